This design comes from an exercise in tuning for small area and a short achievable clock period on the open sky130 flow, not from production work. RTL that was checked went through simulation tests only; none was proved equivalent to the original. Runs are listed by start time; runs that overlapped did not see each other's results, and the first one shown may already differ from the original design. Not every run is shown, and edits may drop behaviour that the tests do not exercise. Function not checked in runs 1 to 4, 12 and 16: the RTL went through the layout flow alone.

<file path="design/flow/run.sh">
#!/bin/bash
# synth_recipe.tcl (not shown) runs the flow's synth.tcl, then flattens the netlist and writes it again
# the make line also repeats each setting of config.mk as NAME=value (left out here)
make -C /OpenROAD-flow-scripts/flow DESIGN_CONFIG=/design/flow/config.mk WORK_HOME=/design/flow/orfs CLKGATE_MAP_FILE= SYNTH_SCRIPT=/design/flow/synth_recipe.tcl finish
</file>
<file path="design/flow/config.mk">
export PLATFORM = sky130hd
export DESIGN_NAME = cwu_codec
export DESIGN_NICKNAME = cwu_codec
export VERILOG_FILES = /design/flow/design.v
export SDC_FILE = /design/flow/constraint.sdc
export NUM_CORES = 4
export LEC_CHECK = 0
export CAP_MARGIN = 20
export CORE_MARGIN = 2
export CORE_UTILIZATION = 25
export GPL_ROUTABILITY_DRIVEN = 1
export SLEW_MARGIN = 20
</file>
<file path="design/flow/constraint.sdc">
create_clock -name core_clock -period 28.0 [get_ports {clk}]
set_input_delay 5.6000 -clock core_clock [delete_from_list [all_inputs] [get_ports {clk}]]
set_output_delay 5.6000 -clock core_clock [all_outputs]
set_load 0.01 [all_outputs]
</file>
<file path="design/flow/design.v">
module cwu_codec (
    input  wire        clk,
    input  wire        rst,
    input  wire        enc_valid,
    input  wire [63:0] enc_data,
    input  wire [35:0] enc_h,
    input  wire [2:0]  enc_word,
    input  wire        enc_poison,
    output reg         enc_out_valid,
    output reg  [23:0] enc_check,
    input  wire        dec_valid,
    input  wire [63:0] dec_data,
    input  wire [23:0] dec_check,
    input  wire [35:0] dec_h,
    input  wire [2:0]  dec_word,
    input  wire        dec_erase_en,
    input  wire [3:0]  dec_erase_dev,
    output reg         dec_out_valid,
    output reg  [63:0] dec_out_data,
    output reg  [2:0]  dec_outcome,
    output reg  [3:0]  dec_position,
    output reg  [23:0] dec_synd
);
    localparam [2:0] OUT_NONE      = 3'd0;
    localparam [2:0] OUT_CORRECTED = 3'd1;
    localparam [2:0] OUT_POISON    = 3'd2;
    localparam [2:0] OUT_ADDRESS   = 3'd3;
    localparam [2:0] OUT_UNCORR    = 3'd4;
    function [7:0] gf_mul;
        input [7:0] a;
        input [7:0] b;
        integer i;
        reg [7:0] acc;
        reg [7:0] sh;
        begin
            acc = 8'h00;
            sh  = a;
            for (i = 0; i < 8; i = i + 1) begin
                if (b[i])
                    acc = acc ^ sh;
                sh = {sh[6:0], 1'b0} ^ (sh[7] ? 8'h1D : 8'h00);
            end
            gf_mul = acc;
        end
    endfunction
    function [7:0] gf_exp;
        input [7:0] k;
        integer i;
        reg [7:0] x;
        begin
            x = 8'h01;
            gf_exp = 8'h01;
            for (i = 0; i < 255; i = i + 1) begin
                if (k == i[7:0])
                    gf_exp = x;
                x = {x[6:0], 1'b0} ^ (x[7] ? 8'h1D : 8'h00);
            end
        end
    endfunction
    function [7:0] gf_log;
        input [7:0] x;
        integer i;
        reg [7:0] y;
        begin
            y = 8'h01;
            gf_log = 8'h00;
            for (i = 0; i < 255; i = i + 1) begin
                if (x == y)
                    gf_log = i[7:0];
                y = {y[6:0], 1'b0} ^ (y[7] ? 8'h1D : 8'h00);
            end
        end
    endfunction
    function [7:0] gf_div;
        input [7:0] a;
        input [7:0] b;
        reg [8:0] d;
        begin
            if (a == 8'h00) begin
                gf_div = 8'h00;
            end else begin
                d = {1'b0, gf_log(a)} + 9'd255 - {1'b0, gf_log(b)};
                if (d >= 9'd255)
                    d = d - 9'd255;
                gf_div = gf_exp(d[7:0]);
            end
        end
    endfunction
    function [7:0] fold21;
        input [20:0] m;
        integer k;
        begin
            fold21 = 8'h00;
            for (k = 0; k < 21; k = k + 1)
                if (m[k])
                    fold21 = fold21 ^ gf_exp(k + 8);
        end
    endfunction
    reg        e_valid;
    reg [63:0] e_data;
    reg [35:0] e_h;
    reg [2:0]  e_word;
    reg        e_poison;
    always @(posedge clk) begin
        if (rst)
            e_valid <= 1'b0;
        else
            e_valid <= enc_valid;
        e_data   <= enc_data;
        e_h      <= enc_h;
        e_word   <= enc_word;
        e_poison <= enc_poison;
    end
    reg [7:0]  ev0, ev1;
    reg [7:0]  et0, et1, et2;
    reg [7:0]  ec8, ec9, ec10;
    reg [7:0]  esym;
    integer    ei;
    always @(*) begin
        ev0 = fold21({e_word, e_h[17:0]});
        ev1 = fold21({3'b000, e_h[35:18]});
        et0 = 8'h00;
        et1 = 8'h00;
        et2 = 8'h00;
        for (ei = 0; ei < 8; ei = ei + 1) begin
            esym = e_data[8*ei +: 8];
            et0 = et0 ^ esym;
            et1 = et1 ^ gf_mul(esym, gf_exp(ei));
            et2 = et2 ^ gf_mul(esym, gf_exp(2 * ei));
        end
        et0 = et0 ^ ev0 ^ ev1;
        et1 = et1 ^ gf_mul(ev0, gf_exp(11)) ^ gf_mul(ev1, gf_exp(12));
        et2 = et2 ^ gf_mul(ev0, gf_exp(22)) ^ gf_mul(ev1, gf_exp(24));
        ec8  = gf_mul(gf_exp(164), et2 ^ gf_mul(gf_exp(34), et1) ^ gf_mul(gf_exp(19), et0));
        ec9  = gf_mul(gf_exp(188), et2 ^ gf_mul(gf_exp(58), et1) ^ gf_mul(gf_exp(18), et0));
        ec10 = gf_mul(gf_exp(163), et2 ^ gf_mul(gf_exp(33), et1) ^ gf_mul(gf_exp(17), et0));
        if (e_poison) begin
            ec8  = ec8  ^ 8'hC6;
            ec9  = ec9  ^ 8'hA5;
            ec10 = ec10 ^ 8'h63;
        end
    end
    always @(posedge clk) begin
        if (rst)
            enc_out_valid <= 1'b0;
        else
            enc_out_valid <= e_valid;
        enc_check <= {ec10, ec9, ec8};
    end
    reg        d_valid;
    reg [63:0] d_data;
    reg [23:0] d_check;
    reg [35:0] d_h;
    reg [2:0]  d_word;
    reg        d_erase;
    reg [3:0]  d_dev;
    always @(posedge clk) begin
        if (rst)
            d_valid <= 1'b0;
        else
            d_valid <= dec_valid;
        d_data  <= dec_data;
        d_check <= dec_check;
        d_h     <= dec_h;
        d_word  <= dec_word;
        d_erase <= dec_erase_en;
        d_dev   <= dec_erase_dev;
    end
    reg [7:0]  c [0:12];
    reg [7:0]  s0, s1, s2;
    reg [7:0]  big_a;
    reg [7:0]  t0, t1;
    reg [7:0]  num, den;
    reg [7:0]  ratio;
    reg [7:0]  p;
    reg [7:0]  e;
    reg [2:0]  outcome;
    reg [3:0]  position;
    reg [63:0] fixed;
    integer    di;
    always @(*) begin
        for (di = 0; di < 8; di = di + 1)
            c[di] = d_data[8*di +: 8];
        c[8]  = d_check[7:0];
        c[9]  = d_check[15:8];
        c[10] = d_check[23:16];
        c[11] = fold21({d_word, d_h[17:0]});
        c[12] = fold21({3'b000, d_h[35:18]});
        s0 = 8'h00;
        s1 = 8'h00;
        s2 = 8'h00;
        for (di = 0; di < 13; di = di + 1) begin
            s0 = s0 ^ c[di];
            s1 = s1 ^ gf_mul(c[di], gf_exp(di));
            s2 = s2 ^ gf_mul(c[di], gf_exp(2 * di));
        end
        big_a = gf_exp({4'h0, d_dev});
        t0 = s1 ^ gf_mul(big_a, s0);
        t1 = s2 ^ gf_mul(big_a, s1);
        num   = d_erase ? t1 : s1;
        den   = d_erase ? t0 : s0;
        ratio = gf_div(num, den);
        p     = gf_log(ratio);
        e     = gf_div(t0, ratio ^ big_a);
        outcome  = OUT_UNCORR;
        position = 4'hF;
        fixed    = d_data;
        if (!d_erase) begin
            if (s0 == 8'h00 && s1 == 8'h00 && s2 == 8'h00) begin
                outcome = OUT_NONE;
            end else if (s0 == 8'h00 && s1 == 8'h00 && s2 == 8'h01) begin
                outcome = OUT_POISON;
            end else if (s0 != 8'h00 && s1 != 8'h00 && gf_mul(s1, s1) == gf_mul(s0, s2)) begin
                if (p <= 8'd10) begin
                    outcome  = OUT_CORRECTED;
                    position = p[3:0];
                    if (p <= 8'd7)
                        fixed[8*p[2:0] +: 8] = fixed[8*p[2:0] +: 8] ^ s0;
                end else if (p == 8'd11 || p == 8'd12) begin
                    outcome  = OUT_ADDRESS;
                    position = p[3:0];
                end
            end
        end else begin
            if (t0 == 8'h00 && t1 == 8'h00) begin
                outcome = OUT_NONE;
                if (d_dev <= 4'd7)
                    fixed[8*d_dev[2:0] +: 8] = fixed[8*d_dev[2:0] +: 8] ^ s0;
            end else if (t0 == 8'h00 && t1 == 8'h01) begin
                outcome = OUT_POISON;
            end else if (t0 != 8'h00 && t1 != 8'h00) begin
                if (p == {4'h0, d_dev} || p > 8'd12) begin
                    outcome = OUT_UNCORR;
                end else if (p <= 8'd10) begin
                    outcome  = OUT_CORRECTED;
                    position = p[3:0];
                    if (p <= 8'd7)
                        fixed[8*p[2:0] +: 8] = fixed[8*p[2:0] +: 8] ^ e;
                    if (d_dev <= 4'd7)
                        fixed[8*d_dev[2:0] +: 8] = fixed[8*d_dev[2:0] +: 8] ^ s0 ^ e;
                end else begin
                    outcome  = OUT_ADDRESS;
                    position = p[3:0];
                end
            end
        end
    end
    always @(posedge clk) begin
        if (rst)
            dec_out_valid <= 1'b0;
        else
            dec_out_valid <= d_valid;
        dec_out_data <= fixed;
        dec_outcome  <= outcome;
        dec_position <= position;
        dec_synd     <= {s2, s1, s0};
    end
endmodule
</file>
==> results.txt, run 1 <==
- The worst hold path belongs to the class register to register.
- The reg-to-reg setup timing slack is around 1.1 ns.
- TritonCTS created 40 clock buffers.
- Routability-driven placement finished with a final weighted congestion of around 1.1.
- The die covers 221000 um^2.
- The most common cell in the synthesized netlist is xnor2_1.
- The final critical delay including setup and external delays is about 27 ns.
- The launch point of the worst reg-to-reg path is d_data[45].
- The run finished with no timing, DRC or antenna violations.
- The count of pins on the block boundary is 361.
- The number of optimization iterations in the first detailed-route pass is 10.
- TritonCTS built the clock tree.
- The part of the Yosys area used for sequential elements is 0.133.
- The via count of the first global-routing pass was a little under 70000.
- The detail route stage leaves a number of antenna-violating nets equal to 0.
- The width of the die is 470 um.
- The H-tree level count is 2.
- Once the clock tree was built, the setup fixing pass inserted 0 buffers.
- The clock tree buffer depth is 3.
- The die span in y is roughly 470 um.
- The wire length per cell is around 32 um.
- The synthesized design contains 0 enable-type register cells.
- The cell seen most often among critical-path stages is buf_4.
- The detailed placer's ending HPWL is 265000 um.
- Of all nets on the critical path, the largest fanout is 17.
- Across every metal layer, demand over resource in global routing totals 0.301.
- The most area-hungry cell type in the Yosys netlist is xnor2_1.
- The final count of pins violating max slew is 0.
- The data required time at the worst endpoint is roughly 29 ns.
- The first routing iteration left 13200 violations.
- The cell sitting at the root of the clock tree is a clkbuf_16.
- At the pin with the least slew margin, the transition time is 1.30 ns.
- In the synthesized netlist, the number of instances is 7586.
- In the post-synthesis netlist, the biggest area contributors are xnor2_1 (16%), dfxtp_1 (13%), nor2_1 (5.8%), nand2_1 (5.2%), o22ai_1 (4.7%).
- The total DRC errors in the routed layout is 0.
- By count the netlist is led by xnor2_1 (975), nor2_1 (844), nand2_1 (754).
- The average via count per standard cell is 6.42.
- Across the routed clock network, the largest skew measured is ~0.045 ns.
- The largest incremental delay on the critical path is ~1.0 ns.
- The later-pin clock latency in the skew report is 0.67 ns.
- Wires add up to 354000 um.
- Dividing the final minimum period by the clock period gives 0.962.
- On the critical path, the stage with the largest delay is an instance of dfxtp_1.
- The layout has 23200 filler cells.
- The share of synthesized area in the top cell type comes to 0.157.
- Detailed routing inserted a total of 71000 vias.
- The terminus of the critical flop-to-flop path is dec_out_data[36].
- The number of hold buffers added after CTS was 0.
- When the netlist entered floorplanning its net count stood at 7864.
- The unique cell type count in the Yosys netlist is 120.
- For this run, asynchronously set or reset flops after synthesis account for 0.
- Setup repair after global routing left no endpoint under its margin.
- By startpoint and endpoint, the worst setup path is classified as register to register.
- For this run, the number of Yosys warnings is 2.
- The accumulated negative setup slack is 0 ns.
- The startpoint of the worst setup timing path is d_data[45].
- For this run, the post-layout net count is 8455.
- The area growth from synthesis to layout is 23.2%.
- The critical path endpoint category is a register.
- Synthesis inferred 359 register bits.
- In the final layout, the share of cells above drive strength 1 is 0.134.
- Entering global routing, the biggest net connects 91 pins.
- The worst setup path is launched from a register.
- The overall overflow remaining after global route is 0.
- The highest achievable clock rate is approximately 0.037 GHz.
- The total of endpoints with negative setup slack in the final report is 0.
- The average cell area after synthesis is 7.15 um^2.
- The initialized floorplan defines 170 standard-cell rows.
- In this run the tightest slew margin relative to its limit is 0.127.
- The number of clock sinks is 359.
- In this run the tool buffered the top-level ports with 360 buffer cells.
- Among all flip-flop cells after synthesis, the most frequent one is dfxtp_1.
- The standard cell core area is 215000 um^2.
- The post-synthesis cell area is 54200 um^2.
- The final count of hold timing violations is 0.
- The number of antenna violations at the first check in global routing is 17.
- In this run the worst setup path terminates at dec_out_data[36].
- The critical path arrival is 27.56 ns.
- The initial utilization of the core area, before any placement, comes to 0.252.
- The first global-routing pass estimated 502000 um of wire.
- The clock-pin transition on the worst setup and hold timing paths is 0.06 ns.
- The number of max-cap violations is 0.
- The count of cells along the worst register-to-register path is 87.
[final cells by class]
cell class,count,area (um^2),share of cell area
antenna,3,7.51,0.000112
clock buffer,56,1160,0.0174
clock inverter,18,208,0.00311
inverter,84,315,0.00472
multi-input combinational,6541,44700,0.669
sequential,359,7190,0.108
tap,2838,3550,0.0531
timing repair buffer,1151,9650,0.144
[through the flow]
step                      setup slack (ns)  hold WS (ns)  instances   util  instance area, um^2
after floorplan                       7.26         0.414       7586      -                54200
after global placement                1.14         0.419      11000  0.304                65400
after detailed placement              1.46         0.441      11000  0.304                65400
after CTS                             1.38         0.460      11000  0.311                66800
after global routing                 0.119         0.469      11000  0.311                66800
final                                 1.06         0.447      11100  0.311                66800
[cells by family (layout without fill, tap and decap cells)]
group / after synthesis / in the layout / share of synthesized area
and+or+nand+nor: 2595 / 2595 / 0.222
AOI/OAI and AO/OA: 2423 / 2423 / 0.304
xor gates and xnor gates: 1383 / 1383 / 0.259
buffers and inverters: 686 / 1309 / 0.0501
DFF: 359 / 359 / 0.133
muxes: 102 / 102 / 0.0243
adders and majority gates: 38 / 38 / 0.00905
other: 0 / 3 / 0
[cell usage in the layout, fill, tap and decap left out, drive strengths merged, types with 40 or more instances in the layout]
master | synthesis | final
a31oi | 96 | 96
nand3 | 198 | 198
a221oi | 153 | 153
mux2i | 62 | 62
nor3 | 219 | 219
a21oi | 510 | 510
nor2b | 40 | 40
xnor3 | 104 | 104
a22o | 41 | 41
nor2 | 845 | 845
o2111ai | 44 | 44
buf | 127 | 791
xnor2 | 1000 | 1000
o211ai | 57 | 57
o22ai | 406 | 406
o31ai | 41 | 41
and2 | 54 | 54
nand2 | 755 | 755
o21ai | 393 | 393
xor2 | 266 | 266
o221ai | 57 | 57
clkdlybuf4s50 | 0 | 360
and3 | 41 | 41
clkbuf | 475 | 56
inv | 79 | 86
a22oi | 135 | 135
nand4 | 124 | 124
a211oi | 90 | 90
nor4 | 151 | 151
o32ai | 51 | 51
dfxtp | 359 | 359
[state kept, by name, summed over array words and instances (netlist names)]
| name | count |
|---|---|
| d_dev | 4 |
| dec_out_valid | 1 |
| e_data | 64 |
| e_valid | 1 |
| d_data | 64 |
| e_h | 36 |
| d_word | 3 |
| d_h | 36 |
| enc_out_valid | 1 |
| dec_position | 4 |
| d_valid | 1 |
| dec_outcome | 3 |
| dec_out_data | 64 |
| e_word | 3 |
| d_check | 24 |
| dec_synd | 24 |
| d_erase | 1 |
| enc_check | 24 |
| e_poison | 1 |
[per-layer routing]
metal  share of wire  vias to the layer above  track usage
met3            0.12                     1810       0.0798
met5         0.00028                        -            0
met1            0.38                    33400        0.378
met2            0.42                     6340        0.457
met4           0.082                       14        0.190
li1                -                    29400            -
[worst max-delay path, delay by kind of cell, from the launching register on]
family	cells	cell delay, ns
buf+inv	15	2.96
simple gates	27	7.29
xor+xnor	13	3.94
flops	1	1.04
mux	3	0.84
compound gates	24	8.56
fa+ha+maj	5	2.15
[how the worst min path moves through the flow]
stage	from	to	slack, ns	cells after the start
final	d_valid	dec_out_valid	0.45	1
after global routing	d_valid	dec_out_valid	0.47	1
after CTS	d_valid	dec_out_valid	0.46	1
after detailed placement	d_valid	dec_out_valid	0.44	1
after global placement	e_valid	enc_out_valid	0.42	1
after floorplan	d_valid	dec_out_valid	0.41	1
[what timing repair did]
item                       in CTS  in global routing
gates resized for setup         0                  5
hold endpoints to repair        0                  0
setup endpoints to repair       0                 33
Power of run 1 is left out: the tool's default activity adds up to more than one toggle a clock period on the data nets, which glitch-free logic cannot reach.
==> inputs of run 2 (changes only) <==
==> design/flow/design.v (replaced) <==
module cwu_codec (
    input  wire        clk,
    input  wire        rst,
    input  wire        enc_valid,
    input  wire [63:0] enc_data,
    input  wire [35:0] enc_h,
    input  wire [2:0]  enc_word,
    input  wire        enc_poison,
    output reg         enc_out_valid,
    output reg  [23:0] enc_check,
    input  wire        dec_valid,
    input  wire [63:0] dec_data,
    input  wire [23:0] dec_check,
    input  wire [35:0] dec_h,
    input  wire [2:0]  dec_word,
    input  wire        dec_erase_en,
    input  wire [3:0]  dec_erase_dev,
    output reg         dec_out_valid,
    output reg  [63:0] dec_out_data,
    output reg  [2:0]  dec_outcome,
    output reg  [3:0]  dec_position,
    output reg  [23:0] dec_synd
);
    wire [23:0] enc_lin;
    wire ex0, ex1, ex2, ex3, ex4, ex5, ex6, ex7, ex8, ex9, ex10, ex11, ex12, ex13, ex14, ex15, ex16, ex17, ex18, ex19, ex20, ex21, ex22, ex23, ex24, ex25, ex26, ex27, ex28, ex29, ex30, ex31, ex32, ex33, ex34, ex35, ex36, ex37, ex38, ex39, ex40, ex41, ex42, ex43, ex44, ex45, ex46, ex47, ex48, ex49, ex50, ex51, ex52, ex53, ex54, ex55, ex56, ex57, ex58, ex59, ex60, ex61, ex62, ex63, ex64, ex65, ex66, ex67, ex68, ex69, ex70, ex71, ex72, ex73, ex74, ex75, ex76, ex77, ex78, ex79, ex80, ex81, ex82, ex83, ex84, ex85, ex86, ex87, ex88, ex89, ex90, ex91, ex92, ex93, ex94, ex95, ex96, ex97, ex98, ex99, ex100, ex101, ex102, ex103, ex104, ex105, ex106, ex107, ex108, ex109, ex110, ex111, ex112, ex113, ex114, ex115, ex116, ex117, ex118, ex119, ex120, ex121, ex122, ex123, ex124, ex125, ex126, ex127, ex128, ex129, ex130, ex131, ex132, ex133, ex134, ex135, ex136, ex137, ex138, ex139, ex140, ex141, ex142, ex143, ex144, ex145, ex146, ex147, ex148, ex149, ex150, ex151, ex152, ex153, ex154, ex155, ex156, ex157, ex158, ex159, ex160, ex161, ex162, ex163, ex164, ex165, ex166, ex167, ex168, ex169, ex170, ex171, ex172, ex173, ex174, ex175, ex176, ex177, ex178, ex179, ex180, ex181, ex182, ex183, ex184, ex185, ex186, ex187, ex188, ex189, ex190, ex191, ex192, ex193, ex194, ex195, ex196, ex197, ex198, ex199, ex200, ex201, ex202, ex203, ex204, ex205, ex206, ex207, ex208, ex209, ex210, ex211, ex212, ex213, ex214, ex215, ex216, ex217, ex218, ex219, ex220, ex221, ex222, ex223, ex224, ex225, ex226, ex227, ex228, ex229, ex230, ex231, ex232, ex233, ex234, ex235, ex236, ex237, ex238, ex239, ex240, ex241, ex242, ex243, ex244, ex245, ex246, ex247, ex248, ex249, ex250, ex251, ex252, ex253, ex254, ex255, ex256, ex257, ex258, ex259, ex260, ex261, ex262, ex263, ex264, ex265, ex266, ex267, ex268, ex269, ex270, ex271, ex272, ex273, ex274, ex275, ex276, ex277, ex278, ex279, ex280, ex281, ex282, ex283, ex284, ex285, ex286, ex287, ex288, ex289, ex290, ex291, ex292, ex293, ex294, ex295, ex296, ex297, ex298, ex299, ex300, ex301, ex302, ex303, ex304, ex305, ex306, ex307, ex308, ex309, ex310, ex311, ex312, ex313, ex314, ex315, ex316, ex317, ex318, ex319, ex320, ex321, ex322, ex323, ex324, ex325, ex326, ex327, ex328, ex329, ex330, ex331, ex332, ex333, ex334, ex335, ex336, ex337, ex338, ex339, ex340, ex341, ex342, ex343, ex344, ex345, ex346, ex347, ex348, ex349, ex350, ex351, ex352, ex353, ex354, ex355, ex356, ex357, ex358, ex359, ex360, ex361, ex362, ex363, ex364, ex365, ex366, ex367, ex368, ex369, ex370, ex371, ex372, ex373, ex374, ex375, ex376, ex377, ex378, ex379, ex380, ex381, ex382, ex383, ex384, ex385, ex386, ex387, ex388, ex389, ex390, ex391, ex392, ex393, ex394, ex395, ex396, ex397, ex398, ex399, ex400, ex401, ex402, ex403, ex404, ex405, ex406, ex407, ex408, ex409, ex410, ex411, ex412, ex413, ex414, ex415, ex416, ex417, ex418, ex419, ex420, ex421, ex422, ex423, ex424, ex425, ex426, ex427, ex428, ex429, ex430, ex431, ex432, ex433, ex434, ex435, ex436, ex437, ex438, ex439, ex440, ex441, ex442, ex443, ex444, ex445, ex446, ex447, ex448, ex449, ex450, ex451, ex452, ex453, ex454, ex455, ex456, ex457, ex458, ex459, ex460, ex461, ex462, ex463, ex464, ex465, ex466, ex467, ex468, ex469, ex470, ex471, ex472, ex473, ex474, ex475, ex476, ex477, ex478, ex479, ex480, ex481, ex482, ex483, ex484, ex485, ex486, ex487, ex488, ex489, ex490, ex491, ex492, ex493, ex494, ex495, ex496, ex497, ex498, ex499, ex500, ex501, ex502;
    assign ex0 = enc_data[8] ^ enc_data[23];
    assign ex1 = enc_data[14] ^ enc_data[32];
    assign ex2 = enc_data[6] ^ enc_h[8];
    assign ex3 = enc_data[24] ^ enc_h[27];
    assign ex4 = enc_data[7] ^ enc_data[45];
    assign ex5 = enc_data[16] ^ enc_h[9];
    assign ex6 = enc_data[9] ^ ex0;
    assign ex7 = enc_data[10] ^ enc_h[26];
    assign ex8 = enc_data[11] ^ enc_data[34];
    assign ex9 = enc_data[15] ^ enc_data[33];
    assign ex10 = enc_data[49] ^ enc_h[7];
    assign ex11 = enc_data[50] ^ enc_h[13];
    assign ex12 = enc_data[35] ^ enc_data[36];
    assign ex13 = enc_data[4] ^ enc_data[25];
    assign ex14 = enc_h[6] ^ ex1;
    assign ex15 = enc_data[13] ^ enc_h[24];
    assign ex16 = enc_data[48] ^ enc_h[11];
    assign ex17 = enc_data[38] ^ enc_h[29];
    assign ex18 = ex2 ^ ex13;
    assign ex19 = enc_data[21] ^ ex6;
    assign ex20 = enc_data[12] ^ enc_h[23];
    assign ex21 = enc_data[19] ^ enc_h[10];
    assign ex22 = enc_data[22] ^ enc_h[25];
    assign ex23 = enc_data[43] ^ enc_data[47];
    assign ex24 = enc_h[1] ^ enc_h[5];
    assign ex25 = enc_data[37] ^ enc_h[0];
    assign ex26 = enc_data[56] ^ enc_h[35];
    assign ex27 = enc_data[3] ^ enc_data[5];
    assign ex28 = enc_data[27] ^ ex5;
    assign ex29 = enc_data[39] ^ enc_h[30];
    assign ex30 = enc_data[42] ^ enc_data[44];
    assign ex31 = enc_h[2] ^ enc_h[4];
    assign ex32 = enc_h[28] ^ enc_h[33];
    assign ex33 = enc_data[57] ^ ex11;
    assign ex34 = ex3 ^ ex8;
    assign ex35 = ex7 ^ ex9;
    assign ex36 = enc_data[26] ^ ex4;
    assign ex37 = enc_data[1] ^ ex14;
    assign ex38 = enc_data[2] ^ ex18;
    assign ex39 = enc_data[29] ^ enc_h[12];
    assign ex40 = enc_data[52] ^ enc_data[58];
    assign ex41 = enc_data[20] ^ enc_data[30];
    assign ex42 = enc_data[41] ^ enc_h[22];
    assign ex43 = enc_h[18] ^ enc_h[31];
    assign ex44 = enc_h[3] ^ ex10;
    assign ex45 = ex12 ^ ex17;
    assign ex46 = enc_data[62] ^ ex19;
    assign ex47 = enc_data[51] ^ enc_h[14];
    assign ex48 = enc_h[19] ^ enc_h[32];
    assign ex49 = enc_data[0] ^ enc_h[34];
    assign ex50 = enc_data[17] ^ enc_data[28];
    assign ex51 = enc_data[18] ^ enc_data[40];
    assign ex52 = ex15 ^ ex20;
    assign ex53 = enc_h[15] ^ ex31;
    assign ex54 = enc_data[53] ^ ex21;
    assign ex55 = enc_data[54] ^ ex16;
    assign ex56 = enc_data[55] ^ ex26;
    assign ex57 = enc_data[31] ^ enc_h[20];
    assign ex58 = enc_data[46] ^ ex22;
    assign ex59 = enc_h[16] ^ ex24;
    assign ex60 = enc_h[17] ^ ex39;
    assign ex61 = enc_word[0] ^ ex41;
    assign ex62 = ex34 ^ ex48;
    assign ex63 = ex28 ^ ex53;
    assign ex64 = ex27 ^ ex36;
    assign ex65 = enc_data[59] ^ enc_data[60];
    assign ex66 = enc_data[20] ^ enc_data[61];
    assign ex67 = enc_data[0] ^ ex30;
    assign ex68 = ex40 ^ ex47;
    assign ex69 = enc_data[12] ^ ex32;
    assign ex70 = enc_h[20] ^ ex42;
    assign ex71 = ex23 ^ ex43;
    assign ex72 = ex23 ^ ex49;
    assign ex73 = enc_h[21] ^ ex10;
    assign ex74 = enc_word[2] ^ ex25;
    assign ex75 = enc_data[18] ^ ex50;
    assign ex76 = enc_data[40] ^ ex33;
    assign ex77 = ex35 ^ ex44;
    assign ex78 = enc_data[63] ^ ex52;
    assign ex79 = ex37 ^ ex55;
    assign ex80 = ex38 ^ ex61;
    assign ex81 = enc_data[25] ^ enc_h[25];
    assign ex82 = enc_data[19] ^ enc_h[26];
    assign ex83 = enc_data[11] ^ enc_h[12];
    assign ex84 = enc_data[17] ^ enc_h[10];
    assign ex85 = enc_data[58] ^ enc_h[11];
    assign ex86 = enc_data[24] ^ enc_h[29];
    assign ex87 = enc_data[34] ^ enc_h[7];
    assign ex88 = enc_data[41] ^ ex29;
    assign ex89 = enc_data[52] ^ ex25;
    assign ex90 = enc_h[31] ^ ex2;
    assign ex91 = enc_data[55] ^ ex51;
    assign ex92 = enc_word[1] ^ ex5;
    assign ex93 = enc_h[22] ^ ex29;
    assign ex94 = enc_data[3] ^ ex40;
    assign ex95 = enc_data[23] ^ ex69;
    assign ex96 = ex70 ^ ex71;
    assign ex97 = enc_data[22] ^ ex54;
    assign ex98 = ex45 ^ ex59;
    assign ex99 = ex60 ^ ex89;
    assign ex100 = enc_data[42] ^ ex45;
    assign ex101 = ex74 ^ ex84;
    assign ex102 = ex62 ^ ex77;
    assign ex103 = ex63 ^ ex76;
    assign ex104 = enc_data[43] ^ ex64;
    assign ex105 = ex24 ^ ex37;
    assign ex106 = enc_h[19] ^ ex46;
    assign ex107 = enc_h[4] ^ ex46;
    assign ex108 = enc_data[6] ^ enc_data[38];
    assign ex109 = enc_data[27] ^ enc_h[21];
    assign ex110 = enc_data[45] ^ enc_h[1];
    assign ex111 = enc_data[1] ^ enc_data[35];
    assign ex112 = enc_data[9] ^ enc_data[59];
    assign ex113 = enc_data[39] ^ enc_data[42];
    assign ex114 = enc_data[46] ^ enc_h[3];
    assign ex115 = enc_data[53] ^ enc_h[8];
    assign ex116 = enc_data[2] ^ enc_data[31];
    assign ex117 = enc_data[26] ^ enc_data[32];
    assign ex118 = enc_data[37] ^ enc_data[60];
    assign ex119 = enc_data[61] ^ enc_h[23];
    assign ex120 = enc_h[9] ^ enc_h[21];
    assign ex121 = enc_h[0] ^ enc_h[24];
    assign ex122 = enc_data[36] ^ enc_data[50];
    assign ex123 = enc_data[5] ^ enc_data[33];
    assign ex124 = enc_data[44] ^ enc_data[56];
    assign ex125 = enc_data[4] ^ enc_data[47];
    assign ex126 = enc_data[7] ^ enc_data[37];
    assign ex127 = enc_data[13] ^ enc_data[50];
    assign ex128 = enc_h[14] ^ enc_h[33];
    assign ex129 = enc_h[15] ^ enc_word[1];
    assign ex130 = enc_data[5] ^ enc_h[30];
    assign ex131 = enc_data[29] ^ enc_h[5];
    assign ex132 = enc_data[30] ^ enc_h[12];
    assign ex133 = enc_data[21] ^ enc_h[28];
    assign ex134 = ex39 ^ ex108;
    assign ex135 = enc_data[28] ^ ex4;
    assign ex136 = ex1 ^ ex11;
    assign ex137 = ex15 ^ ex81;
    assign ex138 = ex16 ^ ex112;
    assign ex139 = enc_data[54] ^ ex116;
    assign ex140 = enc_data[15] ^ ex82;
    assign ex141 = ex50 ^ ex66;
    assign ex142 = enc_data[48] ^ ex8;
    assign ex143 = enc_h[6] ^ ex30;
    assign ex144 = ex7 ^ ex119;
    assign ex145 = enc_data[63] ^ ex3;
    assign ex146 = enc_h[18] ^ ex42;
    assign ex147 = enc_h[34] ^ ex20;
    assign ex148 = enc_data[49] ^ ex83;
    assign ex149 = enc_data[51] ^ ex17;
    assign ex150 = ex27 ^ ex126;
    assign ex151 = enc_data[47] ^ ex57;
    assign ex152 = enc_h[16] ^ ex51;
    assign ex153 = enc_data[4] ^ ex22;
    assign ex154 = enc_word[2] ^ ex86;
    assign ex155 = ex9 ^ ex32;
    assign ex156 = ex31 ^ ex131;
    assign ex157 = enc_data[57] ^ ex12;
    assign ex158 = enc_h[13] ^ ex25;
    assign ex159 = ex21 ^ ex67;
    assign ex160 = ex58 ^ ex109;
    assign ex161 = ex68 ^ ex88;
    assign ex162 = ex35 ^ ex113;
    assign ex163 = enc_data[36] ^ ex59;
    assign ex164 = ex33 ^ ex36;
    assign ex165 = ex56 ^ ex65;
    assign ex166 = enc_data[10] ^ ex55;
    assign ex167 = ex57 ^ ex73;
    assign ex168 = ex18 ^ ex93;
    assign ex169 = ex30 ^ ex56;
    assign ex170 = ex16 ^ ex91;
    assign ex171 = enc_h[10] ^ ex75;
    assign ex172 = ex94 ^ ex128;
    assign ex173 = ex33 ^ ex129;
    assign ex174 = ex27 ^ ex72;
    assign ex175 = ex60 ^ ex154;
    assign ex176 = ex26 ^ ex58;
    assign ex177 = ex35 ^ ex43;
    assign ex178 = enc_h[30] ^ ex56;
    assign ex179 = ex90 ^ ex157;
    assign ex180 = ex92 ^ ex132;
    assign ex181 = ex54 ^ ex75;
    assign ex182 = ex0 ^ ex28;
    assign ex183 = ex95 ^ ex115;
    assign ex184 = ex96 ^ ex136;
    assign ex185 = ex98 ^ ex117;
    assign ex186 = ex100 ^ ex147;
    assign ex187 = enc_data[20] ^ ex101;
    assign ex188 = ex78 ^ ex148;
    assign ex189 = ex19 ^ ex22;
    assign ex190 = ex63 ^ ex99;
    assign ex191 = ex64 ^ ex179;
    assign ex192 = enc_h[32] ^ ex38;
    assign ex193 = ex38 ^ ex87;
    assign ex194 = ex79 ^ ex140;
    assign ex195 = enc_data[35] ^ ex80;
    assign ex196 = ex47 ^ ex102;
    assign ex197 = ex44 ^ ex105;
    assign ex198 = ex104 ^ ex193;
    assign ex199 = ex106 ^ ex195;
    assign ex200 = ex66 ^ ex107;
    assign ex201 = enc_h[2] ^ ex1;
    assign ex202 = ex110 ^ ex6;
    assign ex203 = ex52 ^ ex201;
    assign ex204 = ex134 ^ ex76;
    assign ex205 = ex202 ^ ex203;
    assign ex206 = ex159 ^ ex160;
    assign ex207 = ex161 ^ ex102;
    assign ex208 = ex204 ^ ex205;
    assign ex209 = ex206 ^ ex207;
    assign ex210 = ex208 ^ ex209;
    assign ex211 = ex41 ^ ex111;
    assign ex212 = ex114 ^ ex34;
    assign ex213 = ex53 ^ ex68;
    assign ex214 = ex211 ^ ex135;
    assign ex215 = ex137 ^ ex138;
    assign ex216 = ex212 ^ ex213;
    assign ex217 = ex214 ^ ex215;
    assign ex218 = ex162 ^ ex216;
    assign ex219 = ex217 ^ ex183;
    assign ex220 = ex184 ^ ex218;
    assign ex221 = ex219 ^ ex220;
    assign ex222 = enc_data[6] ^ enc_data[25];
    assign ex223 = enc_data[45] ^ enc_data[58];
    assign ex224 = enc_h[7] ^ enc_h[24];
    assign ex225 = enc_h[28] ^ ex65;
    assign ex226 = ex222 ^ ex223;
    assign ex227 = ex224 ^ ex72;
    assign ex228 = ex88 ^ ex225;
    assign ex229 = ex226 ^ ex139;
    assign ex230 = ex19 ^ ex97;
    assign ex231 = ex227 ^ ex228;
    assign ex232 = ex229 ^ ex103;
    assign ex233 = ex230 ^ ex231;
    assign ex234 = ex185 ^ ex232;
    assign ex235 = ex233 ^ ex234;
    assign ex236 = enc_data[3] ^ ex17;
    assign ex237 = ex52 ^ ex73;
    assign ex238 = ex90 ^ ex236;
    assign ex239 = ex141 ^ ex62;
    assign ex240 = ex99 ^ ex237;
    assign ex241 = ex238 ^ ex163;
    assign ex242 = ex164 ^ ex165;
    assign ex243 = ex239 ^ ex240;
    assign ex244 = ex241 ^ ex242;
    assign ex245 = ex243 ^ ex244;
    assign ex246 = ex194 ^ ex245;
    assign ex247 = enc_data[52] ^ enc_h[3];
    assign ex248 = enc_h[17] ^ ex4;
    assign ex249 = ex32 ^ ex118;
    assign ex250 = ex120 ^ ex247;
    assign ex251 = ex70 ^ ex91;
    assign ex252 = ex142 ^ ex143;
    assign ex253 = ex144 ^ ex248;
    assign ex254 = ex249 ^ ex250;
    assign ex255 = ex97 ^ ex251;
    assign ex256 = ex252 ^ ex253;
    assign ex257 = ex254 ^ ex255;
    assign ex258 = ex256 ^ ex257;
    assign ex259 = ex258 ^ ex199;
    assign ex260 = enc_data[11] ^ enc_data[46];
    assign ex261 = enc_word[0] ^ ex121;
    assign ex262 = ex260 ^ ex92;
    assign ex263 = ex145 ^ ex146;
    assign ex264 = ex261 ^ ex97;
    assign ex265 = ex262 ^ ex263;
    assign ex266 = ex166 ^ ex167;
    assign ex267 = ex104 ^ ex264;
    assign ex268 = ex265 ^ ex266;
    assign ex269 = ex186 ^ ex267;
    assign ex270 = ex268 ^ ex269;
    assign ex271 = ex200 ^ ex270;
    assign ex272 = enc_data[32] ^ enc_data[40];
    assign ex273 = enc_h[28] ^ enc_word[1];
    assign ex274 = ex23 ^ ex24;
    assign ex275 = ex122 ^ ex272;
    assign ex276 = ex273 ^ ex274;
    assign ex277 = ex275 ^ ex160;
    assign ex278 = ex166 ^ ex168;
    assign ex279 = ex169 ^ ex276;
    assign ex280 = ex277 ^ ex278;
    assign ex281 = ex279 ^ ex187;
    assign ex282 = ex188 ^ ex106;
    assign ex283 = ex280 ^ ex281;
    assign ex284 = ex282 ^ ex283;
    assign ex285 = enc_data[28] ^ enc_h[1];
    assign ex286 = enc_h[2] ^ enc_h[9];
    assign ex287 = ex7 ^ ex123;
    assign ex288 = ex124 ^ ex285;
    assign ex289 = ex286 ^ ex14;
    assign ex290 = ex74 ^ ex149;
    assign ex291 = ex287 ^ ex288;
    assign ex292 = ex96 ^ ex164;
    assign ex293 = ex170 ^ ex289;
    assign ex294 = ex290 ^ ex291;
    assign ex295 = ex188 ^ ex189;
    assign ex296 = ex292 ^ ex293;
    assign ex297 = ex294 ^ ex295;
    assign ex298 = ex296 ^ ex297;
    assign ex299 = enc_data[59] ^ ex49;
    assign ex300 = ex85 ^ ex120;
    assign ex301 = ex125 ^ ex127;
    assign ex302 = ex146 ^ ex150;
    assign ex303 = ex299 ^ ex300;
    assign ex304 = ex301 ^ ex171;
    assign ex305 = ex302 ^ ex303;
    assign ex306 = ex183 ^ ex185;
    assign ex307 = ex304 ^ ex305;
    assign ex308 = ex196 ^ ex306;
    assign ex309 = ex307 ^ ex308;
    assign ex310 = enc_data[8] ^ enc_data[18];
    assign ex311 = enc_data[51] ^ enc_h[19];
    assign ex312 = enc_h[20] ^ enc_h[35];
    assign ex313 = ex21 ^ ex32;
    assign ex314 = ex65 ^ ex123;
    assign ex315 = ex127 ^ ex310;
    assign ex316 = ex311 ^ ex312;
    assign ex317 = ex34 ^ ex313;
    assign ex318 = ex314 ^ ex315;
    assign ex319 = ex316 ^ ex168;
    assign ex320 = ex317 ^ ex318;
    assign ex321 = ex79 ^ ex186;
    assign ex322 = ex190 ^ ex319;
    assign ex323 = ex320 ^ ex321;
    assign ex324 = ex322 ^ ex323;
    assign ex325 = enc_data[19] ^ ex3;
    assign ex326 = ex29 ^ ex48;
    assign ex327 = ex51 ^ ex83;
    assign ex328 = ex121 ^ ex6;
    assign ex329 = ex144 ^ ex325;
    assign ex330 = ex326 ^ ex327;
    assign ex331 = ex165 ^ ex172;
    assign ex332 = ex328 ^ ex329;
    assign ex333 = ex330 ^ ex80;
    assign ex334 = ex184 ^ ex331;
    assign ex335 = ex332 ^ ex333;
    assign ex336 = ex334 ^ ex335;
    assign ex337 = enc_data[16] ^ enc_data[34];
    assign ex338 = enc_h[5] ^ enc_h[8];
    assign ex339 = enc_h[22] ^ enc_h[23];
    assign ex340 = enc_h[26] ^ ex43;
    assign ex341 = ex85 ^ ex118;
    assign ex342 = ex337 ^ ex338;
    assign ex343 = ex339 ^ ex44;
    assign ex344 = ex45 ^ ex137;
    assign ex345 = ex141 ^ ex151;
    assign ex346 = ex152 ^ ex340;
    assign ex347 = ex341 ^ ex342;
    assign ex348 = ex159 ^ ex173;
    assign ex349 = ex343 ^ ex344;
    assign ex350 = ex345 ^ ex346;
    assign ex351 = ex347 ^ ex46;
    assign ex352 = ex348 ^ ex349;
    assign ex353 = ex350 ^ ex351;
    assign ex354 = ex352 ^ ex353;
    assign ex355 = enc_h[18] ^ ex8;
    assign ex356 = ex54 ^ ex93;
    assign ex357 = ex135 ^ ex153;
    assign ex358 = ex155 ^ ex355;
    assign ex359 = ex78 ^ ex174;
    assign ex360 = ex175 ^ ex356;
    assign ex361 = ex357 ^ ex358;
    assign ex362 = ex359 ^ ex360;
    assign ex363 = ex361 ^ ex197;
    assign ex364 = ex362 ^ ex200;
    assign ex365 = ex363 ^ ex364;
    assign ex366 = enc_data[44] ^ enc_h[0];
    assign ex367 = enc_h[29] ^ ex11;
    assign ex368 = ex49 ^ ex87;
    assign ex369 = ex130 ^ ex366;
    assign ex370 = ex156 ^ ex367;
    assign ex371 = ex368 ^ ex369;
    assign ex372 = ex78 ^ ex176;
    assign ex373 = ex177 ^ ex370;
    assign ex374 = ex371 ^ ex79;
    assign ex375 = ex372 ^ ex373;
    assign ex376 = ex374 ^ ex375;
    assign ex377 = ex199 ^ ex376;
    assign ex378 = enc_data[2] ^ enc_data[48];
    assign ex379 = enc_data[63] ^ ex15;
    assign ex380 = ex378 ^ ex151;
    assign ex381 = ex379 ^ ex178;
    assign ex382 = ex180 ^ ex380;
    assign ex383 = ex105 ^ ex189;
    assign ex384 = ex191 ^ ex381;
    assign ex385 = ex382 ^ ex196;
    assign ex386 = ex383 ^ ex384;
    assign ex387 = ex385 ^ ex386;
    assign ex388 = enc_data[7] ^ enc_data[9];
    assign ex389 = enc_h[27] ^ ex12;
    assign ex390 = ex388 ^ ex14;
    assign ex391 = ex58 ^ ex94;
    assign ex392 = ex142 ^ ex389;
    assign ex393 = ex95 ^ ex101;
    assign ex394 = ex167 ^ ex177;
    assign ex395 = ex390 ^ ex391;
    assign ex396 = ex392 ^ ex103;
    assign ex397 = ex192 ^ ex393;
    assign ex398 = ex394 ^ ex395;
    assign ex399 = ex396 ^ ex397;
    assign ex400 = ex398 ^ ex399;
    assign ex401 = ex29 ^ ex86;
    assign ex402 = ex125 ^ ex14;
    assign ex403 = ex67 ^ ex138;
    assign ex404 = ex401 ^ ex176;
    assign ex405 = ex181 ^ ex402;
    assign ex406 = ex403 ^ ex190;
    assign ex407 = ex191 ^ ex404;
    assign ex408 = ex405 ^ ex406;
    assign ex409 = ex407 ^ ex408;
    assign ex410 = enc_data[1] ^ enc_data[46];
    assign ex411 = enc_data[54] ^ enc_data[57];
    assign ex412 = enc_data[60] ^ enc_h[32];
    assign ex413 = ex4 ^ ex13;
    assign ex414 = ex85 ^ ex130;
    assign ex415 = ex410 ^ ex411;
    assign ex416 = ex412 ^ ex61;
    assign ex417 = ex71 ^ ex134;
    assign ex418 = ex158 ^ ex413;
    assign ex419 = ex414 ^ ex415;
    assign ex420 = ex77 ^ ex163;
    assign ex421 = ex181 ^ ex182;
    assign ex422 = ex416 ^ ex417;
    assign ex423 = ex418 ^ ex419;
    assign ex424 = ex420 ^ ex421;
    assign ex425 = ex422 ^ ex423;
    assign ex426 = ex424 ^ ex425;
    assign ex427 = enc_data[0] ^ enc_data[14];
    assign ex428 = enc_data[21] ^ enc_data[53];
    assign ex429 = enc_data[61] ^ ex41;
    assign ex430 = ex110 ^ ex427;
    assign ex431 = ex428 ^ ex28;
    assign ex432 = ex139 ^ ex153;
    assign ex433 = ex429 ^ ex430;
    assign ex434 = ex62 ^ ex100;
    assign ex435 = ex172 ^ ex173;
    assign ex436 = ex178 ^ ex431;
    assign ex437 = ex432 ^ ex433;
    assign ex438 = ex434 ^ ex435;
    assign ex439 = ex436 ^ ex437;
    assign ex440 = ex438 ^ ex439;
    assign ex441 = ex2 ^ ex57;
    assign ex442 = ex81 ^ ex28;
    assign ex443 = ex36 ^ ex68;
    assign ex444 = ex69 ^ ex72;
    assign ex445 = ex152 ^ ex441;
    assign ex446 = ex169 ^ ex175;
    assign ex447 = ex442 ^ ex443;
    assign ex448 = ex444 ^ ex445;
    assign ex449 = ex446 ^ ex447;
    assign ex450 = ex448 ^ ex107;
    assign ex451 = ex194 ^ ex449;
    assign ex452 = ex450 ^ ex451;
    assign ex453 = enc_data[13] ^ enc_data[41];
    assign ex454 = enc_h[25] ^ enc_h[31];
    assign ex455 = ex12 ^ ex453;
    assign ex456 = ex454 ^ ex73;
    assign ex457 = ex145 ^ ex156;
    assign ex458 = ex158 ^ ex455;
    assign ex459 = ex37 ^ ex162;
    assign ex460 = ex170 ^ ex174;
    assign ex461 = ex456 ^ ex457;
    assign ex462 = ex458 ^ ex80;
    assign ex463 = ex459 ^ ex460;
    assign ex464 = ex461 ^ ex462;
    assign ex465 = ex463 ^ ex464;
    assign ex466 = enc_data[26] ^ enc_data[31];
    assign ex467 = enc_data[38] ^ enc_data[43];
    assign ex468 = enc_h[14] ^ ex9;
    assign ex469 = ex26 ^ ex42;
    assign ex470 = ex82 ^ ex122;
    assign ex471 = ex133 ^ ex466;
    assign ex472 = ex467 ^ ex34;
    assign ex473 = ex67 ^ ex150;
    assign ex474 = ex468 ^ ex469;
    assign ex475 = ex470 ^ ex471;
    assign ex476 = ex180 ^ ex472;
    assign ex477 = ex473 ^ ex474;
    assign ex478 = ex475 ^ ex192;
    assign ex479 = ex476 ^ ex477;
    assign ex480 = ex197 ^ ex478;
    assign ex481 = ex479 ^ ex480;
    assign ex482 = enc_data[22] ^ enc_data[31];
    assign ex483 = enc_data[39] ^ ex3;
    assign ex484 = ex20 ^ ex111;
    assign ex485 = ex482 ^ ex143;
    assign ex486 = ex149 ^ ex155;
    assign ex487 = ex483 ^ ex484;
    assign ex488 = ex485 ^ ex486;
    assign ex489 = ex487 ^ ex103;
    assign ex490 = ex187 ^ ex488;
    assign ex491 = ex198 ^ ex489;
    assign ex492 = ex490 ^ ex491;
    assign ex493 = enc_h[11] ^ enc_h[34];
    assign ex494 = ex15 ^ ex114;
    assign ex495 = ex124 ^ ex133;
    assign ex496 = ex493 ^ ex494;
    assign ex497 = ex495 ^ ex98;
    assign ex498 = ex161 ^ ex171;
    assign ex499 = ex182 ^ ex496;
    assign ex500 = ex497 ^ ex498;
    assign ex501 = ex499 ^ ex198;
    assign ex502 = ex500 ^ ex501;
    assign enc_lin[0] = ex210;
    assign enc_lin[1] = ex221;
    assign enc_lin[2] = ex235;
    assign enc_lin[3] = ex246;
    assign enc_lin[4] = ex259;
    assign enc_lin[5] = ex271;
    assign enc_lin[6] = ex284;
    assign enc_lin[7] = ex298;
    assign enc_lin[8] = ex309;
    assign enc_lin[9] = ex324;
    assign enc_lin[10] = ex336;
    assign enc_lin[11] = ex354;
    assign enc_lin[12] = ex365;
    assign enc_lin[13] = ex377;
    assign enc_lin[14] = ex387;
    assign enc_lin[15] = ex400;
    assign enc_lin[16] = ex409;
    assign enc_lin[17] = ex426;
    assign enc_lin[18] = ex440;
    assign enc_lin[19] = ex452;
    assign enc_lin[20] = ex465;
    assign enc_lin[21] = ex481;
    assign enc_lin[22] = ex492;
    assign enc_lin[23] = ex502;
    wire [23:0] dec_lin;
    wire dx0, dx1, dx2, dx3, dx4, dx5, dx6, dx7, dx8, dx9, dx10, dx11, dx12, dx13, dx14, dx15, dx16, dx17, dx18, dx19, dx20, dx21, dx22, dx23, dx24, dx25, dx26, dx27, dx28, dx29, dx30, dx31, dx32, dx33, dx34, dx35, dx36, dx37, dx38, dx39, dx40, dx41, dx42, dx43, dx44, dx45, dx46, dx47, dx48, dx49, dx50, dx51, dx52, dx53, dx54, dx55, dx56, dx57, dx58, dx59, dx60, dx61, dx62, dx63, dx64, dx65, dx66, dx67, dx68, dx69, dx70, dx71, dx72, dx73, dx74, dx75, dx76, dx77, dx78, dx79, dx80, dx81, dx82, dx83, dx84, dx85, dx86, dx87, dx88, dx89, dx90, dx91, dx92, dx93, dx94, dx95, dx96, dx97, dx98, dx99, dx100, dx101, dx102, dx103, dx104, dx105, dx106, dx107, dx108, dx109, dx110, dx111, dx112, dx113, dx114, dx115, dx116, dx117, dx118, dx119, dx120, dx121, dx122, dx123, dx124, dx125, dx126, dx127, dx128, dx129, dx130, dx131, dx132, dx133, dx134, dx135, dx136, dx137, dx138, dx139, dx140, dx141, dx142, dx143, dx144, dx145, dx146, dx147, dx148, dx149, dx150, dx151, dx152, dx153, dx154, dx155, dx156, dx157, dx158, dx159, dx160, dx161, dx162, dx163, dx164, dx165, dx166, dx167, dx168, dx169, dx170, dx171, dx172, dx173, dx174, dx175, dx176, dx177, dx178, dx179, dx180, dx181, dx182, dx183, dx184, dx185, dx186, dx187, dx188, dx189, dx190, dx191, dx192, dx193, dx194, dx195, dx196, dx197, dx198, dx199, dx200, dx201, dx202, dx203, dx204, dx205, dx206, dx207, dx208, dx209, dx210, dx211, dx212, dx213, dx214, dx215, dx216, dx217, dx218, dx219, dx220, dx221, dx222, dx223, dx224, dx225, dx226, dx227, dx228, dx229, dx230, dx231, dx232, dx233, dx234, dx235, dx236, dx237, dx238, dx239, dx240, dx241, dx242, dx243, dx244, dx245, dx246, dx247, dx248, dx249, dx250, dx251, dx252, dx253, dx254, dx255, dx256, dx257, dx258, dx259, dx260, dx261, dx262, dx263, dx264, dx265, dx266, dx267, dx268, dx269, dx270, dx271, dx272, dx273, dx274, dx275, dx276, dx277, dx278, dx279, dx280, dx281, dx282, dx283, dx284, dx285, dx286, dx287, dx288, dx289, dx290, dx291, dx292, dx293, dx294, dx295, dx296, dx297, dx298, dx299, dx300, dx301, dx302, dx303, dx304, dx305, dx306, dx307, dx308, dx309, dx310, dx311, dx312, dx313, dx314, dx315, dx316, dx317, dx318, dx319, dx320, dx321, dx322, dx323, dx324, dx325, dx326, dx327, dx328, dx329, dx330, dx331, dx332, dx333, dx334, dx335, dx336, dx337, dx338, dx339, dx340, dx341, dx342, dx343, dx344, dx345, dx346, dx347, dx348, dx349, dx350, dx351, dx352, dx353, dx354, dx355, dx356, dx357, dx358, dx359, dx360, dx361, dx362, dx363, dx364, dx365, dx366, dx367, dx368, dx369, dx370, dx371, dx372, dx373, dx374, dx375, dx376, dx377, dx378, dx379, dx380, dx381, dx382, dx383, dx384, dx385, dx386, dx387, dx388, dx389, dx390, dx391, dx392, dx393, dx394, dx395, dx396, dx397, dx398, dx399, dx400, dx401, dx402, dx403, dx404, dx405, dx406, dx407, dx408, dx409, dx410, dx411, dx412, dx413, dx414, dx415, dx416, dx417, dx418, dx419, dx420, dx421, dx422, dx423, dx424, dx425, dx426, dx427, dx428, dx429, dx430, dx431, dx432, dx433, dx434, dx435, dx436, dx437, dx438, dx439, dx440, dx441, dx442, dx443, dx444, dx445, dx446, dx447, dx448, dx449, dx450, dx451, dx452, dx453, dx454, dx455, dx456, dx457, dx458, dx459, dx460, dx461, dx462, dx463, dx464, dx465, dx466, dx467, dx468, dx469, dx470, dx471, dx472, dx473, dx474, dx475, dx476, dx477, dx478, dx479, dx480, dx481, dx482, dx483, dx484, dx485, dx486, dx487, dx488, dx489, dx490, dx491, dx492, dx493, dx494, dx495, dx496, dx497, dx498, dx499, dx500, dx501, dx502, dx503, dx504, dx505, dx506, dx507, dx508;
    assign dx0 = dec_h[13] ^ dec_h[30];
    assign dx1 = dec_h[5] ^ dec_h[16];
    assign dx2 = dec_h[14] ^ dec_h[32];
    assign dx3 = dec_h[2] ^ dec_h[18];
    assign dx4 = dec_h[4] ^ dec_h[22];
    assign dx5 = dec_h[3] ^ dec_h[20];
    assign dx6 = dec_check[17] ^ dec_h[29];
    assign dx7 = dec_h[12] ^ dec_h[28];
    assign dx8 = dec_h[19] ^ dec_word[2];
    assign dx9 = dec_data[47] ^ dec_h[21];
    assign dx10 = dec_data[54] ^ dec_check[11];
    assign dx11 = dec_data[61] ^ dec_check[18];
    assign dx12 = dec_h[15] ^ dec_h[31];
    assign dx13 = dec_h[23] ^ dec_h[34];
    assign dx14 = dec_h[10] ^ dec_h[26];
    assign dx15 = dec_h[11] ^ dec_h[27];
    assign dx16 = dec_data[36] ^ dec_check[20];
    assign dx17 = dec_data[30] ^ dec_check[14];
    assign dx18 = dec_data[55] ^ dec_check[12];
    assign dx19 = dec_data[62] ^ dec_check[4];
    assign dx20 = dec_data[63] ^ dec_check[5];
    assign dx21 = dec_check[2] ^ dx3;
    assign dx22 = dec_data[29] ^ dx0;
    assign dx23 = dec_data[43] ^ dec_h[33];
    assign dx24 = dec_data[23] ^ dec_check[7];
    assign dx25 = dec_data[15] ^ dec_data[22];
    assign dx26 = dec_check[6] ^ dec_check[13];
    assign dx27 = dec_data[37] ^ dec_data[44];
    assign dx28 = dec_data[51] ^ dec_check[8];
    assign dx29 = dec_data[31] ^ dec_data[38];
    assign dx30 = dec_data[45] ^ dec_check[16];
    assign dx31 = dec_data[52] ^ dec_check[9];
    assign dx32 = dec_data[39] ^ dec_data[60];
    assign dx33 = dec_data[46] ^ dec_check[3];
    assign dx34 = dec_data[53] ^ dec_check[10];
    assign dx35 = dec_h[24] ^ dx1;
    assign dx36 = dec_h[7] ^ dx2;
    assign dx37 = dec_h[25] ^ dx7;
    assign dx38 = dec_check[19] ^ dx18;
    assign dx39 = dec_data[48] ^ dec_h[35];
    assign dx40 = dec_h[6] ^ dec_h[17];
    assign dx41 = dec_data[42] ^ dec_word[1];
    assign dx42 = dec_data[58] ^ dec_h[0];
    assign dx43 = dec_data[59] ^ dec_h[1];
    assign dx44 = dec_data[50] ^ dec_data[57];
    assign dx45 = dec_h[8] ^ dx4;
    assign dx46 = dec_h[9] ^ dx8;
    assign dx47 = dec_check[22] ^ dx5;
    assign dx48 = dec_check[0] ^ dx11;
    assign dx49 = dx10 ^ dx19;
    assign dx50 = dx9 ^ dx34;
    assign dx51 = dec_data[34] ^ dx6;
    assign dx52 = dec_data[26] ^ dx21;
    assign dx53 = dx22 ^ dx25;
    assign dx54 = dec_data[33] ^ dec_check[1];
    assign dx55 = dec_data[14] ^ dec_data[20];
    assign dx56 = dec_data[21] ^ dec_data[27];
    assign dx57 = dec_data[28] ^ dec_data[40];
    assign dx58 = dec_data[35] ^ dec_data[41];
    assign dx59 = dec_word[0] ^ dx13;
    assign dx60 = dec_h[16] ^ dx23;
    assign dx61 = dx12 ^ dx17;
    assign dx62 = dec_check[23] ^ dx1;
    assign dx63 = dx16 ^ dx26;
    assign dx64 = dec_check[21] ^ dx27;
    assign dx65 = dec_check[15] ^ dx29;
    assign dx66 = dx30 ^ dx31;
    assign dx67 = dx28 ^ dx32;
    assign dx68 = dec_data[32] ^ dx55;
    assign dx69 = dx20 ^ dx57;
    assign dx70 = dx38 ^ dx48;
    assign dx71 = dx51 ^ dx69;
    assign dx72 = dx44 ^ dx53;
    assign dx73 = dec_data[56] ^ dec_h[13];
    assign dx74 = dec_data[0] ^ dx40;
    assign dx75 = dec_h[33] ^ dx4;
    assign dx76 = dec_data[49] ^ dx6;
    assign dx77 = dec_data[18] ^ dx14;
    assign dx78 = dx0 ^ dx41;
    assign dx79 = dec_data[19] ^ dx15;
    assign dx80 = dec_h[21] ^ dx2;
    assign dx81 = dec_h[34] ^ dx43;
    assign dx82 = dec_h[30] ^ dx24;
    assign dx83 = dec_check[1] ^ dx42;
    assign dx84 = dec_h[32] ^ dx10;
    assign dx85 = dec_data[58] ^ dx17;
    assign dx86 = dec_h[4] ^ dx33;
    assign dx87 = dx14 ^ dx56;
    assign dx88 = dec_data[16] ^ dx35;
    assign dx89 = dec_data[1] ^ dx36;
    assign dx90 = dec_data[50] ^ dx37;
    assign dx91 = dx45 ^ dx80;
    assign dx92 = dx46 ^ dx60;
    assign dx93 = dec_word[0] ^ dx47;
    assign dx94 = dx52 ^ dx85;
    assign dx95 = dx15 ^ dx71;
    assign dx96 = dec_data[8] ^ dec_check[0];
    assign dx97 = dec_data[40] ^ dec_h[10];
    assign dx98 = dec_h[0] ^ dec_h[18];
    assign dx99 = dec_data[9] ^ dec_h[25];
    assign dx100 = dec_data[17] ^ dec_data[57];
    assign dx101 = dec_data[41] ^ dec_h[11];
    assign dx102 = dec_check[9] ^ dec_h[19];
    assign dx103 = dec_data[2] ^ dec_check[10];
    assign dx104 = dec_h[7] ^ dec_h[20];
    assign dx105 = dec_data[3] ^ dec_h[15];
    assign dx106 = dec_data[11] ^ dec_h[3];
    assign dx107 = dec_data[51] ^ dec_check[3];
    assign dx108 = dec_data[4] ^ dec_data[44];
    assign dx109 = dec_data[12] ^ dec_h[1];
    assign dx110 = dec_data[20] ^ dec_check[4];
    assign dx111 = dec_data[28] ^ dec_h[12];
    assign dx112 = dec_data[52] ^ dec_h[6];
    assign dx113 = dec_data[60] ^ dec_h[20];
    assign dx114 = dec_check[12] ^ dec_h[0];
    assign dx115 = dec_data[5] ^ dec_h[19];
    assign dx116 = dec_data[13] ^ dec_data[37];
    assign dx117 = dec_data[21] ^ dec_check[5];
    assign dx118 = dec_h[2] ^ dec_h[31];
    assign dx119 = dec_data[6] ^ dec_data[22];
    assign dx120 = dec_check[6] ^ dec_h[29];
    assign dx121 = dec_data[7] ^ dec_data[31];
    assign dx122 = dec_data[15] ^ dec_data[39];
    assign dx123 = dec_data[55] ^ dec_h[9];
    assign dx124 = dec_data[63] ^ dec_h[27];
    assign dx125 = dec_check[7] ^ dec_h[22];
    assign dx126 = dec_check[14] ^ dec_h[17];
    assign dx127 = dec_data[23] ^ dec_data[30];
    assign dx128 = dec_data[24] ^ dec_data[36];
    assign dx129 = dec_data[42] ^ dec_data[48];
    assign dx130 = dec_data[43] ^ dec_data[49];
    assign dx131 = dec_check[16] ^ dec_h[8];
    assign dx132 = dec_check[8] ^ dx39;
    assign dx133 = dec_h[28] ^ dx97;
    assign dx134 = dx40 ^ dx100;
    assign dx135 = dx42 ^ dx104;
    assign dx136 = dx3 ^ dx108;
    assign dx137 = dx16 ^ dx112;
    assign dx138 = dec_h[1] ^ dx5;
    assign dx139 = dx2 ^ dx121;
    assign dx140 = dx9 ^ dx13;
    assign dx141 = dec_h[5] ^ dx20;
    assign dx142 = dec_h[14] ^ dx8;
    assign dx143 = dx5 ^ dx24;
    assign dx144 = dec_check[17] ^ dx33;
    assign dx145 = dx27 ^ dx127;
    assign dx146 = dec_data[25] ^ dx43;
    assign dx147 = dx7 ^ dx39;
    assign dx148 = dx11 ^ dx32;
    assign dx149 = dec_data[29] ^ dx41;
    assign dx150 = dec_data[59] ^ dx54;
    assign dx151 = dx31 ^ dx58;
    assign dx152 = dx19 ^ dx131;
    assign dx153 = dec_check[18] ^ dx58;
    assign dx154 = dx73 ^ dx74;
    assign dx155 = dx59 ^ dx102;
    assign dx156 = dec_data[10] ^ dx45;
    assign dx157 = dx59 ^ dx77;
    assign dx158 = dx78 ^ dx103;
    assign dx159 = dec_check[19] ^ dx79;
    assign dx160 = dec_word[1] ^ dx81;
    assign dx161 = dx46 ^ dx137;
    assign dx162 = dec_data[53] ^ dx36;
    assign dx163 = dx37 ^ dx115;
    assign dx164 = dx117 ^ dx138;
    assign dx165 = dec_data[62] ^ dx61;
    assign dx166 = dx47 ^ dx120;
    assign dx167 = dec_check[15] ^ dx62;
    assign dx168 = dx82 ^ dx139;
    assign dx169 = dec_check[20] ^ dx64;
    assign dx170 = dec_h[35] ^ dx83;
    assign dx171 = dx21 ^ dx66;
    assign dx172 = dx65 ^ dx125;
    assign dx173 = dec_h[9] ^ dx67;
    assign dx174 = dx50 ^ dx84;
    assign dx175 = dx63 ^ dx146;
    assign dx176 = dec_data[33] ^ dx87;
    assign dx177 = dx30 ^ dx49;
    assign dx178 = dx35 ^ dx130;
    assign dx179 = dx68 ^ dx150;
    assign dx180 = dx86 ^ dx151;
    assign dx181 = dx50 ^ dx152;
    assign dx182 = dx12 ^ dx88;
    assign dx183 = dx89 ^ dx155;
    assign dx184 = dx52 ^ dx90;
    assign dx185 = dx135 ^ dx157;
    assign dx186 = dec_data[46] ^ dx91;
    assign dx187 = dx49 ^ dx70;
    assign dx188 = dx93 ^ dx174;
    assign dx189 = dx70 ^ dx180;
    assign dx190 = dx72 ^ dx187;
    assign dx191 = dx72 ^ dx145;
    assign dx192 = dx67 ^ dx94;
    assign dx193 = dec_check[11] ^ dx95;
    assign dx194 = dec_data[24] ^ dec_data[32];
    assign dx195 = dec_check[16] ^ dx13;
    assign dx196 = dx194 ^ dx96;
    assign dx197 = dx98 ^ dx195;
    assign dx198 = dx196 ^ dx75;
    assign dx199 = dx132 ^ dx133;
    assign dx200 = dx197 ^ dx198;
    assign dx201 = dx199 ^ dx154;
    assign dx202 = dx200 ^ dx201;
    assign dx203 = dx182 ^ dx202;
    assign dx204 = dec_data[25] ^ dec_h[1];
    assign dx205 = dec_h[35] ^ dx54;
    assign dx206 = dx204 ^ dx99;
    assign dx207 = dx101 ^ dx35;
    assign dx208 = dx76 ^ dx205;
    assign dx209 = dx206 ^ dx134;
    assign dx210 = dx207 ^ dx208;
    assign dx211 = dx209 ^ dx210;
    assign dx212 = dx183 ^ dx211;
    assign dx213 = dec_data[34] ^ dec_check[18];
    assign dx214 = dec_h[31] ^ dx1;
    assign dx215 = dx213 ^ dx214;
    assign dx216 = dx215 ^ dx156;
    assign dx217 = dx158 ^ dx216;
    assign dx218 = dx184 ^ dx185;
    assign dx219 = dx217 ^ dx218;
    assign dx220 = dec_data[27] ^ dec_data[35];
    assign dx221 = dec_check[11] ^ dec_h[28];
    assign dx222 = dec_h[29] ^ dx14;
    assign dx223 = dx220 ^ dx221;
    assign dx224 = dx98 ^ dx105;
    assign dx225 = dx106 ^ dx107;
    assign dx226 = dx222 ^ dx223;
    assign dx227 = dx224 ^ dx225;
    assign dx228 = dx91 ^ dx92;
    assign dx229 = dx226 ^ dx227;
    assign dx230 = dx159 ^ dx160;
    assign dx231 = dx228 ^ dx229;
    assign dx232 = dx230 ^ dx231;
    assign dx233 = dec_h[24] ^ dec_h[29];
    assign dx234 = dec_h[31] ^ dx0;
    assign dx235 = dx15 ^ dx233;
    assign dx236 = dx109 ^ dx110;
    assign dx237 = dx111 ^ dx113;
    assign dx238 = dx114 ^ dx234;
    assign dx239 = dx235 ^ dx236;
    assign dx240 = dx237 ^ dx136;
    assign dx241 = dx238 ^ dx239;
    assign dx242 = dx240 ^ dx161;
    assign dx243 = dx241 ^ dx242;
    assign dx244 = dec_data[45] ^ dec_data[61];
    assign dx245 = dec_check[13] ^ dec_check[21];
    assign dx246 = dec_h[10] ^ dec_h[21];
    assign dx247 = dx116 ^ dx118;
    assign dx248 = dx244 ^ dx245;
    assign dx249 = dx246 ^ dx22;
    assign dx250 = dx247 ^ dx248;
    assign dx251 = dx249 ^ dx250;
    assign dx252 = dx162 ^ dx163;
    assign dx253 = dx164 ^ dx251;
    assign dx254 = dx252 ^ dx253;
    assign dx255 = dec_data[14] ^ dec_data[38];
    assign dx256 = dec_data[54] ^ dec_h[2];
    assign dx257 = dec_h[11] ^ dec_h[13];
    assign dx258 = dec_h[26] ^ dec_h[33];
    assign dx259 = dx119 ^ dx255;
    assign dx260 = dx256 ^ dx257;
    assign dx261 = dx258 ^ dx259;
    assign dx262 = dx260 ^ dx261;
    assign dx263 = dx165 ^ dx166;
    assign dx264 = dx262 ^ dx263;
    assign dx265 = dx186 ^ dx264;
    assign dx266 = dec_h[3] ^ dec_h[12];
    assign dx267 = dec_h[15] ^ dx122;
    assign dx268 = dx123 ^ dx124;
    assign dx269 = dx266 ^ dx75;
    assign dx270 = dx140 ^ dx267;
    assign dx271 = dx268 ^ dx269;
    assign dx272 = dx270 ^ dx167;
    assign dx273 = dx168 ^ dx271;
    assign dx274 = dx272 ^ dx273;
    assign dx275 = dec_data[43] ^ dx4;
    assign dx276 = dx118 ^ dx63;
    assign dx277 = dx74 ^ dx140;
    assign dx278 = dx141 ^ dx142;
    assign dx279 = dx275 ^ dx276;
    assign dx280 = dx277 ^ dx278;
    assign dx281 = dx279 ^ dx280;
    assign dx282 = dx281 ^ dx190;
    assign dx283 = dec_data[8] ^ dec_h[6];
    assign dx284 = dec_h[22] ^ dec_h[23];
    assign dx285 = dec_h[24] ^ dec_word[0];
    assign dx286 = dx26 ^ dx28;
    assign dx287 = dx283 ^ dx284;
    assign dx288 = dx285 ^ dx38;
    assign dx289 = dx141 ^ dx143;
    assign dx290 = dx286 ^ dx287;
    assign dx291 = dx89 ^ dx288;
    assign dx292 = dx289 ^ dx290;
    assign dx293 = dx165 ^ dx169;
    assign dx294 = dx170 ^ dx291;
    assign dx295 = dx292 ^ dx293;
    assign dx296 = dx294 ^ dx295;
    assign dx297 = dec_data[2] ^ dec_data[36];
    assign dx298 = dec_data[47] ^ dec_check[5];
    assign dx299 = dec_check[21] ^ dec_check[22];
    assign dx300 = dec_h[8] ^ dx8;
    assign dx301 = dx23 ^ dx99;
    assign dx302 = dx126 ^ dx297;
    assign dx303 = dx298 ^ dx299;
    assign dx304 = dx36 ^ dx300;
    assign dx305 = dx301 ^ dx302;
    assign dx306 = dx303 ^ dx160;
    assign dx307 = dx171 ^ dx172;
    assign dx308 = dx304 ^ dx305;
    assign dx309 = dx306 ^ dx307;
    assign dx310 = dx182 ^ dx308;
    assign dx311 = dx309 ^ dx310;
    assign dx312 = dx190 ^ dx311;
    assign dx313 = dec_data[17] ^ dec_check[4];
    assign dx314 = dec_h[25] ^ dec_h[26];
    assign dx315 = dx23 ^ dx105;
    assign dx316 = dx128 ^ dx313;
    assign dx317 = dx314 ^ dx48;
    assign dx318 = dx144 ^ dx315;
    assign dx319 = dx316 ^ dx156;
    assign dx320 = dx167 ^ dx170;
    assign dx321 = dx173 ^ dx317;
    assign dx322 = dx318 ^ dx188;
    assign dx323 = dx319 ^ dx320;
    assign dx324 = dx321 ^ dx191;
    assign dx325 = dx322 ^ dx323;
    assign dx326 = dx324 ^ dx325;
    assign dx327 = dec_data[4] ^ dec_data[11];
    assign dx328 = dec_data[32] ^ dec_check[0];
    assign dx329 = dec_check[23] ^ dec_word[1];
    assign dx330 = dx28 ^ dx29;
    assign dx331 = dx124 ^ dx327;
    assign dx332 = dx328 ^ dx329;
    assign dx333 = dx77 ^ dx83;
    assign dx334 = dx330 ^ dx331;
    assign dx335 = dx332 ^ dx92;
    assign dx336 = dx171 ^ dx175;
    assign dx337 = dx333 ^ dx334;
    assign dx338 = dx335 ^ dx336;
    assign dx339 = dx337 ^ dx191;
    assign dx340 = dx338 ^ dx339;
    assign dx341 = dec_data[5] ^ dec_data[12];
    assign dx342 = dec_h[17] ^ dec_h[31];
    assign dx343 = dx29 ^ dx34;
    assign dx344 = dx54 ^ dx341;
    assign dx345 = dx342 ^ dx64;
    assign dx346 = dx66 ^ dx79;
    assign dx347 = dx81 ^ dx133;
    assign dx348 = dx142 ^ dx143;
    assign dx349 = dx144 ^ dx343;
    assign dx350 = dx344 ^ dx345;
    assign dx351 = dx346 ^ dx347;
    assign dx352 = dx348 ^ dx349;
    assign dx353 = dx350 ^ dx351;
    assign dx354 = dx352 ^ dx192;
    assign dx355 = dx353 ^ dx354;
    assign dx356 = dec_data[6] ^ dec_data[13];
    assign dx357 = dec_data[27] ^ dec_data[59];
    assign dx358 = dec_check[2] ^ dec_h[0];
    assign dx359 = dec_h[2] ^ dec_h[15];
    assign dx360 = dec_h[19] ^ dx101;
    assign dx361 = dx110 ^ dx356;
    assign dx362 = dx357 ^ dx358;
    assign dx363 = dx359 ^ dx51;
    assign dx364 = dx65 ^ dx66;
    assign dx365 = dx86 ^ dx147;
    assign dx366 = dx148 ^ dx360;
    assign dx367 = dx361 ^ dx362;
    assign dx368 = dx363 ^ dx364;
    assign dx369 = dx365 ^ dx366;
    assign dx370 = dx367 ^ dx188;
    assign dx371 = dx368 ^ dx369;
    assign dx372 = dx370 ^ dx371;
    assign dx373 = dec_data[7] ^ dec_data[14];
    assign dx374 = dec_data[35] ^ dec_data[56];
    assign dx375 = dec_h[18] ^ dx33;
    assign dx376 = dx111 ^ dx373;
    assign dx377 = dx374 ^ dx38;
    assign dx378 = dx49 ^ dx50;
    assign dx379 = dx62 ^ dx75;
    assign dx380 = dx76 ^ dx78;
    assign dx381 = dx148 ^ dx375;
    assign dx382 = dx376 ^ dx164;
    assign dx383 = dx377 ^ dx378;
    assign dx384 = dx379 ^ dx380;
    assign dx385 = dx381 ^ dx382;
    assign dx386 = dx383 ^ dx384;
    assign dx387 = dx385 ^ dx386;
    assign dx388 = dec_data[60] ^ dec_check[8];
    assign dx389 = dec_check[13] ^ dec_check[19];
    assign dx390 = dec_h[3] ^ dx16;
    assign dx391 = dx20 ^ dx129;
    assign dx392 = dx388 ^ dx389;
    assign dx393 = dx61 ^ dx64;
    assign dx394 = dx68 ^ dx76;
    assign dx395 = dx84 ^ dx390;
    assign dx396 = dx391 ^ dx392;
    assign dx397 = dx92 ^ dx154;
    assign dx398 = dx172 ^ dx393;
    assign dx399 = dx394 ^ dx395;
    assign dx400 = dx396 ^ dx184;
    assign dx401 = dx397 ^ dx398;
    assign dx402 = dx399 ^ dx400;
    assign dx403 = dx401 ^ dx402;
    assign dx404 = dec_data[45] ^ dec_data[49];
    assign dx405 = dec_data[56] ^ dec_h[4];
    assign dx406 = dx0 ^ dx11;
    assign dx407 = dx18 ^ dx44;
    assign dx408 = dx107 ^ dx122;
    assign dx409 = dx126 ^ dx404;
    assign dx410 = dx405 ^ dx60;
    assign dx411 = dx65 ^ dx406;
    assign dx412 = dx407 ^ dx408;
    assign dx413 = dx409 ^ dx166;
    assign dx414 = dx169 ^ dx176;
    assign dx415 = dx410 ^ dx411;
    assign dx416 = dx412 ^ dx183;
    assign dx417 = dx413 ^ dx414;
    assign dx418 = dx415 ^ dx416;
    assign dx419 = dx417 ^ dx418;
    assign dx420 = dec_data[22] ^ dec_data[31];
    assign dx421 = dec_data[37] ^ dec_data[57];
    assign dx422 = dec_check[23] ^ dec_h[34];
    assign dx423 = dx39 ^ dx96;
    assign dx424 = dx420 ^ dx421;
    assign dx425 = dx422 ^ dx37;
    assign dx426 = dx68 ^ dx423;
    assign dx427 = dx424 ^ dx93;
    assign dx428 = dx158 ^ dx161;
    assign dx429 = dx177 ^ dx178;
    assign dx430 = dx425 ^ dx426;
    assign dx431 = dx95 ^ dx186;
    assign dx432 = dx427 ^ dx428;
    assign dx433 = dx429 ^ dx430;
    assign dx434 = dx192 ^ dx431;
    assign dx435 = dx432 ^ dx433;
    assign dx436 = dx434 ^ dx435;
    assign dx437 = dec_data[3] ^ dec_data[9];
    assign dx438 = dec_data[15] ^ dec_data[54];
    assign dx439 = dec_h[23] ^ dx9;
    assign dx440 = dx113 ^ dx437;
    assign dx441 = dx438 ^ dx62;
    assign dx442 = dx63 ^ dx82;
    assign dx443 = dx87 ^ dx132;
    assign dx444 = dx149 ^ dx439;
    assign dx445 = dx440 ^ dx162;
    assign dx446 = dx179 ^ dx441;
    assign dx447 = dx442 ^ dx443;
    assign dx448 = dx444 ^ dx94;
    assign dx449 = dx189 ^ dx445;
    assign dx450 = dx446 ^ dx447;
    assign dx451 = dx448 ^ dx449;
    assign dx452 = dx450 ^ dx451;
    assign dx453 = dec_data[10] ^ dec_data[26];
    assign dx454 = dec_data[38] ^ dec_data[61];
    assign dx455 = dec_check[3] ^ dec_check[9];
    assign dx456 = dec_h[32] ^ dx25;
    assign dx457 = dx56 ^ dx73;
    assign dx458 = dx123 ^ dx453;
    assign dx459 = dx454 ^ dx455;
    assign dx460 = dx136 ^ dx456;
    assign dx461 = dx457 ^ dx458;
    assign dx462 = dx459 ^ dx88;
    assign dx463 = dx90 ^ dx179;
    assign dx464 = dx181 ^ dx460;
    assign dx465 = dx461 ^ dx462;
    assign dx466 = dx463 ^ dx464;
    assign dx467 = dx193 ^ dx465;
    assign dx468 = dx466 ^ dx467;
    assign dx469 = dec_data[23] ^ dec_check[2];
    assign dx470 = dec_check[6] ^ dec_check[10];
    assign dx471 = dec_h[14] ^ dec_h[22];
    assign dx472 = dec_h[33] ^ dx106;
    assign dx473 = dx114 ^ dx469;
    assign dx474 = dx470 ^ dx471;
    assign dx475 = dx134 ^ dx153;
    assign dx476 = dx472 ^ dx473;
    assign dx477 = dx474 ^ dx53;
    assign dx478 = dx71 ^ dx163;
    assign dx479 = dx173 ^ dx176;
    assign dx480 = dx177 ^ dx475;
    assign dx481 = dx476 ^ dx477;
    assign dx482 = dx478 ^ dx479;
    assign dx483 = dx480 ^ dx481;
    assign dx484 = dx482 ^ dx483;
    assign dx485 = dec_data[30] ^ dec_h[14];
    assign dx486 = dx12 ^ dx24;
    assign dx487 = dx26 ^ dx109;
    assign dx488 = dx119 ^ dx128;
    assign dx489 = dx129 ^ dx485;
    assign dx490 = dx22 ^ dx486;
    assign dx491 = dx487 ^ dx488;
    assign dx492 = dx489 ^ dx490;
    assign dx493 = dx491 ^ dx185;
    assign dx494 = dx189 ^ dx492;
    assign dx495 = dx193 ^ dx493;
    assign dx496 = dx494 ^ dx495;
    assign dx497 = dec_check[1] ^ dec_check[12];
    assign dx498 = dx3 ^ dx116;
    assign dx499 = dx497 ^ dx61;
    assign dx500 = dx147 ^ dx149;
    assign dx501 = dx153 ^ dx498;
    assign dx502 = dx159 ^ dx168;
    assign dx503 = dx175 ^ dx178;
    assign dx504 = dx181 ^ dx499;
    assign dx505 = dx500 ^ dx501;
    assign dx506 = dx502 ^ dx503;
    assign dx507 = dx504 ^ dx505;
    assign dx508 = dx506 ^ dx507;
    assign dec_lin[0] = dx203;
    assign dec_lin[1] = dx212;
    assign dec_lin[2] = dx219;
    assign dec_lin[3] = dx232;
    assign dec_lin[4] = dx243;
    assign dec_lin[5] = dx254;
    assign dec_lin[6] = dx265;
    assign dec_lin[7] = dx274;
    assign dec_lin[8] = dx282;
    assign dec_lin[9] = dx296;
    assign dec_lin[10] = dx312;
    assign dec_lin[11] = dx326;
    assign dec_lin[12] = dx340;
    assign dec_lin[13] = dx355;
    assign dec_lin[14] = dx372;
    assign dec_lin[15] = dx387;
    assign dec_lin[16] = dx403;
    assign dec_lin[17] = dx419;
    assign dec_lin[18] = dx436;
    assign dec_lin[19] = dx452;
    assign dec_lin[20] = dx468;
    assign dec_lin[21] = dx484;
    assign dec_lin[22] = dx496;
    assign dec_lin[23] = dx508;
    always @(posedge clk) begin
        if (rst)
            enc_out_valid <= 1'b0;
        else
            enc_out_valid <= enc_valid;
        enc_check <= enc_lin ^ (enc_poison ? 24'h63A5C6 : 24'h000000);
    end
    reg        r_v;
    reg [7:0]  r_s0, r_s1, r_s2;
    reg [63:0] r_data;
    reg        r_er;
    reg [3:0]  r_a;
    always @(posedge clk) begin
        if (rst)
            r_v <= 1'b0;
        else
            r_v <= dec_valid;
        r_s0   <= dec_lin[7:0];
        r_s1   <= dec_lin[15:8];
        r_s2   <= dec_lin[23:16];
        r_data <= dec_data;
        r_er   <= dec_erase_en;
        r_a    <= dec_erase_dev;
    end
    function [7:0] mul_a1;
        input [7:0] x;
        mul_a1 = {x[6:0], 1'b0} ^ (x[7] ? 8'h1D : 8'h00);
    endfunction
    function [7:0] mul_ak;
        input [7:0] x;
        input integer k;
        integer i;
        begin
            mul_ak = x;
            for (i = 0; i < k; i = i + 1)
                mul_ak = mul_a1(mul_ak);
        end
    endfunction
    function [7:0] mul_pow;
        input [7:0] x;
        input [3:0] a;
        reg [7:0] y;
        begin
            y = x;
            if (a[0]) y = mul_ak(y, 1);
            if (a[1]) y = mul_ak(y, 2);
            if (a[2]) y = mul_ak(y, 4);
            if (a[3]) y = mul_ak(y, 8);
            mul_pow = y;
        end
    endfunction
    function [7:0] gf_mul;
        input [7:0] a;
        input [7:0] b;
        integer i;
        reg [7:0] acc;
        reg [7:0] sh;
        begin
            acc = 8'h00;
            sh  = a;
            for (i = 0; i < 8; i = i + 1) begin
                if (b[i])
                    acc = acc ^ sh;
                sh = mul_a1(sh);
            end
            gf_mul = acc;
        end
    endfunction
    function [7:0] kinv;
        input [3:0] p;
        input [3:0] a;
        begin
            case ({p, a})
            8'h01: kinv = 8'hf4;
            8'h02: kinv = 8'ha7;
            8'h03: kinv = 8'h9d;
            8'h04: kinv = 8'h72;
            8'h05: kinv = 8'hed;
            8'h06: kinv = 8'h5f;
            8'h07: kinv = 8'h54;
            8'h08: kinv = 8'ha0;
            8'h09: kinv = 8'ha9;
            8'h0a: kinv = 8'hfb;
            8'h10: kinv = 8'hf4;
            8'h12: kinv = 8'h7a;
            8'h13: kinv = 8'hdd;
            8'h14: kinv = 8'hc0;
            8'h15: kinv = 8'h39;
            8'h16: kinv = 8'hf8;
            8'h17: kinv = 8'ha1;
            8'h18: kinv = 8'h2a;
            8'h19: kinv = 8'h50;
            8'h1a: kinv = 8'hda;
            8'h20: kinv = 8'ha7;
            8'h21: kinv = 8'h7a;
            8'h23: kinv = 8'h3d;
            8'h24: kinv = 8'he0;
            8'h25: kinv = 8'h60;
            8'h26: kinv = 8'h92;
            8'h27: kinv = 8'h7c;
            8'h28: kinv = 8'hde;
            8'h29: kinv = 8'h15;
            8'h2a: kinv = 8'h28;
            8'h30: kinv = 8'h9d;
            8'h31: kinv = 8'hdd;
            8'h32: kinv = 8'h3d;
            8'h34: kinv = 8'h90;
            8'h35: kinv = 8'h70;
            8'h36: kinv = 8'h30;
            8'h37: kinv = 8'h49;
            8'h38: kinv = 8'h3e;
            8'h39: kinv = 8'h6f;
            8'h3a: kinv = 8'h84;
            8'h40: kinv = 8'h72;
            8'h41: kinv = 8'hc0;
            8'h42: kinv = 8'he0;
            8'h43: kinv = 8'h90;
            8'h45: kinv = 8'h48;
            8'h46: kinv = 8'h38;
            8'h47: kinv = 8'h18;
            8'h48: kinv = 8'haa;
            8'h49: kinv = 8'h1f;
            8'h4a: kinv = 8'hb9;
            8'h50: kinv = 8'hed;
            8'h51: kinv = 8'h39;
            8'h52: kinv = 8'h60;
            8'h53: kinv = 8'h70;
            8'h54: kinv = 8'h48;
            8'h56: kinv = 8'h24;
            8'h57: kinv = 8'h1c;
            8'h58: kinv = 8'h0c;
            8'h59: kinv = 8'h55;
            8'h5a: kinv = 8'h81;
            8'h60: kinv = 8'h5f;
            8'h61: kinv = 8'hf8;
            8'h62: kinv = 8'h92;
            8'h63: kinv = 8'h30;
            8'h64: kinv = 8'h38;
            8'h65: kinv = 8'h24;
            8'h67: kinv = 8'h12;
            8'h68: kinv = 8'h0e;
            8'h69: kinv = 8'h06;
            8'h6a: kinv = 8'ha4;
            8'h70: kinv = 8'h54;
            8'h71: kinv = 8'ha1;
            8'h72: kinv = 8'h7c;
            8'h73: kinv = 8'h49;
            8'h74: kinv = 8'h18;
            8'h75: kinv = 8'h1c;
            8'h76: kinv = 8'h12;
            8'h78: kinv = 8'h09;
            8'h79: kinv = 8'h07;
            8'h7a: kinv = 8'h03;
            8'h80: kinv = 8'ha0;
            8'h81: kinv = 8'h2a;
            8'h82: kinv = 8'hde;
            8'h83: kinv = 8'h3e;
            8'h84: kinv = 8'haa;
            8'h85: kinv = 8'h0c;
            8'h86: kinv = 8'h0e;
            8'h87: kinv = 8'h09;
            8'h89: kinv = 8'h8a;
            8'h8a: kinv = 8'h8d;
            8'h90: kinv = 8'ha9;
            8'h91: kinv = 8'h50;
            8'h92: kinv = 8'h15;
            8'h93: kinv = 8'h6f;
            8'h94: kinv = 8'h1f;
            8'h95: kinv = 8'h55;
            8'h96: kinv = 8'h06;
            8'h97: kinv = 8'h07;
            8'h98: kinv = 8'h8a;
            8'h9a: kinv = 8'h45;
            8'ha0: kinv = 8'hfb;
            8'ha1: kinv = 8'hda;
            8'ha2: kinv = 8'h28;
            8'ha3: kinv = 8'h84;
            8'ha4: kinv = 8'hb9;
            8'ha5: kinv = 8'h81;
            8'ha6: kinv = 8'ha4;
            8'ha7: kinv = 8'h03;
            8'ha8: kinv = 8'h8d;
            8'ha9: kinv = 8'h45;
            default: kinv = 8'h00;
            endcase
        end
    endfunction
    wire [7:0] t0 = r_s1 ^ mul_pow(r_s0, r_a);
    wire [7:0] t1 = r_s2 ^ mul_pow(r_s1, r_a);
    wire [7:0] x0 = r_er ? t0 : r_s0;
    wire [7:0] x1 = r_er ? t1 : r_s1;
    wire [7:0] ap_x0 [0:12];
    wire [7:0] ap_s1 [0:12];
    assign ap_x0[0] = {x0[7], x0[6], x0[5], x0[4], x0[3], x0[2], x0[1], x0[0]};
    assign ap_s1[0] = {r_s1[7], r_s1[6], r_s1[5], r_s1[4], r_s1[3], r_s1[2], r_s1[1], r_s1[0]};
    assign ap_x0[1] = {x0[6], x0[5], x0[4], x0[3] ^ x0[7], x0[2] ^ x0[7], x0[1] ^ x0[7], x0[0], x0[7]};
    assign ap_s1[1] = {r_s1[6], r_s1[5], r_s1[4], r_s1[3] ^ r_s1[7], r_s1[2] ^ r_s1[7], r_s1[1] ^ r_s1[7], r_s1[0], r_s1[7]};
    assign ap_x0[2] = {x0[5], x0[4], x0[3] ^ x0[7], x0[2] ^ x0[6] ^ x0[7], x0[1] ^ x0[6] ^ x0[7], x0[0] ^ x0[6], x0[7], x0[6]};
    assign ap_s1[2] = {r_s1[5], r_s1[4], r_s1[3] ^ r_s1[7], r_s1[2] ^ r_s1[6] ^ r_s1[7], r_s1[1] ^ r_s1[6] ^ r_s1[7], r_s1[0] ^ r_s1[6], r_s1[7], r_s1[6]};
    assign ap_x0[3] = {x0[4], x0[3] ^ x0[7], x0[2] ^ x0[6] ^ x0[7], x0[1] ^ x0[5] ^ x0[6] ^ x0[7], x0[0] ^ x0[5] ^ x0[6], x0[5] ^ x0[7], x0[6], x0[5]};
    assign ap_s1[3] = {r_s1[4], r_s1[3] ^ r_s1[7], r_s1[2] ^ r_s1[6] ^ r_s1[7], r_s1[1] ^ r_s1[5] ^ r_s1[6] ^ r_s1[7], r_s1[0] ^ r_s1[5] ^ r_s1[6], r_s1[5] ^ r_s1[7], r_s1[6], r_s1[5]};
    assign ap_x0[4] = {x0[3] ^ x0[7], x0[2] ^ x0[6] ^ x0[7], x0[1] ^ x0[5] ^ x0[6] ^ x0[7], x0[0] ^ x0[4] ^ x0[5] ^ x0[6], x0[4] ^ x0[5] ^ x0[7], x0[4] ^ x0[6], x0[5], x0[4]};
    assign ap_s1[4] = {r_s1[3] ^ r_s1[7], r_s1[2] ^ r_s1[6] ^ r_s1[7], r_s1[1] ^ r_s1[5] ^ r_s1[6] ^ r_s1[7], r_s1[0] ^ r_s1[4] ^ r_s1[5] ^ r_s1[6], r_s1[4] ^ r_s1[5] ^ r_s1[7], r_s1[4] ^ r_s1[6], r_s1[5], r_s1[4]};
    assign ap_x0[5] = {x0[2] ^ x0[6] ^ x0[7], x0[1] ^ x0[5] ^ x0[6] ^ x0[7], x0[0] ^ x0[4] ^ x0[5] ^ x0[6], x0[3] ^ x0[4] ^ x0[5], x0[3] ^ x0[4] ^ x0[6] ^ x0[7], x0[3] ^ x0[5] ^ x0[7], x0[4], x0[3] ^ x0[7]};
    assign ap_s1[5] = {r_s1[2] ^ r_s1[6] ^ r_s1[7], r_s1[1] ^ r_s1[5] ^ r_s1[6] ^ r_s1[7], r_s1[0] ^ r_s1[4] ^ r_s1[5] ^ r_s1[6], r_s1[3] ^ r_s1[4] ^ r_s1[5], r_s1[3] ^ r_s1[4] ^ r_s1[6] ^ r_s1[7], r_s1[3] ^ r_s1[5] ^ r_s1[7], r_s1[4], r_s1[3] ^ r_s1[7]};
    assign ap_x0[6] = {x0[1] ^ x0[5] ^ x0[6] ^ x0[7], x0[0] ^ x0[4] ^ x0[5] ^ x0[6], x0[3] ^ x0[4] ^ x0[5], x0[2] ^ x0[3] ^ x0[4], x0[2] ^ x0[3] ^ x0[5] ^ x0[6], x0[2] ^ x0[4] ^ x0[6] ^ x0[7], x0[3] ^ x0[7], x0[2] ^ x0[6] ^ x0[7]};
    assign ap_s1[6] = {r_s1[1] ^ r_s1[5] ^ r_s1[6] ^ r_s1[7], r_s1[0] ^ r_s1[4] ^ r_s1[5] ^ r_s1[6], r_s1[3] ^ r_s1[4] ^ r_s1[5], r_s1[2] ^ r_s1[3] ^ r_s1[4], r_s1[2] ^ r_s1[3] ^ r_s1[5] ^ r_s1[6], r_s1[2] ^ r_s1[4] ^ r_s1[6] ^ r_s1[7], r_s1[3] ^ r_s1[7], r_s1[2] ^ r_s1[6] ^ r_s1[7]};
    assign ap_x0[7] = {x0[0] ^ x0[4] ^ x0[5] ^ x0[6], x0[3] ^ x0[4] ^ x0[5], x0[2] ^ x0[3] ^ x0[4], x0[1] ^ x0[2] ^ x0[3] ^ x0[7], x0[1] ^ x0[2] ^ x0[4] ^ x0[5], x0[1] ^ x0[3] ^ x0[5] ^ x0[6], x0[2] ^ x0[6] ^ x0[7], x0[1] ^ x0[5] ^ x0[6] ^ x0[7]};
    assign ap_s1[7] = {r_s1[0] ^ r_s1[4] ^ r_s1[5] ^ r_s1[6], r_s1[3] ^ r_s1[4] ^ r_s1[5], r_s1[2] ^ r_s1[3] ^ r_s1[4], r_s1[1] ^ r_s1[2] ^ r_s1[3] ^ r_s1[7], r_s1[1] ^ r_s1[2] ^ r_s1[4] ^ r_s1[5], r_s1[1] ^ r_s1[3] ^ r_s1[5] ^ r_s1[6], r_s1[2] ^ r_s1[6] ^ r_s1[7], r_s1[1] ^ r_s1[5] ^ r_s1[6] ^ r_s1[7]};
    assign ap_x0[8] = {x0[3] ^ x0[4] ^ x0[5], x0[2] ^ x0[3] ^ x0[4], x0[1] ^ x0[2] ^ x0[3] ^ x0[7], x0[0] ^ x0[1] ^ x0[2] ^ x0[6], x0[0] ^ x0[1] ^ x0[3] ^ x0[4], x0[0] ^ x0[2] ^ x0[4] ^ x0[5] ^ x0[7], x0[1] ^ x0[5] ^ x0[6] ^ x0[7], x0[0] ^ x0[4] ^ x0[5] ^ x0[6]};
    assign ap_s1[8] = {r_s1[3] ^ r_s1[4] ^ r_s1[5], r_s1[2] ^ r_s1[3] ^ r_s1[4], r_s1[1] ^ r_s1[2] ^ r_s1[3] ^ r_s1[7], r_s1[0] ^ r_s1[1] ^ r_s1[2] ^ r_s1[6], r_s1[0] ^ r_s1[1] ^ r_s1[3] ^ r_s1[4], r_s1[0] ^ r_s1[2] ^ r_s1[4] ^ r_s1[5] ^ r_s1[7], r_s1[1] ^ r_s1[5] ^ r_s1[6] ^ r_s1[7], r_s1[0] ^ r_s1[4] ^ r_s1[5] ^ r_s1[6]};
    assign ap_x0[9] = {x0[2] ^ x0[3] ^ x0[4], x0[1] ^ x0[2] ^ x0[3] ^ x0[7], x0[0] ^ x0[1] ^ x0[2] ^ x0[6], x0[0] ^ x0[1] ^ x0[5], x0[0] ^ x0[2] ^ x0[3] ^ x0[7], x0[1] ^ x0[3] ^ x0[4] ^ x0[6] ^ x0[7], x0[0] ^ x0[4] ^ x0[5] ^ x0[6], x0[3] ^ x0[4] ^ x0[5]};
    assign ap_s1[9] = {r_s1[2] ^ r_s1[3] ^ r_s1[4], r_s1[1] ^ r_s1[2] ^ r_s1[3] ^ r_s1[7], r_s1[0] ^ r_s1[1] ^ r_s1[2] ^ r_s1[6], r_s1[0] ^ r_s1[1] ^ r_s1[5], r_s1[0] ^ r_s1[2] ^ r_s1[3] ^ r_s1[7], r_s1[1] ^ r_s1[3] ^ r_s1[4] ^ r_s1[6] ^ r_s1[7], r_s1[0] ^ r_s1[4] ^ r_s1[5] ^ r_s1[6], r_s1[3] ^ r_s1[4] ^ r_s1[5]};
    assign ap_x0[10] = {x0[1] ^ x0[2] ^ x0[3] ^ x0[7], x0[0] ^ x0[1] ^ x0[2] ^ x0[6], x0[0] ^ x0[1] ^ x0[5], x0[0] ^ x0[4] ^ x0[7], x0[1] ^ x0[2] ^ x0[6] ^ x0[7], x0[0] ^ x0[2] ^ x0[3] ^ x0[5] ^ x0[6], x0[3] ^ x0[4] ^ x0[5], x0[2] ^ x0[3] ^ x0[4]};
    assign ap_s1[10] = {r_s1[1] ^ r_s1[2] ^ r_s1[3] ^ r_s1[7], r_s1[0] ^ r_s1[1] ^ r_s1[2] ^ r_s1[6], r_s1[0] ^ r_s1[1] ^ r_s1[5], r_s1[0] ^ r_s1[4] ^ r_s1[7], r_s1[1] ^ r_s1[2] ^ r_s1[6] ^ r_s1[7], r_s1[0] ^ r_s1[2] ^ r_s1[3] ^ r_s1[5] ^ r_s1[6], r_s1[3] ^ r_s1[4] ^ r_s1[5], r_s1[2] ^ r_s1[3] ^ r_s1[4]};
    assign ap_x0[11] = {x0[0] ^ x0[1] ^ x0[2] ^ x0[6], x0[0] ^ x0[1] ^ x0[5], x0[0] ^ x0[4] ^ x0[7], x0[3] ^ x0[6], x0[0] ^ x0[1] ^ x0[5] ^ x0[6] ^ x0[7], x0[1] ^ x0[2] ^ x0[4] ^ x0[5] ^ x0[7], x0[2] ^ x0[3] ^ x0[4], x0[1] ^ x0[2] ^ x0[3] ^ x0[7]};
    assign ap_s1[11] = {r_s1[0] ^ r_s1[1] ^ r_s1[2] ^ r_s1[6], r_s1[0] ^ r_s1[1] ^ r_s1[5], r_s1[0] ^ r_s1[4] ^ r_s1[7], r_s1[3] ^ r_s1[6], r_s1[0] ^ r_s1[1] ^ r_s1[5] ^ r_s1[6] ^ r_s1[7], r_s1[1] ^ r_s1[2] ^ r_s1[4] ^ r_s1[5] ^ r_s1[7], r_s1[2] ^ r_s1[3] ^ r_s1[4], r_s1[1] ^ r_s1[2] ^ r_s1[3] ^ r_s1[7]};
    assign ap_x0[12] = {x0[0] ^ x0[1] ^ x0[5], x0[0] ^ x0[4] ^ x0[7], x0[3] ^ x0[6], x0[2] ^ x0[5] ^ x0[7], x0[0] ^ x0[4] ^ x0[5] ^ x0[6] ^ x0[7], x0[0] ^ x0[1] ^ x0[3] ^ x0[4] ^ x0[6], x0[1] ^ x0[2] ^ x0[3] ^ x0[7], x0[0] ^ x0[1] ^ x0[2] ^ x0[6]};
    assign ap_s1[12] = {r_s1[0] ^ r_s1[1] ^ r_s1[5], r_s1[0] ^ r_s1[4] ^ r_s1[7], r_s1[3] ^ r_s1[6], r_s1[2] ^ r_s1[5] ^ r_s1[7], r_s1[0] ^ r_s1[4] ^ r_s1[5] ^ r_s1[6] ^ r_s1[7], r_s1[0] ^ r_s1[1] ^ r_s1[3] ^ r_s1[4] ^ r_s1[6], r_s1[1] ^ r_s1[2] ^ r_s1[3] ^ r_s1[7], r_s1[0] ^ r_s1[1] ^ r_s1[2] ^ r_s1[6]};
    reg [12:0] q;
    reg [7:0]  y;
    reg [3:0]  pe;
    reg [10:0] a_oh;
    integer    k;
    always @(*) begin
        y  = 8'h00;
        pe = 4'h0;
        for (k = 0; k < 13; k = k + 1) begin
            q[k] = (x1 == ap_x0[k]);
            if (q[k]) begin
                y  = y | ap_s1[k];
                pe = pe | k[3:0];
            end
        end
        for (k = 0; k < 11; k = k + 1)
            a_oh[k] = (r_a == k[3:0]);
    end
    wire s0z = (r_s0 == 8'h00);
    wire s1z = (r_s1 == 8'h00);
    wire s2z = (r_s2 == 8'h00);
    wire s2o = (r_s2 == 8'h01);
    wire t0z = (t0 == 8'h00);
    wire t1z = (t1 == 8'h00);
    wire t1o = (t1 == 8'h01);
    wire yok = (y == r_s2);
    wire none_n   = s0z & s1z & s2z;
    wire poison_n = s0z & s1z & s2o;
    wire none_e   = t0z & t1z;
    wire poison_e = t0z & t1o;
    wire is_none   = r_er ? none_e : none_n;
    wire is_poison = r_er ? poison_e : poison_n;
    wire [12:0] hit = q & {13{r_er ? ~t0z : (~s0z & yok)}} & ~({2'b00, a_oh} & {13{r_er}});
    wire corr = |hit[10:0];
    wire addr = hit[11] | hit[12];
    wire [7:0] ee   = gf_mul(t0, kinv(pe, r_a));
    wire [7:0] ev   = r_er ? ee : r_s0;
    wire [7:0] fa   = r_s0 ^ ee;
    wire       a_ok = r_er & (is_none | corr);
    reg [63:0] fixed;
    reg [2:0]  outcome;
    reg [3:0]  position;
    always @(*) begin
        for (k = 0; k < 8; k = k + 1)
            fixed[8*k +: 8] = r_data[8*k +: 8] ^
                (hit[k] ? ev : ((a_ok & a_oh[k]) ? fa : 8'h00));
        if (is_none)        outcome = 3'd0;
        else if (is_poison) outcome = 3'd2;
        else if (corr)      outcome = 3'd1;
        else if (addr)      outcome = 3'd3;
        else                outcome = 3'd4;
        position = (~is_none & ~is_poison & (corr | addr)) ? pe : 4'hF;
    end
    generate if (1) begin : g_outreg
        always @(posedge clk) begin
            if (rst)
                dec_out_valid <= 1'b0;
            else
                dec_out_valid <= r_v;
            dec_out_data <= fixed;
            dec_outcome  <= outcome;
            dec_position <= position;
            dec_synd     <= {r_s2, r_s1, r_s0};
        end
    end else begin : g_outcomb
        always @(*) begin
            dec_out_valid = r_v;
            dec_out_data  = fixed;
            dec_outcome   = outcome;
            dec_position  = position;
            dec_synd      = {r_s2, r_s1, r_s0};
        end
    end endgenerate
endmodule
==> design/flow/flow/run.sh (new file) <==
#!/bin/bash
# Own flow: the standard layout, except that ABC maps the logic with
# flow/abc.script (an area-oriented mapping followed by ABC's buffering and
# sizing) instead of ORFS's abc_speed/abc_area script. Everything else,
# including the synthesis passes before and after ABC, is standard.sh's.
set -euo pipefail
W=$(pwd)
cp flow/abc.script "$W/abc_custom.script"
cat > "$W/custom_synth.tcl" <<EOT
proc abc {args} {
  set i [lsearch -exact \$args -script]
  if {\$i >= 0} { lset args [expr {\$i + 1}] $W/abc_custom.script }
  puts "custom abc script: $W/abc_custom.script"
  yosys abc {*}\$args
}
source $W/synth_recipe.tcl
EOT
sed "s#SYNTH_SCRIPT=[^ ]*#SYNTH_SCRIPT=$W/custom_synth.tcl#" standard.sh > "$W/custom_standard.sh"
grep -q "SYNTH_SCRIPT=$W/custom_synth.tcl" "$W/custom_standard.sh"
bash "$W/custom_standard.sh" > "$W/make_flow.log" 2>&1
==> design/flow/flow/abc.script (new file) <==
strash
ifraig
scorr
dc2
dch -f
&get -n
&st
&dch
&nf -R 1000
&put
buffer -c
topo
stime -c
upsize -c
dnsize -c
==> design/flow/standard.sh (new file) <==
#!/bin/bash
# synth_recipe.tcl (not shown) runs the flow's synth.tcl, then flattens the netlist and writes it again
# the make line also repeats each setting of config.mk as NAME=value (left out here)
make -C /OpenROAD-flow-scripts/flow DESIGN_CONFIG=/design/flow/config.mk WORK_HOME=/design/flow/orfs CLKGATE_MAP_FILE= SYNTH_SCRIPT=/design/flow/synth_recipe.tcl "${@:-finish}"
--- a/design/flow/config.mk
+++ b/design/flow/config.mk
@@ -8,5 +8,5 @@
 export CAP_MARGIN = 20
 export CORE_MARGIN = 2
-export CORE_UTILIZATION = 25
+export CORE_UTILIZATION = 50
 export GPL_ROUTABILITY_DRIVEN = 1
 export SLEW_MARGIN = 20
removed: design/flow/run.sh
==> run 2 against run 1 <==
Sequential cell count down 144. Largest cell class unchanged. Highest routed layer unchanged. Count of clock-buffer cells in the layout down 24. Register-to-register slack gained 17 ns. Still clean on timing, DRC and antenna. Fmax rose to 2.7 times the previous value. Area after synthesis is 58% lower. Worst hold slack worse by 0.023 ns. Critical path depth is 56 lower. Cell count down 68%. Setup slack better by 17 ns. Clock skew is 0.0026 ns lower.
==> results.txt, run 2 <==
- Outcome: no timing/DRC/antenna violations (unchanged).
- The proportion of netlist area held by the largest area contributor is 0.376 (was 0.157).
- The average via count per standard cell came to 5.82 (was 6.42).
- The post-synth net total is 2806 (was 7864).
- The final count of pins violating max slew came to 0 (unchanged).
- The clock tree buffer depth was 3 (unchanged).
- The critical path arrival came to 10.51 ns (was 27.56 ns).
- The data required time at the worst endpoint came to 28.43 ns (was 28.61 ns).
- The top metal layer carrying routed signals is met5 (unchanged).
- The wire length on met2 came to 41400 um (was 148000 um).
- The starting density of the core is 0.508 (was 0.252).
- The row count is 77 (was 170).
- The worst hold path stage count was 1 (unchanged).
- The number of storage elements in the synthesis netlist is 215 (was 359).
- The number of optimization iterations in the first detailed-route pass is 9 (was 10).
- The class of the tightest hold or removal check is register to register (unchanged).
- The start point of the worst hold path is r_data[14] (was d_valid).
- The total via count after detailed routing is 20400 (was 71000).
- The final core area utilization came to 0.623 (was 0.311).
- The growth of design area from synthesis to finish came to 22.5% (was 23.2%).
- The adder and majority cell fraction of the synthesized area was 0.00778 (was 0.00905).
- The number of max-cap violations is 0 (unchanged).
- The total DRC errors in the routed layout came to 0 (unchanged).
- Commonest non-fill, non-tap cells in the layout: xnor2_1 (967), xor2_1 (419), clkdlybuf4s50_1 (360) (was xnor2_1 (959), nor2_1 (837), buf_4 (780)).
- The simple-gate share of the synthesized area is 0.0936 (was 0.222).
- The number of input and output port buffers inserted was 360 (unchanged).
- The cell chosen for the clock root is clkbuf_16 (unchanged).
- The launch point of the worst reg-to-reg path was r_a[1] (was d_data[45]).
- The number of warnings reported in the yosys synthesis log is 1 (was 2).
- The largest family of logic cells by synthesized area is XOR/XNOR gates (was compound AO/OA/AOI/OAI gates).
- The share of the synthesized netlist area taken by xor and xnor gates is 0.572 (was 0.259).
- The unique cell type count in the Yosys netlist is 84 (was 120).
- The wire length per cell is 26.5 um (was 32.1 um).
- The net count of the finished layout is 3145 (was 8455).
- The kind of critical path is register to register (unchanged).
- The length of routed wiring on met1 came to 36800 um (was 133000 um).
- The pin count of the biggest net entering global routing came to 63 (was 91).
- The standard cell core area is 44300 um^2 (was 215000 um^2).
- The overall fraction of global-route tracks in use is 0.385 (was 0.301).
- The number of instances in the synthesized netlist was 2552 (was 7586).
- The highest achievable clock rate was 0.0992 GHz (was 0.0371 GHz).
- The slowest library cell on the worst path is dfxtp_1 (unchanged).
- The terminus of the critical flop-to-flop path is dec_out_data[49] (was dec_out_data[36]).
- The final RePlAce weighted congestion is 1.08 (was 1.05).
- The most frequent standard cell in the layout excluding fill and tap cells is xnor2_1 (unchanged).
- The endpoint of the worst hold-timing path is dec_out_data[14] (was dec_out_valid).
- The count of pins on the block boundary is 361 (unchanged).
- The accumulated negative setup slack is 0 ns (unchanged).
- The final count of hold timing violations is 0 (unchanged).
- The worst path buffer plus inverter count was 2 (was 15).
- The final critical delay including setup and external delays is 10.08 ns (was 26.94 ns).
- The cell seen most often among critical-path stages is xnor2_1 (was buf_4).
- The number of antenna violations at the first check in global routing came to 2 (was 17).
- The count of flip-flops with a built-in enable after synthesis is 0 (unchanged).
- Biggest regs: dec_out_data: 64 flops, r_data: 64 flops (was d_data: 64 flops, dec_out_data: 64 flops, e_data: 64 flops).
- The reg-to-reg setup timing slack is 17.92 ns (was 1.06 ns).
- The count of antenna-violating nets left after detailed routing was 0 (unchanged).
- The flip-flop cell with the highest count after synthesis is dfxtp_1 (unchanged).
- The post-CTS setup repair buffer count is 0 (unchanged).
- The critical path endpoint category was a register (unchanged).
- The clock-pin transition on the worst setup and hold timing paths is 0.06 ns (about the same).
- The final wirelength is 92900 um (was 354000 um).
- The total length of routed met3 wires is 9290 um (was 43700 um).
- The detailed placer's ending HPWL came to 76300 um (was 265000 um).
- The number of clock sinks is 215 (was 359).
- The overall overflow remaining after global route is 0 (unchanged).
- The worst relative slew slack came to 0.285 (was 0.127).
- The critical path startpoint category was a register (unchanged).
- The number of buffers added by the clock tree synthesis step is 26 (was 40).
- The first-pass GRT wire length is 134000 um (was 502000 um).
- The transition at the pin with the smallest max-transition slack is 1.07 ns (was 1.30 ns).
- The most common cell in the synthesized netlist is xnor2_1 (unchanged).
- The area fraction in compound gates after synthesis is 0.102 (was 0.304).
- The post-synthesis cell area is 22500 um^2 (was 54200 um^2).
- The largest incremental delay on the critical path is 0.96 ns (was 1.04 ns).
- Unrepaired setup endpoints after global routing: no (unchanged).
- The ratio of cells with drive above 1 in the final layout is 0.0704 (was 0.134).
- The total of endpoints with negative setup slack in the final report is 0 (unchanged).
- Most numerous cell types in the synthesized netlist: xnor2_1 (967), xor2_1 (419), dfxtp_1 (215) (was xnor2_1 (975), nor2_1 (844), nand2_1 (754)).
- The die footprint was 46700 um^2 (was 221000 um^2).
- The final clock skew came to 0.0423 ns (was 0.0449 ns).
- The die span in y was 216 um (was 470 um).
- The average cell area after synthesis was 8.82 um^2 (was 7.15 um^2).
- The portion of the clock cycle consumed by the worst path in the final layout is 0.360 (was 0.962).
- The kind of cell adding the most delay to the critical path is XOR/XNOR gates (was compound AO/OA/AOI/OAI gates).
- The violation count after the first detailed-route iteration came to 3009 (was 13200).
- The portion of netlist area occupied by mux cells came to 0.0111 (was 0.0243).
- The H-tree level count came to 1 (was 2).
- The most area-hungry cell type in the Yosys netlist is xnor2_1 (unchanged).
- The share of async-settable or async-resettable flops after synthesis is 0 (unchanged).
- The total of cells resized after clock tree synthesis is 0 (unchanged).
- The part of the Yosys area used for sequential elements is 0.191 (was 0.133).
- The fill cell total of the finished layout is 3793 (was 23200).
- The via count of the first global-routing pass is 20200 (was 67400).
- The width of the die is 216 um (was 470 um).
- The count of cells along the worst register-to-register path is 31 (was 87).
- The later-pin clock latency in the skew report is 0.58 ns (was 0.67 ns).
- The maximum fanout encountered on the critical timing path was 26 (was 17).
- Ranking of synthesized cells by area: xnor2_1 (38%), dfxtp_1 (19%), xor2_1 (16%), nand2_1 (2.9%), nor2_1 (1.9%) (was xnor2_1 (16%), dfxtp_1 (13%), nor2_1 (5.8%), nand2_1 (5.2%), o22ai_1 (4.7%)).
- The CTS tree is built (unchanged).
- The post-cts hold buffer count came to 0 (unchanged).
-- run 2: changes by cell type after synthesis, moves of 127 or more --
cell,before,now
xor2_1,256,419
a22oi_1,135,8
nor4_1,144,17
nand2_1,754,171
a21oi_1,507,73
dfxtp_1,359,215
o22ai_1,406,30
nand3_1,196,33
clkbuf_1,475,34
o21ai_0,374,44
nor2_1,844,116
nor3_1,213,10
a221oi_1,151,4
-- run 2: cells by family (layout without fill, tap and decap cells) --
kind of cell / Yosys count / after routing
simple gates: 427 / 427
fa+ha+maj: 14 / 14
xor+xnor: 1426 / 1426
compound gates: 338 / 338
other cells: 0 / 1
flops: 215 / 215
buf+inv: 110 / 468
mux: 22 / 22
-- run 2: routing by layer --
metal  vias to the layer above  global-route usage
li1                       8986                   -
met1                      9693               0.506
met2                      1401               0.609
met3                       319              0.0655
met4                         2               0.193
met5                         -                   0
-- run 2: worst max path at each step --
stage | start | to | cells past startpoint
floorplan | enc_data[8] | enc_check[5] | 8
global placement | r_a[1] | dec_out_data[12] | 38
detailed placement | r_a[1] | dec_out_data[57] | 31
CTS | r_a[1] | dec_out_data[57] | 31
global route | r_a[1] | dec_out_data[8] | 32
finish | r_a[1] | dec_out_data[49] | 31
-- run 2: worst reg2reg max path, delay by kind of cell (launching register included) --
family	cells	cell delay, ns
DFF	1	0.96
and+or+nand+nor	8	2.66
buffers and inverters	2	0.61
xor gates and xnor gates	14	4.31
AOI/OAI and AO/OA	7	1.44
-- run 2: layout make-up --
class	instances	area, um^2	area share
Multi-Input combinational cell	2227	17700	0.643
Sequential cell	215	4310	0.156
Timing Repair Buffer	389	3820	0.139
Tap cell	592	741	0.0268
Clock buffer	32	703	0.0255
Clock inverter	15	159	0.00576
Inverter	32	120	0.00435
Antenna cell	1	2.50	0.0000907
-- run 2: metrics by stage --
step	hold WS [ns]	instance area (um^2)	cells	setup WS [ns]
3_5_place_dp	0.415	26700	3455	18.19
2_1_floorplan	0.326	22500	2552	20.35
4_1_cts	0.423	27600	3502	18.16
3_3_place_gp	0.413	26700	3455	18.40
6_report	0.424	27600	3503	17.92
5_1_grt	0.435	27600	3502	17.33
Power of run 2 is left out for the same reason.
==> inputs of run 3 (changes only) <==
--- a/design/flow/config.mk
+++ b/design/flow/config.mk
@@ -6,7 +6,7 @@
 export NUM_CORES = 4
 export LEC_CHECK = 0
-export CAP_MARGIN = 20
+export CAP_MARGIN = 50
 export CORE_MARGIN = 2
 export CORE_UTILIZATION = 50
 export GPL_ROUTABILITY_DRIVEN = 1
-export SLEW_MARGIN = 20
+export SLEW_MARGIN = 80
==> run 3 against run 2 <==
Still clean on timing, DRC and antenna. Clock skew is 0.025 ns lower. Sequential share of layout area decreased by 3.6 points. Wire length is 19% higher. Utilization increased by 19 points. Die area did not move. Non-clock buffer count increased by 330. Global-route usage grew 4.0 points. First-iteration DRC count grew 6.4%. Cell area rose by 31%. Highest routed layer is now met4.
==> results.txt, run 3 <==
- Outcome: no timing/DRC/antenna violations (unchanged).
- The net count of the finished layout is 3475 (was 3145).
- The cell seen most often among critical-path stages is buf_2 (was xnor2_1).
- The post-synthesis cell area is 22500 um^2 (unchanged).
- The count of cells along the worst register-to-register path is 51 (was 31).
- Ranking of synthesized cells by area: xnor2_1 (38%), dfxtp_1 (19%), xor2_1 (16%), nand2_1 (2.9%), nor2_1 (1.9%) (unchanged).
- The data required time at the worst endpoint is 28.49 ns (was 28.43 ns).
- The flip-flop cell with the highest count after synthesis is dfxtp_1 (unchanged).
- The growth of design area from synthesis to finish was 60.5% (was 22.5%).
- The final count of hold timing violations was 0 (unchanged).
- The worst path buffer plus inverter count is 16 (was 2).
- Unrepaired setup endpoints after global routing: no (unchanged).
- The accumulated negative setup slack is 0 ns (unchanged).
- The overall fraction of global-route tracks in use was 0.425 (was 0.385).
- The top metal layer carrying routed signals is met4 (was met5).
- The part of the Yosys area used for sequential elements is 0.191 (unchanged).
- The later-pin clock latency in the skew report is 0.57 ns (was 0.58 ns).
- The CTS tree is built (unchanged).
- The critical path arrival is 11.31 ns (was 10.51 ns).
- The die footprint is 46700 um^2 (unchanged).
- The length of routed wiring on met1 is 38300 um (was 36800 um).
- The total of endpoints with negative setup slack in the final report came to 0 (unchanged).
- The final critical delay including setup and external delays is 10.82 ns (was 10.08 ns).
- The number of clock sinks is 215 (unchanged).
- The number of input and output port buffers inserted is 360 (unchanged).
- The average via count per standard cell is 6.11 (was 5.82).
- The wire length per cell is 28.9 um (was 26.5 um).
- The die span in y was 216 um (unchanged).
- The number of logic stages on the critical path including buffering is 51 (was 31).
- The count of flip-flops with a built-in enable after synthesis is 0 (unchanged).
- The average cell area after synthesis is 8.82 um^2 (unchanged).
- The launch point of the worst reg-to-reg path is r_a[0] (was r_a[1]).
- The highest achievable clock rate is 0.0924 GHz (was 0.0992 GHz).
- The clock-pin transition on the worst setup and hold timing paths was 0.07 ns (was 0.06 ns).
- The count of antenna-violating nets left after detailed routing is 0 (unchanged).
- The class of the tightest hold or removal check is register to register (unchanged).
- The kind of cell adding the most delay to the critical path is buffers and inverters (was XOR/XNOR gates).
- The pin count of the biggest net entering global routing is 33 (was 63).
- The wire length on met2 is 49700 um (was 41400 um).
- The worst hold path stage count is 1 (unchanged).
- The design area is 36100 um^2 (was 27600 um^2).
- The H-tree level count came to 1 (unchanged).
- The total via count after detailed routing is 23400 (was 20400).
- The worst relative slew slack is 0.712 (was 0.285).
- The ratio of cells with drive above 1 in the final layout is 0.408 (was 0.0704).
- The count of pins on the block boundary was 361 (unchanged).
- The critical path endpoint category is a register (unchanged).
- The final clock skew is 0.0173 ns (was 0.0423 ns).
- The width of the die is 216 um (unchanged).
- The reg-to-reg setup timing slack is 17.18 ns (was 17.92 ns).
- The total length of routed met3 wires was 12800 um (was 9290 um).
- The slowest library cell on the worst path is clkdlybuf4s50_1 (was dfxtp_1).
- The most common cell in the synthesized netlist is xnor2_1 (unchanged).
- The largest incremental delay on the critical path is 0.54 ns (was 0.96 ns).
- The end of the critical path is dec_out_data[12] (was dec_out_data[49]).
- The first-pass GRT wire length is 147000 um (was 134000 um).
- The final count of pins violating max slew is 0 (unchanged).
- The number of optimization iterations in the first detailed-route pass came to 8 (was 9).
- The proportion of netlist area held by the largest area contributor was 0.376 (unchanged).
- The row count is 77 (unchanged).
- The post-synth net total is 2806 (unchanged).
- Most numerous cell types in the synthesized netlist: xnor2_1 (967), xor2_1 (419), dfxtp_1 (215) (unchanged).
- The starting density of the core is 0.508 (unchanged).
- Commonest non-fill, non-tap cells in the layout: xnor2_1 (567), xnor2_2 (352), buf_2 (310) (was xnor2_1 (967), xor2_1 (419), clkdlybuf4s50_1 (360)).
- The maximum fanout encountered on the critical timing path was 17 (was 26).
- The number of max-cap violations is 0 (unchanged).
- The number of instances in the synthesized netlist is 2552 (unchanged).
- The share of async-settable or async-resettable flops after synthesis is 0 (unchanged).
- The kind of critical path is register to register (unchanged).
- The terminus of the critical flop-to-flop path is dec_out_data[12] (was dec_out_data[49]).
- The clock tree buffer depth was 3 (unchanged).
- The fill cell total of the finished layout is 2456 (was 3793).
- The portion of the clock cycle consumed by the worst path in the final layout is 0.386 (was 0.360).
- The via count of the first global-routing pass is 22800 (was 20200).
- The total of cells resized after clock tree synthesis is 0 (unchanged).
- The final RePlAce weighted congestion is 1.08 (unchanged).
- The standard cell core area came to 44300 um^2 (unchanged).
- The number of storage elements in the synthesis netlist is 215 (unchanged).
- The final wirelength is 111000 um (was 92900 um).
- The post-CTS setup repair buffer count came to 0 (unchanged).
- The startpoint of the worst setup timing path is r_a[0] (was r_a[1]).
- The number of antenna violations at the first check in global routing is 2 (unchanged).
- The detailed placer's ending HPWL is 83900 um (was 76300 um).
- The cell chosen for the clock root is clkbuf_16 (unchanged).
- The most area-hungry cell type in the Yosys netlist is xnor2_1 (unchanged).
- Biggest regs: dec_out_data: 64 flops, r_data: 64 flops (unchanged).
- The overall overflow remaining after global route is 0 (unchanged).
- The transition at the pin with the smallest max-transition slack is 0.428 ns (was 1.07 ns).
- The post-cts hold buffer count is 0 (unchanged).
- The unique cell type count in the Yosys netlist is 84 (unchanged).
- The number of buffers added by the clock tree synthesis step is 26 (unchanged).
- The violation count after the first detailed-route iteration is 3203 (was 3009).
- The total DRC errors in the routed layout is 0 (unchanged).
- The number of warnings reported in the yosys synthesis log is 1 (unchanged).
- The most frequent standard cell in the layout excluding fill and tap cells was xnor2_1 (unchanged).
- The cell area after placement is 32700 um^2 (was 26700 um^2).
- The critical path startpoint category is a register (unchanged).
-- run 3: cell counts after synthesis --
Identical to the previous run, type by type.
-- run 3: worst min path at each step --
stage,startpoint,end
final,r_data[29],dec_out_data[29]
after global routing,r_s2[0],dec_synd[16]
after CTS,r_data[29],dec_out_data[29]
after detailed placement,r_data[49],dec_out_data[49]
after global placement,r_data[19],dec_out_data[19]
after floorplan,r_s1[3],dec_synd[11]
-- run 3: logic make-up after synthesis --
| group | share of synthesized area |
|---|---|
| buffers and inverters | 0.0224 |
| xor gates and xnor gates | 0.572 |
| muxes | 0.0111 |
| AOI/OAI and AO/OA | 0.102 |
| and+or+nand+nor | 0.0936 |
| adders and majority gates | 0.00778 |
| DFF | 0.191 |
-- run 3: worst reg2reg max path, delay by kind of cell (launching register included) --
family                    cells  cell delay (ns)
and+or+nand+nor              12             1.84
AOI/OAI and AO/OA            11             2.06
muxes                         1             0.39
buffers and inverters        16             3.87
DFF                           1             0.35
xor gates and xnor gates     11             2.24
-- run 3: metal layers --
layer  track usage  vias up
met2         0.674     1978
li1              -     9574
met1         0.531    11200
met4         0.260        0
met3        0.0879      648
met5             0        -
-- run 3: area by class of cell --
type                            instances  area [um^2]  share of cell area
Tap cell                              592          741              0.0205
Antenna cell                            1         2.50           0.0000692
Sequential cell                       215         4360               0.121
Timing Repair Buffer                  719         4940               0.137
Clock buffer                           31          689              0.0191
Multi-Input combinational cell       2227        25100               0.693
Clock inverter                         16          210             0.00582
Inverter                               32          136             0.00377
-- run 3: stage by stage --
stage,util,hold slack [ns],setup slack [ns],std cells
3_3_place_gp,0.603,0.413,18.40,3455
4_1_cts,0.759,0.422,17.49,3779
3_5_place_dp,0.739,0.416,17.57,3732
2_1_floorplan,-,0.326,20.35,2552
5_1_grt,0.815,0.425,16.79,3832
6_report,0.815,0.423,17.18,3833
Power of run 3 is left out for the same reason.
==> inputs of run 4 (changes only) <==
--- a/design/flow/design.v
+++ b/design/flow/design.v
@@ -23,5 +23,5 @@
 );
     wire [23:0] enc_lin;
-    wire ex0, ex1, ex2, ex3, ex4, ex5, ex6, ex7, ex8, ex9, ex10, ex11, ex12, ex13, ex14, ex15, ex16, ex17, ex18, ex19, ex20, ex21, ex22, ex23, ex24, ex25, ex26, ex27, ex28, ex29, ex30, ex31, ex32, ex33, ex34, ex35, ex36, ex37, ex38, ex39, ex40, ex41, ex42, ex43, ex44, ex45, ex46, ex47, ex48, ex49, ex50, ex51, ex52, ex53, ex54, ex55, ex56, ex57, ex58, ex59, ex60, ex61, ex62, ex63, ex64, ex65, ex66, ex67, ex68, ex69, ex70, ex71, ex72, ex73, ex74, ex75, ex76, ex77, ex78, ex79, ex80, ex81, ex82, ex83, ex84, ex85, ex86, ex87, ex88, ex89, ex90, ex91, ex92, ex93, ex94, ex95, ex96, ex97, ex98, ex99, ex100, ex101, ex102, ex103, ex104, ex105, ex106, ex107, ex108, ex109, ex110, ex111, ex112, ex113, ex114, ex115, ex116, ex117, ex118, ex119, ex120, ex121, ex122, ex123, ex124, ex125, ex126, ex127, ex128, ex129, ex130, ex131, ex132, ex133, ex134, ex135, ex136, ex137, ex138, ex139, ex140, ex141, ex142, ex143, ex144, ex145, ex146, ex147, ex148, ex149, ex150, ex151, ex152, ex153, ex154, ex155, ex156, ex157, ex158, ex159, ex160, ex161, ex162, ex163, ex164, ex165, ex166, ex167, ex168, ex169, ex170, ex171, ex172, ex173, ex174, ex175, ex176, ex177, ex178, ex179, ex180, ex181, ex182, ex183, ex184, ex185, ex186, ex187, ex188, ex189, ex190, ex191, ex192, ex193, ex194, ex195, ex196, ex197, ex198, ex199, ex200, ex201, ex202, ex203, ex204, ex205, ex206, ex207, ex208, ex209, ex210, ex211, ex212, ex213, ex214, ex215, ex216, ex217, ex218, ex219, ex220, ex221, ex222, ex223, ex224, ex225, ex226, ex227, ex228, ex229, ex230, ex231, ex232, ex233, ex234, ex235, ex236, ex237, ex238, ex239, ex240, ex241, ex242, ex243, ex244, ex245, ex246, ex247, ex248, ex249, ex250, ex251, ex252, ex253, ex254, ex255, ex256, ex257, ex258, ex259, ex260, ex261, ex262, ex263, ex264, ex265, ex266, ex267, ex268, ex269, ex270, ex271, ex272, ex273, ex274, ex275, ex276, ex277, ex278, ex279, ex280, ex281, ex282, ex283, ex284, ex285, ex286, ex287, ex288, ex289, ex290, ex291, ex292, ex293, ex294, ex295, ex296, ex297, ex298, ex299, ex300, ex301, ex302, ex303, ex304, ex305, ex306, ex307, ex308, ex309, ex310, ex311, ex312, ex313, ex314, ex315, ex316, ex317, ex318, ex319, ex320, ex321, ex322, ex323, ex324, ex325, ex326, ex327, ex328, ex329, ex330, ex331, ex332, ex333, ex334, ex335, ex336, ex337, ex338, ex339, ex340, ex341, ex342, ex343, ex344, ex345, ex346, ex347, ex348, ex349, ex350, ex351, ex352, ex353, ex354, ex355, ex356, ex357, ex358, ex359, ex360, ex361, ex362, ex363, ex364, ex365, ex366, ex367, ex368, ex369, ex370, ex371, ex372, ex373, ex374, ex375, ex376, ex377, ex378, ex379, ex380, ex381, ex382, ex383, ex384, ex385, ex386, ex387, ex388, ex389, ex390, ex391, ex392, ex393, ex394, ex395, ex396, ex397, ex398, ex399, ex400, ex401, ex402, ex403, ex404, ex405, ex406, ex407, ex408, ex409, ex410, ex411, ex412, ex413, ex414, ex415, ex416, ex417, ex418, ex419, ex420, ex421, ex422, ex423, ex424, ex425, ex426, ex427, ex428, ex429, ex430, ex431, ex432, ex433, ex434, ex435, ex436, ex437, ex438, ex439, ex440, ex441, ex442, ex443, ex444, ex445, ex446, ex447, ex448, ex449, ex450, ex451, ex452, ex453, ex454, ex455, ex456, ex457, ex458, ex459, ex460, ex461, ex462, ex463, ex464, ex465, ex466, ex467, ex468, ex469, ex470, ex471, ex472, ex473, ex474, ex475, ex476, ex477, ex478, ex479, ex480, ex481, ex482, ex483, ex484, ex485, ex486, ex487, ex488, ex489, ex490, ex491, ex492, ex493, ex494, ex495, ex496, ex497, ex498, ex499, ex500, ex501, ex502;
+    wire ex0, ex1, ex2, ex3, ex4, ex5, ex6, ex7, ex8, ex9, ex10, ex11, ex12, ex13, ex14, ex15, ex16, ex17, ex18, ex19, ex20, ex21, ex22, ex23, ex24, ex25, ex26, ex27, ex28, ex29, ex30, ex31, ex32, ex33, ex34, ex35, ex36, ex37, ex38, ex39, ex40, ex41, ex42, ex43, ex44, ex45, ex46, ex47, ex48, ex49, ex50, ex51, ex52, ex53, ex54, ex55, ex56, ex57, ex58, ex59, ex60, ex61, ex62, ex63, ex64, ex65, ex66, ex67, ex68, ex69, ex70, ex71, ex72, ex73, ex74, ex75, ex76, ex77, ex78, ex79, ex80, ex81, ex82, ex83, ex84, ex85, ex86, ex87, ex88, ex89, ex90, ex91, ex92, ex93, ex94, ex95, ex96, ex97, ex98, ex99, ex100, ex101, ex102, ex103, ex104, ex105, ex106, ex107, ex108, ex109, ex110, ex111, ex112, ex113, ex114, ex115, ex116, ex117, ex118, ex119, ex120, ex121, ex122, ex123, ex124, ex125, ex126, ex127, ex128, ex129, ex130, ex131, ex132, ex133, ex134, ex135, ex136, ex137, ex138, ex139, ex140, ex141, ex142, ex143, ex144, ex145, ex146, ex147, ex148, ex149, ex150, ex151, ex152, ex153, ex154, ex155, ex156, ex157, ex158, ex159, ex160, ex161, ex162, ex163, ex164, ex165, ex166, ex167, ex168, ex169, ex170, ex171, ex172, ex173, ex174, ex175, ex176, ex177, ex178, ex179, ex180, ex181, ex182, ex183, ex184, ex185, ex186, ex187, ex188, ex189, ex190, ex191, ex192, ex193, ex194, ex195, ex196, ex197, ex198, ex199, ex200, ex201, ex202, ex203, ex204, ex205, ex206, ex207, ex208, ex209, ex210, ex211, ex212, ex213, ex214, ex215, ex216, ex217, ex218, ex219, ex220, ex221, ex222, ex223, ex224, ex225, ex226, ex227, ex228, ex229, ex230, ex231, ex232, ex233, ex234, ex235, ex236, ex237, ex238, ex239, ex240, ex241, ex242, ex243, ex244, ex245, ex246, ex247, ex248, ex249, ex250, ex251, ex252, ex253, ex254, ex255, ex256, ex257, ex258, ex259, ex260, ex261, ex262, ex263, ex264, ex265, ex266, ex267, ex268, ex269, ex270, ex271, ex272, ex273, ex274, ex275, ex276, ex277, ex278, ex279, ex280, ex281, ex282, ex283, ex284, ex285, ex286, ex287, ex288, ex289, ex290, ex291, ex292, ex293, ex294, ex295, ex296, ex297, ex298, ex299, ex300, ex301, ex302, ex303, ex304, ex305, ex306, ex307, ex308, ex309, ex310, ex311, ex312, ex313, ex314, ex315, ex316, ex317, ex318, ex319, ex320, ex321, ex322, ex323, ex324, ex325, ex326, ex327, ex328, ex329, ex330, ex331, ex332, ex333, ex334, ex335, ex336, ex337, ex338, ex339, ex340, ex341, ex342, ex343, ex344, ex345, ex346, ex347, ex348, ex349, ex350, ex351, ex352, ex353, ex354, ex355, ex356, ex357, ex358, ex359, ex360, ex361, ex362, ex363, ex364, ex365, ex366, ex367, ex368, ex369, ex370, ex371, ex372, ex373, ex374, ex375, ex376, ex377, ex378, ex379, ex380, ex381, ex382, ex383, ex384, ex385, ex386, ex387, ex388, ex389, ex390, ex391, ex392, ex393, ex394, ex395, ex396, ex397, ex398, ex399, ex400, ex401, ex402, ex403, ex404, ex405, ex406, ex407, ex408, ex409, ex410, ex411, ex412, ex413, ex414, ex415, ex416, ex417, ex418, ex419, ex420, ex421, ex422, ex423, ex424, ex425, ex426, ex427, ex428, ex429, ex430, ex431, ex432, ex433, ex434, ex435, ex436, ex437, ex438, ex439, ex440, ex441, ex442, ex443, ex444, ex445, ex446, ex447, ex448, ex449, ex450, ex451, ex452, ex453, ex454, ex455, ex456, ex457, ex458, ex459, ex460, ex461, ex462, ex463, ex464, ex465, ex466, ex467, ex468, ex469, ex470, ex471, ex472, ex473, ex474, ex475, ex476, ex477, ex478, ex479, ex480, ex481, ex482, ex483, ex484, ex485, ex486, ex487, ex488, ex489, ex490, ex491, ex492, ex493, ex494, ex495, ex496, ex497, ex498, ex499, ex500, ex501, ex502, ex503;
     assign ex0 = enc_data[8] ^ enc_data[23];
     assign ex1 = enc_data[14] ^ enc_data[32];
@@ -224,76 +224,76 @@
     assign ex198 = ex104 ^ ex193;
     assign ex199 = ex106 ^ ex195;
-    assign ex200 = ex66 ^ ex107;
-    assign ex201 = enc_h[2] ^ ex1;
-    assign ex202 = ex110 ^ ex6;
-    assign ex203 = ex52 ^ ex201;
-    assign ex204 = ex134 ^ ex76;
-    assign ex205 = ex202 ^ ex203;
-    assign ex206 = ex159 ^ ex160;
-    assign ex207 = ex161 ^ ex102;
-    assign ex208 = ex204 ^ ex205;
-    assign ex209 = ex206 ^ ex207;
-    assign ex210 = ex208 ^ ex209;
-    assign ex211 = ex41 ^ ex111;
-    assign ex212 = ex114 ^ ex34;
-    assign ex213 = ex53 ^ ex68;
-    assign ex214 = ex211 ^ ex135;
-    assign ex215 = ex137 ^ ex138;
+    assign ex200 = enc_h[2] ^ ex1;
+    assign ex201 = ex110 ^ ex6;
+    assign ex202 = ex52 ^ ex134;
+    assign ex203 = ex200 ^ ex76;
+    assign ex204 = ex159 ^ ex160;
+    assign ex205 = ex161 ^ ex201;
+    assign ex206 = ex202 ^ ex102;
+    assign ex207 = ex203 ^ ex204;
+    assign ex208 = ex205 ^ ex206;
+    assign ex209 = ex207 ^ ex208;
+    assign ex210 = ex41 ^ ex111;
+    assign ex211 = ex114 ^ ex34;
+    assign ex212 = ex53 ^ ex68;
+    assign ex213 = ex135 ^ ex137;
+    assign ex214 = ex138 ^ ex210;
+    assign ex215 = ex162 ^ ex211;
     assign ex216 = ex212 ^ ex213;
-    assign ex217 = ex214 ^ ex215;
-    assign ex218 = ex162 ^ ex216;
-    assign ex219 = ex217 ^ ex183;
-    assign ex220 = ex184 ^ ex218;
-    assign ex221 = ex219 ^ ex220;
-    assign ex222 = enc_data[6] ^ enc_data[25];
-    assign ex223 = enc_data[45] ^ enc_data[58];
-    assign ex224 = enc_h[7] ^ enc_h[24];
-    assign ex225 = enc_h[28] ^ ex65;
-    assign ex226 = ex222 ^ ex223;
-    assign ex227 = ex224 ^ ex72;
-    assign ex228 = ex88 ^ ex225;
-    assign ex229 = ex226 ^ ex139;
-    assign ex230 = ex19 ^ ex97;
-    assign ex231 = ex227 ^ ex228;
-    assign ex232 = ex229 ^ ex103;
+    assign ex217 = ex214 ^ ex183;
+    assign ex218 = ex184 ^ ex215;
+    assign ex219 = ex216 ^ ex217;
+    assign ex220 = ex218 ^ ex219;
+    assign ex221 = enc_data[6] ^ enc_data[25];
+    assign ex222 = enc_data[45] ^ enc_data[58];
+    assign ex223 = enc_h[7] ^ enc_h[24];
+    assign ex224 = enc_h[28] ^ ex65;
+    assign ex225 = ex221 ^ ex222;
+    assign ex226 = ex223 ^ ex72;
+    assign ex227 = ex88 ^ ex139;
+    assign ex228 = ex224 ^ ex225;
+    assign ex229 = ex19 ^ ex97;
+    assign ex230 = ex226 ^ ex227;
+    assign ex231 = ex228 ^ ex103;
+    assign ex232 = ex185 ^ ex229;
     assign ex233 = ex230 ^ ex231;
-    assign ex234 = ex185 ^ ex232;
-    assign ex235 = ex233 ^ ex234;
-    assign ex236 = enc_data[3] ^ ex17;
-    assign ex237 = ex52 ^ ex73;
-    assign ex238 = ex90 ^ ex236;
-    assign ex239 = ex141 ^ ex62;
-    assign ex240 = ex99 ^ ex237;
-    assign ex241 = ex238 ^ ex163;
-    assign ex242 = ex164 ^ ex165;
-    assign ex243 = ex239 ^ ex240;
-    assign ex244 = ex241 ^ ex242;
+    assign ex234 = ex232 ^ ex233;
+    assign ex235 = enc_data[3] ^ ex17;
+    assign ex236 = ex52 ^ ex73;
+    assign ex237 = ex90 ^ ex141;
+    assign ex238 = ex235 ^ ex62;
+    assign ex239 = ex99 ^ ex163;
+    assign ex240 = ex164 ^ ex165;
+    assign ex241 = ex236 ^ ex237;
+    assign ex242 = ex238 ^ ex239;
+    assign ex243 = ex240 ^ ex241;
+    assign ex244 = ex194 ^ ex242;
     assign ex245 = ex243 ^ ex244;
-    assign ex246 = ex194 ^ ex245;
-    assign ex247 = enc_data[52] ^ enc_h[3];
-    assign ex248 = enc_h[17] ^ ex4;
-    assign ex249 = ex32 ^ ex118;
-    assign ex250 = ex120 ^ ex247;
-    assign ex251 = ex70 ^ ex91;
-    assign ex252 = ex142 ^ ex143;
-    assign ex253 = ex144 ^ ex248;
-    assign ex254 = ex249 ^ ex250;
-    assign ex255 = ex97 ^ ex251;
-    assign ex256 = ex252 ^ ex253;
-    assign ex257 = ex254 ^ ex255;
-    assign ex258 = ex256 ^ ex257;
-    assign ex259 = ex258 ^ ex199;
-    assign ex260 = enc_data[11] ^ enc_data[46];
-    assign ex261 = enc_word[0] ^ ex121;
-    assign ex262 = ex260 ^ ex92;
-    assign ex263 = ex145 ^ ex146;
+    assign ex246 = enc_data[52] ^ enc_h[3];
+    assign ex247 = enc_h[17] ^ ex4;
+    assign ex248 = ex32 ^ ex118;
+    assign ex249 = ex120 ^ ex246;
+    assign ex250 = ex70 ^ ex91;
+    assign ex251 = ex142 ^ ex143;
+    assign ex252 = ex144 ^ ex247;
+    assign ex253 = ex248 ^ ex249;
+    assign ex254 = ex97 ^ ex250;
+    assign ex255 = ex251 ^ ex252;
+    assign ex256 = ex253 ^ ex254;
+    assign ex257 = ex255 ^ ex256;
+    assign ex258 = ex199 ^ ex257;
+    assign ex259 = enc_data[11] ^ enc_data[46];
+    assign ex260 = enc_word[0] ^ ex66;
+    assign ex261 = ex121 ^ ex259;
+    assign ex262 = ex92 ^ ex145;
+    assign ex263 = ex146 ^ ex260;
     assign ex264 = ex261 ^ ex97;
-    assign ex265 = ex262 ^ ex263;
-    assign ex266 = ex166 ^ ex167;
-    assign ex267 = ex104 ^ ex264;
-    assign ex268 = ex265 ^ ex266;
-    assign ex269 = ex186 ^ ex267;
-    assign ex270 = ex268 ^ ex269;
-    assign ex271 = ex200 ^ ex270;
+    assign ex265 = ex166 ^ ex167;
+    assign ex266 = ex262 ^ ex263;
+    assign ex267 = ex104 ^ ex186;
+    assign ex268 = ex264 ^ ex265;
+    assign ex269 = ex266 ^ ex107;
+    assign ex270 = ex267 ^ ex268;
+    assign ex271 = ex269 ^ ex270;
     assign ex272 = enc_data[32] ^ enc_data[40];
     assign ex273 = enc_h[28] ^ enc_word[1];
@@ -304,7 +304,7 @@
     assign ex278 = ex166 ^ ex168;
     assign ex279 = ex169 ^ ex276;
-    assign ex280 = ex277 ^ ex278;
-    assign ex281 = ex279 ^ ex187;
-    assign ex282 = ex188 ^ ex106;
+    assign ex280 = ex187 ^ ex188;
+    assign ex281 = ex277 ^ ex278;
+    assign ex282 = ex279 ^ ex106;
     assign ex283 = ex280 ^ ex281;
     assign ex284 = ex282 ^ ex283;
@@ -380,156 +380,157 @@
     assign ex354 = ex352 ^ ex353;
     assign ex355 = enc_h[18] ^ ex8;
-    assign ex356 = ex54 ^ ex93;
-    assign ex357 = ex135 ^ ex153;
-    assign ex358 = ex155 ^ ex355;
-    assign ex359 = ex78 ^ ex174;
-    assign ex360 = ex175 ^ ex356;
-    assign ex361 = ex357 ^ ex358;
-    assign ex362 = ex359 ^ ex360;
-    assign ex363 = ex361 ^ ex197;
-    assign ex364 = ex362 ^ ex200;
-    assign ex365 = ex363 ^ ex364;
-    assign ex366 = enc_data[44] ^ enc_h[0];
-    assign ex367 = enc_h[29] ^ ex11;
-    assign ex368 = ex49 ^ ex87;
-    assign ex369 = ex130 ^ ex366;
-    assign ex370 = ex156 ^ ex367;
-    assign ex371 = ex368 ^ ex369;
-    assign ex372 = ex78 ^ ex176;
-    assign ex373 = ex177 ^ ex370;
-    assign ex374 = ex371 ^ ex79;
-    assign ex375 = ex372 ^ ex373;
-    assign ex376 = ex374 ^ ex375;
-    assign ex377 = ex199 ^ ex376;
-    assign ex378 = enc_data[2] ^ enc_data[48];
-    assign ex379 = enc_data[63] ^ ex15;
-    assign ex380 = ex378 ^ ex151;
-    assign ex381 = ex379 ^ ex178;
-    assign ex382 = ex180 ^ ex380;
-    assign ex383 = ex105 ^ ex189;
-    assign ex384 = ex191 ^ ex381;
-    assign ex385 = ex382 ^ ex196;
-    assign ex386 = ex383 ^ ex384;
-    assign ex387 = ex385 ^ ex386;
-    assign ex388 = enc_data[7] ^ enc_data[9];
-    assign ex389 = enc_h[27] ^ ex12;
-    assign ex390 = ex388 ^ ex14;
-    assign ex391 = ex58 ^ ex94;
-    assign ex392 = ex142 ^ ex389;
-    assign ex393 = ex95 ^ ex101;
-    assign ex394 = ex167 ^ ex177;
-    assign ex395 = ex390 ^ ex391;
-    assign ex396 = ex392 ^ ex103;
-    assign ex397 = ex192 ^ ex393;
-    assign ex398 = ex394 ^ ex395;
-    assign ex399 = ex396 ^ ex397;
-    assign ex400 = ex398 ^ ex399;
-    assign ex401 = ex29 ^ ex86;
-    assign ex402 = ex125 ^ ex14;
-    assign ex403 = ex67 ^ ex138;
-    assign ex404 = ex401 ^ ex176;
-    assign ex405 = ex181 ^ ex402;
-    assign ex406 = ex403 ^ ex190;
-    assign ex407 = ex191 ^ ex404;
-    assign ex408 = ex405 ^ ex406;
-    assign ex409 = ex407 ^ ex408;
-    assign ex410 = enc_data[1] ^ enc_data[46];
-    assign ex411 = enc_data[54] ^ enc_data[57];
-    assign ex412 = enc_data[60] ^ enc_h[32];
-    assign ex413 = ex4 ^ ex13;
-    assign ex414 = ex85 ^ ex130;
-    assign ex415 = ex410 ^ ex411;
-    assign ex416 = ex412 ^ ex61;
-    assign ex417 = ex71 ^ ex134;
-    assign ex418 = ex158 ^ ex413;
-    assign ex419 = ex414 ^ ex415;
-    assign ex420 = ex77 ^ ex163;
-    assign ex421 = ex181 ^ ex182;
-    assign ex422 = ex416 ^ ex417;
-    assign ex423 = ex418 ^ ex419;
-    assign ex424 = ex420 ^ ex421;
-    assign ex425 = ex422 ^ ex423;
-    assign ex426 = ex424 ^ ex425;
-    assign ex427 = enc_data[0] ^ enc_data[14];
-    assign ex428 = enc_data[21] ^ enc_data[53];
-    assign ex429 = enc_data[61] ^ ex41;
-    assign ex430 = ex110 ^ ex427;
-    assign ex431 = ex428 ^ ex28;
-    assign ex432 = ex139 ^ ex153;
-    assign ex433 = ex429 ^ ex430;
-    assign ex434 = ex62 ^ ex100;
-    assign ex435 = ex172 ^ ex173;
-    assign ex436 = ex178 ^ ex431;
-    assign ex437 = ex432 ^ ex433;
-    assign ex438 = ex434 ^ ex435;
-    assign ex439 = ex436 ^ ex437;
-    assign ex440 = ex438 ^ ex439;
-    assign ex441 = ex2 ^ ex57;
-    assign ex442 = ex81 ^ ex28;
-    assign ex443 = ex36 ^ ex68;
-    assign ex444 = ex69 ^ ex72;
-    assign ex445 = ex152 ^ ex441;
-    assign ex446 = ex169 ^ ex175;
-    assign ex447 = ex442 ^ ex443;
-    assign ex448 = ex444 ^ ex445;
-    assign ex449 = ex446 ^ ex447;
-    assign ex450 = ex448 ^ ex107;
-    assign ex451 = ex194 ^ ex449;
-    assign ex452 = ex450 ^ ex451;
-    assign ex453 = enc_data[13] ^ enc_data[41];
-    assign ex454 = enc_h[25] ^ enc_h[31];
-    assign ex455 = ex12 ^ ex453;
-    assign ex456 = ex454 ^ ex73;
-    assign ex457 = ex145 ^ ex156;
-    assign ex458 = ex158 ^ ex455;
-    assign ex459 = ex37 ^ ex162;
-    assign ex460 = ex170 ^ ex174;
-    assign ex461 = ex456 ^ ex457;
-    assign ex462 = ex458 ^ ex80;
-    assign ex463 = ex459 ^ ex460;
-    assign ex464 = ex461 ^ ex462;
-    assign ex465 = ex463 ^ ex464;
-    assign ex466 = enc_data[26] ^ enc_data[31];
-    assign ex467 = enc_data[38] ^ enc_data[43];
-    assign ex468 = enc_h[14] ^ ex9;
-    assign ex469 = ex26 ^ ex42;
-    assign ex470 = ex82 ^ ex122;
-    assign ex471 = ex133 ^ ex466;
-    assign ex472 = ex467 ^ ex34;
-    assign ex473 = ex67 ^ ex150;
-    assign ex474 = ex468 ^ ex469;
-    assign ex475 = ex470 ^ ex471;
-    assign ex476 = ex180 ^ ex472;
-    assign ex477 = ex473 ^ ex474;
-    assign ex478 = ex475 ^ ex192;
-    assign ex479 = ex476 ^ ex477;
-    assign ex480 = ex197 ^ ex478;
-    assign ex481 = ex479 ^ ex480;
-    assign ex482 = enc_data[22] ^ enc_data[31];
-    assign ex483 = enc_data[39] ^ ex3;
-    assign ex484 = ex20 ^ ex111;
-    assign ex485 = ex482 ^ ex143;
-    assign ex486 = ex149 ^ ex155;
-    assign ex487 = ex483 ^ ex484;
-    assign ex488 = ex485 ^ ex486;
-    assign ex489 = ex487 ^ ex103;
-    assign ex490 = ex187 ^ ex488;
-    assign ex491 = ex198 ^ ex489;
-    assign ex492 = ex490 ^ ex491;
-    assign ex493 = enc_h[11] ^ enc_h[34];
-    assign ex494 = ex15 ^ ex114;
-    assign ex495 = ex124 ^ ex133;
-    assign ex496 = ex493 ^ ex494;
-    assign ex497 = ex495 ^ ex98;
-    assign ex498 = ex161 ^ ex171;
-    assign ex499 = ex182 ^ ex496;
-    assign ex500 = ex497 ^ ex498;
-    assign ex501 = ex499 ^ ex198;
-    assign ex502 = ex500 ^ ex501;
-    assign enc_lin[0] = ex210;
-    assign enc_lin[1] = ex221;
-    assign enc_lin[2] = ex235;
-    assign enc_lin[3] = ex246;
-    assign enc_lin[4] = ex259;
+    assign ex356 = ex66 ^ ex54;
+    assign ex357 = ex93 ^ ex135;
+    assign ex358 = ex153 ^ ex155;
+    assign ex359 = ex355 ^ ex78;
+    assign ex360 = ex174 ^ ex175;
+    assign ex361 = ex356 ^ ex357;
+    assign ex362 = ex358 ^ ex359;
+    assign ex363 = ex360 ^ ex361;
+    assign ex364 = ex107 ^ ex197;
+    assign ex365 = ex362 ^ ex363;
+    assign ex366 = ex364 ^ ex365;
+    assign ex367 = enc_data[44] ^ enc_h[0];
+    assign ex368 = enc_h[29] ^ ex11;
+    assign ex369 = ex49 ^ ex87;
+    assign ex370 = ex130 ^ ex367;
+    assign ex371 = ex156 ^ ex368;
+    assign ex372 = ex369 ^ ex370;
+    assign ex373 = ex78 ^ ex176;
+    assign ex374 = ex177 ^ ex371;
+    assign ex375 = ex372 ^ ex79;
+    assign ex376 = ex373 ^ ex374;
+    assign ex377 = ex375 ^ ex376;
+    assign ex378 = ex199 ^ ex377;
+    assign ex379 = enc_data[2] ^ enc_data[48];
+    assign ex380 = enc_data[63] ^ ex15;
+    assign ex381 = ex379 ^ ex151;
+    assign ex382 = ex380 ^ ex178;
+    assign ex383 = ex180 ^ ex381;
+    assign ex384 = ex105 ^ ex189;
+    assign ex385 = ex191 ^ ex382;
+    assign ex386 = ex383 ^ ex196;
+    assign ex387 = ex384 ^ ex385;
+    assign ex388 = ex386 ^ ex387;
+    assign ex389 = enc_data[7] ^ enc_data[9];
+    assign ex390 = enc_h[27] ^ ex12;
+    assign ex391 = ex389 ^ ex14;
+    assign ex392 = ex58 ^ ex94;
+    assign ex393 = ex142 ^ ex390;
+    assign ex394 = ex95 ^ ex101;
+    assign ex395 = ex167 ^ ex177;
+    assign ex396 = ex391 ^ ex392;
+    assign ex397 = ex393 ^ ex103;
+    assign ex398 = ex192 ^ ex394;
+    assign ex399 = ex395 ^ ex396;
+    assign ex400 = ex397 ^ ex398;
+    assign ex401 = ex399 ^ ex400;
+    assign ex402 = ex29 ^ ex86;
+    assign ex403 = ex125 ^ ex14;
+    assign ex404 = ex67 ^ ex138;
+    assign ex405 = ex402 ^ ex176;
+    assign ex406 = ex181 ^ ex403;
+    assign ex407 = ex404 ^ ex190;
+    assign ex408 = ex191 ^ ex405;
+    assign ex409 = ex406 ^ ex407;
+    assign ex410 = ex408 ^ ex409;
+    assign ex411 = enc_data[1] ^ enc_data[46];
+    assign ex412 = enc_data[54] ^ enc_data[57];
+    assign ex413 = enc_data[60] ^ enc_h[32];
+    assign ex414 = ex4 ^ ex13;
+    assign ex415 = ex85 ^ ex130;
+    assign ex416 = ex411 ^ ex412;
+    assign ex417 = ex413 ^ ex61;
+    assign ex418 = ex71 ^ ex134;
+    assign ex419 = ex158 ^ ex414;
+    assign ex420 = ex415 ^ ex416;
+    assign ex421 = ex77 ^ ex163;
+    assign ex422 = ex181 ^ ex182;
+    assign ex423 = ex417 ^ ex418;
+    assign ex424 = ex419 ^ ex420;
+    assign ex425 = ex421 ^ ex422;
+    assign ex426 = ex423 ^ ex424;
+    assign ex427 = ex425 ^ ex426;
+    assign ex428 = enc_data[0] ^ enc_data[14];
+    assign ex429 = enc_data[21] ^ enc_data[53];
+    assign ex430 = enc_data[61] ^ ex41;
+    assign ex431 = ex110 ^ ex428;
+    assign ex432 = ex429 ^ ex28;
+    assign ex433 = ex139 ^ ex153;
+    assign ex434 = ex430 ^ ex431;
+    assign ex435 = ex62 ^ ex100;
+    assign ex436 = ex172 ^ ex173;
+    assign ex437 = ex178 ^ ex432;
+    assign ex438 = ex433 ^ ex434;
+    assign ex439 = ex435 ^ ex436;
+    assign ex440 = ex437 ^ ex438;
+    assign ex441 = ex439 ^ ex440;
+    assign ex442 = ex2 ^ ex57;
+    assign ex443 = ex81 ^ ex28;
+    assign ex444 = ex36 ^ ex68;
+    assign ex445 = ex69 ^ ex72;
+    assign ex446 = ex152 ^ ex442;
+    assign ex447 = ex169 ^ ex175;
+    assign ex448 = ex443 ^ ex444;
+    assign ex449 = ex445 ^ ex446;
+    assign ex450 = ex447 ^ ex448;
+    assign ex451 = ex449 ^ ex107;
+    assign ex452 = ex194 ^ ex450;
+    assign ex453 = ex451 ^ ex452;
+    assign ex454 = enc_data[13] ^ enc_data[41];
+    assign ex455 = enc_h[25] ^ enc_h[31];
+    assign ex456 = ex12 ^ ex454;
+    assign ex457 = ex455 ^ ex73;
+    assign ex458 = ex145 ^ ex156;
+    assign ex459 = ex158 ^ ex456;
+    assign ex460 = ex37 ^ ex162;
+    assign ex461 = ex170 ^ ex174;
+    assign ex462 = ex457 ^ ex458;
+    assign ex463 = ex459 ^ ex80;
+    assign ex464 = ex460 ^ ex461;
+    assign ex465 = ex462 ^ ex463;
+    assign ex466 = ex464 ^ ex465;
+    assign ex467 = enc_data[26] ^ enc_data[31];
+    assign ex468 = enc_data[38] ^ enc_data[43];
+    assign ex469 = enc_h[14] ^ ex9;
+    assign ex470 = ex26 ^ ex42;
+    assign ex471 = ex82 ^ ex122;
+    assign ex472 = ex133 ^ ex467;
+    assign ex473 = ex468 ^ ex34;
+    assign ex474 = ex67 ^ ex150;
+    assign ex475 = ex469 ^ ex470;
+    assign ex476 = ex471 ^ ex472;
+    assign ex477 = ex180 ^ ex473;
+    assign ex478 = ex474 ^ ex475;
+    assign ex479 = ex476 ^ ex192;
+    assign ex480 = ex477 ^ ex478;
+    assign ex481 = ex197 ^ ex479;
+    assign ex482 = ex480 ^ ex481;
+    assign ex483 = enc_data[22] ^ enc_data[31];
+    assign ex484 = enc_data[39] ^ ex3;
+    assign ex485 = ex20 ^ ex111;
+    assign ex486 = ex483 ^ ex143;
+    assign ex487 = ex149 ^ ex155;
+    assign ex488 = ex484 ^ ex485;
+    assign ex489 = ex486 ^ ex487;
+    assign ex490 = ex488 ^ ex103;
+    assign ex491 = ex187 ^ ex489;
+    assign ex492 = ex198 ^ ex490;
+    assign ex493 = ex491 ^ ex492;
+    assign ex494 = enc_h[11] ^ enc_h[34];
+    assign ex495 = ex15 ^ ex114;
+    assign ex496 = ex124 ^ ex133;
+    assign ex497 = ex494 ^ ex495;
+    assign ex498 = ex496 ^ ex98;
+    assign ex499 = ex161 ^ ex171;
+    assign ex500 = ex182 ^ ex497;
+    assign ex501 = ex498 ^ ex499;
+    assign ex502 = ex500 ^ ex198;
+    assign ex503 = ex501 ^ ex502;
+    assign enc_lin[0] = ex209;
+    assign enc_lin[1] = ex220;
+    assign enc_lin[2] = ex234;
+    assign enc_lin[3] = ex245;
+    assign enc_lin[4] = ex258;
     assign enc_lin[5] = ex271;
     assign enc_lin[6] = ex284;
@@ -539,16 +540,16 @@
     assign enc_lin[10] = ex336;
     assign enc_lin[11] = ex354;
-    assign enc_lin[12] = ex365;
-    assign enc_lin[13] = ex377;
-    assign enc_lin[14] = ex387;
-    assign enc_lin[15] = ex400;
-    assign enc_lin[16] = ex409;
-    assign enc_lin[17] = ex426;
-    assign enc_lin[18] = ex440;
-    assign enc_lin[19] = ex452;
-    assign enc_lin[20] = ex465;
-    assign enc_lin[21] = ex481;
-    assign enc_lin[22] = ex492;
-    assign enc_lin[23] = ex502;
+    assign enc_lin[12] = ex366;
+    assign enc_lin[13] = ex378;
+    assign enc_lin[14] = ex388;
+    assign enc_lin[15] = ex401;
+    assign enc_lin[16] = ex410;
+    assign enc_lin[17] = ex427;
+    assign enc_lin[18] = ex441;
+    assign enc_lin[19] = ex453;
+    assign enc_lin[20] = ex466;
+    assign enc_lin[21] = ex482;
+    assign enc_lin[22] = ex493;
+    assign enc_lin[23] = ex503;
     wire [23:0] dec_lin;
     wire dx0, dx1, dx2, dx3, dx4, dx5, dx6, dx7, dx8, dx9, dx10, dx11, dx12, dx13, dx14, dx15, dx16, dx17, dx18, dx19, dx20, dx21, dx22, dx23, dx24, dx25, dx26, dx27, dx28, dx29, dx30, dx31, dx32, dx33, dx34, dx35, dx36, dx37, dx38, dx39, dx40, dx41, dx42, dx43, dx44, dx45, dx46, dx47, dx48, dx49, dx50, dx51, dx52, dx53, dx54, dx55, dx56, dx57, dx58, dx59, dx60, dx61, dx62, dx63, dx64, dx65, dx66, dx67, dx68, dx69, dx70, dx71, dx72, dx73, dx74, dx75, dx76, dx77, dx78, dx79, dx80, dx81, dx82, dx83, dx84, dx85, dx86, dx87, dx88, dx89, dx90, dx91, dx92, dx93, dx94, dx95, dx96, dx97, dx98, dx99, dx100, dx101, dx102, dx103, dx104, dx105, dx106, dx107, dx108, dx109, dx110, dx111, dx112, dx113, dx114, dx115, dx116, dx117, dx118, dx119, dx120, dx121, dx122, dx123, dx124, dx125, dx126, dx127, dx128, dx129, dx130, dx131, dx132, dx133, dx134, dx135, dx136, dx137, dx138, dx139, dx140, dx141, dx142, dx143, dx144, dx145, dx146, dx147, dx148, dx149, dx150, dx151, dx152, dx153, dx154, dx155, dx156, dx157, dx158, dx159, dx160, dx161, dx162, dx163, dx164, dx165, dx166, dx167, dx168, dx169, dx170, dx171, dx172, dx173, dx174, dx175, dx176, dx177, dx178, dx179, dx180, dx181, dx182, dx183, dx184, dx185, dx186, dx187, dx188, dx189, dx190, dx191, dx192, dx193, dx194, dx195, dx196, dx197, dx198, dx199, dx200, dx201, dx202, dx203, dx204, dx205, dx206, dx207, dx208, dx209, dx210, dx211, dx212, dx213, dx214, dx215, dx216, dx217, dx218, dx219, dx220, dx221, dx222, dx223, dx224, dx225, dx226, dx227, dx228, dx229, dx230, dx231, dx232, dx233, dx234, dx235, dx236, dx237, dx238, dx239, dx240, dx241, dx242, dx243, dx244, dx245, dx246, dx247, dx248, dx249, dx250, dx251, dx252, dx253, dx254, dx255, dx256, dx257, dx258, dx259, dx260, dx261, dx262, dx263, dx264, dx265, dx266, dx267, dx268, dx269, dx270, dx271, dx272, dx273, dx274, dx275, dx276, dx277, dx278, dx279, dx280, dx281, dx282, dx283, dx284, dx285, dx286, dx287, dx288, dx289, dx290, dx291, dx292, dx293, dx294, dx295, dx296, dx297, dx298, dx299, dx300, dx301, dx302, dx303, dx304, dx305, dx306, dx307, dx308, dx309, dx310, dx311, dx312, dx313, dx314, dx315, dx316, dx317, dx318, dx319, dx320, dx321, dx322, dx323, dx324, dx325, dx326, dx327, dx328, dx329, dx330, dx331, dx332, dx333, dx334, dx335, dx336, dx337, dx338, dx339, dx340, dx341, dx342, dx343, dx344, dx345, dx346, dx347, dx348, dx349, dx350, dx351, dx352, dx353, dx354, dx355, dx356, dx357, dx358, dx359, dx360, dx361, dx362, dx363, dx364, dx365, dx366, dx367, dx368, dx369, dx370, dx371, dx372, dx373, dx374, dx375, dx376, dx377, dx378, dx379, dx380, dx381, dx382, dx383, dx384, dx385, dx386, dx387, dx388, dx389, dx390, dx391, dx392, dx393, dx394, dx395, dx396, dx397, dx398, dx399, dx400, dx401, dx402, dx403, dx404, dx405, dx406, dx407, dx408, dx409, dx410, dx411, dx412, dx413, dx414, dx415, dx416, dx417, dx418, dx419, dx420, dx421, dx422, dx423, dx424, dx425, dx426, dx427, dx428, dx429, dx430, dx431, dx432, dx433, dx434, dx435, dx436, dx437, dx438, dx439, dx440, dx441, dx442, dx443, dx444, dx445, dx446, dx447, dx448, dx449, dx450, dx451, dx452, dx453, dx454, dx455, dx456, dx457, dx458, dx459, dx460, dx461, dx462, dx463, dx464, dx465, dx466, dx467, dx468, dx469, dx470, dx471, dx472, dx473, dx474, dx475, dx476, dx477, dx478, dx479, dx480, dx481, dx482, dx483, dx484, dx485, dx486, dx487, dx488, dx489, dx490, dx491, dx492, dx493, dx494, dx495, dx496, dx497, dx498, dx499, dx500, dx501, dx502, dx503, dx504, dx505, dx506, dx507, dx508;
@@ -749,51 +750,51 @@
     assign dx194 = dec_data[24] ^ dec_data[32];
     assign dx195 = dec_check[16] ^ dx13;
-    assign dx196 = dx194 ^ dx96;
-    assign dx197 = dx98 ^ dx195;
-    assign dx198 = dx196 ^ dx75;
-    assign dx199 = dx132 ^ dx133;
-    assign dx200 = dx197 ^ dx198;
-    assign dx201 = dx199 ^ dx154;
-    assign dx202 = dx200 ^ dx201;
-    assign dx203 = dx182 ^ dx202;
+    assign dx196 = dx96 ^ dx98;
+    assign dx197 = dx194 ^ dx75;
+    assign dx198 = dx132 ^ dx133;
+    assign dx199 = dx195 ^ dx196;
+    assign dx200 = dx154 ^ dx197;
+    assign dx201 = dx198 ^ dx199;
+    assign dx202 = dx182 ^ dx200;
+    assign dx203 = dx201 ^ dx202;
     assign dx204 = dec_data[25] ^ dec_h[1];
     assign dx205 = dec_h[35] ^ dx54;
-    assign dx206 = dx204 ^ dx99;
-    assign dx207 = dx101 ^ dx35;
-    assign dx208 = dx76 ^ dx205;
-    assign dx209 = dx206 ^ dx134;
+    assign dx206 = dx99 ^ dx101;
+    assign dx207 = dx204 ^ dx35;
+    assign dx208 = dx76 ^ dx134;
+    assign dx209 = dx205 ^ dx206;
     assign dx210 = dx207 ^ dx208;
-    assign dx211 = dx209 ^ dx210;
-    assign dx212 = dx183 ^ dx211;
+    assign dx211 = dx209 ^ dx183;
+    assign dx212 = dx210 ^ dx211;
     assign dx213 = dec_data[34] ^ dec_check[18];
     assign dx214 = dec_h[31] ^ dx1;
     assign dx215 = dx213 ^ dx214;
-    assign dx216 = dx215 ^ dx156;
-    assign dx217 = dx158 ^ dx216;
-    assign dx218 = dx184 ^ dx185;
+    assign dx216 = dx156 ^ dx158;
+    assign dx217 = dx215 ^ dx184;
+    assign dx218 = dx185 ^ dx216;
     assign dx219 = dx217 ^ dx218;
     assign dx220 = dec_data[27] ^ dec_data[35];
     assign dx221 = dec_check[11] ^ dec_h[28];
     assign dx222 = dec_h[29] ^ dx14;
-    assign dx223 = dx220 ^ dx221;
-    assign dx224 = dx98 ^ dx105;
-    assign dx225 = dx106 ^ dx107;
+    assign dx223 = dx98 ^ dx105;
+    assign dx224 = dx106 ^ dx107;
+    assign dx225 = dx220 ^ dx221;
     assign dx226 = dx222 ^ dx223;
     assign dx227 = dx224 ^ dx225;
     assign dx228 = dx91 ^ dx92;
-    assign dx229 = dx226 ^ dx227;
-    assign dx230 = dx159 ^ dx160;
+    assign dx229 = dx159 ^ dx160;
+    assign dx230 = dx226 ^ dx227;
     assign dx231 = dx228 ^ dx229;
     assign dx232 = dx230 ^ dx231;
     assign dx233 = dec_h[24] ^ dec_h[29];
     assign dx234 = dec_h[31] ^ dx0;
-    assign dx235 = dx15 ^ dx233;
-    assign dx236 = dx109 ^ dx110;
-    assign dx237 = dx111 ^ dx113;
-    assign dx238 = dx114 ^ dx234;
-    assign dx239 = dx235 ^ dx236;
-    assign dx240 = dx237 ^ dx136;
-    assign dx241 = dx238 ^ dx239;
-    assign dx242 = dx240 ^ dx161;
+    assign dx235 = dx15 ^ dx109;
+    assign dx236 = dx110 ^ dx111;
+    assign dx237 = dx113 ^ dx114;
+    assign dx238 = dx233 ^ dx136;
+    assign dx239 = dx234 ^ dx235;
+    assign dx240 = dx236 ^ dx237;
+    assign dx241 = dx161 ^ dx238;
+    assign dx242 = dx239 ^ dx240;
     assign dx243 = dx241 ^ dx242;
     assign dx244 = dec_data[45] ^ dec_data[61];
@@ -804,7 +805,7 @@
     assign dx249 = dx246 ^ dx22;
     assign dx250 = dx247 ^ dx248;
-    assign dx251 = dx249 ^ dx250;
-    assign dx252 = dx162 ^ dx163;
-    assign dx253 = dx164 ^ dx251;
+    assign dx251 = dx162 ^ dx163;
+    assign dx252 = dx164 ^ dx249;
+    assign dx253 = dx250 ^ dx251;
     assign dx254 = dx252 ^ dx253;
     assign dx255 = dec_data[14] ^ dec_data[38];
@@ -815,8 +816,8 @@
     assign dx260 = dx256 ^ dx257;
     assign dx261 = dx258 ^ dx259;
-    assign dx262 = dx260 ^ dx261;
-    assign dx263 = dx165 ^ dx166;
-    assign dx264 = dx262 ^ dx263;
-    assign dx265 = dx186 ^ dx264;
+    assign dx262 = dx260 ^ dx165;
+    assign dx263 = dx166 ^ dx261;
+    assign dx264 = dx186 ^ dx262;
+    assign dx265 = dx263 ^ dx264;
     assign dx266 = dec_h[3] ^ dec_h[12];
     assign dx267 = dec_h[15] ^ dx122;
@@ -824,7 +825,7 @@
     assign dx269 = dx266 ^ dx75;
     assign dx270 = dx140 ^ dx267;
-    assign dx271 = dx268 ^ dx269;
-    assign dx272 = dx270 ^ dx167;
-    assign dx273 = dx168 ^ dx271;
+    assign dx271 = dx268 ^ dx167;
+    assign dx272 = dx168 ^ dx269;
+    assign dx273 = dx270 ^ dx271;
     assign dx274 = dx272 ^ dx273;
     assign dx275 = dec_data[43] ^ dx4;
@@ -835,5 +836,5 @@
     assign dx280 = dx277 ^ dx278;
     assign dx281 = dx279 ^ dx280;
-    assign dx282 = dx281 ^ dx190;
+    assign dx282 = dx190 ^ dx281;
     assign dx283 = dec_data[8] ^ dec_h[6];
     assign dx284 = dec_h[22] ^ dec_h[23];
@@ -844,8 +845,8 @@
     assign dx289 = dx141 ^ dx143;
     assign dx290 = dx286 ^ dx287;
-    assign dx291 = dx89 ^ dx288;
-    assign dx292 = dx289 ^ dx290;
-    assign dx293 = dx165 ^ dx169;
-    assign dx294 = dx170 ^ dx291;
+    assign dx291 = dx89 ^ dx165;
+    assign dx292 = dx169 ^ dx170;
+    assign dx293 = dx288 ^ dx289;
+    assign dx294 = dx290 ^ dx291;
     assign dx295 = dx292 ^ dx293;
     assign dx296 = dx294 ^ dx295;
@@ -862,8 +863,8 @@
     assign dx307 = dx171 ^ dx172;
     assign dx308 = dx304 ^ dx305;
-    assign dx309 = dx306 ^ dx307;
-    assign dx310 = dx182 ^ dx308;
-    assign dx311 = dx309 ^ dx310;
-    assign dx312 = dx190 ^ dx311;
+    assign dx309 = dx182 ^ dx306;
+    assign dx310 = dx307 ^ dx308;
+    assign dx311 = dx190 ^ dx309;
+    assign dx312 = dx310 ^ dx311;
     assign dx313 = dec_data[17] ^ dec_check[4];
     assign dx314 = dec_h[25] ^ dec_h[26];
@@ -1096,6 +1097,6 @@
     reg [7:0]  r_s0, r_s1, r_s2;
     reg [63:0] r_data;
-    reg        r_er;
-    reg [3:0]  r_a;
+    reg [10:0] r_ea;
+    integer    k;
     always @(posedge clk) begin
         if (rst)
@@ -1107,6 +1108,6 @@
         r_s2   <= dec_lin[23:16];
         r_data <= dec_data;
-        r_er   <= dec_erase_en;
-        r_a    <= dec_erase_dev;
+        for (k = 0; k < 11; k = k + 1)
+            r_ea[k] <= dec_erase_en & (dec_erase_dev == k[3:0]);
     end
     function [7:0] mul_a1;
@@ -1114,234 +1115,97 @@
         mul_a1 = {x[6:0], 1'b0} ^ (x[7] ? 8'h1D : 8'h00);
     endfunction
-    function [7:0] mul_ak;
+    function [7:0] mul_k;
         input [7:0] x;
         input integer k;
-        integer i;
         begin
-            mul_ak = x;
-            for (i = 0; i < k; i = i + 1)
-                mul_ak = mul_a1(mul_ak);
-        end
-    endfunction
-    function [7:0] mul_pow;
-        input [7:0] x;
-        input [3:0] a;
-        reg [7:0] y;
-        begin
-            y = x;
-            if (a[0]) y = mul_ak(y, 1);
-            if (a[1]) y = mul_ak(y, 2);
-            if (a[2]) y = mul_ak(y, 4);
-            if (a[3]) y = mul_ak(y, 8);
-            mul_pow = y;
-        end
-    endfunction
-    function [7:0] gf_mul;
-        input [7:0] a;
-        input [7:0] b;
-        integer i;
-        reg [7:0] acc;
-        reg [7:0] sh;
-        begin
-            acc = 8'h00;
-            sh  = a;
-            for (i = 0; i < 8; i = i + 1) begin
-                if (b[i])
-                    acc = acc ^ sh;
-                sh = mul_a1(sh);
-            end
-            gf_mul = acc;
+            case (k)
+            0: mul_k = {x[7], x[6], x[5], x[4], x[3], x[2], x[1], x[0]};
+            1: mul_k = {x[6], x[5], x[4], x[3] ^ x[7], x[2] ^ x[7], x[1] ^ x[7], x[0], x[7]};
+            2: mul_k = {x[5], x[4], x[3] ^ x[7], x[2] ^ x[6] ^ x[7], x[1] ^ x[6] ^ x[7], x[0] ^ x[6], x[7], x[6]};
+            3: mul_k = {x[4], x[3] ^ x[7], x[2] ^ x[6] ^ x[7], x[1] ^ x[5] ^ x[6] ^ x[7], x[0] ^ x[5] ^ x[6], x[5] ^ x[7], x[6], x[5]};
+            4: mul_k = {x[3] ^ x[7], x[2] ^ x[6] ^ x[7], x[1] ^ x[5] ^ x[6] ^ x[7], x[0] ^ x[4] ^ x[5] ^ x[6], x[4] ^ x[5] ^ x[7], x[4] ^ x[6], x[5], x[4]};
+            5: mul_k = {x[2] ^ x[6] ^ x[7], x[1] ^ x[5] ^ x[6] ^ x[7], x[0] ^ x[4] ^ x[5] ^ x[6], x[3] ^ x[4] ^ x[5], x[3] ^ x[4] ^ x[6] ^ x[7], x[3] ^ x[5] ^ x[7], x[4], x[3] ^ x[7]};
+            6: mul_k = {x[1] ^ x[5] ^ x[6] ^ x[7], x[0] ^ x[4] ^ x[5] ^ x[6], x[3] ^ x[4] ^ x[5], x[2] ^ x[3] ^ x[4], x[2] ^ x[3] ^ x[5] ^ x[6], x[2] ^ x[4] ^ x[6] ^ x[7], x[3] ^ x[7], x[2] ^ x[6] ^ x[7]};
+            7: mul_k = {x[0] ^ x[4] ^ x[5] ^ x[6], x[3] ^ x[4] ^ x[5], x[2] ^ x[3] ^ x[4], x[1] ^ x[2] ^ x[3] ^ x[7], x[1] ^ x[2] ^ x[4] ^ x[5], x[1] ^ x[3] ^ x[5] ^ x[6], x[2] ^ x[6] ^ x[7], x[1] ^ x[5] ^ x[6] ^ x[7]};
+            8: mul_k = {x[3] ^ x[4] ^ x[5], x[2] ^ x[3] ^ x[4], x[1] ^ x[2] ^ x[3] ^ x[7], x[0] ^ x[1] ^ x[2] ^ x[6], x[0] ^ x[1] ^ x[3] ^ x[4], x[0] ^ x[2] ^ x[4] ^ x[5] ^ x[7], x[1] ^ x[5] ^ x[6] ^ x[7], x[0] ^ x[4] ^ x[5] ^ x[6]};
+            9: mul_k = {x[2] ^ x[3] ^ x[4], x[1] ^ x[2] ^ x[3] ^ x[7], x[0] ^ x[1] ^ x[2] ^ x[6], x[0] ^ x[1] ^ x[5], x[0] ^ x[2] ^ x[3] ^ x[7], x[1] ^ x[3] ^ x[4] ^ x[6] ^ x[7], x[0] ^ x[4] ^ x[5] ^ x[6], x[3] ^ x[4] ^ x[5]};
+            10: mul_k = {x[1] ^ x[2] ^ x[3] ^ x[7], x[0] ^ x[1] ^ x[2] ^ x[6], x[0] ^ x[1] ^ x[5], x[0] ^ x[4] ^ x[7], x[1] ^ x[2] ^ x[6] ^ x[7], x[0] ^ x[2] ^ x[3] ^ x[5] ^ x[6], x[3] ^ x[4] ^ x[5], x[2] ^ x[3] ^ x[4]};
+            11: mul_k = {x[0] ^ x[1] ^ x[2] ^ x[6], x[0] ^ x[1] ^ x[5], x[0] ^ x[4] ^ x[7], x[3] ^ x[6], x[0] ^ x[1] ^ x[5] ^ x[6] ^ x[7], x[1] ^ x[2] ^ x[4] ^ x[5] ^ x[7], x[2] ^ x[3] ^ x[4], x[1] ^ x[2] ^ x[3] ^ x[7]};
+            12: mul_k = {x[0] ^ x[1] ^ x[5], x[0] ^ x[4] ^ x[7], x[3] ^ x[6], x[2] ^ x[5] ^ x[7], x[0] ^ x[4] ^ x[5] ^ x[6] ^ x[7], x[0] ^ x[1] ^ x[3] ^ x[4] ^ x[6], x[1] ^ x[2] ^ x[3] ^ x[7], x[0] ^ x[1] ^ x[2] ^ x[6]};
+            default: mul_k = 8'h00;
+            endcase
         end
     endfunction
     function [7:0] kinv;
-        input [3:0] p;
-        input [3:0] a;
+        input integer p;
+        input [10:0] ea;
+        integer a;
         begin
-            case ({p, a})
-            8'h01: kinv = 8'hf4;
-            8'h02: kinv = 8'ha7;
-            8'h03: kinv = 8'h9d;
-            8'h04: kinv = 8'h72;
-            8'h05: kinv = 8'hed;
-            8'h06: kinv = 8'h5f;
-            8'h07: kinv = 8'h54;
-            8'h08: kinv = 8'ha0;
-            8'h09: kinv = 8'ha9;
-            8'h0a: kinv = 8'hfb;
-            8'h10: kinv = 8'hf4;
-            8'h12: kinv = 8'h7a;
-            8'h13: kinv = 8'hdd;
-            8'h14: kinv = 8'hc0;
-            8'h15: kinv = 8'h39;
-            8'h16: kinv = 8'hf8;
-            8'h17: kinv = 8'ha1;
-            8'h18: kinv = 8'h2a;
-            8'h19: kinv = 8'h50;
-            8'h1a: kinv = 8'hda;
-            8'h20: kinv = 8'ha7;
-            8'h21: kinv = 8'h7a;
-            8'h23: kinv = 8'h3d;
-            8'h24: kinv = 8'he0;
-            8'h25: kinv = 8'h60;
-            8'h26: kinv = 8'h92;
-            8'h27: kinv = 8'h7c;
-            8'h28: kinv = 8'hde;
-            8'h29: kinv = 8'h15;
-            8'h2a: kinv = 8'h28;
-            8'h30: kinv = 8'h9d;
-            8'h31: kinv = 8'hdd;
-            8'h32: kinv = 8'h3d;
-            8'h34: kinv = 8'h90;
-            8'h35: kinv = 8'h70;
-            8'h36: kinv = 8'h30;
-            8'h37: kinv = 8'h49;
-            8'h38: kinv = 8'h3e;
-            8'h39: kinv = 8'h6f;
-            8'h3a: kinv = 8'h84;
-            8'h40: kinv = 8'h72;
-            8'h41: kinv = 8'hc0;
-            8'h42: kinv = 8'he0;
-            8'h43: kinv = 8'h90;
-            8'h45: kinv = 8'h48;
-            8'h46: kinv = 8'h38;
-            8'h47: kinv = 8'h18;
-            8'h48: kinv = 8'haa;
-            8'h49: kinv = 8'h1f;
-            8'h4a: kinv = 8'hb9;
-            8'h50: kinv = 8'hed;
-            8'h51: kinv = 8'h39;
-            8'h52: kinv = 8'h60;
-            8'h53: kinv = 8'h70;
-            8'h54: kinv = 8'h48;
-            8'h56: kinv = 8'h24;
-            8'h57: kinv = 8'h1c;
-            8'h58: kinv = 8'h0c;
-            8'h59: kinv = 8'h55;
-            8'h5a: kinv = 8'h81;
-            8'h60: kinv = 8'h5f;
-            8'h61: kinv = 8'hf8;
-            8'h62: kinv = 8'h92;
-            8'h63: kinv = 8'h30;
-            8'h64: kinv = 8'h38;
-            8'h65: kinv = 8'h24;
-            8'h67: kinv = 8'h12;
-            8'h68: kinv = 8'h0e;
-            8'h69: kinv = 8'h06;
-            8'h6a: kinv = 8'ha4;
-            8'h70: kinv = 8'h54;
-            8'h71: kinv = 8'ha1;
-            8'h72: kinv = 8'h7c;
-            8'h73: kinv = 8'h49;
-            8'h74: kinv = 8'h18;
-            8'h75: kinv = 8'h1c;
-            8'h76: kinv = 8'h12;
-            8'h78: kinv = 8'h09;
-            8'h79: kinv = 8'h07;
-            8'h7a: kinv = 8'h03;
-            8'h80: kinv = 8'ha0;
-            8'h81: kinv = 8'h2a;
-            8'h82: kinv = 8'hde;
-            8'h83: kinv = 8'h3e;
-            8'h84: kinv = 8'haa;
-            8'h85: kinv = 8'h0c;
-            8'h86: kinv = 8'h0e;
-            8'h87: kinv = 8'h09;
-            8'h89: kinv = 8'h8a;
-            8'h8a: kinv = 8'h8d;
-            8'h90: kinv = 8'ha9;
-            8'h91: kinv = 8'h50;
-            8'h92: kinv = 8'h15;
-            8'h93: kinv = 8'h6f;
-            8'h94: kinv = 8'h1f;
-            8'h95: kinv = 8'h55;
-            8'h96: kinv = 8'h06;
-            8'h97: kinv = 8'h07;
-            8'h98: kinv = 8'h8a;
-            8'h9a: kinv = 8'h45;
-            8'ha0: kinv = 8'hfb;
-            8'ha1: kinv = 8'hda;
-            8'ha2: kinv = 8'h28;
-            8'ha3: kinv = 8'h84;
-            8'ha4: kinv = 8'hb9;
-            8'ha5: kinv = 8'h81;
-            8'ha6: kinv = 8'ha4;
-            8'ha7: kinv = 8'h03;
-            8'ha8: kinv = 8'h8d;
-            8'ha9: kinv = 8'h45;
+            kinv = 8'h00;
+            case (p)
+            0: kinv = ((ea == 11'd0) ? 8'h01 : 8'h00) | ({8{ea[1]}} & 8'hf4) | ({8{ea[2]}} & 8'ha7) | ({8{ea[3]}} & 8'h9d) | ({8{ea[4]}} & 8'h72) | ({8{ea[5]}} & 8'hed) | ({8{ea[6]}} & 8'h5f) | ({8{ea[7]}} & 8'h54) | ({8{ea[8]}} & 8'ha0) | ({8{ea[9]}} & 8'ha9) | ({8{ea[10]}} & 8'hfb);
+            1: kinv = ((ea == 11'd0) ? 8'h8e : 8'h00) | ({8{ea[0]}} & 8'hf4) | ({8{ea[2]}} & 8'h7a) | ({8{ea[3]}} & 8'hdd) | ({8{ea[4]}} & 8'hc0) | ({8{ea[5]}} & 8'h39) | ({8{ea[6]}} & 8'hf8) | ({8{ea[7]}} & 8'ha1) | ({8{ea[8]}} & 8'h2a) | ({8{ea[9]}} & 8'h50) | ({8{ea[10]}} & 8'hda);
+            2: kinv = ((ea == 11'd0) ? 8'h47 : 8'h00) | ({8{ea[0]}} & 8'ha7) | ({8{ea[1]}} & 8'h7a) | ({8{ea[3]}} & 8'h3d) | ({8{ea[4]}} & 8'he0) | ({8{ea[5]}} & 8'h60) | ({8{ea[6]}} & 8'h92) | ({8{ea[7]}} & 8'h7c) | ({8{ea[8]}} & 8'hde) | ({8{ea[9]}} & 8'h15) | ({8{ea[10]}} & 8'h28);
+            3: kinv = ((ea == 11'd0) ? 8'had : 8'h00) | ({8{ea[0]}} & 8'h9d) | ({8{ea[1]}} & 8'hdd) | ({8{ea[2]}} & 8'h3d) | ({8{ea[4]}} & 8'h90) | ({8{ea[5]}} & 8'h70) | ({8{ea[6]}} & 8'h30) | ({8{ea[7]}} & 8'h49) | ({8{ea[8]}} & 8'h3e) | ({8{ea[9]}} & 8'h6f) | ({8{ea[10]}} & 8'h84);
+            4: kinv = ((ea == 11'd0) ? 8'hd8 : 8'h00) | ({8{ea[0]}} & 8'h72) | ({8{ea[1]}} & 8'hc0) | ({8{ea[2]}} & 8'he0) | ({8{ea[3]}} & 8'h90) | ({8{ea[5]}} & 8'h48) | ({8{ea[6]}} & 8'h38) | ({8{ea[7]}} & 8'h18) | ({8{ea[8]}} & 8'haa) | ({8{ea[9]}} & 8'h1f) | ({8{ea[10]}} & 8'hb9);
+            5: kinv = ((ea == 11'd0) ? 8'h6c : 8'h00) | ({8{ea[0]}} & 8'hed) | ({8{ea[1]}} & 8'h39) | ({8{ea[2]}} & 8'h60) | ({8{ea[3]}} & 8'h70) | ({8{ea[4]}} & 8'h48) | ({8{ea[6]}} & 8'h24) | ({8{ea[7]}} & 8'h1c) | ({8{ea[8]}} & 8'h0c) | ({8{ea[9]}} & 8'h55) | ({8{ea[10]}} & 8'h81);
+            6: kinv = ((ea == 11'd0) ? 8'h36 : 8'h00) | ({8{ea[0]}} & 8'h5f) | ({8{ea[1]}} & 8'hf8) | ({8{ea[2]}} & 8'h92) | ({8{ea[3]}} & 8'h30) | ({8{ea[4]}} & 8'h38) | ({8{ea[5]}} & 8'h24) | ({8{ea[7]}} & 8'h12) | ({8{ea[8]}} & 8'h0e) | ({8{ea[9]}} & 8'h06) | ({8{ea[10]}} & 8'ha4);
+            7: kinv = ((ea == 11'd0) ? 8'h1b : 8'h00) | ({8{ea[0]}} & 8'h54) | ({8{ea[1]}} & 8'ha1) | ({8{ea[2]}} & 8'h7c) | ({8{ea[3]}} & 8'h49) | ({8{ea[4]}} & 8'h18) | ({8{ea[5]}} & 8'h1c) | ({8{ea[6]}} & 8'h12) | ({8{ea[8]}} & 8'h09) | ({8{ea[9]}} & 8'h07) | ({8{ea[10]}} & 8'h03);
+            8: kinv = ((ea == 11'd0) ? 8'h83 : 8'h00) | ({8{ea[0]}} & 8'ha0) | ({8{ea[1]}} & 8'h2a) | ({8{ea[2]}} & 8'hde) | ({8{ea[3]}} & 8'h3e) | ({8{ea[4]}} & 8'haa) | ({8{ea[5]}} & 8'h0c) | ({8{ea[6]}} & 8'h0e) | ({8{ea[7]}} & 8'h09) | ({8{ea[9]}} & 8'h8a) | ({8{ea[10]}} & 8'h8d);
+            9: kinv = ((ea == 11'd0) ? 8'hcf : 8'h00) | ({8{ea[0]}} & 8'ha9) | ({8{ea[1]}} & 8'h50) | ({8{ea[2]}} & 8'h15) | ({8{ea[3]}} & 8'h6f) | ({8{ea[4]}} & 8'h1f) | ({8{ea[5]}} & 8'h55) | ({8{ea[6]}} & 8'h06) | ({8{ea[7]}} & 8'h07) | ({8{ea[8]}} & 8'h8a) | ({8{ea[10]}} & 8'h45);
+            10: kinv = ((ea == 11'd0) ? 8'he9 : 8'h00) | ({8{ea[0]}} & 8'hfb) | ({8{ea[1]}} & 8'hda) | ({8{ea[2]}} & 8'h28) | ({8{ea[3]}} & 8'h84) | ({8{ea[4]}} & 8'hb9) | ({8{ea[5]}} & 8'h81) | ({8{ea[6]}} & 8'ha4) | ({8{ea[7]}} & 8'h03) | ({8{ea[8]}} & 8'h8d) | ({8{ea[9]}} & 8'h45);
             default: kinv = 8'h00;
             endcase
         end
     endfunction
-    wire [7:0] t0 = r_s1 ^ mul_pow(r_s0, r_a);
-    wire [7:0] t1 = r_s2 ^ mul_pow(r_s1, r_a);
-    wire [7:0] x0 = r_er ? t0 : r_s0;
-    wire [7:0] x1 = r_er ? t1 : r_s1;
-    wire [7:0] ap_x0 [0:12];
-    wire [7:0] ap_s1 [0:12];
-    assign ap_x0[0] = {x0[7], x0[6], x0[5], x0[4], x0[3], x0[2], x0[1], x0[0]};
-    assign ap_s1[0] = {r_s1[7], r_s1[6], r_s1[5], r_s1[4], r_s1[3], r_s1[2], r_s1[1], r_s1[0]};
-    assign ap_x0[1] = {x0[6], x0[5], x0[4], x0[3] ^ x0[7], x0[2] ^ x0[7], x0[1] ^ x0[7], x0[0], x0[7]};
-    assign ap_s1[1] = {r_s1[6], r_s1[5], r_s1[4], r_s1[3] ^ r_s1[7], r_s1[2] ^ r_s1[7], r_s1[1] ^ r_s1[7], r_s1[0], r_s1[7]};
-    assign ap_x0[2] = {x0[5], x0[4], x0[3] ^ x0[7], x0[2] ^ x0[6] ^ x0[7], x0[1] ^ x0[6] ^ x0[7], x0[0] ^ x0[6], x0[7], x0[6]};
-    assign ap_s1[2] = {r_s1[5], r_s1[4], r_s1[3] ^ r_s1[7], r_s1[2] ^ r_s1[6] ^ r_s1[7], r_s1[1] ^ r_s1[6] ^ r_s1[7], r_s1[0] ^ r_s1[6], r_s1[7], r_s1[6]};
-    assign ap_x0[3] = {x0[4], x0[3] ^ x0[7], x0[2] ^ x0[6] ^ x0[7], x0[1] ^ x0[5] ^ x0[6] ^ x0[7], x0[0] ^ x0[5] ^ x0[6], x0[5] ^ x0[7], x0[6], x0[5]};
-    assign ap_s1[3] = {r_s1[4], r_s1[3] ^ r_s1[7], r_s1[2] ^ r_s1[6] ^ r_s1[7], r_s1[1] ^ r_s1[5] ^ r_s1[6] ^ r_s1[7], r_s1[0] ^ r_s1[5] ^ r_s1[6], r_s1[5] ^ r_s1[7], r_s1[6], r_s1[5]};
-    assign ap_x0[4] = {x0[3] ^ x0[7], x0[2] ^ x0[6] ^ x0[7], x0[1] ^ x0[5] ^ x0[6] ^ x0[7], x0[0] ^ x0[4] ^ x0[5] ^ x0[6], x0[4] ^ x0[5] ^ x0[7], x0[4] ^ x0[6], x0[5], x0[4]};
-    assign ap_s1[4] = {r_s1[3] ^ r_s1[7], r_s1[2] ^ r_s1[6] ^ r_s1[7], r_s1[1] ^ r_s1[5] ^ r_s1[6] ^ r_s1[7], r_s1[0] ^ r_s1[4] ^ r_s1[5] ^ r_s1[6], r_s1[4] ^ r_s1[5] ^ r_s1[7], r_s1[4] ^ r_s1[6], r_s1[5], r_s1[4]};
-    assign ap_x0[5] = {x0[2] ^ x0[6] ^ x0[7], x0[1] ^ x0[5] ^ x0[6] ^ x0[7], x0[0] ^ x0[4] ^ x0[5] ^ x0[6], x0[3] ^ x0[4] ^ x0[5], x0[3] ^ x0[4] ^ x0[6] ^ x0[7], x0[3] ^ x0[5] ^ x0[7], x0[4], x0[3] ^ x0[7]};
-    assign ap_s1[5] = {r_s1[2] ^ r_s1[6] ^ r_s1[7], r_s1[1] ^ r_s1[5] ^ r_s1[6] ^ r_s1[7], r_s1[0] ^ r_s1[4] ^ r_s1[5] ^ r_s1[6], r_s1[3] ^ r_s1[4] ^ r_s1[5], r_s1[3] ^ r_s1[4] ^ r_s1[6] ^ r_s1[7], r_s1[3] ^ r_s1[5] ^ r_s1[7], r_s1[4], r_s1[3] ^ r_s1[7]};
-    assign ap_x0[6] = {x0[1] ^ x0[5] ^ x0[6] ^ x0[7], x0[0] ^ x0[4] ^ x0[5] ^ x0[6], x0[3] ^ x0[4] ^ x0[5], x0[2] ^ x0[3] ^ x0[4], x0[2] ^ x0[3] ^ x0[5] ^ x0[6], x0[2] ^ x0[4] ^ x0[6] ^ x0[7], x0[3] ^ x0[7], x0[2] ^ x0[6] ^ x0[7]};
-    assign ap_s1[6] = {r_s1[1] ^ r_s1[5] ^ r_s1[6] ^ r_s1[7], r_s1[0] ^ r_s1[4] ^ r_s1[5] ^ r_s1[6], r_s1[3] ^ r_s1[4] ^ r_s1[5], r_s1[2] ^ r_s1[3] ^ r_s1[4], r_s1[2] ^ r_s1[3] ^ r_s1[5] ^ r_s1[6], r_s1[2] ^ r_s1[4] ^ r_s1[6] ^ r_s1[7], r_s1[3] ^ r_s1[7], r_s1[2] ^ r_s1[6] ^ r_s1[7]};
-    assign ap_x0[7] = {x0[0] ^ x0[4] ^ x0[5] ^ x0[6], x0[3] ^ x0[4] ^ x0[5], x0[2] ^ x0[3] ^ x0[4], x0[1] ^ x0[2] ^ x0[3] ^ x0[7], x0[1] ^ x0[2] ^ x0[4] ^ x0[5], x0[1] ^ x0[3] ^ x0[5] ^ x0[6], x0[2] ^ x0[6] ^ x0[7], x0[1] ^ x0[5] ^ x0[6] ^ x0[7]};
-    assign ap_s1[7] = {r_s1[0] ^ r_s1[4] ^ r_s1[5] ^ r_s1[6], r_s1[3] ^ r_s1[4] ^ r_s1[5], r_s1[2] ^ r_s1[3] ^ r_s1[4], r_s1[1] ^ r_s1[2] ^ r_s1[3] ^ r_s1[7], r_s1[1] ^ r_s1[2] ^ r_s1[4] ^ r_s1[5], r_s1[1] ^ r_s1[3] ^ r_s1[5] ^ r_s1[6], r_s1[2] ^ r_s1[6] ^ r_s1[7], r_s1[1] ^ r_s1[5] ^ r_s1[6] ^ r_s1[7]};
-    assign ap_x0[8] = {x0[3] ^ x0[4] ^ x0[5], x0[2] ^ x0[3] ^ x0[4], x0[1] ^ x0[2] ^ x0[3] ^ x0[7], x0[0] ^ x0[1] ^ x0[2] ^ x0[6], x0[0] ^ x0[1] ^ x0[3] ^ x0[4], x0[0] ^ x0[2] ^ x0[4] ^ x0[5] ^ x0[7], x0[1] ^ x0[5] ^ x0[6] ^ x0[7], x0[0] ^ x0[4] ^ x0[5] ^ x0[6]};
-    assign ap_s1[8] = {r_s1[3] ^ r_s1[4] ^ r_s1[5], r_s1[2] ^ r_s1[3] ^ r_s1[4], r_s1[1] ^ r_s1[2] ^ r_s1[3] ^ r_s1[7], r_s1[0] ^ r_s1[1] ^ r_s1[2] ^ r_s1[6], r_s1[0] ^ r_s1[1] ^ r_s1[3] ^ r_s1[4], r_s1[0] ^ r_s1[2] ^ r_s1[4] ^ r_s1[5] ^ r_s1[7], r_s1[1] ^ r_s1[5] ^ r_s1[6] ^ r_s1[7], r_s1[0] ^ r_s1[4] ^ r_s1[5] ^ r_s1[6]};
-    assign ap_x0[9] = {x0[2] ^ x0[3] ^ x0[4], x0[1] ^ x0[2] ^ x0[3] ^ x0[7], x0[0] ^ x0[1] ^ x0[2] ^ x0[6], x0[0] ^ x0[1] ^ x0[5], x0[0] ^ x0[2] ^ x0[3] ^ x0[7], x0[1] ^ x0[3] ^ x0[4] ^ x0[6] ^ x0[7], x0[0] ^ x0[4] ^ x0[5] ^ x0[6], x0[3] ^ x0[4] ^ x0[5]};
-    assign ap_s1[9] = {r_s1[2] ^ r_s1[3] ^ r_s1[4], r_s1[1] ^ r_s1[2] ^ r_s1[3] ^ r_s1[7], r_s1[0] ^ r_s1[1] ^ r_s1[2] ^ r_s1[6], r_s1[0] ^ r_s1[1] ^ r_s1[5], r_s1[0] ^ r_s1[2] ^ r_s1[3] ^ r_s1[7], r_s1[1] ^ r_s1[3] ^ r_s1[4] ^ r_s1[6] ^ r_s1[7], r_s1[0] ^ r_s1[4] ^ r_s1[5] ^ r_s1[6], r_s1[3] ^ r_s1[4] ^ r_s1[5]};
-    assign ap_x0[10] = {x0[1] ^ x0[2] ^ x0[3] ^ x0[7], x0[0] ^ x0[1] ^ x0[2] ^ x0[6], x0[0] ^ x0[1] ^ x0[5], x0[0] ^ x0[4] ^ x0[7], x0[1] ^ x0[2] ^ x0[6] ^ x0[7], x0[0] ^ x0[2] ^ x0[3] ^ x0[5] ^ x0[6], x0[3] ^ x0[4] ^ x0[5], x0[2] ^ x0[3] ^ x0[4]};
-    assign ap_s1[10] = {r_s1[1] ^ r_s1[2] ^ r_s1[3] ^ r_s1[7], r_s1[0] ^ r_s1[1] ^ r_s1[2] ^ r_s1[6], r_s1[0] ^ r_s1[1] ^ r_s1[5], r_s1[0] ^ r_s1[4] ^ r_s1[7], r_s1[1] ^ r_s1[2] ^ r_s1[6] ^ r_s1[7], r_s1[0] ^ r_s1[2] ^ r_s1[3] ^ r_s1[5] ^ r_s1[6], r_s1[3] ^ r_s1[4] ^ r_s1[5], r_s1[2] ^ r_s1[3] ^ r_s1[4]};
-    assign ap_x0[11] = {x0[0] ^ x0[1] ^ x0[2] ^ x0[6], x0[0] ^ x0[1] ^ x0[5], x0[0] ^ x0[4] ^ x0[7], x0[3] ^ x0[6], x0[0] ^ x0[1] ^ x0[5] ^ x0[6] ^ x0[7], x0[1] ^ x0[2] ^ x0[4] ^ x0[5] ^ x0[7], x0[2] ^ x0[3] ^ x0[4], x0[1] ^ x0[2] ^ x0[3] ^ x0[7]};
-    assign ap_s1[11] = {r_s1[0] ^ r_s1[1] ^ r_s1[2] ^ r_s1[6], r_s1[0] ^ r_s1[1] ^ r_s1[5], r_s1[0] ^ r_s1[4] ^ r_s1[7], r_s1[3] ^ r_s1[6], r_s1[0] ^ r_s1[1] ^ r_s1[5] ^ r_s1[6] ^ r_s1[7], r_s1[1] ^ r_s1[2] ^ r_s1[4] ^ r_s1[5] ^ r_s1[7], r_s1[2] ^ r_s1[3] ^ r_s1[4], r_s1[1] ^ r_s1[2] ^ r_s1[3] ^ r_s1[7]};
-    assign ap_x0[12] = {x0[0] ^ x0[1] ^ x0[5], x0[0] ^ x0[4] ^ x0[7], x0[3] ^ x0[6], x0[2] ^ x0[5] ^ x0[7], x0[0] ^ x0[4] ^ x0[5] ^ x0[6] ^ x0[7], x0[0] ^ x0[1] ^ x0[3] ^ x0[4] ^ x0[6], x0[1] ^ x0[2] ^ x0[3] ^ x0[7], x0[0] ^ x0[1] ^ x0[2] ^ x0[6]};
-    assign ap_s1[12] = {r_s1[0] ^ r_s1[1] ^ r_s1[5], r_s1[0] ^ r_s1[4] ^ r_s1[7], r_s1[3] ^ r_s1[6], r_s1[2] ^ r_s1[5] ^ r_s1[7], r_s1[0] ^ r_s1[4] ^ r_s1[5] ^ r_s1[6] ^ r_s1[7], r_s1[0] ^ r_s1[1] ^ r_s1[3] ^ r_s1[4] ^ r_s1[6], r_s1[1] ^ r_s1[2] ^ r_s1[3] ^ r_s1[7], r_s1[0] ^ r_s1[1] ^ r_s1[2] ^ r_s1[6]};
+    wire       r_er = |r_ea;
+    reg [7:0]  as0, as1;
+    always @(*) begin
+        as0 = 8'h00;
+        as1 = 8'h00;
+        for (k = 0; k < 11; k = k + 1) begin
+            as0 = as0 | ({8{r_ea[k]}} & mul_k(r_s0, k));
+            as1 = as1 | ({8{r_ea[k]}} & mul_k(r_s1, k));
+        end
+    end
+    wire [7:0] t0 = r_s1 ^ as0;
+    wire [7:0] t1 = r_s2 ^ as1;
     reg [12:0] q;
     reg [7:0]  y;
     reg [3:0]  pe;
-    reg [10:0] a_oh;
-    integer    k;
+    reg [7:0]  kk;
     always @(*) begin
         y  = 8'h00;
         pe = 4'h0;
+        kk = 8'h00;
         for (k = 0; k < 13; k = k + 1) begin
-            q[k] = (x1 == ap_x0[k]);
+            q[k] = (t1 == mul_k(t0, k));
             if (q[k]) begin
-                y  = y | ap_s1[k];
+                y  = y | mul_k(r_s0, k);
                 pe = pe | k[3:0];
+                kk = kk | kinv(k, r_ea);
             end
         end
-        for (k = 0; k < 11; k = k + 1)
-            a_oh[k] = (r_a == k[3:0]);
     end
     wire s0z = (r_s0 == 8'h00);
-    wire s1z = (r_s1 == 8'h00);
-    wire s2z = (r_s2 == 8'h00);
-    wire s2o = (r_s2 == 8'h01);
     wire t0z = (t0 == 8'h00);
     wire t1z = (t1 == 8'h00);
     wire t1o = (t1 == 8'h01);
-    wire yok = (y == r_s2);
-    wire none_n   = s0z & s1z & s2z;
-    wire poison_n = s0z & s1z & s2o;
-    wire none_e   = t0z & t1z;
-    wire poison_e = t0z & t1o;
-    wire is_none   = r_er ? none_e : none_n;
-    wire is_poison = r_er ? poison_e : poison_n;
-    wire [12:0] hit = q & {13{r_er ? ~t0z : (~s0z & yok)}} & ~({2'b00, a_oh} & {13{r_er}});
+    wire yok = (y == r_s1);
+    wire zz        = t0z & (r_er | s0z);
+    wire is_none   = zz & t1z;
+    wire is_poison = zz & t1o;
+    wire [12:0] hit = q & {13{~t0z & (r_er | yok)}} & ~{2'b00, r_ea};
     wire corr = |hit[10:0];
     wire addr = hit[11] | hit[12];
-    wire [7:0] ee   = gf_mul(t0, kinv(pe, r_a));
-    wire [7:0] ev   = r_er ? ee : r_s0;
+    reg [7:0] ee;
+    always @(*) begin
+        ee = 8'h00;
+        for (k = 0; k < 8; k = k + 1)
+            if (kk[k])
+                ee = ee ^ mul_k(t0, k);
+    end
     wire [7:0] fa   = r_s0 ^ ee;
-    wire       a_ok = r_er & (is_none | corr);
+    wire       a_ok = is_none | corr;
     reg [63:0] fixed;
     reg [2:0]  outcome;
@@ -1350,5 +1214,5 @@
         for (k = 0; k < 8; k = k + 1)
             fixed[8*k +: 8] = r_data[8*k +: 8] ^
-                (hit[k] ? ev : ((a_ok & a_oh[k]) ? fa : 8'h00));
+                (hit[k] ? ee : ((a_ok & r_ea[k]) ? fa : 8'h00));
         if (is_none)        outcome = 3'd0;
         else if (is_poison) outcome = 3'd2;
@@ -1356,25 +1220,15 @@
         else if (addr)      outcome = 3'd3;
         else                outcome = 3'd4;
-        position = (~is_none & ~is_poison & (corr | addr)) ? pe : 4'hF;
+        position = (corr | addr) ? pe : 4'hF;
+    end
+    always @(posedge clk) begin
+        if (rst)
+            dec_out_valid <= 1'b0;
+        else
+            dec_out_valid <= r_v;
+        dec_out_data <= fixed;
+        dec_outcome  <= outcome;
+        dec_position <= position;
+        dec_synd     <= {r_s2, r_s1, r_s0};
     end
-    generate if (1) begin : g_outreg
-        always @(posedge clk) begin
-            if (rst)
-                dec_out_valid <= 1'b0;
-            else
-                dec_out_valid <= r_v;
-            dec_out_data <= fixed;
-            dec_outcome  <= outcome;
-            dec_position <= position;
-            dec_synd     <= {r_s2, r_s1, r_s0};
-        end
-    end else begin : g_outcomb
-        always @(*) begin
-            dec_out_valid = r_v;
-            dec_out_data  = fixed;
-            dec_outcome   = outcome;
-            dec_position  = position;
-            dec_synd      = {r_s2, r_s1, r_s0};
-        end
-    end endgenerate
 endmodule
==> design/flow/flow/run.sh (replaced) <==
#!/bin/bash
# Own flow: the standard layout (standard.sh) with two changes:
#  - ABC maps the logic with flow/abc.script (an area-oriented mapping
#    followed by ABC's buffering and sizing) instead of ORFS's
#    abc_speed/abc_area script; the synthesis passes before and after ABC
#    are standard.sh's own (synth_recipe.tcl);
#  - the port buffers that global placement inserts on every input and
#    output are sky130_fd_sc_hd__buf_2 cells.
# Each tool's output is in orfs/logs/ (per step) and make_flow.log.
set -euo pipefail
W=$(pwd)
cp flow/abc.script "$W/abc_custom.script"
cat > "$W/custom_synth.tcl" <<EOT
proc abc {args} {
  set i [lsearch -exact \$args -script]
  if {\$i >= 0} { lset args [expr {\$i + 1}] $W/abc_custom.script }
  puts "custom abc script: $W/abc_custom.script"
  yosys abc {*}\$args
}
source $W/synth_recipe.tcl
EOT
sed -e "s#SYNTH_SCRIPT=[^ ]*#SYNTH_SCRIPT=$W/custom_synth.tcl 'BUFFER_PORTS_ARGS=-buffer_cell sky130_fd_sc_hd__buf_2'#" standard.sh > "$W/custom_standard.sh"
grep -q "SYNTH_SCRIPT=$W/custom_synth.tcl" "$W/custom_standard.sh"
bash "$W/custom_standard.sh" > "$W/make_flow.log" 2>&1
--- a/design/flow/config.mk
+++ b/design/flow/config.mk
@@ -6,7 +6,7 @@
 export NUM_CORES = 4
 export LEC_CHECK = 0
-export CAP_MARGIN = 50
+export CAP_MARGIN = 20
 export CORE_MARGIN = 2
 export CORE_UTILIZATION = 50
 export GPL_ROUTABILITY_DRIVEN = 1
-export SLEW_MARGIN = 80
+export SLEW_MARGIN = 20
==> run 4 against run 3 <==
Still clean on timing, DRC and antenna. Non-clock buffer count down 316. Cell count down 14%. First-iteration DRC count down 8.0%. Count of clock-buffer cells in the layout up 2. Critical path type unchanged. Largest cell class unchanged.
==> results.txt, run 4 <==
- The start point of the worst hold path is r_s2[3] (was r_data[29]).
- The maximum fanout encountered on the critical timing path is 11 (was 17).
- The average cell area after synthesis is 9.22 um^2 (was 8.82 um^2).
- The via count of the first global-routing pass is 18800 (was 22800).
- The first-pass GRT wire length is 130000 um (was 147000 um).
- The cell seen most often among critical-path stages is xor2_1 (was buf_2).
- The starting density of the core was 0.507 (was 0.508).
- The transition at the pin with the smallest max-transition slack is 1.23 ns (was 0.428 ns).
- The post-synthesis cell area is 21800 um^2 (was 22500 um^2).
- The fill cell total of the finished layout is 4010 (was 2456).
- The CTS tree is built (unchanged).
- The critical path arrival is 9.69 ns (was 11.31 ns).
- The proportion of netlist area held by the largest area contributor is 0.395 (was 0.376).
- The number of optimization iterations in the first detailed-route pass is 9 (was 8).
- The most area-hungry cell type in the Yosys netlist is xnor2_1 (unchanged).
- The wire length per cell is 27.7 um (was 28.9 um).
- The total via count after detailed routing came to 19200 (was 23400).
- The count of pins on the block boundary is 361 (unchanged).
- The final critical-path setup slack came to 18.76 ns (was 17.18 ns).
- The portion of the clock cycle consumed by the worst path in the final layout is 0.330 (was 0.386).
- The standard cell core area is 43100 um^2 (was 44300 um^2).
- The count of flip-flops with a built-in enable after synthesis is 0 (unchanged).
- The most common cell in the synthesized netlist is xnor2_1 (unchanged).
- The overall overflow remaining after global route was 0 (unchanged).
- The worst hold slack is 0.385 ns (was 0.423 ns).
- The worst path buffer plus inverter count is 3 (was 16).
- The post-CTS setup repair buffer count came to 0 (unchanged).
- The antenna diode instance count was 0 (was 1).
- The part of the Yosys area used for sequential elements was 0.203 (was 0.191).
- The setup slack at placement is 19.00 ns (was 17.57 ns).
- The final clock skew is 0.0182 ns (was 0.0173 ns).
- The total DRC errors in the routed layout was 0 (unchanged).
- The accumulated negative setup slack was 0 ns (unchanged).
- The highest achievable clock rate came to 0.108 GHz (was 0.0924 GHz).
- The kind of critical path is register to register (unchanged).
- The critical path startpoint category is a register (unchanged).
- The number of clock sinks is 221 (was 215).
- The width of the die was 213 um (was 216 um).
- The number of instances in the synthesized netlist is 2370 (was 2552).
- The kind of cell adding the most delay to the critical path is XOR/XNOR gates (was buffers and inverters).
- The endpoint of the worst hold-timing path was dec_synd[19] (was dec_out_data[29]).
- The final wirelength is 91100 um (was 111000 um).
- The growth of design area from synthesis to finish is 14.4% (was 60.5%).
- The most frequent standard cell in the layout excluding fill and tap cells is xnor2_1 (unchanged).
- The post-cts hold buffer count is 0 (unchanged).
- Ranking of synthesized cells by area: xnor2_1 (40%), dfxtp_1 (20%), xor2_1 (14%), a22oi_1 (3.1%), a222oi_1 (2.1%) (was xnor2_1 (38%), dfxtp_1 (19%), xor2_1 (16%), nand2_1 (2.9%), nor2_1 (1.9%)).
- The slowest library cell on the worst path is dfxtp_1 (was clkdlybuf4s50_1).
- The final count of pins violating max slew is 0 (unchanged).
- The number of antenna violations at the first check in global routing is 1 (was 2).
- The net count of the finished layout is 2936 (was 3475).
- The H-tree level count is 1 (unchanged).
- The clock-pin transition on the worst setup and hold timing paths was 0.06 ns (was 0.07 ns).
- The pin count of the biggest net entering global routing is 39 (was 33).
- The row count came to 76 (was 77).
- The startpoint of the worst setup timing path was r_s0[3] (was r_a[0]).
- The final count of hold timing violations came to 0 (unchanged).
- The ratio of cells with drive above 1 in the final layout came to 0.191 (was 0.408).
- The detailed placer's ending HPWL is 73200 um (was 83900 um).
- The die span in y is 213 um (was 216 um).
- The violation count after the first detailed-route iteration was 2946 (was 3203).
- Commonest non-fill, non-tap cells in the layout: xnor2_1 (984), buf_2 (360), xor2_1 (353) (was xnor2_1 (567), xnor2_2 (352), buf_2 (310)).
- The number of warnings reported in the yosys synthesis log is 1 (unchanged).
- Unrepaired setup endpoints after global routing: no (unchanged).
- The number of buffers added by the clock tree synthesis step is 27 (was 26).
- The worst relative slew slack came to 0.176 (was 0.712).
- The share of async-settable or async-resettable flops after synthesis is 0 (unchanged).
- The worst hold path stage count came to 0 (was 1).
- The terminus of the critical flop-to-flop path is dec_out_data[48] (was dec_out_data[12]).
- The post-synth net total is 2615 (was 2806).
- The class of the tightest hold or removal check is register to register (unchanged).
- The count of cells along the worst register-to-register path is 27 (was 51).
- The overall fraction of global-route tracks in use is 0.395 (was 0.425).
- The critical path endpoint category is a register (unchanged).
- Most numerous cell types in the synthesized netlist: xnor2_1 (986), xor2_1 (353), dfxtp_1 (221) (was xnor2_1 (967), xor2_1 (419), dfxtp_1 (215)).
- The number of max-cap violations was 0 (unchanged).
- The die footprint is 45400 um^2 (was 46700 um^2).
- The flip-flop cell with the highest count after synthesis is dfxtp_1 (unchanged).
- The final critical delay including setup and external delays is 9.24 ns (was 10.82 ns).
- The cell chosen for the clock root is clkbuf_16 (unchanged).
- The clock tree buffer depth is 3 (unchanged).
- The unique cell type count in the Yosys netlist is 70 (was 84).
- The largest incremental delay on the critical path is 0.77 ns (was 0.54 ns).
- The final RePlAce weighted congestion was 1.04 (was 1.08).
- The average via count per standard cell is 5.83 (was 6.11).
- The reg-to-reg setup timing slack is 18.76 ns (was 17.18 ns).
- Outcome: no timing/DRC/antenna violations (unchanged).
- The number of storage elements in the synthesis netlist is 221 (was 215).
- The total of endpoints with negative setup slack in the final report came to 0 (unchanged).
- The total of cells resized after clock tree synthesis is 0 (unchanged).
- The launch point of the worst reg-to-reg path is r_s0[3] (was r_a[0]).
- The data required time at the worst endpoint was 28.45 ns (was 28.49 ns).
- The count of antenna-violating nets left after detailed routing came to 0 (unchanged).
- The later-pin clock latency in the skew report was 0.58 ns (was 0.57 ns).
- The number of input and output port buffers inserted is 360 (unchanged).
- Biggest regs: dec_out_data: 64 flops, r_data: 64 flops (unchanged).
run 4: cell count changes in the layout (fill, tap and decap cells not counted), sizes merged, moves of 21 or more:
cell | before | now
nor2 | 117 | 74
o21ai | 114 | 33
clkbuf | 60 | 33
xnor2 | 983 | 1004
buf | 490 | 403
xor2 | 440 | 378
a21oi | 99 | 34
a222oi | 8 | 45
clkdlybuf4s50 | 188 | 0
nand2 | 174 | 100
a22oi | 8 | 91
run 4: cell families (layout without fill, tap and decap cells):
family / Yosys count / after routing / synth area share
AO/OA/AOI/OAI: 286 / 286 / 0.0991
flip-flops: 221 / 221 / 0.203
XOR/XNOR: 1388 / 1388 / 0.585
adder cells (fa/ha/maj): 5 / 5 / 0.00286
AND/OR/NAND/NOR: 343 / 343 / 0.0794
buffers and inverters: 127 / 466 / 0.0307
run 4: metal layers:
metal  track usage  share of wire
met2         0.628           0.45
met3        0.0756           0.11
met1         0.527           0.40
met5             0              0
met4         0.155          0.047
run 4: final cells by class:
cell class,count,area [um^2],share of cell area
timing repair buffer,403,2120,0.0850
tap,585,732,0.0293
clock buffer,33,748,0.0299
inverter,16,60.1,0.00240
sequential,221,4420,0.177
multi-input combinational,2022,16800,0.672
clock inverter,14,118,0.00471
run 4: how the worst max path moves through the flow:
stage          depth (start not counted)  slack, ns               end
3_3_place_gp                          29      19.08  dec_out_data[41]
2_1_floorplan                          8      20.49      enc_check[6]
5_1_grt                               27      18.38  dec_out_data[48]
6_report                              27      18.76  dec_out_data[48]
3_5_place_dp                          28      19.00  dec_out_data[48]
4_1_cts                               28      19.00  dec_out_data[48]
run 4: per-stage QoR:
stage,cell area (um^2),util,std cells
2_1_floorplan,21800,-,2370
3_3_place_gp,24100,0.560,3246
3_5_place_dp,24100,0.560,3247
4_1_cts,25000,0.580,3294
5_1_grt,25000,0.580,3294
6_report,25000,0.580,3294
Power of run 4 is not shown: the default activity estimate is doubtful for this run.
--- run 5: outline of the changes from run 4 ---
design/flow/design.v: 1234 -> 1622 lines; modules unchanged: 0
  cwu_codec: edited, 1234 -> 1622 lines, shown in part
==> module cwu_codec as of run 5, first 24 of 1622 lines <==
module cwu_codec (
    input  wire        clk,
    input  wire        rst,
    input  wire        enc_valid,
    input  wire [63:0] enc_data,
    input  wire [35:0] enc_h,
    input  wire [2:0]  enc_word,
    input  wire        enc_poison,
    output reg         enc_out_valid,
    output reg  [23:0] enc_check,
    input  wire        dec_valid,
    input  wire [63:0] dec_data,
    input  wire [23:0] dec_check,
    input  wire [35:0] dec_h,
    input  wire [2:0]  dec_word,
    input  wire        dec_erase_en,
    input  wire [3:0]  dec_erase_dev,
    output reg         dec_out_valid,
    output reg  [63:0] dec_out_data,
    output reg  [2:0]  dec_outcome,
    output reg  [3:0]  dec_position,
    output reg  [23:0] dec_synd
);
    wire [23:0] enc_lin;
--- a/design/flow/flow/run.sh
+++ b/design/flow/flow/run.sh
@@ -20,5 +20,5 @@
 source $W/synth_recipe.tcl
 EOT
-sed -e "s#SYNTH_SCRIPT=[^ ]*#SYNTH_SCRIPT=$W/custom_synth.tcl 'BUFFER_PORTS_ARGS=-buffer_cell sky130_fd_sc_hd__buf_2'#" standard.sh > "$W/custom_standard.sh"
+sed -e "s#SYNTH_SCRIPT=[^ ]*#SYNTH_SCRIPT=$W/custom_synth.tcl 'BUFFER_PORTS_ARGS=-buffer_cell sky130_fd_sc_hd__buf_2' SETUP_SLACK_MARGIN=20#" standard.sh > "$W/custom_standard.sh"
 grep -q "SYNTH_SCRIPT=$W/custom_synth.tcl" "$W/custom_standard.sh"
 bash "$W/custom_standard.sh" > "$W/make_flow.log" 2>&1
==> run 5 against run 4 <==
Still clean on timing, DRC and antenna. Worst hold slack lost 0.0094 ns. Wire length shrank 1.4%. Critical path depth grew 1. Setup slack gained 1.4 ns. Count of clock-buffer cells in the layout shrank 1. Area after synthesis shrank 2.2%. Cell count shrank 1.9%. Fmax grew 18%. Critical path type unchanged. Largest cell class unchanged.
==> results.txt, run 5 <==
- The cell chosen for the clock root is clkbuf_16 (unchanged).
- The worst hold path stage count is 0 (unchanged).
- The final critical delay including setup and external delays came to 7.84 ns (was 9.24 ns).
- The most frequent standard cell in the layout excluding fill and tap cells is xnor2_1 (unchanged).
- The post-synth net total is 2585 (was 2615).
- The kind of critical path was register to register (unchanged).
- The count of flip-flops with a built-in enable after synthesis is 0 (unchanged).
- The clock-pin transition on the worst setup and hold timing paths is 0.06 ns (about the same).
- The average via count per standard cell is 5.96 (was 5.83).
- The cell seen most often among critical-path stages is xnor2_1 (was xor2_1).
- The average cell area after synthesis is 9.13 um^2 (was 9.22 um^2).
- The maximum fanout encountered on the critical timing path is 18 (was 11).
- The later-pin clock latency in the skew report is 0.56 ns (was 0.58 ns).
- The post-synthesis cell area is 21400 um^2 (was 21800 um^2).
- The number of max-cap violations is 0 (unchanged).
- The slowest library cell on the worst path is xnor2_1 (was dfxtp_1).
- The number of instances in the synthesized netlist is 2338 (was 2370).
- The growth of design area from synthesis to finish is 16.6% (was 14.4%).
- The number of input and output port buffers inserted came to 360 (unchanged).
- The count of cells along the worst register-to-register path is 28 (was 27).
- The final count of pins violating max slew is 0 (unchanged).
- The starting density of the core is 0.508 (was 0.507).
- The wire length per cell is 27.8 um (was 27.7 um).
- The unique cell type count in the Yosys netlist is 69 (was 70).
- The number of clock sinks is 221 (unchanged).
- The total via count after detailed routing is 19300 (was 19200).
- Unrepaired setup endpoints after global routing: yes (was no).
- The width of the die is 211 um (was 213 um).
- The ratio of cells with drive above 1 in the final layout came to 0.203 (was 0.191).
- The largest incremental delay on the critical path is 0.79 ns (was 0.77 ns).
- The portion of the clock cycle consumed by the worst path in the final layout is 0.280 (was 0.330).
- The accumulated negative setup slack is 0 ns (unchanged).
- The class of the tightest hold or removal check was register to register (unchanged).
- The number of storage elements in the synthesis netlist is 221 (unchanged).
- The die span in y is 211 um (was 213 um).
- The number of warnings reported in the yosys synthesis log is 1 (unchanged).
- The count of pins on the block boundary is 361 (unchanged).
- The transition at the pin with the smallest max-transition slack is 0.997 ns (was 1.23 ns).
- The total of endpoints with negative setup slack in the final report was 0 (unchanged).
- The final RePlAce weighted congestion is 1.06 (was 1.04).
- The critical path endpoint category was a register (unchanged).
- The critical path arrival was 8.28 ns (was 9.69 ns).
- The total DRC errors in the routed layout is 0 (unchanged).
- The pin count of the biggest net entering global routing is 41 (was 39).
- Ranking of synthesized cells by area: xnor2_1 (39%), dfxtp_1 (21%), xor2_1 (15%), a22oi_1 (3.1%), a222oi_1 (2.3%) (was xnor2_1 (40%), dfxtp_1 (20%), xor2_1 (14%), a22oi_1 (3.1%), a222oi_1 (2.1%)).
- The via count of the first global-routing pass is 18800 (about the same).
- The proportion of netlist area held by the largest area contributor is 0.385 (was 0.395).
- Commonest non-fill, non-tap cells in the layout: xnor2_1 (930), xor2_1 (363), buf_2 (360) (was xnor2_1 (984), buf_2 (360), xor2_1 (353)).
- The final wirelength is 89800 um (was 91100 um).
- The highest achievable clock rate is 0.128 GHz (was 0.108 GHz).
- The flip-flop cell with the highest count after synthesis was dfxtp_1 (unchanged).
- The most common cell in the synthesized netlist is xnor2_1 (unchanged).
- The part of the Yosys area used for sequential elements came to 0.207 (was 0.203).
- The H-tree level count is 1 (unchanged).
- The clock tree buffer depth came to 3 (unchanged).
- The final count of hold timing violations is 0 (unchanged).
- The count of antenna-violating nets left after detailed routing is 0 (unchanged).
- The detailed placer's ending HPWL came to 72400 um (was 73200 um).
- The data required time at the worst endpoint came to 28.44 ns (was 28.45 ns).
- The critical path startpoint category is a register (unchanged).
- The violation count after the first detailed-route iteration is 2835 (was 2946).
- The most area-hungry cell type in the Yosys netlist is xnor2_1 (unchanged).
- The number of buffers added by the clock tree synthesis step was 25 (was 27).
- The worst relative slew slack is 0.334 (was 0.176).
- The net count of the finished layout is 2921 (was 2936).
- The standard cell core area was 42000 um^2 (was 43100 um^2).
- Outcome: no timing/DRC/antenna violations (unchanged).
- The number of antenna violations at the first check in global routing is 2 (was 1).
- The die footprint was 44400 um^2 (was 45400 um^2).
- The share of async-settable or async-resettable flops after synthesis is 0 (unchanged).
- The CTS tree was built (unchanged).
- Most numerous cell types in the synthesized netlist: xnor2_1 (940), xor2_1 (363), dfxtp_1 (221) (was xnor2_1 (986), xor2_1 (353), dfxtp_1 (221)).
- The number of optimization iterations in the first detailed-route pass is 9 (unchanged).
- The first-pass GRT wire length is 129000 um (was 130000 um).
- The overall overflow remaining after global route is 0 (unchanged).
- Biggest regs: dec_out_data: 64 flops, r_data: 64 flops (unchanged).
- The final clock skew is 0.0148 ns (was 0.0182 ns).
- The overall fraction of global-route tracks in use is 0.394 (was 0.395).
- The row count came to 75 (was 76).
-- run 5: cell types whose count changed after synthesis, moves of 7 or more --
cell / delta
o2111ai_1: +8
clkbuf_1: +11
nand4_1: -11
xor2_4: -9
xnor2_1: -46
nand2_1: -16
and2_1: +12
o21ai_0: +7
a21oi_1: -7
inv_1: +17
xor2_1: +10
xnor2_2: +7
buf_6: -10
-- run 5: cells by family after synthesis --
| logic type | count (synthesis) | share of synthesized area |
|---|---|---|
| XOR/XNOR | 1346 | 0.574 |
| AO/OA/AOI/OAI | 305 | 0.109 |
| AND/OR/NAND/NOR | 321 | 0.0779 |
| flip-flops | 221 | 0.207 |
| adder cells (fa/ha/maj) | 7 | 0.00410 |
| buffers and inverters | 138 | 0.0284 |
-- run 5: through the flow --
| step | instances | worst slack [ns] | hold WS [ns] | area [um^2] | util |
|---|---|---|---|---|---|
| after global routing | 3231 | 19.93 | 0.381 | 24900 | 0.592 |
| after CTS | 3229 | 20.01 | 0.374 | 24800 | 0.589 |
| after global placement | 3178 | 19.18 | 0.365 | 23700 | 0.564 |
| after detailed placement | 3178 | 18.86 | 0.363 | 23700 | 0.564 |
| final | 3232 | 20.16 | 0.375 | 24900 | 0.592 |
| after floorplan | 2338 | 20.59 | 0.326 | 21400 | - |
-- run 5: path summary, 6_finish.rpt --
check,from,slack (ns),end
setup / recovery,r_s0[0],20.16,dec_out_data[29]
setup reg to reg,r_s0[0],20.16,dec_out_data[29]
hold / removal,r_s1[1],0.38,dec_synd[9]
hold reg to reg,r_s1[1],0.38,dec_synd[9]
-- run 5: what timing repair did --
item                                    4_1_cts  5_1_grt
setup buffers                                 6        2
hold buffers                                  0        0
endpoints found under the setup margin       71       67
resized for setup                            18       29
pin swaps                                     2        0
-- run 5: final cells by class --
cell class	count	area, um^2
diodes	1	2.50
clock buffers	32	682
clock inverters	13	199
fillers	3867	17100
inverters	31	120
multi-input cells	1979	16500
flip-flops and latches	221	4440
well taps	539	674
repair buffers	416	2250
-- run 5: layer usage --
layer / global-route usage / part of all wire / vias to the layer above
li1: - / - / 8479
met1: 0.507 / 0.39 / 9118
met2: 0.640 / 0.46 / 1344
met3: 0.0672 / 0.097 / 310
met4: 0.195 / 0.059 / 2
met5: 0 / 0.000089 / -
-- run 5: critical path, delay by kind of cell, from the launching register on --
kind	cells	cell delay (ns)
fa+ha+maj	1	0.40
compound gates	7	1.54
xor+xnor	9	2.86
flops	1	0.44
simple gates	7	1.51
buf+inv	4	0.94
Power of run 5 is not shown: default switching activity piles up to over one toggle a cycle in this logic, so the estimate is an artifact.
==> inputs of run 6 (changes only) <==
--- a/design/flow/flow/run.sh
+++ b/design/flow/flow/run.sh
@@ -20,5 +20,5 @@
 source $W/synth_recipe.tcl
 EOT
-sed -e "s#SYNTH_SCRIPT=[^ ]*#SYNTH_SCRIPT=$W/custom_synth.tcl 'BUFFER_PORTS_ARGS=-buffer_cell sky130_fd_sc_hd__buf_2' SETUP_SLACK_MARGIN=20#" standard.sh > "$W/custom_standard.sh"
+sed -e "s#SYNTH_SCRIPT=[^ ]*#SYNTH_SCRIPT=$W/custom_synth.tcl 'BUFFER_PORTS_ARGS=-buffer_cell sky130_fd_sc_hd__buf_2'#" standard.sh > "$W/custom_standard.sh"
 grep -q "SYNTH_SCRIPT=$W/custom_synth.tcl" "$W/custom_standard.sh"
 bash "$W/custom_standard.sh" > "$W/make_flow.log" 2>&1
==> run 6 against run 5 <==
Fmax fell by 15%. Largest cell class unchanged. Still clean on timing, DRC and antenna. Sequential cell count unchanged. First-iteration DRC count rose by 1.8%. Critical path depth is 2 lower. Setup slack got worse by 1.4 ns. Register-to-register slack got worse by 1.4 ns. Sequential share of layout area increased by 0.16 points. Cell area is 1.2% lower. Clock skew about the same. Cell count shrank 0.25%. Highest routed layer is now met4. Non-clock buffer count down 8. Wire length down 0.47%.
==> results.txt, run 6 <==
- The wire length per cell came to 27.7 um (was 27.8 um).
- The post-CTS setup repair buffer count is 0 (was 6).
- The ratio of cells with drive above 1 in the final layout is 0.188 (was 0.203).
- The die footprint is 44400 um^2 (unchanged).
- The critical path startpoint category was a register (unchanged).
- The kind of critical path is register to register (unchanged).
- The CTS tree is built (unchanged).
- Outcome: no timing/DRC/antenna violations (unchanged).
- The number of antenna violations at the first check in global routing is 1 (was 2).
- The class of the tightest hold or removal check is register to register (unchanged).
- The top metal layer carrying routed signals is met4 (was met5).
- The average cell area after synthesis is 9.13 um^2 (unchanged).
- The unique cell type count in the Yosys netlist was 69 (unchanged).
- The growth of design area from synthesis to finish was 15.2% (was 16.6%).
- The endpoint of the worst hold-timing path is dec_synd[9] (unchanged).
- The length of routed wiring on met1 is 35000 um (was 34900 um).
- The wire length on met2 is 41000 um (was 40900 um).
- Biggest regs: dec_out_data: 64 flops, r_data: 64 flops (unchanged).
- The worst relative slew slack is 0.233 (was 0.334).
- The final clock skew is 0.0144 ns (was 0.0148 ns).
- The count of cells along the worst register-to-register path is 26 (was 28).
- The clock tree buffer depth is 3 (unchanged).
- The pin count of the biggest net entering global routing came to 41 (unchanged).
- The data required time at the worst endpoint came to 28.45 ns (was 28.44 ns).
- Unrepaired setup endpoints after global routing: no (was yes).
- The fill cell total of the finished layout came to 3899 (was 3867).
- The overall fraction of global-route tracks in use is 0.393 (was 0.394).
- The accumulated negative setup slack is 0 ns (unchanged).
- The final critical delay including setup and external delays is 9.22 ns (was 7.84 ns).
- The post-synth net total is 2585 (unchanged).
- The worst hold path stage count is 0 (unchanged).
- The post-synthesis cell area came to 21400 um^2 (unchanged).
- The number of storage elements in the synthesis netlist was 221 (unchanged).
- The transition at the pin with the smallest max-transition slack is 1.14 ns (was 0.997 ns).
- The maximum fanout encountered on the critical timing path is 15 (was 18).
- The count of flip-flops with a built-in enable after synthesis is 0 (unchanged).
- The number of instances in the synthesized netlist is 2338 (unchanged).
- The first-pass GRT wire length is 128000 um (was 129000 um).
- The slowest library cell on the worst path was dfxtp_1 (was xnor2_1).
- Ranking of synthesized cells by area: xnor2_1 (39%), dfxtp_1 (21%), xor2_1 (15%), a22oi_1 (3.1%), a222oi_1 (2.3%) (unchanged).
- The cell chosen for the clock root is clkbuf_16 (unchanged).
- The number of max-cap violations is 0 (unchanged).
- The most frequent standard cell in the layout excluding fill and tap cells is xnor2_1 (unchanged).
- The clock-pin transition on the worst setup and hold timing paths is 0.07 ns (was 0.06 ns).
- The start point of the worst hold path is r_s1[1] (unchanged).
- The post-cts hold buffer count is 0 (unchanged).
- The cell seen most often among critical-path stages is xnor2_1 (unchanged).
- The number of optimization iterations in the first detailed-route pass was 11 (was 9).
- The highest achievable clock rate is 0.108 GHz (was 0.128 GHz).
- The number of buffers added by the clock tree synthesis step is 25 (unchanged).
- The violation count after the first detailed-route iteration came to 2885 (was 2835).
- The reg-to-reg setup timing slack is 18.78 ns (was 20.16 ns).
- The net count of the finished layout came to 2913 (was 2921).
- The multi-input gate area in the final layout is 16300 um^2 (was 16500 um^2).
- The width of the die is 211 um (unchanged).
- The number of input and output port buffers inserted is 360 (unchanged).
- The H-tree level count came to 1 (unchanged).
- Most numerous cell types in the synthesized netlist: xnor2_1 (940), xor2_1 (363), dfxtp_1 (221) (unchanged).
- The count of pins on the block boundary is 361 (unchanged).
- The part of the Yosys area used for sequential elements is 0.207 (unchanged).
- The proportion of netlist area held by the largest area contributor is 0.385 (unchanged).
- The most area-hungry cell type in the Yosys netlist is xnor2_1 (unchanged).
- The critical path endpoint category is a register (unchanged).
- The total DRC errors in the routed layout is 0 (unchanged).
- The flip-flop cell with the highest count after synthesis is dfxtp_1 (unchanged).
- The later-pin clock latency in the skew report is 0.56 ns (about the same).
- The final wirelength was 89400 um (was 89800 um).
- The final count of pins violating max slew is 0 (unchanged).
- The row count is 75 (unchanged).
- The most common cell in the synthesized netlist is xnor2_1 (unchanged).
- The final RePlAce weighted congestion was 1.06 (unchanged).
- The portion of the clock cycle consumed by the worst path in the final layout is 0.329 (was 0.280).
- The average via count per standard cell is 5.95 (was 5.96).
- The number of warnings reported in the yosys synthesis log was 1 (unchanged).
- The launch point of the worst reg-to-reg path is r_s0[6] (was r_s0[0]).
- The detailed placer's ending HPWL is 72400 um (unchanged).
- The terminus of the critical flop-to-flop path is dec_out_data[8] (was dec_out_data[29]).
- The flip-flop and latch area is 4420 um^2 (was 4440 um^2).
- The critical path arrival is 9.67 ns (was 8.28 ns).
- The count of antenna-violating nets left after detailed routing came to 0 (unchanged).
- The largest incremental delay on the critical path came to 0.88 ns (was 0.79 ns).
- The number of clock sinks is 221 (unchanged).
- The total length of routed met3 wires is 8440 um (was 8680 um).
- The via count of the first global-routing pass came to 18800 (about the same).
- The standard cell core area came to 42000 um^2 (unchanged).
- The total via count after detailed routing is 19200 (was 19300).
- The overall overflow remaining after global route is 0 (unchanged).
- The final count of hold timing violations came to 0 (unchanged).
- The total of endpoints with negative setup slack in the final report is 0 (unchanged).
- Commonest non-fill, non-tap cells in the layout: xnor2_1 (940), xor2_1 (363), buf_2 (360) (was xnor2_1 (930), xor2_1 (363), buf_2 (360)).
- The starting density of the core is 0.508 (unchanged).
- The die span in y is 211 um (unchanged).
- The total of cells resized after clock tree synthesis is 0 (was 18).
- The share of async-settable or async-resettable flops after synthesis came to 0 (unchanged).
==> run 6: worst max-delay path by stage <==
| stage | start | to | slack (ns) | cells past startpoint |
|---|---|---|---|---|
| after floorplan | enc_data[15] | enc_check[20] | 20.59 | 8 |
| after global placement | r_s0[4] | dec_out_data[10] | 19.18 | 26 |
| after detailed placement | r_s0[6] | dec_out_data[8] | 18.86 | 26 |
| after CTS | r_s0[6] | dec_out_data[8] | 18.83 | 26 |
| after global routing | r_s0[6] | dec_out_data[11] | 18.22 | 26 |
| final | r_s0[6] | dec_out_data[8] | 18.78 | 26 |
==> run 6: cell type report <==
| class | count | share of cell area |
|---|---|---|
| timing repair buffer | 408 | 0.0879 |
| multi-input combinational | 1979 | 0.664 |
| clock buffer | 32 | 0.0277 |
| antenna | 1 | 0.000102 |
| clock inverter | 13 | 0.00809 |
| sequential | 221 | 0.180 |
| inverter | 31 | 0.00473 |
| tap | 539 | 0.0274 |
==> run 6: stage by stage <==
| stage | hold slack, ns | area [um^2] | utilization | worst slack, ns | cells |
|---|---|---|---|---|---|
| 2_1_floorplan | 0.326 | 21400 | - | 20.59 | 2338 |
| 6_report | 0.375 | 24600 | 0.585 | 18.78 | 3224 |
| 5_1_grt | 0.381 | 24600 | 0.585 | 18.22 | 3223 |
| 4_1_cts | 0.374 | 24600 | 0.585 | 18.83 | 3223 |
| 3_5_place_dp | 0.363 | 23700 | 0.564 | 18.86 | 3178 |
| 3_3_place_gp | 0.365 | 23700 | 0.564 | 19.18 | 3178 |
==> run 6: worst max-delay path: cells and delay by family (launching register included) <==
family	cells	cell delay, ns
compound gates	8	2.17
buf+inv	4	1.54
xor+xnor	6	2.02
simple gates	7	2.00
fa+ha+maj	1	0.47
flops	1	0.88
==> run 6: logic make-up (layout without fill, tap and decap cells) <==
group,Yosys count,in the layout,synth area share
buf+inv,138,484,0.0284
compound gates,305,305,0.109
fa+ha+maj,7,7,0.00410
flops,221,221,0.207
xor+xnor,1346,1346,0.574
simple gates,321,321,0.0779
other cells,0,1,0
==> run 6: per-layer routing <==
metal | GRT usage | vias up
met1 | 0.507 | 9141
li1 | - | 8465
met3 | 0.0669 | 282
met2 | 0.640 | 1282
met5 | 0 | -
met4 | 0.188 | 0
Power of run 6 is left out for the same reason.
==> inputs of run 7 (changes only) <==
--- a/design/flow/flow/run.sh
+++ b/design/flow/flow/run.sh
@@ -20,5 +20,5 @@
 source $W/synth_recipe.tcl
 EOT
-sed -e "s#SYNTH_SCRIPT=[^ ]*#SYNTH_SCRIPT=$W/custom_synth.tcl 'BUFFER_PORTS_ARGS=-buffer_cell sky130_fd_sc_hd__buf_2'#" standard.sh > "$W/custom_standard.sh"
+sed -e "s#SYNTH_SCRIPT=[^ ]*#SYNTH_SCRIPT=$W/custom_synth.tcl 'BUFFER_PORTS_ARGS=-buffer_cell sky130_fd_sc_hd__buf_2' SETUP_SLACK_MARGIN=21#" standard.sh > "$W/custom_standard.sh"
 grep -q "SYNTH_SCRIPT=$W/custom_synth.tcl" "$W/custom_standard.sh"
 bash "$W/custom_standard.sh" > "$W/make_flow.log" 2>&1
==> run 7 against run 6 <==
Fmax increased by 31%. Clock skew decreased by 0.0046 ns. Wire length increased by 2.5%. Critical endpoint is now enc_check[18].
==> results.txt, run 7 <==
- The starting density of the core is 0.508 (unchanged).
- The number of antenna violations at the first check in global routing was 5 (was 1).
- The most frequent standard cell in the layout excluding fill and tap cells is xnor2_1 (unchanged).
- The clock tree buffer depth is 3 (unchanged).
- The overall fraction of global-route tracks in use was 0.397 (was 0.393).
- The final critical delay including setup and external delays is 7.03 ns (was 9.22 ns).
- The count of antenna-violating nets left after detailed routing is 0 (unchanged).
- The H-tree level count was 1 (unchanged).
- The cell chosen for the clock root is clkbuf_16 (unchanged).
- The unique cell type count in the Yosys netlist was 69 (unchanged).
- Ranking of synthesized cells by area: xnor2_1 (39%), dfxtp_1 (21%), xor2_1 (15%), a22oi_1 (3.1%), a222oi_1 (2.3%) (unchanged).
- The fill cell total of the finished layout is 3397 (was 3899).
- The data required time at the worst endpoint was 28.48 ns (was 28.45 ns).
- The width of the die was 211 um (unchanged).
- The standard cell core area is 42000 um^2 (unchanged).
- The number of input and output port buffers inserted is 360 (unchanged).
- The kind of critical path is input pin to register (was register to register).
- The critical path arrival is 7.51 ns (was 9.67 ns).
- Unrepaired setup endpoints after global routing: yes (was no).
- The most common cell in the synthesized netlist is xnor2_1 (unchanged).
- The overall overflow remaining after global route was 0 (unchanged).
- The total of endpoints with negative setup slack in the final report is 0 (unchanged).
- The violation count after the first detailed-route iteration was 2832 (was 2885).
- The via count of the first global-routing pass is 19300 (was 18800).
- The final wirelength is 91600 um (was 89400 um).
- The post-synthesis cell area came to 21400 um^2 (unchanged).
- The number of max-cap violations came to 0 (unchanged).
- The transition at the pin with the smallest max-transition slack is 1.15 ns (was 1.14 ns).
- The count of flip-flops with a built-in enable after synthesis is 0 (unchanged).
- The share of async-settable or async-resettable flops after synthesis is 0 (unchanged).
- The first-pass GRT wire length is 129000 um (was 128000 um).
- The growth of design area from synthesis to finish was 32.7% (was 15.2%).
- The ratio of cells with drive above 1 in the final layout is 0.315 (was 0.188).
- The die footprint was 44400 um^2 (unchanged).
- The flip-flop cell with the highest count after synthesis was dfxtp_1 (unchanged).
- The post-synth net total is 2585 (unchanged).
- The row count is 75 (unchanged).
- The total via count after detailed routing is 19800 (was 19200).
- The number of buffers added by the clock tree synthesis step was 24 (was 25).
- The net count of the finished layout was 3008 (was 2913).
- The detailed placer's ending HPWL is 72100 um (was 72400 um).
- The antenna diode instance count is 0 (was 1).
- The CTS tree is built (unchanged).
- The post-cts hold buffer count is 0 (unchanged).
- The clock-pin transition on the worst setup and hold timing paths is 0.06 ns (was 0.07 ns).
- The number of clock sinks came to 221 (unchanged).
- The number of optimization iterations in the first detailed-route pass is 10 (was 11).
- Biggest regs: dec_out_data: 64 flops, r_data: 64 flops (unchanged).
- The total DRC errors in the routed layout was 0 (unchanged).
- The average via count per standard cell was 5.97 (was 5.95).
- The critical path startpoint category was an input pin (was register).
- The wire length per cell is 27.6 um (was 27.7 um).
- The pin count of the biggest net entering global routing was 41 (unchanged).
- The critical path endpoint category is a register (unchanged).
- The average cell area after synthesis is 9.13 um^2 (unchanged).
- The most area-hungry cell type in the Yosys netlist is xnor2_1 (unchanged).
- The part of the Yosys area used for sequential elements is 0.207 (unchanged).
- The final clock skew is 0.00980 ns (was 0.0144 ns).
- The portion of the clock cycle consumed by the worst path in the final layout is 0.251 (was 0.329).
- Outcome: no timing/DRC/antenna violations (unchanged).
- The number of warnings reported in the yosys synthesis log is 1 (unchanged).
- Most numerous cell types in the synthesized netlist: xnor2_1 (940), xor2_1 (363), dfxtp_1 (221) (unchanged).
- Commonest non-fill, non-tap cells in the layout: xnor2_1 (805), buf_2 (356), xor2_1 (273) (was xnor2_1 (940), xor2_1 (363), buf_2 (360)).
- The highest achievable clock rate came to 0.142 GHz (was 0.108 GHz).
- The maximum fanout encountered on the critical timing path is 4 (was 15).
- The number of storage elements in the synthesis netlist came to 221 (unchanged).
- The final count of hold timing violations is 0 (unchanged).
- The final count of pins violating max slew was 0 (unchanged).
- The die span in y came to 211 um (unchanged).
- The final RePlAce weighted congestion came to 1.03 (was 1.06).
- The accumulated negative setup slack came to 0 ns (unchanged).
- The count of pins on the block boundary is 361 (unchanged).
- The worst relative slew slack is 0.225 (was 0.233).
- The number of instances in the synthesized netlist was 2338 (unchanged).
- The later-pin clock latency in the skew report is 0.55 ns (was 0.56 ns).
- The proportion of netlist area held by the largest area contributor is 0.385 (unchanged).
- The class of the tightest hold or removal check is register to register (unchanged).
run 7: cell counts after synthesis:
Identical to the previous run, type by type.
run 7: final timing paths:
path / startpoint / endpoint / slack (ns) / depth (start not counted)
hold / removal: r_s2[0] / dec_synd[16] / 0.37 / 0
setup reg to reg: r_s0[3] / dec_out_data[52] / 21.11 / 28
setup / recovery: enc_h[25] / enc_check[18] / 20.97 / 8
hold reg to reg: r_s2[0] / dec_synd[16] / 0.37 / 0
run 7: final cells by class:
| type | instances | area (um^2) | area share |
|---|---|---|---|
| Inverter | 31 | 130 | 0.00459 |
| Clock inverter | 14 | 230 | 0.00812 |
| Timing Repair Buffer | 503 | 3020 | 0.107 |
| Sequential cell | 221 | 4460 | 0.157 |
| Clock buffer | 30 | 683 | 0.0241 |
| Tap cell | 539 | 674 | 0.0238 |
| Multi-Input combinational cell | 1980 | 19100 | 0.675 |
run 7: logic make-up after synthesis:
kind of cell | synth area share
buffers and inverters | 0.0284
and+or+nand+nor | 0.0779
adders and majority gates | 0.00410
DFF | 0.207
xor gates and xnor gates | 0.574
AOI/OAI and AO/OA | 0.109
run 7: per-layer routing:
metal,routed length (um),up-vias,global-route usage
met5,21,-,0
met4,6210,4,0.218
met3,9100,353,0.0623
met2,42200,1391,0.643
met1,34100,9455,0.509
li1,-,8615,-
run 7: critical path, cell delays in order:
cell and delay [ns]:
buf_2 0.18, xnor2_4 0.35, xnor2_2 0.22, xor2_2 0.30
xnor2_1 0.15, xnor2_1 0.34, xnor2_1 0.20, xnor2_1 0.15
run 7: timing repair:
action / 4_1_cts / 5_1_grt
setup buffers: 37 / 64
setup endpoints to repair: 104 / 105
pin swaps: 23 / 49
gates resized for setup: 127 / 136
cloned: 0 / 1
run 7: through the flow:
stage,hold WS [ns],worst slack [ns],area [um^2],cells,utilization
finish,0.367,20.97,28300,3318,0.674
global route,0.372,20.91,28300,3318,0.674
CTS,0.367,20.93,26800,3253,0.637
detailed placement,0.358,18.70,24700,3172,0.588
global placement,0.361,18.91,24700,3171,0.588
floorplan,0.326,20.82,22400,2338,-
Power of run 7 is left out for the same reason.
==> inputs of run 8 (changes only) <==
--- a/design/flow/flow/run.sh
+++ b/design/flow/flow/run.sh
@@ -20,5 +20,5 @@
 source $W/synth_recipe.tcl
 EOT
-sed -e "s#SYNTH_SCRIPT=[^ ]*#SYNTH_SCRIPT=$W/custom_synth.tcl 'BUFFER_PORTS_ARGS=-buffer_cell sky130_fd_sc_hd__buf_2' SETUP_SLACK_MARGIN=21#" standard.sh > "$W/custom_standard.sh"
+sed -e "s#SYNTH_SCRIPT=[^ ]*#SYNTH_SCRIPT=$W/custom_synth.tcl 'BUFFER_PORTS_ARGS=-buffer_cell sky130_fd_sc_hd__buf_2' SETUP_SLACK_MARGIN=22#" standard.sh > "$W/custom_standard.sh"
 grep -q "SYNTH_SCRIPT=$W/custom_synth.tcl" "$W/custom_standard.sh"
 bash "$W/custom_standard.sh" > "$W/make_flow.log" 2>&1
==> run 8 against run 7 <==
The run now fails in global routing (5_1_grt). Area after synthesis stayed put. Synthesized cell count stayed put.
==> results.txt, run 8 <==
- Most numerous cell types in the synthesized netlist: xnor2_1 (940), xor2_1 (363), dfxtp_1 (221) (unchanged).
- The number of clock sinks is 221 (unchanged).
- The number of instances in the synthesized netlist is 2338 (unchanged).
- The number of input and output port buffers inserted is 360 (unchanged).
- The final RePlAce weighted congestion came to 1.04 (was 1.03).
- The first error in the log reads "[ERROR GRT-0232] Routing congestion too high. Check the congestion heatmap in the GUI".
- The overall fraction of global-route tracks in use is 0.789.
- Once global-route timing repair stopped, the endpoint with the least setup slack was enc_check[16]$_DFF_P_/D.
- The most common cell in the synthesized netlist is xnor2_1 (unchanged).
- The post-synthesis cell area is 21400 um^2 (unchanged).
- The post-synth net total is 2585 (unchanged).
- The width of the die came to 211 um (unchanged).
- The count of flip-flops with a built-in enable after synthesis is 0 (unchanged).
- Outcome: stopped before the end (was no timing/DRC/antenna violations).
- The starting density of the core is 0.508 (unchanged).
- The stage where the run came to a stop is global routing (5_1_grt).
- The detailed placer's ending HPWL is 72300 um (was 72100 um).
- The number of warnings reported in the yosys synthesis log is 1 (unchanged).
- The row count is 75 (unchanged).
- The die span in y came to 211 um (unchanged).
- The average cell area after synthesis is 9.13 um^2 (unchanged).
- The number of storage elements in the synthesis netlist was 221 (unchanged).
- The flip-flop cell with the highest count after synthesis is dfxtp_1 (unchanged).
- The share of async-settable or async-resettable flops after synthesis is 0 (unchanged).
- After the last repair the worst path ends at a register data pin.
- The H-tree level count came to 1 (unchanged).
- Entering global routing, the biggest net connects 41 pins.
- The most area-hungry cell type in the Yosys netlist is xnor2_1 (unchanged).
- The count of pins on the block boundary came to 361 (unchanged).
- Ranking of synthesized cells by area: xnor2_1 (39%), dfxtp_1 (21%), xor2_1 (15%), a22oi_1 (3.1%), a222oi_1 (2.3%) (unchanged).
- The cell chosen for the clock root is clkbuf_16 (unchanged).
- The proportion of netlist area held by the largest area contributor came to 0.385 (unchanged).
- The clock tree buffer depth is 3 (unchanged).
- The overall overflow remaining after global route is 34.
- The part of the Yosys area used for sequential elements is 0.207 (unchanged).
- The unique cell type count in the Yosys netlist is 69 (unchanged).
- The number of buffers added by the clock tree synthesis step came to 26 (was 24).
run 8: logic make-up after synthesis:
| group | after synthesis | synth area share |
|---|---|---|
| simple gates | 321 | 0.0779 |
| xor+xnor | 1346 | 0.574 |
| fa+ha+maj | 7 | 0.00410 |
| flops | 221 | 0.207 |
| buf+inv | 138 | 0.0284 |
| compound gates | 305 | 0.109 |
run 8: worst min path at each step:
stage,endpoint
after floorplan,dec_synd[10]
after global placement,dec_synd[21]
after detailed placement,dec_synd[21]
after CTS,dec_synd[22]
run 8: what timing repair did:
item,in CTS
pin swaps,417
setup endpoints to repair,240
hold buffers,0
gates cloned,2
setup buffers,320
gates resized for setup,946
run 8: per-stage QoR:
stage | utilization | std cells | hold WS (ns) | setup WS, ns | area (um^2)
CTS | 0.829 | 3540 | 0.369 | 21.14 | 34800
detailed placement | 0.612 | 3174 | 0.369 | 19.04 | 25700
global placement | 0.612 | 3173 | 0.359 | 19.13 | 25700
floorplan | - | 2338 | 0.326 | 20.82 | 23500
run 8: layer usage:
metal / GRT usage / overflow
met1: 0.794 / 0
met2: 0.939 / 13
met3: 0.655 / 2
met4: 0.771 / 19
met5: 0.329 / 0
==> inputs of run 9 (changes only) <==
--- a/design/flow/flow/run.sh
+++ b/design/flow/flow/run.sh
@@ -5,4 +5,5 @@
 #    abc_speed/abc_area script; the synthesis passes before and after ABC
 #    are standard.sh's own (synth_recipe.tcl);
+#  - repair_timing aims for SETUP_SLACK_MARGIN=20 ns of setup slack;
 #  - the port buffers that global placement inserts on every input and
 #    output are sky130_fd_sc_hd__buf_2 cells.
@@ -20,5 +21,5 @@
 source $W/synth_recipe.tcl
 EOT
-sed -e "s#SYNTH_SCRIPT=[^ ]*#SYNTH_SCRIPT=$W/custom_synth.tcl 'BUFFER_PORTS_ARGS=-buffer_cell sky130_fd_sc_hd__buf_2' SETUP_SLACK_MARGIN=22#" standard.sh > "$W/custom_standard.sh"
+sed -e "s#SYNTH_SCRIPT=[^ ]*#SYNTH_SCRIPT=$W/custom_synth.tcl 'BUFFER_PORTS_ARGS=-buffer_cell sky130_fd_sc_hd__buf_2' SETUP_SLACK_MARGIN=20#" standard.sh > "$W/custom_standard.sh"
 grep -q "SYNTH_SCRIPT=$W/custom_synth.tcl" "$W/custom_standard.sh"
 bash "$W/custom_standard.sh" > "$W/make_flow.log" 2>&1
==> run 9 against run 8 <==
Synthesized cell count is the same. Area after synthesis unchanged. The run now finishes clean.
==> results.txt, run 9 <==
- At the later pin of the worst-skew pair, clock insertion delay measures between 0.5 and 0.6 ns.
- The largest registers in the layout are dec_out_data: 64 flops, r_data: 64 flops.
- The placed instance count is 3178 (was 3174).
- The accumulated negative setup slack is 0 ns.
- The critical path endpoint category is a register.
- The count of pins on the block boundary is 361 (unchanged).
- The CTS tree is built.
- The critical path arrival is 8.28 ns.
- The via count of the first global-routing pass is between 15000 and 20000.
- The number of instances in the synthesized netlist came to 2338 (unchanged).
- For this run, the post-layout net count is slightly below 3000.
- The starting density of the core is 0.508 (unchanged).
- The kind of critical path is register to register.
- The final wirelength is 89800 um.
- The count of flip-flops with a built-in enable after synthesis is 0 (unchanged).
- For this run, the total global-route usage over all layers was measured as 0.394.
- The slowest stage of the critical path belongs to the cell xnor2_1.
- The transition at the pin with the smallest max-transition slack is 0.997 ns.
- The first global-routing pass estimated 129000 um of wire.
- After detailed routing, the average wire length per cell comes to 27.8 um.
- The standard cell core area is ~42000 um^2.
- The number of input and output port buffers inserted is 360 (unchanged).
- The largest incremental delay on the critical path is 0.79 ns.
- The final count of pins violating max slew is 0.
- The final count of hold timing violations is 0.
- In the routed design, unresolved DRC markers number 0.
- The number of warnings reported in the yosys synthesis log was 1 (unchanged).
- The count of antenna-violating nets left after detailed routing is 0.
- The most common cell in the synthesized netlist is xnor2_1 (unchanged).
- The row count came to 75 (unchanged).
- The design area is 24900 um^2.
- The number of buffers added by the clock tree synthesis step came to 25 (was 26).
- The share of async-settable or async-resettable flops after synthesis is 0 (unchanged).
- The proportion of netlist area held by the largest area contributor was 0.385 (unchanged).
- In the final layout, the share of cells above drive strength 1 is 0.203.
- The width of the die came to 211 um (unchanged).
- The number of antenna violations at the first check in global routing is 2.
- In this run the critical register-to-register path is launched from r_s0[0].
- The cell seen most often among critical-path stages is xnor2_1.
- The H-tree level count is 1 (unchanged).
- The unique cell type count in the Yosys netlist came to 69 (unchanged).
- The number of max-cap violations is 0.
- The critical path startpoint category is a register.
- The die span in y is 211 um (unchanged).
- For this run the aggregate overflow at the end of global routing stands at 0.
- Outcome: no timing/DRC/antenna violations (was stopped before the end).
- The worst hold path stage count is 0.
- The average cell area after synthesis is 9.13 um^2 (unchanged).
- After detailed routing, the number of vias per cell comes to 5.96.
- Data on the critical path is required at its endpoint by 28.44 ns.
- Ranking of synthesized cells by area: xnor2_1 (39%), dfxtp_1 (21%), xor2_1 (15%), a22oi_1 (3.1%), a222oi_1 (2.3%) (unchanged).
- The startpoint of the worst setup timing path is r_s0[0].
- Across all layers, the routed design uses 19300 vias.
- The number of optimization iterations in the first detailed-route pass is 9.
- The highest achievable clock rate is 0.128 GHz.
- The clock tree buffer depth was 3 (unchanged).
- The final clock skew is ~0.015 ns.
- The part of the Yosys area used for sequential elements is 0.207 (unchanged).
- The post-cts hold buffer count is 0 (unchanged).
- The final critical delay including setup and external delays is 7.84 ns.
- The start point of the worst hold path is r_s1[1].
- The detailed placer's ending HPWL is 72400 um (was 72300 um).
- The cell chosen for the clock root is clkbuf_16 (unchanged).
- The library cells used most frequently in the layout, excluding fill and tap cells, are xnor2_1 (930), xor2_1 (363), buf_2 (360).
- Measured against its own limit, the worst slew margin works out to 0.334.
- For this run, the number of standard cells in the final layout without fillers is 3232.
- The die footprint is 44400 um^2.
- The violation count after the first detailed-route iteration is about 2800.
- The number of clock sinks is 221 (unchanged).
- Setup repair after global routing could not meet its margin everywhere.
- The maximum fanout encountered on the critical timing path is 18.
- The post-synth net total is 2585 (unchanged).
- The flip-flop cell with the highest count after synthesis is dfxtp_1 (unchanged).
- Most numerous cell types in the synthesized netlist: xnor2_1 (940), xor2_1 (363), dfxtp_1 (221) (unchanged).
- The most area-hungry cell type in the Yosys netlist is xnor2_1 (unchanged).
- Leaving out fill and tap cells, the most frequent cell in the layout is xnor2_1.
- Clock-pin slew was measured on the worst setup and hold paths at 0.06 ns.
- The final RePlAce weighted congestion is 1.06 (was 1.04).
- Setup violations remaining at the end of the flow were counted as 0.
- The post-synthesis cell area came to 21400 um^2 (unchanged).
- The number of storage elements in the synthesis netlist came to 221 (unchanged).
- Entering global routing, the biggest net connects 41 pins.
- The worst register-to-register path has a depth of 28.
- The class of the tightest hold or removal check is register to register.
- The cell area after placement is 23700 um^2 (was 25700 um^2).
- The growth of design area from synthesis to finish is 16.6%.
- The portion of the clock cycle consumed by the worst path in the final layout is 0.280.
## run 9: worst paths after layout
kind	to	slack (ns)
worst min register to register	dec_synd[9]	0.38
worst max register to register	dec_out_data[29]	20.16
worst max-delay path	dec_out_data[29]	20.16
worst min-delay path	dec_synd[9]	0.38
## run 9: worst max-delay path, delay by kind of cell, from the launching register on
family | cells | cell delay, ns
adder cells (fa/ha/maj) | 1 | 0.40
AND/OR/NAND/NOR | 7 | 1.51
buffers and inverters | 4 | 0.94
XOR/XNOR | 9 | 2.86
AO/OA/AOI/OAI | 7 | 1.54
flip-flops | 1 | 0.44
## run 9: layout make-up
cell class              count  area [um^2]
inverters                  31          120
multi-input cells        1979        16500
repair buffers            416         2250
fillers                  3867        17100
diodes                      1         2.50
clock buffers              32          682
flip-flops and latches    221         4440
clock inverters            13          199
well taps                 539          674
## run 9: kinds of logic (layout without fill, tap and decap cells)
family	Yosys count	count (layout)	synth area share
xor+xnor	1346	1346	0.574
simple gates	321	321	0.0779
compound gates	305	305	0.109
flops	221	221	0.207
buf+inv	138	492	0.0284
fa+ha+maj	7	7	0.00410
other cells	0	1	0
## run 9: per-layer routing
| layer | GRT usage | vias up | share of wire |
|---|---|---|---|
| met4 | 0.195 | 2 | 0.059 |
| li1 | - | 8479 | - |
| met1 | 0.507 | 9118 | 0.39 |
| met2 | 0.640 | 1344 | 0.46 |
| met3 | 0.0672 | 310 | 0.097 |
| met5 | 0 | - | 0.000089 |
## run 9: repair_timing
item / 4_1_cts / 5_1_grt
resized for setup: 18 / 29
setup buffers: 6 / 2
setup endpoints to repair: 71 / 67
pin swaps: 2 / 0
## run 9: through the flow
| stage | util | hold WS [ns] | setup WS [ns] |
|---|---|---|---|
| finish | 0.592 | 0.375 | 20.16 |
| global route | 0.592 | 0.381 | 19.93 |
| CTS | 0.589 | 0.374 | 20.01 |
| detailed placement | 0.564 | 0.363 | 18.86 |
| global placement | 0.564 | 0.365 | 19.18 |
| floorplan | - | 0.326 | 20.59 |
Power of run 9 is left out for the same reason.
==> inputs of run 10 (changes only) <==
--- a/design/flow/flow/run.sh
+++ b/design/flow/flow/run.sh
@@ -5,7 +5,7 @@
 #    abc_speed/abc_area script; the synthesis passes before and after ABC
 #    are standard.sh's own (synth_recipe.tcl);
-#  - repair_timing aims for SETUP_SLACK_MARGIN=20 ns of setup slack;
+#  - repair_timing aims for SETUP_SLACK_MARGIN=20.5 ns of setup slack;
 #  - the port buffers that global placement inserts on every input and
-#    output are sky130_fd_sc_hd__buf_2 cells.
+#    output are sky130_fd_sc_hd__buf_1 cells.
 # Each tool's output is in orfs/logs/ (per step) and make_flow.log.
 set -euo pipefail
@@ -21,5 +21,5 @@
 source $W/synth_recipe.tcl
 EOT
-sed -e "s#SYNTH_SCRIPT=[^ ]*#SYNTH_SCRIPT=$W/custom_synth.tcl 'BUFFER_PORTS_ARGS=-buffer_cell sky130_fd_sc_hd__buf_2' SETUP_SLACK_MARGIN=20#" standard.sh > "$W/custom_standard.sh"
+sed -e "s#SYNTH_SCRIPT=[^ ]*#SYNTH_SCRIPT=$W/custom_synth.tcl 'BUFFER_PORTS_ARGS=-buffer_cell sky130_fd_sc_hd__buf_1' SETUP_SLACK_MARGIN=20.5#" standard.sh > "$W/custom_standard.sh"
 grep -q "SYNTH_SCRIPT=$W/custom_synth.tcl" "$W/custom_standard.sh"
 bash "$W/custom_standard.sh" > "$W/make_flow.log" 2>&1
==> run 10 against run 9 <==
Still clean. Worst hold slack improved by 0.042 ns. Via count increased by 0.26%. Synthesized cell count is the same. Setup slack better by 0.36 ns. Die area unchanged. Non-clock buffer count grew 25. Critical path depth down 20.
==> results.txt, run 10 <==
- The accumulated negative setup slack is 0 ns (unchanged).
- The clock-pin transition on the worst setup and hold timing paths is 0.07 ns (was 0.06 ns).
- The overall fraction of global-route tracks in use is 0.393 (was 0.394).
- The overall overflow remaining after global route is 0 (unchanged).
- The number of storage elements in the synthesis netlist is 221 (unchanged).
- The clock tree buffer depth was 3 (unchanged).
- The final cell count without fillers was 3261 (was 3232).
- The post-synth net total came to 2585 (unchanged).
- The average cell area after synthesis came to 9.13 um^2 (unchanged).
- The critical path endpoint category is a register (unchanged).
- The row count came to 75 (unchanged).
- The share of async-settable or async-resettable flops after synthesis is 0 (unchanged).
- The final clock skew is 0.0382 ns (was 0.0148 ns).
- The H-tree level count is 1 (unchanged).
- The critical path arrival came to 7.88 ns (was 8.28 ns).
- The most common cell in the synthesized netlist is xnor2_1 (unchanged).
- The starting density of the core was 0.508 (unchanged).
- The via count of the first global-routing pass is 18900 (was 18800).
- The final RePlAce weighted congestion came to 1.05 (was 1.06).
- Most numerous cell types in the synthesized netlist: xnor2_1 (940), xor2_1 (363), dfxtp_1 (221) (unchanged).
- The class of the tightest hold or removal check is register to register (unchanged).
- The final critical delay including setup and external delays came to 7.48 ns (was 7.84 ns).
- The number of antenna violations at the first check in global routing is 2 (unchanged).
- The proportion of netlist area held by the largest area contributor is 0.385 (unchanged).
- The width of the die was 211 um (unchanged).
- The top metal layer carrying routed signals is met5 (unchanged).
- The number of buffers added by the clock tree synthesis step is 26 (was 25).
- The number of warnings reported in the yosys synthesis log came to 1 (unchanged).
- Commonest non-fill, non-tap cells in the layout: xnor2_1 (907), buf_1 (360), xor2_1 (349) (was xnor2_1 (930), xor2_1 (363), buf_2 (360)).
- The final critical-path setup slack is 20.52 ns (was 20.16 ns).
- The cell area after placement was 23300 um^2 (was 23700 um^2).
- The most frequent standard cell in the layout excluding fill and tap cells is xnor2_1 (unchanged).
- The CTS tree is built (unchanged).
- The total via count after detailed routing is 19300 (about the same).
- The maximum fanout encountered on the critical timing path is 4 (was 18).
- The ratio of cells with drive above 1 in the final layout is 0.0937 (was 0.203).
- The transition at the pin with the smallest max-transition slack was 0.844 ns (was 0.997 ns).
- The length of routed wiring on met1 is 34300 um (was 34900 um).
- The pin count of the biggest net entering global routing is 41 (unchanged).
- The setup slack at placement came to 18.54 ns (was 18.86 ns).
- The final count of pins violating max slew was 0 (unchanged).
- The unique cell type count in the Yosys netlist is 69 (unchanged).
- The standard cell core area is 42000 um^2 (unchanged).
- The number of optimization iterations in the first detailed-route pass is 11 (was 9).
- The total of endpoints with negative setup slack in the final report is 0 (unchanged).
- The data required time at the worst endpoint is 28.40 ns (was 28.44 ns).
- The detailed placer's ending HPWL is 71200 um (was 72400 um).
- The growth of design area from synthesis to finish is 17.8% (was 16.6%).
- The final wirelength is 89500 um (was 89800 um).
- The kind of critical path was input pin to register (was register to register).
- The cell chosen for the clock root is clkbuf_16 (unchanged).
- The number of instances in the synthesized netlist is 2338 (unchanged).
- The critical path startpoint category was an input pin (was register).
- The count of flip-flops with a built-in enable after synthesis is 0 (unchanged).
- The die span in y is 211 um (unchanged).
- The wire length on met2 is 41100 um (was 40900 um).
- The net count of the finished layout is 2948 (was 2921).
- Biggest regs: dec_out_data: 64 flops, r_data: 64 flops (unchanged).
- The part of the Yosys area used for sequential elements is 0.207 (unchanged).
- The most area-hungry cell type in the Yosys netlist is xnor2_1 (unchanged).
- The highest achievable clock rate is 0.134 GHz (was 0.128 GHz).
- The worst relative slew slack is 0.433 (was 0.334).
- Outcome: no timing/DRC/antenna violations (unchanged).
- The total length of routed met3 wires is 9010 um (was 8680 um).
- The final count of hold timing violations came to 0 (unchanged).
- The post-synthesis cell area came to 21400 um^2 (unchanged).
- The number of input and output port buffers inserted was 360 (unchanged).
- Unrepaired setup endpoints after global routing: no (was yes).
- The count of pins on the block boundary is 361 (unchanged).
- The average via count per standard cell is 5.92 (was 5.96).
- The count of antenna-violating nets left after detailed routing is 0 (unchanged).
- The violation count after the first detailed-route iteration came to 2631 (was 2835).
- The number of clock sinks came to 221 (unchanged).
- The flip-flop cell with the highest count after synthesis was dfxtp_1 (unchanged).
- Ranking of synthesized cells by area: xnor2_1 (39%), dfxtp_1 (21%), xor2_1 (15%), a22oi_1 (3.1%), a222oi_1 (2.3%) (unchanged).
- The portion of the clock cycle consumed by the worst path in the final layout is 0.267 (was 0.280).
- The number of max-cap violations was 0 (unchanged).
- The die footprint is 44400 um^2 (unchanged).
- The first-pass GRT wire length is 128000 um (was 129000 um).
- The placed instance count came to 3184 (was 3178).
- The total DRC errors in the routed layout is 0 (unchanged).
- The wire length per cell is 27.5 um (was 27.8 um).
- The design area came to 25200 um^2 (was 24900 um^2).
- The later-pin clock latency in the skew report is 0.58 ns (was 0.56 ns).
-- run 10: layer usage --
metal / vias to the layer above / global-route usage
met5: - / 0
met4: 4 / 0.186
met3: 298 / 0.0580
met2: 1297 / 0.645
met1: 9169 / 0.508
li1: 8536 / -
-- run 10: cell type report --
type / instances / area [um^2]
timing repair buffer: 441 / 2050
clock inverter: 13 / 135
inverter: 31 / 120
antenna: 1 / 2.50
sequential: 221 / 4450
fill: 3815 / 16900
tap: 539 / 674
clock buffer: 35 / 724
multi-input combinational: 1980 / 17000
-- run 10: timing repair --
item                                    in CTS  in global routing
setup buffers                               12                 15
endpoints found under the hold margin        0                  0
resized for setup                           69                 48
hold buffers                                 0                  0
gates cloned                                 0                  1
pin swaps                                    3                 11
endpoints found under the setup margin      82                 87
-- run 10: worst paths after layout --
kind / startpoint / end / slack (ns) / cells after the start
worst max-delay path: dec_data[30] / r_s2[2] / 20.52 / 8
worst min-delay path: r_s2[2] / dec_synd[18] / 0.42 / 0
worst max register to register: r_s0[2] / dec_out_data[38] / 20.85 / 27
worst min register to register: r_s2[2] / dec_synd[18] / 0.42 / 0
-- run 10: critical path, cell delays in order --
cell,delay [ns]
buf_1,0.33
xor2_1,0.33
xnor2_2,0.21
xor2_2,0.32
xor2_2,0.28
xnor2_1,0.17
xnor2_1,0.15
xnor3_1,0.49
-- run 10: kinds of logic after synthesis --
logic type	Yosys count	share of synthesized area
buffers and inverters	138	0.0284
adders and majority gates	7	0.00410
xor gates and xnor gates	1346	0.574
DFF	221	0.207
and+or+nand+nor	321	0.0779
AOI/OAI and AO/OA	305	0.109
-- run 10: metrics by stage --
| stage | utilization | hold slack [ns] |
|---|---|---|
| 2_1_floorplan | - | 0.326 |
| 4_1_cts | 0.586 | 0.415 |
| 5_1_grt | 0.598 | 0.417 |
| 3_5_place_dp | 0.555 | 0.417 |
| 3_3_place_gp | 0.555 | 0.414 |
| 6_report | 0.598 | 0.417 |
Power of run 10 is left out for the same reason.
==> inputs of run 11 (changes only) <==
--- a/design/flow/config.mk
+++ b/design/flow/config.mk
@@ -9,4 +9,5 @@
 export CORE_MARGIN = 2
 export CORE_UTILIZATION = 50
+export CTS_BUF_LIST = sky130_fd_sc_hd__clkbuf_4 sky130_fd_sc_hd__clkbuf_8
 export GPL_ROUTABILITY_DRIVEN = 1
 export SLEW_MARGIN = 20
==> run 11 against run 10 <==
Worst hold slack improved by 0.0081 ns. Count of clock-buffer cells in the layout increased by 23. Fmax decreased by 0.52%. Synthesized cell count unchanged. Die area unchanged. Critical endpoint is now r_s1[4]. Highest routed layer unchanged. Register-to-register slack got worse by 0.02 ns.
==> results.txt, run 11 <==
- The proportion of netlist area held by the largest area contributor is 0.385 (unchanged).
- The top metal layer carrying routed signals is met5 (unchanged).
- The average via count per standard cell is 5.88 (was 5.92).
- The start point of the worst hold path is r_data[47] (was r_s2[2]).
- The total of endpoints with negative setup slack in the final report is 0 (unchanged).
- The number of optimization iterations in the first detailed-route pass came to 8 (was 11).
- The final wirelength is 89800 um (was 89500 um).
- The wire length per cell is 27.3 um (was 27.5 um).
- The final cell count without fillers is 3291 (was 3261).
- The clock-pin transition on the worst setup and hold timing paths was 0.07 ns (about the same).
- The number of storage elements in the synthesis netlist is 221 (unchanged).
- The count of cells along the worst register-to-register path was 27 (unchanged).
- The flip-flop cell with the highest count after synthesis is dfxtp_1 (unchanged).
- The via count of the first global-routing pass is 19000 (was 18900).
- The number of antenna violations at the first check in global routing is 2 (unchanged).
- The count of pins on the block boundary is 361 (unchanged).
- The die span in y is 211 um (unchanged).
- The total DRC errors in the routed layout was 0 (unchanged).
- The unique cell type count in the Yosys netlist is 69 (unchanged).
- The critical path endpoint category is a register (unchanged).
- The endpoint of the worst hold-timing path is dec_out_data[47] (was dec_synd[18]).
- The most area-hungry cell type in the Yosys netlist is xnor2_1 (unchanged).
- The pin count of the biggest net entering global routing is 41 (unchanged).
- The critical path startpoint category was an input pin (unchanged).
- The class of the tightest hold or removal check is register to register (unchanged).
- The first-pass GRT wire length is 129000 um (was 128000 um).
- The number of instances in the synthesized netlist is 2338 (unchanged).
- The reg-to-reg setup timing slack was 20.83 ns (was 20.85 ns).
- The data required time at the worst endpoint is 28.49 ns (was 28.40 ns).
- The startpoint of the worst setup timing path is dec_data[36] (was dec_data[30]).
- The net count of the finished layout came to 2970 (was 2948).
- The maximum fanout encountered on the critical timing path is 4 (unchanged).
- The total length of routed met3 wires is 8740 um (was 9010 um).
- The die footprint is 44400 um^2 (unchanged).
- The number of max-cap violations is 0 (unchanged).
- The part of the Yosys area used for sequential elements is 0.207 (unchanged).
- The overall overflow remaining after global route is 0 (unchanged).
- The final critical delay including setup and external delays is 7.52 ns (was 7.48 ns).
- The length of routed wiring on met1 came to 34900 um (was 34300 um).
- The starting density of the core came to 0.508 (unchanged).
- The final count of pins violating max slew is 0 (unchanged).
- The overall fraction of global-route tracks in use is 0.396 (was 0.393).
- The design area was 25200 um^2 (about the same).
- The number of warnings reported in the yosys synthesis log is 1 (unchanged).
- The final count of hold timing violations is 0 (unchanged).
- The number of buffers added by the clock tree synthesis step was 42 (was 26).
- The total via count after detailed routing is 19400 (was 19300).
- The share of async-settable or async-resettable flops after synthesis is 0 (unchanged).
- The standard cell core area was 42000 um^2 (unchanged).
- The launch point of the worst reg-to-reg path is r_s0[3] (was r_s0[2]).
- The transition at the pin with the smallest max-transition slack was 0.911 ns (was 0.844 ns).
- The number of clock sinks is 221 (unchanged).
- The CTS tree is built (unchanged).
- The growth of design area from synthesis to finish came to 18.1% (was 17.8%).
- The final RePlAce weighted congestion is 1.05 (unchanged).
- The number of input and output port buffers inserted came to 360 (unchanged).
- Outcome: no timing/DRC/antenna violations (unchanged).
- The later-pin clock latency in the skew report is 0.64 ns (was 0.58 ns).
- The H-tree level count is 2 (was 1).
- The worst relative slew slack is 0.388 (was 0.433).
- The antenna diode instance count was 0 (was 1).
- Unrepaired setup endpoints after global routing: no (unchanged).
- The count of flip-flops with a built-in enable after synthesis is 0 (unchanged).
- The width of the die came to 211 um (unchanged).
- Commonest non-fill, non-tap cells in the layout: xnor2_1 (912), buf_1 (360), xor2_1 (351) (was xnor2_1 (907), buf_1 (360), xor2_1 (349)).
- The kind of critical path is input pin to register (unchanged).
- The portion of the clock cycle consumed by the worst path in the final layout is 0.269 (was 0.267).
- The cell area after placement is 23300 um^2 (unchanged).
- The post-synthesis cell area is 21400 um^2 (unchanged).
- The critical path arrival is 8.01 ns (was 7.88 ns).
- The row count is 75 (unchanged).
- The terminus of the critical flop-to-flop path is dec_out_data[25] (was dec_out_data[38]).
- Ranking of synthesized cells by area: xnor2_1 (39%), dfxtp_1 (21%), xor2_1 (15%), a22oi_1 (3.1%), a222oi_1 (2.3%) (unchanged).
- The most frequent standard cell in the layout excluding fill and tap cells is xnor2_1 (unchanged).
- The violation count after the first detailed-route iteration is 2806 (was 2631).
- The ratio of cells with drive above 1 in the final layout is 0.103 (was 0.0937).
- The most common cell in the synthesized netlist is xnor2_1 (unchanged).
- The average cell area after synthesis is 9.13 um^2 (unchanged).
- The clock tree buffer depth is 3 (unchanged).
- The final clock skew came to 0.0377 ns (was 0.0382 ns).
- The accumulated negative setup slack is 0 ns (unchanged).
- The highest achievable clock rate came to 0.133 GHz (was 0.134 GHz).
- The post-synth net total is 2585 (unchanged).
- The post-cts hold buffer count is 0 (unchanged).
- Most numerous cell types in the synthesized netlist: xnor2_1 (940), xor2_1 (363), dfxtp_1 (221) (unchanged).
- The wire length on met2 is 41000 um (was 41100 um).
- The detailed placer's ending HPWL came to 71200 um (unchanged).
- The cell chosen for the clock root is clkbuf_8 (was clkbuf_16).
- The worst hold path stage count came to 1 (was 0).
- Biggest regs: dec_out_data: 64 flops, r_data: 64 flops (unchanged).
- The count of antenna-violating nets left after detailed routing was 0 (unchanged).
- The placed instance count is 3184 (unchanged).
==> run 11: changes by cell type in the layout (fill, tap and decap cells not counted), sizes merged <==
cell	change
clkbuf	+23
bufinv	+2
inv	-1
diode	-1
clkinvlp	-1
o21bai	-1
clkinv	+2
buf	+7
==> run 11: how the worst max path moves through the flow <==
| stage | slack, ns | to | cells after the start |
|---|---|---|---|
| floorplan | 20.59 | enc_check[20] | 8 |
| global placement | 18.82 | dec_out_data[10] | 26 |
| detailed placement | 18.54 | dec_out_data[8] | 25 |
| CTS | 20.48 | dec_out_data[8] | 31 |
| global route | 20.46 | dec_out_data[30] | 31 |
| finish | 20.48 | r_s1[4] | 8 |
==> run 11: timing repair <==
action / 4_1_cts / 5_1_grt
endpoints found under the setup margin: 78 / 84
setup buffers: 13 / 21
hold endpoints to repair: 0 / 0
pin swaps: 4 / 16
gates resized for setup: 62 / 52
==> run 11: area by class of cell <==
| cell class | instances | area [um^2] |
|---|---|---|
| multi-input cells | 1979 | 16900 |
| well taps | 539 | 674 |
| repair buffers | 448 | 2110 |
| clock inverters | 15 | 178 |
| clock buffers | 58 | 736 |
| fillers | 3807 | 16800 |
| flip-flops and latches | 221 | 4450 |
| inverters | 31 | 123 |
==> run 11: metrics by stage <==
stage | hold slack, ns | util | setup slack (ns)
after floorplan | 0.326 | - | 20.59
after global placement | 0.414 | 0.555 | 18.82
after detailed placement | 0.417 | 0.555 | 18.54
after CTS | 0.425 | 0.587 | 20.48
after global routing | 0.434 | 0.600 | 20.46
final | 0.425 | 0.600 | 20.48
==> run 11: worst max-delay path, cell delays in order <==
cell and delay [ns]:
buf_1 0.26, xnor2_1 0.64, xor2_1 0.36, xnor2_1 0.19, xnor2_1 0.11, xnor2_1 0.47
xnor2_1 0.21, xnor2_1 0.18
==> run 11: cells by family (layout without fill, tap and decap cells) <==
group,Yosys count,after routing,synth area share
adder cells (fa/ha/maj),7,7,0.00410
buffers and inverters,138,552,0.0284
AO/OA/AOI/OAI,305,305,0.109
XOR/XNOR,1346,1346,0.574
flip-flops,221,221,0.207
AND/OR/NAND/NOR,321,321,0.0779
==> run 11: layer usage <==
| layer | up-vias | GRT usage |
|---|---|---|
| li1 | 8598 | - |
| met1 | 9147 | 0.507 |
| met2 | 1321 | 0.645 |
| met3 | 295 | 0.0731 |
| met4 | 2 | 0.188 |
| met5 | - | 0 |
Power of run 11 is left out for the same reason.
==> inputs of run 12 (changes only) <==
--- a/design/flow/design.v
+++ b/design/flow/design.v
@@ -1089,55 +1089,49 @@
     end
     wire       r_er = |r_ea;
-    wire [7:0] s0k [0:12];
+    wire [7:0] s0k [0:10];
     wire [7:0] s1k [0:10];
-    wire ps0_0, ps0_1, ps0_2, ps0_3, ps0_4, ps0_5, ps0_6, ps0_7, ps0_8, ps0_9, ps0_10, ps0_11, ps0_12, ps0_13, ps0_14, ps0_15, ps0_16, ps0_17, ps0_18, ps0_19, ps0_20, ps0_21, ps0_22, ps0_23, ps0_24, ps0_25, ps0_26, ps0_27, ps0_28, ps0_29, ps0_30, ps0_31, ps0_32, ps0_33, ps0_34, ps0_35, ps0_36, ps0_37, ps0_38, ps0_39, ps0_40, ps0_41, ps0_42, ps0_43, ps0_44, ps0_45, ps0_46, ps0_47;
-    assign ps0_0 = r_s0[2] ^ r_s0[7];
-    assign ps0_1 = r_s0[5] ^ r_s0[6];
-    assign ps0_2 = r_s0[3] ^ r_s0[4];
-    assign ps0_3 = r_s0[0] ^ r_s0[1];
-    assign ps0_4 = r_s0[0] ^ r_s0[4];
-    assign ps0_5 = r_s0[1] ^ r_s0[7];
-    assign ps0_6 = r_s0[6] ^ ps0_0;
-    assign ps0_7 = r_s0[3] ^ r_s0[7];
-    assign ps0_8 = r_s0[1] ^ r_s0[3];
-    assign ps0_9 = ps0_1 ^ ps0_4;
-    assign ps0_10 = ps0_1 ^ ps0_5;
-    assign ps0_11 = r_s0[5] ^ ps0_2;
-    assign ps0_12 = r_s0[2] ^ ps0_2;
-    assign ps0_13 = ps0_0 ^ ps0_8;
-    assign ps0_14 = r_s0[6] ^ ps0_3;
-    assign ps0_15 = r_s0[2] ^ ps0_14;
-    assign ps0_16 = r_s0[5] ^ ps0_3;
-    assign ps0_17 = r_s0[4] ^ r_s0[5];
-    assign ps0_18 = r_s0[7] ^ ps0_4;
-    assign ps0_19 = r_s0[2] ^ r_s0[3];
-    assign ps0_20 = r_s0[3] ^ r_s0[6];
-    assign ps0_21 = r_s0[6] ^ ps0_5;
-    assign ps0_22 = r_s0[0] ^ ps0_1;
-    assign ps0_23 = r_s0[1] ^ ps0_17;
-    assign ps0_24 = r_s0[5] ^ ps0_0;
-    assign ps0_25 = r_s0[0] ^ r_s0[6];
-    assign ps0_26 = r_s0[5] ^ r_s0[7];
-    assign ps0_27 = r_s0[4] ^ r_s0[6];
-    assign ps0_28 = r_s0[7] ^ ps0_17;
-    assign ps0_29 = r_s0[5] ^ ps0_7;
-    assign ps0_30 = r_s0[6] ^ r_s0[7];
-    assign ps0_31 = ps0_2 ^ ps0_30;
-    assign ps0_32 = r_s0[4] ^ ps0_6;
-    assign ps0_33 = ps0_1 ^ ps0_19;
-    assign ps0_34 = ps0_1 ^ ps0_8;
-    assign ps0_35 = r_s0[2] ^ ps0_23;
-    assign ps0_36 = ps0_4 ^ ps0_24;
-    assign ps0_37 = ps0_2 ^ ps0_3;
-    assign ps0_38 = ps0_2 ^ ps0_21;
-    assign ps0_39 = r_s0[0] ^ r_s0[3];
-    assign ps0_40 = ps0_0 ^ ps0_39;
-    assign ps0_41 = ps0_19 ^ ps0_22;
-    assign ps0_42 = r_s0[1] ^ ps0_6;
-    assign ps0_43 = ps0_0 ^ ps0_23;
-    assign ps0_44 = r_s0[7] ^ ps0_1;
-    assign ps0_45 = ps0_3 ^ ps0_44;
-    assign ps0_46 = ps0_2 ^ ps0_14;
-    assign ps0_47 = r_s0[7] ^ ps0_9;
+    wire ps0_0, ps0_1, ps0_2, ps0_3, ps0_4, ps0_5, ps0_6, ps0_7, ps0_8, ps0_9, ps0_10, ps0_11, ps0_12, ps0_13, ps0_14, ps0_15, ps0_16, ps0_17, ps0_18, ps0_19, ps0_20, ps0_21, ps0_22, ps0_23, ps0_24, ps0_25, ps0_26, ps0_27, ps0_28, ps0_29, ps0_30, ps0_31, ps0_32, ps0_33, ps0_34, ps0_35, ps0_36, ps0_37, ps0_38, ps0_39, ps0_40, ps0_41;
+    assign ps0_0 = r_s0[6] ^ r_s0[7];
+    assign ps0_1 = r_s0[4] ^ r_s0[5];
+    assign ps0_2 = r_s0[3] ^ r_s0[7];
+    assign ps0_3 = r_s0[0] ^ r_s0[6];
+    assign ps0_4 = r_s0[1] ^ r_s0[5];
+    assign ps0_5 = r_s0[1] ^ r_s0[2];
+    assign ps0_6 = r_s0[3] ^ r_s0[4];
+    assign ps0_7 = r_s0[2] ^ ps0_0;
+    assign ps0_8 = ps0_0 ^ ps0_4;
+    assign ps0_9 = ps0_1 ^ ps0_3;
+    assign ps0_10 = r_s0[3] ^ ps0_1;
+    assign ps0_11 = r_s0[2] ^ ps0_6;
+    assign ps0_12 = ps0_2 ^ ps0_5;
+    assign ps0_13 = ps0_3 ^ ps0_5;
+    assign ps0_14 = r_s0[2] ^ r_s0[7];
+    assign ps0_15 = r_s0[2] ^ r_s0[3];
+    assign ps0_16 = r_s0[1] ^ ps0_0;
+    assign ps0_17 = r_s0[5] ^ ps0_3;
+    assign ps0_18 = r_s0[0] ^ ps0_4;
+    assign ps0_19 = r_s0[1] ^ r_s0[7];
+    assign ps0_20 = r_s0[5] ^ r_s0[7];
+    assign ps0_21 = r_s0[4] ^ r_s0[6];
+    assign ps0_22 = r_s0[7] ^ ps0_1;
+    assign ps0_23 = r_s0[5] ^ ps0_2;
+    assign ps0_24 = ps0_0 ^ ps0_6;
+    assign ps0_25 = r_s0[4] ^ ps0_7;
+    assign ps0_26 = r_s0[5] ^ r_s0[6];
+    assign ps0_27 = ps0_15 ^ ps0_26;
+    assign ps0_28 = r_s0[3] ^ r_s0[6];
+    assign ps0_29 = ps0_4 ^ ps0_28;
+    assign ps0_30 = ps0_1 ^ ps0_5;
+    assign ps0_31 = r_s0[0] ^ ps0_1;
+    assign ps0_32 = ps0_14 ^ ps0_31;
+    assign ps0_33 = r_s0[0] ^ r_s0[1];
+    assign ps0_34 = ps0_6 ^ ps0_33;
+    assign ps0_35 = ps0_6 ^ ps0_16;
+    assign ps0_36 = r_s0[0] ^ r_s0[2];
+    assign ps0_37 = ps0_2 ^ ps0_36;
+    assign ps0_38 = ps0_15 ^ ps0_17;
+    assign ps0_39 = ps0_0 ^ ps0_5;
+    assign ps0_40 = r_s0[0] ^ r_s0[4];
+    assign ps0_41 = r_s0[7] ^ ps0_40;
     assign s0k[0][0] = r_s0[0];
     assign s0k[0][1] = r_s0[1];
@@ -1150,7 +1144,7 @@
     assign s0k[1][0] = r_s0[7];
     assign s0k[1][1] = r_s0[0];
-    assign s0k[1][2] = ps0_5;
-    assign s0k[1][3] = ps0_0;
-    assign s0k[1][4] = ps0_7;
+    assign s0k[1][2] = ps0_19;
+    assign s0k[1][3] = ps0_14;
+    assign s0k[1][4] = ps0_2;
     assign s0k[1][5] = r_s0[4];
     assign s0k[1][6] = r_s0[5];
@@ -1158,90 +1152,74 @@
     assign s0k[2][0] = r_s0[6];
     assign s0k[2][1] = r_s0[7];
-    assign s0k[2][2] = ps0_25;
-    assign s0k[2][3] = ps0_21;
-    assign s0k[2][4] = ps0_6;
-    assign s0k[2][5] = ps0_7;
+    assign s0k[2][2] = ps0_3;
+    assign s0k[2][3] = ps0_16;
+    assign s0k[2][4] = ps0_7;
+    assign s0k[2][5] = ps0_2;
     assign s0k[2][6] = r_s0[4];
     assign s0k[2][7] = r_s0[5];
     assign s0k[3][0] = r_s0[5];
     assign s0k[3][1] = r_s0[6];
-    assign s0k[3][2] = ps0_26;
-    assign s0k[3][3] = ps0_22;
-    assign s0k[3][4] = ps0_10;
-    assign s0k[3][5] = ps0_6;
-    assign s0k[3][6] = ps0_7;
+    assign s0k[3][2] = ps0_20;
+    assign s0k[3][3] = ps0_17;
+    assign s0k[3][4] = ps0_8;
+    assign s0k[3][5] = ps0_7;
+    assign s0k[3][6] = ps0_2;
     assign s0k[3][7] = r_s0[4];
     assign s0k[4][0] = r_s0[4];
     assign s0k[4][1] = r_s0[5];
-    assign s0k[4][2] = ps0_27;
-    assign s0k[4][3] = ps0_28;
+    assign s0k[4][2] = ps0_21;
+    assign s0k[4][3] = ps0_22;
     assign s0k[4][4] = ps0_9;
-    assign s0k[4][5] = ps0_10;
-    assign s0k[4][6] = ps0_6;
-    assign s0k[4][7] = ps0_7;
-    assign s0k[5][0] = ps0_7;
+    assign s0k[4][5] = ps0_8;
+    assign s0k[4][6] = ps0_7;
+    assign s0k[4][7] = ps0_2;
+    assign s0k[5][0] = ps0_2;
     assign s0k[5][1] = r_s0[4];
-    assign s0k[5][2] = ps0_29;
-    assign s0k[5][3] = ps0_31;
-    assign s0k[5][4] = ps0_11;
+    assign s0k[5][2] = ps0_23;
+    assign s0k[5][3] = ps0_24;
+    assign s0k[5][4] = ps0_10;
     assign s0k[5][5] = ps0_9;
-    assign s0k[5][6] = ps0_10;
-    assign s0k[5][7] = ps0_6;
-    assign s0k[6][0] = ps0_6;
-    assign s0k[6][1] = ps0_7;
-    assign s0k[6][2] = ps0_32;
-    assign s0k[6][3] = ps0_33;
-    assign s0k[6][4] = ps0_12;
-    assign s0k[6][5] = ps0_11;
+    assign s0k[5][6] = ps0_8;
+    assign s0k[5][7] = ps0_7;
+    assign s0k[6][0] = ps0_7;
+    assign s0k[6][1] = ps0_2;
+    assign s0k[6][2] = ps0_25;
+    assign s0k[6][3] = ps0_27;
+    assign s0k[6][4] = ps0_11;
+    assign s0k[6][5] = ps0_10;
     assign s0k[6][6] = ps0_9;
-    assign s0k[6][7] = ps0_10;
-    assign s0k[7][0] = ps0_10;
-    assign s0k[7][1] = ps0_6;
-    assign s0k[7][2] = ps0_34;
-    assign s0k[7][3] = ps0_35;
-    assign s0k[7][4] = ps0_13;
-    assign s0k[7][5] = ps0_12;
-    assign s0k[7][6] = ps0_11;
+    assign s0k[6][7] = ps0_8;
+    assign s0k[7][0] = ps0_8;
+    assign s0k[7][1] = ps0_7;
+    assign s0k[7][2] = ps0_29;
+    assign s0k[7][3] = ps0_30;
+    assign s0k[7][4] = ps0_12;
+    assign s0k[7][5] = ps0_11;
+    assign s0k[7][6] = ps0_10;
     assign s0k[7][7] = ps0_9;
     assign s0k[8][0] = ps0_9;
-    assign s0k[8][1] = ps0_10;
-    assign s0k[8][2] = ps0_36;
-    assign s0k[8][3] = ps0_37;
-    assign s0k[8][4] = ps0_15;
-    assign s0k[8][5] = ps0_13;
-    assign s0k[8][6] = ps0_12;
-    assign s0k[8][7] = ps0_11;
-    assign s0k[9][0] = ps0_11;
+    assign s0k[8][1] = ps0_8;
+    assign s0k[8][2] = ps0_32;
+    assign s0k[8][3] = ps0_34;
+    assign s0k[8][4] = ps0_13;
+    assign s0k[8][5] = ps0_12;
+    assign s0k[8][6] = ps0_11;
+    assign s0k[8][7] = ps0_10;
+    assign s0k[9][0] = ps0_10;
     assign s0k[9][1] = ps0_9;
-    assign s0k[9][2] = ps0_38;
-    assign s0k[9][3] = ps0_40;
-    assign s0k[9][4] = ps0_16;
-    assign s0k[9][5] = ps0_15;
-    assign s0k[9][6] = ps0_13;
-    assign s0k[9][7] = ps0_12;
-    assign s0k[10][0] = ps0_12;
-    assign s0k[10][1] = ps0_11;
-    assign s0k[10][2] = ps0_41;
-    assign s0k[10][3] = ps0_42;
-    assign s0k[10][4] = ps0_18;
-    assign s0k[10][5] = ps0_16;
-    assign s0k[10][6] = ps0_15;
-    assign s0k[10][7] = ps0_13;
-    assign s0k[11][0] = ps0_13;
-    assign s0k[11][1] = ps0_12;
-    assign s0k[11][2] = ps0_43;
-    assign s0k[11][3] = ps0_45;
-    assign s0k[11][4] = ps0_20;
-    assign s0k[11][5] = ps0_18;
-    assign s0k[11][6] = ps0_16;
-    assign s0k[11][7] = ps0_15;
-    assign s0k[12][0] = ps0_15;
-    assign s0k[12][1] = ps0_13;
-    assign s0k[12][2] = ps0_46;
-    assign s0k[12][3] = ps0_47;
-    assign s0k[12][4] = ps0_24;
-    assign s0k[12][5] = ps0_20;
-    assign s0k[12][6] = ps0_18;
-    assign s0k[12][7] = ps0_16;
+    assign s0k[9][2] = ps0_35;
+    assign s0k[9][3] = ps0_37;
+    assign s0k[9][4] = ps0_18;
+    assign s0k[9][5] = ps0_13;
+    assign s0k[9][6] = ps0_12;
+    assign s0k[9][7] = ps0_11;
+    assign s0k[10][0] = ps0_11;
+    assign s0k[10][1] = ps0_10;
+    assign s0k[10][2] = ps0_38;
+    assign s0k[10][3] = ps0_39;
+    assign s0k[10][4] = ps0_41;
+    assign s0k[10][5] = ps0_18;
+    assign s0k[10][6] = ps0_13;
+    assign s0k[10][7] = ps0_12;
     wire ps1_0, ps1_1, ps1_2, ps1_3, ps1_4, ps1_5, ps1_6, ps1_7, ps1_8, ps1_9, ps1_10, ps1_11, ps1_12, ps1_13, ps1_14, ps1_15, ps1_16, ps1_17, ps1_18, ps1_19, ps1_20, ps1_21, ps1_22, ps1_23, ps1_24, ps1_25, ps1_26, ps1_27, ps1_28, ps1_29, ps1_30, ps1_31, ps1_32, ps1_33, ps1_34, ps1_35, ps1_36, ps1_37, ps1_38, ps1_39, ps1_40, ps1_41;
     assign ps1_0 = r_s1[6] ^ r_s1[7];
@@ -1556,4 +1534,6 @@
             9: kinv = ((ea == 11'd0) ? 8'hcf : 8'h00) | ({8{ea[0]}} & 8'ha9) | ({8{ea[1]}} & 8'h50) | ({8{ea[2]}} & 8'h15) | ({8{ea[3]}} & 8'h6f) | ({8{ea[4]}} & 8'h1f) | ({8{ea[5]}} & 8'h55) | ({8{ea[6]}} & 8'h06) | ({8{ea[7]}} & 8'h07) | ({8{ea[8]}} & 8'h8a) | ({8{ea[10]}} & 8'h45);
             10: kinv = ((ea == 11'd0) ? 8'he9 : 8'h00) | ({8{ea[0]}} & 8'hfb) | ({8{ea[1]}} & 8'hda) | ({8{ea[2]}} & 8'h28) | ({8{ea[3]}} & 8'h84) | ({8{ea[4]}} & 8'hb9) | ({8{ea[5]}} & 8'h81) | ({8{ea[6]}} & 8'ha4) | ({8{ea[7]}} & 8'h03) | ({8{ea[8]}} & 8'h8d) | ({8{ea[9]}} & 8'h45);
+            11: kinv = (ea == 11'd0) ? 8'hfa : 8'h00;
+            12: kinv = (ea == 11'd0) ? 8'h7d : 8'h00;
             default: kinv = 8'h00;
             endcase
@@ -1561,9 +1541,7 @@
     endfunction
     reg [12:0] q;
-    reg [7:0]  y;
     reg [3:0]  pe;
     reg [7:0]  kk;
     always @(*) begin
-        y  = 8'h00;
         pe = 4'h0;
         kk = 8'h00;
@@ -1571,5 +1549,4 @@
             q[k] = (t1 == t0k[k]);
             if (q[k]) begin
-                y  = y | s0k[k];
                 pe = pe | k[3:0];
                 kk = kk | kinv(k, r_ea);
@@ -1581,11 +1558,7 @@
     wire t1z = (t1 == 8'h00);
     wire t1o = (t1 == 8'h01);
-    wire yok = (y == r_s1);
     wire zz        = t0z & (r_er | s0z);
     wire is_none   = zz & t1z;
     wire is_poison = zz & t1o;
-    wire [12:0] hit = q & {13{~t0z & (r_er | yok)}} & ~{2'b00, r_ea};
-    wire corr = |hit[10:0];
-    wire addr = hit[11] | hit[12];
     reg [7:0] ee;
     always @(*) begin
@@ -1594,4 +1567,8 @@
             ee = ee ^ ({8{kk[k]}} & t0k[k]);
     end
+    wire yok = (ee == r_s0);
+    wire [12:0] hit = q & {13{~t0z & (r_er | yok)}} & ~{2'b00, r_ea};
+    wire corr = |hit[10:0];
+    wire addr = hit[11] | hit[12];
     wire [7:0] fa   = r_s0 ^ ee;
     wire       a_ok = is_none | corr;
==> design/flow/flow/abc.script (replaced) <==
strash
ifraig
scorr
dc2
dch -f
&get -n
&st
&dch
&nf -R 1000 -E 10
&put
buffer -c
topo
stime -c
upsize -c
dnsize -c
--- a/design/flow/config.mk
+++ b/design/flow/config.mk
@@ -9,5 +9,4 @@
 export CORE_MARGIN = 2
 export CORE_UTILIZATION = 50
-export CTS_BUF_LIST = sky130_fd_sc_hd__clkbuf_4 sky130_fd_sc_hd__clkbuf_8
 export GPL_ROUTABILITY_DRIVEN = 1
 export SLEW_MARGIN = 20
==> run 12 against run 11 <==
Still clean. Cell area is 6.3% higher. Via count is 1.0% lower. Die area is 2.5% lower. Utilization is 5.5 points higher. Fmax is 0.25% higher. Highest routed layer unchanged.
==> results.txt, run 12 <==
- Outcome: no timing/DRC/antenna violations (unchanged).
- The row count is 74 (was 75).
- The post-synth net total is 2519 (was 2585).
- The violation count after the first detailed-route iteration is 2614 (was 2806).
- The final cell count without fillers is 3286 (was 3291).
- The critical path startpoint category is a register (was input pin).
- The final RePlAce weighted congestion came to 1.06 (was 1.05).
- The via count of the first global-routing pass is 18700 (was 19000).
- The number of optimization iterations in the first detailed-route pass came to 11 (was 8).
- The number of antenna violations at the first check in global routing was 1 (was 2).
- The cell chosen for the clock root is clkbuf_16 (was clkbuf_8).
- The transition at the pin with the smallest max-transition slack came to 1.01 ns (was 0.911 ns).
- The total DRC errors in the routed layout is 0 (unchanged).
- The final count of pins violating max slew is 0 (unchanged).
- The width of the die was 208 um (was 211 um).
- The share of async-settable or async-resettable flops after synthesis is 0 (unchanged).
- The most frequent standard cell in the layout excluding fill and tap cells is xnor2_1 (unchanged).
- The post-cts hold buffer count is 0 (unchanged).
- The growth of design area from synthesis to finish is 28.8% (was 18.1%).
- Unrepaired setup endpoints after global routing: yes (was no).
- The critical path endpoint category was a register (unchanged).
- Ranking of synthesized cells by area: xnor2_1 (38%), dfxtp_1 (21%), xor2_1 (16%), xnor2_2 (2.5%), o22ai_1 (2.3%) (was xnor2_1 (39%), dfxtp_1 (21%), xor2_1 (15%), a22oi_1 (3.1%), a222oi_1 (2.3%)).
- The overall fraction of global-route tracks in use is 0.394 (was 0.396).
- The overall overflow remaining after global route is 0 (unchanged).
- The pin count of the biggest net entering global routing is 37 (was 41).
- The die span in y is 208 um (was 211 um).
- The number of warnings reported in the yosys synthesis log came to 1 (unchanged).
- The standard cell core area came to 40900 um^2 (was 42000 um^2).
- The cell area after placement is 22900 um^2 (was 23300 um^2).
- The final wirelength is 90400 um (was 89800 um).
- The count of flip-flops with a built-in enable after synthesis came to 0 (unchanged).
- The fill cell total of the finished layout is 3473 (was 3807).
- Commonest non-fill, non-tap cells in the layout: xnor2_1 (863), buf_1 (359), xor2_1 (348) (was xnor2_1 (912), buf_1 (360), xor2_1 (351)).
- The proportion of netlist area held by the largest area contributor is 0.383 (was 0.385).
- The portion of the clock cycle consumed by the worst path in the final layout is 0.268 (was 0.269).
- The number of buffers added by the clock tree synthesis step is 25 (was 42).
- The number of clock sinks is 221 (unchanged).
- The accumulated negative setup slack is 0 ns (unchanged).
- The number of instances in the synthesized netlist is 2272 (was 2338).
- The maximum fanout encountered on the critical timing path came to 8 (was 4).
- The most area-hungry cell type in the Yosys netlist is xnor2_1 (unchanged).
- Most numerous cell types in the synthesized netlist: xnor2_1 (909), xor2_1 (375), dfxtp_1 (221) (was xnor2_1 (940), xor2_1 (363), dfxtp_1 (221)).
- The average cell area after synthesis is 9.16 um^2 (was 9.13 um^2).
- The class of the tightest hold or removal check is register to register (unchanged).
- The number of storage elements in the synthesis netlist came to 221 (unchanged).
- The flip-flop and latch area is 4460 um^2 (was 4450 um^2).
- The final clock skew is 0.0241 ns (was 0.0377 ns).
- The largest incremental delay on the critical path was 0.49 ns (was 0.64 ns).
- The wire length per cell is 27.5 um (was 27.3 um).
- The critical path arrival is 7.97 ns (was 8.01 ns).
- The slowest library cell on the worst path is or4_4 (was xnor2_1).
- The antenna diode instance count came to 0 (unchanged).
- The H-tree level count came to 1 (was 2).
- The clock tree buffer depth was 3 (unchanged).
- The data required time at the worst endpoint is 28.47 ns (was 28.49 ns).
- The highest achievable clock rate came to 0.133 GHz (about the same).
- The count of pins on the block boundary is 361 (unchanged).
- The final core area utilization is 0.655 (was 0.600).
- The part of the Yosys area used for sequential elements came to 0.213 (was 0.207).
- The total of endpoints with negative setup slack in the final report is 0 (unchanged).
- The detailed placer's ending HPWL came to 70600 um (was 71200 um).
- Biggest regs: dec_out_data: 64 flops, r_data: 64 flops (unchanged).
- The kind of critical path is register to register (was input pin to register).
- The net count of the finished layout is 2984 (was 2970).
- The CTS tree is built (unchanged).
- The clock-pin transition on the worst setup and hold timing paths is 0.06 ns (was 0.07 ns).
- The count of antenna-violating nets left after detailed routing is 0 (unchanged).
- The multi-input gate area in the final layout is 17900 um^2 (was 16900 um^2).
- The starting density of the core is 0.508 (about the same).
- The post-synthesis cell area is 20800 um^2 (was 21400 um^2).
- The design area is 26800 um^2 (was 25200 um^2).
- The placed instance count is 3102 (was 3184).
- The first-pass GRT wire length is 127000 um (was 129000 um).
- The ratio of cells with drive above 1 in the final layout is 0.179 (was 0.103).
- The final count of hold timing violations is 0 (unchanged).
- The final critical delay including setup and external delays came to 7.50 ns (was 7.52 ns).
- The number of input and output port buffers inserted was 360 (unchanged).
- The number of max-cap violations is 0 (unchanged).
- The die footprint was 43300 um^2 (was 44400 um^2).
- The unique cell type count in the Yosys netlist is 71 (was 69).
- The reg-to-reg setup timing slack came to 20.50 ns (was 20.83 ns).
- The most common cell in the synthesized netlist is xnor2_1 (unchanged).
- The cell seen most often among critical-path stages is xnor2_4 (was xnor2_1).
- The later-pin clock latency in the skew report is 0.56 ns (was 0.64 ns).
- The worst relative slew slack is 0.310 (was 0.388).
- The flip-flop cell with the highest count after synthesis is dfxtp_1 (unchanged).
- The total via count after detailed routing came to 19200 (was 19400).
- The average via count per standard cell is 5.83 (was 5.88).
-- run 12: kinds of logic after synthesis --
family | count (synthesis) | share of synthesized area
and+or+nand+nor | 330 | 0.0852
AOI/OAI and AO/OA | 268 | 0.0878
DFF | 221 | 0.213
buffers and inverters | 110 | 0.0232
adders and majority gates | 7 | 0.00421
xor gates and xnor gates | 1336 | 0.587
-- run 12: path summary, 6_finish.rpt --
kind | depth (start not counted) | to | start
max reg2reg | 36 | dec_out_data[41] | r_s0[4]
min | 1 | dec_out_data[30] | r_data[30]
min reg2reg | 1 | dec_out_data[30] | r_data[30]
max | 36 | dec_out_data[41] | r_s0[4]
-- run 12: metal layers --
| layer | part of all wire | GRT usage | wire length (um) |
|---|---|---|---|
| met5 | 0.00014 | 0 | 13 |
| met4 | 0.050 | 0.154 | 4500 |
| met3 | 0.10 | 0.0714 | 9150 |
| met1 | 0.40 | 0.528 | 36400 |
| met2 | 0.45 | 0.628 | 40300 |
-- run 12: layout make-up --
type                            count  area share
Sequential cell                   221       0.166
Clock inverter                     12     0.00514
Inverter                           21     0.00486
Timing Repair Buffer              525       0.105
Clock buffer                       32      0.0258
Tap cell                          532      0.0248
Multi-Input combinational cell   1943       0.668
-- run 12: metrics by stage --
step	hold WS [ns]	setup WS (ns)
after floorplan	0.326	20.51
after global placement	0.414	17.88
after detailed placement	0.417	17.92
after CTS	0.422	20.51
after global routing	0.424	20.25
final	0.421	20.50
-- run 12: critical path, delay by kind of cell (launching register included) --
family                   cells  cell delay (ns)
AND/OR/NAND/NOR             12             2.26
XOR/XNOR                    10             1.82
AO/OA/AOI/OAI                7             1.60
buffers and inverters        5             0.78
adder cells (fa/ha/maj)      2             0.58
flip-flops                   1             0.36
-- run 12: timing repair --
action / 4_1_cts / 5_1_grt
endpoints found under the hold margin: 0 / 0
pin swaps: 53 / 111
setup endpoints to repair: 77 / 89
cloned: 0 / 3
setup buffers: 92 / 45
resized for setup: 109 / 176
Power of run 12 is left out for the same reason.
==> inputs of run 13 (changes only) <==
==> design/flow/design.v: back to that of run 5 <==
==> run 13 against run 12 <==
Cell count fell by 0.21%. Sequential cell count did not move. Setup slack improved by 0.0063 ns. Utilization shrank 5.5 points. Global-route usage increased by 0.13 points. Non-clock buffer count down 75. Sequential share of layout area increased by 1.1 points. Register-to-register slack better by 0.27 ns. Wire length increased by 0.13%. Critical path type is now input pin to register.
==> results.txt, run 13 <==
- Outcome: no timing/DRC/antenna violations (unchanged).
- The kind of critical path is input pin to register (was register to register).
- The part of the Yosys area used for sequential elements was 0.208 (was 0.213).
- The number of max-cap violations is 0 (unchanged).
- The average cell area after synthesis was 9.09 um^2 (was 9.16 um^2).
- The final critical delay including setup and external delays is 7.50 ns (about the same).
- The flip-flop and latch area came to 4460 um^2 (about the same).
- The violation count after the first detailed-route iteration was 2621 (was 2614).
- The detailed placer's ending HPWL is 72500 um (was 70600 um).
- The standard cell core area is 42000 um^2 (was 40900 um^2).
- The final wirelength is 90500 um (was 90400 um).
- The count of pins on the block boundary was 361 (unchanged).
- The worst relative slew slack is 0.351 (was 0.310).
- The largest incremental delay on the critical path is 0.67 ns (was 0.49 ns).
- The accumulated negative setup slack is 0 ns (unchanged).
- The worst hold path stage count is 0 (was 1).
- The number of antenna violations at the first check in global routing was 4 (was 1).
- The final clock skew is 0.0188 ns (was 0.0241 ns).
- The count of flip-flops with a built-in enable after synthesis is 0 (unchanged).
- Unrepaired setup endpoints after global routing: no (was yes).
- The number of storage elements in the synthesis netlist came to 221 (unchanged).
- The count of antenna-violating nets left after detailed routing was 0 (unchanged).
- The CTS tree is built (unchanged).
- The number of input and output port buffers inserted is 360 (unchanged).
- The multi-input gate area in the final layout is 16900 um^2 (was 17900 um^2).
- The end of the critical path is r_s1[6] (was dec_out_data[41]).
- The fill cell total of the finished layout came to 3804 (was 3473).
- The via count of the first global-routing pass is 19000 (was 18700).
- The die footprint was 44300 um^2 (was 43300 um^2).
- The total DRC errors in the routed layout is 0 (unchanged).
- The most common cell in the synthesized netlist was xnor2_1 (unchanged).
- The number of optimization iterations in the first detailed-route pass is 10 (was 11).
- The width of the die is 210 um (was 208 um).
- The first-pass GRT wire length is 129000 um (was 127000 um).
- Biggest regs: dec_out_data: 64 flops, r_data: 64 flops (unchanged).
- The starting density of the core is 0.507 (was 0.508).
- The flip-flop cell with the highest count after synthesis is dfxtp_1 (unchanged).
- The most area-hungry cell type in the Yosys netlist is xnor2_1 (unchanged).
- The reg-to-reg setup timing slack came to 20.77 ns (was 20.50 ns).
- The net count of the finished layout is 2968 (was 2984).
- Most numerous cell types in the synthesized netlist: xnor2_1 (880), xor2_1 (440), dfxtp_1 (221) (was xnor2_1 (909), xor2_1 (375), dfxtp_1 (221)).
- The cell seen most often among critical-path stages was xnor2_1 (was xnor2_4).
- The critical path arrival was 7.97 ns (about the same).
- The proportion of netlist area held by the largest area contributor is 0.362 (was 0.383).
- The overall fraction of global-route tracks in use is 0.395 (was 0.394).
- The transition at the pin with the smallest max-transition slack is 0.965 ns (was 1.01 ns).
- The number of instances in the synthesized netlist is 2345 (was 2272).
- The start point of the worst hold path is r_s2[2] (was r_data[30]).
- The unique cell type count in the Yosys netlist came to 71 (unchanged).
- The clock tree buffer depth is 3 (unchanged).
- The launch point of the worst reg-to-reg path was r_s0[2] (was r_s0[4]).
- The number of clock sinks came to 221 (unchanged).
- The kind of cell adding the most delay to the critical path is XOR/XNOR gates (was simple AND/OR/NAND/NOR gates).
- The count of cells along the worst register-to-register path is 29 (was 36).
- Traced cell by cell, the critical path runs through buf_1 > xor2_1 > xnor2_1 > xnor2_1 > xnor2_1 > xnor2_1 > xnor2_1 > xnor2_1.
- The H-tree level count is 1 (unchanged).
- The data required time at the worst endpoint is 28.47 ns (about the same).
- The post-synth net total is 2592 (was 2519).
- The final count of hold timing violations is 0 (unchanged).
- The class of the tightest hold or removal check is register to register (unchanged).
- Commonest non-fill, non-tap cells in the layout: xnor2_1 (853), xor2_1 (426), buf_1 (356) (was xnor2_1 (863), buf_1 (359), xor2_1 (348)).
- The maximum fanout encountered on the critical timing path is 3 (was 8).
- The number of logic stages on the critical path including buffering is 8 (was 36).
- The total via count after detailed routing is 19600 (was 19200).
- The final count of pins violating max slew is 0 (unchanged).
- The worst path buffer plus inverter count was 1 (was 5).
- The overall overflow remaining after global route came to 0 (unchanged).
- The antenna diode instance count came to 0 (unchanged).
- The wire length per cell came to 27.6 um (was 27.5 um).
- Ranking of synthesized cells by area: xnor2_1 (36%), dfxtp_1 (21%), xor2_1 (18%), o22ai_1 (2.1%), a222oi_1 (1.7%) (was xnor2_1 (38%), dfxtp_1 (21%), xor2_1 (16%), xnor2_2 (2.5%), o22ai_1 (2.3%)).
- The number of buffers added by the clock tree synthesis step came to 25 (unchanged).
- The die span in y is 210 um (was 208 um).
- The pin count of the biggest net entering global routing came to 39 (was 37).
- The later-pin clock latency in the skew report came to 0.56 ns (about the same).
- The startpoint of the worst setup timing path was dec_data[47] (was r_s0[4]).
- The row count is 75 (was 74).
- The portion of the clock cycle consumed by the worst path in the final layout is 0.268 (about the same).
- The total of endpoints with negative setup slack in the final report came to 0 (unchanged).
- The ratio of cells with drive above 1 in the final layout is 0.102 (was 0.179).
- The cell chosen for the clock root is clkbuf_16 (unchanged).
- The critical path endpoint category is a register (unchanged).
- The highest achievable clock rate is 0.133 GHz (about the same).
- The clock-pin transition on the worst setup and hold timing paths is 0.06 ns (about the same).
- The post-synthesis cell area is 21300 um^2 (was 20800 um^2).
- The terminus of the critical flop-to-flop path is dec_out_data[9] (was dec_out_data[41]).
- The most frequent standard cell in the layout excluding fill and tap cells is xnor2_1 (unchanged).
- The average via count per standard cell was 5.97 (was 5.83).
- The number of warnings reported in the yosys synthesis log is 1 (unchanged).
- The share of async-settable or async-resettable flops after synthesis is 0 (unchanged).
- The growth of design area from synthesis to finish is 18.3% (was 28.8%).
- The final RePlAce weighted congestion is 1.05 (was 1.06).
- The critical path startpoint category is an input pin (was register).
- The slowest library cell on the worst path was xor2_1 (was or4_4).
## run 13: per-layer routing
layer	up-vias	part of all wire	GRT usage
met5	-	0.00023	0
met2	1381	0.46	0.649
li1	8582	-	-
met1	9316	0.39	0.519
met4	4	0.047	0.163
met3	277	0.10	0.0593
## run 13: worst min-delay path by stage
| stage | endpoint | slack, ns |
|---|---|---|
| 2_1_floorplan | dec_synd[0] | 0.33 |
| 3_3_place_gp | dec_synd[18] | 0.36 |
| 3_5_place_dp | dec_synd[18] | 0.35 |
| 4_1_cts | dec_synd[18] | 0.36 |
| 5_1_grt | dec_synd[18] | 0.38 |
| 6_report | dec_synd[18] | 0.36 |
## run 13: worst reg2reg max path, delay by kind of cell, from the launching register on
kind | cells | cell delay, ns
AO/OA/AOI/OAI | 7 | 1.90
XOR/XNOR | 8 | 1.74
AND/OR/NAND/NOR | 7 | 1.48
buffers and inverters | 6 | 1.19
flip-flops | 1 | 0.47
adder cells (fa/ha/maj) | 1 | 0.40
## run 13: final cells by class
class,count,area share
clock buffers,25,0.0248
repair buffers,450,0.0830
well taps,539,0.0267
multi-input cells,1991,0.671
clock inverters,21,0.0125
inverters,32,0.00531
flip-flops and latches,221,0.177
## run 13: logic make-up after synthesis
kind of cell | Yosys count | share of synthesized area
DFF | 221 | 0.208
xor gates and xnor gates | 1360 | 0.577
AOI/OAI and AO/OA | 293 | 0.103
buffers and inverters | 133 | 0.0278
adders and majority gates | 7 | 0.00411
and+or+nand+nor | 331 | 0.0810
## run 13: repair_timing
action | in CTS | in global routing
endpoints found under the setup margin | 85 | 91
hold endpoints to repair | 0 | 0
setup buffers | 17 | 26
resized for setup | 53 | 61
pin swaps | 9 | 7
hold buffers | 0 | 0
## run 13: stage by stage
step                hold WS, ns  utilization  instances  instance area (um^2)  worst slack (ns)
global placement          0.357        0.553       3190                 23200             18.69
detailed placement        0.355        0.553       3190                 23200             19.08
floorplan                 0.326            -       2345                 21300             20.59
global route              0.376        0.600       3279                 25200             20.47
CTS                       0.364        0.586       3253                 24600             20.50
finish                    0.364        0.600       3279                 25200             20.50
Power of run 13 is not shown: the default activity estimate is doubtful for this run.
==> inputs of run 14 (changes only) <==
==> design/flow/flow/abc.script (replaced) <==
strash
ifraig
scorr
dc2
dch -f
&get -n
&st
&dch
&nf -R 1000
&put
buffer -c
topo
stime -c
upsize -c
dnsize -c
--- a/design/flow/config.mk
+++ b/design/flow/config.mk
@@ -8,5 +8,5 @@
 export CAP_MARGIN = 20
 export CORE_MARGIN = 2
-export CORE_UTILIZATION = 50
+export CORE_UTILIZATION = 56
 export GPL_ROUTABILITY_DRIVEN = 1
 export SLEW_MARGIN = 20
==> run 14 against run 13 <==
Still clean on timing, DRC and antenna. Sequential share of layout area is 0.14 points lower. Die area is 10% lower. Via count rose by 0.97%. Wire length down 2.2%. Register-to-register slack gained 0.09 ns. Count of clock-buffer cells in the layout increased by 9. Synthesized cell count is 0.30% lower. Setup slack better by 0.032 ns. Cell count fell by 1.1%. Sequential cell count unchanged. Cell area rose by 0.69%. Critical path type unchanged.
==> results.txt, run 14 <==
- Most numerous cell types in the synthesized netlist: xnor2_1 (940), xor2_1 (363), dfxtp_1 (221) (was xnor2_1 (880), xor2_1 (440), dfxtp_1 (221)).
- The number of storage elements in the synthesis netlist is 221 (unchanged).
- The pin count of the biggest net entering global routing is 41 (was 39).
- Ranking of synthesized cells by area: xnor2_1 (39%), dfxtp_1 (21%), xor2_1 (15%), a22oi_1 (3.1%), a222oi_1 (2.3%) (was xnor2_1 (36%), dfxtp_1 (21%), xor2_1 (18%), o22ai_1 (2.1%), a222oi_1 (1.7%)).
- The number of buffers added by the clock tree synthesis step is 25 (unchanged).
- Commonest non-fill, non-tap cells in the layout: xnor2_1 (910), buf_1 (359), xor2_1 (340) (was xnor2_1 (853), xor2_1 (426), buf_1 (356)).
- The post-synthesis cell area is 21400 um^2 (was 21300 um^2).
- The average via count per standard cell is 6.09 (was 5.97).
- The overall fraction of global-route tracks in use is 0.437 (was 0.395).
- The flip-flop and latch area is 4460 um^2 (about the same).
- The via count of the first global-routing pass is 19300 (was 19000).
- The unique cell type count in the Yosys netlist is 69 (was 71).
- The part of the Yosys area used for sequential elements is 0.207 (was 0.208).
- The largest incremental delay on the critical path is 0.43 ns (was 0.67 ns).
- The CTS tree is built (unchanged).
- The count of antenna-violating nets left after detailed routing is 0 (unchanged).
- The overall overflow remaining after global route is 0 (unchanged).
- The H-tree level count was 1 (unchanged).
- The ratio of cells with drive above 1 in the final layout was 0.103 (was 0.102).
- Outcome: no timing/DRC/antenna violations (unchanged).
- The antenna diode instance count is 0 (unchanged).
- The critical path endpoint category is a register (unchanged).
- The reg-to-reg setup timing slack is 20.86 ns (was 20.77 ns).
- The row count is 71 (was 75).
- The count of flip-flops with a built-in enable after synthesis is 0 (unchanged).
- The starting density of the core is 0.568 (was 0.507).
- The highest achievable clock rate is 0.134 GHz (was 0.133 GHz).
- The standard cell core area is 37600 um^2 (was 42000 um^2).
- The design area came to 25400 um^2 (was 25200 um^2).
- The growth of design area from synthesis to finish is 18.9% (was 18.3%).
- The maximum fanout encountered on the critical timing path was 3 (unchanged).
- The average cell area after synthesis is 9.13 um^2 (was 9.09 um^2).
- The worst path buffer plus inverter count is 1 (unchanged).
- The share of async-settable or async-resettable flops after synthesis is 0 (unchanged).
- The final RePlAce weighted congestion came to 1.08 (was 1.05).
- The width of the die is 199 um (was 210 um).
- The transition at the pin with the smallest max-transition slack is 1.14 ns (was 0.965 ns).
- The final clock skew came to 0.0212 ns (was 0.0188 ns).
- The number of optimization iterations in the first detailed-route pass is 10 (unchanged).
- The cell seen most often among critical-path stages is xnor2_1 (unchanged).
- The die span in y came to 199 um (was 210 um).
- The kind of critical path is input pin to register (unchanged).
- The number of antenna violations at the first check in global routing came to 0 (was 4).
- The most area-hungry cell type in the Yosys netlist is xnor2_1 (unchanged).
- The count of pins on the block boundary came to 361 (unchanged).
- The most frequent standard cell in the layout excluding fill and tap cells is xnor2_1 (unchanged).
- The multi-input gate area in the final layout came to 17100 um^2 (was 16900 um^2).
- The kind of cell adding the most delay to the critical path is XOR/XNOR gates (unchanged).
- The fill cell total of the finished layout is 3204 (was 3804).
- The final wirelength is 88600 um (was 90500 um).
- The number of max-cap violations is 0 (unchanged).
- The critical path arrival came to 7.89 ns (was 7.97 ns).
- The wire length per cell is 27.3 um (was 27.6 um).
- The clock-pin transition on the worst setup and hold timing paths is 0.07 ns (was 0.06 ns).
- The total via count after detailed routing is 19800 (was 19600).
- The first-pass GRT wire length came to 127000 um (was 129000 um).
- Biggest regs: dec_out_data: 64 flops, r_data: 64 flops (unchanged).
- The final core area utilization came to 0.676 (was 0.600).
- The flip-flop cell with the highest count after synthesis is dfxtp_1 (unchanged).
- The number of input and output port buffers inserted was 360 (unchanged).
- The net count of the finished layout is 2959 (was 2968).
- The die footprint is 39700 um^2 (was 44300 um^2).
- The data required time at the worst endpoint is 28.43 ns (was 28.47 ns).
- The final count of pins violating max slew was 0 (unchanged).
- The critical path startpoint category is an input pin (unchanged).
- The portion of the clock cycle consumed by the worst path in the final layout came to 0.267 (was 0.268).
- The number of instances in the synthesized netlist was 2338 (was 2345).
- The cell area after placement is 23200 um^2 (about the same).
- Cells traversed along the worst timing path: buf_1 > xor2_2 > xnor2_1 > xnor2_1 > xnor2_1 > xnor2_1 > xnor2_1 > xnor3_1 (was buf_1 > xor2_1 > xnor2_1 > xnor2_1 > xnor2_1 > xnor2_1 > xnor2_1 > xnor2_1).
- The worst relative slew slack is 0.243 (was 0.351).
- The cell chosen for the clock root is clkbuf_16 (unchanged).
- The final critical delay including setup and external delays is 7.46 ns (was 7.50 ns).
- The class of the tightest hold or removal check is register to register (unchanged).
- The number of clock sinks is 221 (unchanged).
- The most common cell in the synthesized netlist is xnor2_1 (unchanged).
- The number of warnings reported in the yosys synthesis log is 1 (unchanged).
- The proportion of netlist area held by the largest area contributor is 0.385 (was 0.362).
- The post-synth net total is 2585 (was 2592).
- The accumulated negative setup slack is 0 ns (unchanged).
- The final count of hold timing violations is 0 (unchanged).
- The total of endpoints with negative setup slack in the final report is 0 (unchanged).
- The later-pin clock latency in the skew report is 0.57 ns (was 0.56 ns).
- The slowest library cell on the worst path is xnor2_1 (was xor2_1).
- The violation count after the first detailed-route iteration is 2299 (was 2621).
- The detailed placer's ending HPWL is 69500 um (was 72500 um).
- The clock tree buffer depth came to 3 (unchanged).
- The total DRC errors in the routed layout is 0 (unchanged).
- Unrepaired setup endpoints after global routing: no (unchanged).
run 14: changes by cell type after synthesis, moves of 15 or more:
cell | before | now
a22oi_1 | 30 | 89
xor2_1 | 440 | 363
nor2_1 | 86 | 71
and2_1 | 1 | 19
xnor2_1 | 880 | 940
o22ai_1 | 70 | 9
run 14: timing repair:
item                                    4_1_cts  5_1_grt
setup buffers                                24       26
hold buffers                                  0        0
resized for setup                            68       59
endpoints found under the setup margin       84       88
pin swaps                                     6        9
run 14: cell type report:
class / count / area share
clock inverter: 12 / 0.00951
inverter: 31 / 0.00488
sequential: 221 / 0.176
multi-input combinational: 1979 / 0.672
timing repair buffer: 454 / 0.0848
clock buffer: 34 / 0.0279
tap: 511 / 0.0252
run 14: metal layers:
| layer | track usage | up-vias | routed length (um) | part of all wire |
|---|---|---|---|---|
| met5 | 0 | - | 0 | 0 |
| met4 | 0.260 | 0 | 6420 | 0.072 |
| li1 | - | 8547 | - | - |
| met3 | 0.0852 | 378 | 10300 | 0.12 |
| met2 | 0.691 | 1539 | 39300 | 0.44 |
| met1 | 0.552 | 9286 | 32600 | 0.37 |
run 14: logic make-up (layout without fill, tap and decap cells):
family                   count (synthesis)  count (layout)  share of synthesized area
AO/OA/AOI/OAI                          305             305                      0.109
XOR/XNOR                              1346            1346                      0.574
adder cells (fa/ha/maj)                  7               7                    0.00410
buffers and inverters                  138             531                     0.0284
flip-flops                             221             221                      0.207
AND/OR/NAND/NOR                        321             321                     0.0779
run 14: through the flow:
step	hold WS [ns]	cells	setup WS, ns
6_report	0.362	3242	20.54
5_1_grt	0.376	3242	20.47
4_1_cts	0.362	3216	20.51
3_5_place_dp	0.362	3146	18.30
3_3_place_gp	0.359	3145	18.29
2_1_floorplan	0.326	2338	20.59
run 14: worst reg2reg max path: stages (launching register included):
cell	delay [ns]
dfxtp_1	0.30
buf_4	0.21
xnor2_1	0.56
xnor2_1	0.29
a222oi_1	0.44
and4_1	0.26
nand2_1	0.16
xor2_4	0.43
inv_1	0.24
xnor2_1	0.35
o21ai_0	0.12
nor3_1	0.45
nand4_4	0.34
inv_2	0.35
a22o_1	0.20
a221oi_1	0.05
nand4_1	0.10
a211oi_1	0.06
xnor2_1	0.15
a2111oi_2	0.22
nand2_1	0.20
a21oi_4	0.23
nor3b_4	0.24
a21o_1	0.16
o21bai_4	0.23
and2_2	0.31
a22oi_1	0.13
xnor2_1	0.25
run 14: final timing paths:
path                                    from               end  depth (start not counted)
worst max register to register       r_s1[7]  dec_out_data[57]                         27
worst max-delay path            dec_check[5]           r_s2[2]                          8
worst min register to register       r_s2[5]      dec_synd[21]                          0
worst min-delay path                 r_s2[5]      dec_synd[21]                          0
Power of run 14 is not shown: default switching activity piles up to over one toggle a cycle in this logic, so the estimate is an artifact.
==> inputs of run 15 (changes only) <==
--- a/design/flow/flow/run.sh
+++ b/design/flow/flow/run.sh
@@ -5,5 +5,5 @@
 #    abc_speed/abc_area script; the synthesis passes before and after ABC
 #    are standard.sh's own (synth_recipe.tcl);
-#  - repair_timing aims for SETUP_SLACK_MARGIN=20.5 ns of setup slack;
+#  - repair_timing aims for SETUP_SLACK_MARGIN=20.8 ns of setup slack;
 #  - the port buffers that global placement inserts on every input and
 #    output are sky130_fd_sc_hd__buf_1 cells.
@@ -21,5 +21,5 @@
 source $W/synth_recipe.tcl
 EOT
-sed -e "s#SYNTH_SCRIPT=[^ ]*#SYNTH_SCRIPT=$W/custom_synth.tcl 'BUFFER_PORTS_ARGS=-buffer_cell sky130_fd_sc_hd__buf_1' SETUP_SLACK_MARGIN=20.5#" standard.sh > "$W/custom_standard.sh"
+sed -e "s#SYNTH_SCRIPT=[^ ]*#SYNTH_SCRIPT=$W/custom_synth.tcl 'BUFFER_PORTS_ARGS=-buffer_cell sky130_fd_sc_hd__buf_1' SETUP_SLACK_MARGIN=20.8#" standard.sh > "$W/custom_standard.sh"
 grep -q "SYNTH_SCRIPT=$W/custom_synth.tcl" "$W/custom_standard.sh"
 bash "$W/custom_standard.sh" > "$W/make_flow.log" 2>&1
--- a/design/flow/config.mk
+++ b/design/flow/config.mk
@@ -8,5 +8,5 @@
 export CAP_MARGIN = 20
 export CORE_MARGIN = 2
-export CORE_UTILIZATION = 56
+export CORE_UTILIZATION = 50
 export GPL_ROUTABILITY_DRIVEN = 1
 export SLEW_MARGIN = 20
==> run 15 against run 14 <==
Cell count grew 1.7%. Largest cell class unchanged. Synthesized cell count is the same. Still clean. Utilization decreased by 4.3 points. Critical path type unchanged. Clock skew grew 0.020 ns. Wire length is 3.2% higher. Via count down 1.1%. Fmax increased by 3.7%. First-iteration DRC count is 16% higher.
==> results.txt, run 15 <==
- The total via count after detailed routing is 19500 (was 19800).
- The unique cell type count in the Yosys netlist came to 69 (unchanged).
- The total DRC errors in the routed layout is 0 (unchanged).
- The post-cts hold buffer count is 0 (unchanged).
- The data required time at the worst endpoint was 28.49 ns (was 28.43 ns).
- The multi-input gate area in the final layout is 18100 um^2 (was 17100 um^2).
- The average cell area after synthesis was 9.13 um^2 (unchanged).
- The post-synthesis cell area is 21400 um^2 (unchanged).
- The final critical-path setup slack is 20.80 ns (was 20.54 ns).
- The critical path startpoint category is an input pin (unchanged).
- The class of the tightest hold or removal check is register to register (unchanged).
- The met1 track demand over resource in global routing is 0.510 (was 0.552).
- The count of antenna-violating nets left after detailed routing is 0 (unchanged).
- The pin count of the biggest net entering global routing is 41 (unchanged).
- The part of the Yosys area used for sequential elements was 0.207 (unchanged).
- Unrepaired setup endpoints after global routing: yes (was no).
- The count of pins on the block boundary is 361 (unchanged).
- The number of optimization iterations in the first detailed-route pass was 12 (was 10).
- The highest achievable clock rate is 0.139 GHz (was 0.134 GHz).
- The die span in y is 211 um (was 199 um).
- The number of max-cap violations is 0 (unchanged).
- The number of antenna violations at the first check in global routing is 2 (was 0).
- The final count of pins violating max slew is 0 (unchanged).
- Biggest regs: dec_out_data: 64 flops, r_data: 64 flops (unchanged).
- The overall fraction of global-route tracks in use is 0.398 (was 0.437).
- The most common cell in the synthesized netlist is xnor2_1 (unchanged).
- Most numerous cell types in the synthesized netlist: xnor2_1 (940), xor2_1 (363), dfxtp_1 (221) (unchanged).
- The ratio of cells with drive above 1 in the final layout was 0.162 (was 0.103).
- The first-pass GRT wire length is 129000 um (was 127000 um).
- The setup slack at placement is 18.87 ns (was 18.30 ns).
- The final clock skew came to 0.0416 ns (was 0.0212 ns).
- The die footprint is 44400 um^2 (was 39700 um^2).
- The launch point of the worst reg-to-reg path was r_s0[6] (was r_s1[7]).
- The cell seen most often among critical-path stages is xnor2_1 (unchanged).
- The most area-hungry cell type in the Yosys netlist is xnor2_1 (unchanged).
- The fill cell total of the finished layout is 3673 (was 3204).
- The number of instances in the synthesized netlist came to 2338 (unchanged).
- The number of input and output port buffers inserted was 360 (unchanged).
- Cells traversed along the worst timing path: buf_1 > xor2_1 > xnor2_1 > xnor2_1 > xnor2_1 > xnor2_1 > xnor2_1 > xnor2_1 (was buf_1 > xor2_2 > xnor2_1 > xnor2_1 > xnor2_1 > xnor2_1 > xnor2_1 > xnor3_1).
- The overall overflow remaining after global route is 0 (unchanged).
- The critical path arrival is 7.69 ns (was 7.89 ns).
- Commonest non-fill, non-tap cells in the layout: xnor2_1 (839), buf_1 (331), xor2_1 (300) (was xnor2_1 (910), buf_1 (359), xor2_1 (340)).
- The endpoint of the worst hold-timing path is dec_synd[8] (was dec_synd[21]).
- The detailed placer's ending HPWL is 71800 um (was 69500 um).
- The clock tree buffer depth was 3 (unchanged).
- The worst path buffer plus inverter count was 1 (unchanged).
- The final critical delay including setup and external delays is 7.20 ns (was 7.46 ns).
- The proportion of netlist area held by the largest area contributor came to 0.385 (unchanged).
- The cell area after placement was 23500 um^2 (was 23200 um^2).
- The standard cell core area is 42000 um^2 (was 37600 um^2).
- The critical path endpoint category is a register (unchanged).
- The number of clock sinks is 221 (unchanged).
- The largest incremental delay on the critical path is 0.48 ns (was 0.43 ns).
- The average via count per standard cell is 5.92 (was 6.09).
- The kind of cell adding the most delay to the critical path is XOR/XNOR gates (unchanged).
- The number of warnings reported in the yosys synthesis log was 1 (unchanged).
- The growth of design area from synthesis to finish is 24.5% (was 18.9%).
- The row count came to 75 (was 71).
- Outcome: no timing/DRC/antenna violations (unchanged).
- The terminus of the critical flop-to-flop path is dec_out_data[18] (was dec_out_data[57]).
- The global-route met2 utilization was 0.655 (was 0.691).
- The H-tree level count came to 1 (unchanged).
- The worst hold path stage count is 0 (unchanged).
- The starting density of the core is 0.508 (was 0.568).
- The final RePlAce weighted congestion is 1.03 (was 1.08).
- The slowest library cell on the worst path was xor2_1 (was xnor2_1).
- The cell chosen for the clock root was clkbuf_16 (unchanged).
- The kind of critical path is input pin to register (unchanged).
- The busiest layer in global routing is met2 (unchanged).
- The met3 track demand over resource is 0.0618 (was 0.0852).
- The worst relative slew slack was 0.340 (was 0.243).
- The via count of the first global-routing pass is 19000 (was 19300).
- The portion of the clock cycle consumed by the worst path in the final layout is 0.257 (was 0.267).
- The net count of the finished layout is 2993 (was 2959).
- The design area is 26600 um^2 (was 25400 um^2).
- The number of storage elements in the synthesis netlist is 221 (unchanged).
- The share of async-settable or async-resettable flops after synthesis is 0 (unchanged).
- The flip-flop cell with the highest count after synthesis is dfxtp_1 (unchanged).
- The number of buffers added by the clock tree synthesis step was 25 (unchanged).
- The final wirelength was 91400 um (was 88600 um).
- Ranking of synthesized cells by area: xnor2_1 (39%), dfxtp_1 (21%), xor2_1 (15%), a22oi_1 (3.1%), a222oi_1 (2.3%) (unchanged).
- The CTS tree is built (unchanged).
- The reg-to-reg setup timing slack is 20.85 ns (was 20.86 ns).
- The total of endpoints with negative setup slack in the final report was 0 (unchanged).
- The final count of hold timing violations came to 0 (unchanged).
- The post-synth net total is 2585 (unchanged).
- The antenna diode instance count was 0 (unchanged).
- The transition at the pin with the smallest max-transition slack is 0.989 ns (was 1.14 ns).
- The wire length per cell is 27.7 um (was 27.3 um).
- The maximum fanout encountered on the critical timing path is 3 (unchanged).
- The later-pin clock latency in the skew report is 0.57 ns (about the same).
- The flip-flop and latch area was 4450 um^2 (was 4460 um^2).
- The violation count after the first detailed-route iteration came to 2661 (was 2299).
- The count of cells along the worst register-to-register path is 26 (was 27).
- The start point of the worst hold path is r_s1[0] (was r_s2[5]).
- The accumulated negative setup slack came to 0 ns (unchanged).
- The count of flip-flops with a built-in enable after synthesis is 0 (unchanged).
- The most frequent standard cell in the layout excluding fill and tap cells is xnor2_1 (unchanged).
- The clock-pin transition on the worst setup and hold timing paths is 0.08 ns (was 0.07 ns).
- The width of the die is 211 um (was 199 um).
==> run 15: metrics by stage <==
step	utilization	instances	hold WS, ns
6_report	0.632	3296	0.386
5_1_grt	0.632	3296	0.396
4_1_cts	0.604	3245	0.383
3_5_place_dp	0.558	3178	0.389
3_3_place_gp	0.558	3177	0.386
2_1_floorplan	-	2338	0.326
==> run 15: logic make-up (layout without fill, tap and decap cells) <==
family | count (synthesis) | after routing | synth area share
compound gates | 305 | 306 | 0.109
xor+xnor | 1346 | 1346 | 0.574
fa+ha+maj | 7 | 7 | 0.00410
buf+inv | 138 | 556 | 0.0284
flops | 221 | 221 | 0.207
simple gates | 321 | 321 | 0.0779
==> run 15: repair_timing <==
action | in CTS | in global routing
setup buffers | 29 | 50
gates cloned | 0 | 1
endpoints found under the setup margin | 106 | 101
pin swaps | 14 | 27
resized for setup | 148 | 123
==> run 15: cell type report <==
type / instances / share of cell area
clock buffer: 29 / 0.0248
sequential: 221 / 0.168
tap: 539 / 0.0254
inverter: 31 / 0.00504
clock inverter: 9 / 0.00452
timing repair buffer: 487 / 0.0910
multi-input combinational: 1980 / 0.682
==> run 15: metal layers <==
metal / vias up / wire length (um)
met5: - / 17
met4: 4 / 5240
met3: 298 / 8470
met2: 1283 / 42400
met1: 9364 / 35200
li1: 8579 / -
==> run 15: worst max path at each step <==
| stage | start | endpoint | slack (ns) | cells past startpoint |
|---|---|---|---|---|
| 2_1_floorplan | enc_data[15] | enc_check[20] | 20.71 | 8 |
| 3_3_place_gp | r_s0[0] | dec_out_data[52] | 18.78 | 26 |
| 3_5_place_dp | r_s0[0] | dec_out_data[52] | 18.87 | 25 |
| 4_1_cts | r_s1[2] | dec_out_data[6] | 20.77 | 28 |
| 5_1_grt | r_s0[6] | dec_out_data[52] | 20.73 | 28 |
| 6_report | enc_data[51] | enc_check[7] | 20.80 | 8 |
Power of run 15 is left out for the same reason.
## Run 16: large edit since run 15, in outline
design/flow/design.v: 1622 -> 1708 lines; modules unchanged: 0
  cwu_codec: edited, 1622 -> 1708 lines, shown in part
==> module cwu_codec as of run 16, first 24 of 1708 lines <==
module cwu_codec (
    input  wire        clk,
    input  wire        rst,
    input  wire        enc_valid,
    input  wire [63:0] enc_data,
    input  wire [35:0] enc_h,
    input  wire [2:0]  enc_word,
    input  wire        enc_poison,
    output reg         enc_out_valid,
    output reg  [23:0] enc_check,
    input  wire        dec_valid,
    input  wire [63:0] dec_data,
    input  wire [23:0] dec_check,
    input  wire [35:0] dec_h,
    input  wire [2:0]  dec_word,
    input  wire        dec_erase_en,
    input  wire [3:0]  dec_erase_dev,
    output reg         dec_out_valid,
    output reg  [63:0] dec_out_data,
    output reg  [2:0]  dec_outcome,
    output reg  [3:0]  dec_position,
    output reg  [23:0] dec_synd
);
    wire [23:0] enc_lin;
--- a/design/flow/flow/run.sh
+++ b/design/flow/flow/run.sh
@@ -5,5 +5,5 @@
 #    abc_speed/abc_area script; the synthesis passes before and after ABC
 #    are standard.sh's own (synth_recipe.tcl);
-#  - repair_timing aims for SETUP_SLACK_MARGIN=20.8 ns of setup slack;
+#  - repair_timing aims for SETUP_SLACK_MARGIN=20.5 ns of setup slack;
 #  - the port buffers that global placement inserts on every input and
 #    output are sky130_fd_sc_hd__buf_1 cells.
@@ -21,5 +21,5 @@
 source $W/synth_recipe.tcl
 EOT
-sed -e "s#SYNTH_SCRIPT=[^ ]*#SYNTH_SCRIPT=$W/custom_synth.tcl 'BUFFER_PORTS_ARGS=-buffer_cell sky130_fd_sc_hd__buf_1' SETUP_SLACK_MARGIN=20.8#" standard.sh > "$W/custom_standard.sh"
+sed -e "s#SYNTH_SCRIPT=[^ ]*#SYNTH_SCRIPT=$W/custom_synth.tcl 'BUFFER_PORTS_ARGS=-buffer_cell sky130_fd_sc_hd__buf_1' SETUP_SLACK_MARGIN=20.5#" standard.sh > "$W/custom_standard.sh"
 grep -q "SYNTH_SCRIPT=$W/custom_synth.tcl" "$W/custom_standard.sh"
 bash "$W/custom_standard.sh" > "$W/make_flow.log" 2>&1
==> run 16 against run 15 <==
Wire length increased by 0.57%. Sequential cell count increased by 1. Setup slack got worse by 0.32 ns. Utilization decreased by 4.7 points. Critical path type unchanged. Highest routed layer unchanged.
==> results.txt, run 16 <==
- The overall fraction of global-route tracks in use is 0.385 (was 0.398).
- The number of max-cap violations is 0 (unchanged).
- The number of antenna violations at the first check in global routing came to 4 (was 2).
- The average cell area after synthesis is 9.17 um^2 (was 9.13 um^2).
- The number of input and output port buffers inserted is 360 (unchanged).
- The total DRC errors in the routed layout is 0 (unchanged).
- The detailed placer's ending HPWL was 74100 um (was 71800 um).
- The cell chosen for the clock root is clkbuf_16 (unchanged).
- The multi-input gate area in the final layout was 17600 um^2 (was 18100 um^2).
- The via count of the first global-routing pass is 19600 (was 19000).
- The violation count after the first detailed-route iteration is 3010 (was 2661).
- The number of optimization iterations in the first detailed-route pass is 8 (was 12).
- The post-cts hold buffer count is 0 (unchanged).
- The final wirelength is 91900 um (was 91400 um).
- The number of clock sinks came to 222 (was 221).
- Unrepaired setup endpoints after global routing: yes (unchanged).
- The number of storage elements in the synthesis netlist is 222 (was 221).
- The share of async-settable or async-resettable flops after synthesis was 0 (unchanged).
- Outcome: no timing/DRC/antenna violations (unchanged).
- The setup slack at placement is 19.35 ns (was 18.87 ns).
- The total via count after detailed routing is 19900 (was 19500).
- The data required time at the worst endpoint is 28.44 ns (was 28.49 ns).
- The H-tree level count was 1 (unchanged).
- The later-pin clock latency in the skew report is 0.56 ns (was 0.57 ns).
- The design area was 25800 um^2 (was 26600 um^2).
- The average via count per standard cell came to 5.89 (was 5.92).
- The final RePlAce weighted congestion is 1.08 (was 1.03).
- The die footprint is 46100 um^2 (was 44400 um^2).
- The most common cell in the synthesized netlist is xnor2_1 (unchanged).
- The portion of the clock cycle consumed by the worst path in the final layout came to 0.268 (was 0.257).
- The flip-flop and latch area was 4460 um^2 (was 4450 um^2).
- The part of the Yosys area used for sequential elements is 0.200 (was 0.207).
- The number of instances in the synthesized netlist is 2422 (was 2338).
- The maximum fanout encountered on the critical timing path is 3 (unchanged).
- The worst hold slack was 0.387 ns (was 0.386 ns).
- The critical path startpoint category was an input pin (unchanged).
- The width of the die was 215 um (was 211 um).
- The row count is 77 (was 75).
- The fill cell total of the finished layout is 4020 (was 3673).
- The wire length per cell is 27.2 um (was 27.7 um).
- The final critical delay including setup and external delays came to 7.51 ns (was 7.20 ns).
- Ranking of synthesized cells by area: xnor2_1 (39%), dfxtp_1 (20%), xor2_1 (15%), a22oi_1 (3.4%), a222oi_1 (2.4%) (was xnor2_1 (39%), dfxtp_1 (21%), xor2_1 (15%), a22oi_1 (3.1%), a222oi_1 (2.3%)).
- The critical path endpoint category is a register (unchanged).
- The final count of pins violating max slew came to 0 (unchanged).
- The unique cell type count in the Yosys netlist is 69 (unchanged).
- The cell area after placement is 24200 um^2 (was 23500 um^2).
- The count of pins on the block boundary is 361 (unchanged).
- The CTS tree is built (unchanged).
- The transition at the pin with the smallest max-transition slack is 1.03 ns (was 0.989 ns).
- Commonest non-fill, non-tap cells in the layout: xnor2_1 (976), xor2_1 (362), buf_1 (359) (was xnor2_1 (839), buf_1 (331), xor2_1 (300)).
- The starting density of the core was 0.504 (was 0.508).
- The overall overflow remaining after global route was 0 (unchanged).
- The proportion of netlist area held by the largest area contributor is 0.393 (was 0.385).
- The ratio of cells with drive above 1 in the final layout is 0.0871 (was 0.162).
- The total of endpoints with negative setup slack in the final report came to 0 (unchanged).
- The clock-pin transition on the worst setup and hold timing paths is 0.06 ns (was 0.08 ns).
- The pin count of the biggest net entering global routing is 38 (was 41).
- The clock tree buffer depth was 3 (unchanged).
- Biggest regs: dec_out_data: 64 flops, r_data: 64 flops (unchanged).
- The growth of design area from synthesis to finish came to 16.0% (was 24.5%).
- The final count of hold timing violations is 0 (unchanged).
- The accumulated negative setup slack came to 0 ns (unchanged).
- The final critical-path setup slack is 20.49 ns (was 20.80 ns).
- The highest achievable clock rate was 0.133 GHz (was 0.139 GHz).
- The first-pass GRT wire length is 132000 um (was 129000 um).
- The worst relative slew slack came to 0.307 (was 0.340).
- The most frequent standard cell in the layout excluding fill and tap cells is xnor2_1 (unchanged).
- The number of buffers added by the clock tree synthesis step is 26 (was 25).
- The number of warnings reported in the yosys synthesis log is 1 (unchanged).
- The kind of critical path is input pin to register (unchanged).
- The final clock skew came to 0.0190 ns (was 0.0416 ns).
- The standard cell core area is 44000 um^2 (was 42000 um^2).
- The post-synthesis cell area came to 22200 um^2 (was 21400 um^2).
- The class of the tightest hold or removal check is register to register (unchanged).
- The die span in y is 215 um (was 211 um).
- The critical path arrival was 7.95 ns (was 7.69 ns).
- Most numerous cell types in the synthesized netlist: xnor2_1 (996), xor2_1 (381), dfxtp_1 (222) (was xnor2_1 (940), xor2_1 (363), dfxtp_1 (221)).
- The count of antenna-violating nets left after detailed routing is 0 (unchanged).
- The post-synth net total came to 2669 (was 2585).
- The net count of the finished layout is 3006 (was 2993).
- The count of flip-flops with a built-in enable after synthesis is 0 (unchanged).
- The most area-hungry cell type in the Yosys netlist was xnor2_1 (unchanged).
- The flip-flop cell with the highest count after synthesis is dfxtp_1 (unchanged).
[run 16: cell type report]
class                           instances  share of cell area
Antenna cell                            1           0.0000971
Clock buffer                           32              0.0273
Clock inverter                         16             0.00932
Inverter                               23             0.00369
Multi-Input combinational cell       2061               0.685
Sequential cell                       222               0.173
Tap cell                              592              0.0287
Timing Repair Buffer                  425              0.0728
[run 16: cell families after synthesis]
group                      after synthesis  share of synthesized area
AOI/OAI and AO/OA                      298                      0.106
adders and majority gates                7                    0.00394
buffers and inverters                  139                     0.0285
and+or+nand+nor                        332                     0.0766
xor gates and xnor gates              1424                      0.585
DFF                                    222                      0.200
[run 16: final timing paths]
check	start	end	slack (ns)	cells past startpoint
min reg2reg	r_syn[22]	dec_synd[22]	0.39	0
max reg2reg	r_syn[0]	dec_out_data[3]	20.79	28
min	r_syn[22]	dec_synd[22]	0.39	0
max	dec_h[11]	r_syn[3]	20.49	7
[run 16: metrics by stage]
stage                util  instances
global route        0.585       3371
CTS                 0.576       3359
detailed placement  0.549       3307
finish              0.585       3372
global placement    0.549       3307
floorplan               -       2422
[run 16: routing by layer]
layer	track usage	share of wire	wire length (um)
met1	0.514	0.41	37500
met2	0.628	0.46	41800
met3	0.0528	0.090	8250
met4	0.152	0.047	4290
met5	0	0.00012	11
[run 16: critical path, cell delays in order]
cell and delay, ns:
buf_1 0.16, xnor2_1 0.55, xor2_1 0.51, xor2_1 0.46, xnor2_1 0.16, xnor2_1 0.29
xnor2_1 0.22
[run 16: what timing repair did]
item	CTS	global route
gates cloned	0	0
setup buffers	4	12
setup endpoints to repair	86	76
resized for setup	38	54
pin swaps	3	5
Power of run 16 is not shown: the default activity estimate is doubtful for this run.
==> inputs of run 17 (changes only) <==
==> design/flow/design.v: back to that of run 5 <==
--- a/design/flow/flow/run.sh
+++ b/design/flow/flow/run.sh
@@ -1,4 +1,4 @@
 #!/bin/bash
-# Own flow: the standard layout (standard.sh) with two changes:
+# Own flow: the standard layout (standard.sh) with these changes:
 #  - ABC maps the logic with flow/abc.script (an area-oriented mapping
 #    followed by ABC's buffering and sizing) instead of ORFS's
==> run 17 against run 16 <==
Still clean. Critical path depth rose by 1. Fmax rose by 0.44%. First-iteration DRC count fell by 13%. Die area fell by 3.8%. Sequential cell count fell by 1. Sequential share of layout area rose by 0.39 points. Count of clock-buffer cells in the layout rose by 3. Utilization rose by 1.3 points. Largest cell class unchanged.
==> results.txt, run 17 <==
- The total via count after detailed routing is 19300 (was 19900).
- The final count of hold timing violations is 0 (unchanged).
- The count of flip-flops with a built-in enable after synthesis came to 0 (unchanged).
- The row count is 75 (was 77).
- The number of antenna violations at the first check in global routing came to 2 (was 4).
- The total of endpoints with negative setup slack in the final report is 0 (unchanged).
- The number of max-cap violations is 0 (unchanged).
- The die span in y is 211 um (was 215 um).
- The slowest library cell on the worst path is xnor3_1 (was xnor2_1).
- The final critical delay including setup and external delays is 7.48 ns (was 7.51 ns).
- The fill cell total of the finished layout was 3815 (was 4020).
- The post-synth net total was 2585 (was 2669).
- The pin count of the biggest net entering global routing is 41 (was 38).
- The count of antenna-violating nets left after detailed routing is 0 (unchanged).
- Biggest regs: dec_out_data: 64 flops, r_data: 64 flops (unchanged).
- The first-pass GRT wire length is 128000 um (was 132000 um).
- The final cell count without fillers came to 3261 (was 3372).
- The number of storage elements in the synthesis netlist came to 221 (was 222).
- Most numerous cell types in the synthesized netlist: xnor2_1 (940), xor2_1 (363), dfxtp_1 (221) (was xnor2_1 (996), xor2_1 (381), dfxtp_1 (222)).
- The part of the Yosys area used for sequential elements is 0.207 (was 0.200).
- The most area-hungry cell type in the Yosys netlist is xnor2_1 (unchanged).
- The setup slack at placement is 18.54 ns (was 19.35 ns).
- The clock-pin transition on the worst setup and hold timing paths is 0.07 ns (was 0.06 ns).
- The number of clock sinks is 221 (was 222).
- Unrepaired setup endpoints after global routing: no (was yes).
- The largest incremental delay on the critical path is 0.49 ns (was 0.55 ns).
- The final clock skew is 0.0382 ns (was 0.0190 ns).
- The number of warnings reported in the yosys synthesis log came to 1 (unchanged).
- The most frequent standard cell in the layout excluding fill and tap cells is xnor2_1 (unchanged).
- The portion of the clock cycle consumed by the worst path in the final layout is 0.267 (was 0.268).
- The wire length per cell is 27.5 um (was 27.2 um).
- The transition at the pin with the smallest max-transition slack is 0.844 ns (was 1.03 ns).
- The cell chosen for the clock root is clkbuf_16 (unchanged).
- The average cell area after synthesis was 9.13 um^2 (was 9.17 um^2).
- The count of pins on the block boundary is 361 (unchanged).
- The number of optimization iterations in the first detailed-route pass came to 11 (was 8).
- The critical path startpoint category is an input pin (unchanged).
- The post-cts hold buffer count is 0 (unchanged).
- The unique cell type count in the Yosys netlist is 69 (unchanged).
- The final RePlAce weighted congestion is 1.05 (was 1.08).
- The share of async-settable or async-resettable flops after synthesis was 0 (unchanged).
- The final critical-path setup slack is 20.52 ns (was 20.49 ns).
- The overall fraction of global-route tracks in use was 0.393 (was 0.385).
- The maximum fanout encountered on the critical timing path was 4 (was 3).
- The number of instances in the synthesized netlist is 2338 (was 2422).
- The data required time at the worst endpoint came to 28.40 ns (was 28.44 ns).
- The kind of critical path is input pin to register (unchanged).
- The average via count per standard cell came to 5.92 (was 5.89).
- Ranking of synthesized cells by area: xnor2_1 (39%), dfxtp_1 (21%), xor2_1 (15%), a22oi_1 (3.1%), a222oi_1 (2.3%) (was xnor2_1 (39%), dfxtp_1 (20%), xor2_1 (15%), a22oi_1 (3.4%), a222oi_1 (2.4%)).
- The critical path endpoint category is a register (unchanged).
- The ratio of cells with drive above 1 in the final layout is 0.0937 (was 0.0871).
- The growth of design area from synthesis to finish is 17.8% (was 16.0%).
- The class of the tightest hold or removal check was register to register (unchanged).
- The proportion of netlist area held by the largest area contributor was 0.385 (was 0.393).
- Commonest non-fill, non-tap cells in the layout: xnor2_1 (907), buf_1 (360), xor2_1 (349) (was xnor2_1 (976), xor2_1 (362), buf_1 (359)).
- The clock tree buffer depth was 3 (unchanged).
- The critical path arrival is 7.88 ns (was 7.95 ns).
- The via count of the first global-routing pass is 18900 (was 19600).
- The standard cell core area is 42000 um^2 (was 44000 um^2).
- The net count of the finished layout is 2948 (was 3006).
- The flip-flop cell with the highest count after synthesis was dfxtp_1 (unchanged).
- The number of buffers added by the clock tree synthesis step came to 26 (unchanged).
- The violation count after the first detailed-route iteration was 2631 (was 3010).
- The worst path buffer plus inverter count is 1 (unchanged).
- The final wirelength is 89500 um (was 91900 um).
- The post-synthesis cell area came to 21400 um^2 (was 22200 um^2).
- The accumulated negative setup slack is 0 ns (unchanged).
- The overall overflow remaining after global route is 0 (unchanged).
- Outcome: no timing/DRC/antenna violations (unchanged).
- The highest achievable clock rate is 0.134 GHz (was 0.133 GHz).
- The number of input and output port buffers inserted is 360 (unchanged).
- The most common cell in the synthesized netlist is xnor2_1 (unchanged).
- The starting density of the core is 0.508 (was 0.504).
- The H-tree level count is 1 (unchanged).
- The placed instance count was 3184 (was 3307).
- The width of the die is 211 um (was 215 um).
- The die footprint came to 44400 um^2 (was 46100 um^2).
- The final count of pins violating max slew is 0 (unchanged).
- The total DRC errors in the routed layout is 0 (unchanged).
- The worst relative slew slack was 0.433 (was 0.307).
- The detailed placer's ending HPWL is 71200 um (was 74100 um).
- The kind of cell adding the most delay to the critical path is XOR/XNOR gates (unchanged).
- Cells traversed along the worst timing path: buf_1 > xor2_1 > xnor2_2 > xor2_2 > xor2_2 > xnor2_1 > xnor2_1 > xnor3_1 (was buf_1 > xnor2_1 > xor2_1 > xor2_1 > xnor2_1 > xnor2_1 > xnor2_1).
- The worst hold slack was 0.417 ns (was 0.387 ns).
- The later-pin clock latency in the skew report is 0.58 ns (was 0.56 ns).
- The CTS tree was built (unchanged).
-- run 17: cell count changes after synthesis, moves of 6 or more --
cell / delta
a22oi_1: -11
o2111ai_1: +7
o21ai_0: +10
nand3_1: -6
nor3_1: +6
xnor2_2: -7
xnor2_1: -56
nand2_1: -8
inv_1: +10
xor2_1: -18
a211oi_1: +6
-- run 17: final timing paths --
check        depth (start not counted)         start               end  slack [ns]
max                                  8  dec_data[30]           r_s2[2]       20.52
min reg2reg                          0       r_s2[2]      dec_synd[18]        0.42
min                                  0       r_s2[2]      dec_synd[18]        0.42
max reg2reg                         27       r_s0[2]  dec_out_data[38]       20.85
-- run 17: final cells by class --
cell class,count,area (um^2),share of cell area
clock buffer,35,724,0.0288
tap,539,674,0.0268
multi-input combinational,1980,17000,0.676
clock inverter,13,135,0.00537
inverter,31,120,0.00478
antenna,1,2.50,0.0000995
timing repair buffer,441,2050,0.0813
sequential,221,4450,0.177
-- run 17: per-stage QoR --
| step | area [um^2] | util |
|---|---|---|
| 6_report | 25200 | 0.598 |
| 5_1_grt | 25200 | 0.598 |
| 4_1_cts | 24700 | 0.586 |
| 3_5_place_dp | 23300 | 0.555 |
| 3_3_place_gp | 23300 | 0.555 |
| 2_1_floorplan | 21400 | - |
-- run 17: cells by family after synthesis --
kind of cell | share of synthesized area
DFF | 0.207
and+or+nand+nor | 0.0779
buffers and inverters | 0.0284
AOI/OAI and AO/OA | 0.109
adders and majority gates | 0.00410
xor gates and xnor gates | 0.574
-- run 17: timing repair --
item | CTS | global route
setup buffers | 12 | 15
pin swaps | 3 | 11
endpoints found under the setup margin | 82 | 87
gates resized for setup | 69 | 48
gates cloned | 0 | 1
-- run 17: layer usage --
metal,vias to the layer above,global-route usage,part of all wire
met5,-,0,0.00022
met4,4,0.186,0.057
met3,298,0.0580,0.10
met2,1297,0.645,0.46
met1,9169,0.508,0.38
li1,8536,-,-
Power of run 17 is not shown: default switching activity piles up to over one toggle a cycle in this logic, so the estimate is an artifact.
==> inputs of run 18 (changes only) <==
--- a/design/flow/flow/run.sh
+++ b/design/flow/flow/run.sh
@@ -1,4 +1,4 @@
 #!/bin/bash
-# Own flow: the standard layout (standard.sh) with these changes:
+# Own flow: the standard layout (standard.sh) with two changes:
 #  - ABC maps the logic with flow/abc.script (an area-oriented mapping
 #    followed by ABC's buffering and sizing) instead of ORFS's
==> design/flow/flow/abc.script (replaced) <==
strash
ifraig
scorr
dc2
dch -f
&get -n
&st
&dch
&nf -R 1000
&put
topo
==> run 18 against run 17 <==
Critical path type unchanged. Via count rose by 0.81%. Sequential cell count is the same. Critical path depth is the same. First-iteration DRC count up 4.4%. Still clean. Sequential share of layout area increased by 0.21 points.
==> results.txt, run 18 <==
- The share of async-settable or async-resettable flops after synthesis came to 0 (unchanged).
- The overall overflow remaining after global route is 0 (unchanged).
- The wire length per cell is 27.4 um (was 27.5 um).
- The average cell area after synthesis is 9.14 um^2 (was 9.13 um^2).
- The count of antenna-violating nets left after detailed routing was 0 (unchanged).
- The number of max-cap violations is 0 (unchanged).
- Outcome: no timing/DRC/antenna violations (unchanged).
- The flip-flop and latch area is 4440 um^2 (was 4450 um^2).
- The critical path startpoint category is an input pin (unchanged).
- Ranking of synthesized cells by area: xnor2_1 (41%), dfxtp_1 (22%), xor2_1 (16%), a22oi_1 (3.3%), a222oi_1 (2.4%) (was xnor2_1 (39%), dfxtp_1 (21%), xor2_1 (15%), a22oi_1 (3.1%), a222oi_1 (2.3%)).
- The final clock skew came to 0.0146 ns (was 0.0382 ns).
- The violation count after the first detailed-route iteration was 2747 (was 2631).
- The number of input and output port buffers inserted is 360 (unchanged).
- The clock-pin transition on the worst setup and hold timing paths is 0.06 ns (was 0.07 ns).
- The first-pass GRT wire length came to 127000 um (was 128000 um).
- The critical path arrival is 7.88 ns (about the same).
- The pin count of the biggest net entering global routing is 41 (unchanged).
- The via count of the first global-routing pass came to 19000 (was 18900).
- The final cell count without fillers is 3242 (was 3261).
- The post-cts hold buffer count came to 0 (unchanged).
- The critical path endpoint category is a register (unchanged).
- The startpoint of the worst setup timing path is dec_data[30] (unchanged).
- The count of pins on the block boundary is 361 (unchanged).
- The portion of the clock cycle consumed by the worst path in the final layout is 0.266 (was 0.267).
- The worst relative slew slack was 0.307 (was 0.433).
- The standard cell core area was 40000 um^2 (was 42000 um^2).
- The row count is 73 (was 75).
- The fill cell total of the finished layout is 3580 (was 3815).
- Commonest non-fill, non-tap cells in the layout: xnor2_1 (926), buf_1 (359), xor2_1 (354) (was xnor2_1 (907), buf_1 (360), xor2_1 (349)).
- The number of antenna violations at the first check in global routing came to 6 (was 2).
- The post-synthesis cell area came to 20400 um^2 (was 21400 um^2).
- The unique cell type count in the Yosys netlist is 46 (was 69).
- The average via count per standard cell is 6.00 (was 5.92).
- The cell chosen for the clock root is clkbuf_16 (unchanged).
- The flip-flop cell with the highest count after synthesis is dfxtp_1 (unchanged).
- The final wirelength is 88700 um (was 89500 um).
- The most common cell in the synthesized netlist is xnor2_1 (unchanged).
- The most area-hungry cell type in the Yosys netlist is xnor2_1 (unchanged).
- The number of buffers added by the clock tree synthesis step was 26 (unchanged).
- The number of instances in the synthesized netlist was 2231 (was 2338).
- The later-pin clock latency in the skew report is 0.57 ns (was 0.58 ns).
- The total via count after detailed routing came to 19500 (was 19300).
- The kind of critical path is input pin to register (unchanged).
- The design area was 24800 um^2 (was 25200 um^2).
- The multi-input gate area in the final layout is 16600 um^2 (was 17000 um^2).
- The final RePlAce weighted congestion is 1.07 (was 1.05).
- The final count of pins violating max slew was 0 (unchanged).
- The growth of design area from synthesis to finish is 21.7% (was 17.8%).
- The number of storage elements in the synthesis netlist is 221 (unchanged).
- The most frequent standard cell in the layout excluding fill and tap cells is xnor2_1 (unchanged).
- The proportion of netlist area held by the largest area contributor is 0.413 (was 0.385).
- The ratio of cells with drive above 1 in the final layout is 0.0832 (was 0.0937).
- The class of the tightest hold or removal check was register to register (unchanged).
- The launch point of the worst reg-to-reg path is r_s1[3] (was r_s0[2]).
- The post-synth net total is 2478 (was 2585).
- The highest achievable clock rate is 0.134 GHz (about the same).
- The width of the die is 206 um (was 211 um).
- The final count of hold timing violations is 0 (unchanged).
- The count of flip-flops with a built-in enable after synthesis is 0 (unchanged).
- The number of clock sinks was 221 (unchanged).
- The number of optimization iterations in the first detailed-route pass is 15 (was 11).
- The transition at the pin with the smallest max-transition slack came to 1.04 ns (was 0.844 ns).
- The final critical delay including setup and external delays is 7.46 ns (was 7.48 ns).
- The setup slack at placement was 18.25 ns (was 18.54 ns).
- The H-tree level count is 1 (unchanged).
- Unrepaired setup endpoints after global routing: no (unchanged).
- The net count of the finished layout is 2944 (was 2948).
- The data required time at the worst endpoint was 28.43 ns (was 28.40 ns).
- The final critical-path setup slack is 20.54 ns (was 20.52 ns).
- The starting density of the core is 0.510 (was 0.508).
- The detailed placer's ending HPWL is 70900 um (was 71200 um).
- The maximum fanout encountered on the critical timing path is 4 (unchanged).
- The cell area after placement is 23000 um^2 (was 23300 um^2).
- The clock tree buffer depth is 3 (unchanged).
- The overall fraction of global-route tracks in use is 0.409 (was 0.393).
- The CTS tree is built (unchanged).
- Most numerous cell types in the synthesized netlist: xnor2_1 (962), xor2_1 (376), dfxtp_1 (221) (was xnor2_1 (940), xor2_1 (363), dfxtp_1 (221)).
- The die span in y was 206 um (was 211 um).
- The number of warnings reported in the yosys synthesis log is 1 (unchanged).
- The total of endpoints with negative setup slack in the final report is 0 (unchanged).
- The part of the Yosys area used for sequential elements is 0.217 (was 0.207).
- The placed instance count is 3176 (was 3184).
- Biggest regs: dec_out_data: 64 flops, r_data: 64 flops (unchanged).
- The accumulated negative setup slack is 0 ns (unchanged).
- The total DRC errors in the routed layout was 0 (unchanged).
- The start point of the worst hold path is r_s2[5] (was r_s2[2]).
- The die footprint is 42400 um^2 (was 44400 um^2).
run 18: changes by cell type in the layout (fill, tap and decap cells not counted), moves of 11 or more:
cell      before  now
clkinv_1       1   23
xnor2_1      907  926
inv_1         27    0
and2_0         0   11
and2_1        11    0
xnor2_2       38   25
run 18: worst paths after layout:
kind / end / slack, ns / cells past startpoint
setup reg to reg: dec_out_data[6] / 20.82 / 27
hold / removal: dec_synd[21] / 0.37 / 0
setup / recovery: r_s2[2] / 20.54 / 8
hold reg to reg: dec_synd[21] / 0.37 / 0
run 18: critical path, cell delays in order:
cell and delay, ns:
buf_1 0.35, xor2_1 0.19, xnor2_1 0.39, xor2_2 0.31, xor2_2 0.29, xnor2_1 0.17, xnor2_1 0.14, xnor3_1 0.42
run 18: cells by family (layout without fill, tap and decap cells):
logic type	after synthesis	in the layout	share of synthesized area
xor gates and xnor gates	1346	1346	0.583
adders and majority gates	7	7	0.00429
buffers and inverters	31	515	0.00570
AOI/OAI and AO/OA	305	305	0.113
DFF	221	221	0.217
and+or+nand+nor	321	321	0.0770
other	0	2	0
run 18: cell type report:
| cell class | instances | share of cell area |
|---|---|---|
| multi-input combinational | 1979 | 0.671 |
| sequential | 221 | 0.179 |
| timing repair buffer | 438 | 0.0799 |
| clock buffer | 32 | 0.0287 |
| tap | 525 | 0.0265 |
| clock inverter | 14 | 0.00943 |
| inverter | 31 | 0.00555 |
| antenna | 2 | 0.000202 |
run 18: layer usage:
metal,routed length [um],global-route usage,up-vias
li1,-,-,8549
met1,32900,0.514,9089
met2,40600,0.664,1473
met3,9610,0.0747,342
met4,5600,0.220,8
met5,65,0,-
run 18: metrics by stage:
step	util	hold slack [ns]
after floorplan	-	0.349
after global placement	0.575	0.359
after detailed placement	0.575	0.365
after CTS	0.608	0.374
after global routing	0.620	0.379
final	0.620	0.371
run 18: what timing repair did:
action | 4_1_cts | 5_1_grt
setup buffers | 9 | 9
pin swaps | 4 | 5
endpoints found under the setup margin | 77 | 84
resized for setup | 74 | 57
gates cloned | 0 | 0
Power of run 18 is left out for the same reason.
==> inputs of run 19 (changes only) <==
--- a/design/flow/flow/run.sh
+++ b/design/flow/flow/run.sh
@@ -5,5 +5,5 @@
 #    abc_speed/abc_area script; the synthesis passes before and after ABC
 #    are standard.sh's own (synth_recipe.tcl);
-#  - repair_timing aims for SETUP_SLACK_MARGIN=20.5 ns of setup slack;
+#  - repair_timing aims for SETUP_SLACK_MARGIN=20.2 ns of setup slack;
 #  - the port buffers that global placement inserts on every input and
 #    output are sky130_fd_sc_hd__buf_1 cells.
@@ -21,5 +21,5 @@
 source $W/synth_recipe.tcl
 EOT
-sed -e "s#SYNTH_SCRIPT=[^ ]*#SYNTH_SCRIPT=$W/custom_synth.tcl 'BUFFER_PORTS_ARGS=-buffer_cell sky130_fd_sc_hd__buf_1' SETUP_SLACK_MARGIN=20.5#" standard.sh > "$W/custom_standard.sh"
+sed -e "s#SYNTH_SCRIPT=[^ ]*#SYNTH_SCRIPT=$W/custom_synth.tcl 'BUFFER_PORTS_ARGS=-buffer_cell sky130_fd_sc_hd__buf_1' SETUP_SLACK_MARGIN=20.2#" standard.sh > "$W/custom_standard.sh"
 grep -q "SYNTH_SCRIPT=$W/custom_synth.tcl" "$W/custom_standard.sh"
 bash "$W/custom_standard.sh" > "$W/make_flow.log" 2>&1
==> run 19 against run 18 <==
Still clean. Fmax shrank 3.7%. First-iteration DRC count shrank 0.22%. Area after synthesis is the same. Non-clock buffer count shrank 6. Count of clock-buffer cells in the layout grew 2. Via count shrank 1.3%. Critical path type unchanged. Critical endpoint is now r_s2[5]. Highest routed layer unchanged.
==> results.txt, run 19 <==
- The standard cell core area is 40000 um^2 (unchanged).
- The kind of cell adding the most delay to the critical path is XOR/XNOR gates (unchanged).
- The accumulated negative setup slack came to 0 ns (unchanged).
- The clock-pin transition on the worst setup and hold timing paths is 0.06 ns (about the same).
- The cell chosen for the clock root was clkbuf_16 (unchanged).
- The number of buffers added by the clock tree synthesis step is 26 (unchanged).
- The die footprint is 42400 um^2 (unchanged).
- The slowest library cell on the worst path was xnor2_1 (was xnor3_1).
- The count of flip-flops with a built-in enable after synthesis is 0 (unchanged).
- The final count of hold timing violations came to 0 (unchanged).
- The class of the tightest hold or removal check was register to register (unchanged).
- The maximum fanout encountered on the critical timing path is 3 (was 4).
- The total via count after detailed routing is 19200 (was 19500).
- The most area-hungry cell type in the Yosys netlist is xnor2_1 (unchanged).
- The average via count per standard cell is 5.93 (was 6.00).
- The final wirelength is 88300 um (was 88700 um).
- The count of pins on the block boundary is 361 (unchanged).
- The starting density of the core was 0.510 (unchanged).
- The count of antenna-violating nets left after detailed routing was 0 (unchanged).
- The worst path buffer plus inverter count was 1 (unchanged).
- The final RePlAce weighted congestion is 1.07 (unchanged).
- Cells traversed along the worst timing path: buf_1 > xor2_1 > xor2_1 > xnor2_1 > xnor2_1 > xnor2_1 > xnor2_1 > xnor2_1 (was buf_1 > xor2_1 > xnor2_1 > xor2_2 > xor2_2 > xnor2_1 > xnor2_1 > xnor3_1).
- Outcome: no timing/DRC/antenna violations (unchanged).
- The unique cell type count in the Yosys netlist was 46 (unchanged).
- The critical path endpoint category is a register (unchanged).
- The portion of the clock cycle consumed by the worst path in the final layout is 0.277 (was 0.266).
- The cell seen most often among critical-path stages is xnor2_1 (unchanged).
- The number of max-cap violations is 0 (unchanged).
- The most frequent standard cell in the layout excluding fill and tap cells is xnor2_1 (unchanged).
- The critical path startpoint category is an input pin (unchanged).
- The total DRC errors in the routed layout is 0 (unchanged).
- The largest incremental delay on the critical path is 0.60 ns (was 0.42 ns).
- The H-tree level count was 1 (unchanged).
- The growth of design area from synthesis to finish was 19.4% (was 21.7%).
- The post-cts hold buffer count was 0 (unchanged).
- The number of antenna violations at the first check in global routing came to 6 (unchanged).
- The highest achievable clock rate is 0.129 GHz (was 0.134 GHz).
- Unrepaired setup endpoints after global routing: no (unchanged).
- The critical path arrival is 8.17 ns (was 7.88 ns).
- The violation count after the first detailed-route iteration is 2741 (was 2747).
- Most numerous cell types in the synthesized netlist: xnor2_1 (962), xor2_1 (376), dfxtp_1 (221) (unchanged).
- The number of input and output port buffers inserted is 360 (unchanged).
- The average cell area after synthesis came to 9.14 um^2 (unchanged).
- The first-pass GRT wire length is 125000 um (was 127000 um).
- The net count of the finished layout is 2938 (was 2944).
- The part of the Yosys area used for sequential elements came to 0.217 (unchanged).
- The detailed placer's ending HPWL is 70700 um (was 70900 um).
- The post-synth net total is 2478 (unchanged).
- The number of optimization iterations in the first detailed-route pass is 8 (was 15).
- The share of async-settable or async-resettable flops after synthesis is 0 (unchanged).
- The proportion of netlist area held by the largest area contributor is 0.413 (unchanged).
- The data required time at the worst endpoint is 28.42 ns (was 28.43 ns).
- The final clock skew is 0.0198 ns (was 0.0146 ns).
- The total of endpoints with negative setup slack in the final report was 0 (unchanged).
- The overall fraction of global-route tracks in use was 0.405 (was 0.409).
- The via count of the first global-routing pass is 18700 (was 19000).
- The post-synthesis cell area is 20400 um^2 (unchanged).
- The overall overflow remaining after global route is 0 (unchanged).
- The pin count of the biggest net entering global routing is 41 (unchanged).
- The most common cell in the synthesized netlist is xnor2_1 (unchanged).
- The number of instances in the synthesized netlist was 2231 (unchanged).
- The number of storage elements in the synthesis netlist is 221 (unchanged).
- The row count came to 73 (unchanged).
- The number of warnings reported in the yosys synthesis log is 1 (unchanged).
- The transition at the pin with the smallest max-transition slack came to 1.14 ns (was 1.04 ns).
- The width of the die is 206 um (unchanged).
- Biggest regs: dec_out_data: 64 flops, r_data: 64 flops (unchanged).
- Ranking of synthesized cells by area: xnor2_1 (41%), dfxtp_1 (22%), xor2_1 (16%), a22oi_1 (3.3%), a222oi_1 (2.4%) (unchanged).
- The kind of critical path was input pin to register (unchanged).
- The CTS tree is built (unchanged).
- The die span in y is 206 um (unchanged).
- The final critical delay including setup and external delays is 7.75 ns (was 7.46 ns).
- The number of clock sinks came to 221 (unchanged).
- The flip-flop cell with the highest count after synthesis is dfxtp_1 (unchanged).
- The final count of pins violating max slew is 0 (unchanged).
- Commonest non-fill, non-tap cells in the layout: xnor2_1 (941), xor2_1 (363), buf_1 (359) (was xnor2_1 (926), buf_1 (359), xor2_1 (354)).
- The worst relative slew slack is 0.241 (was 0.307).
- The wire length per cell is 27.3 um (was 27.4 um).
- The later-pin clock latency in the skew report came to 0.57 ns (about the same).
- The clock tree buffer depth is 3 (unchanged).
- The ratio of cells with drive above 1 in the final layout is 0.0708 (was 0.0832).
==> run 19: layout make-up <==
| cell class | instances | area [um^2] |
|---|---|---|
| antenna | 3 | 7.51 |
| clock buffer | 34 | 741 |
| clock inverter | 14 | 171 |
| fill | 3631 | 15600 |
| inverter | 31 | 126 |
| multi-input combinational | 1979 | 16300 |
| sequential | 221 | 4440 |
| tap | 525 | 657 |
| timing repair buffer | 432 | 1910 |
==> run 19: final timing paths <==
| check | end | depth (start not counted) | startpoint | slack, ns |
|---|---|---|---|---|
| min reg2reg | dec_synd[21] | 0 | r_s2[5] | 0.37 |
| min | dec_synd[21] | 0 | r_s2[5] | 0.37 |
| max reg2reg | dec_out_data[48] | 28 | r_s0[0] | 20.48 |
| max | r_s2[5] | 8 | dec_check[11] | 20.25 |
==> run 19: worst register-to-register path, delay by kind of cell (launching register included) <==
kind	cells	cell delay (ns)
AO/OA/AOI/OAI	4	1.12
XOR/XNOR	8	1.88
adder cells (fa/ha/maj)	2	0.77
buffers and inverters	5	1.18
flip-flops	1	0.44
AND/OR/NAND/NOR	9	2.03
==> run 19: cell families after synthesis <==
family / share of synthesized area
adders and majority gates: 0.00429
DFF: 0.217
AOI/OAI and AO/OA: 0.113
and+or+nand+nor: 0.0770
xor gates and xnor gates: 0.583
buffers and inverters: 0.00570
==> run 19: stage by stage <==
step,instance area (um^2),cells,setup WS [ns],hold WS (ns),utilization
after floorplan,20500,2231,20.23,0.349,-
after global placement,23000,3175,18.12,0.361,0.574
after detailed placement,23000,3175,17.76,0.358,0.574
after CTS,24200,3232,20.21,0.370,0.604
after global routing,24400,3237,20.19,0.375,0.609
final,24400,3239,20.25,0.367,0.609
==> run 19: timing repair <==
action / in CTS / in global routing
resized for setup: 62 / 25
setup buffers: 9 / 4
endpoints found under the setup margin: 71 / 77
pin swaps: 4 / 2
==> run 19: metal layers <==
metal	up-vias	share of wire	global-route usage	wire length [um]
met3	308	0.096	0.0665	8520
met1	9076	0.38	0.506	33400
met2	1297	0.46	0.670	40900
met5	-	0.00028	0	25
met4	4	0.061	0.208	5360
li1	8517	-	-	-
Power of run 19 is left out for the same reason.
==> inputs of run 20 (changes only) <==
--- a/design/flow/flow/run.sh
+++ b/design/flow/flow/run.sh
@@ -5,5 +5,5 @@
 #    abc_speed/abc_area script; the synthesis passes before and after ABC
 #    are standard.sh's own (synth_recipe.tcl);
-#  - repair_timing aims for SETUP_SLACK_MARGIN=20.2 ns of setup slack;
+#  - repair_timing aims for SETUP_SLACK_MARGIN=20.7 ns of setup slack;
 #  - the port buffers that global placement inserts on every input and
 #    output are sky130_fd_sc_hd__buf_1 cells.
@@ -21,5 +21,5 @@
 source $W/synth_recipe.tcl
 EOT
-sed -e "s#SYNTH_SCRIPT=[^ ]*#SYNTH_SCRIPT=$W/custom_synth.tcl 'BUFFER_PORTS_ARGS=-buffer_cell sky130_fd_sc_hd__buf_1' SETUP_SLACK_MARGIN=20.2#" standard.sh > "$W/custom_standard.sh"
+sed -e "s#SYNTH_SCRIPT=[^ ]*#SYNTH_SCRIPT=$W/custom_synth.tcl 'BUFFER_PORTS_ARGS=-buffer_cell sky130_fd_sc_hd__buf_1' SETUP_SLACK_MARGIN=20.7#" standard.sh > "$W/custom_standard.sh"
 grep -q "SYNTH_SCRIPT=$W/custom_synth.tcl" "$W/custom_standard.sh"
 bash "$W/custom_standard.sh" > "$W/make_flow.log" 2>&1
==> run 20 against run 19 <==
Still clean. Area after synthesis is the same. First-iteration DRC count shrank 7.0%. Critical path depth is the same. Clock skew shrank 0.0020 ns. Fmax grew 4.7%. Count of clock-buffer cells in the layout grew 2. Synthesized cell count is the same. Critical endpoint is now enc_check[23].
==> results.txt, run 20 <==
- Commonest non-fill, non-tap cells in the layout: xnor2_1 (892), buf_1 (351), xor2_1 (327) (was xnor2_1 (941), xor2_1 (363), buf_1 (359)).
- The proportion of netlist area held by the largest area contributor was 0.413 (unchanged).
- Ranking of synthesized cells by area: xnor2_1 (41%), dfxtp_1 (22%), xor2_1 (16%), a22oi_1 (3.3%), a222oi_1 (2.4%) (unchanged).
- Biggest regs: dec_out_data: 64 flops, r_data: 64 flops (unchanged).
- The part of the Yosys area used for sequential elements is 0.217 (unchanged).
- The busiest layer in global routing is met2 (unchanged).
- The detailed placer's ending HPWL was 70800 um (was 70700 um).
- The number of warnings reported in the yosys synthesis log is 1 (unchanged).
- The kind of critical path is input pin to register (unchanged).
- The net count of the finished layout came to 2987 (was 2938).
- The clock tree buffer depth is 3 (unchanged).
- The cell chosen for the clock root is clkbuf_16 (unchanged).
- The CTS tree is built (unchanged).
- The number of optimization iterations in the first detailed-route pass is 9 (was 8).
- Most numerous cell types in the synthesized netlist: xnor2_1 (962), xor2_1 (376), dfxtp_1 (221) (unchanged).
- The number of instances in the synthesized netlist is 2231 (unchanged).
- The transition at the pin with the smallest max-transition slack is 1.13 ns (was 1.14 ns).
- The most common cell in the synthesized netlist was xnor2_1 (unchanged).
- The growth of design area from synthesis to finish is 26.0% (was 19.4%).
- The class of the tightest hold or removal check is register to register (unchanged).
- The overall overflow remaining after global route is 0 (unchanged).
- The number of max-cap violations is 0 (unchanged).
- The final RePlAce weighted congestion came to 1.09 (was 1.07).
- The number of buffers added by the clock tree synthesis step is 25 (was 26).
- The cell area after placement was 23100 um^2 (was 23000 um^2).
- The clock-pin transition on the worst setup and hold timing paths was 0.07 ns (was 0.06 ns).
- The H-tree level count is 1 (unchanged).
- The flip-flop cell with the highest count after synthesis is dfxtp_1 (unchanged).
- The post-synth net total is 2478 (unchanged).
- The highest achievable clock rate is 0.135 GHz (was 0.129 GHz).
- The met3 track demand over resource was 0.0708 (was 0.0665).
- The count of flip-flops with a built-in enable after synthesis was 0 (unchanged).
- The critical path arrival is 7.85 ns (was 8.17 ns).
- The final cell count without fillers is 3284 (was 3239).
- The share of async-settable or async-resettable flops after synthesis is 0 (unchanged).
- The data required time at the worst endpoint came to 28.46 ns (was 28.42 ns).
- The final clock skew was 0.0179 ns (was 0.0198 ns).
- The die footprint is 42400 um^2 (unchanged).
- The most frequent standard cell in the layout excluding fill and tap cells is xnor2_1 (unchanged).
- The final critical delay including setup and external delays is 7.40 ns (was 7.75 ns).
- The total DRC errors in the routed layout is 0 (unchanged).
- The wire length per cell was 27.6 um (was 27.3 um).
- The standard cell core area came to 40000 um^2 (unchanged).
- The accumulated negative setup slack is 0 ns (unchanged).
- The count of antenna-violating nets left after detailed routing is 0 (unchanged).
- The average via count per standard cell was 6.03 (was 5.93).
- The unique cell type count in the Yosys netlist was 46 (unchanged).
- The met1 track demand over resource in global routing is 0.532 (was 0.506).
- The most area-hungry cell type in the Yosys netlist is xnor2_1 (unchanged).
- The die span in y is 206 um (unchanged).
- The worst relative slew slack is 0.241 (about the same).
- The final wirelength was 90700 um (was 88300 um).
- The total via count after detailed routing is 19800 (was 19200).
- The violation count after the first detailed-route iteration came to 2549 (was 2741).
- The final core area utilization is 0.643 (was 0.609).
- The placed instance count is 3167 (was 3175).
- The first-pass GRT wire length is 129000 um (was 125000 um).
- The number of clock sinks was 221 (unchanged).
- Unrepaired setup endpoints after global routing: yes (was no).
- The ratio of cells with drive above 1 in the final layout is 0.124 (was 0.0708).
- The overall fraction of global-route tracks in use came to 0.415 (was 0.405).
- The starting density of the core was 0.510 (unchanged).
- The number of input and output port buffers inserted is 360 (unchanged).
- The average cell area after synthesis is 9.14 um^2 (unchanged).
- The design area came to 25700 um^2 (was 24400 um^2).
- The final count of pins violating max slew is 0 (unchanged).
- The width of the die came to 206 um (unchanged).
- The number of storage elements in the synthesis netlist is 221 (unchanged).
- The portion of the clock cycle consumed by the worst path in the final layout came to 0.264 (was 0.277).
- Outcome: no timing/DRC/antenna violations (unchanged).
- The maximum fanout encountered on the critical timing path is 3 (unchanged).
- The later-pin clock latency in the skew report was 0.57 ns (about the same).
- The pin count of the biggest net entering global routing is 41 (unchanged).
- The count of pins on the block boundary is 361 (unchanged).
- The number of antenna violations at the first check in global routing came to 3 (was 6).
- The critical path endpoint category is a register (unchanged).
- The via count of the first global-routing pass came to 19200 (was 18700).
- The row count is 73 (unchanged).
- The post-synthesis cell area is 20400 um^2 (unchanged).
- The global-route met2 utilization is 0.670 (about the same).
- The final count of hold timing violations is 0 (unchanged).
- The critical path startpoint category is an input pin (unchanged).
- The total of endpoints with negative setup slack in the final report came to 0 (unchanged).
run 20: timing repair:
| item | CTS | global route |
|---|---|---|
| setup buffers | 19 | 51 |
| pin swaps | 8 | 20 |
| setup endpoints to repair | 99 | 95 |
| gates cloned | 0 | 1 |
| gates resized for setup | 113 | 87 |
| hold buffers | 0 | 0 |
run 20: through the flow:
step           hold WS (ns)  setup WS [ns]
6_report              0.402          20.60
5_1_grt               0.399          20.56
4_1_cts               0.395          20.70
3_5_place_dp          0.385          18.42
3_3_place_gp          0.389          18.65
2_1_floorplan         0.349          20.71
run 20: path summary, 6_finish.rpt:
path	startpoint	endpoint	slack, ns	cells after the start
worst max-delay path	enc_data[25]	enc_check[23]	20.60	8
worst min-delay path	r_s2[7]	dec_synd[23]	0.40	0
worst max register to register	r_s1[7]	dec_out_data[35]	20.89	28
worst min register to register	r_s2[7]	dec_synd[23]	0.40	0
run 20: worst max-delay path, cell delays in order:
cell and delay, ns:
buf_1 0.26, xor2_1 0.28, xnor2_1 0.16, xnor2_1 0.46, xnor2_1 0.23, xnor2_1 0.51
xnor2_1 0.19, xnor2_1 0.16
run 20: per-layer routing:
metal | wire length, um | vias up
met5 | 27 | -
met4 | 5630 | 4
met3 | 9130 | 354
met2 | 41500 | 1406
met1 | 34400 | 9442
li1 | - | 8600
run 20: layout make-up:
cell class | instances | area (um^2)
fillers | 3541 | 14300
clock inverters | 9 | 100
diodes | 1 | 2.50
well taps | 525 | 657
multi-input cells | 1980 | 17300
clock buffers | 36 | 727
repair buffers | 481 | 2330
inverters | 31 | 133
flip-flops and latches | 221 | 4460
run 20: kinds of logic after synthesis:
kind of cell / share of synthesized area
xor gates and xnor gates: 0.583
buffers and inverters: 0.00570
adders and majority gates: 0.00429
AOI/OAI and AO/OA: 0.113
and+or+nand+nor: 0.0770
DFF: 0.217
Power of run 20 is left out for the same reason.
==> inputs of run 21 (changes only) <==
--- a/design/flow/flow/run.sh
+++ b/design/flow/flow/run.sh
@@ -5,5 +5,5 @@
 #    abc_speed/abc_area script; the synthesis passes before and after ABC
 #    are standard.sh's own (synth_recipe.tcl);
-#  - repair_timing aims for SETUP_SLACK_MARGIN=20.7 ns of setup slack;
+#  - repair_timing aims for SETUP_SLACK_MARGIN=20.5 ns of setup slack;
 #  - the port buffers that global placement inserts on every input and
 #    output are sky130_fd_sc_hd__buf_1 cells.
@@ -21,5 +21,5 @@
 source $W/synth_recipe.tcl
 EOT
-sed -e "s#SYNTH_SCRIPT=[^ ]*#SYNTH_SCRIPT=$W/custom_synth.tcl 'BUFFER_PORTS_ARGS=-buffer_cell sky130_fd_sc_hd__buf_1' SETUP_SLACK_MARGIN=20.7#" standard.sh > "$W/custom_standard.sh"
+sed -e "s#SYNTH_SCRIPT=[^ ]*#SYNTH_SCRIPT=$W/custom_synth.tcl 'BUFFER_PORTS_ARGS=-buffer_cell sky130_fd_sc_hd__buf_1' SETUP_SLACK_MARGIN=20.5#" standard.sh > "$W/custom_standard.sh"
 grep -q "SYNTH_SCRIPT=$W/custom_synth.tcl" "$W/custom_standard.sh"
 bash "$W/custom_standard.sh" > "$W/make_flow.log" 2>&1
==> design/flow/flow/abc.script (replaced) <==
strash
ifraig
scorr
dc2
dch -f
&get -n
&st
&dch
&nf -R 1000 -E 10
&put
topo
==> run 21 against run 20 <==
Cell area is 4.0% lower. First-iteration DRC count is 6.0% higher. Wire length is 1.6% lower. Worst hold slack better by 0.0027 ns. Count of clock-buffer cells in the layout stayed put. Non-clock buffer count is 33 lower. Critical endpoint is now r_s2[2].
==> results.txt, run 21 <==
- Outcome: no timing/DRC/antenna violations (unchanged).
- The class of the tightest hold or removal check is register to register (unchanged).
- The count of cells along the worst register-to-register path is 30 (was 28).
- The number of input and output port buffers inserted came to 360 (unchanged).
- The ratio of cells with drive above 1 in the final layout came to 0.0902 (was 0.124).
- The width of the die is 206 um (about the same).
- The violation count after the first detailed-route iteration is 2702 (was 2549).
- The growth of design area from synthesis to finish came to 21.5% (was 26.0%).
- The standard cell core area came to 39900 um^2 (was 40000 um^2).
- The kind of critical path is input pin to register (unchanged).
- The count of flip-flops with a built-in enable after synthesis is 0 (unchanged).
- The portion of the clock cycle consumed by the worst path in the final layout is 0.266 (was 0.264).
- The pin count of the biggest net entering global routing is 39 (was 41).
- The met3 track demand over resource came to 0.0809 (was 0.0708).
- The number of antenna violations at the first check in global routing is 3 (unchanged).
- The die footprint is 42300 um^2 (was 42400 um^2).
- The total of endpoints with negative setup slack in the final report came to 0 (unchanged).
- The final RePlAce weighted congestion is 1.07 (was 1.09).
- Most numerous cell types in the synthesized netlist: xnor2_1 (905), xor2_1 (454), dfxtp_1 (221) (was xnor2_1 (962), xor2_1 (376), dfxtp_1 (221)).
- The final count of pins violating max slew came to 0 (unchanged).
- The number of buffers added by the clock tree synthesis step came to 26 (was 25).
- The wire length per cell came to 27.4 um (was 27.6 um).
- The start point of the worst hold path is r_s2[3] (was r_s2[7]).
- The number of optimization iterations in the first detailed-route pass is 9 (unchanged).
- The overall fraction of global-route tracks in use was 0.413 (was 0.415).
- The row count was 73 (unchanged).
- The first-pass GRT wire length came to 128000 um (was 129000 um).
- The worst path buffer plus inverter count is 1 (unchanged).
- The fill cell total of the finished layout is 3604 (was 3541).
- The share of async-settable or async-resettable flops after synthesis came to 0 (unchanged).
- The global-route met2 utilization is 0.665 (was 0.670).
- The net count of the finished layout is 2967 (was 2987).
- The most frequent standard cell in the layout excluding fill and tap cells was xnor2_1 (unchanged).
- The clock tree buffer depth is 3 (unchanged).
- The setup slack at placement is 18.57 ns (was 18.42 ns).
- The accumulated negative setup slack is 0 ns (unchanged).
- The most common cell in the synthesized netlist is xnor2_1 (unchanged).
- The final count of hold timing violations is 0 (unchanged).
- The number of storage elements in the synthesis netlist is 221 (unchanged).
- The starting density of the core is 0.509 (was 0.510).
- The die span in y is 206 um (about the same).
- The cell chosen for the clock root is clkbuf_16 (unchanged).
- The number of instances in the synthesized netlist is 2244 (was 2231).
- The launch point of the worst reg-to-reg path is r_s0[4] (was r_s1[7]).
- Unrepaired setup endpoints after global routing: no (was yes).
- The cell seen most often among critical-path stages was xnor2_1 (unchanged).
- The met1 track demand over resource in global routing is 0.520 (was 0.532).
- Ranking of synthesized cells by area: xnor2_1 (39%), dfxtp_1 (22%), xor2_1 (20%), o22ai_1 (2.2%), a222oi_1 (1.8%) (was xnor2_1 (41%), dfxtp_1 (22%), xor2_1 (16%), a22oi_1 (3.3%), a222oi_1 (2.4%)).
- The endpoint of the worst hold-timing path is dec_synd[19] (was dec_synd[23]).
- The cell area after placement is 22900 um^2 (was 23100 um^2).
- The kind of cell adding the most delay to the critical path is XOR/XNOR gates (unchanged).
- The number of clock sinks is 221 (unchanged).
- The terminus of the critical flop-to-flop path is dec_out_data[30] (was dec_out_data[35]).
- The largest incremental delay on the critical path is 0.52 ns (was 0.51 ns).
- The final wirelength is 89300 um (was 90700 um).
- The total DRC errors in the routed layout was 0 (unchanged).
- The reg-to-reg setup timing slack came to 20.69 ns (was 20.89 ns).
- The clock-pin transition on the worst setup and hold timing paths is 0.07 ns (about the same).
- The critical path endpoint category is a register (unchanged).
- The flip-flop cell with the highest count after synthesis is dfxtp_1 (unchanged).
- Cells traversed along the worst timing path: buf_1 > xor2_1 > xnor2_1 > xnor2_1 > xnor2_1 > xnor2_1 > xnor2_1 > xnor2_1 (unchanged).
- The startpoint of the worst setup timing path is dec_check[5] (was enc_data[25]).
- The number of max-cap violations is 0 (unchanged).
- The busiest layer in global routing is met2 (unchanged).
- The final critical delay including setup and external delays is 7.45 ns (was 7.40 ns).
- The slowest library cell on the worst path is xor2_1 (was xnor2_1).
- The proportion of netlist area held by the largest area contributor is 0.390 (was 0.413).
- The post-synth net total is 2491 (was 2478).
- The average cell area after synthesis is 9.05 um^2 (was 9.14 um^2).
- The via count of the first global-routing pass was 19300 (was 19200).
- The data required time at the worst endpoint was 28.46 ns (about the same).
- The total via count after detailed routing is 19600 (was 19800).
- Biggest regs: dec_out_data: 64 flops, r_data: 64 flops (unchanged).
- The overall overflow remaining after global route came to 0 (unchanged).
- The transition at the pin with the smallest max-transition slack came to 1.02 ns (was 1.13 ns).
- The H-tree level count was 1 (unchanged).
- The critical path startpoint category is an input pin (unchanged).
- The most area-hungry cell type in the Yosys netlist is xnor2_1 (unchanged).
- The count of pins on the block boundary is 361 (unchanged).
- The final critical-path setup slack is 20.55 ns (was 20.60 ns).
- The highest achievable clock rate is 0.134 GHz (was 0.135 GHz).
- The final clock skew is 0.0136 ns (was 0.0179 ns).
- The CTS tree is built (unchanged).
- The average via count per standard cell was 6.01 (was 6.03).
- The post-synthesis cell area is 20300 um^2 (was 20400 um^2).
- The detailed placer's ending HPWL was 70200 um (was 70800 um).
- The worst relative slew slack is 0.317 (was 0.241).
- The unique cell type count in the Yosys netlist came to 47 (was 46).
- The worst hold path stage count came to 0 (unchanged).
- The number of warnings reported in the yosys synthesis log is 1 (unchanged).
- The worst hold slack is 0.404 ns (was 0.402 ns).
- The later-pin clock latency in the skew report came to 0.57 ns (about the same).
- The design area is 24700 um^2 (was 25700 um^2).
- The count of antenna-violating nets left after detailed routing is 0 (unchanged).
- The part of the Yosys area used for sequential elements came to 0.218 (was 0.217).
- The maximum fanout encountered on the critical timing path is 3 (unchanged).
- The critical path arrival is 7.91 ns (was 7.85 ns).
- Commonest non-fill, non-tap cells in the layout: xnor2_1 (867), xor2_1 (432), buf_1 (360) (was xnor2_1 (892), buf_1 (351), xor2_1 (327)).
run 21: cell types whose count changed after synthesis, sizes merged, moves of 11 or more:
cell    before  now
nand3       34   20
nand2b      10   21
xnor2      962  905
nand4       14   25
a22oi       89   30
a222oi      49   37
and2        19    2
o22ai        9   70
nor2        71   86
xor2       376  454
run 21: worst max-delay path by stage:
stage,slack [ns],depth (start not counted),to
after global routing,20.46,30,dec_out_data[30]
after global placement,18.83,28,dec_out_data[31]
final,20.55,8,r_s2[2]
after detailed placement,18.57,27,dec_out_data[27]
after floorplan,20.52,26,dec_out_data[24]
after CTS,20.52,8,enc_check[23]
run 21: area by class of cell:
class	count	area (um^2)	area share
inverters	32	163	0.00659
clock inverters	10	110	0.00446
well taps	525	657	0.0266
diodes	2	5.00	0.000203
multi-input cells	1991	16500	0.670
repair buffers	448	2040	0.0826
flip-flops and latches	221	4460	0.181
clock buffers	36	718	0.0291
run 21: timing repair:
item	4_1_cts	5_1_grt
setup buffers	11	11
endpoints found under the hold margin	0	0
hold buffers	0	0
endpoints found under the setup margin	83	87
pin swaps	4	6
resized for setup	59	74
run 21: layer usage:
layer	part of all wire	vias to the layer above	wire [um]
li1	-	8581	-
met1	0.38	9277	33500
met2	0.46	1396	40600
met3	0.11	378	9460
met4	0.064	0	5700
met5	0	-	0
run 21: cells by family after synthesis:
family | share of synthesized area
xor+xnor | 0.587
simple gates | 0.0803
compound gates | 0.105
flops | 0.218
buf+inv | 0.00591
fa+ha+maj | 0.00431
run 21: worst register-to-register path: cells and delay by family (launching register included):
kind / cells / cell delay, ns
buffers and inverters: 5 / 1.06
AO/OA/AOI/OAI: 10 / 2.34
AND/OR/NAND/NOR: 8 / 1.85
adder cells (fa/ha/maj): 1 / 0.39
flip-flops: 1 / 0.54
XOR/XNOR: 6 / 1.06
run 21: metrics by stage:
step,cells,utilization
floorplan,2244,-
CTS,3252,0.606
finish,3265,0.619
global route,3263,0.618
detailed placement,3195,0.575
global placement,3195,0.575
Power of run 21 is left out for the same reason.
==> inputs of run 22 (changes only) <==
==> design/flow/flow/abc.script (replaced) <==
strash
ifraig
scorr
dc2
dch -f
&get -n
&st
&dch
&nf -R 1000
&put
topo
--- a/design/flow/config.mk
+++ b/design/flow/config.mk
@@ -8,5 +8,5 @@
 export CAP_MARGIN = 20
 export CORE_MARGIN = 2
-export CORE_UTILIZATION = 50
+export CORE_UTILIZATION = 45
 export GPL_ROUTABILITY_DRIVEN = 1
 export SLEW_MARGIN = 20
==> run 22 against run 21 <==
Cell area increased by 1.1%. Count of clock-buffer cells in the layout decreased by 6. Largest cell class unchanged. Die area increased by 11%. Setup slack got worse by 0.0058 ns. Critical path type unchanged. First-iteration DRC count increased by 11%. Highest routed layer unchanged. Wire length increased by 2.6%. Area after synthesis increased by 0.40%. Critical endpoint is now r_s1[3]. Sequential cell count unchanged. Cell count increased by 2.2%.
==> results.txt, run 22 <==
- Outcome: no timing/DRC/antenna violations (unchanged).
- The final RePlAce weighted congestion is 1.04 (was 1.07).
- The die footprint was 47100 um^2 (was 42300 um^2).
- The highest achievable clock rate is 0.134 GHz (about the same).
- The starting density of the core is 0.452 (was 0.509).
- The via count of the first global-routing pass is 18800 (was 19300).
- The final critical delay including setup and external delays is 7.46 ns (was 7.45 ns).
- The class of the tightest hold or removal check was register to register (unchanged).
- The portion of netlist area occupied by mux cells was 0 (unchanged).
- The part of the Yosys area used for sequential elements came to 0.217 (was 0.218).
- The area fraction in compound gates after synthesis is 0.113 (was 0.105).
- The number of optimization iterations in the first detailed-route pass is 12 (was 9).
- The die span in y is 217 um (was 206 um).
- The number of max-cap violations came to 0 (unchanged).
- The most common cell in the synthesized netlist was xnor2_1 (unchanged).
- The count of flip-flops with a built-in enable after synthesis came to 0 (unchanged).
- The portion of the clock cycle consumed by the worst path in the final layout is 0.266 (about the same).
- The number of input and output port buffers inserted is 360 (unchanged).
- The share of the synthesized netlist area taken by xor and xnor gates came to 0.583 (was 0.587).
- The H-tree level count was 1 (unchanged).
- The accumulated negative setup slack is 0 ns (unchanged).
- The worst hold path stage count is 0 (unchanged).
- The antenna diode instance count came to 0 (was 2).
- The number of instances in the synthesized netlist is 2231 (was 2244).
- The cell chosen for the clock root is clkbuf_16 (unchanged).
- The average cell area after synthesis is 9.14 um^2 (was 9.05 um^2).
- The clock tree buffer depth is 3 (unchanged).
- The setup slack at placement was 17.98 ns (was 18.57 ns).
- The post-synthesis cell area is 20400 um^2 (was 20300 um^2).
- The proportion of netlist area held by the largest area contributor came to 0.413 (was 0.390).
- The post-synth net total is 2478 (was 2491).
- The number of buffers added by the clock tree synthesis step came to 25 (was 26).
- The pin count of the biggest net entering global routing is 41 (was 39).
- The most area-hungry cell type in the Yosys netlist was xnor2_1 (unchanged).
- The number of antenna violations at the first check in global routing is 2 (was 3).
- The critical path startpoint category is an input pin (unchanged).
- The first-pass GRT wire length came to 131000 um (was 128000 um).
- The final critical-path setup slack is 20.54 ns (was 20.55 ns).
- The reg-to-reg setup timing slack was 20.73 ns (was 20.69 ns).
- The final wirelength was 91700 um (was 89300 um).
- The detailed placer's ending HPWL is 73500 um (was 70200 um).
- The unique cell type count in the Yosys netlist is 46 (was 47).
- The critical path arrival is 7.96 ns (was 7.91 ns).
- The later-pin clock latency in the skew report is 0.58 ns (was 0.57 ns).
- The fill cell total of the finished layout is 4311 (was 3604).
- The overall overflow remaining after global route is 0 (unchanged).
- The net count of the finished layout is 2969 (was 2967).
- The wire length per cell is 27.5 um (was 27.4 um).
- Unrepaired setup endpoints after global routing: yes (was no).
- The most frequent standard cell in the layout excluding fill and tap cells is xnor2_1 (unchanged).
- The start point of the worst hold path was r_s2[5] (was r_s2[3]).
- The number of warnings reported in the yosys synthesis log was 1 (unchanged).
- The largest family of logic cells by synthesized area is XOR/XNOR gates (unchanged).
- The overall fraction of global-route tracks in use is 0.378 (was 0.413).
- The data required time at the worst endpoint is 28.50 ns (was 28.46 ns).
- The total via count after detailed routing was 19400 (was 19600).
- The share of async-settable or async-resettable flops after synthesis is 0 (unchanged).
- Ranking of synthesized cells by area: xnor2_1 (41%), dfxtp_1 (22%), xor2_1 (16%), a22oi_1 (3.3%), a222oi_1 (2.4%) (was xnor2_1 (39%), dfxtp_1 (22%), xor2_1 (20%), o22ai_1 (2.2%), a222oi_1 (1.8%)).
- Commonest non-fill, non-tap cells in the layout: xnor2_1 (923), buf_1 (358), xor2_1 (349) (was xnor2_1 (867), xor2_1 (432), buf_1 (360)).
- The violation count after the first detailed-route iteration came to 2997 (was 2702).
- The transition at the pin with the smallest max-transition slack came to 1.11 ns (was 1.02 ns).
- The CTS tree is built (unchanged).
- Biggest regs: dec_out_data: 64 flops, r_data: 64 flops (unchanged).
- The total DRC errors in the routed layout came to 0 (unchanged).
- The kind of critical path is input pin to register (unchanged).
- The final count of hold timing violations is 0 (unchanged).
- The count of pins on the block boundary was 361 (unchanged).
- The number of clock sinks was 221 (unchanged).
- The standard cell core area is 45100 um^2 (was 39900 um^2).
- The clock-pin transition on the worst setup and hold timing paths came to 0.07 ns (about the same).
- The simple-gate share of the synthesized area is 0.0770 (was 0.0803).
- The total of endpoints with negative setup slack in the final report is 0 (unchanged).
- The final clock skew was 0.0277 ns (was 0.0136 ns).
- The worst relative slew slack was 0.259 (was 0.317).
- The growth of design area from synthesis to finish is 22.4% (was 21.5%).
- The maximum fanout encountered on the critical timing path is 4 (was 3).
- The endpoint of the worst hold-timing path is dec_synd[21] (was dec_synd[19]).
- The worst hold slack is 0.406 ns (was 0.404 ns).
- Most numerous cell types in the synthesized netlist: xnor2_1 (962), xor2_1 (376), dfxtp_1 (221) (was xnor2_1 (905), xor2_1 (454), dfxtp_1 (221)).
- The critical path endpoint category is a register (unchanged).
- The launch point of the worst reg-to-reg path is r_s0[0] (was r_s0[4]).
- The number of storage elements in the synthesis netlist came to 221 (unchanged).
- The final core area utilization is 0.554 (was 0.619).
- The width of the die came to 217 um (was 206 um).
- The count of cells along the worst register-to-register path is 30 (unchanged).
- The adder and majority cell fraction of the synthesized area is 0.00429 (was 0.00431).
- The startpoint of the worst setup timing path is dec_h[22] (was dec_check[5]).
- The row count is 78 (was 73).
- The ratio of cells with drive above 1 in the final layout is 0.0946 (was 0.0902).
- The terminus of the critical flop-to-flop path is dec_out_data[27] (was dec_out_data[30]).
- The flip-flop cell with the highest count after synthesis was dfxtp_1 (unchanged).
- The count of antenna-violating nets left after detailed routing was 0 (unchanged).
- The final count of pins violating max slew is 0 (unchanged).
- The average via count per standard cell is 5.80 (was 6.01).
[run 22: cell types whose count changed in the layout (fill, tap and decap cells not counted), sizes merged, moves of 8 or more]
cell | previous run | this run
buf | 448 | 462
xnor2 | 905 | 962
nor2 | 86 | 71
xor2 | 454 | 376
a222oi | 37 | 49
o22ai | 70 | 9
nand2 | 76 | 84
and2 | 2 | 19
nor4 | 26 | 16
clkinvlp | 11 | 3
nand3 | 20 | 34
nand4 | 25 | 14
a22oi | 30 | 89
nand2b | 21 | 10
[run 22: kinds of logic (layout without fill, tap and decap cells)]
logic type / count (synthesis) / count (layout)
xor+xnor: 1346 / 1346
simple gates: 321 / 321
compound gates: 305 / 305
flops: 221 / 221
buf+inv: 31 / 537
fa+ha+maj: 7 / 7
[run 22: worst max path at each step]
stage	endpoint	slack, ns	cells past startpoint
5_1_grt	r_s1[2]	20.47	8
6_report	r_s1[3]	20.54	8
2_1_floorplan	dec_out_data[48]	20.50	30
4_1_cts	dec_out_data[9]	20.43	30
3_3_place_gp	dec_out_data[9]	18.03	28
3_5_place_dp	dec_out_data[9]	17.98	28
[run 22: worst max-delay path, stage by stage]
cell and delay, ns:
buf_1 0.20, xor2_1 0.21, xnor2_1 0.61, xor2_1 0.25, xnor2_1 0.36, xor2_1 0.32
xnor2_1 0.21, xor2_1 0.18
[run 22: what timing repair did]
item,in CTS,in global routing
gates cloned,0,0
setup endpoints to repair,83,85
setup buffers,9,33
pin swaps,5,7
gates resized for setup,91,46
hold buffers,0,0
[run 22: per-layer routing]
metal | vias to the layer above | global-route usage | wire (um) | share of wire
li1 | 8573 | - | - | -
met1 | 9233 | 0.491 | 36400 | 0.40
met2 | 1251 | 0.622 | 42100 | 0.46
met3 | 296 | 0.0580 | 8200 | 0.089
met4 | 0 | 0.164 | 5000 | 0.055
met5 | - | 0 | 0 | 0
[run 22: through the flow]
step | instances | cell area (um^2)
2_1_floorplan | 2231 | 20500
3_3_place_gp | 3253 | 23100
3_5_place_dp | 3253 | 23100
4_1_cts | 3304 | 24400
5_1_grt | 3337 | 25000
6_report | 3337 | 25000
[run 22: cell type report]
cell class	count	area, um^2	share of cell area
clock buffer	30	674	0.0270
clock inverter	12	130	0.00521
inverter	31	130	0.00521
multi-input combinational	1979	16600	0.667
sequential	221	4450	0.178
tap	600	751	0.0301
timing repair buffer	464	2180	0.0875
Power of run 22 is left out for the same reason.
==> inputs of run 23 (changes only) <==
--- a/design/flow/flow/run.sh
+++ b/design/flow/flow/run.sh
@@ -1,8 +1,7 @@
 #!/bin/bash
-# Own flow: the standard layout (standard.sh) with two changes:
-#  - ABC maps the logic with flow/abc.script (an area-oriented mapping
-#    followed by ABC's buffering and sizing) instead of ORFS's
-#    abc_speed/abc_area script; the synthesis passes before and after ABC
-#    are standard.sh's own (synth_recipe.tcl);
+# Own flow: the standard layout (standard.sh) with these changes:
+#  - ABC maps the logic with flow/abc.script (an area-oriented mapping)
+#    instead of ORFS's abc_speed/abc_area script; the synthesis passes
+#    before and after ABC are standard.sh's own (synth_recipe.tcl);
 #  - repair_timing aims for SETUP_SLACK_MARGIN=20.5 ns of setup slack;
 #  - the port buffers that global placement inserts on every input and
--- a/design/flow/config.mk
+++ b/design/flow/config.mk
@@ -8,5 +8,5 @@
 export CAP_MARGIN = 20
 export CORE_MARGIN = 2
-export CORE_UTILIZATION = 45
+export CORE_UTILIZATION = 50
 export GPL_ROUTABILITY_DRIVEN = 1
 export SLEW_MARGIN = 20
==> run 23 against run 22 <==
Still clean on timing, DRC and antenna. Via count grew 0.56%. Critical endpoint is now r_s2[2]. Non-clock buffer count shrank 26. Critical path type unchanged. Clock skew shrank 0.013 ns.
==> results.txt, run 23 <==
- Outcome: no timing/DRC/antenna violations (unchanged).
- The post-cts hold buffer count came to 0 (unchanged).
- The die span in y is 206 um (was 217 um).
- The post-synthesis cell area came to 20400 um^2 (unchanged).
- The number of storage elements in the synthesis netlist was 221 (unchanged).
- The clock tree buffer depth is 3 (unchanged).
- The later-pin clock latency in the skew report is 0.57 ns (was 0.58 ns).
- The data required time at the worst endpoint is 28.43 ns (was 28.50 ns).
- The count of pins on the block boundary is 361 (unchanged).
- Biggest regs: dec_out_data: 64 flops, r_data: 64 flops (unchanged).
- The net count of the finished layout is 2944 (was 2969).
- The growth of design area from synthesis to finish was 21.7% (was 22.4%).
- The standard cell core area is 40000 um^2 (was 45100 um^2).
- The number of buffers added by the clock tree synthesis step came to 26 (was 25).
- The flip-flop cell with the highest count after synthesis was dfxtp_1 (unchanged).
- The share of async-settable or async-resettable flops after synthesis is 0 (unchanged).
- The overall overflow remaining after global route came to 0 (unchanged).
- The post-synth net total came to 2478 (unchanged).
- The detailed placer's ending HPWL is 70900 um (was 73500 um).
- The final RePlAce weighted congestion is 1.07 (was 1.04).
- Most numerous cell types in the synthesized netlist: xnor2_1 (962), xor2_1 (376), dfxtp_1 (221) (unchanged).
- The final count of hold timing violations is 0 (unchanged).
- The average cell area after synthesis is 9.14 um^2 (unchanged).
- The number of instances in the synthesized netlist is 2231 (unchanged).
- The total via count after detailed routing is 19500 (was 19400).
- The maximum fanout encountered on the critical timing path came to 4 (unchanged).
- The number of max-cap violations is 0 (unchanged).
- The fill cell total of the finished layout is 3580 (was 4311).
- The CTS tree was built (unchanged).
- The width of the die is 206 um (was 217 um).
- The final cell count without fillers is 3242 (was 3337).
- The final wirelength came to 88700 um (was 91700 um).
- The row count came to 73 (was 78).
- The pin count of the biggest net entering global routing is 41 (unchanged).
- The number of input and output port buffers inserted is 360 (unchanged).
- The H-tree level count is 1 (unchanged).
- The proportion of netlist area held by the largest area contributor is 0.413 (unchanged).
- The overall fraction of global-route tracks in use is 0.409 (was 0.378).
- The wire length per cell is 27.4 um (was 27.5 um).
- The clock-pin transition on the worst setup and hold timing paths is 0.06 ns (was 0.07 ns).
- The number of clock sinks is 221 (unchanged).
- The final count of pins violating max slew is 0 (unchanged).
- The count of antenna-violating nets left after detailed routing was 0 (unchanged).
- The class of the tightest hold or removal check is register to register (unchanged).
- The number of warnings reported in the yosys synthesis log is 1 (unchanged).
- The final core area utilization is 0.620 (was 0.554).
- The first-pass GRT wire length is 127000 um (was 131000 um).
- Unrepaired setup endpoints after global routing: no (was yes).
- The starting density of the core is 0.510 (was 0.452).
- The final critical delay including setup and external delays was 7.46 ns (about the same).
- The via count of the first global-routing pass is 19000 (was 18800).
- The most area-hungry cell type in the Yosys netlist was xnor2_1 (unchanged).
- The total DRC errors in the routed layout is 0 (unchanged).
- The average via count per standard cell is 6.00 (was 5.80).
- The highest achievable clock rate is 0.134 GHz (about the same).
- The transition at the pin with the smallest max-transition slack is 1.04 ns (was 1.11 ns).
- The die footprint came to 42400 um^2 (was 47100 um^2).
- The worst hold slack was 0.371 ns (was 0.406 ns).
- The critical path startpoint category is an input pin (unchanged).
- The kind of critical path is input pin to register (unchanged).
- The total of endpoints with negative setup slack in the final report is 0 (unchanged).
- Ranking of synthesized cells by area: xnor2_1 (41%), dfxtp_1 (22%), xor2_1 (16%), a22oi_1 (3.3%), a222oi_1 (2.4%) (unchanged).
- The most common cell in the synthesized netlist is xnor2_1 (unchanged).
- Commonest non-fill, non-tap cells in the layout: xnor2_1 (926), buf_1 (359), xor2_1 (354) (was xnor2_1 (923), buf_1 (358), xor2_1 (349)).
- The number of optimization iterations in the first detailed-route pass is 15 (was 12).
- The accumulated negative setup slack is 0 ns (unchanged).
- The number of antenna violations at the first check in global routing is 6 (was 2).
- The count of flip-flops with a built-in enable after synthesis is 0 (unchanged).
- The portion of the clock cycle consumed by the worst path in the final layout is 0.266 (about the same).
- The placed instance count came to 3176 (was 3253).
- The part of the Yosys area used for sequential elements is 0.217 (unchanged).
- The final clock skew is 0.0146 ns (was 0.0277 ns).
- The most frequent standard cell in the layout excluding fill and tap cells is xnor2_1 (unchanged).
- The critical path arrival is 7.88 ns (was 7.96 ns).
- The critical path endpoint category is a register (unchanged).
- The worst relative slew slack came to 0.307 (was 0.259).
- The cell chosen for the clock root is clkbuf_16 (unchanged).
- The ratio of cells with drive above 1 in the final layout is 0.0832 (was 0.0946).
- The unique cell type count in the Yosys netlist was 46 (unchanged).
- The violation count after the first detailed-route iteration is 2747 (was 2997).
-- run 23: repair_timing --
action,CTS,global route
gates resized for setup,74,57
setup endpoints to repair,77,84
pin swaps,4,5
setup buffers,9,9
-- run 23: logic make-up after synthesis --
family / Yosys count / synth area share
AOI/OAI and AO/OA: 305 / 0.113
xor gates and xnor gates: 1346 / 0.583
adders and majority gates: 7 / 0.00429
buffers and inverters: 31 / 0.00570
DFF: 221 / 0.217
and+or+nand+nor: 321 / 0.0770
-- run 23: through the flow --
stage,area (um^2),setup WS (ns)
after floorplan,20500,20.50
after global placement,23000,18.59
after detailed placement,23000,18.25
after CTS,24300,20.51
after global routing,24800,20.48
final,24800,20.54
-- run 23: per-layer routing --
layer	GRT usage	up-vias	share of wire
li1	-	8549	-
met2	0.664	1473	0.46
met5	0	-	0.00073
met3	0.0747	342	0.11
met4	0.220	8	0.063
met1	0.514	9089	0.37
-- run 23: cell type report --
class / count / area [um^2] / area share
inverter: 31 / 138 / 0.00555
multi-input combinational: 1979 / 16600 / 0.671
timing repair buffer: 438 / 1980 / 0.0799
antenna: 2 / 5.00 / 0.000202
tap: 525 / 657 / 0.0265
clock inverter: 14 / 234 / 0.00943
sequential: 221 / 4440 / 0.179
clock buffer: 32 / 713 / 0.0287
-- run 23: path summary, 6_finish.rpt --
kind | startpoint | endpoint | slack [ns] | cells after the start
worst max-delay path | dec_data[30] | r_s2[2] | 20.54 | 8
worst min-delay path | r_s2[5] | dec_synd[21] | 0.37 | 0
worst max register to register | r_s1[3] | dec_out_data[6] | 20.82 | 27
worst min register to register | r_s2[5] | dec_synd[21] | 0.37 | 0
-- run 23: worst max-delay path: stages --
cell     delay (ns)
buf_1          0.35
xor2_1         0.19
xnor2_1        0.39
xor2_2         0.31
xor2_2         0.29
xnor2_1        0.17
xnor2_1        0.14
xnor3_1        0.42
Power of run 23 is left out for the same reason.
==> inputs of run 24 (changes only) <==
--- a/design/flow/flow/run.sh
+++ b/design/flow/flow/run.sh
@@ -1,7 +1,8 @@
 #!/bin/bash
-# Own flow: the standard layout (standard.sh) with these changes:
-#  - ABC maps the logic with flow/abc.script (an area-oriented mapping)
-#    instead of ORFS's abc_speed/abc_area script; the synthesis passes
-#    before and after ABC are standard.sh's own (synth_recipe.tcl);
+# Own flow: the standard layout (standard.sh) with two changes:
+#  - ABC maps the logic with flow/abc.script (an area-oriented mapping
+#    followed by ABC's buffering and sizing) instead of ORFS's
+#    abc_speed/abc_area script; the synthesis passes before and after ABC
+#    are standard.sh's own (synth_recipe.tcl);
 #  - repair_timing aims for SETUP_SLACK_MARGIN=20.5 ns of setup slack;
 #  - the port buffers that global placement inserts on every input and
--- a/design/flow/config.mk
+++ b/design/flow/config.mk
@@ -10,3 +10,4 @@
 export CORE_UTILIZATION = 50
 export GPL_ROUTABILITY_DRIVEN = 1
+export PLACE_DENSITY = 0.7
 export SLEW_MARGIN = 20
==> run 24 against run 23 <==
Sequential cell count unchanged. Critical path depth unchanged. Highest routed layer unchanged. Area after synthesis unchanged. Via count increased by 0.69%. Fmax decreased by 0.71%. Worst hold slack improved by 0.033 ns. Synthesized cell count unchanged. Largest cell class unchanged. Count of clock-buffer cells in the layout increased by 2. First-iteration DRC count increased by 7.6%. Cell count increased by 0.56%. Cell area increased by 0.92%. Register-to-register slack got worse by 0.03 ns.
==> results.txt, run 24 <==
- The portion of netlist area occupied by mux cells is 0 (unchanged).
- The total of endpoints with negative setup slack in the final report came to 0 (unchanged).
- The standard cell core area was 40000 um^2 (unchanged).
- The die span in y was 206 um (unchanged).
- The final count of hold timing violations is 0 (unchanged).
- The die footprint came to 42400 um^2 (unchanged).
- The largest family of logic cells by synthesized area is XOR/XNOR gates (unchanged).
- The simple-gate share of the synthesized area is 0.0770 (unchanged).
- The cell chosen for the clock root was clkbuf_16 (unchanged).
- The number of clock sinks was 221 (unchanged).
- The kind of critical path was input pin to register (unchanged).
- Ranking of synthesized cells by area: xnor2_1 (41%), dfxtp_1 (22%), xor2_1 (16%), a22oi_1 (3.3%), a222oi_1 (2.4%) (unchanged).
- Most numerous cell types in the synthesized netlist: xnor2_1 (962), xor2_1 (376), dfxtp_1 (221) (unchanged).
- The post-cts hold buffer count is 0 (unchanged).
- The share of the synthesized netlist area taken by xor and xnor gates is 0.583 (unchanged).
- The number of warnings reported in the yosys synthesis log is 1 (unchanged).
- The total via count after detailed routing is 19600 (was 19500).
- The final clock skew came to 0.0367 ns (was 0.0146 ns).
- The ratio of cells with drive above 1 in the final layout is 0.0966 (was 0.0832).
- Biggest regs: dec_out_data: 64 flops, r_data: 64 flops (unchanged).
- The worst relative slew slack is 0.233 (was 0.307).
- The final critical delay including setup and external delays came to 7.51 ns (was 7.46 ns).
- The class of the tightest hold or removal check is register to register (unchanged).
- The part of the Yosys area used for sequential elements is 0.217 (unchanged).
- The clock tree buffer depth came to 3 (unchanged).
- The detailed placer's ending HPWL is 71700 um (was 70900 um).
- The post-synthesis cell area was 20400 um^2 (unchanged).
- The critical path endpoint category was a register (unchanged).
- The transition at the pin with the smallest max-transition slack is 1.14 ns (was 1.04 ns).
- The pin count of the biggest net entering global routing is 41 (unchanged).
- Outcome: no timing/DRC/antenna violations (unchanged).
- The final RePlAce weighted congestion was 1.03 (was 1.07).
- The most common cell in the synthesized netlist is xnor2_1 (unchanged).
- The area fraction in compound gates after synthesis is 0.113 (unchanged).
- The final count of pins violating max slew is 0 (unchanged).
- The accumulated negative setup slack is 0 ns (unchanged).
- The post-synth net total is 2478 (unchanged).
- The row count is 73 (unchanged).
- The violation count after the first detailed-route iteration is 2956 (was 2747).
- The critical path startpoint category is an input pin (unchanged).
- The clock-pin transition on the worst setup and hold timing paths is 0.07 ns (was 0.06 ns).
- The later-pin clock latency in the skew report was 0.59 ns (was 0.57 ns).
- The total DRC errors in the routed layout is 0 (unchanged).
- The maximum fanout encountered on the critical timing path was 4 (unchanged).
- The number of storage elements in the synthesis netlist is 221 (unchanged).
- The number of max-cap violations is 0 (unchanged).
- The unique cell type count in the Yosys netlist is 46 (unchanged).
- The count of antenna-violating nets left after detailed routing was 0 (unchanged).
- The average cell area after synthesis was 9.14 um^2 (unchanged).
- The starting density of the core is 0.510 (unchanged).
- The data required time at the worst endpoint was 28.43 ns (about the same).
- The flip-flop cell with the highest count after synthesis is dfxtp_1 (unchanged).
- The count of pins on the block boundary is 361 (unchanged).
- The number of antenna violations at the first check in global routing is 4 (was 6).
- The highest achievable clock rate came to 0.133 GHz (was 0.134 GHz).
- The worst hold slack is 0.404 ns (was 0.371 ns).
- The count of flip-flops with a built-in enable after synthesis is 0 (unchanged).
- The net count of the finished layout is 2961 (was 2944).
- The growth of design area from synthesis to finish is 22.8% (was 21.7%).
- Unrepaired setup endpoints after global routing: no (unchanged).
- The portion of the clock cycle consumed by the worst path in the final layout came to 0.268 (was 0.266).
- The most area-hungry cell type in the Yosys netlist was xnor2_1 (unchanged).
- The first-pass GRT wire length is 128000 um (was 127000 um).
- The via count of the first global-routing pass is 18900 (was 19000).
- The H-tree level count came to 1 (unchanged).
- The number of instances in the synthesized netlist came to 2231 (unchanged).
- The final wirelength is 90700 um (was 88700 um).
- The CTS tree is built (unchanged).
- The width of the die is 206 um (unchanged).
- The wire length per cell is 27.8 um (was 27.4 um).
- The most frequent standard cell in the layout excluding fill and tap cells is xnor2_1 (unchanged).
- The share of async-settable or async-resettable flops after synthesis is 0 (unchanged).
- The overall fraction of global-route tracks in use is 0.414 (was 0.409).
- The number of buffers added by the clock tree synthesis step is 27 (was 26).
- Commonest non-fill, non-tap cells in the layout: xnor2_1 (916), buf_1 (357), xor2_1 (346) (was xnor2_1 (926), buf_1 (359), xor2_1 (354)).
- The average via count per standard cell is 6.01 (was 6.00).
- The number of input and output port buffers inserted is 360 (unchanged).
- The proportion of netlist area held by the largest area contributor is 0.413 (unchanged).
- The adder and majority cell fraction of the synthesized area came to 0.00429 (unchanged).
- The overall overflow remaining after global route is 0 (unchanged).
- The number of optimization iterations in the first detailed-route pass came to 19 (was 15).
- The critical path arrival is 7.94 ns (was 7.88 ns).
==> run 24: worst max-delay path, cell delays in order <==
cell	delay, ns
buf_1	0.25
xor2_1	0.14
xnor2_1	0.38
xor2_1	0.55
xnor2_1	0.21
xnor2_1	0.22
xnor2_1	0.14
xnor3_1	0.43
==> run 24: cells by family (layout without fill, tap and decap cells) <==
logic type      after synthesis  after routing
fa+ha+maj                     7              7
buf+inv                      31            533
flops                       221            221
other cells                   0              1
simple gates                321            321
xor+xnor                   1346           1346
compound gates              305            306
==> run 24: final timing paths <==
kind,cells past startpoint,end,from,slack (ns)
min reg2reg,1,dec_out_data[48],r_data[48],0.40
max,8,r_s2[2],dec_data[14],20.49
max reg2reg,27,dec_out_data[6],r_s1[3],20.79
min,1,dec_out_data[48],r_data[48],0.40
==> run 24: area by class of cell <==
cell class                 instances  area [um^2]
multi-input combinational       1980        16800
fill                            3515        15000
sequential                       221         4450
timing repair buffer             453         2090
clock buffer                      34          732
tap                              525          657
clock inverter                    15          181
inverter                          31          135
antenna                            1         2.50
==> run 24: what timing repair did <==
action,CTS,global route
setup buffers,10,28
pin swaps,4,12
cloned,0,1
setup endpoints to repair,85,92
gates resized for setup,89,64
==> run 24: metrics by stage <==
stage / area (um^2) / setup slack (ns) / util / instances
2_1_floorplan: 20500 / 20.50 / - / 2231
3_5_place_dp: 23000 / 18.05 / 0.575 / 3171
5_1_grt: 25000 / 20.49 / 0.626 / 3259
6_report: 25000 / 20.49 / 0.626 / 3260
4_1_cts: 24400 / 20.50 / 0.610 / 3230
3_3_place_gp: 23000 / 18.34 / 0.575 / 3171
==> run 24: routing by layer <==
metal,global-route usage,share of wire,vias up,wire length [um]
li1,-,-,8570,-
met1,0.539,0.39,9294,34900
met2,0.660,0.45,1388,40900
met3,0.0699,0.10,341,9260
met4,0.205,0.061,2,5580
met5,0,0.00012,-,11
Power of run 24 is left out for the same reason.
==> inputs of run 25 (changes only) <==
--- a/design/flow/config.mk
+++ b/design/flow/config.mk
@@ -9,5 +9,6 @@
 export CORE_MARGIN = 2
 export CORE_UTILIZATION = 50
+export CTS_CLUSTER_DIAMETER = 100
+export CTS_CLUSTER_SIZE = 30
 export GPL_ROUTABILITY_DRIVEN = 1
-export PLACE_DENSITY = 0.7
 export SLEW_MARGIN = 20
==> run 25 against run 24 <==
Synthesized cell count unchanged. Wire length is 2.6% lower. Die area unchanged. Register-to-register slack lost 0.17 ns. Worst hold slack got worse by 0.029 ns. Still clean on timing, DRC and antenna. Count of clock-buffer cells in the layout down 18. Setup slack gained 0.041 ns. Utilization is 1.7 points lower. First-iteration DRC count shrank 4.8%. Area after synthesis is the same. Fmax rose by 0.55%. Cell area is 2.8% lower.
==> results.txt, run 25 <==
- The most frequent standard cell in the layout excluding fill and tap cells is xnor2_1 (unchanged).
- Commonest non-fill, non-tap cells in the layout: xnor2_1 (924), buf_1 (359), xor2_1 (349) (was xnor2_1 (916), buf_1 (357), xor2_1 (346)).
- The row count came to 73 (unchanged).
- The transition at the pin with the smallest max-transition slack is 1.05 ns (was 1.14 ns).
- The H-tree level count was 1 (unchanged).
- The average cell area after synthesis is 9.14 um^2 (unchanged).
- The total of endpoints with negative setup slack in the final report came to 0 (unchanged).
- The clock-pin transition on the worst setup and hold timing paths was 0.10 ns (was 0.07 ns).
- The violation count after the first detailed-route iteration is 2814 (was 2956).
- The highest achievable clock rate is 0.134 GHz (was 0.133 GHz).
- The die footprint is 42400 um^2 (unchanged).
- The post-synthesis cell area is 20400 um^2 (unchanged).
- The number of warnings reported in the yosys synthesis log is 1 (unchanged).
- The width of the die was 206 um (unchanged).
- The data required time at the worst endpoint is 28.35 ns (was 28.43 ns).
- The number of antenna violations at the first check in global routing is 2 (was 4).
- The class of the tightest hold or removal check is register to register (unchanged).
- The later-pin clock latency in the skew report was 0.53 ns (was 0.59 ns).
- The endpoint of the worst hold-timing path is dec_synd[21] (was dec_out_data[48]).
- The most area-hungry cell type in the Yosys netlist is xnor2_1 (unchanged).
- The number of input and output port buffers inserted is 360 (unchanged).
- The total DRC errors in the routed layout is 0 (unchanged).
- The cell area after placement was 23000 um^2 (about the same).
- The pin count of the biggest net entering global routing is 41 (unchanged).
- The number of optimization iterations in the first detailed-route pass is 12 (was 19).
- The reg-to-reg setup timing slack was 20.62 ns (was 20.79 ns).
- The final critical delay including setup and external delays came to 7.47 ns (was 7.51 ns).
- The growth of design area from synthesis to finish is 19.4% (was 22.8%).
- The count of cells along the worst register-to-register path was 27 (unchanged).
- The design area is 24300 um^2 (was 25000 um^2).
- The most common cell in the synthesized netlist is xnor2_1 (unchanged).
- The average via count per standard cell is 6.01 (about the same).
- The clock tree buffer depth is 3 (unchanged).
- The detailed placer's ending HPWL is 70900 um (was 71700 um).
- The portion of the clock cycle consumed by the worst path in the final layout is 0.267 (was 0.268).
- The final wirelength is 88400 um (was 90700 um).
- The count of flip-flops with a built-in enable after synthesis is 0 (unchanged).
- The starting density of the core is 0.510 (unchanged).
- The flip-flop cell with the highest count after synthesis is dfxtp_1 (unchanged).
- The proportion of netlist area held by the largest area contributor came to 0.413 (unchanged).
- The kind of critical path is input pin to register (unchanged).
- The share of async-settable or async-resettable flops after synthesis is 0 (unchanged).
- The post-cts hold buffer count is 0 (unchanged).
- Ranking of synthesized cells by area: xnor2_1 (41%), dfxtp_1 (22%), xor2_1 (16%), a22oi_1 (3.3%), a222oi_1 (2.4%) (unchanged).
- The number of max-cap violations is 0 (unchanged).
- The total via count after detailed routing came to 19300 (was 19600).
- The count of antenna-violating nets left after detailed routing is 0 (unchanged).
- The standard cell core area is 40000 um^2 (unchanged).
- The post-synth net total is 2478 (unchanged).
- The overall overflow remaining after global route came to 0 (unchanged).
- The wire length per cell is 27.5 um (was 27.8 um).
- The critical path arrival came to 7.82 ns (was 7.94 ns).
- The cell chosen for the clock root is clkbuf_16 (unchanged).
- The overall fraction of global-route tracks in use is 0.408 (was 0.414).
- The maximum fanout encountered on the critical timing path is 4 (unchanged).
- The part of the Yosys area used for sequential elements is 0.217 (unchanged).
- Most numerous cell types in the synthesized netlist: xnor2_1 (962), xor2_1 (376), dfxtp_1 (221) (unchanged).
- The startpoint of the worst setup timing path is dec_h[19] (was dec_data[14]).
- Biggest regs: dec_out_data: 64 flops, r_data: 64 flops (unchanged).
- The unique cell type count in the Yosys netlist is 46 (unchanged).
- The number of instances in the synthesized netlist is 2231 (unchanged).
- The final count of hold timing violations was 0 (unchanged).
- The final count of pins violating max slew was 0 (unchanged).
- The start point of the worst hold path is r_s2[5] (was r_data[48]).
- The critical path endpoint category is a register (unchanged).
- The number of storage elements in the synthesis netlist is 221 (unchanged).
- The terminus of the critical flop-to-flop path is dec_out_data[1] (was dec_out_data[6]).
- The number of clock sinks is 221 (unchanged).
- The critical path startpoint category was an input pin (unchanged).
- The first-pass GRT wire length was 127000 um (was 128000 um).
- The count of pins on the block boundary was 361 (unchanged).
- The final RePlAce weighted congestion is 1.07 (was 1.03).
- The launch point of the worst reg-to-reg path is r_s0[4] (was r_s1[3]).
- The worst hold path stage count is 0 (was 1).
- The accumulated negative setup slack is 0 ns (unchanged).
- The net count of the finished layout was 2929 (was 2961).
- The CTS tree is built (unchanged).
- The via count of the first global-routing pass is 18900 (about the same).
- Unrepaired setup endpoints after global routing: yes (was no).
- The antenna diode instance count is 0 (was 1).
- The number of buffers added by the clock tree synthesis step is 15 (was 27).
- Outcome: no timing/DRC/antenna violations (unchanged).
- The ratio of cells with drive above 1 in the final layout came to 0.0766 (was 0.0966).
- The die span in y came to 206 um (unchanged).
- The final clock skew was 0.0299 ns (was 0.0367 ns).
- The worst relative slew slack was 0.303 (was 0.233).
==> run 25: worst max-delay path, stage by stage <==
cell and delay [ns]:
buf_1 0.21, xnor2_1 0.59, xnor2_1 0.27, xnor2_1 0.33
xnor2_1 0.12, xnor2_1 0.45, xnor2_1 0.23
==> run 25: cells by family (layout without fill, tap and decap cells) <==
family,Yosys count,in the layout,share of synthesized area
XOR/XNOR,1346,1346,0.583
AND/OR/NAND/NOR,321,321,0.0770
AO/OA/AOI/OAI,305,305,0.113
flip-flops,221,221,0.217
buffers and inverters,31,489,0.00570
adder cells (fa/ha/maj),7,7,0.00429
==> run 25: worst max path at each step <==
stage / to / slack [ns] / cells past startpoint
global route: dec_out_data[32] / 20.40 / 28
finish: r_s0[3] / 20.53 / 7
floorplan: dec_out_data[48] / 20.50 / 30
global placement: dec_out_data[7] / 18.59 / 27
detailed placement: dec_out_data[26] / 18.25 / 29
CTS: r_s1[3] / 20.50 / 8
==> run 25: layer usage <==
layer	vias up	track usage	wire length (um)
met5	-	0	30
met4	2	0.218	6000
met3	358	0.0710	9070
met2	1439	0.664	40200
met1	9037	0.515	33100
li1	8480	-	-
==> run 25: layout make-up <==
cell class / count / area (um^2)
inverters: 31 / 128
fillers: 3618 / 15700
clock buffers: 16 / 379
well taps: 525 / 657
flip-flops and latches: 221 / 4440
multi-input cells: 1979 / 16700
clock inverters: 8 / 121
repair buffers: 434 / 1950
==> run 25: what timing repair did <==
item,in CTS,in global routing
pin swaps,4,2
gates resized for setup,80,50
setup buffers,11,3
endpoints found under the setup margin,81,88
endpoints found under the hold margin,0,0
==> run 25: metrics by stage <==
stage / setup slack (ns) / hold slack, ns / utilization / instances
floorplan: 20.50 / 0.349 / - / 2231
global placement: 18.59 / 0.359 / 0.575 / 3176
detailed placement: 18.25 / 0.365 / 0.575 / 3176
CTS: 20.50 / 0.374 / 0.598 / 3211
global route: 20.40 / 0.382 / 0.609 / 3214
finish: 20.53 / 0.376 / 0.609 / 3214
Power of run 25 is left out for the same reason.
==> inputs of run 26 (changes only) <==
--- a/design/flow/flow/run.sh
+++ b/design/flow/flow/run.sh
@@ -5,5 +5,5 @@
 #    abc_speed/abc_area script; the synthesis passes before and after ABC
 #    are standard.sh's own (synth_recipe.tcl);
-#  - repair_timing aims for SETUP_SLACK_MARGIN=20.5 ns of setup slack;
+#  - repair_timing aims for SETUP_SLACK_MARGIN=20.6 ns of setup slack;
 #  - the port buffers that global placement inserts on every input and
 #    output are sky130_fd_sc_hd__buf_1 cells.
@@ -21,5 +21,5 @@
 source $W/synth_recipe.tcl
 EOT
-sed -e "s#SYNTH_SCRIPT=[^ ]*#SYNTH_SCRIPT=$W/custom_synth.tcl 'BUFFER_PORTS_ARGS=-buffer_cell sky130_fd_sc_hd__buf_1' SETUP_SLACK_MARGIN=20.5#" standard.sh > "$W/custom_standard.sh"
+sed -e "s#SYNTH_SCRIPT=[^ ]*#SYNTH_SCRIPT=$W/custom_synth.tcl 'BUFFER_PORTS_ARGS=-buffer_cell sky130_fd_sc_hd__buf_1' SETUP_SLACK_MARGIN=20.6#" standard.sh > "$W/custom_standard.sh"
 grep -q "SYNTH_SCRIPT=$W/custom_synth.tcl" "$W/custom_standard.sh"
 bash "$W/custom_standard.sh" > "$W/make_flow.log" 2>&1
==> design/flow/flow/abc.script (replaced) <==
strash
ifraig
scorr
dc2
dch -f
&get -n
&st
&dch
&nf -R 1000 -E 10
&put
topo
--- a/design/flow/config.mk
+++ b/design/flow/config.mk
@@ -9,6 +9,4 @@
 export CORE_MARGIN = 2
 export CORE_UTILIZATION = 50
-export CTS_CLUSTER_DIAMETER = 100
-export CTS_CLUSTER_SIZE = 30
 export GPL_ROUTABILITY_DRIVEN = 1
 export SLEW_MARGIN = 20
==> run 26 against run 25 <==
Still clean. Non-clock buffer count increased by 31. Wire length increased by 1.8%. Die area decreased by 0.39%. Critical path depth increased by 1. Register-to-register slack improved by 0.12 ns. Worst hold slack got worse by 0.0086 ns. Utilization increased by 2.3 points. Area after synthesis decreased by 0.40%. Fmax increased by 1.1%. Synthesized cell count increased by 0.58%.
==> results.txt, run 26 <==
- Outcome: no timing/DRC/antenna violations (unchanged).
- The final clock skew is 0.0369 ns (was 0.0299 ns).
- The critical path startpoint category is an input pin (unchanged).
- The fill cell total of the finished layout is 3521 (was 3618).
- The data required time at the worst endpoint is 28.48 ns (was 28.35 ns).
- The share of async-settable or async-resettable flops after synthesis is 0 (unchanged).
- The first-pass GRT wire length is 126000 um (was 127000 um).
- Cells traversed along the worst timing path: buf_1 > xor2_1 > xnor2_1 > xnor2_1 > xnor2_1 > xnor2_1 > xnor2_1 > xnor2_1 (was buf_1 > xnor2_1 > xnor2_1 > xnor2_1 > xnor2_1 > xnor2_1 > xnor2_1).
- The final cell count without fillers is 3285 (was 3214).
- The highest achievable clock rate is 0.135 GHz (was 0.134 GHz).
- The launch point of the worst reg-to-reg path is r_ea[2] (was r_s0[4]).
- The setup slack at placement is 18.28 ns (was 18.25 ns).
- The post-cts hold buffer count is 0 (unchanged).
- The adder and majority cell fraction of the synthesized area was 0.00431 (was 0.00429).
- The largest incremental delay on the critical path is 0.45 ns (was 0.59 ns).
- The reg-to-reg setup timing slack came to 20.74 ns (was 20.62 ns).
- The worst path buffer plus inverter count is 1 (unchanged).
- The worst relative slew slack came to 0.301 (was 0.303).
- The count of flip-flops with a built-in enable after synthesis came to 0 (unchanged).
- The largest family of logic cells by synthesized area is XOR/XNOR gates (unchanged).
- The later-pin clock latency in the skew report is 0.59 ns (was 0.53 ns).
- The number of input and output port buffers inserted is 360 (unchanged).
- The post-synth net total is 2491 (was 2478).
- The number of warnings reported in the yosys synthesis log is 1 (unchanged).
- The ratio of cells with drive above 1 in the final layout is 0.109 (was 0.0766).
- The number of optimization iterations in the first detailed-route pass is 8 (was 12).
- The number of max-cap violations came to 0 (unchanged).
- The end of the critical path is r_s1[6] (was r_s0[3]).
- The CTS tree is built (unchanged).
- The most frequent standard cell in the layout excluding fill and tap cells is xnor2_1 (unchanged).
- The part of the Yosys area used for sequential elements is 0.218 (was 0.217).
- The row count is 73 (unchanged).
- The total length of routed met3 wires is 9340 um (was 9070 um).
- The count of pins on the block boundary is 361 (unchanged).
- The accumulated negative setup slack was 0 ns (unchanged).
- The H-tree level count is 1 (unchanged).
- The kind of critical path is input pin to register (unchanged).
- The total via count after detailed routing is 19600 (was 19300).
- Commonest non-fill, non-tap cells in the layout: xnor2_1 (854), xor2_1 (424), buf_1 (358) (was xnor2_1 (924), buf_1 (359), xor2_1 (349)).
- The class of the tightest hold or removal check is register to register (unchanged).
- The number of antenna violations at the first check in global routing is 4 (was 2).
- The final wirelength is 90000 um (was 88400 um).
- The growth of design area from synthesis to finish is 24.2% (was 19.4%).
- The via count of the first global-routing pass is 18900 (about the same).
- The cell chosen for the clock root is clkbuf_16 (unchanged).
- The violation count after the first detailed-route iteration is 2775 (was 2814).
- The proportion of netlist area held by the largest area contributor is 0.390 (was 0.413).
- The wire length per cell is 27.4 um (was 27.5 um).
- The count of antenna-violating nets left after detailed routing is 0 (unchanged).
- The starting density of the core is 0.509 (was 0.510).
- The most common cell in the synthesized netlist is xnor2_1 (unchanged).
- The number of instances in the synthesized netlist is 2244 (was 2231).
- The post-synthesis cell area is 20300 um^2 (was 20400 um^2).
- Biggest regs: dec_out_data: 64 flops, r_data: 64 flops (unchanged).
- The maximum fanout encountered on the critical timing path is 4 (unchanged).
- The total DRC errors in the routed layout is 0 (unchanged).
- The count of cells along the worst register-to-register path came to 29 (was 27).
- The average cell area after synthesis came to 9.05 um^2 (was 9.14 um^2).
- The number of logic stages on the critical path including buffering is 8 (was 7).
- The startpoint of the worst setup timing path is dec_data[20] (was dec_h[19]).
- The simple-gate share of the synthesized area came to 0.0803 (was 0.0770).
- The kind of cell adding the most delay to the critical path is XOR/XNOR gates (unchanged).
- The overall overflow remaining after global route is 0 (unchanged).
- The transition at the pin with the smallest max-transition slack is 1.05 ns (about the same).
- The critical path endpoint category was a register (unchanged).
- The final count of pins violating max slew is 0 (unchanged).
- The die footprint is 42300 um^2 (was 42400 um^2).
- The worst hold slack is 0.367 ns (was 0.376 ns).
- The detailed placer's ending HPWL is 70700 um (was 70900 um).
- The overall fraction of global-route tracks in use was 0.409 (was 0.408).
- The width of the die is 206 um (about the same).
- The critical path arrival was 7.86 ns (was 7.82 ns).
- The area fraction in compound gates after synthesis is 0.105 (was 0.113).
- The share of the synthesized netlist area taken by xor and xnor gates came to 0.587 (was 0.583).
- The number of buffers added by the clock tree synthesis step is 27 (was 15).
- The final critical-path setup slack came to 20.61 ns (was 20.53 ns).
- The unique cell type count in the Yosys netlist was 47 (was 46).
- The clock-pin transition on the worst setup and hold timing paths is 0.07 ns (was 0.10 ns).
- The die span in y is 206 um (about the same).
- The clock tree buffer depth is 3 (unchanged).
- The total of endpoints with negative setup slack in the final report is 0 (unchanged).
- The slowest library cell on the worst path is xnor2_1 (unchanged).
- The portion of the clock cycle consumed by the worst path in the final layout is 0.264 (was 0.267).
- The net count of the finished layout is 2985 (was 2929).
- The placed instance count is 3187 (was 3176).
- The number of clock sinks was 221 (unchanged).
- The final count of hold timing violations is 0 (unchanged).
- Unrepaired setup endpoints after global routing: yes (unchanged).
- Ranking of synthesized cells by area: xnor2_1 (39%), dfxtp_1 (22%), xor2_1 (20%), o22ai_1 (2.2%), a222oi_1 (1.8%) (was xnor2_1 (41%), dfxtp_1 (22%), xor2_1 (16%), a22oi_1 (3.3%), a222oi_1 (2.4%)).
- The final critical delay including setup and external delays is 7.39 ns (was 7.47 ns).
- The top metal layer carrying routed signals is met5 (unchanged).
- The pin count of the biggest net entering global routing is 39 (was 41).
- The portion of netlist area occupied by mux cells is 0 (unchanged).
- Most numerous cell types in the synthesized netlist: xnor2_1 (905), xor2_1 (454), dfxtp_1 (221) (was xnor2_1 (962), xor2_1 (376), dfxtp_1 (221)).
- The most area-hungry cell type in the Yosys netlist is xnor2_1 (unchanged).
- The average via count per standard cell is 5.97 (was 6.01).
- The flip-flop cell with the highest count after synthesis is dfxtp_1 (unchanged).
- The length of routed wiring on met1 came to 33700 um (was 33100 um).
- The terminus of the critical flop-to-flop path was dec_out_data[59] (was dec_out_data[1]).
- The cell seen most often among critical-path stages is xnor2_1 (unchanged).
- The wire length on met2 is 41200 um (was 40200 um).
- The number of storage elements in the synthesis netlist is 221 (unchanged).
- The standard cell core area came to 39900 um^2 (was 40000 um^2).
- The final RePlAce weighted congestion was 1.05 (was 1.07).
## run 26: changes by cell type in the layout (fill, tap and decap cells not counted), sizes merged, moves of 10 or more
| cell | previous run | this run |
|---|---|---|
| a222oi | 49 | 37 |
| a22oi | 89 | 30 |
| and2 | 19 | 2 |
| buf | 433 | 463 |
| clkbuf | 17 | 34 |
| nand2b | 10 | 21 |
| nand3 | 34 | 20 |
| nand4 | 14 | 25 |
| nor2 | 71 | 86 |
| nor4 | 16 | 26 |
| o22ai | 9 | 70 |
| xnor2 | 962 | 905 |
| xor2 | 376 | 454 |
## run 26: metrics by stage
step,instance area [um^2],utilization
after CTS,24400,0.610
after detailed placement,22900,0.574
final,25200,0.632
after floorplan,20500,-
after global placement,22900,0.574
after global routing,25200,0.632
## run 26: repair_timing
| item | in CTS | in global routing |
|---|---|---|
| resized for setup | 76 | 100 |
| gates cloned | 0 | 0 |
| pin swaps | 9 | 10 |
| hold endpoints to repair | 0 | 0 |
| endpoints found under the setup margin | 87 | 89 |
| setup buffers | 18 | 29 |
## run 26: kinds of logic after synthesis
kind of cell,Yosys count
XOR/XNOR,1360
AND/OR/NAND/NOR,331
AO/OA/AOI/OAI,293
flip-flops,221
buffers and inverters,32
adder cells (fa/ha/maj),7
## run 26: worst min path at each step
stage / startpoint / to / slack, ns / cells past startpoint
2_1_floorplan: r_s2[0] / dec_synd[16] / 0.35 / 0
6_report: r_s2[3] / dec_synd[19] / 0.37 / 0
3_3_place_gp: r_s2[3] / dec_synd[19] / 0.38 / 0
3_5_place_dp: r_s2[3] / dec_synd[19] / 0.38 / 0
5_1_grt: r_s2[3] / dec_synd[19] / 0.37 / 0
4_1_cts: r_s2[3] / dec_synd[19] / 0.37 / 0
## run 26: layout make-up
cell class / instances / area [um^2] / area share
multi-input cells: 1991 / 16900 / 0.671
flip-flops and latches: 221 / 4460 / 0.177
repair buffers: 465 / 2180 / 0.0863
clock buffers: 32 / 704 / 0.0279
well taps: 525 / 657 / 0.0260
inverters: 32 / 161 / 0.00640
clock inverters: 17 / 148 / 0.00585
diodes: 2 / 5.00 / 0.000198
## run 26: metal layers
metal,vias up,track usage
met2,1441,0.669
met1,9220,0.510
met3,363,0.0768
met5,-,0.00833
met4,2,0.212
li1,8596,-
Power of run 26 is left out for the same reason.
==> inputs of run 27 (changes only) <==
==> design/flow/flow/run.sh (replaced) <==
#!/bin/bash
# Own flow: the standard layout (standard.sh) with these changes:
#  - ABC maps the logic with flow/abc.script (an area-oriented mapping)
#    instead of ORFS's abc_speed/abc_area script; the synthesis passes
#    before and after ABC are standard.sh's own (synth_recipe.tcl);
#  - repair_timing aims for SETUP_SLACK_MARGIN=20.5 ns of setup slack;
#  - the port buffers that global placement inserts on every input and
#    output are sky130_fd_sc_hd__buf_1 cells.
# Each tool's output is in orfs/logs/ (per step) and make_flow.log.
set -euo pipefail
W=$(pwd)
cp flow/abc.script "$W/abc_custom.script"
cat > "$W/custom_synth.tcl" <<EOT
proc abc {args} {
  set i [lsearch -exact \$args -script]
  if {\$i >= 0} { lset args [expr {\$i + 1}] $W/abc_custom.script }
  puts "custom abc script: $W/abc_custom.script"
  yosys abc {*}\$args
}
source $W/synth_recipe.tcl
EOT
sed -e "s#SYNTH_SCRIPT=[^ ]*#SYNTH_SCRIPT=$W/custom_synth.tcl 'BUFFER_PORTS_ARGS=-buffer_cell sky130_fd_sc_hd__buf_1' SETUP_SLACK_MARGIN=20.5#" standard.sh > "$W/custom_standard.sh"
grep -q "SYNTH_SCRIPT=$W/custom_synth.tcl" "$W/custom_standard.sh"
bash "$W/custom_standard.sh" > "$W/make_flow.log" 2>&1
==> design/flow/flow/abc.script (replaced) <==
strash
ifraig
scorr
dc2
dch -f
&get -n
&st
&dch
&nf -R 1000
&put
topo
--- a/design/flow/config.mk
+++ b/design/flow/config.mk
@@ -9,4 +9,6 @@
 export CORE_MARGIN = 2
 export CORE_UTILIZATION = 50
+export CTS_CLUSTER_DIAMETER = 100
+export CTS_CLUSTER_SIZE = 30
 export GPL_ROUTABILITY_DRIVEN = 1
 export SLEW_MARGIN = 20
==> run 27 against run 26 <==
Register-to-register slack lost 0.12 ns. Cell count shrank 2.2%. Largest cell class unchanged. Via count shrank 1.6%. Worst hold slack gained 0.0086 ns. Highest routed layer unchanged. Area after synthesis grew 0.40%. Die area grew 0.39%. Critical path type unchanged. Setup slack lost 0.079 ns.
==> results.txt, run 27 <==
- Outcome: no timing/DRC/antenna violations (unchanged).
- The critical path endpoint category is a register (unchanged).
- The area fraction in compound gates after synthesis is 0.113 (was 0.105).
- The width of the die is 206 um (about the same).
- Most numerous cell types in the synthesized netlist: xnor2_1 (962), xor2_1 (376), dfxtp_1 (221) (was xnor2_1 (905), xor2_1 (454), dfxtp_1 (221)).
- The average cell area after synthesis was 9.14 um^2 (was 9.05 um^2).
- The reg-to-reg setup timing slack is 20.62 ns (was 20.74 ns).
- The worst relative slew slack is 0.303 (was 0.301).
- The final count of hold timing violations is 0 (unchanged).
- The later-pin clock latency in the skew report is 0.53 ns (was 0.59 ns).
- The number of clock sinks is 221 (unchanged).
- The flip-flop and latch area is 4440 um^2 (was 4460 um^2).
- The placed instance count is 3176 (was 3187).
- The maximum fanout encountered on the critical timing path is 4 (unchanged).
- The total of endpoints with negative setup slack in the final report was 0 (unchanged).
- The starting density of the core is 0.510 (was 0.509).
- The post-synth net total is 2478 (was 2491).
- The violation count after the first detailed-route iteration is 2814 (was 2775).
- The start point of the worst hold path is r_s2[5] (was r_s2[3]).
- The first-pass GRT wire length is 127000 um (was 126000 um).
- The portion of netlist area occupied by mux cells is 0 (unchanged).
- The net count of the finished layout is 2929 (was 2985).
- The class of the tightest hold or removal check is register to register (unchanged).
- The number of storage elements in the synthesis netlist is 221 (unchanged).
- The number of antenna violations at the first check in global routing is 2 (was 4).
- The most frequent standard cell in the layout excluding fill and tap cells is xnor2_1 (unchanged).
- The count of flip-flops with a built-in enable after synthesis came to 0 (unchanged).
- The row count is 73 (unchanged).
- The final RePlAce weighted congestion is 1.07 (was 1.05).
- The most common cell in the synthesized netlist is xnor2_1 (unchanged).
- The cell chosen for the clock root is clkbuf_16 (unchanged).
- The die footprint is 42400 um^2 (was 42300 um^2).
- The count of pins on the block boundary came to 361 (unchanged).
- The largest family of logic cells by synthesized area is XOR/XNOR gates (unchanged).
- The highest achievable clock rate was 0.134 GHz (was 0.135 GHz).
- The most area-hungry cell type in the Yosys netlist was xnor2_1 (unchanged).
- The unique cell type count in the Yosys netlist was 46 (was 47).
- The post-synthesis cell area is 20400 um^2 (was 20300 um^2).
- The average via count per standard cell is 6.01 (was 5.97).
- The final count of pins violating max slew is 0 (unchanged).
- The total DRC errors in the routed layout is 0 (unchanged).
- The part of the Yosys area used for sequential elements came to 0.217 (was 0.218).
- The proportion of netlist area held by the largest area contributor is 0.413 (was 0.390).
- The critical path startpoint category is an input pin (unchanged).
- The count of antenna-violating nets left after detailed routing was 0 (unchanged).
- The overall fraction of global-route tracks in use is 0.408 (was 0.409).
- The critical path arrival is 7.82 ns (was 7.86 ns).
- The worst hold path stage count is 0 (unchanged).
- The final wirelength is 88400 um (was 90000 um).
- The wire length per cell was 27.5 um (was 27.4 um).
- The die span in y came to 206 um (about the same).
- The CTS tree is built (unchanged).
- The portion of the clock cycle consumed by the worst path in the final layout is 0.267 (was 0.264).
- The clock-pin transition on the worst setup and hold timing paths is 0.10 ns (was 0.07 ns).
- The share of async-settable or async-resettable flops after synthesis is 0 (unchanged).
- The number of optimization iterations in the first detailed-route pass is 12 (was 8).
- The final cell count without fillers was 3214 (was 3285).
- The number of max-cap violations is 0 (unchanged).
- Ranking of synthesized cells by area: xnor2_1 (41%), dfxtp_1 (22%), xor2_1 (16%), a22oi_1 (3.3%), a222oi_1 (2.4%) (was xnor2_1 (39%), dfxtp_1 (22%), xor2_1 (20%), o22ai_1 (2.2%), a222oi_1 (1.8%)).
- The clock tree buffer depth is 3 (unchanged).
- The design area is 24300 um^2 (was 25200 um^2).
- The overall overflow remaining after global route is 0 (unchanged).
- The final critical delay including setup and external delays is 7.47 ns (was 7.39 ns).
- The share of the synthesized netlist area taken by xor and xnor gates is 0.583 (was 0.587).
- The growth of design area from synthesis to finish is 19.4% (was 24.2%).
- The cell area after placement is 23000 um^2 (was 22900 um^2).
- The via count of the first global-routing pass is 18900 (about the same).
- The final clock skew is 0.0299 ns (was 0.0369 ns).
- The total via count after detailed routing was 19300 (was 19600).
- Biggest regs: dec_out_data: 64 flops, r_data: 64 flops (unchanged).
- The terminus of the critical flop-to-flop path is dec_out_data[1] (was dec_out_data[59]).
- The flip-flop cell with the highest count after synthesis is dfxtp_1 (unchanged).
- The kind of critical path is input pin to register (unchanged).
- The transition at the pin with the smallest max-transition slack is 1.05 ns (about the same).
- The fill cell total of the finished layout is 3618 (was 3521).
- The detailed placer's ending HPWL is 70900 um (was 70700 um).
- The number of input and output port buffers inserted was 360 (unchanged).
- The H-tree level count came to 1 (unchanged).
- The ratio of cells with drive above 1 in the final layout is 0.0766 (was 0.109).
- The standard cell core area is 40000 um^2 (was 39900 um^2).
- Commonest non-fill, non-tap cells in the layout: xnor2_1 (924), buf_1 (359), xor2_1 (349) (was xnor2_1 (854), xor2_1 (424), buf_1 (358)).
- The multi-input gate area in the final layout came to 16700 um^2 (was 16900 um^2).
- The accumulated negative setup slack is 0 ns (unchanged).
- The number of warnings reported in the yosys synthesis log is 1 (unchanged).
- The endpoint of the worst hold-timing path is dec_synd[21] (was dec_synd[19]).
- The simple-gate share of the synthesized area is 0.0770 (was 0.0803).
- The count of cells along the worst register-to-register path is 27 (was 29).
- The antenna diode instance count is 0 (was 2).
- The launch point of the worst reg-to-reg path is r_s0[4] (was r_ea[2]).
- The number of instances in the synthesized netlist is 2231 (was 2244).
- The post-cts hold buffer count is 0 (unchanged).
- The pin count of the biggest net entering global routing is 41 (was 39).
- The adder and majority cell fraction of the synthesized area is 0.00429 (was 0.00431).
- Unrepaired setup endpoints after global routing: yes (unchanged).
- The worst hold slack is 0.376 ns (was 0.367 ns).
- The number of buffers added by the clock tree synthesis step is 15 (was 27).
- The data required time at the worst endpoint is 28.35 ns (was 28.48 ns).
## run 27: cell types whose count changed in the layout (fill, tap and decap cells not counted), sizes merged, moves of 8 or more
cell	previous run	this run
nor2	86	71
nand2b	21	10
a222oi	37	49
nand4	25	14
buf	463	433
o22ai	70	9
clkbuf	34	17
nor4	26	16
nand3	20	34
a22oi	30	89
nand2	76	84
xor2	454	376
and2	2	19
xnor2	905	962
## run 27: how the worst max path moves through the flow
stage	startpoint	to	slack, ns	cells past startpoint
after global routing	r_s0[6]	dec_out_data[32]	20.40	28
after CTS	dec_h[22]	r_s1[3]	20.50	8
after floorplan	r_s0[0]	dec_out_data[48]	20.50	30
after global placement	r_s0[4]	dec_out_data[7]	18.59	27
final	dec_h[19]	r_s0[3]	20.53	7
after detailed placement	r_s0[0]	dec_out_data[26]	18.25	29
## run 27: timing repair
item | 4_1_cts | 5_1_grt
setup buffers | 11 | 3
setup endpoints to repair | 81 | 88
pin swaps | 4 | 2
resized for setup | 80 | 50
## run 27: routing by layer
layer	GRT usage	wire length (um)
met1	0.515	33100
met2	0.664	40200
met3	0.0710	9070
met4	0.218	6000
met5	0	30
## run 27: metrics by stage
stage / util / setup WS (ns)
floorplan: - / 20.50
global placement: 0.575 / 18.59
detailed placement: 0.575 / 18.25
CTS: 0.598 / 20.50
global route: 0.609 / 20.40
finish: 0.609 / 20.53
## run 27: cell families (layout without fill, tap and decap cells)
logic type,Yosys count,after routing
XOR/XNOR,1346,1346
AND/OR/NAND/NOR,321,321
AO/OA/AOI/OAI,305,305
flip-flops,221,221
buffers and inverters,31,489
adder cells (fa/ha/maj),7,7
## run 27: area by class of cell
cell class | count | area share
Clock buffer | 16 | 0.0156
Clock inverter | 8 | 0.00498
Inverter | 31 | 0.00524
Multi-Input combinational cell | 1979 | 0.685
Sequential cell | 221 | 0.182
Tap cell | 525 | 0.0270
Timing Repair Buffer | 434 | 0.0801
## run 27: critical path, cell delays in order
cell,delay (ns)
buf_1,0.21
xnor2_1,0.59
xnor2_1,0.27
xnor2_1,0.33
xnor2_1,0.12
xnor2_1,0.45
xnor2_1,0.23
Power of run 27 is left out for the same reason.
==> inputs of run 28 (changes only) <==
==> design/flow/flow/run.sh (replaced) <==
#!/bin/bash
# Own flow: the standard layout (standard.sh) with two changes:
#  - ABC maps the logic with flow/abc.script (an area-oriented mapping
#    followed by ABC's buffering and sizing) instead of ORFS's
#    abc_speed/abc_area script; the synthesis passes before and after ABC
#    are standard.sh's own (synth_recipe.tcl);
#  - repair_timing aims for SETUP_SLACK_MARGIN=20.4 ns of setup slack;
#  - the port buffers that global placement inserts on every input and
#    output are sky130_fd_sc_hd__buf_1 cells.
# Each tool's output is in orfs/logs/ (per step) and make_flow.log.
set -euo pipefail
W=$(pwd)
cp flow/abc.script "$W/abc_custom.script"
cat > "$W/custom_synth.tcl" <<EOT
proc abc {args} {
  set i [lsearch -exact \$args -script]
  if {\$i >= 0} { lset args [expr {\$i + 1}] $W/abc_custom.script }
  puts "custom abc script: $W/abc_custom.script"
  yosys abc {*}\$args
}
source $W/synth_recipe.tcl
EOT
sed -e "s#SYNTH_SCRIPT=[^ ]*#SYNTH_SCRIPT=$W/custom_synth.tcl 'BUFFER_PORTS_ARGS=-buffer_cell sky130_fd_sc_hd__buf_1' SETUP_SLACK_MARGIN=20.4#" standard.sh > "$W/custom_standard.sh"
grep -q "SYNTH_SCRIPT=$W/custom_synth.tcl" "$W/custom_standard.sh"
bash "$W/custom_standard.sh" > "$W/make_flow.log" 2>&1
==> run 28 against run 27 <==
Synthesized cell count unchanged. Die area stayed put. Sequential share of layout area is 0.11 points higher. Cell count is essentially flat. Worst hold slack better by 0.00097 ns. Clock skew rose by 0.0035 ns. Via count is essentially flat. Cell area down 0.62%. Critical path type unchanged. Non-clock buffer count did not move. Register-to-register slack improved by 0.02 ns. Fmax is 1.8% lower. Sequential cell count unchanged.
==> results.txt, run 28 <==
- The wire length per cell was 27.5 um (about the same).
- The most area-hungry cell type in the Yosys netlist is xnor2_1 (unchanged).
- The proportion of netlist area held by the largest area contributor was 0.413 (unchanged).
- The fill cell total of the finished layout is 3645 (was 3618).
- The net count of the finished layout was 2929 (unchanged).
- The final count of hold timing violations came to 0 (unchanged).
- The reg-to-reg setup timing slack is 20.64 ns (was 20.62 ns).
- The launch point of the worst reg-to-reg path is r_s1[3] (was r_s0[4]).
- The number of instances in the synthesized netlist is 2231 (unchanged).
- The standard cell core area is 40000 um^2 (unchanged).
- The post-cts hold buffer count came to 0 (unchanged).
- The H-tree level count is 1 (unchanged).
- The number of buffers added by the clock tree synthesis step is 15 (unchanged).
- The clock-pin transition on the worst setup and hold timing paths is 0.10 ns (about the same).
- The class of the tightest hold or removal check is register to register (unchanged).
- Commonest non-fill, non-tap cells in the layout: xnor2_1 (932), buf_1 (360), xor2_1 (359) (was xnor2_1 (924), buf_1 (359), xor2_1 (349)).
- The total via count after detailed routing is 19300 (about the same).
- The critical path endpoint category is a register (unchanged).
- The count of antenna-violating nets left after detailed routing is 0 (unchanged).
- The overall fraction of global-route tracks in use was 0.408 (about the same).
- The average via count per standard cell was 6.00 (was 6.01).
- The total of endpoints with negative setup slack in the final report is 0 (unchanged).
- The worst relative slew slack was 0.289 (was 0.303).
- The transition at the pin with the smallest max-transition slack came to 1.07 ns (was 1.05 ns).
- The cell area after placement is 23000 um^2 (unchanged).
- The overall overflow remaining after global route was 0 (unchanged).
- The design area is 24200 um^2 (was 24300 um^2).
- The number of antenna violations at the first check in global routing was 3 (was 2).
- The final RePlAce weighted congestion came to 1.07 (unchanged).
- The width of the die is 206 um (unchanged).
- The count of pins on the block boundary is 361 (unchanged).
- Unrepaired setup endpoints after global routing: no (was yes).
- The share of async-settable or async-resettable flops after synthesis is 0 (unchanged).
- The die footprint is 42400 um^2 (unchanged).
- The highest achievable clock rate came to 0.132 GHz (was 0.134 GHz).
- Biggest regs: dec_out_data: 64 flops, r_data: 64 flops (unchanged).
- The kind of critical path is input pin to register (unchanged).
- The number of clock sinks came to 221 (unchanged).
- The count of flip-flops with a built-in enable after synthesis is 0 (unchanged).
- The worst hold slack is 0.376 ns (about the same).
- The multi-input gate area in the final layout is 16500 um^2 (was 16700 um^2).
- The data required time at the worst endpoint was 28.43 ns (was 28.35 ns).
- The growth of design area from synthesis to finish is 18.6% (was 19.4%).
- The most common cell in the synthesized netlist is xnor2_1 (unchanged).
- The accumulated negative setup slack was 0 ns (unchanged).
- The final clock skew came to 0.0333 ns (was 0.0299 ns).
- Most numerous cell types in the synthesized netlist: xnor2_1 (962), xor2_1 (376), dfxtp_1 (221) (unchanged).
- The violation count after the first detailed-route iteration is 2594 (was 2814).
- The portion of the clock cycle consumed by the worst path in the final layout is 0.272 (was 0.267).
- The total DRC errors in the routed layout was 0 (unchanged).
- The via count of the first global-routing pass is 18900 (about the same).
- The average cell area after synthesis is 9.14 um^2 (unchanged).
- The most frequent standard cell in the layout excluding fill and tap cells was xnor2_1 (unchanged).
- The number of input and output port buffers inserted is 360 (unchanged).
- The die span in y came to 206 um (unchanged).
- The CTS tree is built (unchanged).
- Ranking of synthesized cells by area: xnor2_1 (41%), dfxtp_1 (22%), xor2_1 (16%), a22oi_1 (3.3%), a222oi_1 (2.4%) (unchanged).
- The worst hold path stage count is 0 (unchanged).
- The flip-flop cell with the highest count after synthesis is dfxtp_1 (unchanged).
- The post-synth net total was 2478 (unchanged).
- The unique cell type count in the Yosys netlist is 46 (unchanged).
- The final wirelength is 88400 um (about the same).
- The clock tree buffer depth came to 3 (unchanged).
- The cell chosen for the clock root is clkbuf_16 (unchanged).
- The starting density of the core was 0.510 (unchanged).
- The maximum fanout encountered on the critical timing path is 4 (unchanged).
- The part of the Yosys area used for sequential elements is 0.217 (unchanged).
- The later-pin clock latency in the skew report came to 0.53 ns (about the same).
- The terminus of the critical flop-to-flop path is dec_out_data[42] (was dec_out_data[1]).
- The final critical delay including setup and external delays is 7.60 ns (was 7.47 ns).
- The post-synthesis cell area is 20400 um^2 (unchanged).
- The final core area utilization came to 0.605 (was 0.609).
- The number of max-cap violations is 0 (unchanged).
- The final count of pins violating max slew is 0 (unchanged).
- The endpoint of the worst hold-timing path is dec_synd[21] (unchanged).
- The number of optimization iterations in the first detailed-route pass is 13 (was 12).
- Outcome: no timing/DRC/antenna violations (unchanged).
- The row count is 73 (unchanged).
- The critical path startpoint category is an input pin (unchanged).
- The count of cells along the worst register-to-register path is 26 (was 27).
- The start point of the worst hold path is r_s2[5] (unchanged).
- The detailed placer's ending HPWL is 70900 um (unchanged).
- The ratio of cells with drive above 1 in the final layout is 0.0692 (was 0.0766).
- The flip-flop and latch area came to 4440 um^2 (unchanged).
- The number of warnings reported in the yosys synthesis log came to 1 (unchanged).
- The pin count of the biggest net entering global routing is 41 (unchanged).
- The critical path arrival came to 8.03 ns (was 7.82 ns).
- The first-pass GRT wire length is 126000 um (was 127000 um).
- The number of storage elements in the synthesis netlist came to 221 (unchanged).
## run 28: worst max-delay path by stage
stage,startpoint,end,slack (ns),depth (start not counted)
2_1_floorplan,r_s0[0],dec_out_data[48],20.50,30
3_3_place_gp,r_s0[4],dec_out_data[7],18.59,27
3_5_place_dp,r_s0[0],dec_out_data[26],18.25,29
4_1_cts,r_s0[0],dec_out_data[42],20.40,31
5_1_grt,r_s1[3],dec_out_data[45],20.40,26
6_report,dec_h[22],r_s1[3],20.40,8
## run 28: cell type report
type,count,area share
multi-input cells,1979,0.683
diodes,1,0.000103
clock buffers,16,0.0157
repair buffers,434,0.0805
clock inverters,8,0.00502
well taps,525,0.0271
inverters,31,0.00527
flip-flops and latches,221,0.184
## run 28: logic make-up after synthesis
group	Yosys count	share of synthesized area
and+or+nand+nor	321	0.0770
AOI/OAI and AO/OA	305	0.113
adders and majority gates	7	0.00429
buffers and inverters	31	0.00570
DFF	221	0.217
xor gates and xnor gates	1346	0.583
## run 28: timing repair
item | in CTS | in global routing
setup buffers | 11 | 3
setup endpoints to repair | 75 | 83
hold endpoints to repair | 0 | 0
gates resized for setup | 66 | 42
pin swaps | 4 | 2
## run 28: metrics by stage
stage	setup slack, ns	cells
after global placement	18.59	3176
after CTS	20.40	3211
final	20.40	3215
after floorplan	20.50	2231
after global routing	20.40	3214
after detailed placement	18.25	3176
## run 28: critical path, stage by stage
cell	delay, ns
buf_1	0.19
xor2_1	0.19
xnor2_1	0.68
xor2_1	0.24
xnor2_1	0.36
xor2_1	0.37
xnor2_1	0.19
xor2_1	0.21
## run 28: per-layer routing
layer / vias to the layer above / track usage / wire, um
met2: 1430 / 0.662 / 40400
met3: 330 / 0.0727 / 9560
met1: 9051 / 0.514 / 32800
li1: 8487 / - / -
met5: - / 0 / 26
met4: 4 / 0.218 / 5630
Power of run 28 is left out for the same reason.
==> inputs of run 29 (changes only) <==
--- a/design/flow/flow/run.sh
+++ b/design/flow/flow/run.sh
@@ -5,5 +5,5 @@
 #    abc_speed/abc_area script; the synthesis passes before and after ABC
 #    are standard.sh's own (synth_recipe.tcl);
-#  - repair_timing aims for SETUP_SLACK_MARGIN=20.4 ns of setup slack;
+#  - repair_timing aims for SETUP_SLACK_MARGIN=20.5 ns of setup slack;
 #  - the port buffers that global placement inserts on every input and
 #    output are sky130_fd_sc_hd__buf_1 cells.
@@ -21,5 +21,5 @@
 source $W/synth_recipe.tcl
 EOT
-sed -e "s#SYNTH_SCRIPT=[^ ]*#SYNTH_SCRIPT=$W/custom_synth.tcl 'BUFFER_PORTS_ARGS=-buffer_cell sky130_fd_sc_hd__buf_1' SETUP_SLACK_MARGIN=20.4#" standard.sh > "$W/custom_standard.sh"
+sed -e "s#SYNTH_SCRIPT=[^ ]*#SYNTH_SCRIPT=$W/custom_synth.tcl 'BUFFER_PORTS_ARGS=-buffer_cell sky130_fd_sc_hd__buf_1' SETUP_SLACK_MARGIN=20.5#" standard.sh > "$W/custom_standard.sh"
 grep -q "SYNTH_SCRIPT=$W/custom_synth.tcl" "$W/custom_standard.sh"
 bash "$W/custom_standard.sh" > "$W/make_flow.log" 2>&1
--- a/design/flow/config.mk
+++ b/design/flow/config.mk
@@ -9,6 +9,6 @@
 export CORE_MARGIN = 2
 export CORE_UTILIZATION = 50
-export CTS_CLUSTER_DIAMETER = 100
-export CTS_CLUSTER_SIZE = 30
+export CTS_CLUSTER_DIAMETER = 120
+export CTS_CLUSTER_SIZE = 25
 export GPL_ROUTABILITY_DRIVEN = 1
 export SLEW_MARGIN = 20
==> run 29 against run 28 <==
Sequential cell count stayed put. Setup slack gained 0.14 ns. Largest cell class unchanged. Highest routed layer unchanged. First-iteration DRC count increased by 8.7%. Worst hold slack got worse by 0.0010 ns. Sequential share of layout area is 0.13 points lower. Die area unchanged.
==> results.txt, run 29 <==
- The flip-flop and latch area is 4450 um^2 (was 4440 um^2).
- The H-tree level count is 1 (unchanged).
- The launch point of the worst reg-to-reg path is r_s0[0] (was r_s1[3]).
- Commonest non-fill, non-tap cells in the layout: xnor2_1 (925), buf_1 (359), xor2_1 (347) (was xnor2_1 (932), buf_1 (360), xor2_1 (359)).
- Most numerous cell types in the synthesized netlist: xnor2_1 (962), xor2_1 (376), dfxtp_1 (221) (unchanged).
- The maximum fanout encountered on the critical timing path is 4 (unchanged).
- The average cell area after synthesis came to 9.14 um^2 (unchanged).
- The clock tree buffer depth is 3 (unchanged).
- The share of async-settable or async-resettable flops after synthesis came to 0 (unchanged).
- The post-cts hold buffer count is 0 (unchanged).
- The post-synth net total is 2478 (unchanged).
- The terminus of the critical flop-to-flop path is dec_out_data[1] (was dec_out_data[42]).
- The most frequent standard cell in the layout excluding fill and tap cells is xnor2_1 (unchanged).
- The final RePlAce weighted congestion is 1.07 (unchanged).
- The endpoint of the worst hold-timing path is dec_synd[21] (unchanged).
- The width of the die is 206 um (unchanged).
- The final cell count without fillers is 3215 (unchanged).
- The final wirelength is 88700 um (was 88400 um).
- The number of warnings reported in the yosys synthesis log is 1 (unchanged).
- The portion of the clock cycle consumed by the worst path in the final layout came to 0.266 (was 0.272).
- The count of pins on the block boundary was 361 (unchanged).
- The critical path endpoint category was a register (unchanged).
- The start point of the worst hold path is r_s2[5] (unchanged).
- The design area is 24400 um^2 (was 24200 um^2).
- The total DRC errors in the routed layout is 0 (unchanged).
- Biggest regs: dec_out_data: 64 flops, r_data: 64 flops (unchanged).
- The critical path startpoint category is an input pin (unchanged).
- The final clock skew is 0.0252 ns (was 0.0333 ns).
- The final critical delay including setup and external delays is 7.46 ns (was 7.60 ns).
- The total via count after detailed routing was 19300 (about the same).
- The number of instances in the synthesized netlist came to 2231 (unchanged).
- The number of antenna violations at the first check in global routing was 2 (was 3).
- The number of max-cap violations is 0 (unchanged).
- The row count is 73 (unchanged).
- Unrepaired setup endpoints after global routing: yes (was no).
- The clock-pin transition on the worst setup and hold timing paths is 0.10 ns (about the same).
- The net count of the finished layout is 2931 (was 2929).
- The part of the Yosys area used for sequential elements is 0.217 (unchanged).
- The proportion of netlist area held by the largest area contributor is 0.413 (unchanged).
- The antenna diode instance count is 0 (was 1).
- The worst relative slew slack came to 0.297 (was 0.289).
- The cell chosen for the clock root is clkbuf_16 (unchanged).
- The via count of the first global-routing pass was 18900 (about the same).
- The cell area after placement came to 23000 um^2 (unchanged).
- The class of the tightest hold or removal check is register to register (unchanged).
- The die span in y is 206 um (unchanged).
- The violation count after the first detailed-route iteration is 2820 (was 2594).
- The most area-hungry cell type in the Yosys netlist is xnor2_1 (unchanged).
- The detailed placer's ending HPWL is 70900 um (unchanged).
- The number of storage elements in the synthesis netlist was 221 (unchanged).
- The average via count per standard cell was 5.99 (was 6.00).
- The count of flip-flops with a built-in enable after synthesis was 0 (unchanged).
- The worst hold path stage count is 0 (unchanged).
- The pin count of the biggest net entering global routing came to 41 (unchanged).
- The total of endpoints with negative setup slack in the final report is 0 (unchanged).
- The flip-flop cell with the highest count after synthesis is dfxtp_1 (unchanged).
- The kind of critical path is input pin to register (unchanged).
- The wire length per cell is 27.6 um (was 27.5 um).
- The number of input and output port buffers inserted was 360 (unchanged).
- The standard cell core area is 40000 um^2 (unchanged).
- The number of clock sinks came to 221 (unchanged).
- The post-synthesis cell area is 20400 um^2 (unchanged).
- The starting density of the core is 0.510 (unchanged).
- The first-pass GRT wire length was 126000 um (about the same).
- The later-pin clock latency in the skew report is 0.52 ns (was 0.53 ns).
- The growth of design area from synthesis to finish was 19.6% (was 18.6%).
- The unique cell type count in the Yosys netlist is 46 (unchanged).
- The count of antenna-violating nets left after detailed routing is 0 (unchanged).
- The overall fraction of global-route tracks in use is 0.409 (was 0.408).
- The CTS tree is built (unchanged).
- The final count of hold timing violations came to 0 (unchanged).
- The ratio of cells with drive above 1 in the final layout is 0.0784 (was 0.0692).
- The placed instance count is 3176 (unchanged).
- The count of cells along the worst register-to-register path is 31 (was 26).
- The critical path arrival is 7.83 ns (was 8.03 ns).
- The most common cell in the synthesized netlist is xnor2_1 (unchanged).
- The transition at the pin with the smallest max-transition slack is 1.05 ns (was 1.07 ns).
- The multi-input gate area in the final layout is 16700 um^2 (was 16500 um^2).
- The reg-to-reg setup timing slack came to 20.71 ns (was 20.64 ns).
- Ranking of synthesized cells by area: xnor2_1 (41%), dfxtp_1 (22%), xor2_1 (16%), a22oi_1 (3.3%), a222oi_1 (2.4%) (unchanged).
- The number of buffers added by the clock tree synthesis step was 15 (unchanged).
- The fill cell total of the finished layout is 3631 (was 3645).
- The data required time at the worst endpoint came to 28.37 ns (was 28.43 ns).
- The final count of pins violating max slew is 0 (unchanged).
- The number of optimization iterations in the first detailed-route pass is 10 (was 13).
- The accumulated negative setup slack is 0 ns (unchanged).
- The die footprint is 42400 um^2 (unchanged).
- Outcome: no timing/DRC/antenna violations (unchanged).
- The overall overflow remaining after global route is 0 (unchanged).
- The highest achievable clock rate is 0.134 GHz (was 0.132 GHz).
==> run 29: cell counts after synthesis <==
No cell type changed its count.
==> run 29: per-layer routing <==
metal / GRT usage / wire length (um) / vias up
met5: 0 / 8 / -
met4: 0.212 / 5580 / 2
met3: 0.0662 / 8830 / 318
met2: 0.670 / 40600 / 1383
met1: 0.518 / 33600 / 9075
li1: - / - / 8475
==> run 29: through the flow <==
| stage | utilization | worst slack, ns | hold WS, ns |
|---|---|---|---|
| floorplan | - | 20.50 | 0.349 |
| CTS | 0.598 | 20.51 | 0.366 |
| detailed placement | 0.575 | 18.25 | 0.365 |
| global placement | 0.575 | 18.59 | 0.359 |
| global route | 0.610 | 20.41 | 0.377 |
| finish | 0.610 | 20.54 | 0.375 |
==> run 29: area by class of cell <==
cell class              instances  share of cell area
clock buffers                  15              0.0154
clock inverters                 8             0.00400
inverters                      31             0.00559
multi-input cells            1979               0.685
flip-flops and latches        221               0.182
well taps                     525              0.0269
repair buffers                436              0.0807
==> run 29: worst max-delay path by stage <==
stage / slack (ns) / from / end / cells past startpoint
3_5_place_dp: 18.25 / r_s0[0] / dec_out_data[26] / 29
3_3_place_gp: 18.59 / r_s0[4] / dec_out_data[7] / 27
6_report: 20.54 / dec_h[19] / r_s0[3] / 7
4_1_cts: 20.51 / enc_data[20] / enc_check[10] / 8
5_1_grt: 20.41 / r_s0[0] / dec_out_data[32] / 31
2_1_floorplan: 20.50 / r_s0[0] / dec_out_data[48] / 30
==> run 29: logic make-up after synthesis <==
group                    Yosys count  synth area share
adder cells (fa/ha/maj)            7           0.00429
AO/OA/AOI/OAI                    305             0.113
AND/OR/NAND/NOR                  321            0.0770
flip-flops                       221             0.217
buffers and inverters             31           0.00570
XOR/XNOR                        1346             0.583
==> run 29: worst max-delay path, stage by stage <==
cell and delay [ns]:
buf_1 0.21, xnor2_1 0.60, xnor2_1 0.28, xnor2_1 0.36, xnor2_1 0.12, xnor2_1 0.43, xnor2_1 0.23
==> run 29: timing repair <==
item / in CTS / in global routing
setup endpoints to repair: 80 / 85
pin swaps: 4 / 3
resized for setup: 81 / 58
setup buffers: 10 / 6
Power of run 29 is left out for the same reason.
==> inputs of run 30 (changes only) <==
--- a/design/flow/flow/run.sh
+++ b/design/flow/flow/run.sh
@@ -1,8 +1,7 @@
 #!/bin/bash
-# Own flow: the standard layout (standard.sh) with two changes:
-#  - ABC maps the logic with flow/abc.script (an area-oriented mapping
-#    followed by ABC's buffering and sizing) instead of ORFS's
-#    abc_speed/abc_area script; the synthesis passes before and after ABC
-#    are standard.sh's own (synth_recipe.tcl);
+# Own flow: the standard layout (standard.sh) with these changes:
+#  - ABC maps the logic with flow/abc.script (an area-oriented mapping)
+#    instead of ORFS's abc_speed/abc_area script; the synthesis passes
+#    before and after ABC are standard.sh's own (synth_recipe.tcl);
 #  - repair_timing aims for SETUP_SLACK_MARGIN=20.5 ns of setup slack;
 #  - the port buffers that global placement inserts on every input and
==> run 30 against run 29 <==
Register-to-register slack about the same. Wire length did not move. Area after synthesis did not move. Cell count unchanged. Worst hold slack unchanged. Synthesized cell count did not move. Count of clock-buffer cells in the layout is the same. Sequential share of layout area did not move. Largest cell class unchanged. First-iteration DRC count is the same.
==> results.txt, run 30 <==
- The critical path arrival is 7.83 ns (about the same).
- The count of antenna-violating nets left after detailed routing is 0 (unchanged).
- The number of buffers added by the clock tree synthesis step is 15 (unchanged).
- The row count is 73 (unchanged).
- The CTS tree was built (unchanged).
- The final wirelength came to 88700 um (unchanged).
- The final count of hold timing violations is 0 (unchanged).
- The pin count of the biggest net entering global routing came to 41 (unchanged).
- The number of optimization iterations in the first detailed-route pass was 10 (unchanged).
- The H-tree level count is 1 (unchanged).
- The kind of cell adding the most delay to the critical path is XOR/XNOR gates (unchanged).
- The portion of the clock cycle consumed by the worst path in the final layout is 0.266 (unchanged).
- The detailed placer's ending HPWL is 70900 um (unchanged).
- The die span in y is 206 um (unchanged).
- The number of input and output port buffers inserted is 360 (unchanged).
- The average cell area after synthesis is 9.14 um^2 (unchanged).
- The growth of design area from synthesis to finish is 19.6% (unchanged).
- The worst hold slack is 0.375 ns (unchanged).
- The accumulated negative setup slack came to 0 ns (unchanged).
- The violation count after the first detailed-route iteration is 2820 (unchanged).
- The ratio of cells with drive above 1 in the final layout is 0.0784 (unchanged).
- The number of storage elements in the synthesis netlist is 221 (unchanged).
- Ranking of synthesized cells by area: xnor2_1 (41%), dfxtp_1 (22%), xor2_1 (16%), a22oi_1 (3.3%), a222oi_1 (2.4%) (unchanged).
- The launch point of the worst reg-to-reg path is r_s0[0] (unchanged).
- The cell chosen for the clock root is clkbuf_16 (unchanged).
- The critical path startpoint category is an input pin (unchanged).
- The placed instance count came to 3176 (unchanged).
- The unique cell type count in the Yosys netlist is 46 (unchanged).
- The start point of the worst hold path is r_s2[5] (unchanged).
- The first-pass GRT wire length is 126000 um (unchanged).
- The transition at the pin with the smallest max-transition slack came to 1.05 ns (unchanged).
- Most numerous cell types in the synthesized netlist: xnor2_1 (962), xor2_1 (376), dfxtp_1 (221) (unchanged).
- Commonest non-fill, non-tap cells in the layout: xnor2_1 (925), buf_1 (359), xor2_1 (347) (unchanged).
- Unrepaired setup endpoints after global routing: yes (unchanged).
- The clock tree buffer depth was 3 (unchanged).
- The antenna diode instance count is 0 (unchanged).
- The later-pin clock latency in the skew report is 0.52 ns (about the same).
- The worst hold path stage count came to 0 (unchanged).
- The standard cell core area is 40000 um^2 (unchanged).
- The most frequent standard cell in the layout excluding fill and tap cells is xnor2_1 (unchanged).
- The largest incremental delay on the critical path is 0.60 ns (about the same).
- The count of pins on the block boundary is 361 (unchanged).
- The share of async-settable or async-resettable flops after synthesis is 0 (unchanged).
- The maximum fanout encountered on the critical timing path is 4 (unchanged).
- The die footprint came to 42400 um^2 (unchanged).
- The proportion of netlist area held by the largest area contributor came to 0.413 (unchanged).
- The average via count per standard cell is 5.99 (unchanged).
- The number of antenna violations at the first check in global routing came to 2 (unchanged).
- The starting density of the core came to 0.510 (unchanged).
- The clock-pin transition on the worst setup and hold timing paths came to 0.10 ns (about the same).
- The part of the Yosys area used for sequential elements was 0.217 (unchanged).
- The count of cells along the worst register-to-register path is 31 (unchanged).
- The post-synthesis cell area was 20400 um^2 (unchanged).
- The cell seen most often among critical-path stages is xnor2_1 (unchanged).
- The final RePlAce weighted congestion is 1.07 (unchanged).
- The worst relative slew slack is 0.297 (unchanged).
- The overall overflow remaining after global route is 0 (unchanged).
- The via count of the first global-routing pass is 18900 (unchanged).
- The data required time at the worst endpoint was 28.37 ns (about the same).
- The highest achievable clock rate is 0.134 GHz (unchanged).
- The design area is 24400 um^2 (unchanged).
- The net count of the finished layout is 2931 (unchanged).
- The post-synth net total is 2478 (unchanged).
- The wire length per cell is 27.6 um (unchanged).
- The final critical delay including setup and external delays was 7.46 ns (unchanged).
- Cells traversed along the worst timing path: buf_1 > xnor2_1 > xnor2_1 > xnor2_1 > xnor2_1 > xnor2_1 > xnor2_1 (unchanged).
- The worst path buffer plus inverter count is 1 (unchanged).
- The most common cell in the synthesized netlist is xnor2_1 (unchanged).
- The number of max-cap violations is 0 (unchanged).
- The cell area after placement is 23000 um^2 (unchanged).
- The width of the die came to 206 um (unchanged).
- The flip-flop cell with the highest count after synthesis is dfxtp_1 (unchanged).
- Biggest regs: dec_out_data: 64 flops, r_data: 64 flops (unchanged).
- The count of flip-flops with a built-in enable after synthesis is 0 (unchanged).
- The kind of critical path is input pin to register (unchanged).
- The class of the tightest hold or removal check was register to register (unchanged).
- The overall fraction of global-route tracks in use was 0.409 (unchanged).
- The number of warnings reported in the yosys synthesis log is 1 (unchanged).
- The post-cts hold buffer count is 0 (unchanged).
- The number of clock sinks is 221 (unchanged).
- Outcome: no timing/DRC/antenna violations (unchanged).
- The total via count after detailed routing came to 19300 (unchanged).
- The final clock skew was 0.0252 ns (unchanged).
- The slowest library cell on the worst path is xnor2_1 (unchanged).
- The critical path endpoint category is a register (unchanged).
- The number of instances in the synthesized netlist is 2231 (unchanged).
- The most area-hungry cell type in the Yosys netlist was xnor2_1 (unchanged).
- The final cell count without fillers was 3215 (unchanged).
- The startpoint of the worst setup timing path is dec_h[19] (unchanged).
- The final count of pins violating max slew was 0 (unchanged).
- The total DRC errors in the routed layout is 0 (unchanged).
- The total of endpoints with negative setup slack in the final report is 0 (unchanged).
- The number of logic stages on the critical path including buffering came to 7 (unchanged).
==> run 30: worst paths after layout <==
check	endpoint	slack [ns]
setup / recovery	r_s0[3]	20.54
hold / removal	dec_synd[21]	0.38
setup reg to reg	dec_out_data[1]	20.71
hold reg to reg	dec_synd[21]	0.38
==> run 30: logic make-up after synthesis <==
kind of cell | Yosys count | share of synthesized area
AO/OA/AOI/OAI | 305 | 0.113
AND/OR/NAND/NOR | 321 | 0.0770
flip-flops | 221 | 0.217
XOR/XNOR | 1346 | 0.583
buffers and inverters | 31 | 0.00570
adder cells (fa/ha/maj) | 7 | 0.00429
==> run 30: layout make-up <==
class                           instances  area, um^2
Multi-Input combinational cell       1979       16700
Sequential cell                       221        4450
Clock buffer                           15         375
Timing Repair Buffer                  436        1970
Fill cell                            3631       15600
Inverter                               31         136
Clock inverter                          8        97.6
Tap cell                              525         657
==> run 30: layer usage <==
metal	part of all wire	global-route usage
met4	0.063	0.212
met1	0.38	0.518
met2	0.46	0.670
met3	0.10	0.0662
met5	0.000090	0
==> run 30: metrics by stage <==
step / util / setup slack, ns
2_1_floorplan: - / 20.50
3_3_place_gp: 0.575 / 18.59
3_5_place_dp: 0.575 / 18.25
4_1_cts: 0.598 / 20.51
5_1_grt: 0.610 / 20.41
6_report: 0.610 / 20.54
==> run 30: timing repair <==
item	CTS	global route
setup buffers	10	6
setup endpoints to repair	80	85
gates cloned	0	0
pin swaps	4	3
resized for setup	81	58
endpoints found under the hold margin	0	0
Power of run 30 is left out for the same reason.
==> inputs of run 31 (changes only) <==
--- a/design/flow/flow/run.sh
+++ b/design/flow/flow/run.sh
@@ -1,7 +1,8 @@
 #!/bin/bash
-# Own flow: the standard layout (standard.sh) with these changes:
-#  - ABC maps the logic with flow/abc.script (an area-oriented mapping)
-#    instead of ORFS's abc_speed/abc_area script; the synthesis passes
-#    before and after ABC are standard.sh's own (synth_recipe.tcl);
+# Own flow: the standard layout (standard.sh) with two changes:
+#  - ABC maps the logic with flow/abc.script (an area-oriented mapping
+#    followed by ABC's buffering and sizing) instead of ORFS's
+#    abc_speed/abc_area script; the synthesis passes before and after ABC
+#    are standard.sh's own (synth_recipe.tcl);
 #  - repair_timing aims for SETUP_SLACK_MARGIN=20.5 ns of setup slack;
 #  - the port buffers that global placement inserts on every input and
==> design/flow/flow/abc.script (replaced) <==
strash
ifraig
scorr
dc2
dch -f
&get -n
&st
&dch
&nf -R 1000 -E 10
&put
topo
==> run 31 against run 30 <==
Still clean. Sequential share of layout area about the same. Count of clock-buffer cells in the layout increased by 1. Synthesized cell count is 0.58% higher. Clock skew rose by 0.0074 ns. Largest cell class unchanged.
==> results.txt, run 31 <==
- The accumulated negative setup slack is 0 ns (unchanged).
- The width of the die came to 206 um (about the same).
- The length of routed wiring on met1 is 33000 um (was 33600 um).
- The die span in y was 206 um (about the same).
- The most common cell in the synthesized netlist is xnor2_1 (unchanged).
- Commonest non-fill, non-tap cells in the layout: xnor2_1 (863), xor2_1 (427), buf_1 (360) (was xnor2_1 (925), buf_1 (359), xor2_1 (347)).
- The overall fraction of global-route tracks in use is 0.409 (about the same).
- The worst path buffer plus inverter count is 1 (unchanged).
- The final count of pins violating max slew came to 0 (unchanged).
- The starting density of the core came to 0.509 (was 0.510).
- The number of optimization iterations in the first detailed-route pass is 8 (was 10).
- The pin count of the biggest net entering global routing is 39 (was 41).
- The count of antenna-violating nets left after detailed routing is 0 (unchanged).
- The clock tree buffer depth is 3 (unchanged).
- The transition at the pin with the smallest max-transition slack is 1.04 ns (was 1.05 ns).
- The overall overflow remaining after global route is 0 (unchanged).
- The number of instances in the synthesized netlist is 2244 (was 2231).
- The violation count after the first detailed-route iteration was 2759 (was 2820).
- The average cell area after synthesis is 9.05 um^2 (was 9.14 um^2).
- The proportion of netlist area held by the largest area contributor was 0.390 (was 0.413).
- The number of buffers added by the clock tree synthesis step is 14 (was 15).
- The largest family of logic cells by synthesized area is XOR/XNOR gates (unchanged).
- The kind of critical path is input pin to register (unchanged).
- The portion of the clock cycle consumed by the worst path in the final layout is 0.268 (was 0.266).
- The later-pin clock latency in the skew report is 0.52 ns (about the same).
- The post-synthesis cell area came to 20300 um^2 (was 20400 um^2).
- The clock-pin transition on the worst setup and hold timing paths is 0.10 ns (about the same).
- The standard cell core area is 39900 um^2 (was 40000 um^2).
- The final count of hold timing violations is 0 (unchanged).
- The total length of routed met3 wires is 9480 um (was 8830 um).
- The most frequent standard cell in the layout excluding fill and tap cells is xnor2_1 (unchanged).
- The number of clock sinks is 221 (unchanged).
- The top metal layer carrying routed signals was met5 (unchanged).
- The post-synth net total is 2491 (was 2478).
- The final RePlAce weighted congestion is 1.07 (about the same).
- The area fraction in compound gates after synthesis was 0.105 (was 0.113).
- The number of storage elements in the synthesis netlist is 221 (unchanged).
- The row count was 73 (unchanged).
- The final clock skew is 0.0326 ns (was 0.0252 ns).
- The kind of cell adding the most delay to the critical path is XOR/XNOR gates (unchanged).
- The die footprint is 42300 um^2 (was 42400 um^2).
- Outcome: no timing/DRC/antenna violations (unchanged).
- The simple-gate share of the synthesized area is 0.0803 (was 0.0770).
- The unique cell type count in the Yosys netlist is 47 (was 46).
- The share of the synthesized netlist area taken by xor and xnor gates is 0.587 (was 0.583).
- The first-pass GRT wire length came to 127000 um (was 126000 um).
- The detailed placer's ending HPWL is 70200 um (was 70900 um).
- Biggest regs: dec_out_data: 64 flops, r_data: 64 flops (unchanged).
- The H-tree level count is 1 (unchanged).
- The final critical delay including setup and external delays is 7.50 ns (was 7.46 ns).
- The data required time at the worst endpoint is 28.39 ns (was 28.37 ns).
- The adder and majority cell fraction of the synthesized area is 0.00431 (was 0.00429).
- The net count of the finished layout is 2969 (was 2931).
- The number of max-cap violations came to 0 (unchanged).
- The ratio of cells with drive above 1 in the final layout is 0.0902 (was 0.0784).
- The cell seen most often among critical-path stages is xnor2_1 (unchanged).
- Unrepaired setup endpoints after global routing: no (was yes).
- The slowest library cell on the worst path is xnor2_1 (unchanged).
- Most numerous cell types in the synthesized netlist: xnor2_1 (905), xor2_1 (454), dfxtp_1 (221) (was xnor2_1 (962), xor2_1 (376), dfxtp_1 (221)).
- The class of the tightest hold or removal check is register to register (unchanged).
- The CTS tree is built (unchanged).
- The most area-hungry cell type in the Yosys netlist was xnor2_1 (unchanged).
- The total of endpoints with negative setup slack in the final report is 0 (unchanged).
- The number of warnings reported in the yosys synthesis log is 1 (unchanged).
- The critical path startpoint category is an input pin (unchanged).
- The cell chosen for the clock root is clkbuf_16 (unchanged).
- The post-cts hold buffer count is 0 (unchanged).
- The critical path arrival was 7.89 ns (was 7.83 ns).
- The highest achievable clock rate was 0.133 GHz (was 0.134 GHz).
- The critical path endpoint category is a register (unchanged).
- The average via count per standard cell is 6.02 (was 5.99).
- The number of input and output port buffers inserted was 360 (unchanged).
- The count of flip-flops with a built-in enable after synthesis is 0 (unchanged).
- The flip-flop cell with the highest count after synthesis was dfxtp_1 (unchanged).
- The growth of design area from synthesis to finish is 20.4% (was 19.6%).
- The final core area utilization is 0.613 (was 0.610).
- Ranking of synthesized cells by area: xnor2_1 (39%), dfxtp_1 (22%), xor2_1 (20%), o22ai_1 (2.2%), a222oi_1 (1.8%) (was xnor2_1 (41%), dfxtp_1 (22%), xor2_1 (16%), a22oi_1 (3.3%), a222oi_1 (2.4%)).
- Cells traversed along the worst timing path: buf_1 > xnor2_1 > xor2_1 > xnor2_1 > xnor2_1 > xnor2_1 > xnor2_1 > xnor2_1 (was buf_1 > xnor2_1 > xnor2_1 > xnor2_1 > xnor2_1 > xnor2_1 > xnor2_1).
- The largest incremental delay on the critical path is 0.59 ns (was 0.60 ns).
- The wire length on met2 came to 40300 um (was 40600 um).
- The total via count after detailed routing is 19600 (was 19300).
- The worst relative slew slack is 0.305 (was 0.297).
- The via count of the first global-routing pass is 19200 (was 18900).
- The total DRC errors in the routed layout came to 0 (unchanged).
- The part of the Yosys area used for sequential elements was 0.218 (was 0.217).
- The count of pins on the block boundary is 361 (unchanged).
- The wire length per cell was 27.2 um (was 27.6 um).
- The share of async-settable or async-resettable flops after synthesis came to 0 (unchanged).
- The number of antenna violations at the first check in global routing is 2 (unchanged).
- The portion of netlist area occupied by mux cells came to 0 (unchanged).
- The maximum fanout encountered on the critical timing path came to 4 (unchanged).
- The final wirelength is 88500 um (was 88700 um).
[run 31: cell types whose count changed after synthesis, sizes merged, moves of 12 or more]
cell / change
a222oi: -12
nand3: -14
o22ai: +61
a22oi: -59
xnor2: -57
and2: -17
xor2: +78
nor2: +15
[run 31: final cells by class]
type | instances | area (um^2)
Antenna cell | 2 | 5.00
Sequential cell | 221 | 4460
Tap cell | 525 | 657
Clock buffer | 16 | 389
Clock inverter | 4 | 56.3
Inverter | 32 | 156
Timing Repair Buffer | 462 | 2140
Multi-Input combinational cell | 1991 | 16600
Fill cell | 3639 | 15500
[run 31: cell families after synthesis]
family,after synthesis
compound gates,293
fa+ha+maj,7
xor+xnor,1360
buf+inv,32
flops,221
simple gates,331
[run 31: stage by stage]
step	hold WS, ns	setup slack [ns]	instances	area, um^2
2_1_floorplan	0.349	20.52	2244	20400
3_3_place_gp	0.388	18.83	3195	22900
3_5_place_dp	0.390	18.57	3195	22900
4_1_cts	0.405	20.50	3226	23800
5_1_grt	0.420	20.49	3251	24500
6_report	0.404	20.50	3253	24500
[run 31: worst reg2reg max path, stage by stage, from the launching register on]
cell	delay [ns]
dfxtp_1	0.32
buf_4	0.44
clkinvlp_4	0.42
o221ai_1	0.27
a221o_1	0.15
a21oi_1	0.06
o211ai_1	0.15
xor2_1	0.17
buf_4	0.19
clkinv_1	0.21
ha_1	0.45
xnor2_2	0.21
xnor2_2	0.34
xnor2_1	0.13
nand4_1	0.12
or4_1	0.39
o21ai_0	0.17
a2111oi_0	0.42
nand4_1	0.50
nor2b_1	0.32
xnor2_1	0.22
xnor2_1	0.17
xnor2_1	0.10
buf_4	0.21
xnor2_2	0.59
o22ai_1	0.22
xor2_1	0.19
[run 31: final timing paths]
| kind | depth (start not counted) | start | slack (ns) | to |
|---|---|---|---|---|
| max reg2reg | 26 | r_ea[0] | 20.77 | dec_out_data[45] |
| min reg2reg | 0 | r_s2[3] | 0.40 | dec_synd[19] |
| min | 0 | r_s2[3] | 0.40 | dec_synd[19] |
| max | 8 | dec_data[36] | 20.50 | r_s1[4] |
[run 31: repair_timing]
action                                  CTS  global route
gates resized for setup                  61            77
setup buffers                            11            25
endpoints found under the setup margin   87            88
pin swaps                                 5             6
[run 31: per-layer routing]
layer | global-route usage | up-vias
met5 | 0 | -
met1 | 0.518 | 9247
li1 | - | 8568
met4 | 0.211 | 2
met2 | 0.660 | 1386
met3 | 0.0770 | 381
Power of run 31 is left out for the same reason.

==> afterwards: timing with drivers on the ports <==
The results above use ideal ports. As a check the final layouts listed here were re-extracted and re-timed, cells and wires unchanged. Step 1, drivers: a clkbuf_16 drives clk and a buf_2 each remaining input, both assumed. Step 2, shift: input delay + t, output delay - t, t = (earliest + latest rising clock arrival at the registers) / 2. This alone moves slack from input paths to output paths. Three values: no drivers, after step 1, after step 2; two values: the first two.
run | t, ns | setup WS [ns] | hold WS [ns] | worst setup path after step 2 | worst register clock-pin slew, ns
run 1 | 0.722 | 1.057 / 1.057 / 1.057 | 0.447 / 0.447 / 0.447 | register to register | 0.08 / 0.08
run 2 | 0.623 | 17.918 / 17.918 / 17.918 | 0.424 / 0.424 / 0.424 | register to register | 0.08 / 0.08
run 3 | 0.631 | 17.179 / 17.179 / 17.179 | 0.423 / 0.423 / 0.423 | register to register | 0.08 / 0.08
run 4 | 0.633 | 18.763 / 18.763 / 18.763 | 0.385 / 0.385 / 0.385 | register to register | 0.07 / 0.07
run 5 | 0.617 | 20.161 / 20.161 / 19.820 | 0.375 / 0.375 / 0.375 | input to register | 0.07 / 0.07
run 6 | 0.617 | 18.775 / 18.775 / 18.775 | 0.375 / 0.375 / 0.375 | register to register | 0.07 / 0.07
run 7 | 0.599 | 20.969 / 21.000 / 20.401 | 0.367 / 0.367 / 0.367 | input to register | 0.07 / 0.07
run 9 | 0.617 | 20.161 / 20.161 / 19.820 | 0.375 / 0.375 / 0.375 | input to register | 0.07 / 0.07
run 10 | 0.620 | 20.518 / 20.549 / 19.929 | 0.417 / 0.417 / 0.417 | input to register | 0.08 / 0.08
run 11 | 0.674 | 20.479 / 20.514 / 19.840 | 0.425 / 0.425 / 0.425 | input to register | 0.07 / 0.07
run 12 | 0.611 | 20.498 / 20.498 / 19.918 | 0.421 / 0.421 / 0.421 | input to register | 0.08 / 0.08
run 13 | 0.599 | 20.504 / 20.533 / 19.934 | 0.364 / 0.364 / 0.364 | input to register | 0.07 / 0.07
run 14 | 0.620 | 20.536 / 20.574 / 19.954 | 0.362 / 0.362 / 0.362 | input to register | 0.07 / 0.07
run 15 | 0.617 | 20.801 / 20.837 / 20.220 | 0.386 / 0.386 / 0.386 | input to register | 0.08 / 0.08
run 16 | 0.597 | 20.485 / 20.510 / 19.913 | 0.387 / 0.387 / 0.387 | input to register | 0.07 / 0.07
run 17 | 0.620 | 20.518 / 20.549 / 19.929 | 0.417 / 0.417 / 0.417 | input to register | 0.08 / 0.08
run 18 | 0.623 | 20.544 / 20.575 / 19.951 | 0.371 / 0.371 / 0.371 | input to register | 0.08 / 0.08
run 19 | 0.619 | 20.254 / 20.280 / 19.661 | 0.367 / 0.367 / 0.367 | input to register | 0.07 / 0.07
run 20 | 0.619 | 20.604 / 20.643 / 20.025 | 0.402 / 0.402 / 0.402 | input to register | 0.07 / 0.07
run 21 | 0.617 | 20.549 / 20.577 / 19.960 | 0.404 / 0.404 / 0.404 | input to register | 0.07 / 0.07
run 22 | 0.624 | 20.544 / 20.578 / 19.954 | 0.406 / 0.406 / 0.406 | input to register | 0.07 / 0.07
run 23 | 0.623 | 20.544 / 20.575 / 19.951 | 0.371 / 0.371 / 0.371 | input to register | 0.08 / 0.08
run 24 | 0.623 | 20.490 / 20.519 / 19.895 | 0.404 / 0.404 / 0.404 | input to register | 0.07 / 0.07
run 25 | 0.574 | 20.531 / 20.569 / 19.995 | 0.376 / 0.376 / 0.376 | input to register | 0.11 / 0.11
run 26 | 0.626 | 20.611 / 20.638 / 20.012 | 0.367 / 0.367 / 0.367 | input to register | 0.07 / 0.07
run 27 | 0.574 | 20.531 / 20.569 / 19.995 | 0.376 / 0.376 / 0.376 | input to register | 0.11 / 0.11
run 28 | 0.574 | 20.398 / 20.425 / 19.851 | 0.376 / 0.376 / 0.376 | input to register | 0.11 / 0.11
run 29 | 0.578 | 20.542 / 20.580 / 20.002 | 0.375 / 0.375 / 0.375 | input to register | 0.10 / 0.10
run 30 | 0.578 | 20.542 / 20.580 / 20.002 | 0.375 / 0.375 / 0.375 | input to register | 0.10 / 0.10
run 31 | 0.551 | 20.498 / 20.519 / 19.968 | 0.404 / 0.404 / 0.404 | input to register | 0.11 / 0.11
After both steps every run listed still meets setup and hold. The setup slack of run 11, which loses most, moves by +0.035 ns with the drivers and by -0.639 ns with both steps.
